Context: an optimization exercise on an open-source flow, tuned for small area and a short achievable clock period. The choices shown serve that exercise and are no tape-out recipe. In this exercise RTL edits were held to simulation tests only and were not proved equivalent to the original. The runs stand in the order in which they began. Some may have run side by side, so a run need not build on the results above it, and the first need not be the original design. Not every run is shown, and edits may drop behaviour that the tests do not exercise.

### flow/run.sh
#!/bin/bash
# synth_recipe.tcl (not shown) runs the flow's synth.tcl, then flattens the netlist and writes it again
# the make line also repeats each setting of config.mk as NAME=value (left out here)
make -C /OpenROAD-flow-scripts/flow DESIGN_CONFIG=/design/flow/config.mk WORK_HOME=/design/flow/orfs CLKGATE_MAP_FILE= SYNTH_SCRIPT=/design/flow/synth_recipe.tcl finish
### flow/config.mk
export PLATFORM = sky130hd
export DESIGN_NAME = fadd16
export DESIGN_NICKNAME = fadd16
export VERILOG_FILES = /design/flow/design.v
export SDC_FILE = /design/flow/constraint.sdc
export NUM_CORES = 4
export LEC_CHECK = 0
export CAP_MARGIN = 20
export CORE_MARGIN = 2
export CORE_UTILIZATION = 40
export SLEW_MARGIN = 20
### flow/constraint.sdc
create_clock -name core_clock -period 70.0 [get_ports {clk}]
set_input_delay 14.0000 -clock core_clock [delete_from_list [all_inputs] [get_ports {clk}]]
set_output_delay 14.0000 -clock core_clock [all_outputs]
set_load 0.01 [all_outputs]
### flow/design.v
module fadd16 (
    input  wire         clk,
    input  wire         rst,
    input  wire         in_valid,
    input  wire [511:0] in_terms,     
    output reg          out_valid,
    output reg  [31:0]  out_sum
);
    localparam [31:0] QNAN = 32'h7FC0_0000;
    reg         r_valid;
    reg [511:0] r_terms;
    always @(posedge clk) begin
        if (rst) r_valid <= 1'b0;
        else     r_valid <= in_valid;
        r_terms <= in_terms;
    end
    reg  [31:0] t;
    reg  [7:0]  ee   [0:15];           
    reg  [23:0] mant [0:15];
    reg  [7:0]  maxee;
    reg         any_nan, pos_inf, neg_inf, any_nz;
    reg  [7:0]  sh;
    reg  [26:0] trunc;
    reg signed [32:0] acc;
    reg         s_neg;
    reg  [31:0] mag;
    reg  [4:0]  lead;
    reg signed [9:0] rsh;
    reg  [31:0] m;
    reg         guard, sticky;
    reg  [8:0]  ebase;
    reg  [31:0] code;
    reg  [31:0] sum;
    integer i;
    always @* begin
        any_nan = 1'b0;
        pos_inf = 1'b0;
        neg_inf = 1'b0;
        any_nz  = 1'b0;
        maxee   = 8'd1;
        for (i = 0; i < 16; i = i + 1) begin
            t = r_terms[32*i +: 32];
            ee[i]   = (t[30:23] == 8'd0) ? 8'd1 : t[30:23];
            mant[i] = (t[30:23] == 8'd0) ? {1'b0, t[22:0]} : {1'b1, t[22:0]};
            if (t[30:23] == 8'hFF) begin
                if (t[22:0] != 23'd0) any_nan = 1'b1;
                else if (t[31])       neg_inf = 1'b1;
                else                  pos_inf = 1'b1;
            end else if (t[30:0] != 31'd0) begin
                any_nz = 1'b1;
                if (ee[i] > maxee) maxee = ee[i];
            end
        end
        acc = 33'sd0;
        for (i = 0; i < 16; i = i + 1) begin
            t = r_terms[32*i +: 32];
            if (t[30:23] != 8'hFF) begin
                sh = maxee - ee[i];
                trunc = (sh > 8'd26) ? 27'd0 : ({mant[i], 3'b000} >> sh);
                if (t[31]) acc = acc - $signed({6'd0, trunc});
                else       acc = acc + $signed({6'd0, trunc});
            end
        end
        s_neg = acc[32];
        mag   = s_neg ? (~acc[31:0] + 32'd1) : acc[31:0];
        lead = 5'd0;
        for (i = 0; i < 32; i = i + 1)
            if (mag[i]) lead = i[4:0];
        if ({2'b00, lead} + {2'b00, maxee} >= 10'd27) begin
            rsh   = $signed({5'd0, lead}) - 10'sd23;           
            ebase = {4'd0, lead} + {1'b0, maxee} - 9'd27;
        end else begin
            rsh   = 10'sd4 - $signed({2'd0, maxee});           
            ebase = 9'd0;
        end
        if (rsh <= 0) begin
            m      = mag << (-rsh);
            guard  = 1'b0;
            sticky = 1'b0;
        end else begin
            m      = mag >> rsh;
            guard  = mag[rsh - 1];
            sticky = |(mag & ((32'd1 << (rsh - 1)) - 32'd1));
        end
        if (guard && (sticky || m[0])) m = m + 32'd1;
        code = {ebase, 23'd0} + m;
        if (code >= 32'h7F80_0000) code = 32'h7F80_0000;        
        if (any_nan || (pos_inf && neg_inf)) sum = QNAN;
        else if (pos_inf)                    sum = 32'h7F80_0000;
        else if (neg_inf)                    sum = 32'hFF80_0000;
        else if (!any_nz || mag == 32'd0)    sum = 32'h0000_0000;
        else                                 sum = {s_neg, code[30:0]};
    end
    always @(posedge clk) begin
        if (rst) out_valid <= 1'b0;
        else     out_valid <= r_valid;
        out_sum <= sum;
    end
endmodule
==> summary.txt, run 1 <==
Status
  • Status: finished clean

CTS
  • Clk root buf: clkbuf_16
  • CTS H-tree depth: 3
  • Inserted Clock Buffers: 68
  • Clock slew at reported path FFs: 0.06 ns
  • CTS Sinks: 546
  • Latest clock arrival within the worst-skew pair: 0.74 ns
  • CTS Hold Bufs: 0
  • Clock Path Buffers: 3
  • CTS tree: built

Global route
  • Initial antenna violation count: 24
  • Grt ovf: 0
  • Overall routing resource usage: 29.9%
  • First-pass GRT wire length: 554,000 um
  • Largest net degree at the start of global routing: 65
  • Vias in the first global route: 89,100

Floorplan
  • Core area: 0.233 mm2
  • Starting Density: 40.2%
  • Die height: 488 um
  • Number of core rows: 177
  • DIE AREA: 0.238 mm2
  • Top Ports: 548
  • DIE WIDTH: 488 um

STA
  • Achievable Freq: 0.0151 GHz
  • Skew final: 0.0446 ns
  • Min Tclk post-route: 66.10 ns
  • Slew Viols, Final: 0
  • Slew HR: 19.4%
  • Setup TNS: 0 ns
  • Final setup viols: 0
  • Worst-margin pin slew: 1.20 ns
  • Crit share post-route: 94.4%
  • Final hold violation count: 0

Synth
  • Ys flop type: dfxtp_1
  • Seq/Total Area, Yosys: 11.7%
  • Flops & latches, synth: 546
  • Synthesized Nets: 14,400
  • Most frequent cells after synthesis: nor2_1, nand2_1, a21oi_1, ha_1, xnor2_1
  • Synth unique cells: 174
  • Yosys top cell area share: 11.7%
  • Synth area leader: dfxtp_1
  • Post-synth EDFFs: 0
  • Post-Syn Area: 0.0936 mm2
  • YS warnings: 3
  • Mean Syn Cell Area: 7.13 um2
  • Area contributors post-synth: dfxtp_1, ha_1, a21oi_1
  • Top-count cell post-synth: nor2_1
  • Asr flop ratio synth: 0%
  • Cells after synthesis: 13,100

Cells and area
  • Fillers: 23,900
  • Share of layout cells above drive strength 1: 9.02%
  • # nets final: 14,500
  • Area grow syn2layout: 12.8%

Worst setup path
  • Worst Setup Path Type: reg -> reg
  • Critical Path RT: 70.64 ns
  • Slowest cell on crit path: nor4b_1
  • Crit. End Element: flop
  • Startpoint Class: flop
  • Critical Path AT: 66.73 ns
  • Most frequent CP cell: ha_1
  • Max incr delay on CP: 0.89 ns
  • Critical path peak fanout: 36

Drt
  • DRT Pass-1 Iters: 7
  • Post-DRT Antenna Nets: 0
  • Routed vias: 98,900
  • DRC errors left: 0
  • Routed WL: 374,000 um
  • DR vias/cell: 6.02
  • DR iter-0 viols: 10,700
  • Wirelength per Cell: 22.8 um

Place
  • Hpwl dp: 305,000 um
  • IO Port Bufs: 547
  • Gpl congestion: 1.04

Flow run
  • Maxcap violations: 0

Min path
  • Min-delay worst type: reg -> reg
-- stage by stage --
stage,worst slack [ns],cells,cell area (um2),hold WS (ns),utilization (%)
floorplan,4.94,13100,93600,0.414,-
global placement,-1.50,16200,102000,0.424,43.7
detailed placement,-1.82,16200,102000,0.427,43.7
CTS,0.246,16300,104000,0.459,44.8
global route,-0.377,16400,106000,0.472,45.4
finish,3.90,16400,106000,0.454,45.4
-- timing repair --
item | CTS | global route
resized for setup | 26 | 185
pin swaps | 2 | 25
endpoints found under the setup margin | 31 | 31
setup buffers | 2 | 51
cloned | 1 | 3
-- metal layers --
metal	track usage, %	vias to the layer above	part of all wire (%)
met2	45.9	4092	43
li1	-	48000	-
met3	3.86	655	7.7
met5	0	-	0.0035
met4	14.9	2	5.7
met1	40.9	46200	44
-- kinds of logic after synthesis --
group	synth area share [%]
AO/OA/AOI/OAI	27.1
XOR/XNOR	9.65
adder cells (fa/ha/maj)	10.4
buffers and inverters	5.88
flip-flops	11.7
multiplexers	11.3
AND/OR/NAND/NOR	24.0
-- path summary, 6_finish.rpt --
kind	depth (start not counted)	end	startpoint	slack [ns]
worst max-delay path	327	out_sum[4]$_SDFF_PP0_	r_terms[28]$_DFF_P_	3.90
worst min-delay path	1	out_valid$_SDFF_PP0_	r_valid$_SDFF_PP0_	0.45
worst max register to register	327	out_sum[4]$_SDFF_PP0_	r_terms[28]$_DFF_P_	3.90
worst min register to register	1	out_valid$_SDFF_PP0_	r_valid$_SDFF_PP0_	0.45
-- cell type report --
| type | instances | area [um2] | share of cell area [%] |
|---|---|---|---|
| Timing Repair Buffer | 826 | 7740 | 7.33 |
| Inverter | 598 | 2260 | 2.14 |
| Antenna cell | 42 | 105 | 0.0996 |
| Tap cell | 3043 | 3810 | 3.61 |
| Multi-Input combinational cell | 11300 | 78200 | 74.2 |
| Clock buffer | 81 | 1820 | 1.73 |
| Sequential cell | 546 | 10900 | 10.4 |
| Clock inverter | 43 | 607 | 0.575 |
-- critical path, delay by kind of cell (launching register included) --
| kind | cells | cell delay, ns |
|---|---|---|
| AO/OA/AOI/OAI | 111 | 22.42 |
| XOR/XNOR | 33 | 6.15 |
| adder cells (fa/ha/maj) | 37 | 11.56 |
| buffers and inverters | 44 | 5.69 |
| flip-flops | 1 | 0.40 |
| multiplexers | 6 | 2.26 |
| AND/OR/NAND/NOR | 96 | 17.33 |
-- state kept, by name, summed over array words and instances (netlist names) --
register,cells
out_valid,1
out_sum,32
r_terms,512
r_valid,1
-- layout by cell type, fill, tap and decap left out, types with 184 or more instances in the layout --
cell,n
a21oi_1,1183
nor3_1,315
o21ai_0,621
buf_4,261
dfxtp_1,545
mux2i_1,538
xnor2_1,638
nor2_1,1503
nand2_1,1342
clkdlybuf4s50_1,547
a21o_1,397
nand3_1,223
ha_1,701
xor2_1,323
a211oi_1,214
nor2b_1,184
inv_1,574
Power of run 1 is left out: the tool's default activity adds up to more than one toggle a clock period on the data nets, which glitch-free logic cannot reach.
==> run 2: changes to the inputs <==
==> flow/design.v (replaced) <==
module fadd16 (
    input  wire         clk,
    input  wire         rst,
    input  wire         in_valid,
    input  wire [511:0] in_terms,     
    output reg          out_valid,
    output reg  [31:0]  out_sum
);
    reg         r_valid;
    reg [511:0] r_terms;
    always @(posedge clk) begin
        if (rst) r_valid <= 1'b0;
        else     r_valid <= in_valid;
        r_terms <= in_terms;
    end
    wire [7:0]  ee   [0:15];      
    wire [23:0] mant [0:15];
    wire [15:0] sgn, is_nan, is_pinf, is_ninf;
    genvar g;
    generate
        for (g = 0; g < 16; g = g + 1) begin : fld
            wire [31:0] t    = r_terms[32*g +: 32];
            wire        ez   = (t[30:23] == 8'd0);
            wire        eff  = &t[30:23];
            wire        fnz  = |t[22:0];
            assign ee[g]      = {t[30:24], t[23] | ez};
            assign mant[g]    = {~ez, t[22:0]};
            assign sgn[g]     = t[31];
            assign is_nan[g]  = eff & fnz;
            assign is_pinf[g] = eff & ~fnz & ~t[31];
            assign is_ninf[g] = eff & ~fnz &  t[31];
        end
    endgenerate
    wire [7:0] mx1 [0:7];
    wire [7:0] mx2 [0:3];
    wire [7:0] mx3 [0:1];
    wire [7:0] maxee;
    generate
        for (g = 0; g < 8; g = g + 1) begin : m1
            assign mx1[g] = (ee[2*g] > ee[2*g+1]) ? ee[2*g] : ee[2*g+1];
        end
        for (g = 0; g < 4; g = g + 1) begin : m2
            assign mx2[g] = (mx1[2*g] > mx1[2*g+1]) ? mx1[2*g] : mx1[2*g+1];
        end
        for (g = 0; g < 2; g = g + 1) begin : m3
            assign mx3[g] = (mx2[2*g] > mx2[2*g+1]) ? mx2[2*g] : mx2[2*g+1];
        end
    endgenerate
    assign maxee = (mx3[0] > mx3[1]) ? mx3[0] : mx3[1];
    wire [27:0] x [0:15];
    generate
        for (g = 0; g < 16; g = g + 1) begin : al
            wire [7:0]  sh  = maxee - ee[g];
            wire [26:0] tr  = (|sh[7:5]) ? 27'd0 : ({mant[g], 3'b000} >> sh[4:0]);
            assign x[g] = {~sgn[g], tr ^ {27{sgn[g]}}};
        end
    endgenerate
    wire [31:0] acc = 32'h8000_0000
        + x[0]  + x[1]  + x[2]  + x[3]  + x[4]  + x[5]  + x[6]  + x[7]
        + x[8]  + x[9]  + x[10] + x[11] + x[12] + x[13] + x[14] + x[15]
        + sgn[0]  + sgn[1]  + sgn[2]  + sgn[3]  + sgn[4]  + sgn[5]  + sgn[6]  + sgn[7]
        + sgn[8]  + sgn[9]  + sgn[10] + sgn[11] + sgn[12] + sgn[13] + sgn[14] + sgn[15];
    wire any_nan = |is_nan;
    wire pinf    = |is_pinf;
    wire ninf    = |is_ninf;
    reg        p_valid;
    reg [31:0] p_acc;
    reg [7:0]  p_maxee;
    reg        p_nan, p_pinf, p_ninf;
    always @(posedge clk) begin
        if (rst) p_valid <= 1'b0;
        else     p_valid <= r_valid;
        p_acc   <= acc;
        p_maxee <= maxee;
        p_nan   <= any_nan | (pinf & ninf);
        p_pinf  <= pinf;
        p_ninf  <= ninf;
    end
    wire        s_neg = p_acc[31];
    wire [30:0] mag   = s_neg ? (~p_acc[30:0] + 31'd1) : p_acc[30:0];
    reg  [4:0] lz;
    integer i;
    always @* begin
        lz = 5'd31;
        for (i = 0; i < 31; i = i + 1)
            if (mag[i]) lz = 5'd30 - i[4:0];
    end
    wire [8:0] lim = {1'b0, p_maxee} + 9'd3;
    wire [4:0] s   = ({4'd0, lz} > lim) ? lim[4:0] : lz;
    wire [30:0] n  = mag << s;
    wire        guard  = n[6];
    wire        sticky = |n[5:0];
    wire        rnd    = guard & (sticky | n[7]);
    wire [8:0]  eo     = n[30] ? ({1'b0, p_maxee} + 9'd4 - {4'd0, s}) : 9'd0;
    wire [31:0] code   = {eo, n[29:7]} + {31'd0, rnd};
    wire        ovf    = (code[31:23] >= 9'd255);
    reg [31:0] sum;
    always @* begin
        if (p_nan)       sum = 32'h7FC0_0000;
        else if (p_pinf) sum = 32'h7F80_0000;
        else if (p_ninf) sum = 32'hFF80_0000;
        else if (ovf)                  sum = {s_neg, 31'h7F80_0000};
        else                           sum = {s_neg, code[30:0]};
    end
    always @(posedge clk) begin
        if (rst) out_valid <= 1'b0;
        else     out_valid <= p_valid;
        out_sum <= sum;
    end
endmodule
--- a/flow/config.mk
+++ b/flow/config.mk
@@ -7,2 +7,3 @@
 export LEC_CHECK = 0
+export ABC_AREA = 1
 export CAP_MARGIN = 20
==> run 2 against run 1 <==
Against the previous run: clock-buffer cell count increased by 10; utilization rose by 0.79 points; first-iteration DRC count is 49% lower; synthesized area down 33%; critical endpoint is now p_acc[31]$_DFF_P_; largest cell class unchanged.
==> summary.txt, run 2 <==
CTS
  • Inserted Clock Buffers: 68 (unchanged)
  • CTS tree: built
  • CTS H-tree depth: 3 (unchanged)
  • Clock Path Buffers: 3 (unchanged)
  • Latest clock arrival within the worst-skew pair: 0.71 ns (-0.03 ns)
  • CTS resizes: 0 (-100%)
  • Clock slew at reported path FFs: 0.06 ns (about the same)
  • Clk root buf: clkbuf_16
  • Setup repair bufs after CTS: 0 (-2)
  • CTS Sinks: 590 (+8.1%)
  • CTS Hold Bufs: 0 (unchanged)

Floorplan
  • Starting Density: 40.2% (about the same)
  • DIE WIDTH: 400 um (-18%)
  • Die height: 400 um (-18%)
  • Top Ports: 548 (unchanged)
  • Number of core rows: 145 (-18%)
  • DIE AREA: 0.160 mm2 (-33%)
  • Core area: 0.156 mm2 (-33%)

Cells and area
  • Reg with most FFs: r_terms
  • Final std cells w/o fill: 11,500 (-30%)
  • Area occupied by multi-input gates: 0.0443 mm2 (-43%)
  • Util after Layout: 46.2% (+0.79 points)
  • Area grow syn2layout: 14.8%
  • Share of layout cells above drive strength 1: 4.42% (-4.6 points)
  • # nets final: 10,600 (-27%)
  • Number of flip-flops in the largest register: 512 (unchanged)
  • Top Registers: r_terms (512), out_sum (32), p_acc (32)
  • Most common cell after layout, fill and taps aside: nand2_1
  • Sequential Area: 0.0118 mm2 (+8.0%)
  • Most frequent cells in the layout: nand2_1, inv_1, o21ai_0, dfxtp_1, clkdlybuf4s50_1
  • Fillers: 16,000 (-33%)

STA
  • Min Tclk post-route: 20.15 ns (-45.95 ns)
  • Crit share post-route: 28.8% (-66 points)
  • Worst-margin pin slew: 1.21 ns (+0.00278 ns)
  • Setup TNS: 0 ns (unchanged)
  • Slew HR: 19.2% (-0.19 points)
  • Achievable Freq: 0.0496 GHz (+230%)
  • RSZ-0062 raised after global routing: no
  • Final hold violation count: 0 (unchanged)
  • Slew Viols, Final: 0 (unchanged)
  • Final setup viols: 0 (unchanged)
  • Skew final: 0.0440 ns (-0.000666 ns)

Synth
  • Post-Syn Area: 0.0627 mm2 (-33%)
  • Seq/Total Area, Yosys: 18.8% (+7.2 points)
  • Synth unique cells: 66 (-62%)
  • Cells after synthesis: 9,089 (-31%)
  • Asr flop ratio synth: 0% (unchanged)
  • Flops & latches, synth: 590 (+8.1%)
  • Yosys top cell area share: 18.8% (+7.2 points)
  • Ys flop type: dfxtp_1
  • Most frequent cells after synthesis: nand2_1, inv_1, o21ai_0, dfxtp_1, xor2_1
  • Top-count cell post-synth: nand2_1
  • YS warnings: 1 (-2)
  • Post-synth EDFFs: 0 (unchanged)
  • Mean Syn Cell Area: 6.89 um2 (-3.4%)
  • Synthesized Nets: 10,300 (-28%)
  • Synth area leader: dfxtp_1
  • Area contributors post-synth: dfxtp_1, fa_1, nand2_1

Worst setup path
  • Worst Setup Path Type: reg -> reg
  • Most frequent CP cell: nand2_1
  • Crit. End Element: flop
  • Critical path peak fanout: 25 (-31%)
  • Startpoint Class: flop
  • Slowest cell on crit path: fa_1
  • Critical Path AT: 20.79 ns (-45.94 ns)
  • Critical Path RT: 70.64 ns (about the same)
  • Max incr delay on CP: 1.20 ns (+0.31 ns)

Global route
  • Largest net degree at the start of global routing: 47 (-28%)
  • Vias in the first global route: 59,400 (-33%)
  • Initial antenna violation count: 9 (-63%)
  • Overall routing resource usage: 30.7% (+0.87 points)
  • Grt ovf: 0 (unchanged)
  • First-pass GRT wire length: 370,000 um (-33%)

Place
  • Dpl cells: 11,300 (-30%)
  • IO Port Bufs: 547 (unchanged)
  • Gpl congestion: 1.08 (+3.4%)
  • Hpwl dp: 213,000 um (-30%)

Drt
  • DR iter-0 viols: 5,438 (-49%)
  • Post-DRT Antenna Nets: 0 (unchanged)
  • DR vias/cell: 5.36 (-11%)
  • DRC errors left: 0 (unchanged)
  • Routed vias: 61,400 (-38%)
  • Wirelength per Cell: 21.9 um (-3.9%)
  • DRT Pass-1 Iters: 9 (+2)
  • Routed WL: 251,000 um (-33%)

Status
  • Status: finished clean

Min path
  • Min-delay worst type: reg -> reg

Flow run
  • Maxcap violations: 0 (unchanged)
-- run 2: logic make-up after synthesis --
kind of cell / after synthesis / share of synthesized area [%]
simple gates: 3351 / 23.2
compound gates: 1878 / 16.0
buf+inv: 1743 / 10.7
fa+ha+maj: 730 / 19.6
flops: 590 / 18.8
xor+xnor: 577 / 8.11
mux: 220 / 3.51
-- run 2: worst max-delay path: cells and delay by family, from the launching register on --
kind / cells / cell delay (ns)
and+or+nand+nor: 25 / 3.61
xor gates and xnor gates: 2 / 0.40
AOI/OAI and AO/OA: 33 / 7.53
adders and majority gates: 13 / 6.32
buffers and inverters: 9 / 1.84
DFF: 1 / 0.40
-- run 2: cell type report --
cell class	count	area share, %
clock inverters	27	0.454
repair buffers	644	8.63
inverters	1285	6.70
multi-input cells	6756	61.6
diodes	4	0.0139
flip-flops and latches	590	16.4
well taps	2058	3.58
clock buffers	91	2.64
-- run 2: path summary, 6_finish.rpt --
| check | cells after the start | to | start | slack (ns) |
|---|---|---|---|---|
| setup / recovery | 82 | p_acc[31]$_DFF_P_ | r_terms[216]$_DFF_P_ | 49.85 |
| hold / removal | 2 | p_valid$_SDFF_PP0_ | r_valid$_SDFF_PP0_ | 0.41 |
| setup reg to reg | 82 | p_acc[31]$_DFF_P_ | r_terms[216]$_DFF_P_ | 49.85 |
| hold reg to reg | 2 | p_valid$_SDFF_PP0_ | r_valid$_SDFF_PP0_ | 0.41 |
-- run 2: metal layers --
layer  GRT usage (%)  share of wire (%)  up-vias
met5               0              0.011        -
met4            14.3                5.4        4
met3            3.59                5.5      379
met2            52.0                 47     2018
met1            39.0                 42    28900
li1                -                  -    30000
-- run 2: stage by stage --
stage	setup slack, ns	instance area (um2)	hold WS (ns)
2_1_floorplan	53.03	62700	0.388
3_3_place_gp	49.27	69700	0.392
3_5_place_dp	50.24	69700	0.402
4_1_cts	50.19	71900	0.412
5_1_grt	48.47	71900	0.432
6_report	49.85	71900	0.411
Power of run 2 is left out for the same reason.
==> run 3: changes to the inputs <==
==> flow/design.v (replaced) <==
module fadd16_tree (
    input  wire [447:0] x,
    input  wire [15:0]  sg,
    output wire [31:0]  tree_s,
    output wire [31:0]  tree_c
);
    wire [27:0] x0 = x[28*0 +: 28];
    wire [27:0] x1 = x[28*1 +: 28];
    wire [27:0] x2 = x[28*2 +: 28];
    wire [27:0] x3 = x[28*3 +: 28];
    wire [27:0] x4 = x[28*4 +: 28];
    wire [27:0] x5 = x[28*5 +: 28];
    wire [27:0] x6 = x[28*6 +: 28];
    wire [27:0] x7 = x[28*7 +: 28];
    wire [27:0] x8 = x[28*8 +: 28];
    wire [27:0] x9 = x[28*9 +: 28];
    wire [27:0] x10 = x[28*10 +: 28];
    wire [27:0] x11 = x[28*11 +: 28];
    wire [27:0] x12 = x[28*12 +: 28];
    wire [27:0] x13 = x[28*13 +: 28];
    wire [27:0] x14 = x[28*14 +: 28];
    wire [27:0] x15 = x[28*15 +: 28];
    wire [4:0] cnt = sg[0] + sg[1] + sg[2] + sg[3] + sg[4] + sg[5] + sg[6] + sg[7] + sg[8] + sg[9] + sg[10] + sg[11] + sg[12] + sg[13] + sg[14] + sg[15];
    wire d1 = x0[0] ^ x1[0] ^ x2[0];
    wire d2 = (x0[0] & x1[0]) | (x0[0] & x2[0]) | (x1[0] & x2[0]);
    wire d3 = x3[0] ^ x4[0] ^ x5[0];
    wire d4 = (x3[0] & x4[0]) | (x3[0] & x5[0]) | (x4[0] & x5[0]);
    wire d5 = x0[1] ^ x1[1] ^ x2[1];
    wire d6 = (x0[1] & x1[1]) | (x0[1] & x2[1]) | (x1[1] & x2[1]);
    wire d7 = x3[1] ^ x4[1] ^ x5[1];
    wire d8 = (x3[1] & x4[1]) | (x3[1] & x5[1]) | (x4[1] & x5[1]);
    wire d9 = x6[1] ^ x7[1] ^ x8[1];
    wire d10 = (x6[1] & x7[1]) | (x6[1] & x8[1]) | (x7[1] & x8[1]);
    wire d11 = x0[2] ^ x1[2] ^ x2[2];
    wire d12 = (x0[2] & x1[2]) | (x0[2] & x2[2]) | (x1[2] & x2[2]);
    wire d13 = x3[2] ^ x4[2] ^ x5[2];
    wire d14 = (x3[2] & x4[2]) | (x3[2] & x5[2]) | (x4[2] & x5[2]);
    wire d15 = x6[2] ^ x7[2] ^ x8[2];
    wire d16 = (x6[2] & x7[2]) | (x6[2] & x8[2]) | (x7[2] & x8[2]);
    wire d17 = x9[2] ^ x10[2];
    wire d18 = x9[2] & x10[2];
    wire d19 = x0[3] ^ x1[3] ^ x2[3];
    wire d20 = (x0[3] & x1[3]) | (x0[3] & x2[3]) | (x1[3] & x2[3]);
    wire d21 = x3[3] ^ x4[3] ^ x5[3];
    wire d22 = (x3[3] & x4[3]) | (x3[3] & x5[3]) | (x4[3] & x5[3]);
    wire d23 = x6[3] ^ x7[3] ^ x8[3];
    wire d24 = (x6[3] & x7[3]) | (x6[3] & x8[3]) | (x7[3] & x8[3]);
    wire d25 = x9[3] ^ x10[3] ^ x11[3];
    wire d26 = (x9[3] & x10[3]) | (x9[3] & x11[3]) | (x10[3] & x11[3]);
    wire d27 = x0[4] ^ x1[4] ^ x2[4];
    wire d28 = (x0[4] & x1[4]) | (x0[4] & x2[4]) | (x1[4] & x2[4]);
    wire d29 = x3[4] ^ x4[4] ^ x5[4];
    wire d30 = (x3[4] & x4[4]) | (x3[4] & x5[4]) | (x4[4] & x5[4]);
    wire d31 = x6[4] ^ x7[4] ^ x8[4];
    wire d32 = (x6[4] & x7[4]) | (x6[4] & x8[4]) | (x7[4] & x8[4]);
    wire d33 = x9[4] ^ x10[4] ^ x11[4];
    wire d34 = (x9[4] & x10[4]) | (x9[4] & x11[4]) | (x10[4] & x11[4]);
    wire d35 = x0[5] ^ x1[5] ^ x2[5];
    wire d36 = (x0[5] & x1[5]) | (x0[5] & x2[5]) | (x1[5] & x2[5]);
    wire d37 = x3[5] ^ x4[5] ^ x5[5];
    wire d38 = (x3[5] & x4[5]) | (x3[5] & x5[5]) | (x4[5] & x5[5]);
    wire d39 = x6[5] ^ x7[5] ^ x8[5];
    wire d40 = (x6[5] & x7[5]) | (x6[5] & x8[5]) | (x7[5] & x8[5]);
    wire d41 = x9[5] ^ x10[5];
    wire d42 = x9[5] & x10[5];
    wire d43 = x0[6] ^ x1[6] ^ x2[6];
    wire d44 = (x0[6] & x1[6]) | (x0[6] & x2[6]) | (x1[6] & x2[6]);
    wire d45 = x3[6] ^ x4[6] ^ x5[6];
    wire d46 = (x3[6] & x4[6]) | (x3[6] & x5[6]) | (x4[6] & x5[6]);
    wire d47 = x6[6] ^ x7[6] ^ x8[6];
    wire d48 = (x6[6] & x7[6]) | (x6[6] & x8[6]) | (x7[6] & x8[6]);
    wire d49 = x9[6] ^ x10[6];
    wire d50 = x9[6] & x10[6];
    wire d51 = x0[7] ^ x1[7] ^ x2[7];
    wire d52 = (x0[7] & x1[7]) | (x0[7] & x2[7]) | (x1[7] & x2[7]);
    wire d53 = x3[7] ^ x4[7] ^ x5[7];
    wire d54 = (x3[7] & x4[7]) | (x3[7] & x5[7]) | (x4[7] & x5[7]);
    wire d55 = x6[7] ^ x7[7] ^ x8[7];
    wire d56 = (x6[7] & x7[7]) | (x6[7] & x8[7]) | (x7[7] & x8[7]);
    wire d57 = x9[7] ^ x10[7];
    wire d58 = x9[7] & x10[7];
    wire d59 = x0[8] ^ x1[8] ^ x2[8];
    wire d60 = (x0[8] & x1[8]) | (x0[8] & x2[8]) | (x1[8] & x2[8]);
    wire d61 = x3[8] ^ x4[8] ^ x5[8];
    wire d62 = (x3[8] & x4[8]) | (x3[8] & x5[8]) | (x4[8] & x5[8]);
    wire d63 = x6[8] ^ x7[8] ^ x8[8];
    wire d64 = (x6[8] & x7[8]) | (x6[8] & x8[8]) | (x7[8] & x8[8]);
    wire d65 = x9[8] ^ x10[8];
    wire d66 = x9[8] & x10[8];
    wire d67 = x0[9] ^ x1[9] ^ x2[9];
    wire d68 = (x0[9] & x1[9]) | (x0[9] & x2[9]) | (x1[9] & x2[9]);
    wire d69 = x3[9] ^ x4[9] ^ x5[9];
    wire d70 = (x3[9] & x4[9]) | (x3[9] & x5[9]) | (x4[9] & x5[9]);
    wire d71 = x6[9] ^ x7[9] ^ x8[9];
    wire d72 = (x6[9] & x7[9]) | (x6[9] & x8[9]) | (x7[9] & x8[9]);
    wire d73 = x9[9] ^ x10[9];
    wire d74 = x9[9] & x10[9];
    wire d75 = x0[10] ^ x1[10] ^ x2[10];
    wire d76 = (x0[10] & x1[10]) | (x0[10] & x2[10]) | (x1[10] & x2[10]);
    wire d77 = x3[10] ^ x4[10] ^ x5[10];
    wire d78 = (x3[10] & x4[10]) | (x3[10] & x5[10]) | (x4[10] & x5[10]);
    wire d79 = x6[10] ^ x7[10] ^ x8[10];
    wire d80 = (x6[10] & x7[10]) | (x6[10] & x8[10]) | (x7[10] & x8[10]);
    wire d81 = x9[10] ^ x10[10];
    wire d82 = x9[10] & x10[10];
    wire d83 = x0[11] ^ x1[11] ^ x2[11];
    wire d84 = (x0[11] & x1[11]) | (x0[11] & x2[11]) | (x1[11] & x2[11]);
    wire d85 = x3[11] ^ x4[11] ^ x5[11];
    wire d86 = (x3[11] & x4[11]) | (x3[11] & x5[11]) | (x4[11] & x5[11]);
    wire d87 = x6[11] ^ x7[11] ^ x8[11];
    wire d88 = (x6[11] & x7[11]) | (x6[11] & x8[11]) | (x7[11] & x8[11]);
    wire d89 = x9[11] ^ x10[11];
    wire d90 = x9[11] & x10[11];
    wire d91 = x0[12] ^ x1[12] ^ x2[12];
    wire d92 = (x0[12] & x1[12]) | (x0[12] & x2[12]) | (x1[12] & x2[12]);
    wire d93 = x3[12] ^ x4[12] ^ x5[12];
    wire d94 = (x3[12] & x4[12]) | (x3[12] & x5[12]) | (x4[12] & x5[12]);
    wire d95 = x6[12] ^ x7[12] ^ x8[12];
    wire d96 = (x6[12] & x7[12]) | (x6[12] & x8[12]) | (x7[12] & x8[12]);
    wire d97 = x9[12] ^ x10[12];
    wire d98 = x9[12] & x10[12];
    wire d99 = x0[13] ^ x1[13] ^ x2[13];
    wire d100 = (x0[13] & x1[13]) | (x0[13] & x2[13]) | (x1[13] & x2[13]);
    wire d101 = x3[13] ^ x4[13] ^ x5[13];
    wire d102 = (x3[13] & x4[13]) | (x3[13] & x5[13]) | (x4[13] & x5[13]);
    wire d103 = x6[13] ^ x7[13] ^ x8[13];
    wire d104 = (x6[13] & x7[13]) | (x6[13] & x8[13]) | (x7[13] & x8[13]);
    wire d105 = x9[13] ^ x10[13];
    wire d106 = x9[13] & x10[13];
    wire d107 = x0[14] ^ x1[14] ^ x2[14];
    wire d108 = (x0[14] & x1[14]) | (x0[14] & x2[14]) | (x1[14] & x2[14]);
    wire d109 = x3[14] ^ x4[14] ^ x5[14];
    wire d110 = (x3[14] & x4[14]) | (x3[14] & x5[14]) | (x4[14] & x5[14]);
    wire d111 = x6[14] ^ x7[14] ^ x8[14];
    wire d112 = (x6[14] & x7[14]) | (x6[14] & x8[14]) | (x7[14] & x8[14]);
    wire d113 = x9[14] ^ x10[14];
    wire d114 = x9[14] & x10[14];
    wire d115 = x0[15] ^ x1[15] ^ x2[15];
    wire d116 = (x0[15] & x1[15]) | (x0[15] & x2[15]) | (x1[15] & x2[15]);
    wire d117 = x3[15] ^ x4[15] ^ x5[15];
    wire d118 = (x3[15] & x4[15]) | (x3[15] & x5[15]) | (x4[15] & x5[15]);
    wire d119 = x6[15] ^ x7[15] ^ x8[15];
    wire d120 = (x6[15] & x7[15]) | (x6[15] & x8[15]) | (x7[15] & x8[15]);
    wire d121 = x9[15] ^ x10[15];
    wire d122 = x9[15] & x10[15];
    wire d123 = x0[16] ^ x1[16] ^ x2[16];
    wire d124 = (x0[16] & x1[16]) | (x0[16] & x2[16]) | (x1[16] & x2[16]);
    wire d125 = x3[16] ^ x4[16] ^ x5[16];
    wire d126 = (x3[16] & x4[16]) | (x3[16] & x5[16]) | (x4[16] & x5[16]);
    wire d127 = x6[16] ^ x7[16] ^ x8[16];
    wire d128 = (x6[16] & x7[16]) | (x6[16] & x8[16]) | (x7[16] & x8[16]);
    wire d129 = x9[16] ^ x10[16];
    wire d130 = x9[16] & x10[16];
    wire d131 = x0[17] ^ x1[17] ^ x2[17];
    wire d132 = (x0[17] & x1[17]) | (x0[17] & x2[17]) | (x1[17] & x2[17]);
    wire d133 = x3[17] ^ x4[17] ^ x5[17];
    wire d134 = (x3[17] & x4[17]) | (x3[17] & x5[17]) | (x4[17] & x5[17]);
    wire d135 = x6[17] ^ x7[17] ^ x8[17];
    wire d136 = (x6[17] & x7[17]) | (x6[17] & x8[17]) | (x7[17] & x8[17]);
    wire d137 = x9[17] ^ x10[17];
    wire d138 = x9[17] & x10[17];
    wire d139 = x0[18] ^ x1[18] ^ x2[18];
    wire d140 = (x0[18] & x1[18]) | (x0[18] & x2[18]) | (x1[18] & x2[18]);
    wire d141 = x3[18] ^ x4[18] ^ x5[18];
    wire d142 = (x3[18] & x4[18]) | (x3[18] & x5[18]) | (x4[18] & x5[18]);
    wire d143 = x6[18] ^ x7[18] ^ x8[18];
    wire d144 = (x6[18] & x7[18]) | (x6[18] & x8[18]) | (x7[18] & x8[18]);
    wire d145 = x9[18] ^ x10[18];
    wire d146 = x9[18] & x10[18];
    wire d147 = x0[19] ^ x1[19] ^ x2[19];
    wire d148 = (x0[19] & x1[19]) | (x0[19] & x2[19]) | (x1[19] & x2[19]);
    wire d149 = x3[19] ^ x4[19] ^ x5[19];
    wire d150 = (x3[19] & x4[19]) | (x3[19] & x5[19]) | (x4[19] & x5[19]);
    wire d151 = x6[19] ^ x7[19] ^ x8[19];
    wire d152 = (x6[19] & x7[19]) | (x6[19] & x8[19]) | (x7[19] & x8[19]);
    wire d153 = x9[19] ^ x10[19];
    wire d154 = x9[19] & x10[19];
    wire d155 = x0[20] ^ x1[20] ^ x2[20];
    wire d156 = (x0[20] & x1[20]) | (x0[20] & x2[20]) | (x1[20] & x2[20]);
    wire d157 = x3[20] ^ x4[20] ^ x5[20];
    wire d158 = (x3[20] & x4[20]) | (x3[20] & x5[20]) | (x4[20] & x5[20]);
    wire d159 = x6[20] ^ x7[20] ^ x8[20];
    wire d160 = (x6[20] & x7[20]) | (x6[20] & x8[20]) | (x7[20] & x8[20]);
    wire d161 = x9[20] ^ x10[20];
    wire d162 = x9[20] & x10[20];
    wire d163 = x0[21] ^ x1[21] ^ x2[21];
    wire d164 = (x0[21] & x1[21]) | (x0[21] & x2[21]) | (x1[21] & x2[21]);
    wire d165 = x3[21] ^ x4[21] ^ x5[21];
    wire d166 = (x3[21] & x4[21]) | (x3[21] & x5[21]) | (x4[21] & x5[21]);
    wire d167 = x6[21] ^ x7[21] ^ x8[21];
    wire d168 = (x6[21] & x7[21]) | (x6[21] & x8[21]) | (x7[21] & x8[21]);
    wire d169 = x9[21] ^ x10[21];
    wire d170 = x9[21] & x10[21];
    wire d171 = x0[22] ^ x1[22] ^ x2[22];
    wire d172 = (x0[22] & x1[22]) | (x0[22] & x2[22]) | (x1[22] & x2[22]);
    wire d173 = x3[22] ^ x4[22] ^ x5[22];
    wire d174 = (x3[22] & x4[22]) | (x3[22] & x5[22]) | (x4[22] & x5[22]);
    wire d175 = x6[22] ^ x7[22] ^ x8[22];
    wire d176 = (x6[22] & x7[22]) | (x6[22] & x8[22]) | (x7[22] & x8[22]);
    wire d177 = x9[22] ^ x10[22];
    wire d178 = x9[22] & x10[22];
    wire d179 = x0[23] ^ x1[23] ^ x2[23];
    wire d180 = (x0[23] & x1[23]) | (x0[23] & x2[23]) | (x1[23] & x2[23]);
    wire d181 = x3[23] ^ x4[23] ^ x5[23];
    wire d182 = (x3[23] & x4[23]) | (x3[23] & x5[23]) | (x4[23] & x5[23]);
    wire d183 = x6[23] ^ x7[23] ^ x8[23];
    wire d184 = (x6[23] & x7[23]) | (x6[23] & x8[23]) | (x7[23] & x8[23]);
    wire d185 = x9[23] ^ x10[23];
    wire d186 = x9[23] & x10[23];
    wire d187 = x0[24] ^ x1[24] ^ x2[24];
    wire d188 = (x0[24] & x1[24]) | (x0[24] & x2[24]) | (x1[24] & x2[24]);
    wire d189 = x3[24] ^ x4[24] ^ x5[24];
    wire d190 = (x3[24] & x4[24]) | (x3[24] & x5[24]) | (x4[24] & x5[24]);
    wire d191 = x6[24] ^ x7[24] ^ x8[24];
    wire d192 = (x6[24] & x7[24]) | (x6[24] & x8[24]) | (x7[24] & x8[24]);
    wire d193 = x9[24] ^ x10[24];
    wire d194 = x9[24] & x10[24];
    wire d195 = x0[25] ^ x1[25] ^ x2[25];
    wire d196 = (x0[25] & x1[25]) | (x0[25] & x2[25]) | (x1[25] & x2[25]);
    wire d197 = x3[25] ^ x4[25] ^ x5[25];
    wire d198 = (x3[25] & x4[25]) | (x3[25] & x5[25]) | (x4[25] & x5[25]);
    wire d199 = x6[25] ^ x7[25] ^ x8[25];
    wire d200 = (x6[25] & x7[25]) | (x6[25] & x8[25]) | (x7[25] & x8[25]);
    wire d201 = x9[25] ^ x10[25];
    wire d202 = x9[25] & x10[25];
    wire d203 = x0[26] ^ x1[26] ^ x2[26];
    wire d204 = (x0[26] & x1[26]) | (x0[26] & x2[26]) | (x1[26] & x2[26]);
    wire d205 = x3[26] ^ x4[26] ^ x5[26];
    wire d206 = (x3[26] & x4[26]) | (x3[26] & x5[26]) | (x4[26] & x5[26]);
    wire d207 = x6[26] ^ x7[26] ^ x8[26];
    wire d208 = (x6[26] & x7[26]) | (x6[26] & x8[26]) | (x7[26] & x8[26]);
    wire d209 = x9[26] ^ x10[26];
    wire d210 = x9[26] & x10[26];
    wire d211 = x0[27] ^ x1[27] ^ x2[27];
    wire d212 = (x0[27] & x1[27]) | (x0[27] & x2[27]) | (x1[27] & x2[27]);
    wire d213 = x3[27] ^ x4[27] ^ x5[27];
    wire d214 = (x3[27] & x4[27]) | (x3[27] & x5[27]) | (x4[27] & x5[27]);
    wire d215 = x6[27] ^ x7[27] ^ x8[27];
    wire d216 = (x6[27] & x7[27]) | (x6[27] & x8[27]) | (x7[27] & x8[27]);
    wire d217 = x9[27] ^ x10[27];
    wire d218 = x9[27] & x10[27];
    wire d219 = d1 ^ d3 ^ x6[0];
    wire d220 = (d1 & d3) | (d1 & x6[0]) | (d3 & x6[0]);
    wire d221 = x7[0] ^ x8[0] ^ x9[0];
    wire d222 = (x7[0] & x8[0]) | (x7[0] & x9[0]) | (x8[0] & x9[0]);
    wire d223 = d2 ^ d4 ^ d5;
    wire d224 = (d2 & d4) | (d2 & d5) | (d4 & d5);
    wire d225 = d7 ^ d9 ^ x9[1];
    wire d226 = (d7 & d9) | (d7 & x9[1]) | (d9 & x9[1]);
    wire d227 = x10[1] ^ x11[1] ^ x12[1];
    wire d228 = (x10[1] & x11[1]) | (x10[1] & x12[1]) | (x11[1] & x12[1]);
    wire d229 = d6 ^ d8 ^ d10;
    wire d230 = (d6 & d8) | (d6 & d10) | (d8 & d10);
    wire d231 = d11 ^ d13 ^ d15;
    wire d232 = (d11 & d13) | (d11 & d15) | (d13 & d15);
    wire d233 = d17 ^ x11[2] ^ x12[2];
    wire d234 = (d17 & x11[2]) | (d17 & x12[2]) | (x11[2] & x12[2]);
    wire d235 = x13[2] ^ x14[2];
    wire d236 = x13[2] & x14[2];
    wire d237 = d12 ^ d14 ^ d16;
    wire d238 = (d12 & d14) | (d12 & d16) | (d14 & d16);
    wire d239 = d18 ^ d19 ^ d21;
    wire d240 = (d18 & d19) | (d18 & d21) | (d19 & d21);
    wire d241 = d23 ^ d25 ^ x12[3];
    wire d242 = (d23 & d25) | (d23 & x12[3]) | (d25 & x12[3]);
    wire d243 = x13[3] ^ x14[3] ^ x15[3];
    wire d244 = (x13[3] & x14[3]) | (x13[3] & x15[3]) | (x14[3] & x15[3]);
    wire d245 = d20 ^ d22 ^ d24;
    wire d246 = (d20 & d22) | (d20 & d24) | (d22 & d24);
    wire d247 = d26 ^ d27 ^ d29;
    wire d248 = (d26 & d27) | (d26 & d29) | (d27 & d29);
    wire d249 = d31 ^ d33 ^ x12[4];
    wire d250 = (d31 & d33) | (d31 & x12[4]) | (d33 & x12[4]);
    wire d251 = x13[4] ^ x14[4] ^ x15[4];
    wire d252 = (x13[4] & x14[4]) | (x13[4] & x15[4]) | (x14[4] & x15[4]);
    wire d253 = d28 ^ d30 ^ d32;
    wire d254 = (d28 & d30) | (d28 & d32) | (d30 & d32);
    wire d255 = d34 ^ d35 ^ d37;
    wire d256 = (d34 & d35) | (d34 & d37) | (d35 & d37);
    wire d257 = d39 ^ d41 ^ x11[5];
    wire d258 = (d39 & d41) | (d39 & x11[5]) | (d41 & x11[5]);
    wire d259 = x12[5] ^ x13[5] ^ x14[5];
    wire d260 = (x12[5] & x13[5]) | (x12[5] & x14[5]) | (x13[5] & x14[5]);
    wire d261 = d36 ^ d38 ^ d40;
    wire d262 = (d36 & d38) | (d36 & d40) | (d38 & d40);
    wire d263 = d42 ^ d43 ^ d45;
    wire d264 = (d42 & d43) | (d42 & d45) | (d43 & d45);
    wire d265 = d47 ^ d49 ^ x11[6];
    wire d266 = (d47 & d49) | (d47 & x11[6]) | (d49 & x11[6]);
    wire d267 = x12[6] ^ x13[6] ^ x14[6];
    wire d268 = (x12[6] & x13[6]) | (x12[6] & x14[6]) | (x13[6] & x14[6]);
    wire d269 = d44 ^ d46 ^ d48;
    wire d270 = (d44 & d46) | (d44 & d48) | (d46 & d48);
    wire d271 = d50 ^ d51 ^ d53;
    wire d272 = (d50 & d51) | (d50 & d53) | (d51 & d53);
    wire d273 = d55 ^ d57 ^ x11[7];
    wire d274 = (d55 & d57) | (d55 & x11[7]) | (d57 & x11[7]);
    wire d275 = x12[7] ^ x13[7] ^ x14[7];
    wire d276 = (x12[7] & x13[7]) | (x12[7] & x14[7]) | (x13[7] & x14[7]);
    wire d277 = d52 ^ d54 ^ d56;
    wire d278 = (d52 & d54) | (d52 & d56) | (d54 & d56);
    wire d279 = d58 ^ d59 ^ d61;
    wire d280 = (d58 & d59) | (d58 & d61) | (d59 & d61);
    wire d281 = d63 ^ d65 ^ x11[8];
    wire d282 = (d63 & d65) | (d63 & x11[8]) | (d65 & x11[8]);
    wire d283 = x12[8] ^ x13[8] ^ x14[8];
    wire d284 = (x12[8] & x13[8]) | (x12[8] & x14[8]) | (x13[8] & x14[8]);
    wire d285 = d60 ^ d62 ^ d64;
    wire d286 = (d60 & d62) | (d60 & d64) | (d62 & d64);
    wire d287 = d66 ^ d67 ^ d69;
    wire d288 = (d66 & d67) | (d66 & d69) | (d67 & d69);
    wire d289 = d71 ^ d73 ^ x11[9];
    wire d290 = (d71 & d73) | (d71 & x11[9]) | (d73 & x11[9]);
    wire d291 = x12[9] ^ x13[9] ^ x14[9];
    wire d292 = (x12[9] & x13[9]) | (x12[9] & x14[9]) | (x13[9] & x14[9]);
    wire d293 = d68 ^ d70 ^ d72;
    wire d294 = (d68 & d70) | (d68 & d72) | (d70 & d72);
    wire d295 = d74 ^ d75 ^ d77;
    wire d296 = (d74 & d75) | (d74 & d77) | (d75 & d77);
    wire d297 = d79 ^ d81 ^ x11[10];
    wire d298 = (d79 & d81) | (d79 & x11[10]) | (d81 & x11[10]);
    wire d299 = x12[10] ^ x13[10] ^ x14[10];
    wire d300 = (x12[10] & x13[10]) | (x12[10] & x14[10]) | (x13[10] & x14[10]);
    wire d301 = d76 ^ d78 ^ d80;
    wire d302 = (d76 & d78) | (d76 & d80) | (d78 & d80);
    wire d303 = d82 ^ d83 ^ d85;
    wire d304 = (d82 & d83) | (d82 & d85) | (d83 & d85);
    wire d305 = d87 ^ d89 ^ x11[11];
    wire d306 = (d87 & d89) | (d87 & x11[11]) | (d89 & x11[11]);
    wire d307 = x12[11] ^ x13[11] ^ x14[11];
    wire d308 = (x12[11] & x13[11]) | (x12[11] & x14[11]) | (x13[11] & x14[11]);
    wire d309 = d84 ^ d86 ^ d88;
    wire d310 = (d84 & d86) | (d84 & d88) | (d86 & d88);
    wire d311 = d90 ^ d91 ^ d93;
    wire d312 = (d90 & d91) | (d90 & d93) | (d91 & d93);
    wire d313 = d95 ^ d97 ^ x11[12];
    wire d314 = (d95 & d97) | (d95 & x11[12]) | (d97 & x11[12]);
    wire d315 = x12[12] ^ x13[12] ^ x14[12];
    wire d316 = (x12[12] & x13[12]) | (x12[12] & x14[12]) | (x13[12] & x14[12]);
    wire d317 = d92 ^ d94 ^ d96;
    wire d318 = (d92 & d94) | (d92 & d96) | (d94 & d96);
    wire d319 = d98 ^ d99 ^ d101;
    wire d320 = (d98 & d99) | (d98 & d101) | (d99 & d101);
    wire d321 = d103 ^ d105 ^ x11[13];
    wire d322 = (d103 & d105) | (d103 & x11[13]) | (d105 & x11[13]);
    wire d323 = x12[13] ^ x13[13] ^ x14[13];
    wire d324 = (x12[13] & x13[13]) | (x12[13] & x14[13]) | (x13[13] & x14[13]);
    wire d325 = d100 ^ d102 ^ d104;
    wire d326 = (d100 & d102) | (d100 & d104) | (d102 & d104);
    wire d327 = d106 ^ d107 ^ d109;
    wire d328 = (d106 & d107) | (d106 & d109) | (d107 & d109);
    wire d329 = d111 ^ d113 ^ x11[14];
    wire d330 = (d111 & d113) | (d111 & x11[14]) | (d113 & x11[14]);
    wire d331 = x12[14] ^ x13[14] ^ x14[14];
    wire d332 = (x12[14] & x13[14]) | (x12[14] & x14[14]) | (x13[14] & x14[14]);
    wire d333 = d108 ^ d110 ^ d112;
    wire d334 = (d108 & d110) | (d108 & d112) | (d110 & d112);
    wire d335 = d114 ^ d115 ^ d117;
    wire d336 = (d114 & d115) | (d114 & d117) | (d115 & d117);
    wire d337 = d119 ^ d121 ^ x11[15];
    wire d338 = (d119 & d121) | (d119 & x11[15]) | (d121 & x11[15]);
    wire d339 = x12[15] ^ x13[15] ^ x14[15];
    wire d340 = (x12[15] & x13[15]) | (x12[15] & x14[15]) | (x13[15] & x14[15]);
    wire d341 = d116 ^ d118 ^ d120;
    wire d342 = (d116 & d118) | (d116 & d120) | (d118 & d120);
    wire d343 = d122 ^ d123 ^ d125;
    wire d344 = (d122 & d123) | (d122 & d125) | (d123 & d125);
    wire d345 = d127 ^ d129 ^ x11[16];
    wire d346 = (d127 & d129) | (d127 & x11[16]) | (d129 & x11[16]);
    wire d347 = x12[16] ^ x13[16] ^ x14[16];
    wire d348 = (x12[16] & x13[16]) | (x12[16] & x14[16]) | (x13[16] & x14[16]);
    wire d349 = d124 ^ d126 ^ d128;
    wire d350 = (d124 & d126) | (d124 & d128) | (d126 & d128);
    wire d351 = d130 ^ d131 ^ d133;
    wire d352 = (d130 & d131) | (d130 & d133) | (d131 & d133);
    wire d353 = d135 ^ d137 ^ x11[17];
    wire d354 = (d135 & d137) | (d135 & x11[17]) | (d137 & x11[17]);
    wire d355 = x12[17] ^ x13[17] ^ x14[17];
    wire d356 = (x12[17] & x13[17]) | (x12[17] & x14[17]) | (x13[17] & x14[17]);
    wire d357 = d132 ^ d134 ^ d136;
    wire d358 = (d132 & d134) | (d132 & d136) | (d134 & d136);
    wire d359 = d138 ^ d139 ^ d141;
    wire d360 = (d138 & d139) | (d138 & d141) | (d139 & d141);
    wire d361 = d143 ^ d145 ^ x11[18];
    wire d362 = (d143 & d145) | (d143 & x11[18]) | (d145 & x11[18]);
    wire d363 = x12[18] ^ x13[18] ^ x14[18];
    wire d364 = (x12[18] & x13[18]) | (x12[18] & x14[18]) | (x13[18] & x14[18]);
    wire d365 = d140 ^ d142 ^ d144;
    wire d366 = (d140 & d142) | (d140 & d144) | (d142 & d144);
    wire d367 = d146 ^ d147 ^ d149;
    wire d368 = (d146 & d147) | (d146 & d149) | (d147 & d149);
    wire d369 = d151 ^ d153 ^ x11[19];
    wire d370 = (d151 & d153) | (d151 & x11[19]) | (d153 & x11[19]);
    wire d371 = x12[19] ^ x13[19] ^ x14[19];
    wire d372 = (x12[19] & x13[19]) | (x12[19] & x14[19]) | (x13[19] & x14[19]);
    wire d373 = d148 ^ d150 ^ d152;
    wire d374 = (d148 & d150) | (d148 & d152) | (d150 & d152);
    wire d375 = d154 ^ d155 ^ d157;
    wire d376 = (d154 & d155) | (d154 & d157) | (d155 & d157);
    wire d377 = d159 ^ d161 ^ x11[20];
    wire d378 = (d159 & d161) | (d159 & x11[20]) | (d161 & x11[20]);
    wire d379 = x12[20] ^ x13[20] ^ x14[20];
    wire d380 = (x12[20] & x13[20]) | (x12[20] & x14[20]) | (x13[20] & x14[20]);
    wire d381 = d156 ^ d158 ^ d160;
    wire d382 = (d156 & d158) | (d156 & d160) | (d158 & d160);
    wire d383 = d162 ^ d163 ^ d165;
    wire d384 = (d162 & d163) | (d162 & d165) | (d163 & d165);
    wire d385 = d167 ^ d169 ^ x11[21];
    wire d386 = (d167 & d169) | (d167 & x11[21]) | (d169 & x11[21]);
    wire d387 = x12[21] ^ x13[21] ^ x14[21];
    wire d388 = (x12[21] & x13[21]) | (x12[21] & x14[21]) | (x13[21] & x14[21]);
    wire d389 = d164 ^ d166 ^ d168;
    wire d390 = (d164 & d166) | (d164 & d168) | (d166 & d168);
    wire d391 = d170 ^ d171 ^ d173;
    wire d392 = (d170 & d171) | (d170 & d173) | (d171 & d173);
    wire d393 = d175 ^ d177 ^ x11[22];
    wire d394 = (d175 & d177) | (d175 & x11[22]) | (d177 & x11[22]);
    wire d395 = x12[22] ^ x13[22] ^ x14[22];
    wire d396 = (x12[22] & x13[22]) | (x12[22] & x14[22]) | (x13[22] & x14[22]);
    wire d397 = d172 ^ d174 ^ d176;
    wire d398 = (d172 & d174) | (d172 & d176) | (d174 & d176);
    wire d399 = d178 ^ d179 ^ d181;
    wire d400 = (d178 & d179) | (d178 & d181) | (d179 & d181);
    wire d401 = d183 ^ d185 ^ x11[23];
    wire d402 = (d183 & d185) | (d183 & x11[23]) | (d185 & x11[23]);
    wire d403 = x12[23] ^ x13[23] ^ x14[23];
    wire d404 = (x12[23] & x13[23]) | (x12[23] & x14[23]) | (x13[23] & x14[23]);
    wire d405 = d180 ^ d182 ^ d184;
    wire d406 = (d180 & d182) | (d180 & d184) | (d182 & d184);
    wire d407 = d186 ^ d187 ^ d189;
    wire d408 = (d186 & d187) | (d186 & d189) | (d187 & d189);
    wire d409 = d191 ^ d193 ^ x11[24];
    wire d410 = (d191 & d193) | (d191 & x11[24]) | (d193 & x11[24]);
    wire d411 = x12[24] ^ x13[24] ^ x14[24];
    wire d412 = (x12[24] & x13[24]) | (x12[24] & x14[24]) | (x13[24] & x14[24]);
    wire d413 = d188 ^ d190 ^ d192;
    wire d414 = (d188 & d190) | (d188 & d192) | (d190 & d192);
    wire d415 = d194 ^ d195 ^ d197;
    wire d416 = (d194 & d195) | (d194 & d197) | (d195 & d197);
    wire d417 = d199 ^ d201 ^ x11[25];
    wire d418 = (d199 & d201) | (d199 & x11[25]) | (d201 & x11[25]);
    wire d419 = x12[25] ^ x13[25] ^ x14[25];
    wire d420 = (x12[25] & x13[25]) | (x12[25] & x14[25]) | (x13[25] & x14[25]);
    wire d421 = d196 ^ d198 ^ d200;
    wire d422 = (d196 & d198) | (d196 & d200) | (d198 & d200);
    wire d423 = d202 ^ d203 ^ d205;
    wire d424 = (d202 & d203) | (d202 & d205) | (d203 & d205);
    wire d425 = d207 ^ d209 ^ x11[26];
    wire d426 = (d207 & d209) | (d207 & x11[26]) | (d209 & x11[26]);
    wire d427 = x12[26] ^ x13[26] ^ x14[26];
    wire d428 = (x12[26] & x13[26]) | (x12[26] & x14[26]) | (x13[26] & x14[26]);
    wire d429 = d204 ^ d206 ^ d208;
    wire d430 = (d204 & d206) | (d204 & d208) | (d206 & d208);
    wire d431 = d210 ^ d211 ^ d213;
    wire d432 = (d210 & d211) | (d210 & d213) | (d211 & d213);
    wire d433 = d215 ^ d217 ^ x11[27];
    wire d434 = (d215 & d217) | (d215 & x11[27]) | (d217 & x11[27]);
    wire d435 = x12[27] ^ x13[27] ^ x14[27];
    wire d436 = (x12[27] & x13[27]) | (x12[27] & x14[27]) | (x13[27] & x14[27]);
    wire d437 = d219 ^ d221 ^ x10[0];
    wire d438 = (d219 & d221) | (d219 & x10[0]) | (d221 & x10[0]);
    wire d439 = x11[0] ^ x12[0];
    wire d440 = x11[0] & x12[0];
    wire d441 = d220 ^ d222 ^ d223;
    wire d442 = (d220 & d222) | (d220 & d223) | (d222 & d223);
    wire d443 = d225 ^ d227 ^ x13[1];
    wire d444 = (d225 & d227) | (d225 & x13[1]) | (d227 & x13[1]);
    wire d445 = x14[1] ^ x15[1];
    wire d446 = x14[1] & x15[1];
    wire d447 = d224 ^ d226 ^ d228;
    wire d448 = (d224 & d226) | (d224 & d228) | (d226 & d228);
    wire d449 = d229 ^ d231 ^ d233;
    wire d450 = (d229 & d231) | (d229 & d233) | (d231 & d233);
    wire d451 = d235 ^ x15[2] ^ cnt[2];
    wire d452 = (d235 & x15[2]) | (d235 & cnt[2]) | (x15[2] & cnt[2]);
    wire d453 = d230 ^ d232 ^ d234;
    wire d454 = (d230 & d232) | (d230 & d234) | (d232 & d234);
    wire d455 = d236 ^ d237 ^ d239;
    wire d456 = (d236 & d237) | (d236 & d239) | (d237 & d239);
    wire d457 = d241 ^ d243 ^ cnt[3];
    wire d458 = (d241 & d243) | (d241 & cnt[3]) | (d243 & cnt[3]);
    wire d459 = d238 ^ d240 ^ d242;
    wire d460 = (d238 & d240) | (d238 & d242) | (d240 & d242);
    wire d461 = d244 ^ d245 ^ d247;
    wire d462 = (d244 & d245) | (d244 & d247) | (d245 & d247);
    wire d463 = d249 ^ d251 ^ cnt[4];
    wire d464 = (d249 & d251) | (d249 & cnt[4]) | (d251 & cnt[4]);
    wire d465 = d246 ^ d248 ^ d250;
    wire d466 = (d246 & d248) | (d246 & d250) | (d248 & d250);
    wire d467 = d252 ^ d253 ^ d255;
    wire d468 = (d252 & d253) | (d252 & d255) | (d253 & d255);
    wire d469 = d257 ^ d259 ^ x15[5];
    wire d470 = (d257 & d259) | (d257 & x15[5]) | (d259 & x15[5]);
    wire d471 = d254 ^ d256 ^ d258;
    wire d472 = (d254 & d256) | (d254 & d258) | (d256 & d258);
    wire d473 = d260 ^ d261 ^ d263;
    wire d474 = (d260 & d261) | (d260 & d263) | (d261 & d263);
    wire d475 = d265 ^ d267 ^ x15[6];
    wire d476 = (d265 & d267) | (d265 & x15[6]) | (d267 & x15[6]);
    wire d477 = d262 ^ d264 ^ d266;
    wire d478 = (d262 & d264) | (d262 & d266) | (d264 & d266);
    wire d479 = d268 ^ d269 ^ d271;
    wire d480 = (d268 & d269) | (d268 & d271) | (d269 & d271);
    wire d481 = d273 ^ d275 ^ x15[7];
    wire d482 = (d273 & d275) | (d273 & x15[7]) | (d275 & x15[7]);
    wire d483 = d270 ^ d272 ^ d274;
    wire d484 = (d270 & d272) | (d270 & d274) | (d272 & d274);
    wire d485 = d276 ^ d277 ^ d279;
    wire d486 = (d276 & d277) | (d276 & d279) | (d277 & d279);
    wire d487 = d281 ^ d283 ^ x15[8];
    wire d488 = (d281 & d283) | (d281 & x15[8]) | (d283 & x15[8]);
    wire d489 = d278 ^ d280 ^ d282;
    wire d490 = (d278 & d280) | (d278 & d282) | (d280 & d282);
    wire d491 = d284 ^ d285 ^ d287;
    wire d492 = (d284 & d285) | (d284 & d287) | (d285 & d287);
    wire d493 = d289 ^ d291 ^ x15[9];
    wire d494 = (d289 & d291) | (d289 & x15[9]) | (d291 & x15[9]);
    wire d495 = d286 ^ d288 ^ d290;
    wire d496 = (d286 & d288) | (d286 & d290) | (d288 & d290);
    wire d497 = d292 ^ d293 ^ d295;
    wire d498 = (d292 & d293) | (d292 & d295) | (d293 & d295);
    wire d499 = d297 ^ d299 ^ x15[10];
    wire d500 = (d297 & d299) | (d297 & x15[10]) | (d299 & x15[10]);
    wire d501 = d294 ^ d296 ^ d298;
    wire d502 = (d294 & d296) | (d294 & d298) | (d296 & d298);
    wire d503 = d300 ^ d301 ^ d303;
    wire d504 = (d300 & d301) | (d300 & d303) | (d301 & d303);
    wire d505 = d305 ^ d307 ^ x15[11];
    wire d506 = (d305 & d307) | (d305 & x15[11]) | (d307 & x15[11]);
    wire d507 = d302 ^ d304 ^ d306;
    wire d508 = (d302 & d304) | (d302 & d306) | (d304 & d306);
    wire d509 = d308 ^ d309 ^ d311;
    wire d510 = (d308 & d309) | (d308 & d311) | (d309 & d311);
    wire d511 = d313 ^ d315 ^ x15[12];
    wire d512 = (d313 & d315) | (d313 & x15[12]) | (d315 & x15[12]);
    wire d513 = d310 ^ d312 ^ d314;
    wire d514 = (d310 & d312) | (d310 & d314) | (d312 & d314);
    wire d515 = d316 ^ d317 ^ d319;
    wire d516 = (d316 & d317) | (d316 & d319) | (d317 & d319);
    wire d517 = d321 ^ d323 ^ x15[13];
    wire d518 = (d321 & d323) | (d321 & x15[13]) | (d323 & x15[13]);
    wire d519 = d318 ^ d320 ^ d322;
    wire d520 = (d318 & d320) | (d318 & d322) | (d320 & d322);
    wire d521 = d324 ^ d325 ^ d327;
    wire d522 = (d324 & d325) | (d324 & d327) | (d325 & d327);
    wire d523 = d329 ^ d331 ^ x15[14];
    wire d524 = (d329 & d331) | (d329 & x15[14]) | (d331 & x15[14]);
    wire d525 = d326 ^ d328 ^ d330;
    wire d526 = (d326 & d328) | (d326 & d330) | (d328 & d330);
    wire d527 = d332 ^ d333 ^ d335;
    wire d528 = (d332 & d333) | (d332 & d335) | (d333 & d335);
    wire d529 = d337 ^ d339 ^ x15[15];
    wire d530 = (d337 & d339) | (d337 & x15[15]) | (d339 & x15[15]);
    wire d531 = d334 ^ d336 ^ d338;
    wire d532 = (d334 & d336) | (d334 & d338) | (d336 & d338);
    wire d533 = d340 ^ d341 ^ d343;
    wire d534 = (d340 & d341) | (d340 & d343) | (d341 & d343);
    wire d535 = d345 ^ d347 ^ x15[16];
    wire d536 = (d345 & d347) | (d345 & x15[16]) | (d347 & x15[16]);
    wire d537 = d342 ^ d344 ^ d346;
    wire d538 = (d342 & d344) | (d342 & d346) | (d344 & d346);
    wire d539 = d348 ^ d349 ^ d351;
    wire d540 = (d348 & d349) | (d348 & d351) | (d349 & d351);
    wire d541 = d353 ^ d355 ^ x15[17];
    wire d542 = (d353 & d355) | (d353 & x15[17]) | (d355 & x15[17]);
    wire d543 = d350 ^ d352 ^ d354;
    wire d544 = (d350 & d352) | (d350 & d354) | (d352 & d354);
    wire d545 = d356 ^ d357 ^ d359;
    wire d546 = (d356 & d357) | (d356 & d359) | (d357 & d359);
    wire d547 = d361 ^ d363 ^ x15[18];
    wire d548 = (d361 & d363) | (d361 & x15[18]) | (d363 & x15[18]);
    wire d549 = d358 ^ d360 ^ d362;
    wire d550 = (d358 & d360) | (d358 & d362) | (d360 & d362);
    wire d551 = d364 ^ d365 ^ d367;
    wire d552 = (d364 & d365) | (d364 & d367) | (d365 & d367);
    wire d553 = d369 ^ d371 ^ x15[19];
    wire d554 = (d369 & d371) | (d369 & x15[19]) | (d371 & x15[19]);
    wire d555 = d366 ^ d368 ^ d370;
    wire d556 = (d366 & d368) | (d366 & d370) | (d368 & d370);
    wire d557 = d372 ^ d373 ^ d375;
    wire d558 = (d372 & d373) | (d372 & d375) | (d373 & d375);
    wire d559 = d377 ^ d379 ^ x15[20];
    wire d560 = (d377 & d379) | (d377 & x15[20]) | (d379 & x15[20]);
    wire d561 = d374 ^ d376 ^ d378;
    wire d562 = (d374 & d376) | (d374 & d378) | (d376 & d378);
    wire d563 = d380 ^ d381 ^ d383;
    wire d564 = (d380 & d381) | (d380 & d383) | (d381 & d383);
    wire d565 = d385 ^ d387 ^ x15[21];
    wire d566 = (d385 & d387) | (d385 & x15[21]) | (d387 & x15[21]);
    wire d567 = d382 ^ d384 ^ d386;
    wire d568 = (d382 & d384) | (d382 & d386) | (d384 & d386);
    wire d569 = d388 ^ d389 ^ d391;
    wire d570 = (d388 & d389) | (d388 & d391) | (d389 & d391);
    wire d571 = d393 ^ d395 ^ x15[22];
    wire d572 = (d393 & d395) | (d393 & x15[22]) | (d395 & x15[22]);
    wire d573 = d390 ^ d392 ^ d394;
    wire d574 = (d390 & d392) | (d390 & d394) | (d392 & d394);
    wire d575 = d396 ^ d397 ^ d399;
    wire d576 = (d396 & d397) | (d396 & d399) | (d397 & d399);
    wire d577 = d401 ^ d403 ^ x15[23];
    wire d578 = (d401 & d403) | (d401 & x15[23]) | (d403 & x15[23]);
    wire d579 = d398 ^ d400 ^ d402;
    wire d580 = (d398 & d400) | (d398 & d402) | (d400 & d402);
    wire d581 = d404 ^ d405 ^ d407;
    wire d582 = (d404 & d405) | (d404 & d407) | (d405 & d407);
    wire d583 = d409 ^ d411 ^ x15[24];
    wire d584 = (d409 & d411) | (d409 & x15[24]) | (d411 & x15[24]);
    wire d585 = d406 ^ d408 ^ d410;
    wire d586 = (d406 & d408) | (d406 & d410) | (d408 & d410);
    wire d587 = d412 ^ d413 ^ d415;
    wire d588 = (d412 & d413) | (d412 & d415) | (d413 & d415);
    wire d589 = d417 ^ d419 ^ x15[25];
    wire d590 = (d417 & d419) | (d417 & x15[25]) | (d419 & x15[25]);
    wire d591 = d414 ^ d416 ^ d418;
    wire d592 = (d414 & d416) | (d414 & d418) | (d416 & d418);
    wire d593 = d420 ^ d421 ^ d423;
    wire d594 = (d420 & d421) | (d420 & d423) | (d421 & d423);
    wire d595 = d425 ^ d427 ^ x15[26];
    wire d596 = (d425 & d427) | (d425 & x15[26]) | (d427 & x15[26]);
    wire d597 = d422 ^ d424 ^ d426;
    wire d598 = (d422 & d424) | (d422 & d426) | (d424 & d426);
    wire d599 = d428 ^ d429 ^ d431;
    wire d600 = (d428 & d429) | (d428 & d431) | (d429 & d431);
    wire d601 = d433 ^ d435 ^ x15[27];
    wire d602 = (d433 & d435) | (d433 & x15[27]) | (d435 & x15[27]);
    wire d603 = d430 ^ d432 ^ d434;
    wire d604 = (d430 & d432) | (d430 & d434) | (d432 & d434);
    wire d605 = d436 ^ d212 ^ d214;
    wire d606 = (d436 & d212) | (d436 & d214) | (d212 & d214);
    wire d607 = d216 ^ d218;
    wire d608 = d216 & d218;
    wire d609 = d437 ^ d439 ^ x13[0];
    wire d610 = (d437 & d439) | (d437 & x13[0]) | (d439 & x13[0]);
    wire d611 = d438 ^ d440 ^ d441;
    wire d612 = (d438 & d440) | (d438 & d441) | (d440 & d441);
    wire d613 = d443 ^ d445;
    wire d614 = d443 & d445;
    wire d615 = d442 ^ d444 ^ d446;
    wire d616 = (d442 & d444) | (d442 & d446) | (d444 & d446);
    wire d617 = d447 ^ d449 ^ d451;
    wire d618 = (d447 & d449) | (d447 & d451) | (d449 & d451);
    wire d619 = d448 ^ d450 ^ d452;
    wire d620 = (d448 & d450) | (d448 & d452) | (d450 & d452);
    wire d621 = d453 ^ d455 ^ d457;
    wire d622 = (d453 & d455) | (d453 & d457) | (d455 & d457);
    wire d623 = d454 ^ d456 ^ d458;
    wire d624 = (d454 & d456) | (d454 & d458) | (d456 & d458);
    wire d625 = d459 ^ d461 ^ d463;
    wire d626 = (d459 & d461) | (d459 & d463) | (d461 & d463);
    wire d627 = d460 ^ d462 ^ d464;
    wire d628 = (d460 & d462) | (d460 & d464) | (d462 & d464);
    wire d629 = d465 ^ d467 ^ d469;
    wire d630 = (d465 & d467) | (d465 & d469) | (d467 & d469);
    wire d631 = d466 ^ d468 ^ d470;
    wire d632 = (d466 & d468) | (d466 & d470) | (d468 & d470);
    wire d633 = d471 ^ d473 ^ d475;
    wire d634 = (d471 & d473) | (d471 & d475) | (d473 & d475);
    wire d635 = d472 ^ d474 ^ d476;
    wire d636 = (d472 & d474) | (d472 & d476) | (d474 & d476);
    wire d637 = d477 ^ d479 ^ d481;
    wire d638 = (d477 & d479) | (d477 & d481) | (d479 & d481);
    wire d639 = d478 ^ d480 ^ d482;
    wire d640 = (d478 & d480) | (d478 & d482) | (d480 & d482);
    wire d641 = d483 ^ d485 ^ d487;
    wire d642 = (d483 & d485) | (d483 & d487) | (d485 & d487);
    wire d643 = d484 ^ d486 ^ d488;
    wire d644 = (d484 & d486) | (d484 & d488) | (d486 & d488);
    wire d645 = d489 ^ d491 ^ d493;
    wire d646 = (d489 & d491) | (d489 & d493) | (d491 & d493);
    wire d647 = d490 ^ d492 ^ d494;
    wire d648 = (d490 & d492) | (d490 & d494) | (d492 & d494);
    wire d649 = d495 ^ d497 ^ d499;
    wire d650 = (d495 & d497) | (d495 & d499) | (d497 & d499);
    wire d651 = d496 ^ d498 ^ d500;
    wire d652 = (d496 & d498) | (d496 & d500) | (d498 & d500);
    wire d653 = d501 ^ d503 ^ d505;
    wire d654 = (d501 & d503) | (d501 & d505) | (d503 & d505);
    wire d655 = d502 ^ d504 ^ d506;
    wire d656 = (d502 & d504) | (d502 & d506) | (d504 & d506);
    wire d657 = d507 ^ d509 ^ d511;
    wire d658 = (d507 & d509) | (d507 & d511) | (d509 & d511);
    wire d659 = d508 ^ d510 ^ d512;
    wire d660 = (d508 & d510) | (d508 & d512) | (d510 & d512);
    wire d661 = d513 ^ d515 ^ d517;
    wire d662 = (d513 & d515) | (d513 & d517) | (d515 & d517);
    wire d663 = d514 ^ d516 ^ d518;
    wire d664 = (d514 & d516) | (d514 & d518) | (d516 & d518);
    wire d665 = d519 ^ d521 ^ d523;
    wire d666 = (d519 & d521) | (d519 & d523) | (d521 & d523);
    wire d667 = d520 ^ d522 ^ d524;
    wire d668 = (d520 & d522) | (d520 & d524) | (d522 & d524);
    wire d669 = d525 ^ d527 ^ d529;
    wire d670 = (d525 & d527) | (d525 & d529) | (d527 & d529);
    wire d671 = d526 ^ d528 ^ d530;
    wire d672 = (d526 & d528) | (d526 & d530) | (d528 & d530);
    wire d673 = d531 ^ d533 ^ d535;
    wire d674 = (d531 & d533) | (d531 & d535) | (d533 & d535);
    wire d675 = d532 ^ d534 ^ d536;
    wire d676 = (d532 & d534) | (d532 & d536) | (d534 & d536);
    wire d677 = d537 ^ d539 ^ d541;
    wire d678 = (d537 & d539) | (d537 & d541) | (d539 & d541);
    wire d679 = d538 ^ d540 ^ d542;
    wire d680 = (d538 & d540) | (d538 & d542) | (d540 & d542);
    wire d681 = d543 ^ d545 ^ d547;
    wire d682 = (d543 & d545) | (d543 & d547) | (d545 & d547);
    wire d683 = d544 ^ d546 ^ d548;
    wire d684 = (d544 & d546) | (d544 & d548) | (d546 & d548);
    wire d685 = d549 ^ d551 ^ d553;
    wire d686 = (d549 & d551) | (d549 & d553) | (d551 & d553);
    wire d687 = d550 ^ d552 ^ d554;
    wire d688 = (d550 & d552) | (d550 & d554) | (d552 & d554);
    wire d689 = d555 ^ d557 ^ d559;
    wire d690 = (d555 & d557) | (d555 & d559) | (d557 & d559);
    wire d691 = d556 ^ d558 ^ d560;
    wire d692 = (d556 & d558) | (d556 & d560) | (d558 & d560);
    wire d693 = d561 ^ d563 ^ d565;
    wire d694 = (d561 & d563) | (d561 & d565) | (d563 & d565);
    wire d695 = d562 ^ d564 ^ d566;
    wire d696 = (d562 & d564) | (d562 & d566) | (d564 & d566);
    wire d697 = d567 ^ d569 ^ d571;
    wire d698 = (d567 & d569) | (d567 & d571) | (d569 & d571);
    wire d699 = d568 ^ d570 ^ d572;
    wire d700 = (d568 & d570) | (d568 & d572) | (d570 & d572);
    wire d701 = d573 ^ d575 ^ d577;
    wire d702 = (d573 & d575) | (d573 & d577) | (d575 & d577);
    wire d703 = d574 ^ d576 ^ d578;
    wire d704 = (d574 & d576) | (d574 & d578) | (d576 & d578);
    wire d705 = d579 ^ d581 ^ d583;
    wire d706 = (d579 & d581) | (d579 & d583) | (d581 & d583);
    wire d707 = d580 ^ d582 ^ d584;
    wire d708 = (d580 & d582) | (d580 & d584) | (d582 & d584);
    wire d709 = d585 ^ d587 ^ d589;
    wire d710 = (d585 & d587) | (d585 & d589) | (d587 & d589);
    wire d711 = d586 ^ d588 ^ d590;
    wire d712 = (d586 & d588) | (d586 & d590) | (d588 & d590);
    wire d713 = d591 ^ d593 ^ d595;
    wire d714 = (d591 & d593) | (d591 & d595) | (d593 & d595);
    wire d715 = d592 ^ d594 ^ d596;
    wire d716 = (d592 & d594) | (d592 & d596) | (d594 & d596);
    wire d717 = d597 ^ d599 ^ d601;
    wire d718 = (d597 & d599) | (d597 & d601) | (d599 & d601);
    wire d719 = d598 ^ d600 ^ d602;
    wire d720 = (d598 & d600) | (d598 & d602) | (d600 & d602);
    wire d721 = d603 ^ d605 ^ d607;
    wire d722 = (d603 & d605) | (d603 & d607) | (d605 & d607);
    wire d723 = d604 ^ d606;
    wire d724 = d604 & d606;
    wire d725 = d609 ^ x14[0];
    wire d726 = d609 & x14[0];
    wire d727 = d610 ^ d611 ^ d613;
    wire d728 = (d610 & d611) | (d610 & d613) | (d611 & d613);
    wire d729 = d612 ^ d614 ^ d615;
    wire d730 = (d612 & d614) | (d612 & d615) | (d614 & d615);
    wire d731 = d616 ^ d618 ^ d619;
    wire d732 = (d616 & d618) | (d616 & d619) | (d618 & d619);
    wire d733 = d620 ^ d622 ^ d623;
    wire d734 = (d620 & d622) | (d620 & d623) | (d622 & d623);
    wire d735 = d624 ^ d626 ^ d627;
    wire d736 = (d624 & d626) | (d624 & d627) | (d626 & d627);
    wire d737 = d628 ^ d630 ^ d631;
    wire d738 = (d628 & d630) | (d628 & d631) | (d630 & d631);
    wire d739 = d632 ^ d634 ^ d635;
    wire d740 = (d632 & d634) | (d632 & d635) | (d634 & d635);
    wire d741 = d636 ^ d638 ^ d639;
    wire d742 = (d636 & d638) | (d636 & d639) | (d638 & d639);
    wire d743 = d640 ^ d642 ^ d643;
    wire d744 = (d640 & d642) | (d640 & d643) | (d642 & d643);
    wire d745 = d644 ^ d646 ^ d647;
    wire d746 = (d644 & d646) | (d644 & d647) | (d646 & d647);
    wire d747 = d648 ^ d650 ^ d651;
    wire d748 = (d648 & d650) | (d648 & d651) | (d650 & d651);
    wire d749 = d652 ^ d654 ^ d655;
    wire d750 = (d652 & d654) | (d652 & d655) | (d654 & d655);
    wire d751 = d656 ^ d658 ^ d659;
    wire d752 = (d656 & d658) | (d656 & d659) | (d658 & d659);
    wire d753 = d660 ^ d662 ^ d663;
    wire d754 = (d660 & d662) | (d660 & d663) | (d662 & d663);
    wire d755 = d664 ^ d666 ^ d667;
    wire d756 = (d664 & d666) | (d664 & d667) | (d666 & d667);
    wire d757 = d668 ^ d670 ^ d671;
    wire d758 = (d668 & d670) | (d668 & d671) | (d670 & d671);
    wire d759 = d672 ^ d674 ^ d675;
    wire d760 = (d672 & d674) | (d672 & d675) | (d674 & d675);
    wire d761 = d676 ^ d678 ^ d679;
    wire d762 = (d676 & d678) | (d676 & d679) | (d678 & d679);
    wire d763 = d680 ^ d682 ^ d683;
    wire d764 = (d680 & d682) | (d680 & d683) | (d682 & d683);
    wire d765 = d684 ^ d686 ^ d687;
    wire d766 = (d684 & d686) | (d684 & d687) | (d686 & d687);
    wire d767 = d688 ^ d690 ^ d691;
    wire d768 = (d688 & d690) | (d688 & d691) | (d690 & d691);
    wire d769 = d692 ^ d694 ^ d695;
    wire d770 = (d692 & d694) | (d692 & d695) | (d694 & d695);
    wire d771 = d696 ^ d698 ^ d699;
    wire d772 = (d696 & d698) | (d696 & d699) | (d698 & d699);
    wire d773 = d700 ^ d702 ^ d703;
    wire d774 = (d700 & d702) | (d700 & d703) | (d702 & d703);
    wire d775 = d704 ^ d706 ^ d707;
    wire d776 = (d704 & d706) | (d704 & d707) | (d706 & d707);
    wire d777 = d708 ^ d710 ^ d711;
    wire d778 = (d708 & d710) | (d708 & d711) | (d710 & d711);
    wire d779 = d712 ^ d714 ^ d715;
    wire d780 = (d712 & d714) | (d712 & d715) | (d714 & d715);
    wire d781 = d716 ^ d718 ^ d719;
    wire d782 = (d716 & d718) | (d716 & d719) | (d718 & d719);
    wire d783 = d720 ^ d722 ^ d723;
    wire d784 = (d720 & d722) | (d720 & d723) | (d722 & d723);
    wire d785 = d725 ^ x15[0];
    wire d786 = d725 & x15[0];
    wire d787 = d726 ^ d727 ^ cnt[1];
    wire d788 = (d726 & d727) | (d726 & cnt[1]) | (d727 & cnt[1]);
    wire d789 = d728 ^ d729 ^ d617;
    wire d790 = (d728 & d729) | (d728 & d617) | (d729 & d617);
    wire d791 = d730 ^ d731 ^ d621;
    wire d792 = (d730 & d731) | (d730 & d621) | (d731 & d621);
    wire d793 = d732 ^ d733 ^ d625;
    wire d794 = (d732 & d733) | (d732 & d625) | (d733 & d625);
    wire d795 = d734 ^ d735 ^ d629;
    wire d796 = (d734 & d735) | (d734 & d629) | (d735 & d629);
    wire d797 = d736 ^ d737 ^ d633;
    wire d798 = (d736 & d737) | (d736 & d633) | (d737 & d633);
    wire d799 = d738 ^ d739 ^ d637;
    wire d800 = (d738 & d739) | (d738 & d637) | (d739 & d637);
    wire d801 = d740 ^ d741 ^ d641;
    wire d802 = (d740 & d741) | (d740 & d641) | (d741 & d641);
    wire d803 = d742 ^ d743 ^ d645;
    wire d804 = (d742 & d743) | (d742 & d645) | (d743 & d645);
    wire d805 = d744 ^ d745 ^ d649;
    wire d806 = (d744 & d745) | (d744 & d649) | (d745 & d649);
    wire d807 = d746 ^ d747 ^ d653;
    wire d808 = (d746 & d747) | (d746 & d653) | (d747 & d653);
    wire d809 = d748 ^ d749 ^ d657;
    wire d810 = (d748 & d749) | (d748 & d657) | (d749 & d657);
    wire d811 = d750 ^ d751 ^ d661;
    wire d812 = (d750 & d751) | (d750 & d661) | (d751 & d661);
    wire d813 = d752 ^ d753 ^ d665;
    wire d814 = (d752 & d753) | (d752 & d665) | (d753 & d665);
    wire d815 = d754 ^ d755 ^ d669;
    wire d816 = (d754 & d755) | (d754 & d669) | (d755 & d669);
    wire d817 = d756 ^ d757 ^ d673;
    wire d818 = (d756 & d757) | (d756 & d673) | (d757 & d673);
    wire d819 = d758 ^ d759 ^ d677;
    wire d820 = (d758 & d759) | (d758 & d677) | (d759 & d677);
    wire d821 = d760 ^ d761 ^ d681;
    wire d822 = (d760 & d761) | (d760 & d681) | (d761 & d681);
    wire d823 = d762 ^ d763 ^ d685;
    wire d824 = (d762 & d763) | (d762 & d685) | (d763 & d685);
    wire d825 = d764 ^ d765 ^ d689;
    wire d826 = (d764 & d765) | (d764 & d689) | (d765 & d689);
    wire d827 = d766 ^ d767 ^ d693;
    wire d828 = (d766 & d767) | (d766 & d693) | (d767 & d693);
    wire d829 = d768 ^ d769 ^ d697;
    wire d830 = (d768 & d769) | (d768 & d697) | (d769 & d697);
    wire d831 = d770 ^ d771 ^ d701;
    wire d832 = (d770 & d771) | (d770 & d701) | (d771 & d701);
    wire d833 = d772 ^ d773 ^ d705;
    wire d834 = (d772 & d773) | (d772 & d705) | (d773 & d705);
    wire d835 = d774 ^ d775 ^ d709;
    wire d836 = (d774 & d775) | (d774 & d709) | (d775 & d709);
    wire d837 = d776 ^ d777 ^ d713;
    wire d838 = (d776 & d777) | (d776 & d713) | (d777 & d713);
    wire d839 = d778 ^ d779 ^ d717;
    wire d840 = (d778 & d779) | (d778 & d717) | (d779 & d717);
    wire d841 = d780 ^ d781 ^ d721;
    wire d842 = (d780 & d781) | (d780 & d721) | (d781 & d721);
    wire d843 = d782 ^ d783 ^ d608;
    wire d844 = (d782 & d783) | (d782 & d608) | (d783 & d608);
    wire d845 = d784 ^ d724;
    wire d846 = d784 & d724;
    assign tree_s = {d846, d844, d842, d840, d838, d836, d834, d832, d830, d828, d826, d824, d822, d820, d818, d816, d814, d812, d810, d808, d806, d804, d802, d800, d798, d796, d794, d792, d790, d788, d786, d785};
    assign tree_c = {1'b0, d845, d843, d841, d839, d837, d835, d833, d831, d829, d827, d825, d823, d821, d819, d817, d815, d813, d811, d809, d807, d805, d803, d801, d799, d797, d795, d793, d791, d789, d787, cnt[0]};
endmodule
module fadd16 (
    input  wire         clk,
    input  wire         rst,
    input  wire         in_valid,
    input  wire [511:0] in_terms,     
    output reg          out_valid,
    output reg  [31:0]  out_sum
);
    reg         r_valid;
    reg [511:0] r_terms;
    always @(posedge clk) begin
        if (rst) r_valid <= 1'b0;
        else     r_valid <= in_valid;
        r_terms <= in_terms;
    end
    wire [7:0]  ee   [0:15];      
    wire [23:0] mant [0:15];
    wire [15:0] sg, is_nan, is_pinf, is_ninf;
    genvar g;
    generate
        for (g = 0; g < 16; g = g + 1) begin : fld
            wire [31:0] t    = r_terms[32*g +: 32];
            wire        ez   = (t[30:23] == 8'd0);
            wire        eff  = &t[30:23];
            wire        fnz  = |t[22:0];
            assign ee[g]      = {t[30:24], t[23] | ez};
            assign mant[g]    = {~ez, t[22:0]};
            assign sg[g]      = t[31];
            assign is_nan[g]  = eff & fnz;
            assign is_pinf[g] = eff & ~fnz & ~t[31];
            assign is_ninf[g] = eff & ~fnz &  t[31];
        end
    endgenerate
    wire [15:0] act [0:8];
    wire [7:0]  maxee;
    assign act[8] = 16'hFFFF;
    generate
        for (g = 7; g >= 0; g = g - 1) begin : mx
            wire [15:0] hit;
            genvar k;
            for (k = 0; k < 16; k = k + 1) begin : t
                assign hit[k] = act[g+1][k] & ee[k][g];
            end
            assign maxee[g] = |hit;
            assign act[g]   = maxee[g] ? hit : act[g+1];
        end
    endgenerate
    wire [447:0] x;
    generate
        for (g = 0; g < 16; g = g + 1) begin : al
            wire [7:0]  sh = maxee - ee[g];
            wire [26:0] a0 = {mant[g], 3'b000};
            wire [26:0] a1 = sh[0] ? (a0 >> 1)  : a0;
            wire [26:0] a2 = sh[1] ? (a1 >> 2)  : a1;
            wire [26:0] a3 = sh[2] ? (a2 >> 4)  : a2;
            wire [26:0] a4 = sh[3] ? (a3 >> 8)  : a3;
            wire [26:0] a5 = sh[4] ? (a4 >> 16) : a4;
            wire [26:0] tr = (|sh[7:5]) ? 27'd0 : a5;
            assign x[28*g +: 28] = {~sg[g], tr ^ {27{sg[g]}}};
        end
    endgenerate
    wire [31:0] tree_s, tree_c;
    fadd16_tree u_tree (.x(x), .sg(sg), .tree_s(tree_s), .tree_c(tree_c));
    wire any_nan = |is_nan;
    wire pinf    = |is_pinf;
    wire ninf    = |is_ninf;
    reg        p_valid;
    reg [31:0] p_s, p_c;
    reg [7:0]  p_maxee;
    reg        p_nan, p_pinf, p_ninf;
    always @(posedge clk) begin
        if (rst) p_valid <= 1'b0;
        else     p_valid <= r_valid;
        p_s     <= tree_s;
        p_c     <= tree_c;
        p_maxee <= maxee;
        p_nan   <= any_nan | (pinf & ninf);
        p_pinf  <= pinf;
        p_ninf  <= ninf;
    end
    wire [31:0] acc   = (p_s + p_c) ^ 32'h8000_0000;
    wire        s_neg = acc[31];
    wire [30:0] mag   = s_neg ? (~acc[30:0] + 31'd1) : acc[30:0];
    reg  [4:0] lz;
    integer i;
    always @* begin
        lz = 5'd31;
        for (i = 0; i < 31; i = i + 1)
            if (mag[i]) lz = 5'd30 - i[4:0];
    end
    wire [8:0]  lim = {1'b0, p_maxee} + 9'd3;
    wire [4:0]  s   = ({4'd0, lz} > lim) ? lim[4:0] : lz;
    wire [30:0] n   = mag << s;
    wire        guard  = n[6];
    wire        sticky = |n[5:0];
    wire        rnd    = guard & (sticky | n[7]);
    wire [8:0]  eo     = n[30] ? ({1'b0, p_maxee} + 9'd4 - {4'd0, s}) : 9'd0;
    wire [31:0] code   = {eo, n[29:7]} + {31'd0, rnd};
    wire        ovf    = (code[31:23] >= 9'd255);
    reg [31:0] sum;
    always @* begin
        if (p_nan)       sum = 32'h7FC0_0000;
        else if (p_pinf) sum = 32'h7F80_0000;
        else if (p_ninf) sum = 32'hFF80_0000;
        else if (ovf)    sum = {s_neg, 31'h7F80_0000};
        else             sum = {s_neg, code[30:0]};
    end
    always @(posedge clk) begin
        if (rst) out_valid <= 1'b0;
        else     out_valid <= p_valid;
        out_sum <= sum;
    end
endmodule
--- a/flow/config.mk
+++ b/flow/config.mk
@@ -11,2 +11,3 @@
 export CORE_UTILIZATION = 40
+export CTS_BUF_LIST = sky130_fd_sc_hd__clkbuf_4
 export SLEW_MARGIN = 20
==> run 3 against run 2 <==
Against the previous run: still clean; design area shrank 3.1%; utilization grew 0.34 points; via count shrank 2.9%; clock-buffer cell count grew 131; flip-flop and latch count grew 31; sequential share of layout area grew 1.4 points; non-clock buffer count shrank 6; register-to-register slack lost 0.93 ns; routed wire length grew 5.3%; worst setup slack lost 0.93 ns.
==> summary.txt, run 3 <==
Drt
  • Routed vias: 59,600 (-2.9%)
  • Routed WL: 264,000 um (+5.3%)
  • DRC errors left: 0 (unchanged)
  • DR iter-0 viols: 5,088 (-6.4%)
  • Wirelength per Cell: 23.4 um (+6.6%)
  • DR vias/cell: 5.26 (-1.8%)
  • DRT Pass-1 Iters: 6 (-3)
  • Post-DRT Antenna Nets: 0 (unchanged)

Synth
  • Asr flop ratio synth: 0% (unchanged)
  • Largest family of logic cells by synthesized area: simple AND/OR/NAND/NOR gates
  • Compound-gate portion of the synthesized area: 15.6% (-0.45 points)
  • Cells after synthesis: 8,754 (-3.7%)
  • XOR/XNOR Fraction of Synth Area: 8.67% (+0.56 points)
  • Post-synth EDFFs: 0 (unchanged)
  • Synth unique cells: 69 (+4.5%)
  • Synth area leader: dfxtp_1
  • Post-synthesis adder-cell area fraction: 18.7% (-0.93 points)
  • Ys flop type: dfxtp_1
  • Most frequent cells after synthesis: nand2_1, inv_1, o21ai_0, dfxtp_1, xor2_1
  • Area contributors post-synth: dfxtp_1, fa_1, nand2_1
  • Simple-gate share of the synthesized area: 23.3% (+0.11 points)
  • Synthesized Nets: 9,919 (-4.0%)
  • Seq/Total Area, Yosys: 20.6% (+1.7 points)
  • YS warnings: 1 (unchanged)
  • Post-Syn Area: 0.0604 mm2 (-3.6%)
  • Mean Syn Cell Area: 6.90 um2 (about the same)
  • Portion of netlist area occupied by mux cells: 2.35% (-1.2 points)
  • Yosys top cell area share: 20.6% (+1.7 points)
  • Flops & latches, synth: 621 (+5.3%)
  • Top-count cell post-synth: nand2_1

Floorplan
  • Die height: 393 um (-1.8%)
  • Core area: 0.150 mm2 (-3.8%)
  • Top Ports: 548 (unchanged)
  • Number of core rows: 142 (-2.1%)
  • DIE WIDTH: 393 um (-1.8%)
  • Starting Density: 40.3% (+0.067 points)
  • DIE AREA: 0.154 mm2 (-3.6%)

Cells and area
  • Number of flip-flops in the largest register: 512 (unchanged)
  • # nets final: 10,300 (-2.4%)
  • Most common cell after layout, fill and taps aside: nand2_1
  • Most frequent cells in the layout: nand2_1, inv_1, o21ai_0, dfxtp_1, xor2_1
  • Area grow syn2layout: 15.5%
  • Top Registers: r_terms (512), out_sum (32), p_s (32)
  • Reg with most FFs: r_terms
  • Share of layout cells above drive strength 1: 5.21% (+0.79 points)

STA
  • Final setup viols: 0 (unchanged)
  • Slew HR: 26.1% (+6.9 points)
  • Achievable Freq: 0.0474 GHz (-4.4%)
  • RSZ-0062 raised after global routing: no
  • Crit share post-route: 30.1% (+1.3 points)
  • Skew final: 0.0967 ns (+0.0527 ns)
  • Min Tclk post-route: 21.08 ns (+0.933 ns)
  • Setup TNS: 0 ns (unchanged)
  • Worst-margin pin slew: 1.11 ns (-0.101 ns)
  • Final hold violation count: 0 (unchanged)
  • Slew Viols, Final: 0 (unchanged)

Worst setup path
  • Slowest cell on crit path: fa_1
  • Worst Setup Path Type: reg -> reg
  • Startpoint Class: flop
  • Critical path peak fanout: 29 (+16%)
  • Most frequent CP cell: nand2_1
  • Crit. End Element: flop
  • Critical Path AT: 22.14 ns (+1.35 ns)
  • Critical Path RT: 71.06 ns (+0.42 ns)
  • Max incr delay on CP: 0.98 ns (-0.22 ns)

CTS
  • CTS H-tree depth: 4 (+1)
  • Latest clock arrival within the worst-skew pair: 1.22 ns (+0.51 ns)
  • CTS Sinks: 621 (+5.3%)
  • Setup repair bufs after CTS: 0 (unchanged)
  • CTS resizes: 0 (unchanged)
  • Clock Path Buffers: 3 (unchanged)
  • CTS tree: built
  • Clock slew at reported path FFs: 0.08 ns (+0.02 ns)
  • Inserted Clock Buffers: 164 (+140%)
  • CTS Hold Bufs: 0 (unchanged)
  • Clk root buf: clkbuf_4

Place
  • IO Port Bufs: 547 (unchanged)
  • Gpl congestion: 1.05 (-2.6%)
  • Hpwl dp: 226,000 um (+6.2%)

Global route
  • Initial antenna violation count: 11 (+2)
  • Largest net degree at the start of global routing: 45 (-4.3%)
  • Vias in the first global route: 57,900 (-2.5%)
  • First-pass GRT wire length: 381,000 um (+3.1%)
  • Overall routing resource usage: 33.8% (+3.1 points)
  • Grt ovf: 0 (unchanged)

Status
  • Status: finished clean

Min path
  • Min-delay worst type: reg -> reg

Flow run
  • Maxcap violations: 0 (unchanged)
==> run 3: cell types whose count changed after synthesis, moves of 52 or more <==
| cell | before | now |
|---|---|---|
| a21oi_1 | 458 | 311 |
| o21ai_0 | 1169 | 1031 |
| a211oi_1 | 21 | 74 |
| nor3_1 | 186 | 45 |
| nand2_1 | 1921 | 1973 |
| mux2i_1 | 220 | 142 |
| or2_2 | 88 | 33 |
| nor2_1 | 350 | 537 |
| ha_1 | 311 | 232 |
==> run 3: routing by layer <==
| layer | wire length [um] | vias up | global-route usage [%] |
|---|---|---|---|
| li1 | - | 29000 | - |
| met1 | 115000 | 28100 | 44.1 |
| met2 | 120000 | 2042 | 55.1 |
| met3 | 17800 | 415 | 6.02 |
| met4 | 11800 | 6 | 13.7 |
| met5 | 38 | - | 0 |
==> run 3: cell families after synthesis <==
kind of cell	after synthesis
AO/OA/AOI/OAI	1696
flip-flops	621
XOR/XNOR	596
multiplexers	142
adder cells (fa/ha/maj)	650
AND/OR/NAND/NOR	3341
buffers and inverters	1708
==> run 3: through the flow <==
stage | setup WS, ns | cells | hold WS (ns) | cell area, um2 | util (%)
after CTS | 48.88 | 11300 | 0.411 | 69700 | 46.5
after global routing | 47.93 | 11300 | 0.421 | 69700 | 46.5
after floorplan | 55.67 | 8754 | 0.388 | 60400 | -
after detailed placement | 48.97 | 11000 | 0.401 | 67500 | 45.0
final | 48.92 | 11300 | 0.406 | 69700 | 46.5
after global placement | 49.47 | 11000 | 0.394 | 67500 | 45.0
==> run 3: critical path, delay by kind of cell (launching register included) <==
family                   cells  cell delay (ns)
AND/OR/NAND/NOR             32             7.88
XOR/XNOR                     1             0.32
AO/OA/AOI/OAI               13             2.69
adder cells (fa/ha/maj)      9             4.59
flip-flops                   1             0.34
buffers and inverters       13             4.97
==> run 3: final timing paths <==
path	startpoint	end	slack, ns	cells past startpoint
min	r_valid$_SDFF_PP0_	p_valid$_SDFF_PP0_	0.41	2
max	r_terms[414]$_DFF_P_	p_c[3]$_DFF_P_	48.92	68
min reg2reg	r_valid$_SDFF_PP0_	p_valid$_SDFF_PP0_	0.41	2
max reg2reg	r_terms[414]$_DFF_P_	p_c[3]$_DFF_P_	48.92	68
==> run 3: cell type report <==
| class | instances | area [um2] |
|---|---|---|
| fillers | 15900 | 80200 |
| multi-input cells | 6425 | 41400 |
| flip-flops and latches | 621 | 12400 |
| repair buffers | 638 | 6180 |
| inverters | 1322 | 4960 |
| well taps | 2016 | 2520 |
| clock buffers | 222 | 1670 |
| clock inverters | 67 | 489 |
| diodes | 13 | 32.5 |
Power of run 3 is left out for the same reason.
==> run 4: changes to the inputs <==
==> flow/flow/run.sh (new file) <==
#!/bin/bash
# Own layout flow: the standard ORFS flow, with
#  - the synthesis script flow/my_synth.tcl (synth_recipe.tcl, optionally with
#    another ABC script, flow/abc.script if present),
#  - sky130_fd_sc_hd__buf_1 as the port buffers,
#  - repair_timing aiming at a setup margin (the SDC is unchanged).
# Each tool's output goes to the ORFS logs under orfs/logs; make's own output
# to make.log here.
set -euo pipefail
W=$PWD
if [[ -f $W/flow/abc.script ]]; then export MY_ABC_SCRIPT=$W/flow/abc.script; fi
MARGIN=$(cat $W/flow/margin 2>/dev/null || echo 0)
make -C "$FLOW_HOME" DESIGN_CONFIG=$W/config.mk WORK_HOME=$W/orfs CLKGATE_MAP_FILE= \
    SYNTH_SCRIPT=$W/flow/my_synth.tcl \
    BUFFER_PORTS_ARGS="-buffer_cell sky130_fd_sc_hd__buf_1" \
    SETUP_SLACK_MARGIN=$MARGIN \
    finish > $W/make.log 2>&1
R=$W/orfs/results/$FLOW_PLATFORM/fadd16/base
: # left out here: write the final layout as DEF
==> flow/flow/margin (new file) <==
54
==> flow/flow/my_synth.tcl (new file) <==
proc synth {args} { yosys synth -nofsm -noshare {*}$args }
proc abc {args} {
  set i [lsearch -exact $args -script]
  if { $i >= 0 && [info exists ::env(MY_ABC_SCRIPT)] } {
    set args [lreplace $args [expr {$i + 1}] [expr {$i + 1}] $::env(MY_ABC_SCRIPT)]
  }
  puts "my abc: $args"
  yosys abc {*}$args
}
source $::env(SCRIPTS_DIR)/synth.tcl
# left out here: clear keep_hierarchy, flatten, clean up, hide names made inside functions, write 1_2_yosys.v
==> flow/standard.sh (new file) <==
#!/bin/bash
# synth_recipe.tcl (not shown) runs the flow's synth.tcl, then flattens the netlist and writes it again
# the make line also repeats each setting of config.mk as NAME=value (left out here)
make -C /OpenROAD-flow-scripts/flow DESIGN_CONFIG=/design/flow/config.mk WORK_HOME=/design/flow/orfs CLKGATE_MAP_FILE= SYNTH_SCRIPT=/design/flow/synth_recipe.tcl "${@:-finish}"
removed: flow/run.sh
==> run 4 against run 3 <==
Against the previous run: final cell count rose by 0.23%; utilization fell by 1.8 points; critical path depth did not move; synthesized area did not move; first-iteration DRC count rose by 15%; global-route usage fell by 0.27 points; sequential share of layout area rose by 0.73 points; synthesized cell count did not move; design area fell by 3.9%; via count rose by 1.7%; flip-flop and latch count did not move; clock skew rose by 0.045 ns; critical path type unchanged.
==> summary.txt, run 4 <==
Status
  • Status: finished clean

Floorplan
  • Die height: 393 um (unchanged)
  • DIE AREA: 0.154 mm2 (unchanged)
  • Number of core rows: 142 (unchanged)
  • Starting Density: 40.3% (unchanged)
  • DIE WIDTH: 393 um (unchanged)
  • Top Ports: 548 (unchanged)
  • Core area: 0.150 mm2 (unchanged)

Worst setup path
  • Critical Path RT: 71.10 ns (+0.04 ns)
  • CP top delay family: simple AND/OR/NAND/NOR gates
  • Max incr delay on CP: 0.87 ns (-0.11 ns)
  • Cells on worst reg2reg path: 68 (unchanged)
  • Most frequent CP cell: nand2_1
  • Crit. End Element: flop
  • Worst Setup Path Type: reg -> reg
  • Slowest cell on crit path: fa_2
  • Startpoint Class: flop
  • Buffers & Inverters on Critical Path: 14 (+1)
  • Critical path peak fanout: 29 (unchanged)
  • Critical Path AT: 16.79 ns (-5.35 ns)
  • Crit. path cell count: 68 (unchanged)

Global route
  • Overall routing resource usage: 33.5% (-0.27 points)
  • Largest net degree at the start of global routing: 45 (unchanged)
  • First-pass GRT wire length: 378,000 um (-0.76%)
  • Grt ovf: 0 (unchanged)
  • Initial antenna violation count: 13 (+2)
  • Vias in the first global route: 57,400 (-0.89%)

Cells and area
  • # nets final: 10,400 (+0.26%)
  • Top Registers: r_terms (512), out_sum (32), p_s (32)
  • Share of layout cells above drive strength 1: 6.22% (+1.0 points)
  • Area grow syn2layout: 10.9%
  • Reg with most FFs: r_terms
  • Most common cell after layout, fill and taps aside: nand2_1
  • Fillers: 15,900 (unchanged)
  • Util after Layout: 44.7% (-1.8 points)
  • Number of flip-flops in the largest register: 512 (unchanged)
  • Cell area after layout: 0.0670 mm2 (-3.9%)
  • Most frequent cells in the layout: nand2_1, inv_1, o21ai_0, dfxtp_1, xor2_1

Synth
  • Ys flop type: dfxtp_1
  • YS warnings: 1 (unchanged)
  • Synth area leader: dfxtp_1
  • Synth unique cells: 69 (unchanged)
  • Top-count cell post-synth: nand2_1
  • Asr flop ratio synth: 0% (unchanged)
  • Synthesized Nets: 9,919 (unchanged)
  • Yosys top cell area share: 20.6% (unchanged)
  • Post-synth EDFFs: 0 (unchanged)
  • Mean Syn Cell Area: 6.90 um2 (unchanged)
  • Flops & latches, synth: 621 (unchanged)
  • Most frequent cells after synthesis: nand2_1, inv_1, o21ai_0, dfxtp_1, xor2_1
  • Seq/Total Area, Yosys: 20.6% (unchanged)
  • Post-Syn Area: 0.0604 mm2 (unchanged)
  • Area contributors post-synth: dfxtp_1, fa_1, nand2_1
  • Cells after synthesis: 8,754 (unchanged)

STA
  • Smallest hold slack: 0.400 ns (-0.00527 ns)
  • Min Tclk post-route: 15.69 ns (-5.39 ns)
  • Final hold violation count: 0 (unchanged)
  • Setup TNS: 0 ns (unchanged)
  • Crit share post-route: 22.4% (-7.7 points)
  • Worst-margin pin slew: 1.09 ns (-0.0180 ns)
  • Achievable Freq: 0.0637 GHz (+34%)
  • Slew Viols, Final: 0 (unchanged)
  • RSZ-0062 raised after global routing: yes
  • Slew HR: 27.5% (+1.3 points)
  • Final setup viols: 0 (unchanged)
  • Skew final: 0.142 ns (+0.0450 ns)

Drt
  • DRT Pass-1 Iters: 6 (unchanged)
  • Routed WL: 263,000 um (-0.57%)
  • DRC errors left: 0 (unchanged)
  • Wirelength per Cell: 23.2 um (-0.80%)
  • DR iter-0 viols: 5,836 (+15%)
  • DR vias/cell: 5.34 (+1.5%)
  • Post-DRT Antenna Nets: 0 (unchanged)
  • Routed vias: 60,600 (+1.7%)

Place
  • Placed inst area: 0.0641 mm2 (-5.0%)
  • Hpwl dp: 224,000 um (-1.0%)
  • IO Port Bufs: 547 (unchanged)
  • Gpl congestion: 1.06 (+0.76%)

CTS
  • CTS H-tree depth: 4 (unchanged)
  • CTS Hold Bufs: 0 (unchanged)
  • Clock slew at reported path FFs: 0.07 ns (about the same)
  • Clock Path Buffers: 3 (unchanged)
  • Latest clock arrival within the worst-skew pair: 1.29 ns (+0.07 ns)
  • CTS Sinks: 621 (unchanged)
  • CTS tree: built
  • Clk root buf: clkbuf_4
  • Inserted Clock Buffers: 165 (+0.61%)

Min path
  • Min-delay worst type: reg -> reg
  • Hold-critical path depth: 2 (unchanged)

Flow run
  • Maxcap violations: 0 (unchanged)
-- run 4: kinds of logic after synthesis --
family	after synthesis	share of synthesized area (%)
mux	142	2.35
flops	621	20.6
compound gates	1696	15.6
xor+xnor	596	8.67
buf+inv	1708	10.8
fa+ha+maj	650	18.7
simple gates	3341	23.3
-- run 4: layout make-up --
| cell class | count | area [um2] | share of cell area (%) |
|---|---|---|---|
| clock buffers | 211 | 1580 | 2.36 |
| repair inverters | 4 | 20.0 | 0.0299 |
| inverters | 1322 | 5000 | 7.47 |
| well taps | 2016 | 2520 | 3.77 |
| clock inverters | 82 | 713 | 1.06 |
| multi-input cells | 6425 | 41800 | 62.3 |
| diodes | 9 | 22.5 | 0.0336 |
| repair buffers | 660 | 2920 | 4.36 |
| flip-flops and latches | 621 | 12400 | 18.6 |
-- run 4: metrics by stage --
stage               cells  worst slack [ns]
finish              11400             54.31
global route        11300             53.97
CTS                 11300             53.97
detailed placement  11000             49.24
global placement    11000             49.49
floorplan            8754             55.67
-- run 4: worst paths after layout --
kind                            start                 end  slack, ns
setup / recovery  r_terms[30]$_DFF_P_      p_c[2]$_DFF_P_      54.31
hold / removal     r_valid$_SDFF_PP0_  p_valid$_SDFF_PP0_       0.40
setup reg to reg  r_terms[30]$_DFF_P_      p_c[2]$_DFF_P_      54.31
hold reg to reg    r_valid$_SDFF_PP0_  p_valid$_SDFF_PP0_       0.40
-- run 4: metal layers --
metal / wire length (um) / GRT usage, % / vias to the layer above
met4: 12600 / 14.4 / 10
met3: 19800 / 5.58 / 438
met1: 114000 / 45.1 / 28700
li1: - / - / 29100
met2: 116000 / 52.9 / 2358
met5: 65 / 0 / -
-- run 4: timing repair --
action / 4_1_cts / 5_1_grt
setup buffers: 11 / 11
pin swaps: 4 / 5
endpoints found under the setup margin: 62 / 62
gates cloned: 0 / 4
gates resized for setup: 32 / 52
-- run 4: tightest hold or removal path, delay by kind of cell (launching register included) --
family | cells | cell delay (ns)
buf+inv | 1 | 0.04
simple gates | 1 | 0.03
flops | 1 | 0.30
Power of run 4 is left out for the same reason.
==> run 5: changes to the inputs <==
--- a/flow/design.v
+++ b/flow/design.v
@@ -1,7 +1,63 @@
-module fadd16_tree (
-    input  wire [447:0] x,
-    input  wire [15:0]  sg,
-    output wire [31:0]  tree_s,
-    output wire [31:0]  tree_c
+module fadd16 (
+    input  wire         clk,
+    input  wire         rst,
+    input  wire         in_valid,
+    input  wire [511:0] in_terms,     
+    output reg          out_valid,
+    output reg  [31:0]  out_sum
 );
+    reg         r_valid;
+    reg [511:0] r_terms;
+    always @(posedge clk) begin
+        if (rst) r_valid <= 1'b0;
+        else     r_valid <= in_valid;
+        r_terms <= in_terms;
+    end
+    wire [7:0]  ee   [0:15];      
+    wire [23:0] mant [0:15];
+    wire [15:0] sg, is_nan, is_pinf, is_ninf;
+    genvar g;
+    generate
+        for (g = 0; g < 16; g = g + 1) begin : fld
+            wire [31:0] t    = r_terms[32*g +: 32];
+            wire        ez   = (t[30:23] == 8'd0);
+            wire        eff  = &t[30:23];
+            wire        fnz  = |t[22:0];
+            assign ee[g]      = {t[30:24], t[23] | ez};
+            assign mant[g]    = {~ez, t[22:0]};
+            assign sg[g]      = t[31];
+            assign is_nan[g]  = eff & fnz;
+            assign is_pinf[g] = eff & ~fnz & ~t[31];
+            assign is_ninf[g] = eff & ~fnz &  t[31];
+        end
+    endgenerate
+    wire [15:0] act [0:8];
+    wire [7:0]  maxe, maxee;
+    assign act[8] = 16'hFFFF;
+    generate
+        for (g = 7; g >= 0; g = g - 1) begin : mx
+            wire [15:0] hit;
+            genvar k;
+            for (k = 0; k < 16; k = k + 1) begin : t
+                assign hit[k] = act[g+1][k] & r_terms[32*k+23+g];
+            end
+            assign maxe[g] = |hit;
+            assign act[g]  = maxe[g] ? hit : act[g+1];
+        end
+    endgenerate
+    assign maxee = {maxe[7:1], maxe[0] | (maxe == 8'd0)};
+    wire [447:0] x;
+    generate
+        for (g = 0; g < 16; g = g + 1) begin : al
+            wire [7:0]  sh = maxee - ee[g];
+            wire [26:0] a0 = {mant[g], 3'b000};
+            wire [26:0] a1 = sh[0] ? (a0 >> 1)  : a0;
+            wire [26:0] a2 = sh[1] ? (a1 >> 2)  : a1;
+            wire [26:0] a3 = sh[2] ? (a2 >> 4)  : a2;
+            wire [26:0] a4 = sh[3] ? (a3 >> 8)  : a3;
+            wire [26:0] a5 = sh[4] ? (a4 >> 16) : a4;
+            wire [26:0] tr = (|sh[7:5]) ? 27'd0 : a5;
+            assign x[28*g +: 28] = {~sg[g], tr ^ {27{sg[g]}}};
+        end
+    endgenerate
     wire [27:0] x0 = x[28*0 +: 28];
@@ -747,190 +803,3 @@
     wire d724 = d604 & d606;
-    wire d725 = d609 ^ x14[0];
-    wire d726 = d609 & x14[0];
-    wire d727 = d610 ^ d611 ^ d613;
-    wire d728 = (d610 & d611) | (d610 & d613) | (d611 & d613);
-    wire d729 = d612 ^ d614 ^ d615;
-    wire d730 = (d612 & d614) | (d612 & d615) | (d614 & d615);
-    wire d731 = d616 ^ d618 ^ d619;
-    wire d732 = (d616 & d618) | (d616 & d619) | (d618 & d619);
-    wire d733 = d620 ^ d622 ^ d623;
-    wire d734 = (d620 & d622) | (d620 & d623) | (d622 & d623);
-    wire d735 = d624 ^ d626 ^ d627;
-    wire d736 = (d624 & d626) | (d624 & d627) | (d626 & d627);
-    wire d737 = d628 ^ d630 ^ d631;
-    wire d738 = (d628 & d630) | (d628 & d631) | (d630 & d631);
-    wire d739 = d632 ^ d634 ^ d635;
-    wire d740 = (d632 & d634) | (d632 & d635) | (d634 & d635);
-    wire d741 = d636 ^ d638 ^ d639;
-    wire d742 = (d636 & d638) | (d636 & d639) | (d638 & d639);
-    wire d743 = d640 ^ d642 ^ d643;
-    wire d744 = (d640 & d642) | (d640 & d643) | (d642 & d643);
-    wire d745 = d644 ^ d646 ^ d647;
-    wire d746 = (d644 & d646) | (d644 & d647) | (d646 & d647);
-    wire d747 = d648 ^ d650 ^ d651;
-    wire d748 = (d648 & d650) | (d648 & d651) | (d650 & d651);
-    wire d749 = d652 ^ d654 ^ d655;
-    wire d750 = (d652 & d654) | (d652 & d655) | (d654 & d655);
-    wire d751 = d656 ^ d658 ^ d659;
-    wire d752 = (d656 & d658) | (d656 & d659) | (d658 & d659);
-    wire d753 = d660 ^ d662 ^ d663;
-    wire d754 = (d660 & d662) | (d660 & d663) | (d662 & d663);
-    wire d755 = d664 ^ d666 ^ d667;
-    wire d756 = (d664 & d666) | (d664 & d667) | (d666 & d667);
-    wire d757 = d668 ^ d670 ^ d671;
-    wire d758 = (d668 & d670) | (d668 & d671) | (d670 & d671);
-    wire d759 = d672 ^ d674 ^ d675;
-    wire d760 = (d672 & d674) | (d672 & d675) | (d674 & d675);
-    wire d761 = d676 ^ d678 ^ d679;
-    wire d762 = (d676 & d678) | (d676 & d679) | (d678 & d679);
-    wire d763 = d680 ^ d682 ^ d683;
-    wire d764 = (d680 & d682) | (d680 & d683) | (d682 & d683);
-    wire d765 = d684 ^ d686 ^ d687;
-    wire d766 = (d684 & d686) | (d684 & d687) | (d686 & d687);
-    wire d767 = d688 ^ d690 ^ d691;
-    wire d768 = (d688 & d690) | (d688 & d691) | (d690 & d691);
-    wire d769 = d692 ^ d694 ^ d695;
-    wire d770 = (d692 & d694) | (d692 & d695) | (d694 & d695);
-    wire d771 = d696 ^ d698 ^ d699;
-    wire d772 = (d696 & d698) | (d696 & d699) | (d698 & d699);
-    wire d773 = d700 ^ d702 ^ d703;
-    wire d774 = (d700 & d702) | (d700 & d703) | (d702 & d703);
-    wire d775 = d704 ^ d706 ^ d707;
-    wire d776 = (d704 & d706) | (d704 & d707) | (d706 & d707);
-    wire d777 = d708 ^ d710 ^ d711;
-    wire d778 = (d708 & d710) | (d708 & d711) | (d710 & d711);
-    wire d779 = d712 ^ d714 ^ d715;
-    wire d780 = (d712 & d714) | (d712 & d715) | (d714 & d715);
-    wire d781 = d716 ^ d718 ^ d719;
-    wire d782 = (d716 & d718) | (d716 & d719) | (d718 & d719);
-    wire d783 = d720 ^ d722 ^ d723;
-    wire d784 = (d720 & d722) | (d720 & d723) | (d722 & d723);
-    wire d785 = d725 ^ x15[0];
-    wire d786 = d725 & x15[0];
-    wire d787 = d726 ^ d727 ^ cnt[1];
-    wire d788 = (d726 & d727) | (d726 & cnt[1]) | (d727 & cnt[1]);
-    wire d789 = d728 ^ d729 ^ d617;
-    wire d790 = (d728 & d729) | (d728 & d617) | (d729 & d617);
-    wire d791 = d730 ^ d731 ^ d621;
-    wire d792 = (d730 & d731) | (d730 & d621) | (d731 & d621);
-    wire d793 = d732 ^ d733 ^ d625;
-    wire d794 = (d732 & d733) | (d732 & d625) | (d733 & d625);
-    wire d795 = d734 ^ d735 ^ d629;
-    wire d796 = (d734 & d735) | (d734 & d629) | (d735 & d629);
-    wire d797 = d736 ^ d737 ^ d633;
-    wire d798 = (d736 & d737) | (d736 & d633) | (d737 & d633);
-    wire d799 = d738 ^ d739 ^ d637;
-    wire d800 = (d738 & d739) | (d738 & d637) | (d739 & d637);
-    wire d801 = d740 ^ d741 ^ d641;
-    wire d802 = (d740 & d741) | (d740 & d641) | (d741 & d641);
-    wire d803 = d742 ^ d743 ^ d645;
-    wire d804 = (d742 & d743) | (d742 & d645) | (d743 & d645);
-    wire d805 = d744 ^ d745 ^ d649;
-    wire d806 = (d744 & d745) | (d744 & d649) | (d745 & d649);
-    wire d807 = d746 ^ d747 ^ d653;
-    wire d808 = (d746 & d747) | (d746 & d653) | (d747 & d653);
-    wire d809 = d748 ^ d749 ^ d657;
-    wire d810 = (d748 & d749) | (d748 & d657) | (d749 & d657);
-    wire d811 = d750 ^ d751 ^ d661;
-    wire d812 = (d750 & d751) | (d750 & d661) | (d751 & d661);
-    wire d813 = d752 ^ d753 ^ d665;
-    wire d814 = (d752 & d753) | (d752 & d665) | (d753 & d665);
-    wire d815 = d754 ^ d755 ^ d669;
-    wire d816 = (d754 & d755) | (d754 & d669) | (d755 & d669);
-    wire d817 = d756 ^ d757 ^ d673;
-    wire d818 = (d756 & d757) | (d756 & d673) | (d757 & d673);
-    wire d819 = d758 ^ d759 ^ d677;
-    wire d820 = (d758 & d759) | (d758 & d677) | (d759 & d677);
-    wire d821 = d760 ^ d761 ^ d681;
-    wire d822 = (d760 & d761) | (d760 & d681) | (d761 & d681);
-    wire d823 = d762 ^ d763 ^ d685;
-    wire d824 = (d762 & d763) | (d762 & d685) | (d763 & d685);
-    wire d825 = d764 ^ d765 ^ d689;
-    wire d826 = (d764 & d765) | (d764 & d689) | (d765 & d689);
-    wire d827 = d766 ^ d767 ^ d693;
-    wire d828 = (d766 & d767) | (d766 & d693) | (d767 & d693);
-    wire d829 = d768 ^ d769 ^ d697;
-    wire d830 = (d768 & d769) | (d768 & d697) | (d769 & d697);
-    wire d831 = d770 ^ d771 ^ d701;
-    wire d832 = (d770 & d771) | (d770 & d701) | (d771 & d701);
-    wire d833 = d772 ^ d773 ^ d705;
-    wire d834 = (d772 & d773) | (d772 & d705) | (d773 & d705);
-    wire d835 = d774 ^ d775 ^ d709;
-    wire d836 = (d774 & d775) | (d774 & d709) | (d775 & d709);
-    wire d837 = d776 ^ d777 ^ d713;
-    wire d838 = (d776 & d777) | (d776 & d713) | (d777 & d713);
-    wire d839 = d778 ^ d779 ^ d717;
-    wire d840 = (d778 & d779) | (d778 & d717) | (d779 & d717);
-    wire d841 = d780 ^ d781 ^ d721;
-    wire d842 = (d780 & d781) | (d780 & d721) | (d781 & d721);
-    wire d843 = d782 ^ d783 ^ d608;
-    wire d844 = (d782 & d783) | (d782 & d608) | (d783 & d608);
-    wire d845 = d784 ^ d724;
-    wire d846 = d784 & d724;
-    assign tree_s = {d846, d844, d842, d840, d838, d836, d834, d832, d830, d828, d826, d824, d822, d820, d818, d816, d814, d812, d810, d808, d806, d804, d802, d800, d798, d796, d794, d792, d790, d788, d786, d785};
-    assign tree_c = {1'b0, d845, d843, d841, d839, d837, d835, d833, d831, d829, d827, d825, d823, d821, d819, d817, d815, d813, d811, d809, d807, d805, d803, d801, d799, d797, d795, d793, d791, d789, d787, cnt[0]};
-endmodule
-module fadd16 (
-    input  wire         clk,
-    input  wire         rst,
-    input  wire         in_valid,
-    input  wire [511:0] in_terms,     
-    output reg          out_valid,
-    output reg  [31:0]  out_sum
-);
-    reg         r_valid;
-    reg [511:0] r_terms;
-    always @(posedge clk) begin
-        if (rst) r_valid <= 1'b0;
-        else     r_valid <= in_valid;
-        r_terms <= in_terms;
-    end
-    wire [7:0]  ee   [0:15];      
-    wire [23:0] mant [0:15];
-    wire [15:0] sg, is_nan, is_pinf, is_ninf;
-    genvar g;
-    generate
-        for (g = 0; g < 16; g = g + 1) begin : fld
-            wire [31:0] t    = r_terms[32*g +: 32];
-            wire        ez   = (t[30:23] == 8'd0);
-            wire        eff  = &t[30:23];
-            wire        fnz  = |t[22:0];
-            assign ee[g]      = {t[30:24], t[23] | ez};
-            assign mant[g]    = {~ez, t[22:0]};
-            assign sg[g]      = t[31];
-            assign is_nan[g]  = eff & fnz;
-            assign is_pinf[g] = eff & ~fnz & ~t[31];
-            assign is_ninf[g] = eff & ~fnz &  t[31];
-        end
-    endgenerate
-    wire [15:0] act [0:8];
-    wire [7:0]  maxee;
-    assign act[8] = 16'hFFFF;
-    generate
-        for (g = 7; g >= 0; g = g - 1) begin : mx
-            wire [15:0] hit;
-            genvar k;
-            for (k = 0; k < 16; k = k + 1) begin : t
-                assign hit[k] = act[g+1][k] & ee[k][g];
-            end
-            assign maxee[g] = |hit;
-            assign act[g]   = maxee[g] ? hit : act[g+1];
-        end
-    endgenerate
-    wire [447:0] x;
-    generate
-        for (g = 0; g < 16; g = g + 1) begin : al
-            wire [7:0]  sh = maxee - ee[g];
-            wire [26:0] a0 = {mant[g], 3'b000};
-            wire [26:0] a1 = sh[0] ? (a0 >> 1)  : a0;
-            wire [26:0] a2 = sh[1] ? (a1 >> 2)  : a1;
-            wire [26:0] a3 = sh[2] ? (a2 >> 4)  : a2;
-            wire [26:0] a4 = sh[3] ? (a3 >> 8)  : a3;
-            wire [26:0] a5 = sh[4] ? (a4 >> 16) : a4;
-            wire [26:0] tr = (|sh[7:5]) ? 27'd0 : a5;
-            assign x[28*g +: 28] = {~sg[g], tr ^ {27{sg[g]}}};
-        end
-    endgenerate
-    wire [31:0] tree_s, tree_c;
-    fadd16_tree u_tree (.x(x), .sg(sg), .tree_s(tree_s), .tree_c(tree_c));
+    wire [120:0] cols = {d724, d608, d723, d722, d720, d721, d719, d718, d716, d717, d715, d714, d712, d713, d711, d710, d708, d709, d707, d706, d704, d705, d703, d702, d700, d701, d699, d698, d696, d697, d695, d694, d692, d693, d691, d690, d688, d689, d687, d686, d684, d685, d683, d682, d680, d681, d679, d678, d676, d677, d675, d674, d672, d673, d671, d670, d668, d669, d667, d666, d664, d665, d663, d662, d660, d661, d659, d658, d656, d657, d655, d654, d652, d653, d651, d650, d648, d649, d647, d646, d644, d645, d643, d642, d640, d641, d639, d638, d636, d637, d635, d634, d632, d633, d631, d630, d628, d629, d627, d626, d624, d625, d623, d622, d620, d621, d619, d618, d616, d617, d615, d614, d612, cnt[1], d613, d611, d610, cnt[0], x15[0], x14[0], d609};
     wire any_nan = |is_nan;
@@ -939,3 +808,3 @@
     reg        p_valid;
-    reg [31:0] p_s, p_c;
+    reg [120:0] p_cols;
     reg [7:0]  p_maxee;
@@ -945,4 +814,3 @@
         else     p_valid <= r_valid;
-        p_s     <= tree_s;
-        p_c     <= tree_c;
+        p_cols  <= cols;
         p_maxee <= maxee;
@@ -952,3 +820,127 @@
     end
-    wire [31:0] acc   = (p_s + p_c) ^ 32'h8000_0000;
+    wire e1 = p_cols[0] ^ p_cols[1];
+    wire e2 = p_cols[0] & p_cols[1];
+    wire e3 = p_cols[4] ^ p_cols[5] ^ p_cols[6];
+    wire e4 = (p_cols[4] & p_cols[5]) | (p_cols[4] & p_cols[6]) | (p_cols[5] & p_cols[6]);
+    wire e5 = p_cols[8] ^ p_cols[9] ^ p_cols[10];
+    wire e6 = (p_cols[8] & p_cols[9]) | (p_cols[8] & p_cols[10]) | (p_cols[9] & p_cols[10]);
+    wire e7 = p_cols[12] ^ p_cols[13] ^ p_cols[14];
+    wire e8 = (p_cols[12] & p_cols[13]) | (p_cols[12] & p_cols[14]) | (p_cols[13] & p_cols[14]);
+    wire e9 = p_cols[16] ^ p_cols[17] ^ p_cols[18];
+    wire e10 = (p_cols[16] & p_cols[17]) | (p_cols[16] & p_cols[18]) | (p_cols[17] & p_cols[18]);
+    wire e11 = p_cols[20] ^ p_cols[21] ^ p_cols[22];
+    wire e12 = (p_cols[20] & p_cols[21]) | (p_cols[20] & p_cols[22]) | (p_cols[21] & p_cols[22]);
+    wire e13 = p_cols[24] ^ p_cols[25] ^ p_cols[26];
+    wire e14 = (p_cols[24] & p_cols[25]) | (p_cols[24] & p_cols[26]) | (p_cols[25] & p_cols[26]);
+    wire e15 = p_cols[28] ^ p_cols[29] ^ p_cols[30];
+    wire e16 = (p_cols[28] & p_cols[29]) | (p_cols[28] & p_cols[30]) | (p_cols[29] & p_cols[30]);
+    wire e17 = p_cols[32] ^ p_cols[33] ^ p_cols[34];
+    wire e18 = (p_cols[32] & p_cols[33]) | (p_cols[32] & p_cols[34]) | (p_cols[33] & p_cols[34]);
+    wire e19 = p_cols[36] ^ p_cols[37] ^ p_cols[38];
+    wire e20 = (p_cols[36] & p_cols[37]) | (p_cols[36] & p_cols[38]) | (p_cols[37] & p_cols[38]);
+    wire e21 = p_cols[40] ^ p_cols[41] ^ p_cols[42];
+    wire e22 = (p_cols[40] & p_cols[41]) | (p_cols[40] & p_cols[42]) | (p_cols[41] & p_cols[42]);
+    wire e23 = p_cols[44] ^ p_cols[45] ^ p_cols[46];
+    wire e24 = (p_cols[44] & p_cols[45]) | (p_cols[44] & p_cols[46]) | (p_cols[45] & p_cols[46]);
+    wire e25 = p_cols[48] ^ p_cols[49] ^ p_cols[50];
+    wire e26 = (p_cols[48] & p_cols[49]) | (p_cols[48] & p_cols[50]) | (p_cols[49] & p_cols[50]);
+    wire e27 = p_cols[52] ^ p_cols[53] ^ p_cols[54];
+    wire e28 = (p_cols[52] & p_cols[53]) | (p_cols[52] & p_cols[54]) | (p_cols[53] & p_cols[54]);
+    wire e29 = p_cols[56] ^ p_cols[57] ^ p_cols[58];
+    wire e30 = (p_cols[56] & p_cols[57]) | (p_cols[56] & p_cols[58]) | (p_cols[57] & p_cols[58]);
+    wire e31 = p_cols[60] ^ p_cols[61] ^ p_cols[62];
+    wire e32 = (p_cols[60] & p_cols[61]) | (p_cols[60] & p_cols[62]) | (p_cols[61] & p_cols[62]);
+    wire e33 = p_cols[64] ^ p_cols[65] ^ p_cols[66];
+    wire e34 = (p_cols[64] & p_cols[65]) | (p_cols[64] & p_cols[66]) | (p_cols[65] & p_cols[66]);
+    wire e35 = p_cols[68] ^ p_cols[69] ^ p_cols[70];
+    wire e36 = (p_cols[68] & p_cols[69]) | (p_cols[68] & p_cols[70]) | (p_cols[69] & p_cols[70]);
+    wire e37 = p_cols[72] ^ p_cols[73] ^ p_cols[74];
+    wire e38 = (p_cols[72] & p_cols[73]) | (p_cols[72] & p_cols[74]) | (p_cols[73] & p_cols[74]);
+    wire e39 = p_cols[76] ^ p_cols[77] ^ p_cols[78];
+    wire e40 = (p_cols[76] & p_cols[77]) | (p_cols[76] & p_cols[78]) | (p_cols[77] & p_cols[78]);
+    wire e41 = p_cols[80] ^ p_cols[81] ^ p_cols[82];
+    wire e42 = (p_cols[80] & p_cols[81]) | (p_cols[80] & p_cols[82]) | (p_cols[81] & p_cols[82]);
+    wire e43 = p_cols[84] ^ p_cols[85] ^ p_cols[86];
+    wire e44 = (p_cols[84] & p_cols[85]) | (p_cols[84] & p_cols[86]) | (p_cols[85] & p_cols[86]);
+    wire e45 = p_cols[88] ^ p_cols[89] ^ p_cols[90];
+    wire e46 = (p_cols[88] & p_cols[89]) | (p_cols[88] & p_cols[90]) | (p_cols[89] & p_cols[90]);
+    wire e47 = p_cols[92] ^ p_cols[93] ^ p_cols[94];
+    wire e48 = (p_cols[92] & p_cols[93]) | (p_cols[92] & p_cols[94]) | (p_cols[93] & p_cols[94]);
+    wire e49 = p_cols[96] ^ p_cols[97] ^ p_cols[98];
+    wire e50 = (p_cols[96] & p_cols[97]) | (p_cols[96] & p_cols[98]) | (p_cols[97] & p_cols[98]);
+    wire e51 = p_cols[100] ^ p_cols[101] ^ p_cols[102];
+    wire e52 = (p_cols[100] & p_cols[101]) | (p_cols[100] & p_cols[102]) | (p_cols[101] & p_cols[102]);
+    wire e53 = p_cols[104] ^ p_cols[105] ^ p_cols[106];
+    wire e54 = (p_cols[104] & p_cols[105]) | (p_cols[104] & p_cols[106]) | (p_cols[105] & p_cols[106]);
+    wire e55 = p_cols[108] ^ p_cols[109] ^ p_cols[110];
+    wire e56 = (p_cols[108] & p_cols[109]) | (p_cols[108] & p_cols[110]) | (p_cols[109] & p_cols[110]);
+    wire e57 = p_cols[112] ^ p_cols[113] ^ p_cols[114];
+    wire e58 = (p_cols[112] & p_cols[113]) | (p_cols[112] & p_cols[114]) | (p_cols[113] & p_cols[114]);
+    wire e59 = p_cols[116] ^ p_cols[117] ^ p_cols[118];
+    wire e60 = (p_cols[116] & p_cols[117]) | (p_cols[116] & p_cols[118]) | (p_cols[117] & p_cols[118]);
+    wire e61 = e1 ^ p_cols[2];
+    wire e62 = e1 & p_cols[2];
+    wire e63 = e2 ^ e3 ^ p_cols[7];
+    wire e64 = (e2 & e3) | (e2 & p_cols[7]) | (e3 & p_cols[7]);
+    wire e65 = e4 ^ e5 ^ p_cols[11];
+    wire e66 = (e4 & e5) | (e4 & p_cols[11]) | (e5 & p_cols[11]);
+    wire e67 = e6 ^ e7 ^ p_cols[15];
+    wire e68 = (e6 & e7) | (e6 & p_cols[15]) | (e7 & p_cols[15]);
+    wire e69 = e8 ^ e9 ^ p_cols[19];
+    wire e70 = (e8 & e9) | (e8 & p_cols[19]) | (e9 & p_cols[19]);
+    wire e71 = e10 ^ e11 ^ p_cols[23];
+    wire e72 = (e10 & e11) | (e10 & p_cols[23]) | (e11 & p_cols[23]);
+    wire e73 = e12 ^ e13 ^ p_cols[27];
+    wire e74 = (e12 & e13) | (e12 & p_cols[27]) | (e13 & p_cols[27]);
+    wire e75 = e14 ^ e15 ^ p_cols[31];
+    wire e76 = (e14 & e15) | (e14 & p_cols[31]) | (e15 & p_cols[31]);
+    wire e77 = e16 ^ e17 ^ p_cols[35];
+    wire e78 = (e16 & e17) | (e16 & p_cols[35]) | (e17 & p_cols[35]);
+    wire e79 = e18 ^ e19 ^ p_cols[39];
+    wire e80 = (e18 & e19) | (e18 & p_cols[39]) | (e19 & p_cols[39]);
+    wire e81 = e20 ^ e21 ^ p_cols[43];
+    wire e82 = (e20 & e21) | (e20 & p_cols[43]) | (e21 & p_cols[43]);
+    wire e83 = e22 ^ e23 ^ p_cols[47];
+    wire e84 = (e22 & e23) | (e22 & p_cols[47]) | (e23 & p_cols[47]);
+    wire e85 = e24 ^ e25 ^ p_cols[51];
+    wire e86 = (e24 & e25) | (e24 & p_cols[51]) | (e25 & p_cols[51]);
+    wire e87 = e26 ^ e27 ^ p_cols[55];
+    wire e88 = (e26 & e27) | (e26 & p_cols[55]) | (e27 & p_cols[55]);
+    wire e89 = e28 ^ e29 ^ p_cols[59];
+    wire e90 = (e28 & e29) | (e28 & p_cols[59]) | (e29 & p_cols[59]);
+    wire e91 = e30 ^ e31 ^ p_cols[63];
+    wire e92 = (e30 & e31) | (e30 & p_cols[63]) | (e31 & p_cols[63]);
+    wire e93 = e32 ^ e33 ^ p_cols[67];
+    wire e94 = (e32 & e33) | (e32 & p_cols[67]) | (e33 & p_cols[67]);
+    wire e95 = e34 ^ e35 ^ p_cols[71];
+    wire e96 = (e34 & e35) | (e34 & p_cols[71]) | (e35 & p_cols[71]);
+    wire e97 = e36 ^ e37 ^ p_cols[75];
+    wire e98 = (e36 & e37) | (e36 & p_cols[75]) | (e37 & p_cols[75]);
+    wire e99 = e38 ^ e39 ^ p_cols[79];
+    wire e100 = (e38 & e39) | (e38 & p_cols[79]) | (e39 & p_cols[79]);
+    wire e101 = e40 ^ e41 ^ p_cols[83];
+    wire e102 = (e40 & e41) | (e40 & p_cols[83]) | (e41 & p_cols[83]);
+    wire e103 = e42 ^ e43 ^ p_cols[87];
+    wire e104 = (e42 & e43) | (e42 & p_cols[87]) | (e43 & p_cols[87]);
+    wire e105 = e44 ^ e45 ^ p_cols[91];
+    wire e106 = (e44 & e45) | (e44 & p_cols[91]) | (e45 & p_cols[91]);
+    wire e107 = e46 ^ e47 ^ p_cols[95];
+    wire e108 = (e46 & e47) | (e46 & p_cols[95]) | (e47 & p_cols[95]);
+    wire e109 = e48 ^ e49 ^ p_cols[99];
+    wire e110 = (e48 & e49) | (e48 & p_cols[99]) | (e49 & p_cols[99]);
+    wire e111 = e50 ^ e51 ^ p_cols[103];
+    wire e112 = (e50 & e51) | (e50 & p_cols[103]) | (e51 & p_cols[103]);
+    wire e113 = e52 ^ e53 ^ p_cols[107];
+    wire e114 = (e52 & e53) | (e52 & p_cols[107]) | (e53 & p_cols[107]);
+    wire e115 = e54 ^ e55 ^ p_cols[111];
+    wire e116 = (e54 & e55) | (e54 & p_cols[111]) | (e55 & p_cols[111]);
+    wire e117 = e56 ^ e57 ^ p_cols[115];
+    wire e118 = (e56 & e57) | (e56 & p_cols[115]) | (e57 & p_cols[115]);
+    wire e119 = e58 ^ e59 ^ p_cols[119];
+    wire e120 = (e58 & e59) | (e58 & p_cols[119]) | (e59 & p_cols[119]);
+    wire e121 = e60 ^ p_cols[120];
+    wire e122 = e60 & p_cols[120];
+    wire [31:0] row0 = {e122, e120, e118, e116, e114, e112, e110, e108, e106, e104, e102, e100, e98, e96, e94, e92, e90, e88, e86, e84, e82, e80, e78, e76, e74, e72, e70, e68, e66, e64, e62, e61};
+    wire [31:0] row1 = {1'b0, e121, e119, e117, e115, e113, e111, e109, e107, e105, e103, e101, e99, e97, e95, e93, e91, e89, e87, e85, e83, e81, e79, e77, e75, e73, e71, e69, e67, e65, e63, p_cols[3]};
+    wire [31:0] acc   = (row0 + row1) ^ 32'h8000_0000;
     wire        s_neg = acc[31];
==> flow/flow/margin (replaced) <==
55
==> run 5 against run 4 <==
Against the previous run: largest cell class unchanged; routed wire length increased by 3.3%; critical path depth is 67 lower; register-to-register slack gained 1.1 ns; synthesized area grew 2.0%; still clean on timing, DRC and antenna; maximum frequency about the same; utilization is essentially flat; clock skew is 0.010 ns lower; global-route usage rose by 0.15 points; first-iteration DRC count grew 17%; via count rose by 2.5%; clock-buffer cell count rose by 33; non-clock buffer count shrank 4.
==> summary.txt, run 5 <==
Synth
  • Asr flop ratio synth: 0% (unchanged)
  • Post-Syn Area: 0.0616 mm2 (+2.0%)
  • Mean Syn Cell Area: 6.96 um2 (+0.89%)
  • Yosys top cell area share: 22.1% (+1.5 points)
  • Area contributors post-synth: dfxtp_1, fa_1, nand2_1
  • Post-synth EDFFs: 0 (unchanged)
  • YS warnings: 1 (unchanged)
  • Ys flop type: dfxtp_1
  • Cells after synthesis: 8,849 (+1.1%)
  • Most frequent cells after synthesis: nand2_1, inv_1, o21ai_0, dfxtp_1, xor2_1
  • Flops & latches, synth: 679 (+9.3%)
  • Synthesized Nets: 10,000 (+0.83%)
  • Seq/Total Area, Yosys: 22.1% (+1.5 points)
  • Top-count cell post-synth: nand2_1
  • Synth unique cells: 63 (-8.7%)
  • Synth area leader: dfxtp_1

STA
  • Slew HR: 15.1% (-12 points)
  • Setup TNS: 0 ns (unchanged)
  • Final setup viols: 0 (unchanged)
  • Final hold violation count: 0 (unchanged)
  • Slew Viols, Final: 0 (unchanged)
  • Min Tclk post-route: 15.68 ns (-0.0141 ns)
  • Final setup margin: 54.32 ns (+0.0141 ns)
  • Crit share post-route: 22.4% (about the same)
  • Skew final: 0.131 ns (-0.0104 ns)
  • Worst-margin pin slew: 1.27 ns (+0.182 ns)
  • Achievable Freq: 0.0638 GHz (about the same)
  • RSZ-0062 raised after global routing: yes

Global route
  • Largest net degree at the start of global routing: 44 (-2.2%)
  • Grt ovf: 0 (unchanged)
  • First-pass GRT wire length: 390,000 um (+3.2%)
  • Initial antenna violation count: 9 (-4)
  • Vias in the first global route: 59,600 (+3.8%)
  • Overall routing resource usage: 33.7% (+0.15 points)

CTS
  • CTS H-tree depth: 4 (unchanged)
  • Clock slew at reported path FFs: 0.07 ns (about the same)
  • CTS Sinks: 679 (+9.3%)
  • Clock Path Buffers: 3 (unchanged)
  • Inserted Clock Buffers: 183 (+11%)
  • CTS tree: built
  • Clk root buf: clkbuf_4
  • Latest clock arrival within the worst-skew pair: 1.30 ns (about the same)
  • CTS Hold Bufs: 0 (unchanged)

Cells and area
  • Number of flip-flops in the largest register: 512 (unchanged)
  • Share of layout cells above drive strength 1: 7.21% (+0.99 points)
  • Top Registers: r_terms (512), p_cols (121), out_sum (32)
  • Most common cell after layout, fill and taps aside: nand2_1
  • # nets final: 10,500 (+0.90%)
  • Most frequent cells in the layout: nand2_1, inv_1, o21ai_0, dfxtp_1, xor2_1
  • Area occupied by multi-input gates: 0.0421 mm2 (+0.90%)
  • Area grow syn2layout: 11.4%
  • Reg with most FFs: r_terms
  • Fillers: 16,200 (+2.5%)
  • Cell area after layout: 0.0686 mm2 (+2.4%)
  • Sequential Area: 0.0136 mm2 (+9.4%)

Floorplan
  • Starting Density: 40.1% (-0.15 points)
  • Core area: 0.154 mm2 (+2.4%)
  • DIE WIDTH: 396 um (+0.98%)
  • DIE AREA: 0.157 mm2 (+2.0%)
  • Die height: 396 um (+0.98%)
  • Number of core rows: 144 (+1.4%)
  • Top Ports: 548 (unchanged)

Place
  • Worst slack, placed: 50.89 ns (+1.65 ns)
  • Hpwl dp: 230,000 um (+2.8%)
  • Gpl congestion: 1.10 (+4.2%)
  • Placed inst area: 0.0654 mm2 (+2.0%)
  • IO Port Bufs: 547 (unchanged)

Worst setup path
  • Critical Path RT: 56.00 ns (-15.10 ns)
  • Worst-path cell chain: buf_6
  • Max incr delay on CP: 0.32 ns (-0.55 ns)
  • Worst Setup Path Type: reg -> out
  • Buffers & Inverters on Critical Path: 1 (-13)
  • Critical path peak fanout: 1 (-97%)
  • Slowest cell on crit path: dfxtp_2
  • CP top delay family: flip-flops
  • Critical Path AT: 1.68 ns (-15.11 ns)
  • Startpoint Class: flop
  • Crit. End Element: output pin

Drt
  • Routed WL: 272,000 um (+3.3%)
  • Post-DRT Antenna Nets: 0 (unchanged)
  • Routed vias: 62,100 (+2.5%)
  • DR vias/cell: 5.41 (+1.3%)
  • DRC errors left: 0 (unchanged)
  • Wirelength per Cell: 23.6 um (+2.1%)
  • DR iter-0 viols: 6,852 (+17%)
  • DRT Pass-1 Iters: 6 (unchanged)

Min path
  • Min-delay worst type: reg -> reg

Status
  • Status: finished clean

Flow run
  • Maxcap violations: 0 (unchanged)
==> run 5: changes by cell type in the layout (fill, tap and decap cells not counted), moves of 25 or more <==
| cell | change |
|---|---|
| o21ai_0 | +52 |
| inv_1 | -49 |
| dfxtp_1 | +48 |
| a21oi_1 | +45 |
| buf_1 | -33 |
| clkbuf_4 | +33 |
| o211ai_1 | -32 |
| nand2_1 | +28 |
| buf_2 | +25 |
| xor2_1 | -25 |
==> run 5: repair_timing <==
action	in CTS	in global routing
setup buffers	6	6
cloned	0	4
pin swaps	3	3
setup endpoints to repair	151	148
gates resized for setup	77	112
==> run 5: through the flow <==
stage / hold slack, ns / instances / utilization, %
6_report: 0.405 / 11500 / 44.7
5_1_grt: 0.451 / 11500 / 44.7
4_1_cts: 0.409 / 11500 / 44.3
3_5_place_dp: 0.399 / 11100 / 42.6
3_3_place_gp: 0.391 / 11100 / 42.6
2_1_floorplan: 0.388 / 8849 / -
==> run 5: kinds of logic (layout without fill, tap and decap cells) <==
| kind of cell | count (synthesis) | in the layout | synth area share (%) |
|---|---|---|---|
| compound gates | 1761 | 1761 | 15.6 |
| buf+inv | 1670 | 2254 | 10.3 |
| simple gates | 3364 | 3364 | 23.1 |
| mux | 142 | 142 | 2.31 |
| fa+ha+maj | 637 | 637 | 18.0 |
| other cells | 0 | 7 | 0 |
| xor+xnor | 596 | 596 | 8.54 |
| flops | 679 | 679 | 22.1 |
==> run 5: metal layers <==
metal	GRT usage, %	routed length [um]	vias up
met5	0	192	-
met4	17.3	16500	12
met3	7.19	22500	578
met2	53.2	120000	2828
met1	43.2	113000	29200
li1	-	-	29500
==> run 5: layout make-up <==
type / instances / share of cell area, %
inverter: 1281 / 7.14
timing repair buffer: 656 / 4.38
sequential: 679 / 19.8
antenna: 7 / 0.0255
tap: 2044 / 3.73
clock buffer: 244 / 2.67
multi-input combinational: 6500 / 61.4
clock inverter: 69 / 0.791
timing repair inverter: 4 / 0.0292
==> run 5: path summary, 6_finish.rpt <==
| check | start | end | slack (ns) | depth (start not counted) |
|---|---|---|---|---|
| worst min register to register | p_valid$_SDFF_PP0_ | out_valid$_SDFF_PP0_ | 0.40 | 2 |
| worst min-delay path | p_valid$_SDFF_PP0_ | out_valid$_SDFF_PP0_ | 0.40 | 2 |
| worst max register to register | r_terms[446]$_DFF_P_ | p_cols[55]$_DFF_P_ | 55.44 | 65 |
| worst max-delay path | out_sum[31]$_SDFF_PP0_ | out_sum[31] | 54.32 | 1 |
Power of run 5 is left out for the same reason.
==> run 6: changes to the inputs <==
==> flow/design.v (replaced) <==
module fadd16 (
    input  wire         clk,
    input  wire         rst,
    input  wire         in_valid,
    input  wire [511:0] in_terms,     
    output reg          out_valid,
    output reg  [31:0]  out_sum
);
    reg         r_valid;
    reg [511:0] r_terms;
    always @(posedge clk) begin
        if (rst) r_valid <= 1'b0;
        else     r_valid <= in_valid;
        r_terms <= in_terms;
    end
    wire [7:0]  ee   [0:15];      
    wire [23:0] mant [0:15];
    wire [15:0] sg, is_nan, is_pinf, is_ninf;
    genvar g;
    generate
        for (g = 0; g < 16; g = g + 1) begin : fld
            wire [31:0] t    = r_terms[32*g +: 32];
            wire        ez   = (t[30:23] == 8'd0);
            wire        eff  = &t[30:23];
            wire        fnz  = |t[22:0];
            assign ee[g]      = {t[30:24], t[23] | ez};
            assign mant[g]    = {~ez, t[22:0]};
            assign sg[g]      = t[31];
            assign is_nan[g]  = eff & fnz;
            assign is_pinf[g] = eff & ~fnz & ~t[31];
            assign is_ninf[g] = eff & ~fnz &  t[31];
        end
    endgenerate
    wire [15:0] act [0:4];
    wire [7:0]  maxe, maxee;
    assign act[4] = 16'hFFFF;
    generate
        for (g = 3; g >= 0; g = g - 1) begin : mx
            wire [15:0] h1, h0, hh;
            genvar k;
            for (k = 0; k < 16; k = k + 1) begin : t
                wire b1 = r_terms[32*k + 24 + 2*g];
                wire b0 = r_terms[32*k + 23 + 2*g];
                assign h1[k] = act[g+1][k] & b1;
                assign h0[k] = act[g+1][k] & b0;
                assign hh[k] = act[g+1][k] & b1 & b0;
            end
            assign maxe[2*g+1] = |h1;
            assign maxe[2*g]   = maxe[2*g+1] ? (|hh) : (|h0);
            for (k = 0; k < 16; k = k + 1) begin : u
                wire b1 = r_terms[32*k + 24 + 2*g];
                wire b0 = r_terms[32*k + 23 + 2*g];
                assign act[g][k] = act[g+1][k] & (b1 | ~maxe[2*g+1]) & (b0 | ~maxe[2*g]);
            end
        end
    endgenerate
    assign maxee = {maxe[7:1], maxe[0] | (maxe == 8'd0)};
    wire [431:0] x;
    generate
        for (g = 0; g < 16; g = g + 1) begin : al
            wire [7:0]  sh = maxee - ee[g];
            wire        keep = ~(|sh[7:5]);    
            wire [26:0] a0 = {mant[g], 3'b000};
            wire [26:0] a1 = sh[0] ? (a0 >> 1) : a0;
            wire [26:0] a2 = sh[1] ? (a1 >> 2) : a1;
            wire [26:0] a3 = sh[2] ? (a2 >> 4) : a2;
            wire [26:0] a4 = sh[3] ? (a3 >> 8) : a3;
            wire [26:0] a5 = (a4 & {27{keep & ~sh[4]}}) | ((a4 >> 16) & {27{keep & sh[4]}});
            assign x[27*g +: 27] = a5 ^ {27{sg[g]}};
        end
    endgenerate
    wire [26:0] x0 = x[27*0 +: 27];
    wire [26:0] x1 = x[27*1 +: 27];
    wire [26:0] x2 = x[27*2 +: 27];
    wire [26:0] x3 = x[27*3 +: 27];
    wire [26:0] x4 = x[27*4 +: 27];
    wire [26:0] x5 = x[27*5 +: 27];
    wire [26:0] x6 = x[27*6 +: 27];
    wire [26:0] x7 = x[27*7 +: 27];
    wire [26:0] x8 = x[27*8 +: 27];
    wire [26:0] x9 = x[27*9 +: 27];
    wire [26:0] x10 = x[27*10 +: 27];
    wire [26:0] x11 = x[27*11 +: 27];
    wire [26:0] x12 = x[27*12 +: 27];
    wire [26:0] x13 = x[27*13 +: 27];
    wire [26:0] x14 = x[27*14 +: 27];
    wire [26:0] x15 = x[27*15 +: 27];
    wire [4:0] cnt = sg[0] + sg[1] + sg[2] + sg[3] + sg[4] + sg[5] + sg[6] + sg[7] + sg[8] + sg[9] + sg[10] + sg[11] + sg[12] + sg[13] + sg[14] + sg[15];
    wire [4:0] ncnt = 5'd0 - cnt;
    wire d1 = x0[0] ^ x1[0] ^ x2[0];
    wire d2 = (x0[0] & x1[0]) | (x0[0] & x2[0]) | (x1[0] & x2[0]);
    wire d3 = x3[0] ^ x4[0] ^ x5[0];
    wire d4 = (x3[0] & x4[0]) | (x3[0] & x5[0]) | (x4[0] & x5[0]);
    wire d5 = x0[1] ^ x1[1] ^ x2[1];
    wire d6 = (x0[1] & x1[1]) | (x0[1] & x2[1]) | (x1[1] & x2[1]);
    wire d7 = x3[1] ^ x4[1] ^ x5[1];
    wire d8 = (x3[1] & x4[1]) | (x3[1] & x5[1]) | (x4[1] & x5[1]);
    wire d9 = x6[1] ^ x7[1] ^ x8[1];
    wire d10 = (x6[1] & x7[1]) | (x6[1] & x8[1]) | (x7[1] & x8[1]);
    wire d11 = x0[2] ^ x1[2] ^ x2[2];
    wire d12 = (x0[2] & x1[2]) | (x0[2] & x2[2]) | (x1[2] & x2[2]);
    wire d13 = x3[2] ^ x4[2] ^ x5[2];
    wire d14 = (x3[2] & x4[2]) | (x3[2] & x5[2]) | (x4[2] & x5[2]);
    wire d15 = x6[2] ^ x7[2] ^ x8[2];
    wire d16 = (x6[2] & x7[2]) | (x6[2] & x8[2]) | (x7[2] & x8[2]);
    wire d17 = x9[2] ^ x10[2];
    wire d18 = x9[2] & x10[2];
    wire d19 = x0[3] ^ x1[3] ^ x2[3];
    wire d20 = (x0[3] & x1[3]) | (x0[3] & x2[3]) | (x1[3] & x2[3]);
    wire d21 = x3[3] ^ x4[3] ^ x5[3];
    wire d22 = (x3[3] & x4[3]) | (x3[3] & x5[3]) | (x4[3] & x5[3]);
    wire d23 = x6[3] ^ x7[3] ^ x8[3];
    wire d24 = (x6[3] & x7[3]) | (x6[3] & x8[3]) | (x7[3] & x8[3]);
    wire d25 = x9[3] ^ x10[3] ^ x11[3];
    wire d26 = (x9[3] & x10[3]) | (x9[3] & x11[3]) | (x10[3] & x11[3]);
    wire d27 = x0[4] ^ x1[4] ^ x2[4];
    wire d28 = (x0[4] & x1[4]) | (x0[4] & x2[4]) | (x1[4] & x2[4]);
    wire d29 = x3[4] ^ x4[4] ^ x5[4];
    wire d30 = (x3[4] & x4[4]) | (x3[4] & x5[4]) | (x4[4] & x5[4]);
    wire d31 = x6[4] ^ x7[4] ^ x8[4];
    wire d32 = (x6[4] & x7[4]) | (x6[4] & x8[4]) | (x7[4] & x8[4]);
    wire d33 = x9[4] ^ x10[4] ^ x11[4];
    wire d34 = (x9[4] & x10[4]) | (x9[4] & x11[4]) | (x10[4] & x11[4]);
    wire d35 = x0[5] ^ x1[5] ^ x2[5];
    wire d36 = (x0[5] & x1[5]) | (x0[5] & x2[5]) | (x1[5] & x2[5]);
    wire d37 = x3[5] ^ x4[5] ^ x5[5];
    wire d38 = (x3[5] & x4[5]) | (x3[5] & x5[5]) | (x4[5] & x5[5]);
    wire d39 = x6[5] ^ x7[5] ^ x8[5];
    wire d40 = (x6[5] & x7[5]) | (x6[5] & x8[5]) | (x7[5] & x8[5]);
    wire d41 = x9[5] ^ x10[5];
    wire d42 = x9[5] & x10[5];
    wire d43 = x0[6] ^ x1[6] ^ x2[6];
    wire d44 = (x0[6] & x1[6]) | (x0[6] & x2[6]) | (x1[6] & x2[6]);
    wire d45 = x3[6] ^ x4[6] ^ x5[6];
    wire d46 = (x3[6] & x4[6]) | (x3[6] & x5[6]) | (x4[6] & x5[6]);
    wire d47 = x6[6] ^ x7[6] ^ x8[6];
    wire d48 = (x6[6] & x7[6]) | (x6[6] & x8[6]) | (x7[6] & x8[6]);
    wire d49 = x9[6] ^ x10[6];
    wire d50 = x9[6] & x10[6];
    wire d51 = x0[7] ^ x1[7] ^ x2[7];
    wire d52 = (x0[7] & x1[7]) | (x0[7] & x2[7]) | (x1[7] & x2[7]);
    wire d53 = x3[7] ^ x4[7] ^ x5[7];
    wire d54 = (x3[7] & x4[7]) | (x3[7] & x5[7]) | (x4[7] & x5[7]);
    wire d55 = x6[7] ^ x7[7] ^ x8[7];
    wire d56 = (x6[7] & x7[7]) | (x6[7] & x8[7]) | (x7[7] & x8[7]);
    wire d57 = x9[7] ^ x10[7];
    wire d58 = x9[7] & x10[7];
    wire d59 = x0[8] ^ x1[8] ^ x2[8];
    wire d60 = (x0[8] & x1[8]) | (x0[8] & x2[8]) | (x1[8] & x2[8]);
    wire d61 = x3[8] ^ x4[8] ^ x5[8];
    wire d62 = (x3[8] & x4[8]) | (x3[8] & x5[8]) | (x4[8] & x5[8]);
    wire d63 = x6[8] ^ x7[8] ^ x8[8];
    wire d64 = (x6[8] & x7[8]) | (x6[8] & x8[8]) | (x7[8] & x8[8]);
    wire d65 = x9[8] ^ x10[8];
    wire d66 = x9[8] & x10[8];
    wire d67 = x0[9] ^ x1[9] ^ x2[9];
    wire d68 = (x0[9] & x1[9]) | (x0[9] & x2[9]) | (x1[9] & x2[9]);
    wire d69 = x3[9] ^ x4[9] ^ x5[9];
    wire d70 = (x3[9] & x4[9]) | (x3[9] & x5[9]) | (x4[9] & x5[9]);
    wire d71 = x6[9] ^ x7[9] ^ x8[9];
    wire d72 = (x6[9] & x7[9]) | (x6[9] & x8[9]) | (x7[9] & x8[9]);
    wire d73 = x9[9] ^ x10[9];
    wire d74 = x9[9] & x10[9];
    wire d75 = x0[10] ^ x1[10] ^ x2[10];
    wire d76 = (x0[10] & x1[10]) | (x0[10] & x2[10]) | (x1[10] & x2[10]);
    wire d77 = x3[10] ^ x4[10] ^ x5[10];
    wire d78 = (x3[10] & x4[10]) | (x3[10] & x5[10]) | (x4[10] & x5[10]);
    wire d79 = x6[10] ^ x7[10] ^ x8[10];
    wire d80 = (x6[10] & x7[10]) | (x6[10] & x8[10]) | (x7[10] & x8[10]);
    wire d81 = x9[10] ^ x10[10];
    wire d82 = x9[10] & x10[10];
    wire d83 = x0[11] ^ x1[11] ^ x2[11];
    wire d84 = (x0[11] & x1[11]) | (x0[11] & x2[11]) | (x1[11] & x2[11]);
    wire d85 = x3[11] ^ x4[11] ^ x5[11];
    wire d86 = (x3[11] & x4[11]) | (x3[11] & x5[11]) | (x4[11] & x5[11]);
    wire d87 = x6[11] ^ x7[11] ^ x8[11];
    wire d88 = (x6[11] & x7[11]) | (x6[11] & x8[11]) | (x7[11] & x8[11]);
    wire d89 = x9[11] ^ x10[11];
    wire d90 = x9[11] & x10[11];
    wire d91 = x0[12] ^ x1[12] ^ x2[12];
    wire d92 = (x0[12] & x1[12]) | (x0[12] & x2[12]) | (x1[12] & x2[12]);
    wire d93 = x3[12] ^ x4[12] ^ x5[12];
    wire d94 = (x3[12] & x4[12]) | (x3[12] & x5[12]) | (x4[12] & x5[12]);
    wire d95 = x6[12] ^ x7[12] ^ x8[12];
    wire d96 = (x6[12] & x7[12]) | (x6[12] & x8[12]) | (x7[12] & x8[12]);
    wire d97 = x9[12] ^ x10[12];
    wire d98 = x9[12] & x10[12];
    wire d99 = x0[13] ^ x1[13] ^ x2[13];
    wire d100 = (x0[13] & x1[13]) | (x0[13] & x2[13]) | (x1[13] & x2[13]);
    wire d101 = x3[13] ^ x4[13] ^ x5[13];
    wire d102 = (x3[13] & x4[13]) | (x3[13] & x5[13]) | (x4[13] & x5[13]);
    wire d103 = x6[13] ^ x7[13] ^ x8[13];
    wire d104 = (x6[13] & x7[13]) | (x6[13] & x8[13]) | (x7[13] & x8[13]);
    wire d105 = x9[13] ^ x10[13];
    wire d106 = x9[13] & x10[13];
    wire d107 = x0[14] ^ x1[14] ^ x2[14];
    wire d108 = (x0[14] & x1[14]) | (x0[14] & x2[14]) | (x1[14] & x2[14]);
    wire d109 = x3[14] ^ x4[14] ^ x5[14];
    wire d110 = (x3[14] & x4[14]) | (x3[14] & x5[14]) | (x4[14] & x5[14]);
    wire d111 = x6[14] ^ x7[14] ^ x8[14];
    wire d112 = (x6[14] & x7[14]) | (x6[14] & x8[14]) | (x7[14] & x8[14]);
    wire d113 = x9[14] ^ x10[14];
    wire d114 = x9[14] & x10[14];
    wire d115 = x0[15] ^ x1[15] ^ x2[15];
    wire d116 = (x0[15] & x1[15]) | (x0[15] & x2[15]) | (x1[15] & x2[15]);
    wire d117 = x3[15] ^ x4[15] ^ x5[15];
    wire d118 = (x3[15] & x4[15]) | (x3[15] & x5[15]) | (x4[15] & x5[15]);
    wire d119 = x6[15] ^ x7[15] ^ x8[15];
    wire d120 = (x6[15] & x7[15]) | (x6[15] & x8[15]) | (x7[15] & x8[15]);
    wire d121 = x9[15] ^ x10[15];
    wire d122 = x9[15] & x10[15];
    wire d123 = x0[16] ^ x1[16] ^ x2[16];
    wire d124 = (x0[16] & x1[16]) | (x0[16] & x2[16]) | (x1[16] & x2[16]);
    wire d125 = x3[16] ^ x4[16] ^ x5[16];
    wire d126 = (x3[16] & x4[16]) | (x3[16] & x5[16]) | (x4[16] & x5[16]);
    wire d127 = x6[16] ^ x7[16] ^ x8[16];
    wire d128 = (x6[16] & x7[16]) | (x6[16] & x8[16]) | (x7[16] & x8[16]);
    wire d129 = x9[16] ^ x10[16];
    wire d130 = x9[16] & x10[16];
    wire d131 = x0[17] ^ x1[17] ^ x2[17];
    wire d132 = (x0[17] & x1[17]) | (x0[17] & x2[17]) | (x1[17] & x2[17]);
    wire d133 = x3[17] ^ x4[17] ^ x5[17];
    wire d134 = (x3[17] & x4[17]) | (x3[17] & x5[17]) | (x4[17] & x5[17]);
    wire d135 = x6[17] ^ x7[17] ^ x8[17];
    wire d136 = (x6[17] & x7[17]) | (x6[17] & x8[17]) | (x7[17] & x8[17]);
    wire d137 = x9[17] ^ x10[17];
    wire d138 = x9[17] & x10[17];
    wire d139 = x0[18] ^ x1[18] ^ x2[18];
    wire d140 = (x0[18] & x1[18]) | (x0[18] & x2[18]) | (x1[18] & x2[18]);
    wire d141 = x3[18] ^ x4[18] ^ x5[18];
    wire d142 = (x3[18] & x4[18]) | (x3[18] & x5[18]) | (x4[18] & x5[18]);
    wire d143 = x6[18] ^ x7[18] ^ x8[18];
    wire d144 = (x6[18] & x7[18]) | (x6[18] & x8[18]) | (x7[18] & x8[18]);
    wire d145 = x9[18] ^ x10[18];
    wire d146 = x9[18] & x10[18];
    wire d147 = x0[19] ^ x1[19] ^ x2[19];
    wire d148 = (x0[19] & x1[19]) | (x0[19] & x2[19]) | (x1[19] & x2[19]);
    wire d149 = x3[19] ^ x4[19] ^ x5[19];
    wire d150 = (x3[19] & x4[19]) | (x3[19] & x5[19]) | (x4[19] & x5[19]);
    wire d151 = x6[19] ^ x7[19] ^ x8[19];
    wire d152 = (x6[19] & x7[19]) | (x6[19] & x8[19]) | (x7[19] & x8[19]);
    wire d153 = x9[19] ^ x10[19];
    wire d154 = x9[19] & x10[19];
    wire d155 = x0[20] ^ x1[20] ^ x2[20];
    wire d156 = (x0[20] & x1[20]) | (x0[20] & x2[20]) | (x1[20] & x2[20]);
    wire d157 = x3[20] ^ x4[20] ^ x5[20];
    wire d158 = (x3[20] & x4[20]) | (x3[20] & x5[20]) | (x4[20] & x5[20]);
    wire d159 = x6[20] ^ x7[20] ^ x8[20];
    wire d160 = (x6[20] & x7[20]) | (x6[20] & x8[20]) | (x7[20] & x8[20]);
    wire d161 = x9[20] ^ x10[20];
    wire d162 = x9[20] & x10[20];
    wire d163 = x0[21] ^ x1[21] ^ x2[21];
    wire d164 = (x0[21] & x1[21]) | (x0[21] & x2[21]) | (x1[21] & x2[21]);
    wire d165 = x3[21] ^ x4[21] ^ x5[21];
    wire d166 = (x3[21] & x4[21]) | (x3[21] & x5[21]) | (x4[21] & x5[21]);
    wire d167 = x6[21] ^ x7[21] ^ x8[21];
    wire d168 = (x6[21] & x7[21]) | (x6[21] & x8[21]) | (x7[21] & x8[21]);
    wire d169 = x9[21] ^ x10[21];
    wire d170 = x9[21] & x10[21];
    wire d171 = x0[22] ^ x1[22] ^ x2[22];
    wire d172 = (x0[22] & x1[22]) | (x0[22] & x2[22]) | (x1[22] & x2[22]);
    wire d173 = x3[22] ^ x4[22] ^ x5[22];
    wire d174 = (x3[22] & x4[22]) | (x3[22] & x5[22]) | (x4[22] & x5[22]);
    wire d175 = x6[22] ^ x7[22] ^ x8[22];
    wire d176 = (x6[22] & x7[22]) | (x6[22] & x8[22]) | (x7[22] & x8[22]);
    wire d177 = x9[22] ^ x10[22];
    wire d178 = x9[22] & x10[22];
    wire d179 = x0[23] ^ x1[23] ^ x2[23];
    wire d180 = (x0[23] & x1[23]) | (x0[23] & x2[23]) | (x1[23] & x2[23]);
    wire d181 = x3[23] ^ x4[23] ^ x5[23];
    wire d182 = (x3[23] & x4[23]) | (x3[23] & x5[23]) | (x4[23] & x5[23]);
    wire d183 = x6[23] ^ x7[23] ^ x8[23];
    wire d184 = (x6[23] & x7[23]) | (x6[23] & x8[23]) | (x7[23] & x8[23]);
    wire d185 = x9[23] ^ x10[23];
    wire d186 = x9[23] & x10[23];
    wire d187 = x0[24] ^ x1[24] ^ x2[24];
    wire d188 = (x0[24] & x1[24]) | (x0[24] & x2[24]) | (x1[24] & x2[24]);
    wire d189 = x3[24] ^ x4[24] ^ x5[24];
    wire d190 = (x3[24] & x4[24]) | (x3[24] & x5[24]) | (x4[24] & x5[24]);
    wire d191 = x6[24] ^ x7[24] ^ x8[24];
    wire d192 = (x6[24] & x7[24]) | (x6[24] & x8[24]) | (x7[24] & x8[24]);
    wire d193 = x9[24] ^ x10[24];
    wire d194 = x9[24] & x10[24];
    wire d195 = x0[25] ^ x1[25] ^ x2[25];
    wire d196 = (x0[25] & x1[25]) | (x0[25] & x2[25]) | (x1[25] & x2[25]);
    wire d197 = x3[25] ^ x4[25] ^ x5[25];
    wire d198 = (x3[25] & x4[25]) | (x3[25] & x5[25]) | (x4[25] & x5[25]);
    wire d199 = x6[25] ^ x7[25] ^ x8[25];
    wire d200 = (x6[25] & x7[25]) | (x6[25] & x8[25]) | (x7[25] & x8[25]);
    wire d201 = x9[25] ^ x10[25];
    wire d202 = x9[25] & x10[25];
    wire d203 = x0[26] ^ x1[26] ^ x2[26];
    wire d204 = (x0[26] & x1[26]) | (x0[26] & x2[26]) | (x1[26] & x2[26]);
    wire d205 = x3[26] ^ x4[26] ^ x5[26];
    wire d206 = (x3[26] & x4[26]) | (x3[26] & x5[26]) | (x4[26] & x5[26]);
    wire d207 = x6[26] ^ x7[26] ^ x8[26];
    wire d208 = (x6[26] & x7[26]) | (x6[26] & x8[26]) | (x7[26] & x8[26]);
    wire d209 = x9[26] ^ x10[26];
    wire d210 = x9[26] & x10[26];
    wire d211 = d1 ^ d3 ^ x6[0];
    wire d212 = (d1 & d3) | (d1 & x6[0]) | (d3 & x6[0]);
    wire d213 = x7[0] ^ x8[0] ^ x9[0];
    wire d214 = (x7[0] & x8[0]) | (x7[0] & x9[0]) | (x8[0] & x9[0]);
    wire d215 = d2 ^ d4 ^ d5;
    wire d216 = (d2 & d4) | (d2 & d5) | (d4 & d5);
    wire d217 = d7 ^ d9 ^ x9[1];
    wire d218 = (d7 & d9) | (d7 & x9[1]) | (d9 & x9[1]);
    wire d219 = x10[1] ^ x11[1] ^ x12[1];
    wire d220 = (x10[1] & x11[1]) | (x10[1] & x12[1]) | (x11[1] & x12[1]);
    wire d221 = d6 ^ d8 ^ d10;
    wire d222 = (d6 & d8) | (d6 & d10) | (d8 & d10);
    wire d223 = d11 ^ d13 ^ d15;
    wire d224 = (d11 & d13) | (d11 & d15) | (d13 & d15);
    wire d225 = d17 ^ x11[2] ^ x12[2];
    wire d226 = (d17 & x11[2]) | (d17 & x12[2]) | (x11[2] & x12[2]);
    wire d227 = x13[2] ^ x14[2];
    wire d228 = x13[2] & x14[2];
    wire d229 = d12 ^ d14 ^ d16;
    wire d230 = (d12 & d14) | (d12 & d16) | (d14 & d16);
    wire d231 = d18 ^ d19 ^ d21;
    wire d232 = (d18 & d19) | (d18 & d21) | (d19 & d21);
    wire d233 = d23 ^ d25 ^ x12[3];
    wire d234 = (d23 & d25) | (d23 & x12[3]) | (d25 & x12[3]);
    wire d235 = x13[3] ^ x14[3] ^ x15[3];
    wire d236 = (x13[3] & x14[3]) | (x13[3] & x15[3]) | (x14[3] & x15[3]);
    wire d237 = d20 ^ d22 ^ d24;
    wire d238 = (d20 & d22) | (d20 & d24) | (d22 & d24);
    wire d239 = d26 ^ d27 ^ d29;
    wire d240 = (d26 & d27) | (d26 & d29) | (d27 & d29);
    wire d241 = d31 ^ d33 ^ x12[4];
    wire d242 = (d31 & d33) | (d31 & x12[4]) | (d33 & x12[4]);
    wire d243 = x13[4] ^ x14[4] ^ x15[4];
    wire d244 = (x13[4] & x14[4]) | (x13[4] & x15[4]) | (x14[4] & x15[4]);
    wire d245 = d28 ^ d30 ^ d32;
    wire d246 = (d28 & d30) | (d28 & d32) | (d30 & d32);
    wire d247 = d34 ^ d35 ^ d37;
    wire d248 = (d34 & d35) | (d34 & d37) | (d35 & d37);
    wire d249 = d39 ^ d41 ^ x11[5];
    wire d250 = (d39 & d41) | (d39 & x11[5]) | (d41 & x11[5]);
    wire d251 = x12[5] ^ x13[5] ^ x14[5];
    wire d252 = (x12[5] & x13[5]) | (x12[5] & x14[5]) | (x13[5] & x14[5]);
    wire d253 = d36 ^ d38 ^ d40;
    wire d254 = (d36 & d38) | (d36 & d40) | (d38 & d40);
    wire d255 = d42 ^ d43 ^ d45;
    wire d256 = (d42 & d43) | (d42 & d45) | (d43 & d45);
    wire d257 = d47 ^ d49 ^ x11[6];
    wire d258 = (d47 & d49) | (d47 & x11[6]) | (d49 & x11[6]);
    wire d259 = x12[6] ^ x13[6] ^ x14[6];
    wire d260 = (x12[6] & x13[6]) | (x12[6] & x14[6]) | (x13[6] & x14[6]);
    wire d261 = d44 ^ d46 ^ d48;
    wire d262 = (d44 & d46) | (d44 & d48) | (d46 & d48);
    wire d263 = d50 ^ d51 ^ d53;
    wire d264 = (d50 & d51) | (d50 & d53) | (d51 & d53);
    wire d265 = d55 ^ d57 ^ x11[7];
    wire d266 = (d55 & d57) | (d55 & x11[7]) | (d57 & x11[7]);
    wire d267 = x12[7] ^ x13[7] ^ x14[7];
    wire d268 = (x12[7] & x13[7]) | (x12[7] & x14[7]) | (x13[7] & x14[7]);
    wire d269 = d52 ^ d54 ^ d56;
    wire d270 = (d52 & d54) | (d52 & d56) | (d54 & d56);
    wire d271 = d58 ^ d59 ^ d61;
    wire d272 = (d58 & d59) | (d58 & d61) | (d59 & d61);
    wire d273 = d63 ^ d65 ^ x11[8];
    wire d274 = (d63 & d65) | (d63 & x11[8]) | (d65 & x11[8]);
    wire d275 = x12[8] ^ x13[8] ^ x14[8];
    wire d276 = (x12[8] & x13[8]) | (x12[8] & x14[8]) | (x13[8] & x14[8]);
    wire d277 = d60 ^ d62 ^ d64;
    wire d278 = (d60 & d62) | (d60 & d64) | (d62 & d64);
    wire d279 = d66 ^ d67 ^ d69;
    wire d280 = (d66 & d67) | (d66 & d69) | (d67 & d69);
    wire d281 = d71 ^ d73 ^ x11[9];
    wire d282 = (d71 & d73) | (d71 & x11[9]) | (d73 & x11[9]);
    wire d283 = x12[9] ^ x13[9] ^ x14[9];
    wire d284 = (x12[9] & x13[9]) | (x12[9] & x14[9]) | (x13[9] & x14[9]);
    wire d285 = d68 ^ d70 ^ d72;
    wire d286 = (d68 & d70) | (d68 & d72) | (d70 & d72);
    wire d287 = d74 ^ d75 ^ d77;
    wire d288 = (d74 & d75) | (d74 & d77) | (d75 & d77);
    wire d289 = d79 ^ d81 ^ x11[10];
    wire d290 = (d79 & d81) | (d79 & x11[10]) | (d81 & x11[10]);
    wire d291 = x12[10] ^ x13[10] ^ x14[10];
    wire d292 = (x12[10] & x13[10]) | (x12[10] & x14[10]) | (x13[10] & x14[10]);
    wire d293 = d76 ^ d78 ^ d80;
    wire d294 = (d76 & d78) | (d76 & d80) | (d78 & d80);
    wire d295 = d82 ^ d83 ^ d85;
    wire d296 = (d82 & d83) | (d82 & d85) | (d83 & d85);
    wire d297 = d87 ^ d89 ^ x11[11];
    wire d298 = (d87 & d89) | (d87 & x11[11]) | (d89 & x11[11]);
    wire d299 = x12[11] ^ x13[11] ^ x14[11];
    wire d300 = (x12[11] & x13[11]) | (x12[11] & x14[11]) | (x13[11] & x14[11]);
    wire d301 = d84 ^ d86 ^ d88;
    wire d302 = (d84 & d86) | (d84 & d88) | (d86 & d88);
    wire d303 = d90 ^ d91 ^ d93;
    wire d304 = (d90 & d91) | (d90 & d93) | (d91 & d93);
    wire d305 = d95 ^ d97 ^ x11[12];
    wire d306 = (d95 & d97) | (d95 & x11[12]) | (d97 & x11[12]);
    wire d307 = x12[12] ^ x13[12] ^ x14[12];
    wire d308 = (x12[12] & x13[12]) | (x12[12] & x14[12]) | (x13[12] & x14[12]);
    wire d309 = d92 ^ d94 ^ d96;
    wire d310 = (d92 & d94) | (d92 & d96) | (d94 & d96);
    wire d311 = d98 ^ d99 ^ d101;
    wire d312 = (d98 & d99) | (d98 & d101) | (d99 & d101);
    wire d313 = d103 ^ d105 ^ x11[13];
    wire d314 = (d103 & d105) | (d103 & x11[13]) | (d105 & x11[13]);
    wire d315 = x12[13] ^ x13[13] ^ x14[13];
    wire d316 = (x12[13] & x13[13]) | (x12[13] & x14[13]) | (x13[13] & x14[13]);
    wire d317 = d100 ^ d102 ^ d104;
    wire d318 = (d100 & d102) | (d100 & d104) | (d102 & d104);
    wire d319 = d106 ^ d107 ^ d109;
    wire d320 = (d106 & d107) | (d106 & d109) | (d107 & d109);
    wire d321 = d111 ^ d113 ^ x11[14];
    wire d322 = (d111 & d113) | (d111 & x11[14]) | (d113 & x11[14]);
    wire d323 = x12[14] ^ x13[14] ^ x14[14];
    wire d324 = (x12[14] & x13[14]) | (x12[14] & x14[14]) | (x13[14] & x14[14]);
    wire d325 = d108 ^ d110 ^ d112;
    wire d326 = (d108 & d110) | (d108 & d112) | (d110 & d112);
    wire d327 = d114 ^ d115 ^ d117;
    wire d328 = (d114 & d115) | (d114 & d117) | (d115 & d117);
    wire d329 = d119 ^ d121 ^ x11[15];
    wire d330 = (d119 & d121) | (d119 & x11[15]) | (d121 & x11[15]);
    wire d331 = x12[15] ^ x13[15] ^ x14[15];
    wire d332 = (x12[15] & x13[15]) | (x12[15] & x14[15]) | (x13[15] & x14[15]);
    wire d333 = d116 ^ d118 ^ d120;
    wire d334 = (d116 & d118) | (d116 & d120) | (d118 & d120);
    wire d335 = d122 ^ d123 ^ d125;
    wire d336 = (d122 & d123) | (d122 & d125) | (d123 & d125);
    wire d337 = d127 ^ d129 ^ x11[16];
    wire d338 = (d127 & d129) | (d127 & x11[16]) | (d129 & x11[16]);
    wire d339 = x12[16] ^ x13[16] ^ x14[16];
    wire d340 = (x12[16] & x13[16]) | (x12[16] & x14[16]) | (x13[16] & x14[16]);
    wire d341 = d124 ^ d126 ^ d128;
    wire d342 = (d124 & d126) | (d124 & d128) | (d126 & d128);
    wire d343 = d130 ^ d131 ^ d133;
    wire d344 = (d130 & d131) | (d130 & d133) | (d131 & d133);
    wire d345 = d135 ^ d137 ^ x11[17];
    wire d346 = (d135 & d137) | (d135 & x11[17]) | (d137 & x11[17]);
    wire d347 = x12[17] ^ x13[17] ^ x14[17];
    wire d348 = (x12[17] & x13[17]) | (x12[17] & x14[17]) | (x13[17] & x14[17]);
    wire d349 = d132 ^ d134 ^ d136;
    wire d350 = (d132 & d134) | (d132 & d136) | (d134 & d136);
    wire d351 = d138 ^ d139 ^ d141;
    wire d352 = (d138 & d139) | (d138 & d141) | (d139 & d141);
    wire d353 = d143 ^ d145 ^ x11[18];
    wire d354 = (d143 & d145) | (d143 & x11[18]) | (d145 & x11[18]);
    wire d355 = x12[18] ^ x13[18] ^ x14[18];
    wire d356 = (x12[18] & x13[18]) | (x12[18] & x14[18]) | (x13[18] & x14[18]);
    wire d357 = d140 ^ d142 ^ d144;
    wire d358 = (d140 & d142) | (d140 & d144) | (d142 & d144);
    wire d359 = d146 ^ d147 ^ d149;
    wire d360 = (d146 & d147) | (d146 & d149) | (d147 & d149);
    wire d361 = d151 ^ d153 ^ x11[19];
    wire d362 = (d151 & d153) | (d151 & x11[19]) | (d153 & x11[19]);
    wire d363 = x12[19] ^ x13[19] ^ x14[19];
    wire d364 = (x12[19] & x13[19]) | (x12[19] & x14[19]) | (x13[19] & x14[19]);
    wire d365 = d148 ^ d150 ^ d152;
    wire d366 = (d148 & d150) | (d148 & d152) | (d150 & d152);
    wire d367 = d154 ^ d155 ^ d157;
    wire d368 = (d154 & d155) | (d154 & d157) | (d155 & d157);
    wire d369 = d159 ^ d161 ^ x11[20];
    wire d370 = (d159 & d161) | (d159 & x11[20]) | (d161 & x11[20]);
    wire d371 = x12[20] ^ x13[20] ^ x14[20];
    wire d372 = (x12[20] & x13[20]) | (x12[20] & x14[20]) | (x13[20] & x14[20]);
    wire d373 = d156 ^ d158 ^ d160;
    wire d374 = (d156 & d158) | (d156 & d160) | (d158 & d160);
    wire d375 = d162 ^ d163 ^ d165;
    wire d376 = (d162 & d163) | (d162 & d165) | (d163 & d165);
    wire d377 = d167 ^ d169 ^ x11[21];
    wire d378 = (d167 & d169) | (d167 & x11[21]) | (d169 & x11[21]);
    wire d379 = x12[21] ^ x13[21] ^ x14[21];
    wire d380 = (x12[21] & x13[21]) | (x12[21] & x14[21]) | (x13[21] & x14[21]);
    wire d381 = d164 ^ d166 ^ d168;
    wire d382 = (d164 & d166) | (d164 & d168) | (d166 & d168);
    wire d383 = d170 ^ d171 ^ d173;
    wire d384 = (d170 & d171) | (d170 & d173) | (d171 & d173);
    wire d385 = d175 ^ d177 ^ x11[22];
    wire d386 = (d175 & d177) | (d175 & x11[22]) | (d177 & x11[22]);
    wire d387 = x12[22] ^ x13[22] ^ x14[22];
    wire d388 = (x12[22] & x13[22]) | (x12[22] & x14[22]) | (x13[22] & x14[22]);
    wire d389 = d172 ^ d174 ^ d176;
    wire d390 = (d172 & d174) | (d172 & d176) | (d174 & d176);
    wire d391 = d178 ^ d179 ^ d181;
    wire d392 = (d178 & d179) | (d178 & d181) | (d179 & d181);
    wire d393 = d183 ^ d185 ^ x11[23];
    wire d394 = (d183 & d185) | (d183 & x11[23]) | (d185 & x11[23]);
    wire d395 = x12[23] ^ x13[23] ^ x14[23];
    wire d396 = (x12[23] & x13[23]) | (x12[23] & x14[23]) | (x13[23] & x14[23]);
    wire d397 = d180 ^ d182 ^ d184;
    wire d398 = (d180 & d182) | (d180 & d184) | (d182 & d184);
    wire d399 = d186 ^ d187 ^ d189;
    wire d400 = (d186 & d187) | (d186 & d189) | (d187 & d189);
    wire d401 = d191 ^ d193 ^ x11[24];
    wire d402 = (d191 & d193) | (d191 & x11[24]) | (d193 & x11[24]);
    wire d403 = x12[24] ^ x13[24] ^ x14[24];
    wire d404 = (x12[24] & x13[24]) | (x12[24] & x14[24]) | (x13[24] & x14[24]);
    wire d405 = d188 ^ d190 ^ d192;
    wire d406 = (d188 & d190) | (d188 & d192) | (d190 & d192);
    wire d407 = d194 ^ d195 ^ d197;
    wire d408 = (d194 & d195) | (d194 & d197) | (d195 & d197);
    wire d409 = d199 ^ d201 ^ x11[25];
    wire d410 = (d199 & d201) | (d199 & x11[25]) | (d201 & x11[25]);
    wire d411 = x12[25] ^ x13[25] ^ x14[25];
    wire d412 = (x12[25] & x13[25]) | (x12[25] & x14[25]) | (x13[25] & x14[25]);
    wire d413 = d196 ^ d198 ^ d200;
    wire d414 = (d196 & d198) | (d196 & d200) | (d198 & d200);
    wire d415 = d202 ^ d203 ^ d205;
    wire d416 = (d202 & d203) | (d202 & d205) | (d203 & d205);
    wire d417 = d207 ^ d209 ^ x11[26];
    wire d418 = (d207 & d209) | (d207 & x11[26]) | (d209 & x11[26]);
    wire d419 = x12[26] ^ x13[26] ^ x14[26];
    wire d420 = (x12[26] & x13[26]) | (x12[26] & x14[26]) | (x13[26] & x14[26]);
    wire d421 = d211 ^ d213 ^ x10[0];
    wire d422 = (d211 & d213) | (d211 & x10[0]) | (d213 & x10[0]);
    wire d423 = x11[0] ^ x12[0];
    wire d424 = x11[0] & x12[0];
    wire d425 = d212 ^ d214 ^ d215;
    wire d426 = (d212 & d214) | (d212 & d215) | (d214 & d215);
    wire d427 = d217 ^ d219 ^ x13[1];
    wire d428 = (d217 & d219) | (d217 & x13[1]) | (d219 & x13[1]);
    wire d429 = x14[1] ^ x15[1];
    wire d430 = x14[1] & x15[1];
    wire d431 = d216 ^ d218 ^ d220;
    wire d432 = (d216 & d218) | (d216 & d220) | (d218 & d220);
    wire d433 = d221 ^ d223 ^ d225;
    wire d434 = (d221 & d223) | (d221 & d225) | (d223 & d225);
    wire d435 = d227 ^ x15[2] ^ cnt[2];
    wire d436 = (d227 & x15[2]) | (d227 & cnt[2]) | (x15[2] & cnt[2]);
    wire d437 = d222 ^ d224 ^ d226;
    wire d438 = (d222 & d224) | (d222 & d226) | (d224 & d226);
    wire d439 = d228 ^ d229 ^ d231;
    wire d440 = (d228 & d229) | (d228 & d231) | (d229 & d231);
    wire d441 = d233 ^ d235 ^ cnt[3];
    wire d442 = (d233 & d235) | (d233 & cnt[3]) | (d235 & cnt[3]);
    wire d443 = d230 ^ d232 ^ d234;
    wire d444 = (d230 & d232) | (d230 & d234) | (d232 & d234);
    wire d445 = d236 ^ d237 ^ d239;
    wire d446 = (d236 & d237) | (d236 & d239) | (d237 & d239);
    wire d447 = d241 ^ d243 ^ cnt[4];
    wire d448 = (d241 & d243) | (d241 & cnt[4]) | (d243 & cnt[4]);
    wire d449 = d238 ^ d240 ^ d242;
    wire d450 = (d238 & d240) | (d238 & d242) | (d240 & d242);
    wire d451 = d244 ^ d245 ^ d247;
    wire d452 = (d244 & d245) | (d244 & d247) | (d245 & d247);
    wire d453 = d249 ^ d251 ^ x15[5];
    wire d454 = (d249 & d251) | (d249 & x15[5]) | (d251 & x15[5]);
    wire d455 = d246 ^ d248 ^ d250;
    wire d456 = (d246 & d248) | (d246 & d250) | (d248 & d250);
    wire d457 = d252 ^ d253 ^ d255;
    wire d458 = (d252 & d253) | (d252 & d255) | (d253 & d255);
    wire d459 = d257 ^ d259 ^ x15[6];
    wire d460 = (d257 & d259) | (d257 & x15[6]) | (d259 & x15[6]);
    wire d461 = d254 ^ d256 ^ d258;
    wire d462 = (d254 & d256) | (d254 & d258) | (d256 & d258);
    wire d463 = d260 ^ d261 ^ d263;
    wire d464 = (d260 & d261) | (d260 & d263) | (d261 & d263);
    wire d465 = d265 ^ d267 ^ x15[7];
    wire d466 = (d265 & d267) | (d265 & x15[7]) | (d267 & x15[7]);
    wire d467 = d262 ^ d264 ^ d266;
    wire d468 = (d262 & d264) | (d262 & d266) | (d264 & d266);
    wire d469 = d268 ^ d269 ^ d271;
    wire d470 = (d268 & d269) | (d268 & d271) | (d269 & d271);
    wire d471 = d273 ^ d275 ^ x15[8];
    wire d472 = (d273 & d275) | (d273 & x15[8]) | (d275 & x15[8]);
    wire d473 = d270 ^ d272 ^ d274;
    wire d474 = (d270 & d272) | (d270 & d274) | (d272 & d274);
    wire d475 = d276 ^ d277 ^ d279;
    wire d476 = (d276 & d277) | (d276 & d279) | (d277 & d279);
    wire d477 = d281 ^ d283 ^ x15[9];
    wire d478 = (d281 & d283) | (d281 & x15[9]) | (d283 & x15[9]);
    wire d479 = d278 ^ d280 ^ d282;
    wire d480 = (d278 & d280) | (d278 & d282) | (d280 & d282);
    wire d481 = d284 ^ d285 ^ d287;
    wire d482 = (d284 & d285) | (d284 & d287) | (d285 & d287);
    wire d483 = d289 ^ d291 ^ x15[10];
    wire d484 = (d289 & d291) | (d289 & x15[10]) | (d291 & x15[10]);
    wire d485 = d286 ^ d288 ^ d290;
    wire d486 = (d286 & d288) | (d286 & d290) | (d288 & d290);
    wire d487 = d292 ^ d293 ^ d295;
    wire d488 = (d292 & d293) | (d292 & d295) | (d293 & d295);
    wire d489 = d297 ^ d299 ^ x15[11];
    wire d490 = (d297 & d299) | (d297 & x15[11]) | (d299 & x15[11]);
    wire d491 = d294 ^ d296 ^ d298;
    wire d492 = (d294 & d296) | (d294 & d298) | (d296 & d298);
    wire d493 = d300 ^ d301 ^ d303;
    wire d494 = (d300 & d301) | (d300 & d303) | (d301 & d303);
    wire d495 = d305 ^ d307 ^ x15[12];
    wire d496 = (d305 & d307) | (d305 & x15[12]) | (d307 & x15[12]);
    wire d497 = d302 ^ d304 ^ d306;
    wire d498 = (d302 & d304) | (d302 & d306) | (d304 & d306);
    wire d499 = d308 ^ d309 ^ d311;
    wire d500 = (d308 & d309) | (d308 & d311) | (d309 & d311);
    wire d501 = d313 ^ d315 ^ x15[13];
    wire d502 = (d313 & d315) | (d313 & x15[13]) | (d315 & x15[13]);
    wire d503 = d310 ^ d312 ^ d314;
    wire d504 = (d310 & d312) | (d310 & d314) | (d312 & d314);
    wire d505 = d316 ^ d317 ^ d319;
    wire d506 = (d316 & d317) | (d316 & d319) | (d317 & d319);
    wire d507 = d321 ^ d323 ^ x15[14];
    wire d508 = (d321 & d323) | (d321 & x15[14]) | (d323 & x15[14]);
    wire d509 = d318 ^ d320 ^ d322;
    wire d510 = (d318 & d320) | (d318 & d322) | (d320 & d322);
    wire d511 = d324 ^ d325 ^ d327;
    wire d512 = (d324 & d325) | (d324 & d327) | (d325 & d327);
    wire d513 = d329 ^ d331 ^ x15[15];
    wire d514 = (d329 & d331) | (d329 & x15[15]) | (d331 & x15[15]);
    wire d515 = d326 ^ d328 ^ d330;
    wire d516 = (d326 & d328) | (d326 & d330) | (d328 & d330);
    wire d517 = d332 ^ d333 ^ d335;
    wire d518 = (d332 & d333) | (d332 & d335) | (d333 & d335);
    wire d519 = d337 ^ d339 ^ x15[16];
    wire d520 = (d337 & d339) | (d337 & x15[16]) | (d339 & x15[16]);
    wire d521 = d334 ^ d336 ^ d338;
    wire d522 = (d334 & d336) | (d334 & d338) | (d336 & d338);
    wire d523 = d340 ^ d341 ^ d343;
    wire d524 = (d340 & d341) | (d340 & d343) | (d341 & d343);
    wire d525 = d345 ^ d347 ^ x15[17];
    wire d526 = (d345 & d347) | (d345 & x15[17]) | (d347 & x15[17]);
    wire d527 = d342 ^ d344 ^ d346;
    wire d528 = (d342 & d344) | (d342 & d346) | (d344 & d346);
    wire d529 = d348 ^ d349 ^ d351;
    wire d530 = (d348 & d349) | (d348 & d351) | (d349 & d351);
    wire d531 = d353 ^ d355 ^ x15[18];
    wire d532 = (d353 & d355) | (d353 & x15[18]) | (d355 & x15[18]);
    wire d533 = d350 ^ d352 ^ d354;
    wire d534 = (d350 & d352) | (d350 & d354) | (d352 & d354);
    wire d535 = d356 ^ d357 ^ d359;
    wire d536 = (d356 & d357) | (d356 & d359) | (d357 & d359);
    wire d537 = d361 ^ d363 ^ x15[19];
    wire d538 = (d361 & d363) | (d361 & x15[19]) | (d363 & x15[19]);
    wire d539 = d358 ^ d360 ^ d362;
    wire d540 = (d358 & d360) | (d358 & d362) | (d360 & d362);
    wire d541 = d364 ^ d365 ^ d367;
    wire d542 = (d364 & d365) | (d364 & d367) | (d365 & d367);
    wire d543 = d369 ^ d371 ^ x15[20];
    wire d544 = (d369 & d371) | (d369 & x15[20]) | (d371 & x15[20]);
    wire d545 = d366 ^ d368 ^ d370;
    wire d546 = (d366 & d368) | (d366 & d370) | (d368 & d370);
    wire d547 = d372 ^ d373 ^ d375;
    wire d548 = (d372 & d373) | (d372 & d375) | (d373 & d375);
    wire d549 = d377 ^ d379 ^ x15[21];
    wire d550 = (d377 & d379) | (d377 & x15[21]) | (d379 & x15[21]);
    wire d551 = d374 ^ d376 ^ d378;
    wire d552 = (d374 & d376) | (d374 & d378) | (d376 & d378);
    wire d553 = d380 ^ d381 ^ d383;
    wire d554 = (d380 & d381) | (d380 & d383) | (d381 & d383);
    wire d555 = d385 ^ d387 ^ x15[22];
    wire d556 = (d385 & d387) | (d385 & x15[22]) | (d387 & x15[22]);
    wire d557 = d382 ^ d384 ^ d386;
    wire d558 = (d382 & d384) | (d382 & d386) | (d384 & d386);
    wire d559 = d388 ^ d389 ^ d391;
    wire d560 = (d388 & d389) | (d388 & d391) | (d389 & d391);
    wire d561 = d393 ^ d395 ^ x15[23];
    wire d562 = (d393 & d395) | (d393 & x15[23]) | (d395 & x15[23]);
    wire d563 = d390 ^ d392 ^ d394;
    wire d564 = (d390 & d392) | (d390 & d394) | (d392 & d394);
    wire d565 = d396 ^ d397 ^ d399;
    wire d566 = (d396 & d397) | (d396 & d399) | (d397 & d399);
    wire d567 = d401 ^ d403 ^ x15[24];
    wire d568 = (d401 & d403) | (d401 & x15[24]) | (d403 & x15[24]);
    wire d569 = d398 ^ d400 ^ d402;
    wire d570 = (d398 & d400) | (d398 & d402) | (d400 & d402);
    wire d571 = d404 ^ d405 ^ d407;
    wire d572 = (d404 & d405) | (d404 & d407) | (d405 & d407);
    wire d573 = d409 ^ d411 ^ x15[25];
    wire d574 = (d409 & d411) | (d409 & x15[25]) | (d411 & x15[25]);
    wire d575 = d406 ^ d408 ^ d410;
    wire d576 = (d406 & d408) | (d406 & d410) | (d408 & d410);
    wire d577 = d412 ^ d413 ^ d415;
    wire d578 = (d412 & d413) | (d412 & d415) | (d413 & d415);
    wire d579 = d417 ^ d419 ^ x15[26];
    wire d580 = (d417 & d419) | (d417 & x15[26]) | (d419 & x15[26]);
    wire d581 = d414 ^ d416 ^ d418;
    wire d582 = (d414 & d416) | (d414 & d418) | (d416 & d418);
    wire d583 = d420 ^ d204 ^ d206;
    wire d584 = (d420 & d204) | (d420 & d206) | (d204 & d206);
    wire d585 = d208 ^ d210 ^ ncnt[0];
    wire d586 = (d208 & d210) | (d208 & ncnt[0]) | (d210 & ncnt[0]);
    wire d587 = d421 ^ d423 ^ x13[0];
    wire d588 = (d421 & d423) | (d421 & x13[0]) | (d423 & x13[0]);
    wire d589 = d422 ^ d424 ^ d425;
    wire d590 = (d422 & d424) | (d422 & d425) | (d424 & d425);
    wire d591 = d427 ^ d429;
    wire d592 = d427 & d429;
    wire d593 = d426 ^ d428 ^ d430;
    wire d594 = (d426 & d428) | (d426 & d430) | (d428 & d430);
    wire d595 = d431 ^ d433 ^ d435;
    wire d596 = (d431 & d433) | (d431 & d435) | (d433 & d435);
    wire d597 = d432 ^ d434 ^ d436;
    wire d598 = (d432 & d434) | (d432 & d436) | (d434 & d436);
    wire d599 = d437 ^ d439 ^ d441;
    wire d600 = (d437 & d439) | (d437 & d441) | (d439 & d441);
    wire d601 = d438 ^ d440 ^ d442;
    wire d602 = (d438 & d440) | (d438 & d442) | (d440 & d442);
    wire d603 = d443 ^ d445 ^ d447;
    wire d604 = (d443 & d445) | (d443 & d447) | (d445 & d447);
    wire d605 = d444 ^ d446 ^ d448;
    wire d606 = (d444 & d446) | (d444 & d448) | (d446 & d448);
    wire d607 = d449 ^ d451 ^ d453;
    wire d608 = (d449 & d451) | (d449 & d453) | (d451 & d453);
    wire d609 = d450 ^ d452 ^ d454;
    wire d610 = (d450 & d452) | (d450 & d454) | (d452 & d454);
    wire d611 = d455 ^ d457 ^ d459;
    wire d612 = (d455 & d457) | (d455 & d459) | (d457 & d459);
    wire d613 = d456 ^ d458 ^ d460;
    wire d614 = (d456 & d458) | (d456 & d460) | (d458 & d460);
    wire d615 = d461 ^ d463 ^ d465;
    wire d616 = (d461 & d463) | (d461 & d465) | (d463 & d465);
    wire d617 = d462 ^ d464 ^ d466;
    wire d618 = (d462 & d464) | (d462 & d466) | (d464 & d466);
    wire d619 = d467 ^ d469 ^ d471;
    wire d620 = (d467 & d469) | (d467 & d471) | (d469 & d471);
    wire d621 = d468 ^ d470 ^ d472;
    wire d622 = (d468 & d470) | (d468 & d472) | (d470 & d472);
    wire d623 = d473 ^ d475 ^ d477;
    wire d624 = (d473 & d475) | (d473 & d477) | (d475 & d477);
    wire d625 = d474 ^ d476 ^ d478;
    wire d626 = (d474 & d476) | (d474 & d478) | (d476 & d478);
    wire d627 = d479 ^ d481 ^ d483;
    wire d628 = (d479 & d481) | (d479 & d483) | (d481 & d483);
    wire d629 = d480 ^ d482 ^ d484;
    wire d630 = (d480 & d482) | (d480 & d484) | (d482 & d484);
    wire d631 = d485 ^ d487 ^ d489;
    wire d632 = (d485 & d487) | (d485 & d489) | (d487 & d489);
    wire d633 = d486 ^ d488 ^ d490;
    wire d634 = (d486 & d488) | (d486 & d490) | (d488 & d490);
    wire d635 = d491 ^ d493 ^ d495;
    wire d636 = (d491 & d493) | (d491 & d495) | (d493 & d495);
    wire d637 = d492 ^ d494 ^ d496;
    wire d638 = (d492 & d494) | (d492 & d496) | (d494 & d496);
    wire d639 = d497 ^ d499 ^ d501;
    wire d640 = (d497 & d499) | (d497 & d501) | (d499 & d501);
    wire d641 = d498 ^ d500 ^ d502;
    wire d642 = (d498 & d500) | (d498 & d502) | (d500 & d502);
    wire d643 = d503 ^ d505 ^ d507;
    wire d644 = (d503 & d505) | (d503 & d507) | (d505 & d507);
    wire d645 = d504 ^ d506 ^ d508;
    wire d646 = (d504 & d506) | (d504 & d508) | (d506 & d508);
    wire d647 = d509 ^ d511 ^ d513;
    wire d648 = (d509 & d511) | (d509 & d513) | (d511 & d513);
    wire d649 = d510 ^ d512 ^ d514;
    wire d650 = (d510 & d512) | (d510 & d514) | (d512 & d514);
    wire d651 = d515 ^ d517 ^ d519;
    wire d652 = (d515 & d517) | (d515 & d519) | (d517 & d519);
    wire d653 = d516 ^ d518 ^ d520;
    wire d654 = (d516 & d518) | (d516 & d520) | (d518 & d520);
    wire d655 = d521 ^ d523 ^ d525;
    wire d656 = (d521 & d523) | (d521 & d525) | (d523 & d525);
    wire d657 = d522 ^ d524 ^ d526;
    wire d658 = (d522 & d524) | (d522 & d526) | (d524 & d526);
    wire d659 = d527 ^ d529 ^ d531;
    wire d660 = (d527 & d529) | (d527 & d531) | (d529 & d531);
    wire d661 = d528 ^ d530 ^ d532;
    wire d662 = (d528 & d530) | (d528 & d532) | (d530 & d532);
    wire d663 = d533 ^ d535 ^ d537;
    wire d664 = (d533 & d535) | (d533 & d537) | (d535 & d537);
    wire d665 = d534 ^ d536 ^ d538;
    wire d666 = (d534 & d536) | (d534 & d538) | (d536 & d538);
    wire d667 = d539 ^ d541 ^ d543;
    wire d668 = (d539 & d541) | (d539 & d543) | (d541 & d543);
    wire d669 = d540 ^ d542 ^ d544;
    wire d670 = (d540 & d542) | (d540 & d544) | (d542 & d544);
    wire d671 = d545 ^ d547 ^ d549;
    wire d672 = (d545 & d547) | (d545 & d549) | (d547 & d549);
    wire d673 = d546 ^ d548 ^ d550;
    wire d674 = (d546 & d548) | (d546 & d550) | (d548 & d550);
    wire d675 = d551 ^ d553 ^ d555;
    wire d676 = (d551 & d553) | (d551 & d555) | (d553 & d555);
    wire d677 = d552 ^ d554 ^ d556;
    wire d678 = (d552 & d554) | (d552 & d556) | (d554 & d556);
    wire d679 = d557 ^ d559 ^ d561;
    wire d680 = (d557 & d559) | (d557 & d561) | (d559 & d561);
    wire d681 = d558 ^ d560 ^ d562;
    wire d682 = (d558 & d560) | (d558 & d562) | (d560 & d562);
    wire d683 = d563 ^ d565 ^ d567;
    wire d684 = (d563 & d565) | (d563 & d567) | (d565 & d567);
    wire d685 = d564 ^ d566 ^ d568;
    wire d686 = (d564 & d566) | (d564 & d568) | (d566 & d568);
    wire d687 = d569 ^ d571 ^ d573;
    wire d688 = (d569 & d571) | (d569 & d573) | (d571 & d573);
    wire d689 = d570 ^ d572 ^ d574;
    wire d690 = (d570 & d572) | (d570 & d574) | (d572 & d574);
    wire d691 = d575 ^ d577 ^ d579;
    wire d692 = (d575 & d577) | (d575 & d579) | (d577 & d579);
    wire d693 = d576 ^ d578 ^ d580;
    wire d694 = (d576 & d578) | (d576 & d580) | (d578 & d580);
    wire d695 = d581 ^ d583 ^ d585;
    wire d696 = (d581 & d583) | (d581 & d585) | (d583 & d585);
    wire d697 = d582 ^ d584 ^ d586;
    wire d698 = (d582 & d584) | (d582 & d586) | (d584 & d586);
    wire [119:0] cols = {ncnt[4], ncnt[3], ncnt[2], d698, ncnt[1], d697, d696, d694, d695, d693, d692, d690, d691, d689, d688, d686, d687, d685, d684, d682, d683, d681, d680, d678, d679, d677, d676, d674, d675, d673, d672, d670, d671, d669, d668, d666, d667, d665, d664, d662, d663, d661, d660, d658, d659, d657, d656, d654, d655, d653, d652, d650, d651, d649, d648, d646, d647, d645, d644, d642, d643, d641, d640, d638, d639, d637, d636, d634, d635, d633, d632, d630, d631, d629, d628, d626, d627, d625, d624, d622, d623, d621, d620, d618, d619, d617, d616, d614, d615, d613, d612, d610, d611, d609, d608, d606, d607, d605, d604, d602, d603, d601, d600, d598, d599, d597, d596, d594, d595, d593, d592, d590, cnt[1], d591, d589, d588, cnt[0], x15[0], x14[0], d587};
    wire any_nan = |is_nan;
    wire pinf    = |is_pinf;
    wire ninf    = |is_ninf;
    reg        p_valid;
    reg [119:0] p_cols;
    reg [7:0]  p_maxee;
    reg        p_nan, p_pinf, p_ninf;
    always @(posedge clk) begin
        if (rst) p_valid <= 1'b0;
        else     p_valid <= r_valid;
        p_cols  <= cols;
        p_maxee <= maxee;
        p_nan   <= any_nan | (pinf & ninf);
        p_pinf  <= pinf;
        p_ninf  <= ninf;
    end
    wire e1 = p_cols[0] ^ p_cols[1];
    wire e2 = p_cols[0] & p_cols[1];
    wire e3 = p_cols[4] ^ p_cols[5] ^ p_cols[6];
    wire e4 = (p_cols[4] & p_cols[5]) | (p_cols[4] & p_cols[6]) | (p_cols[5] & p_cols[6]);
    wire e5 = p_cols[8] ^ p_cols[9] ^ p_cols[10];
    wire e6 = (p_cols[8] & p_cols[9]) | (p_cols[8] & p_cols[10]) | (p_cols[9] & p_cols[10]);
    wire e7 = p_cols[12] ^ p_cols[13] ^ p_cols[14];
    wire e8 = (p_cols[12] & p_cols[13]) | (p_cols[12] & p_cols[14]) | (p_cols[13] & p_cols[14]);
    wire e9 = p_cols[16] ^ p_cols[17] ^ p_cols[18];
    wire e10 = (p_cols[16] & p_cols[17]) | (p_cols[16] & p_cols[18]) | (p_cols[17] & p_cols[18]);
    wire e11 = p_cols[20] ^ p_cols[21] ^ p_cols[22];
    wire e12 = (p_cols[20] & p_cols[21]) | (p_cols[20] & p_cols[22]) | (p_cols[21] & p_cols[22]);
    wire e13 = p_cols[24] ^ p_cols[25] ^ p_cols[26];
    wire e14 = (p_cols[24] & p_cols[25]) | (p_cols[24] & p_cols[26]) | (p_cols[25] & p_cols[26]);
    wire e15 = p_cols[28] ^ p_cols[29] ^ p_cols[30];
    wire e16 = (p_cols[28] & p_cols[29]) | (p_cols[28] & p_cols[30]) | (p_cols[29] & p_cols[30]);
    wire e17 = p_cols[32] ^ p_cols[33] ^ p_cols[34];
    wire e18 = (p_cols[32] & p_cols[33]) | (p_cols[32] & p_cols[34]) | (p_cols[33] & p_cols[34]);
    wire e19 = p_cols[36] ^ p_cols[37] ^ p_cols[38];
    wire e20 = (p_cols[36] & p_cols[37]) | (p_cols[36] & p_cols[38]) | (p_cols[37] & p_cols[38]);
    wire e21 = p_cols[40] ^ p_cols[41] ^ p_cols[42];
    wire e22 = (p_cols[40] & p_cols[41]) | (p_cols[40] & p_cols[42]) | (p_cols[41] & p_cols[42]);
    wire e23 = p_cols[44] ^ p_cols[45] ^ p_cols[46];
    wire e24 = (p_cols[44] & p_cols[45]) | (p_cols[44] & p_cols[46]) | (p_cols[45] & p_cols[46]);
    wire e25 = p_cols[48] ^ p_cols[49] ^ p_cols[50];
    wire e26 = (p_cols[48] & p_cols[49]) | (p_cols[48] & p_cols[50]) | (p_cols[49] & p_cols[50]);
    wire e27 = p_cols[52] ^ p_cols[53] ^ p_cols[54];
    wire e28 = (p_cols[52] & p_cols[53]) | (p_cols[52] & p_cols[54]) | (p_cols[53] & p_cols[54]);
    wire e29 = p_cols[56] ^ p_cols[57] ^ p_cols[58];
    wire e30 = (p_cols[56] & p_cols[57]) | (p_cols[56] & p_cols[58]) | (p_cols[57] & p_cols[58]);
    wire e31 = p_cols[60] ^ p_cols[61] ^ p_cols[62];
    wire e32 = (p_cols[60] & p_cols[61]) | (p_cols[60] & p_cols[62]) | (p_cols[61] & p_cols[62]);
    wire e33 = p_cols[64] ^ p_cols[65] ^ p_cols[66];
    wire e34 = (p_cols[64] & p_cols[65]) | (p_cols[64] & p_cols[66]) | (p_cols[65] & p_cols[66]);
    wire e35 = p_cols[68] ^ p_cols[69] ^ p_cols[70];
    wire e36 = (p_cols[68] & p_cols[69]) | (p_cols[68] & p_cols[70]) | (p_cols[69] & p_cols[70]);
    wire e37 = p_cols[72] ^ p_cols[73] ^ p_cols[74];
    wire e38 = (p_cols[72] & p_cols[73]) | (p_cols[72] & p_cols[74]) | (p_cols[73] & p_cols[74]);
    wire e39 = p_cols[76] ^ p_cols[77] ^ p_cols[78];
    wire e40 = (p_cols[76] & p_cols[77]) | (p_cols[76] & p_cols[78]) | (p_cols[77] & p_cols[78]);
    wire e41 = p_cols[80] ^ p_cols[81] ^ p_cols[82];
    wire e42 = (p_cols[80] & p_cols[81]) | (p_cols[80] & p_cols[82]) | (p_cols[81] & p_cols[82]);
    wire e43 = p_cols[84] ^ p_cols[85] ^ p_cols[86];
    wire e44 = (p_cols[84] & p_cols[85]) | (p_cols[84] & p_cols[86]) | (p_cols[85] & p_cols[86]);
    wire e45 = p_cols[88] ^ p_cols[89] ^ p_cols[90];
    wire e46 = (p_cols[88] & p_cols[89]) | (p_cols[88] & p_cols[90]) | (p_cols[89] & p_cols[90]);
    wire e47 = p_cols[92] ^ p_cols[93] ^ p_cols[94];
    wire e48 = (p_cols[92] & p_cols[93]) | (p_cols[92] & p_cols[94]) | (p_cols[93] & p_cols[94]);
    wire e49 = p_cols[96] ^ p_cols[97] ^ p_cols[98];
    wire e50 = (p_cols[96] & p_cols[97]) | (p_cols[96] & p_cols[98]) | (p_cols[97] & p_cols[98]);
    wire e51 = p_cols[100] ^ p_cols[101] ^ p_cols[102];
    wire e52 = (p_cols[100] & p_cols[101]) | (p_cols[100] & p_cols[102]) | (p_cols[101] & p_cols[102]);
    wire e53 = p_cols[104] ^ p_cols[105] ^ p_cols[106];
    wire e54 = (p_cols[104] & p_cols[105]) | (p_cols[104] & p_cols[106]) | (p_cols[105] & p_cols[106]);
    wire e55 = p_cols[108] ^ p_cols[109] ^ p_cols[110];
    wire e56 = (p_cols[108] & p_cols[109]) | (p_cols[108] & p_cols[110]) | (p_cols[109] & p_cols[110]);
    wire e57 = p_cols[112] ^ p_cols[113] ^ p_cols[114];
    wire e58 = (p_cols[112] & p_cols[113]) | (p_cols[112] & p_cols[114]) | (p_cols[113] & p_cols[114]);
    wire e59 = e1 ^ p_cols[2];
    wire e60 = e1 & p_cols[2];
    wire e61 = e2 ^ e3 ^ p_cols[7];
    wire e62 = (e2 & e3) | (e2 & p_cols[7]) | (e3 & p_cols[7]);
    wire e63 = e4 ^ e5 ^ p_cols[11];
    wire e64 = (e4 & e5) | (e4 & p_cols[11]) | (e5 & p_cols[11]);
    wire e65 = e6 ^ e7 ^ p_cols[15];
    wire e66 = (e6 & e7) | (e6 & p_cols[15]) | (e7 & p_cols[15]);
    wire e67 = e8 ^ e9 ^ p_cols[19];
    wire e68 = (e8 & e9) | (e8 & p_cols[19]) | (e9 & p_cols[19]);
    wire e69 = e10 ^ e11 ^ p_cols[23];
    wire e70 = (e10 & e11) | (e10 & p_cols[23]) | (e11 & p_cols[23]);
    wire e71 = e12 ^ e13 ^ p_cols[27];
    wire e72 = (e12 & e13) | (e12 & p_cols[27]) | (e13 & p_cols[27]);
    wire e73 = e14 ^ e15 ^ p_cols[31];
    wire e74 = (e14 & e15) | (e14 & p_cols[31]) | (e15 & p_cols[31]);
    wire e75 = e16 ^ e17 ^ p_cols[35];
    wire e76 = (e16 & e17) | (e16 & p_cols[35]) | (e17 & p_cols[35]);
    wire e77 = e18 ^ e19 ^ p_cols[39];
    wire e78 = (e18 & e19) | (e18 & p_cols[39]) | (e19 & p_cols[39]);
    wire e79 = e20 ^ e21 ^ p_cols[43];
    wire e80 = (e20 & e21) | (e20 & p_cols[43]) | (e21 & p_cols[43]);
    wire e81 = e22 ^ e23 ^ p_cols[47];
    wire e82 = (e22 & e23) | (e22 & p_cols[47]) | (e23 & p_cols[47]);
    wire e83 = e24 ^ e25 ^ p_cols[51];
    wire e84 = (e24 & e25) | (e24 & p_cols[51]) | (e25 & p_cols[51]);
    wire e85 = e26 ^ e27 ^ p_cols[55];
    wire e86 = (e26 & e27) | (e26 & p_cols[55]) | (e27 & p_cols[55]);
    wire e87 = e28 ^ e29 ^ p_cols[59];
    wire e88 = (e28 & e29) | (e28 & p_cols[59]) | (e29 & p_cols[59]);
    wire e89 = e30 ^ e31 ^ p_cols[63];
    wire e90 = (e30 & e31) | (e30 & p_cols[63]) | (e31 & p_cols[63]);
    wire e91 = e32 ^ e33 ^ p_cols[67];
    wire e92 = (e32 & e33) | (e32 & p_cols[67]) | (e33 & p_cols[67]);
    wire e93 = e34 ^ e35 ^ p_cols[71];
    wire e94 = (e34 & e35) | (e34 & p_cols[71]) | (e35 & p_cols[71]);
    wire e95 = e36 ^ e37 ^ p_cols[75];
    wire e96 = (e36 & e37) | (e36 & p_cols[75]) | (e37 & p_cols[75]);
    wire e97 = e38 ^ e39 ^ p_cols[79];
    wire e98 = (e38 & e39) | (e38 & p_cols[79]) | (e39 & p_cols[79]);
    wire e99 = e40 ^ e41 ^ p_cols[83];
    wire e100 = (e40 & e41) | (e40 & p_cols[83]) | (e41 & p_cols[83]);
    wire e101 = e42 ^ e43 ^ p_cols[87];
    wire e102 = (e42 & e43) | (e42 & p_cols[87]) | (e43 & p_cols[87]);
    wire e103 = e44 ^ e45 ^ p_cols[91];
    wire e104 = (e44 & e45) | (e44 & p_cols[91]) | (e45 & p_cols[91]);
    wire e105 = e46 ^ e47 ^ p_cols[95];
    wire e106 = (e46 & e47) | (e46 & p_cols[95]) | (e47 & p_cols[95]);
    wire e107 = e48 ^ e49 ^ p_cols[99];
    wire e108 = (e48 & e49) | (e48 & p_cols[99]) | (e49 & p_cols[99]);
    wire e109 = e50 ^ e51 ^ p_cols[103];
    wire e110 = (e50 & e51) | (e50 & p_cols[103]) | (e51 & p_cols[103]);
    wire e111 = e52 ^ e53 ^ p_cols[107];
    wire e112 = (e52 & e53) | (e52 & p_cols[107]) | (e53 & p_cols[107]);
    wire e113 = e54 ^ e55 ^ p_cols[111];
    wire e114 = (e54 & e55) | (e54 & p_cols[111]) | (e55 & p_cols[111]);
    wire e115 = e56 ^ e57 ^ p_cols[115];
    wire e116 = (e56 & e57) | (e56 & p_cols[115]) | (e57 & p_cols[115]);
    wire e117 = e58 ^ p_cols[116] ^ p_cols[117];
    wire e118 = (e58 & p_cols[116]) | (e58 & p_cols[117]) | (p_cols[116] & p_cols[117]);
    wire [31:0] row0 = {p_cols[119], e118, e116, e114, e112, e110, e108, e106, e104, e102, e100, e98, e96, e94, e92, e90, e88, e86, e84, e82, e80, e78, e76, e74, e72, e70, e68, e66, e64, e62, e60, e59};
    wire [31:0] row1 = {1'b0, p_cols[118], e117, e115, e113, e111, e109, e107, e105, e103, e101, e99, e97, e95, e93, e91, e89, e87, e85, e83, e81, e79, e77, e75, e73, e71, e69, e67, e65, e63, e61, p_cols[3]};
    wire [31:0] acc   = row0 + row1;
    wire        s_neg = acc[31];
    wire [30:0] mag   = s_neg ? (~acc[30:0] + 31'd1) : acc[30:0];
    reg  [4:0] lz;
    integer i;
    always @* begin
        lz = 5'd31;
        for (i = 0; i < 31; i = i + 1)
            if (mag[i]) lz = 5'd30 - i[4:0];
    end
    wire [8:0]  lim = {1'b0, p_maxee} + 9'd3;
    wire [4:0]  s   = ({4'd0, lz} > lim) ? lim[4:0] : lz;
    wire [30:0] n   = mag << s;
    wire        guard  = n[6];
    wire        sticky = |n[5:0];
    wire        rnd    = guard & (sticky | n[7]);
    wire [8:0]  eo     = n[30] ? ({1'b0, p_maxee} + 9'd4 - {4'd0, s}) : 9'd0;
    wire [31:0] code   = {eo, n[29:7]} + {31'd0, rnd};
    wire        ovf    = (code[31:23] >= 9'd255);
    reg [31:0] sum;
    always @* begin
        if (p_nan)       sum = 32'h7FC0_0000;
        else if (p_pinf) sum = 32'h7F80_0000;
        else if (p_ninf) sum = 32'hFF80_0000;
        else if (ovf)    sum = {s_neg, 31'h7F80_0000};
        else             sum = {s_neg, code[30:0]};
    end
    always @(posedge clk) begin
        if (rst) out_valid <= 1'b0;
        else     out_valid <= p_valid;
        out_sum <= sum;
    end
endmodule
--- a/flow/flow/run.sh
+++ b/flow/flow/run.sh
@@ -3,5 +3,7 @@
 #  - the synthesis script flow/my_synth.tcl (synth_recipe.tcl, optionally with
-#    another ABC script, flow/abc.script if present),
+#    another ABC script, flow/abc.script if present), and without the
+#    generic ABC pass inside Yosys's synth (SYNTH_ARGS=-noabc),
 #  - sky130_fd_sc_hd__buf_1 as the port buffers,
-#  - repair_timing aiming at a setup margin (the SDC is unchanged).
+#  - repair_timing aiming at a setup margin (the SDC is unchanged),
+#  - a clock tree of clkbuf_8/16 with no dummy loads.
 # Each tool's output goes to the ORFS logs under orfs/logs; make's own output
@@ -13,5 +15,6 @@
 make -C "$FLOW_HOME" DESIGN_CONFIG=$W/config.mk WORK_HOME=$W/orfs CLKGATE_MAP_FILE= \
-    SYNTH_SCRIPT=$W/flow/my_synth.tcl \
+    SYNTH_SCRIPT=$W/flow/my_synth.tcl SYNTH_ARGS=-noabc \
     BUFFER_PORTS_ARGS="-buffer_cell sky130_fd_sc_hd__buf_1" \
     SETUP_SLACK_MARGIN=$MARGIN \
+    CTS_ARGS="-sink_clustering_enable -repair_clock_nets -dont_use_dummy_load -buf_list {sky130_fd_sc_hd__clkbuf_8 sky130_fd_sc_hd__clkbuf_16} -sink_clustering_size 12 -sink_clustering_max_diameter 60" \
     finish > $W/make.log 2>&1
==> flow/flow/abc.script (new file) <==
strash
dch
amap
--- a/flow/config.mk
+++ b/flow/config.mk
@@ -11,3 +11,2 @@
 export CORE_UTILIZATION = 40
-export CTS_BUF_LIST = sky130_fd_sc_hd__clkbuf_4
 export SLEW_MARGIN = 20
==> run 6 against run 5 <==
Against the previous run: hold slack improved by 0.018 ns; critical path type unchanged; highest routed layer unchanged; via count decreased by 12%; die area fell by 15%; non-clock buffer count is 6 lower.
==> summary.txt, run 6 <==
Synth
  • Post-Syn Area: 0.0525 mm2 (-15%)
  • Compound-gate portion of the synthesized area: 32.2% (+17 points)
  • Top-count cell post-synth: o22ai_1
  • Synth area leader: dfxtp_1
  • Mean Syn Cell Area: 8.23 um2 (+18%)
  • Yosys top cell area share: 25.9% (+3.8 points)
  • Cells after synthesis: 6,377 (-28%)
  • Area contributors post-synth: dfxtp_1, fa_1, o22ai_1
  • Post-synthesis adder-cell area fraction: 22.6% (+4.6 points)
  • Flops & latches, synth: 678 (-0.15%)
  • Post-synth EDFFs: 0 (unchanged)
  • XOR/XNOR Fraction of Synth Area: 0.133% (-8.4 points)
  • Portion of netlist area occupied by mux cells: 0% (-2.3 points)
  • Most frequent cells after synthesis: o22ai_1, nor2_1, dfxtp_1, nand2_1, a21oi_1
  • Asr flop ratio synth: 0% (unchanged)
  • Synthesized Nets: 7,596 (-24%)
  • Seq/Total Area, Yosys: 25.9% (+3.8 points)
  • Largest family of logic cells by synthesized area: compound AO/OA/AOI/OAI gates
  • Synth unique cells: 49 (-22%)
  • Simple-gate share of the synthesized area: 16.3% (-6.8 points)
  • YS warnings: 1 (unchanged)
  • Ys flop type: dfxtp_1

Cells and area
  • Reg with most FFs: r_terms
  • # nets final: 8,331 (-20%)
  • Final std cells w/o fill: 8,855 (-23%)
  • Top Registers: r_terms (512), p_cols (120), out_sum (32)
  • Share of layout cells above drive strength 1: 5.29% (-1.9 points)
  • Number of flip-flops in the largest register: 512 (unchanged)
  • Most common cell after layout, fill and taps aside: o22ai_1
  • Most frequent cells in the layout: o22ai_1, nor2_1, dfxtp_1, nand2_1, buf_1
  • Area grow syn2layout: 14.9%
  • Util after Layout: 46.5% (+1.8 points)

Global route
  • Vias in the first global route: 51,100 (-14%)
  • Largest net degree at the start of global routing: 36 (-18%)
  • Initial antenna violation count: 6 (-3)
  • Overall routing resource usage: 34.6% (+0.93 points)
  • First-pass GRT wire length: 344,000 um (-12%)
  • Grt ovf: 0 (unchanged)

Drt
  • Wirelength per Cell: 27.4 um (+16%)
  • DR vias/cell: 6.19 (+14%)
  • DR iter-0 viols: 5,702 (-17%)
  • Routed vias: 54,800 (-12%)
  • DRT Pass-1 Iters: 6 (unchanged)
  • DRC errors left: 0 (unchanged)
  • Post-DRT Antenna Nets: 0 (unchanged)
  • Routed WL: 242,000 um (-11%)

Worst setup path
  • Reg2reg start: r_terms[253]$_DFF_P_
  • Crit. End Element: output pin
  • Slowest cell on crit path: dfxtp_2
  • Reg2reg end: p_cols[39]$_DFF_P_
  • Max incr delay on CP: 0.32 ns (about the same)
  • Critical Path AT: 1.12 ns (-0.56 ns)
  • Worst-path cell chain: buf_6
  • Critical path peak fanout: 1 (unchanged)
  • Critical Path RT: 56.00 ns (about the same)
  • Buffers & Inverters on Critical Path: 1 (unchanged)
  • CP top delay family: flip-flops
  • Cells on worst reg2reg path: 50 (-23%)
  • Startpoint Class: flop
  • R2r setup slk: 55.29 ns (-0.15 ns)
  • Worst Setup Path Type: reg -> out

Floorplan
  • Die height: 366 um (-7.6%)
  • DIE AREA: 0.134 mm2 (-15%)
  • DIE WIDTH: 366 um (-7.6%)
  • Core area: 0.130 mm2 (-15%)
  • Top Ports: 548 (unchanged)
  • Number of core rows: 132 (-8.3%)
  • Starting Density: 40.4% (+0.31 points)

Min path
  • HP Start: p_pinf$_DFF_P_
  • Hold-critical path depth: 1 (-1)
  • Endpoint, Worst Hold: out_sum[31]$_SDFF_PP0_
  • Min-delay worst type: reg -> reg

Place
  • Gpl congestion: 1.09 (-1.5%)
  • IO Port Bufs: 547 (unchanged)
  • Hpwl dp: 205,000 um (-11%)
  • Dpl cells: 8,753 (-21%)

STA
  • Final setup viols: 0 (unchanged)
  • Slew HR: 10.3% (-4.8 points)
  • Setup TNS: 0 ns (unchanged)
  • Smallest hold slack: 0.423 ns (+0.0182 ns)
  • Skew final: 0.0821 ns (-0.0492 ns)
  • Final hold violation count: 0 (unchanged)
  • RSZ-0062 raised after global routing: yes
  • Slew Viols, Final: 0 (unchanged)
  • Achievable Freq: 0.0661 GHz (+3.7%)
  • Min Tclk post-route: 15.12 ns (-0.557 ns)
  • Worst-margin pin slew: 1.34 ns (+0.0658 ns)
  • Crit share post-route: 21.6% (-0.80 points)

CTS
  • Latest clock arrival within the worst-skew pair: 0.70 ns (-0.60 ns)
  • CTS tree: built
  • Clk root buf: clkbuf_16
  • Clock Path Buffers: 3 (unchanged)
  • CTS Sinks: 678 (-0.15%)
  • Inserted Clock Buffers: 77 (-58%)
  • CTS H-tree depth: 3 (-1)
  • Clock slew at reported path FFs: 0.05 ns (-0.02 ns)

Status
  • Status: finished clean

Flow run
  • Maxcap violations: 0 (unchanged)
-- run 6: cell types whose count changed in the layout (fill, tap and decap cells not counted), moves of 244 or more --
cell / delta
nand2_1: -1408
inv_1: -1209
o22ai_1: +1034
o21ai_0: -648
xor2_1: -534
nand3_1: -399
clkinv_1: +309
o22a_1: +307
nor2_1: +249
clkbuf_4: -244
-- run 6: kinds of logic (layout without fill, tap and decap cells) --
family | after synthesis | after routing
buffers and inverters | 407 | 1138
other | 0 | 3
adders and majority gates | 704 | 704
and+or+nand+nor | 1929 | 1931
AOI/OAI and AO/OA | 2651 | 2651
xor gates and xnor gates | 8 | 8
DFF | 678 | 678
-- run 6: how the worst max path moves through the flow --
| stage | start | end | depth (start not counted) |
|---|---|---|---|
| finish | out_sum[18]$_SDFF_PP0_ | out_sum[18] | 1 |
| global route | out_sum[10]$_SDFF_PP0_ | out_sum[10] | 1 |
| CTS | out_sum[11]$_SDFF_PP0_ | out_sum[11] | 1 |
| detailed placement | p_cols[4]$_DFF_P_ | out_sum[30]$_SDFF_PP1_ | 79 |
| global placement | p_cols[4]$_DFF_P_ | out_sum[30]$_SDFF_PP1_ | 79 |
| floorplan | p_cols[4]$_DFF_P_ | out_sum[23]$_SDFF_PP1_ | 77 |
-- run 6: cell type report --
cell class                 count  area [um2]
fill                       13200       69500
multi-input combinational   5294       37900
sequential                   678       13600
timing repair buffer         650        3010
tap                         1742        2180
clock buffer                  77        1930
inverter                     407        1650
timing repair inverter         4        27.5
antenna                        3        7.51
-- run 6: per-layer routing --
| layer | up-vias | wire length [um] | global-route usage, % |
|---|---|---|---|
| li1 | 25900 | - | - |
| met4 | 6 | 15100 | 18.3 |
| met3 | 500 | 16900 | 5.08 |
| met5 | - | 40 | 0 |
| met1 | 25900 | 99600 | 44.4 |
| met2 | 2491 | 111000 | 56.3 |
-- run 6: timing repair --
action	4_1_cts	5_1_grt
cloned	1	7
pin swaps	2	14
setup endpoints to repair	64	176
setup buffers	2	12
hold buffers	0	0
resized for setup	79	132
-- run 6: stage by stage --
step	setup slack, ns	area, um2
after floorplan	55.02	52600
after global placement	52.80	57500
after detailed placement	52.66	57500
after CTS	54.84	59700
after global routing	54.83	60300
final	54.88	60300
Power of run 6 is left out for the same reason.
==> run 7: changes to the inputs <==
--- a/flow/design.v
+++ b/flow/design.v
@@ -787,3 +787,61 @@
     wire d698 = (d582 & d584) | (d582 & d586) | (d584 & d586);
-    wire [119:0] cols = {ncnt[4], ncnt[3], ncnt[2], d698, ncnt[1], d697, d696, d694, d695, d693, d692, d690, d691, d689, d688, d686, d687, d685, d684, d682, d683, d681, d680, d678, d679, d677, d676, d674, d675, d673, d672, d670, d671, d669, d668, d666, d667, d665, d664, d662, d663, d661, d660, d658, d659, d657, d656, d654, d655, d653, d652, d650, d651, d649, d648, d646, d647, d645, d644, d642, d643, d641, d640, d638, d639, d637, d636, d634, d635, d633, d632, d630, d631, d629, d628, d626, d627, d625, d624, d622, d623, d621, d620, d618, d619, d617, d616, d614, d615, d613, d612, d610, d611, d609, d608, d606, d607, d605, d604, d602, d603, d601, d600, d598, d599, d597, d596, d594, d595, d593, d592, d590, cnt[1], d591, d589, d588, cnt[0], x15[0], x14[0], d587};
+    wire d699 = d587 ^ x14[0];
+    wire d700 = d587 & x14[0];
+    wire d701 = d588 ^ d589 ^ d591;
+    wire d702 = (d588 & d589) | (d588 & d591) | (d589 & d591);
+    wire d703 = d590 ^ d592 ^ d593;
+    wire d704 = (d590 & d592) | (d590 & d593) | (d592 & d593);
+    wire d705 = d594 ^ d596 ^ d597;
+    wire d706 = (d594 & d596) | (d594 & d597) | (d596 & d597);
+    wire d707 = d598 ^ d600 ^ d601;
+    wire d708 = (d598 & d600) | (d598 & d601) | (d600 & d601);
+    wire d709 = d602 ^ d604 ^ d605;
+    wire d710 = (d602 & d604) | (d602 & d605) | (d604 & d605);
+    wire d711 = d606 ^ d608 ^ d609;
+    wire d712 = (d606 & d608) | (d606 & d609) | (d608 & d609);
+    wire d713 = d610 ^ d612 ^ d613;
+    wire d714 = (d610 & d612) | (d610 & d613) | (d612 & d613);
+    wire d715 = d614 ^ d616 ^ d617;
+    wire d716 = (d614 & d616) | (d614 & d617) | (d616 & d617);
+    wire d717 = d618 ^ d620 ^ d621;
+    wire d718 = (d618 & d620) | (d618 & d621) | (d620 & d621);
+    wire d719 = d622 ^ d624 ^ d625;
+    wire d720 = (d622 & d624) | (d622 & d625) | (d624 & d625);
+    wire d721 = d626 ^ d628 ^ d629;
+    wire d722 = (d626 & d628) | (d626 & d629) | (d628 & d629);
+    wire d723 = d630 ^ d632 ^ d633;
+    wire d724 = (d630 & d632) | (d630 & d633) | (d632 & d633);
+    wire d725 = d634 ^ d636 ^ d637;
+    wire d726 = (d634 & d636) | (d634 & d637) | (d636 & d637);
+    wire d727 = d638 ^ d640 ^ d641;
+    wire d728 = (d638 & d640) | (d638 & d641) | (d640 & d641);
+    wire d729 = d642 ^ d644 ^ d645;
+    wire d730 = (d642 & d644) | (d642 & d645) | (d644 & d645);
+    wire d731 = d646 ^ d648 ^ d649;
+    wire d732 = (d646 & d648) | (d646 & d649) | (d648 & d649);
+    wire d733 = d650 ^ d652 ^ d653;
+    wire d734 = (d650 & d652) | (d650 & d653) | (d652 & d653);
+    wire d735 = d654 ^ d656 ^ d657;
+    wire d736 = (d654 & d656) | (d654 & d657) | (d656 & d657);
+    wire d737 = d658 ^ d660 ^ d661;
+    wire d738 = (d658 & d660) | (d658 & d661) | (d660 & d661);
+    wire d739 = d662 ^ d664 ^ d665;
+    wire d740 = (d662 & d664) | (d662 & d665) | (d664 & d665);
+    wire d741 = d666 ^ d668 ^ d669;
+    wire d742 = (d666 & d668) | (d666 & d669) | (d668 & d669);
+    wire d743 = d670 ^ d672 ^ d673;
+    wire d744 = (d670 & d672) | (d670 & d673) | (d672 & d673);
+    wire d745 = d674 ^ d676 ^ d677;
+    wire d746 = (d674 & d676) | (d674 & d677) | (d676 & d677);
+    wire d747 = d678 ^ d680 ^ d681;
+    wire d748 = (d678 & d680) | (d678 & d681) | (d680 & d681);
+    wire d749 = d682 ^ d684 ^ d685;
+    wire d750 = (d682 & d684) | (d682 & d685) | (d684 & d685);
+    wire d751 = d686 ^ d688 ^ d689;
+    wire d752 = (d686 & d688) | (d686 & d689) | (d688 & d689);
+    wire d753 = d690 ^ d692 ^ d693;
+    wire d754 = (d690 & d692) | (d690 & d693) | (d692 & d693);
+    wire d755 = d694 ^ d696 ^ d697;
+    wire d756 = (d694 & d696) | (d694 & d697) | (d696 & d697);
+    wire [91:0] cols = {ncnt[4], ncnt[3], ncnt[2], d698, d756, ncnt[1], d755, d754, d695, d753, d752, d691, d751, d750, d687, d749, d748, d683, d747, d746, d679, d745, d744, d675, d743, d742, d671, d741, d740, d667, d739, d738, d663, d737, d736, d659, d735, d734, d655, d733, d732, d651, d731, d730, d647, d729, d728, d643, d727, d726, d639, d725, d724, d635, d723, d722, d631, d721, d720, d627, d719, d718, d623, d717, d716, d619, d715, d714, d615, d713, d712, d611, d711, d710, d607, d709, d708, d603, d707, d706, d599, d705, d704, d595, d703, d702, cnt[1], d701, d700, cnt[0], x15[0], d699};
     wire any_nan = |is_nan;
@@ -792,3 +850,3 @@
     reg        p_valid;
-    reg [119:0] p_cols;
+    reg [91:0] p_cols;
     reg [7:0]  p_maxee;
@@ -806,120 +864,62 @@
     wire e2 = p_cols[0] & p_cols[1];
-    wire e3 = p_cols[4] ^ p_cols[5] ^ p_cols[6];
-    wire e4 = (p_cols[4] & p_cols[5]) | (p_cols[4] & p_cols[6]) | (p_cols[5] & p_cols[6]);
-    wire e5 = p_cols[8] ^ p_cols[9] ^ p_cols[10];
-    wire e6 = (p_cols[8] & p_cols[9]) | (p_cols[8] & p_cols[10]) | (p_cols[9] & p_cols[10]);
-    wire e7 = p_cols[12] ^ p_cols[13] ^ p_cols[14];
-    wire e8 = (p_cols[12] & p_cols[13]) | (p_cols[12] & p_cols[14]) | (p_cols[13] & p_cols[14]);
-    wire e9 = p_cols[16] ^ p_cols[17] ^ p_cols[18];
-    wire e10 = (p_cols[16] & p_cols[17]) | (p_cols[16] & p_cols[18]) | (p_cols[17] & p_cols[18]);
-    wire e11 = p_cols[20] ^ p_cols[21] ^ p_cols[22];
-    wire e12 = (p_cols[20] & p_cols[21]) | (p_cols[20] & p_cols[22]) | (p_cols[21] & p_cols[22]);
-    wire e13 = p_cols[24] ^ p_cols[25] ^ p_cols[26];
-    wire e14 = (p_cols[24] & p_cols[25]) | (p_cols[24] & p_cols[26]) | (p_cols[25] & p_cols[26]);
-    wire e15 = p_cols[28] ^ p_cols[29] ^ p_cols[30];
-    wire e16 = (p_cols[28] & p_cols[29]) | (p_cols[28] & p_cols[30]) | (p_cols[29] & p_cols[30]);
-    wire e17 = p_cols[32] ^ p_cols[33] ^ p_cols[34];
-    wire e18 = (p_cols[32] & p_cols[33]) | (p_cols[32] & p_cols[34]) | (p_cols[33] & p_cols[34]);
-    wire e19 = p_cols[36] ^ p_cols[37] ^ p_cols[38];
-    wire e20 = (p_cols[36] & p_cols[37]) | (p_cols[36] & p_cols[38]) | (p_cols[37] & p_cols[38]);
-    wire e21 = p_cols[40] ^ p_cols[41] ^ p_cols[42];
-    wire e22 = (p_cols[40] & p_cols[41]) | (p_cols[40] & p_cols[42]) | (p_cols[41] & p_cols[42]);
-    wire e23 = p_cols[44] ^ p_cols[45] ^ p_cols[46];
-    wire e24 = (p_cols[44] & p_cols[45]) | (p_cols[44] & p_cols[46]) | (p_cols[45] & p_cols[46]);
-    wire e25 = p_cols[48] ^ p_cols[49] ^ p_cols[50];
-    wire e26 = (p_cols[48] & p_cols[49]) | (p_cols[48] & p_cols[50]) | (p_cols[49] & p_cols[50]);
-    wire e27 = p_cols[52] ^ p_cols[53] ^ p_cols[54];
-    wire e28 = (p_cols[52] & p_cols[53]) | (p_cols[52] & p_cols[54]) | (p_cols[53] & p_cols[54]);
-    wire e29 = p_cols[56] ^ p_cols[57] ^ p_cols[58];
-    wire e30 = (p_cols[56] & p_cols[57]) | (p_cols[56] & p_cols[58]) | (p_cols[57] & p_cols[58]);
-    wire e31 = p_cols[60] ^ p_cols[61] ^ p_cols[62];
-    wire e32 = (p_cols[60] & p_cols[61]) | (p_cols[60] & p_cols[62]) | (p_cols[61] & p_cols[62]);
-    wire e33 = p_cols[64] ^ p_cols[65] ^ p_cols[66];
-    wire e34 = (p_cols[64] & p_cols[65]) | (p_cols[64] & p_cols[66]) | (p_cols[65] & p_cols[66]);
-    wire e35 = p_cols[68] ^ p_cols[69] ^ p_cols[70];
-    wire e36 = (p_cols[68] & p_cols[69]) | (p_cols[68] & p_cols[70]) | (p_cols[69] & p_cols[70]);
-    wire e37 = p_cols[72] ^ p_cols[73] ^ p_cols[74];
-    wire e38 = (p_cols[72] & p_cols[73]) | (p_cols[72] & p_cols[74]) | (p_cols[73] & p_cols[74]);
-    wire e39 = p_cols[76] ^ p_cols[77] ^ p_cols[78];
-    wire e40 = (p_cols[76] & p_cols[77]) | (p_cols[76] & p_cols[78]) | (p_cols[77] & p_cols[78]);
-    wire e41 = p_cols[80] ^ p_cols[81] ^ p_cols[82];
-    wire e42 = (p_cols[80] & p_cols[81]) | (p_cols[80] & p_cols[82]) | (p_cols[81] & p_cols[82]);
-    wire e43 = p_cols[84] ^ p_cols[85] ^ p_cols[86];
-    wire e44 = (p_cols[84] & p_cols[85]) | (p_cols[84] & p_cols[86]) | (p_cols[85] & p_cols[86]);
-    wire e45 = p_cols[88] ^ p_cols[89] ^ p_cols[90];
-    wire e46 = (p_cols[88] & p_cols[89]) | (p_cols[88] & p_cols[90]) | (p_cols[89] & p_cols[90]);
-    wire e47 = p_cols[92] ^ p_cols[93] ^ p_cols[94];
-    wire e48 = (p_cols[92] & p_cols[93]) | (p_cols[92] & p_cols[94]) | (p_cols[93] & p_cols[94]);
-    wire e49 = p_cols[96] ^ p_cols[97] ^ p_cols[98];
-    wire e50 = (p_cols[96] & p_cols[97]) | (p_cols[96] & p_cols[98]) | (p_cols[97] & p_cols[98]);
-    wire e51 = p_cols[100] ^ p_cols[101] ^ p_cols[102];
-    wire e52 = (p_cols[100] & p_cols[101]) | (p_cols[100] & p_cols[102]) | (p_cols[101] & p_cols[102]);
-    wire e53 = p_cols[104] ^ p_cols[105] ^ p_cols[106];
-    wire e54 = (p_cols[104] & p_cols[105]) | (p_cols[104] & p_cols[106]) | (p_cols[105] & p_cols[106]);
-    wire e55 = p_cols[108] ^ p_cols[109] ^ p_cols[110];
-    wire e56 = (p_cols[108] & p_cols[109]) | (p_cols[108] & p_cols[110]) | (p_cols[109] & p_cols[110]);
-    wire e57 = p_cols[112] ^ p_cols[113] ^ p_cols[114];
-    wire e58 = (p_cols[112] & p_cols[113]) | (p_cols[112] & p_cols[114]) | (p_cols[113] & p_cols[114]);
-    wire e59 = e1 ^ p_cols[2];
-    wire e60 = e1 & p_cols[2];
-    wire e61 = e2 ^ e3 ^ p_cols[7];
-    wire e62 = (e2 & e3) | (e2 & p_cols[7]) | (e3 & p_cols[7]);
-    wire e63 = e4 ^ e5 ^ p_cols[11];
-    wire e64 = (e4 & e5) | (e4 & p_cols[11]) | (e5 & p_cols[11]);
-    wire e65 = e6 ^ e7 ^ p_cols[15];
-    wire e66 = (e6 & e7) | (e6 & p_cols[15]) | (e7 & p_cols[15]);
-    wire e67 = e8 ^ e9 ^ p_cols[19];
-    wire e68 = (e8 & e9) | (e8 & p_cols[19]) | (e9 & p_cols[19]);
-    wire e69 = e10 ^ e11 ^ p_cols[23];
-    wire e70 = (e10 & e11) | (e10 & p_cols[23]) | (e11 & p_cols[23]);
-    wire e71 = e12 ^ e13 ^ p_cols[27];
-    wire e72 = (e12 & e13) | (e12 & p_cols[27]) | (e13 & p_cols[27]);
-    wire e73 = e14 ^ e15 ^ p_cols[31];
-    wire e74 = (e14 & e15) | (e14 & p_cols[31]) | (e15 & p_cols[31]);
-    wire e75 = e16 ^ e17 ^ p_cols[35];
-    wire e76 = (e16 & e17) | (e16 & p_cols[35]) | (e17 & p_cols[35]);
-    wire e77 = e18 ^ e19 ^ p_cols[39];
-    wire e78 = (e18 & e19) | (e18 & p_cols[39]) | (e19 & p_cols[39]);
-    wire e79 = e20 ^ e21 ^ p_cols[43];
-    wire e80 = (e20 & e21) | (e20 & p_cols[43]) | (e21 & p_cols[43]);
-    wire e81 = e22 ^ e23 ^ p_cols[47];
-    wire e82 = (e22 & e23) | (e22 & p_cols[47]) | (e23 & p_cols[47]);
-    wire e83 = e24 ^ e25 ^ p_cols[51];
-    wire e84 = (e24 & e25) | (e24 & p_cols[51]) | (e25 & p_cols[51]);
-    wire e85 = e26 ^ e27 ^ p_cols[55];
-    wire e86 = (e26 & e27) | (e26 & p_cols[55]) | (e27 & p_cols[55]);
-    wire e87 = e28 ^ e29 ^ p_cols[59];
-    wire e88 = (e28 & e29) | (e28 & p_cols[59]) | (e29 & p_cols[59]);
-    wire e89 = e30 ^ e31 ^ p_cols[63];
-    wire e90 = (e30 & e31) | (e30 & p_cols[63]) | (e31 & p_cols[63]);
-    wire e91 = e32 ^ e33 ^ p_cols[67];
-    wire e92 = (e32 & e33) | (e32 & p_cols[67]) | (e33 & p_cols[67]);
-    wire e93 = e34 ^ e35 ^ p_cols[71];
-    wire e94 = (e34 & e35) | (e34 & p_cols[71]) | (e35 & p_cols[71]);
-    wire e95 = e36 ^ e37 ^ p_cols[75];
-    wire e96 = (e36 & e37) | (e36 & p_cols[75]) | (e37 & p_cols[75]);
-    wire e97 = e38 ^ e39 ^ p_cols[79];
-    wire e98 = (e38 & e39) | (e38 & p_cols[79]) | (e39 & p_cols[79]);
-    wire e99 = e40 ^ e41 ^ p_cols[83];
-    wire e100 = (e40 & e41) | (e40 & p_cols[83]) | (e41 & p_cols[83]);
-    wire e101 = e42 ^ e43 ^ p_cols[87];
-    wire e102 = (e42 & e43) | (e42 & p_cols[87]) | (e43 & p_cols[87]);
-    wire e103 = e44 ^ e45 ^ p_cols[91];
-    wire e104 = (e44 & e45) | (e44 & p_cols[91]) | (e45 & p_cols[91]);
-    wire e105 = e46 ^ e47 ^ p_cols[95];
-    wire e106 = (e46 & e47) | (e46 & p_cols[95]) | (e47 & p_cols[95]);
-    wire e107 = e48 ^ e49 ^ p_cols[99];
-    wire e108 = (e48 & e49) | (e48 & p_cols[99]) | (e49 & p_cols[99]);
-    wire e109 = e50 ^ e51 ^ p_cols[103];
-    wire e110 = (e50 & e51) | (e50 & p_cols[103]) | (e51 & p_cols[103]);
-    wire e111 = e52 ^ e53 ^ p_cols[107];
-    wire e112 = (e52 & e53) | (e52 & p_cols[107]) | (e53 & p_cols[107]);
-    wire e113 = e54 ^ e55 ^ p_cols[111];
-    wire e114 = (e54 & e55) | (e54 & p_cols[111]) | (e55 & p_cols[111]);
-    wire e115 = e56 ^ e57 ^ p_cols[115];
-    wire e116 = (e56 & e57) | (e56 & p_cols[115]) | (e57 & p_cols[115]);
-    wire e117 = e58 ^ p_cols[116] ^ p_cols[117];
-    wire e118 = (e58 & p_cols[116]) | (e58 & p_cols[117]) | (p_cols[116] & p_cols[117]);
-    wire [31:0] row0 = {p_cols[119], e118, e116, e114, e112, e110, e108, e106, e104, e102, e100, e98, e96, e94, e92, e90, e88, e86, e84, e82, e80, e78, e76, e74, e72, e70, e68, e66, e64, e62, e60, e59};
-    wire [31:0] row1 = {1'b0, p_cols[118], e117, e115, e113, e111, e109, e107, e105, e103, e101, e99, e97, e95, e93, e91, e89, e87, e85, e83, e81, e79, e77, e75, e73, e71, e69, e67, e65, e63, e61, p_cols[3]};
+    wire e3 = p_cols[3] ^ p_cols[4] ^ p_cols[5];
+    wire e4 = (p_cols[3] & p_cols[4]) | (p_cols[3] & p_cols[5]) | (p_cols[4] & p_cols[5]);
+    wire e5 = p_cols[6] ^ p_cols[7] ^ p_cols[8];
+    wire e6 = (p_cols[6] & p_cols[7]) | (p_cols[6] & p_cols[8]) | (p_cols[7] & p_cols[8]);
+    wire e7 = p_cols[9] ^ p_cols[10] ^ p_cols[11];
+    wire e8 = (p_cols[9] & p_cols[10]) | (p_cols[9] & p_cols[11]) | (p_cols[10] & p_cols[11]);
+    wire e9 = p_cols[12] ^ p_cols[13] ^ p_cols[14];
+    wire e10 = (p_cols[12] & p_cols[13]) | (p_cols[12] & p_cols[14]) | (p_cols[13] & p_cols[14]);
+    wire e11 = p_cols[15] ^ p_cols[16] ^ p_cols[17];
+    wire e12 = (p_cols[15] & p_cols[16]) | (p_cols[15] & p_cols[17]) | (p_cols[16] & p_cols[17]);
+    wire e13 = p_cols[18] ^ p_cols[19] ^ p_cols[20];
+    wire e14 = (p_cols[18] & p_cols[19]) | (p_cols[18] & p_cols[20]) | (p_cols[19] & p_cols[20]);
+    wire e15 = p_cols[21] ^ p_cols[22] ^ p_cols[23];
+    wire e16 = (p_cols[21] & p_cols[22]) | (p_cols[21] & p_cols[23]) | (p_cols[22] & p_cols[23]);
+    wire e17 = p_cols[24] ^ p_cols[25] ^ p_cols[26];
+    wire e18 = (p_cols[24] & p_cols[25]) | (p_cols[24] & p_cols[26]) | (p_cols[25] & p_cols[26]);
+    wire e19 = p_cols[27] ^ p_cols[28] ^ p_cols[29];
+    wire e20 = (p_cols[27] & p_cols[28]) | (p_cols[27] & p_cols[29]) | (p_cols[28] & p_cols[29]);
+    wire e21 = p_cols[30] ^ p_cols[31] ^ p_cols[32];
+    wire e22 = (p_cols[30] & p_cols[31]) | (p_cols[30] & p_cols[32]) | (p_cols[31] & p_cols[32]);
+    wire e23 = p_cols[33] ^ p_cols[34] ^ p_cols[35];
+    wire e24 = (p_cols[33] & p_cols[34]) | (p_cols[33] & p_cols[35]) | (p_cols[34] & p_cols[35]);
+    wire e25 = p_cols[36] ^ p_cols[37] ^ p_cols[38];
+    wire e26 = (p_cols[36] & p_cols[37]) | (p_cols[36] & p_cols[38]) | (p_cols[37] & p_cols[38]);
+    wire e27 = p_cols[39] ^ p_cols[40] ^ p_cols[41];
+    wire e28 = (p_cols[39] & p_cols[40]) | (p_cols[39] & p_cols[41]) | (p_cols[40] & p_cols[41]);
+    wire e29 = p_cols[42] ^ p_cols[43] ^ p_cols[44];
+    wire e30 = (p_cols[42] & p_cols[43]) | (p_cols[42] & p_cols[44]) | (p_cols[43] & p_cols[44]);
+    wire e31 = p_cols[45] ^ p_cols[46] ^ p_cols[47];
+    wire e32 = (p_cols[45] & p_cols[46]) | (p_cols[45] & p_cols[47]) | (p_cols[46] & p_cols[47]);
+    wire e33 = p_cols[48] ^ p_cols[49] ^ p_cols[50];
+    wire e34 = (p_cols[48] & p_cols[49]) | (p_cols[48] & p_cols[50]) | (p_cols[49] & p_cols[50]);
+    wire e35 = p_cols[51] ^ p_cols[52] ^ p_cols[53];
+    wire e36 = (p_cols[51] & p_cols[52]) | (p_cols[51] & p_cols[53]) | (p_cols[52] & p_cols[53]);
+    wire e37 = p_cols[54] ^ p_cols[55] ^ p_cols[56];
+    wire e38 = (p_cols[54] & p_cols[55]) | (p_cols[54] & p_cols[56]) | (p_cols[55] & p_cols[56]);
+    wire e39 = p_cols[57] ^ p_cols[58] ^ p_cols[59];
+    wire e40 = (p_cols[57] & p_cols[58]) | (p_cols[57] & p_cols[59]) | (p_cols[58] & p_cols[59]);
+    wire e41 = p_cols[60] ^ p_cols[61] ^ p_cols[62];
+    wire e42 = (p_cols[60] & p_cols[61]) | (p_cols[60] & p_cols[62]) | (p_cols[61] & p_cols[62]);
+    wire e43 = p_cols[63] ^ p_cols[64] ^ p_cols[65];
+    wire e44 = (p_cols[63] & p_cols[64]) | (p_cols[63] & p_cols[65]) | (p_cols[64] & p_cols[65]);
+    wire e45 = p_cols[66] ^ p_cols[67] ^ p_cols[68];
+    wire e46 = (p_cols[66] & p_cols[67]) | (p_cols[66] & p_cols[68]) | (p_cols[67] & p_cols[68]);
+    wire e47 = p_cols[69] ^ p_cols[70] ^ p_cols[71];
+    wire e48 = (p_cols[69] & p_cols[70]) | (p_cols[69] & p_cols[71]) | (p_cols[70] & p_cols[71]);
+    wire e49 = p_cols[72] ^ p_cols[73] ^ p_cols[74];
+    wire e50 = (p_cols[72] & p_cols[73]) | (p_cols[72] & p_cols[74]) | (p_cols[73] & p_cols[74]);
+    wire e51 = p_cols[75] ^ p_cols[76] ^ p_cols[77];
+    wire e52 = (p_cols[75] & p_cols[76]) | (p_cols[75] & p_cols[77]) | (p_cols[76] & p_cols[77]);
+    wire e53 = p_cols[78] ^ p_cols[79] ^ p_cols[80];
+    wire e54 = (p_cols[78] & p_cols[79]) | (p_cols[78] & p_cols[80]) | (p_cols[79] & p_cols[80]);
+    wire e55 = p_cols[81] ^ p_cols[82] ^ p_cols[83];
+    wire e56 = (p_cols[81] & p_cols[82]) | (p_cols[81] & p_cols[83]) | (p_cols[82] & p_cols[83]);
+    wire e57 = p_cols[84] ^ p_cols[85] ^ p_cols[86];
+    wire e58 = (p_cols[84] & p_cols[85]) | (p_cols[84] & p_cols[86]) | (p_cols[85] & p_cols[86]);
+    wire e59 = p_cols[87] ^ p_cols[88] ^ p_cols[89];
+    wire e60 = (p_cols[87] & p_cols[88]) | (p_cols[87] & p_cols[89]) | (p_cols[88] & p_cols[89]);
+    wire [31:0] row0 = {p_cols[91], e60, e58, e56, e54, e52, e50, e48, e46, e44, e42, e40, e38, e36, e34, e32, e30, e28, e26, e24, e22, e20, e18, e16, e14, e12, e10, e8, e6, e4, e2, e1};
+    wire [31:0] row1 = {1'b0, p_cols[90], e59, e57, e55, e53, e51, e49, e47, e45, e43, e41, e39, e37, e35, e33, e31, e29, e27, e25, e23, e21, e19, e17, e15, e13, e11, e9, e7, e5, e3, p_cols[2]};
     wire [31:0] acc   = row0 + row1;
--- a/flow/config.mk
+++ b/flow/config.mk
@@ -10,3 +10,3 @@
 export CORE_MARGIN = 2
-export CORE_UTILIZATION = 40
+export CORE_UTILIZATION = 55
 export SLEW_MARGIN = 20
==> run 7 against run 6 <==
Against the previous run: non-clock buffer count shrank 20; largest cell class unchanged; hold slack improved by 0.0037 ns; still clean on timing, DRC and antenna; critical path depth stayed put.
==> summary.txt, run 7 <==
Floorplan
  • DIE WIDTH: 311 um (-15%)
  • Top Ports: 548 (unchanged)
  • Number of core rows: 112 (-15%)
  • DIE AREA: 0.0970 mm2 (-28%)
  • Die height: 311 um (-15%)
  • Starting Density: 55.6% (+15 points)
  • Core area: 0.0935 mm2 (-28%)

Worst setup path
  • CP top delay family: flip-flops
  • Critical path peak fanout: 1 (unchanged)
  • Worst Setup Path Type: reg -> out
  • Slowest cell on crit path: dfxtp_1
  • Critical Path AT: 1.11 ns (about the same)
  • Reg2reg end: p_cols[34]$_DFF_P_
  • Crit. End Element: output pin
  • Buffers & Inverters on Critical Path: 1 (unchanged)
  • Worst-path cell chain: buf_2
  • Max incr delay on CP: 0.32 ns (about the same)
  • Critical Path RT: 56.00 ns (about the same)
  • R2r setup slk: 55.13 ns (-0.16 ns)
  • CP Launch Point: out_sum[21]$_SDFF_PP0_
  • Cells on worst reg2reg path: 44 (-12%)
  • Startpoint Class: flop
  • Reg2reg start: r_terms[221]$_DFF_P_

Drt
  • Met3 WL: 23,000 um (+36%)
  • Top Layer Used: met4
  • Routed WL: 219,000 um (-9.7%)
  • DR vias/cell: 6.64 (+7.3%)
  • DR iter-0 viols: 7,325 (+28%)
  • DRC errors left: 0 (unchanged)
  • Post-DRT Antenna Nets: 0 (unchanged)
  • DRT Pass-1 Iters: 6 (unchanged)
  • Met2 wire length: 95,300 um (-14%)
  • Routed vias: 55,200 (+0.85%)
  • Metal-1 WL: 79,400 um (-20%)
  • Wirelength per Cell: 26.3 um (-4.0%)

STA
  • Skew final: 0.0680 ns (-0.0141 ns)
  • Final hold violation count: 0 (unchanged)
  • Final setup viols: 0 (unchanged)
  • Slew Viols, Final: 0 (unchanged)
  • Crit share post-route: 21.6% (-0.024 points)
  • Setup TNS: 0 ns (unchanged)
  • Achievable Freq: 0.0662 GHz (+0.11%)
  • RSZ-0062 raised after global routing: yes
  • Worst-margin pin slew: 1.26 ns (-0.0734 ns)
  • Slew HR: 15.0% (+4.7 points)
  • Min Tclk post-route: 15.11 ns (-0.0165 ns)

Min path
  • Min-delay worst type: reg -> reg
  • Hold-critical path depth: 1 (unchanged)
  • HP Start: p_pinf$_DFF_P_
  • Endpoint, Worst Hold: out_sum[31]$_SDFF_PP0_

Global route
  • First-pass GRT wire length: 314,000 um (-8.8%)
  • Largest net degree at the start of global routing: 36 (unchanged)
  • Grt ovf: 0 (unchanged)
  • Initial antenna violation count: 3 (-3)
  • Vias in the first global route: 50,900 (-0.50%)
  • Overall routing resource usage: 43.2% (+8.6 points)

Cells and area
  • Number of flip-flops in the largest register: 512 (unchanged)
  • Most frequent cells in the layout: o22ai_1, nor2_1, dfxtp_1, nand2_1, buf_1
  • # nets final: 8,289 (-0.50%)
  • Top Registers: r_terms (512), p_cols (92), out_sum (32)
  • Util after Layout: 62.8% (+16 points)
  • Area grow syn2layout: 13.0%
  • Reg with most FFs: r_terms
  • Share of layout cells above drive strength 1: 4.37% (-0.92 points)
  • Cell area after layout: 0.0587 mm2 (-2.7%)
  • Most common cell after layout, fill and taps aside: o22ai_1
  • Final std cells w/o fill: 8,324 (-6.0%)

Place
  • Placed inst area: 0.0563 mm2 (-2.1%)
  • IO Port Bufs: 547 (unchanged)
  • Dpl cells: 8,242 (-5.8%)
  • Hpwl dp: 182,000 um (-11%)
  • Gpl congestion: 1.13 (+3.9%)

Synth
  • Synth area leader: dfxtp_1
  • Post-synth EDFFs: 0 (unchanged)
  • Yosys top cell area share: 25.0% (-0.82 points)
  • Seq/Total Area, Yosys: 25.0% (-0.82 points)
  • Area contributors post-synth: dfxtp_1, fa_1, o22ai_1
  • Synthesized Nets: 7,579 (-0.22%)
  • Mean Syn Cell Area: 8.17 um2 (-0.74%)
  • YS warnings: 1 (unchanged)
  • Synth unique cells: 49 (unchanged)
  • Ys flop type: dfxtp_1
  • Top-count cell post-synth: o22ai_1
  • Flops & latches, synth: 650 (-4.1%)
  • Cells after synthesis: 6,360 (-0.27%)
  • Post-Syn Area: 0.0520 mm2 (-1.0%)
  • Most frequent cells after synthesis: o22ai_1, nor2_1, dfxtp_1, nand2_1, a21oi_1
  • Asr flop ratio synth: 0% (unchanged)

CTS
  • Inserted Clock Buffers: 73 (-5.2%)
  • Clock slew at reported path FFs: 0.05 ns (about the same)
  • Clock Path Buffers: 3 (unchanged)
  • CTS Hold Bufs: 0 (unchanged)
  • CTS tree: built
  • Clk root buf: clkbuf_16
  • Latest clock arrival within the worst-skew pair: 0.67 ns (-0.03 ns)
  • CTS H-tree depth: 3 (unchanged)
  • CTS Sinks: 650 (-4.1%)

Flow run
  • Maxcap violations: 0 (unchanged)

Status
  • Status: finished clean
-- run 7: changes by cell type after synthesis, moves of 5 or more --
cell | previous run | this run
a221oi_1 | 13 | 7
a2111oi_0 | 2 | 7
nor4_1 | 109 | 115
dfxtp_1 | 678 | 650
o21ai_0 | 460 | 455
o22ai_1 | 1065 | 1071
nor2_1 | 763 | 781
nor2b_1 | 27 | 34
-- run 7: cell families (layout without fill, tap and decap cells) --
kind of cell	after synthesis	after routing	synth area share [%]
AO/OA/AOI/OAI	2643	2643	32.4
AND/OR/NAND/NOR	1950	1951	16.6
XOR/XNOR	10	10	0.169
flip-flops	650	650	25.0
buffers and inverters	403	1110	2.91
adder cells (fa/ha/maj)	704	704	22.8
other	0	2	0
-- run 7: per-stage QoR --
step | hold slack, ns | setup WS [ns]
5_1_grt | 0.448 | 54.86
6_report | 0.427 | 54.89
2_1_floorplan | 0.399 | 55.04
3_5_place_dp | 0.419 | 53.29
4_1_cts | 0.419 | 54.88
3_3_place_gp | 0.409 | 53.52
-- run 7: worst max path at each step --
stage	to	slack (ns)	cells past startpoint
2_1_floorplan	p_cols[34]$_DFF_P_	55.04	43
3_3_place_gp	out_sum[27]$_SDFF_PP1_	53.52	84
3_5_place_dp	out_sum[27]$_SDFF_PP1_	53.29	84
4_1_cts	out_sum[0]	54.88	1
5_1_grt	out_sum[21]	54.86	1
6_report	out_sum[21]	54.89	1
-- run 7: layout make-up --
type / count / area [um2]
Timing Repair inverter: 4 / 27.5
Tap cell: 1254 / 1570
Antenna cell: 2 / 5.00
Multi-Input combinational cell: 5308 / 37800
Fill cell: 8305 / 34800
Clock buffer: 73 / 1830
Sequential cell: 650 / 13000
Inverter: 403 / 1630
Timing Repair Buffer: 630 / 2810
-- run 7: repair_timing --
item                                    CTS  global route
gates cloned                              0             5
pin swaps                                 0             2
setup buffers                             0             2
gates resized for setup                  74            93
endpoints found under the setup margin  149           149
-- run 7: layer usage --
layer,up-vias,global-route usage [%]
li1,25800,-
met1,25400,51.1
met2,3263,67.9
met3,762,9.92
met4,0,33.6
met5,-,0
Power of run 7 is left out for the same reason.
==> run 8: changes to the inputs <==
==> flow/design.v: back to that of run 6 <==
--- a/flow/flow/run.sh
+++ b/flow/flow/run.sh
@@ -18,3 +18,3 @@
     SETUP_SLACK_MARGIN=$MARGIN \
-    CTS_ARGS="-sink_clustering_enable -repair_clock_nets -dont_use_dummy_load -buf_list {sky130_fd_sc_hd__clkbuf_8 sky130_fd_sc_hd__clkbuf_16} -sink_clustering_size 12 -sink_clustering_max_diameter 60" \
+    CTS_ARGS="-sink_clustering_enable -repair_clock_nets -dont_use_dummy_load -buf_list {sky130_fd_sc_hd__clkbuf_8 sky130_fd_sc_hd__clkbuf_16} -sink_clustering_size 24 -sink_clustering_max_diameter 80" \
     finish > $W/make.log 2>&1
--- a/flow/config.mk
+++ b/flow/config.mk
@@ -10,3 +10,3 @@
 export CORE_MARGIN = 2
-export CORE_UTILIZATION = 55
+export CORE_UTILIZATION = 40
 export SLEW_MARGIN = 20
==> run 8 against run 7 <==
Against the previous run: still clean on timing, DRC and antenna; sequential share of layout area is 0.67 points higher; final cell count up 5.9%; die area grew 38%; first-iteration DRC count shrank 21%; non-clock buffer count rose by 17; global-route usage is 8.8 points lower; synthesized cell count grew 0.27%; register-to-register slack better by 0.21 ns; hold slack got worse by 0.0014 ns; via count decreased by 1.6%; design area is 1.3% higher.
==> summary.txt, run 8 <==
Synth
  • Cells after synthesis: 6,377 (+0.27%)
  • Synth area leader: dfxtp_1
  • Ys flop type: dfxtp_1
  • Post-Syn Area: 0.0525 mm2 (+1.0%)
  • Flops & latches, synth: 678 (+4.3%)
  • Most frequent cells after synthesis: o22ai_1, nor2_1, dfxtp_1, nand2_1, a21oi_1
  • Top-count cell post-synth: o22ai_1
  • Post-synth EDFFs: 0 (unchanged)
  • Seq/Total Area, Yosys: 25.9% (+0.82 points)
  • Synth unique cells: 49 (unchanged)
  • YS warnings: 1 (unchanged)
  • Mean Syn Cell Area: 8.23 um2 (+0.75%)
  • Synthesized Nets: 7,596 (+0.22%)
  • Yosys top cell area share: 25.9% (+0.82 points)
  • Area contributors post-synth: dfxtp_1, fa_1, o22ai_1
  • Asr flop ratio synth: 0% (unchanged)

Drt
  • Routed vias: 54,400 (-1.6%)
  • DRT Pass-1 Iters: 8 (+2)
  • DRC errors left: 0 (unchanged)
  • Routed WL: 241,000 um (+10%)
  • Post-DRT Antenna Nets: 0 (unchanged)
  • Wirelength per Cell: 27.3 um (+4.1%)
  • DR iter-0 viols: 5,766 (-21%)
  • DR vias/cell: 6.16 (-7.1%)

Flow run
  • Maxcap violations: 0 (unchanged)

STA
  • Slew HR: 12.3% (-2.7 points)
  • Final setup viols: 0 (unchanged)
  • RSZ-0062 raised after global routing: yes
  • Worst-margin pin slew: 1.31 ns (+0.0434 ns)
  • Min Tclk post-route: 15.09 ns (-0.0195 ns)
  • Achievable Freq: 0.0663 GHz (+0.13%)
  • Smallest hold slack: 0.425 ns (-0.00144 ns)
  • Final hold violation count: 0 (unchanged)
  • Slew Viols, Final: 0 (unchanged)
  • Setup TNS: 0 ns (unchanged)
  • Crit share post-route: 21.6% (-0.028 points)
  • Skew final: 0.0880 ns (+0.0200 ns)

Cells and area
  • Reg with most FFs: r_terms
  • Fillers: 13,300 (+60%)
  • # nets final: 8,295 (+0.072%)
  • Most frequent cells in the layout: o22ai_1, nor2_1, dfxtp_1, nand2_1, buf_1
  • Area grow syn2layout: 13.3%
  • Share of layout cells above drive strength 1: 4.81% (+0.43 points)
  • Top Registers: r_terms (512), p_cols (120), out_sum (32)
  • Most common cell after layout, fill and taps aside: o22ai_1
  • Number of flip-flops in the largest register: 512 (unchanged)

Place
  • IO Port Bufs: 547 (unchanged)
  • Gpl congestion: 1.09 (-3.7%)
  • Hpwl dp: 205,000 um (+13%)

Global route
  • Largest net degree at the start of global routing: 36 (unchanged)
  • Overall routing resource usage: 34.4% (-8.8 points)
  • First-pass GRT wire length: 342,000 um (+9.1%)
  • Grt ovf: 0 (unchanged)
  • Vias in the first global route: 50,700 (-0.39%)
  • Initial antenna violation count: 7 (+4)

Worst setup path
  • Critical Path AT: 1.09 ns (-0.02 ns)
  • Max incr delay on CP: 0.32 ns (about the same)
  • Slowest cell on crit path: dfxtp_2
  • Worst-path cell chain: buf_6
  • Buffers & Inverters on Critical Path: 1 (unchanged)
  • Critical Path RT: 56.00 ns (about the same)
  • Worst Setup Path Type: reg -> out
  • CP top delay family: flip-flops
  • Critical path peak fanout: 1 (unchanged)
  • Crit. End Element: output pin
  • Startpoint Class: flop

CTS
  • CTS H-tree depth: 2 (-1)
  • Inserted Clock Buffers: 44 (-40%)
  • Clock Path Buffers: 3 (unchanged)
  • Clk root buf: clkbuf_16
  • Clock slew at reported path FFs: 0.07 ns (+0.02 ns)
  • CTS Sinks: 678 (+4.3%)
  • CTS tree: built
  • Latest clock arrival within the worst-skew pair: 0.67 ns (about the same)
  • CTS Hold Bufs: 0 (unchanged)

Min path
  • Min-delay worst type: reg -> reg

Floorplan
  • Starting Density: 40.4% (-15 points)
  • DIE WIDTH: 366 um (+18%)
  • Core area: 0.130 mm2 (+39%)
  • Number of core rows: 132 (+18%)
  • Die height: 366 um (+18%)
  • DIE AREA: 0.134 mm2 (+38%)
  • Top Ports: 548 (unchanged)

Status
  • Status: finished clean
==> run 8: final timing paths <==
check | start | endpoint | slack [ns] | depth (start not counted)
worst max register to register | r_terms[253]$_DFF_P_ | p_cols[59]$_DFF_P_ | 55.34 | 44
worst max-delay path | out_sum[1]$_SDFF_PP0_ | out_sum[1] | 54.91 | 1
worst min register to register | p_pinf$_DFF_P_ | out_sum[31]$_SDFF_PP0_ | 0.43 | 1
worst min-delay path | p_pinf$_DFF_P_ | out_sum[31]$_SDFF_PP0_ | 0.43 | 1
==> run 8: per-layer routing <==
metal | GRT usage (%) | share of wire [%]
met3 | 4.42 | 6.7
met1 | 44.4 | 41
met2 | 56.4 | 46
met5 | 0 | 0.018
met4 | 17.2 | 6.0
==> run 8: cell families (layout without fill, tap and decap cells) <==
logic type,after synthesis,after routing,synth area share (%)
buffers and inverters,407,1102,2.91
AO/OA/AOI/OAI,2651,2651,32.2
other,0,2,0
adder cells (fa/ha/maj),704,704,22.6
AND/OR/NAND/NOR,1929,1931,16.3
flip-flops,678,678,25.9
XOR/XNOR,8,8,0.133
==> run 8: stage by stage <==
| stage | setup WS, ns | std cells | utilization (%) | instance area [um2] |
|---|---|---|---|---|
| floorplan | 55.02 | 6377 | - | 52600 |
| global placement | 52.80 | 8753 | 44.3 | 57500 |
| detailed placement | 52.66 | 8753 | 44.3 | 57500 |
| CTS | 54.86 | 8800 | 45.3 | 58800 |
| global route | 54.86 | 8816 | 45.8 | 59500 |
| finish | 54.91 | 8818 | 45.8 | 59500 |
==> run 8: final cells by class <==
type | count | area, um2 | share of cell area [%]
well taps | 1742 | 2180 | 3.67
repair inverters | 4 | 25.0 | 0.0421
inverters | 407 | 1640 | 2.76
multi-input cells | 5294 | 37900 | 63.8
clock buffers | 44 | 1100 | 1.85
diodes | 2 | 5.00 | 0.00842
repair buffers | 647 | 2980 | 5.01
flip-flops and latches | 678 | 13600 | 22.9
==> run 8: what timing repair did <==
item                                    CTS  global route
setup buffers                             2             9
gates cloned                              1             7
pin swaps                                 2            15
gates resized for setup                  77           134
endpoints found under the setup margin   64           176
Power of run 8 is left out for the same reason.
==> run 9: changes to the inputs <==
==> flow/design.v: back to that of run 7 <==
--- a/flow/flow/run.sh
+++ b/flow/flow/run.sh
@@ -7,3 +7,3 @@
 #  - repair_timing aiming at a setup margin (the SDC is unchanged),
-#  - a clock tree of clkbuf_8/16 with no dummy loads.
+#  - a clock tree of clkbuf_8 with no dummy loads.
 # Each tool's output goes to the ORFS logs under orfs/logs; make's own output
@@ -18,3 +18,3 @@
     SETUP_SLACK_MARGIN=$MARGIN \
-    CTS_ARGS="-sink_clustering_enable -repair_clock_nets -dont_use_dummy_load -buf_list {sky130_fd_sc_hd__clkbuf_8 sky130_fd_sc_hd__clkbuf_16} -sink_clustering_size 24 -sink_clustering_max_diameter 80" \
+    CTS_ARGS="-sink_clustering_enable -repair_clock_nets -dont_use_dummy_load -buf_list {sky130_fd_sc_hd__clkbuf_8} -sink_clustering_size 14 -sink_clustering_max_diameter 50" \
     finish > $W/make.log 2>&1
--- a/flow/config.mk
+++ b/flow/config.mk
@@ -10,3 +10,3 @@
 export CORE_MARGIN = 2
-export CORE_UTILIZATION = 40
+export CORE_UTILIZATION = 55
 export SLEW_MARGIN = 20
==> run 9 against run 8 <==
Against the previous run: design area down 2.6%; critical path depth unchanged; largest cell class unchanged; critical endpoint is now out_sum[22]; utilization up 16 points; worst setup slack worse by 0.16 ns; first-iteration DRC count up 24%; global-route usage up 8.5 points; register-to-register slack worse by 0.18 ns; hold slack better by 0.0058 ns; flip-flop and latch count down 28; non-clock buffer count down 17; routed wire length down 9.9%; maximum frequency down 1.1%.
==> summary.txt, run 9 <==
Floorplan
  • Core area: 0.0935 mm2 (-28%)
  • Starting Density: 55.6% (+15 points)
  • DIE WIDTH: 311 um (-15%)
  • Die height: 311 um (-15%)
  • Top Ports: 548 (unchanged)
  • Number of core rows: 112 (-15%)
  • DIE AREA: 0.0970 mm2 (-28%)

Synth
  • Yosys top cell area share: 25.0% (-0.82 points)
  • Cells after synthesis: 6,360 (-0.27%)
  • Synth area leader: dfxtp_1
  • Synthesized Nets: 7,579 (-0.22%)
  • Top-count cell post-synth: o22ai_1
  • Post-synth EDFFs: 0 (unchanged)
  • Flops & latches, synth: 650 (-4.1%)
  • Mean Syn Cell Area: 8.17 um2 (-0.74%)
  • Synth unique cells: 49 (unchanged)
  • Most frequent cells after synthesis: o22ai_1, nor2_1, dfxtp_1, nand2_1, a21oi_1
  • Asr flop ratio synth: 0% (unchanged)
  • Area contributors post-synth: dfxtp_1, fa_1, o22ai_1
  • Seq/Total Area, Yosys: 25.0% (-0.82 points)
  • Post-Syn Area: 0.0520 mm2 (-1.0%)
  • Ys flop type: dfxtp_1
  • YS warnings: 1 (unchanged)

Worst setup path
  • Critical Path RT: 56.00 ns (about the same)
  • Crit. End Element: output pin
  • Worst-path cell chain: buf_2
  • Max incr delay on CP: 0.30 ns (-0.02 ns)
  • Critical path peak fanout: 1 (unchanged)
  • Critical Path AT: 1.25 ns (+0.16 ns)
  • CP top delay family: flip-flops
  • Slowest cell on crit path: dfxtp_1
  • Worst Setup Path Type: reg -> out
  • R2r setup slk: 55.16 ns (-0.18 ns)
  • Buffers & Inverters on Critical Path: 1 (unchanged)
  • Startpoint Class: flop

CTS
  • Inserted Clock Buffers: 76 (+73%)
  • CTS H-tree depth: 3 (+1)
  • CTS Sinks: 650 (-4.1%)
  • Clock slew at reported path FFs: 0.08 ns (about the same)
  • Clock Path Buffers: 3 (unchanged)
  • CTS tree: built
  • Latest clock arrival within the worst-skew pair: 0.83 ns (+0.16 ns)
  • Clk root buf: clkbuf_8

Drt
  • Routed WL: 217,000 um (-9.9%)
  • DR vias/cell: 6.61 (+7.3%)
  • DR iter-0 viols: 7,153 (+24%)
  • DRC errors left: 0 (unchanged)
  • Post-DRT Antenna Nets: 0 (unchanged)
  • DRT Pass-1 Iters: 7 (-1)
  • Routed vias: 55,100 (+1.3%)
  • Wirelength per Cell: 26.1 um (-4.6%)

STA
  • Min Tclk post-route: 15.25 ns (+0.165 ns)
  • Final hold violation count: 0 (unchanged)
  • Slew Viols, Final: 0 (unchanged)
  • Slew HR: 20.0% (+7.7 points)
  • Smallest hold slack: 0.431 ns (+0.00581 ns)
  • Worst-margin pin slew: 1.19 ns (-0.114 ns)
  • RSZ-0062 raised after global routing: yes
  • Skew final: 0.151 ns (+0.0629 ns)
  • Crit share post-route: 21.8% (+0.24 points)
  • Achievable Freq: 0.0656 GHz (-1.1%)
  • Setup TNS: 0 ns (unchanged)
  • Final setup viols: 0 (unchanged)

Global route
  • Grt ovf: 0 (unchanged)
  • Overall routing resource usage: 42.9% (+8.5 points)
  • Largest net degree at the start of global routing: 36 (unchanged)
  • Initial antenna violation count: 6 (-1)
  • First-pass GRT wire length: 311,000 um (-9.0%)
  • Vias in the first global route: 50,700 (-0.051%)

Flow run
  • Maxcap violations: 0 (unchanged)

Cells and area
  • Sequential Area: 0.0130 mm2 (-4.2%)
  • Area occupied by multi-input gates: 0.0378 mm2 (-0.33%)
  • Util after Layout: 62.0% (+16 points)
  • Top Registers: r_terms (512), p_cols (92), out_sum (32)
  • Area grow syn2layout: 11.5%
  • Reg with most FFs: r_terms
  • Number of flip-flops in the largest register: 512 (unchanged)
  • Share of layout cells above drive strength 1: 4.44% (-0.37 points)
  • # nets final: 8,292 (-0.036%)
  • Most frequent cells in the layout: o22ai_1, nor2_1, dfxtp_1, nand2_1, buf_1
  • Fillers: 8,421 (-36%)
  • Most common cell after layout, fill and taps aside: o22ai_1

Min path
  • Min-delay worst type: reg -> reg

Place
  • Gpl congestion: 1.13 (+3.9%)
  • IO Port Bufs: 547 (unchanged)
  • Hpwl dp: 182,000 um (-11%)

Status
  • Status: finished clean
[run 9: cell types whose count changed after synthesis, sizes merged, moves of 5 or more]
cell     previous run  this run
a221oi             13         7
nor2              763       781
nor2b              27        34
o21ai             460       455
a2111oi             2         7
dfxtp             678       650
nor4              109       115
o22ai            1065      1071
[run 9: final timing paths]
path,from,to,cells after the start
setup reg to reg,r_terms[62]$_DFF_P_,p_cols[46]$_DFF_P_,42
setup / recovery,out_sum[22]$_SDFF_PP1_,out_sum[22],1
hold reg to reg,p_pinf$_DFF_P_,out_sum[31]$_SDFF_PP0_,1
hold / removal,p_pinf$_DFF_P_,out_sum[31]$_SDFF_PP0_,1
[run 9: timing repair]
item                                    CTS  global route
setup buffers                             0             2
gates cloned                              0             5
hold buffers                              0             0
gates resized for setup                  75            92
endpoints found under the setup margin  149           149
pin swaps                                 0             2
[run 9: cell type report]
cell class                 instances  area share (%)
timing repair inverter             4          0.0432
multi-input combinational       5308            65.3
timing repair buffer             630            4.86
inverter                         403            2.81
tap                             1254            2.71
clock buffer                      76            1.81
antenna                            2         0.00864
sequential                       650            22.5
[run 9: logic make-up (layout without fill, tap and decap cells)]
| group | after synthesis | after routing | synth area share (%) |
|---|---|---|---|
| xor+xnor | 10 | 10 | 0.169 |
| flops | 650 | 650 | 25.0 |
| simple gates | 1950 | 1951 | 16.6 |
| other cells | 0 | 2 | 0 |
| buf+inv | 403 | 1113 | 2.91 |
| compound gates | 2643 | 2643 | 32.4 |
| fa+ha+maj | 704 | 704 | 22.8 |
[run 9: per-stage QoR]
stage                     setup WS [ns]  cell area, um2  cells
final                             54.75           57900   8327
after detailed placement          53.29           56300   8242
after global routing              54.71           57900   8327
after CTS                         54.71           57500   8318
after floorplan                   55.04           52000   6360
after global placement            53.52           56300   8242
[run 9: routing by layer]
metal,vias up,routed length (um),part of all wire (%),track usage (%)
met5,-,0,0,0
met4,0,20600,9.5,32.5
met3,752,22300,10,10.5
met2,3172,94700,44,67.6
met1,25300,79700,37,50.6
li1,25800,-,-,-
Power of run 9 is left out for the same reason.
==> run 10: changes to the inputs <==
--- a/flow/flow/run.sh
+++ b/flow/flow/run.sh
@@ -7,3 +7,3 @@
 #  - repair_timing aiming at a setup margin (the SDC is unchanged),
-#  - a clock tree of clkbuf_8 with no dummy loads.
+#  - a clock tree of clkbuf_16 with no dummy loads.
 # Each tool's output goes to the ORFS logs under orfs/logs; make's own output
@@ -18,3 +18,3 @@
     SETUP_SLACK_MARGIN=$MARGIN \
-    CTS_ARGS="-sink_clustering_enable -repair_clock_nets -dont_use_dummy_load -buf_list {sky130_fd_sc_hd__clkbuf_8} -sink_clustering_size 14 -sink_clustering_max_diameter 50" \
+    CTS_ARGS="-sink_clustering_enable -repair_clock_nets -dont_use_dummy_load -buf_list {sky130_fd_sc_hd__clkbuf_16} -sink_clustering_size 30 -sink_clustering_max_diameter 80" \
     finish > $W/make.log 2>&1
==> run 10 against run 9 <==
Against the previous run: synthesized cell count is the same; die area is the same; design area decreased by 0.29%; critical path type unchanged; critical endpoint is now out_sum[18].
==> summary.txt, run 10 <==
Worst setup path
  • Cells on worst reg2reg path: 43 (+2.4%)
  • Reg2reg start: r_terms[62]$_DFF_P_
  • Crit. End Element: output pin
  • Startpoint Class: flop
  • Crit. path cell count: 1 (unchanged)
  • Max incr delay on CP: 0.33 ns (+0.03 ns)
  • Buffers & Inverters on Critical Path: 1 (unchanged)
  • Reg2reg end: p_cols[19]$_DFF_P_
  • Worst-path cell chain: buf_2
  • Worst Setup Path Type: reg -> out
  • Critical Path RT: 56.00 ns (about the same)
  • R2r setup slk: 55.42 ns (+0.26 ns)
  • Slowest cell on crit path: dfxtp_1
  • Critical path peak fanout: 1 (unchanged)
  • CP top delay family: flip-flops
  • Critical Path AT: 1.09 ns (-0.16 ns)

Drt
  • DR iter-0 viols: 6,976 (-2.5%)
  • Routed vias: 54,900 (-0.26%)
  • Routed WL: 217,000 um (-0.18%)
  • Post-DRT Antenna Nets: 0 (unchanged)
  • Wirelength per Cell: 26.2 um (+0.33%)
  • DRT Pass-1 Iters: 7 (unchanged)
  • DR vias/cell: 6.63 (+0.26%)
  • DRC errors left: 0 (unchanged)

Global route
  • Overall routing resource usage: 42.9% (about the same)
  • Largest net degree at the start of global routing: 36 (unchanged)
  • M1 GR Usage: 51.0% (+0.38 points)
  • Grt ovf: 0 (unchanged)
  • Initial antenna violation count: 2 (-4)
  • Gr busiest metal: met2
  • GR Util met2: 68.3% (+0.72 points)
  • Vias in the first global route: 50,400 (-0.47%)
  • First-pass GRT wire length: 312,000 um (about the same)
  • Met3 Track Usage GR: 9.56% (-0.91 points)

STA
  • Skew final: 0.107 ns (-0.0437 ns)
  • Slew Viols, Final: 0 (unchanged)
  • Worst-margin pin slew: 1.21 ns (+0.0211 ns)
  • Crit share post-route: 21.6% (-0.23 points)
  • Achievable Freq: 0.0663 GHz (+1.1%)
  • Min Tclk post-route: 15.09 ns (-0.159 ns)
  • Slew HR: 18.5% (-1.4 points)
  • Final hold violation count: 0 (unchanged)
  • Final setup viols: 0 (unchanged)
  • RSZ-0062 raised after global routing: yes
  • Setup TNS: 0 ns (unchanged)

Cells and area
  • Most frequent cells in the layout: o22ai_1, nor2_1, dfxtp_1, nand2_1, buf_1
  • Share of layout cells above drive strength 1: 3.77% (-0.67 points)
  • Antenna Cells: 0 (-2)
  • Reg with most FFs: r_terms
  • Top Registers: r_terms (512), p_cols (92), out_sum (32)
  • Number of flip-flops in the largest register: 512 (unchanged)
  • Most common cell after layout, fill and taps aside: o22ai_1
  • Area grow syn2layout: 11.1%
  • # nets final: 8,251 (-0.49%)
  • Fillers: 8,432 (+0.13%)

CTS
  • Clk root buf: clkbuf_16
  • CTS Hold Bufs: 0 (unchanged)
  • Clock Path Buffers: 3 (unchanged)
  • Latest clock arrival within the worst-skew pair: 0.68 ns (-0.15 ns)
  • CTS H-tree depth: 2 (-1)
  • Clock slew at reported path FFs: 0.08 ns (about the same)
  • CTS Sinks: 650 (unchanged)
  • Inserted Clock Buffers: 38 (-50%)
  • CTS tree: built

Synth
  • Seq/Total Area, Yosys: 25.0% (unchanged)
  • Post-synth EDFFs: 0 (unchanged)
  • Area contributors post-synth: dfxtp_1, fa_1, o22ai_1
  • YS warnings: 1 (unchanged)
  • Top-count cell post-synth: o22ai_1
  • Mean Syn Cell Area: 8.17 um2 (unchanged)
  • Synth area leader: dfxtp_1
  • Cells after synthesis: 6,360 (unchanged)
  • Synthesized Nets: 7,579 (unchanged)
  • Asr flop ratio synth: 0% (unchanged)
  • Flops & latches, synth: 650 (unchanged)
  • Most frequent cells after synthesis: o22ai_1, nor2_1, dfxtp_1, nand2_1, a21oi_1
  • Synth unique cells: 49 (unchanged)
  • Post-Syn Area: 0.0520 mm2 (unchanged)
  • Yosys top cell area share: 25.0% (unchanged)
  • Ys flop type: dfxtp_1

Floorplan
  • Core area: 0.0935 mm2 (unchanged)
  • Number of core rows: 112 (unchanged)
  • Die height: 311 um (unchanged)
  • DIE AREA: 0.0970 mm2 (unchanged)
  • DIE WIDTH: 311 um (unchanged)
  • Top Ports: 548 (unchanged)
  • Starting Density: 55.6% (unchanged)

Min path
  • Endpoint, Worst Hold: out_sum[31]$_SDFF_PP0_
  • Hold-critical path depth: 1 (unchanged)
  • Min-delay worst type: reg -> reg
  • HP Start: p_pinf$_DFF_P_

Status
  • Status: finished clean

Place
  • IO Port Bufs: 547 (unchanged)
  • Gpl congestion: 1.13 (unchanged)
  • Hpwl dp: 182,000 um (unchanged)

Flow run
  • Maxcap violations: 0 (unchanged)
run 10: cell counts after synthesis:
Identical to the previous run, type by type.
run 10: through the flow:
stage                     util [%]  area (um2)  setup WS [ns]  hold WS (ns)  instances
final                         61.8       57800          54.91         0.430       8284
after global routing          61.8       57800          54.86         0.453       8284
after CTS                     61.4       57400          54.88         0.423       8280
after detailed placement      60.2       56300          53.29         0.419       8242
after global placement        60.2       56300          53.52         0.409       8242
after floorplan                  -       52000          55.04         0.399       6360
run 10: worst max-delay path by stage:
stage                                   to  slack, ns              startpoint
floorplan               p_cols[34]$_DFF_P_      55.04    r_terms[318]$_DFF_P_
global placement    out_sum[27]$_SDFF_PP1_      53.52       p_cols[6]$_DFF_P_
detailed placement  out_sum[27]$_SDFF_PP1_      53.29       p_cols[6]$_DFF_P_
CTS                             out_sum[0]      54.88   out_sum[0]$_SDFF_PP0_
global route                   out_sum[18]      54.86  out_sum[18]$_SDFF_PP0_
finish                         out_sum[18]      54.91  out_sum[18]$_SDFF_PP0_
run 10: worst reg2reg max path, delay by kind of cell (launching register included):
kind,cells,cell delay (ns)
fa+ha+maj,10,4.60
compound gates,11,3.93
simple gates,14,3.55
flops,1,0.35
buf+inv,8,2.02
run 10: per-layer routing:
layer	vias to the layer above	routed length (um)
li1	25700	-
met1	25300	79400
met2	3184	95600
met3	692	22600
met4	0	19300
met5	-	0
run 10: kinds of logic after synthesis:
family	after synthesis	share of synthesized area [%]
flip-flops	650	25.0
AO/OA/AOI/OAI	2643	32.4
XOR/XNOR	10	0.169
AND/OR/NAND/NOR	1950	16.6
buffers and inverters	403	2.91
adder cells (fa/ha/maj)	704	22.8
run 10: final cells by class:
type                    count  area [um2]  area share, %
repair buffers            630        2820           4.88
repair inverters            1        5.00        0.00867
multi-input cells        5308       37800           65.4
inverters                 403        1600           2.77
flip-flops and latches    650       13000           22.6
clock buffers              38         951           1.65
well taps                1254        1570           2.72
run 10: timing repair:
item                       in CTS  in global routing
setup buffers                   0                  2
setup endpoints to repair     149                149
gates resized for setup        79                 80
pin swaps                       0                  2
cloned                          0                  2
Power of run 10 is left out for the same reason.
==> run 11: changes to the inputs <==
--- a/flow/flow/run.sh
+++ b/flow/flow/run.sh
@@ -18,3 +18,3 @@
     SETUP_SLACK_MARGIN=$MARGIN \
-    CTS_ARGS="-sink_clustering_enable -repair_clock_nets -dont_use_dummy_load -buf_list {sky130_fd_sc_hd__clkbuf_16} -sink_clustering_size 30 -sink_clustering_max_diameter 80" \
+    CTS_ARGS="-sink_clustering_enable -repair_clock_nets -dont_use_dummy_load -buf_list {sky130_fd_sc_hd__clkbuf_16} -sink_clustering_size 24 -sink_clustering_max_diameter 80" \
     finish > $W/make.log 2>&1
--- a/flow/config.mk
+++ b/flow/config.mk
@@ -10,3 +10,3 @@
 export CORE_MARGIN = 2
-export CORE_UTILIZATION = 55
+export CORE_UTILIZATION = 65
 export SLEW_MARGIN = 20
==> run 11 against run 10 <==
Against the previous run: synthesized cell count unchanged; critical path depth unchanged; register-to-register slack got worse by 0.44 ns; non-clock buffer count unchanged; utilization is 11 points higher; critical path type unchanged; largest cell class unchanged.
==> summary.txt, run 11 <==
Status
  • Status: finished clean

STA
  • Worst-margin pin slew: 1.37 ns (+0.153 ns)
  • Skew final: 0.0741 ns (-0.0331 ns)
  • Min Tclk post-route: 15.12 ns (+0.0316 ns)
  • Setup TNS: 0 ns (unchanged)
  • Slew HR: 8.15% (-10 points)
  • Final hold violation count: 0 (unchanged)
  • RSZ-0062 raised after global routing: yes
  • Slew Viols, Final: 0 (unchanged)
  • Final setup viols: 0 (unchanged)
  • Crit share post-route: 21.6% (+0.045 points)
  • Achievable Freq: 0.0661 GHz (-0.21%)

Cells and area
  • Util after Layout: 73.2% (+11 points)
  • Fillers: 6,119 (-27%)
  • Most common cell after layout, fill and taps aside: o22ai_1
  • Area occupied by multi-input gates: 0.0379 mm2 (+0.38%)
  • Sequential Area: 0.0130 mm2 (about the same)
  • Final std cells w/o fill: 8,095 (-2.3%)
  • Top Registers: r_terms (512), p_cols (92), out_sum (32)
  • Share of layout cells above drive strength 1: 4.44% (+0.67 points)
  • Area grow syn2layout: 11.5%
  • # nets final: 8,266 (+0.18%)
  • Most frequent cells in the layout: o22ai_1, nor2_1, dfxtp_1, nand2_1, buf_1
  • Antenna Cells: 0 (unchanged)
  • Number of flip-flops in the largest register: 512 (unchanged)
  • Reg with most FFs: r_terms

Synth
  • Synth area leader: dfxtp_1
  • Most frequent cells after synthesis: o22ai_1, nor2_1, dfxtp_1, nand2_1, a21oi_1
  • Simple-gate share of the synthesized area: 16.6% (unchanged)
  • Portion of netlist area occupied by mux cells: 0% (unchanged)
  • YS warnings: 1 (unchanged)
  • Area contributors post-synth: dfxtp_1, fa_1, o22ai_1
  • Post-synthesis adder-cell area fraction: 22.8% (unchanged)
  • Cells after synthesis: 6,360 (unchanged)
  • Mean Syn Cell Area: 8.17 um2 (unchanged)
  • Ys flop type: dfxtp_1
  • Post-synth EDFFs: 0 (unchanged)
  • Flops & latches, synth: 650 (unchanged)
  • Post-Syn Area: 0.0520 mm2 (unchanged)
  • Synth unique cells: 49 (unchanged)
  • Compound-gate portion of the synthesized area: 32.4% (unchanged)
  • Top-count cell post-synth: o22ai_1
  • Yosys top cell area share: 25.0% (unchanged)
  • Seq/Total Area, Yosys: 25.0% (unchanged)
  • Synthesized Nets: 7,579 (unchanged)
  • Largest family of logic cells by synthesized area: compound AO/OA/AOI/OAI gates
  • Asr flop ratio synth: 0% (unchanged)
  • XOR/XNOR Fraction of Synth Area: 0.169% (unchanged)

Floorplan
  • Starting Density: 65.7% (+10 points)
  • Number of core rows: 103 (-8.0%)
  • DIE WIDTH: 287 um (-7.9%)
  • Die height: 287 um (-7.9%)
  • DIE AREA: 0.0822 mm2 (-15%)
  • Top Ports: 548 (unchanged)
  • Core area: 0.0791 mm2 (-15%)

Worst setup path
  • Worst-path cell chain: buf_2
  • Buffers & Inverters on Critical Path: 1 (unchanged)
  • R2r setup slk: 54.98 ns (-0.44 ns)
  • Startpoint Class: flop
  • Crit. End Element: output pin
  • Critical Path RT: 56.00 ns (about the same)
  • Worst Setup Path Type: reg -> out
  • Critical path peak fanout: 1 (unchanged)
  • Max incr delay on CP: 0.34 ns (about the same)
  • Slowest cell on crit path: dfxtp_1
  • Critical Path AT: 1.12 ns (+0.03 ns)
  • CP top delay family: flip-flops

CTS
  • CTS Hold Bufs: 0 (unchanged)
  • CTS Sinks: 650 (unchanged)
  • Clk root buf: clkbuf_16
  • CTS tree: built
  • Latest clock arrival within the worst-skew pair: 0.66 ns (-0.02 ns)
  • Inserted Clock Buffers: 43 (+13%)
  • CTS H-tree depth: 2 (unchanged)
  • Clock Path Buffers: 3 (unchanged)
  • Clock slew at reported path FFs: 0.08 ns (about the same)

Flow run
  • Maxcap violations: 0 (unchanged)

Global route
  • Initial antenna violation count: 0 (-2)
  • Grt ovf: 0 (unchanged)
  • Overall routing resource usage: 51.4% (+8.5 points)
  • Vias in the first global route: 52,800 (+4.8%)
  • Largest net degree at the start of global routing: 36 (unchanged)
  • First-pass GRT wire length: 316,000 um (+1.3%)

Place
  • Hpwl dp: 178,000 um (-1.8%)
  • IO Port Bufs: 547 (unchanged)
  • Gpl congestion: 1.22 (+7.9%)
  • Dpl cells: 8,031 (-2.6%)

Drt
  • Wirelength per Cell: 27.5 um (+5.1%)
  • DRT Pass-1 Iters: 10 (+3)
  • Routed vias: 57,900 (+5.3%)
  • DR vias/cell: 7.15 (+7.8%)
  • DR iter-0 viols: 8,532 (+22%)
  • Post-DRT Antenna Nets: 0 (unchanged)
  • DRC errors left: 0 (unchanged)
  • Routed WL: 223,000 um (+2.7%)

Min path
  • Min-delay worst type: reg -> reg
-- run 11: through the flow --
step                setup WS, ns  hold WS (ns)  area, um2
floorplan                  55.04         0.399      52000
global placement           53.86         0.407      56000
detailed placement         52.94         0.412      56000
CTS                        54.89         0.414      57300
global route               54.41         0.432      57900
finish                     54.88         0.416      57900
-- run 11: metal layers --
layer	track usage, %	wire (um)	vias to the layer above
met5	0	0	-
met4	44.0	25200	0
met3	14.3	28400	1259
met2	79.9	94300	4574
met1	58.6	74700	26300
li1	-	-	25800
-- run 11: final cells by class --
type | count | area share, %
Tap cell | 1050 | 2.27
Multi-Input combinational cell | 5310 | 65.5
Timing Repair Buffer | 630 | 4.98
Inverter | 403 | 2.84
Clock buffer | 43 | 1.86
Sequential cell | 650 | 22.5
Timing Repair inverter | 9 | 0.0993
-- run 11: path summary, 6_finish.rpt --
check / startpoint / endpoint / cells after the start
min reg2reg: p_pinf$_DFF_P_ / out_sum[31]$_SDFF_PP0_ / 1
max: out_sum[19]$_SDFF_PP0_ / out_sum[19] / 1
max reg2reg: r_terms[93]$_DFF_P_ / p_cols[4]$_DFF_P_ / 50
min: p_pinf$_DFF_P_ / out_sum[31]$_SDFF_PP0_ / 1
-- run 11: what timing repair did --
item                                    CTS  global route
pin swaps                                 2            11
cloned                                    1            13
endpoints found under the setup margin  148           149
resized for setup                        83           128
setup buffers                             2             5
-- run 11: logic make-up after synthesis --
| family | count (synthesis) |
|---|---|
| buffers and inverters | 403 |
| flip-flops | 650 |
| AO/OA/AOI/OAI | 2643 |
| AND/OR/NAND/NOR | 1950 |
| adder cells (fa/ha/maj) | 704 |
| XOR/XNOR | 10 |
Power of run 11 is left out for the same reason.
==> run 12: changes to the inputs <==
--- a/flow/flow/run.sh
+++ b/flow/flow/run.sh
@@ -18,3 +18,3 @@
     SETUP_SLACK_MARGIN=$MARGIN \
-    CTS_ARGS="-sink_clustering_enable -repair_clock_nets -dont_use_dummy_load -buf_list {sky130_fd_sc_hd__clkbuf_16} -sink_clustering_size 24 -sink_clustering_max_diameter 80" \
+    CTS_ARGS="-sink_clustering_enable -repair_clock_nets -dont_use_dummy_load -buf_list {sky130_fd_sc_hd__clkbuf_16} -sink_clustering_size 30 -sink_clustering_max_diameter 60" \
     finish > $W/make.log 2>&1
--- a/flow/config.mk
+++ b/flow/config.mk
@@ -10,3 +10,3 @@
 export CORE_MARGIN = 2
-export CORE_UTILIZATION = 65
+export CORE_UTILIZATION = 55
 export SLEW_MARGIN = 20
==> run 12 against run 11 <==
Against the previous run: global-route usage is 8.6 points lower; die area is 18% higher; non-clock buffer count stayed put; utilization is 11 points lower; clock skew is 0.038 ns higher; critical path type unchanged; synthesized cell count stayed put.
==> summary.txt, run 12 <==
STA
  • Crit share post-route: 21.6% (+0.028 points)
  • Slew Viols, Final: 0 (unchanged)
  • Setup TNS: 0 ns (unchanged)
  • Final hold violation count: 0 (unchanged)
  • Skew final: 0.112 ns (+0.0380 ns)
  • Final setup margin: 54.86 ns (-0.0194 ns)
  • Achievable Freq: 0.0660 GHz (-0.13%)
  • Slew HR: 20.4% (+12 points)
  • Worst-margin pin slew: 1.18 ns (-0.182 ns)
  • RSZ-0062 raised after global routing: yes
  • Final setup viols: 0 (unchanged)
  • Min Tclk post-route: 15.14 ns (+0.0194 ns)

Synth
  • Synthesized Nets: 7,579 (unchanged)
  • Ys flop type: dfxtp_1
  • Synth area leader: dfxtp_1
  • YS warnings: 1 (unchanged)
  • Seq/Total Area, Yosys: 25.0% (unchanged)
  • Post-synth EDFFs: 0 (unchanged)
  • Yosys top cell area share: 25.0% (unchanged)
  • Asr flop ratio synth: 0% (unchanged)
  • Most frequent cells after synthesis: o22ai_1, nor2_1, dfxtp_1, nand2_1, a21oi_1
  • Flops & latches, synth: 650 (unchanged)
  • Top-count cell post-synth: o22ai_1
  • Synth unique cells: 49 (unchanged)
  • Cells after synthesis: 6,360 (unchanged)
  • Area contributors post-synth: dfxtp_1, fa_1, o22ai_1
  • Mean Syn Cell Area: 8.17 um2 (unchanged)
  • Post-Syn Area: 0.0520 mm2 (unchanged)

Cells and area
  • Number of flip-flops in the largest register: 512 (unchanged)
  • Most common cell after layout, fill and taps aside: o22ai_1
  • Share of layout cells above drive strength 1: 3.93% (-0.51 points)
  • # nets final: 8,264 (-0.024%)
  • Area grow syn2layout: 11.8%
  • Top Registers: r_terms (512), p_cols (92), out_sum (32)
  • Fillers: 8,396 (+37%)
  • Most frequent cells in the layout: o22ai_1, nor2_1, dfxtp_1, nand2_1, buf_1
  • Final std cells w/o fill: 8,299 (+2.5%)
  • Reg with most FFs: r_terms

Worst setup path
  • Worst Setup Path Type: reg -> out
  • Worst-path cell chain: buf_6
  • Critical Path RT: 56.00 ns (about the same)
  • Buffers & Inverters on Critical Path: 1 (unchanged)
  • Cells on worst reg2reg path: 47 (-6.0%)
  • Critical path peak fanout: 1 (unchanged)
  • Critical Path AT: 1.14 ns (+0.02 ns)
  • Max incr delay on CP: 0.33 ns (about the same)
  • Startpoint Class: flop
  • Crit. path cell count: 1 (unchanged)
  • Slowest cell on crit path: dfxtp_2
  • CP top delay family: flip-flops
  • Crit. End Element: output pin

CTS
  • Clock Path Buffers: 3 (unchanged)
  • CTS H-tree depth: 2 (unchanged)
  • Inserted Clock Buffers: 51 (+19%)
  • CTS tree: built
  • Latest clock arrival within the worst-skew pair: 0.70 ns (+0.04 ns)
  • Clock slew at reported path FFs: 0.09 ns (about the same)
  • CTS Hold Bufs: 0 (unchanged)
  • CTS Sinks: 650 (unchanged)
  • Clk root buf: clkbuf_16

Drt
  • Metal-1 WL: 79,600 um (+6.6%)
  • Post-DRT Antenna Nets: 0 (unchanged)
  • DRT Pass-1 Iters: 7 (-3)
  • Top Layer Used: met4
  • DR vias/cell: 6.63 (-7.2%)
  • Wirelength per Cell: 26.1 um (-5.0%)
  • Met2 wire length: 94,900 um (+0.58%)
  • DRC errors left: 0 (unchanged)
  • Routed WL: 217,000 um (-2.6%)
  • DR iter-0 viols: 7,101 (-17%)
  • Routed vias: 55,000 (-4.9%)
  • Met3 WL: 22,300 um (-22%)

Flow run
  • Maxcap violations: 0 (unchanged)

Place
  • Dpl cells: 8,242 (+2.6%)
  • Hpwl dp: 182,000 um (+1.9%)
  • Worst slack, placed: 53.29 ns (+0.348 ns)
  • IO Port Bufs: 547 (unchanged)
  • Gpl congestion: 1.13 (-7.3%)

Global route
  • Initial antenna violation count: 1 (+1)
  • Largest net degree at the start of global routing: 36 (unchanged)
  • Vias in the first global route: 50,400 (-4.5%)
  • First-pass GRT wire length: 312,000 um (-1.4%)
  • Grt ovf: 0 (unchanged)
  • Overall routing resource usage: 42.8% (-8.6 points)

Floorplan
  • Top Ports: 548 (unchanged)
  • Core area: 0.0935 mm2 (+18%)
  • DIE WIDTH: 311 um (+8.6%)
  • Starting Density: 55.6% (-10 points)
  • DIE AREA: 0.0970 mm2 (+18%)
  • Number of core rows: 112 (+8.7%)
  • Die height: 311 um (+8.6%)

Status
  • Status: finished clean

Min path
  • Min-delay worst type: reg -> reg
  • Hold-critical path depth: 1 (unchanged)
[run 12: cell counts after synthesis]
Identical to the previous run, type by type.
[run 12: what timing repair did]
item	CTS	global route
gates resized for setup	78	78
setup buffers	0	2
cloned	0	2
pin swaps	0	2
setup endpoints to repair	149	149
[run 12: final cells by class]
class | instances | area [um2] | area share (%)
repair buffers | 630 | 2820 | 4.85
repair inverters | 1 | 5.00 | 0.00861
clock buffers | 51 | 1280 | 2.20
inverters | 403 | 1600 | 2.76
flip-flops and latches | 650 | 13000 | 22.4
multi-input cells | 5308 | 37800 | 65.1
well taps | 1254 | 1570 | 2.70
diodes | 2 | 5.00 | 0.00861
[run 12: kinds of logic (layout without fill, tap and decap cells)]
group	count (synthesis)	after routing	synth area share [%]
flops	650	650	25.0
xor+xnor	10	10	0.169
other cells	0	2	0
compound gates	2643	2643	32.4
buf+inv	403	1085	2.91
simple gates	1950	1951	16.6
fa+ha+maj	704	704	22.8
[run 12: metrics by stage]
| step | util, % | hold slack, ns | cell area (um2) |
|---|---|---|---|
| 3_3_place_gp | 60.2 | 0.409 | 56300 |
| 3_5_place_dp | 60.2 | 0.419 | 56300 |
| 4_1_cts | 61.8 | 0.418 | 57700 |
| 6_report | 62.2 | 0.443 | 58100 |
| 5_1_grt | 62.2 | 0.446 | 58100 |
| 2_1_floorplan | - | 0.399 | 52000 |
[run 12: routing by layer]
layer | GRT usage (%) | vias up
li1 | - | 25800
met1 | 51.2 | 25300
met2 | 68.1 | 3250
met3 | 8.93 | 719
met4 | 31.9 | 0
met5 | 0 | -
[run 12: worst paths after layout]
| kind | from | endpoint | slack [ns] |
|---|---|---|---|
| setup / recovery | out_sum[1]$_SDFF_PP0_ | out_sum[1] | 54.86 |
| hold / removal | p_pinf$_DFF_P_ | out_sum[31]$_SDFF_PP0_ | 0.44 |
| setup reg to reg | r_terms[221]$_DFF_P_ | p_cols[4]$_DFF_P_ | 55.16 |
| hold reg to reg | p_pinf$_DFF_P_ | out_sum[31]$_SDFF_PP0_ | 0.44 |
Power of run 12 is left out for the same reason.

## what the ideal ports hide
How much do the figures lean on ideal ports? The routed layouts below were timed once more, with nothing changed but the port constraints. Step 1 (the two cells are an assumption about what drives the block):
set clk [get_ports {clk}]
set_driving_cell -lib_cell sky130_fd_sc_hd__clkbuf_16 $clk
set_driving_cell -lib_cell sky130_fd_sc_hd__buf_2 [delete_from_list [all_inputs] $clk]
Step 2 adds t to the input delays and takes it off the output delays; t is the mean of the earliest and latest rising clock arrival at the registers after step 1. Input paths then give back, and output paths get back, about the clock's delay inside the block. Slacks: no drivers / after step 1 / after step 2; pairs: no drivers / after step 1.
run | t, ns | setup slack, ns | clock arrival spread, ns
run 1 | 0.830 | 3.904 / 3.904 / 3.904 | 0.072 / 0.072
run 2 | 0.783 | 49.849 / 49.849 / 49.849 | 0.044 / 0.044
run 3 | 1.260 | 48.916 / 48.916 / 48.916 | 0.097 / 0.097
run 4 | 1.306 | 54.306 / 54.253 / 54.306 | 0.146 / 0.146
run 5 | 1.317 | 54.320 / 54.235 / 55.436 | 0.134 / 0.135
run 6 | 0.744 | 54.877 / 54.793 / 55.288 | 0.086 / 0.086
run 7 | 0.717 | 54.893 / 54.815 / 55.127 | 0.068 / 0.068
run 8 | 0.713 | 54.913 / 54.830 / 55.344 | 0.095 / 0.094
run 9 | 0.831 | 54.748 / 54.670 / 55.158 | 0.151 / 0.151
run 10 | 0.699 | 54.907 / 54.830 / 55.420 | 0.107 / 0.107
run 11 | 0.703 | 54.876 / 54.799 / 54.983 | 0.078 / 0.077
run 12 | 0.724 | 54.856 / 54.780 / 55.157 | 0.123 / 0.123
After both steps every run listed still meets setup and hold.
